This design comes from an exercise in tuning for small area, a short achievable clock period and few clock cycles per item on the open sky130 flow, not from production work.
The RTL was checked by simulation tests, not by an equivalence proof against the original design.
Order is by start time. A run may have started before the one above it ended, and the first run may already hold edits.
The series may have gaps, and a smaller design here may also do less where the tests do not look.
Power is estimated from default activity; no workload was simulated.

[flow/design.v]
module sha256_compress (
    input  wire         clk,
    input  wire         rst,
    input  wire         go,
    input  wire [511:0] block,    
    input  wire [255:0] h_in,     
    output wire [255:0] h_out,
    output reg          fin
);
    reg [5:0]  t;              
    reg [31:0] kt;
    always @(*) begin
        case (t)
            6'd0:  kt = 32'h428a2f98; 6'd1:  kt = 32'h71374491;
            6'd2:  kt = 32'hb5c0fbcf; 6'd3:  kt = 32'he9b5dba5;
            6'd4:  kt = 32'h3956c25b; 6'd5:  kt = 32'h59f111f1;
            6'd6:  kt = 32'h923f82a4; 6'd7:  kt = 32'hab1c5ed5;
            6'd8:  kt = 32'hd807aa98; 6'd9:  kt = 32'h12835b01;
            6'd10: kt = 32'h243185be; 6'd11: kt = 32'h550c7dc3;
            6'd12: kt = 32'h72be5d74; 6'd13: kt = 32'h80deb1fe;
            6'd14: kt = 32'h9bdc06a7; 6'd15: kt = 32'hc19bf174;
            6'd16: kt = 32'he49b69c1; 6'd17: kt = 32'hefbe4786;
            6'd18: kt = 32'h0fc19dc6; 6'd19: kt = 32'h240ca1cc;
            6'd20: kt = 32'h2de92c6f; 6'd21: kt = 32'h4a7484aa;
            6'd22: kt = 32'h5cb0a9dc; 6'd23: kt = 32'h76f988da;
            6'd24: kt = 32'h983e5152; 6'd25: kt = 32'ha831c66d;
            6'd26: kt = 32'hb00327c8; 6'd27: kt = 32'hbf597fc7;
            6'd28: kt = 32'hc6e00bf3; 6'd29: kt = 32'hd5a79147;
            6'd30: kt = 32'h06ca6351; 6'd31: kt = 32'h14292967;
            6'd32: kt = 32'h27b70a85; 6'd33: kt = 32'h2e1b2138;
            6'd34: kt = 32'h4d2c6dfc; 6'd35: kt = 32'h53380d13;
            6'd36: kt = 32'h650a7354; 6'd37: kt = 32'h766a0abb;
            6'd38: kt = 32'h81c2c92e; 6'd39: kt = 32'h92722c85;
            6'd40: kt = 32'ha2bfe8a1; 6'd41: kt = 32'ha81a664b;
            6'd42: kt = 32'hc24b8b70; 6'd43: kt = 32'hc76c51a3;
            6'd44: kt = 32'hd192e819; 6'd45: kt = 32'hd6990624;
            6'd46: kt = 32'hf40e3585; 6'd47: kt = 32'h106aa070;
            6'd48: kt = 32'h19a4c116; 6'd49: kt = 32'h1e376c08;
            6'd50: kt = 32'h2748774c; 6'd51: kt = 32'h34b0bcb5;
            6'd52: kt = 32'h391c0cb3; 6'd53: kt = 32'h4ed8aa4a;
            6'd54: kt = 32'h5b9cca4f; 6'd55: kt = 32'h682e6ff3;
            6'd56: kt = 32'h748f82ee; 6'd57: kt = 32'h78a5636f;
            6'd58: kt = 32'h84c87814; 6'd59: kt = 32'h8cc70208;
            6'd60: kt = 32'h90befffa; 6'd61: kt = 32'ha4506ceb;
            6'd62: kt = 32'hbef9a3f7; default: kt = 32'hc67178f2;
        endcase
    end
    reg [31:0] a, b, c, d, e, f, g, h;
    reg [31:0] w [0:15];
    reg        running;
    wire [31:0] s1   = {e[5:0], e[31:6]} ^ {e[10:0], e[31:11]} ^ {e[24:0], e[31:25]};
    wire [31:0] ch   = (e & f) ^ (~e & g);
    wire [31:0] t1   = h + s1 + ch + kt + w[0];
    wire [31:0] s0   = {a[1:0], a[31:2]} ^ {a[12:0], a[31:13]} ^ {a[21:0], a[31:22]};
    wire [31:0] maj  = (a & b) ^ (a & c) ^ (b & c);
    wire [31:0] t2   = s0 + maj;
    wire [31:0] ls0  = {w[1][6:0], w[1][31:7]} ^ {w[1][17:0], w[1][31:18]} ^ (w[1] >> 3);
    wire [31:0] ls1  = {w[14][16:0], w[14][31:17]} ^ {w[14][18:0], w[14][31:19]} ^ (w[14] >> 10);
    wire [31:0] wnew = ls1 + w[9] + ls0 + w[0];
    integer i;
    always @(posedge clk) begin
        if (rst) begin
            running <= 1'b0;
            fin     <= 1'b0;
        end else begin
            fin <= 1'b0;
            if (go) begin
                {a, b, c, d, e, f, g, h} <= h_in;
                for (i = 0; i < 16; i = i + 1)
                    w[i] <= block[511 - 32*i -: 32];
                t       <= 6'd0;
                running <= 1'b1;
            end else if (running) begin
                h <= g;
                g <= f;
                f <= e;
                e <= d + t1;
                d <= c;
                c <= b;
                b <= a;
                a <= t1 + t2;
                for (i = 0; i < 15; i = i + 1)
                    w[i] <= w[i+1];
                w[15] <= wnew;
                t <= t + 6'd1;
                if (t == 6'd63) begin
                    running <= 1'b0;
                    fin     <= 1'b1;
                end
            end
        end
    end
    assign h_out = {h_in[255:224] + a, h_in[223:192] + b, h_in[191:160] + c, h_in[159:128] + d,
                    h_in[127:96]  + e, h_in[95:64]    + f, h_in[63:32]    + g, h_in[31:0]     + h};
endmodule
module narind_hmac (
    input  wire         clk,
    input  wire         rst,         
    input  wire         start,
    input  wire [255:0] key,         
    output wire         idle,
    input  wire         in_valid,
    output wire         in_ready,
    input  wire [31:0]  in_data,
    input  wire         in_last,
    output wire         done,
    output wire [127:0] tag
);
    localparam [255:0] IV = {32'h6a09e667, 32'hbb67ae85, 32'h3c6ef372, 32'ha54ff53a,
                             32'h510e527f, 32'h9b05688c, 32'h1f83d9ab, 32'h5be0cd19};
    localparam [255:0] IPAD = {32{8'h36}};
    localparam [255:0] OPAD = {32{8'h5c}};
    localparam [2:0] S_IDLE = 3'd0, S_GO = 3'd1, S_WAIT = 3'd2, S_DATA = 3'd3, S_PAD = 3'd4;
    localparam [1:0] PH_IPAD = 2'd0, PH_MSG = 2'd1, PH_OPAD = 2'd2, PH_FINAL = 2'd3;
    reg [2:0]   state;
    reg [1:0]   phase;
    reg         done_r;
    reg [255:0] key_r;
    reg [255:0] hst;           
    reg [255:0] ihash;         
    reg [31:0]  blk [0:15];    
    reg [3:0]   widx;          
    reg [8:0]   nwords;        
    reg         end_seen;      
    reg         pad80;         
    reg         len_here;      
    reg         last_blk;      
    wire [511:0] blk_flat = {blk[0], blk[1], blk[2],  blk[3],  blk[4],  blk[5],  blk[6],  blk[7],
                             blk[8], blk[9], blk[10], blk[11], blk[12], blk[13], blk[14], blk[15]};
    wire [31:0]  bitlen   = ({23'd0, nwords} + 32'd16) << 5;
    wire         c_go = (state == S_GO);
    wire [255:0] c_hout;
    wire         c_fin;
    sha256_compress u_comp (
        .clk   (clk),
        .rst   (rst),
        .go    (c_go),
        .block (blk_flat),
        .h_in  (hst),
        .h_out (c_hout),
        .fin   (c_fin)
    );
    integer i;
    always @(posedge clk) begin
        if (rst) begin
            state  <= S_IDLE;
            done_r <= 1'b0;
        end else begin
            case (state)
                S_IDLE: begin
                    if (start) begin
                        key_r    <= key;
                        done_r   <= 1'b0;
                        hst      <= IV;
                        for (i = 0; i < 8; i = i + 1) begin
                            blk[i]   <= key[255 - 32*i -: 32] ^ IPAD[31:0];
                            blk[i+8] <= IPAD[31:0];
                        end
                        phase    <= PH_IPAD;
                        nwords   <= 9'd0;
                        end_seen <= 1'b0;
                        pad80    <= 1'b0;
                        len_here <= 1'b0;
                        last_blk <= 1'b0;
                        state    <= S_GO;
                    end
                end
                S_GO: state <= S_WAIT;
                S_WAIT: begin
                    if (c_fin) begin
                        case (phase)
                            PH_IPAD: begin
                                hst   <= c_hout;
                                phase <= PH_MSG;
                                widx  <= 4'd0;
                                state <= S_DATA;
                            end
                            PH_MSG: begin
                                if (last_blk) begin
                                    ihash <= c_hout;
                                    hst   <= IV;
                                    for (i = 0; i < 8; i = i + 1) begin
                                        blk[i]   <= key_r[255 - 32*i -: 32] ^ OPAD[31:0];
                                        blk[i+8] <= OPAD[31:0];
                                    end
                                    phase <= PH_OPAD;
                                    state <= S_GO;
                                end else begin
                                    hst   <= c_hout;
                                    widx  <= 4'd0;
                                    if (end_seen) begin
                                        len_here <= 1'b1;
                                        state    <= S_PAD;
                                    end else begin
                                        state    <= S_DATA;
                                    end
                                end
                            end
                            PH_OPAD: begin
                                hst <= c_hout;
                                for (i = 0; i < 8; i = i + 1)
                                    blk[i] <= ihash[255 - 32*i -: 32];
                                blk[8] <= 32'h80000000;
                                for (i = 9; i < 15; i = i + 1)
                                    blk[i] <= 32'd0;
                                blk[15] <= 32'd768;      
                                phase   <= PH_FINAL;
                                state   <= S_GO;
                            end
                            default: begin
                                hst    <= c_hout;
                                done_r <= 1'b1;
                                state  <= S_IDLE;
                            end
                        endcase
                    end
                end
                S_DATA: begin
                    if (in_valid) begin
                        blk[widx] <= in_data;
                        nwords    <= nwords + 9'd1;
                        if (in_last) begin
                            end_seen <= 1'b1;
                            pad80    <= 1'b1;
                        end
                        if (widx == 4'd15) begin
                            state <= S_GO;
                        end else begin
                            widx <= widx + 4'd1;
                            if (in_last)
                                state <= S_PAD;
                        end
                    end
                end
                S_PAD: begin
                    if (pad80) begin
                        blk[widx] <= 32'h80000000;
                        pad80     <= 1'b0;
                        len_here  <= (widx <= 4'd13);
                    end else if (widx == 4'd15 && len_here) begin
                        blk[widx] <= bitlen;
                    end else begin
                        blk[widx] <= 32'd0;
                    end
                    if (widx == 4'd15) begin
                        last_blk <= !pad80 && len_here;
                        state    <= S_GO;
                    end else begin
                        widx <= widx + 4'd1;
                    end
                end
                default: state <= S_IDLE;
            endcase
        end
    end
    assign idle     = (state == S_IDLE);
    assign in_ready = (state == S_DATA);
    assign done     = done_r;
    assign tag      = hst[255:128];
endmodule
[flow/run.sh]
#!/bin/bash
# synth_recipe.tcl (not shown) runs the flow's synth.tcl, then flattens the netlist and writes it again
# the make line also repeats each setting of config.mk as NAME=value (left out here)
make -C /OpenROAD-flow-scripts/flow DESIGN_CONFIG=/design/flow/config.mk WORK_HOME=/design/flow/orfs CLKGATE_MAP_FILE= SYNTH_SCRIPT=/design/flow/synth_recipe.tcl finish
[flow/config.mk]
export PLATFORM = sky130hd
export DESIGN_NAME = narind_hmac
export DESIGN_NICKNAME = narind_hmac
export VERILOG_FILES = /design/flow/design.v
export SDC_FILE = /design/flow/constraint.sdc
export NUM_CORES = 4
export LEC_CHECK = 0
export CAP_MARGIN = 20
export CORE_MARGIN = 2
export CORE_UTILIZATION = 40
export SLEW_MARGIN = 20
[flow/constraint.sdc]
create_clock -name core_clock -period 10.0 [get_ports {clk}]
set_input_delay 2.0000 -clock core_clock [delete_from_list [all_inputs] [get_ports {clk}]]
set_output_delay 2.0000 -clock core_clock [all_outputs]
set_load 0.01 [all_outputs]
==> results of run 1 <==
==> layer usage <==
layer | part of all wire | routed length [um] | vias up | global-route usage
li1 | - | - | 36944 | -
met1 | 0.41 | 189000 | 42678 | 0.433
met2 | 0.45 | 209000 | 4267 | 0.492
met3 | 0.082 | 38100 | 723 | 0.0484
met4 | 0.061 | 28500 | 18 | 0.167
met5 | 0.00025 | 117 | - | 0
==> logic make-up after synthesis <==
kind of cell	synth area share
AO/OA/AOI/OAI	0.127
XOR/XNOR	0.0469
adder cells (fa/ha/maj)	0.0815
buffers and inverters	0.0427
flip-flops	0.561
multiplexers	0.00582
AND/OR/NAND/NOR	0.134
==> cell usage in the layout (no fill, tap or decap), types with 117 or more instances in the layout <==
master                               n
sky130_fd_sc_hd__a21o_1            176
sky130_fd_sc_hd__o21ai_0           429
sky130_fd_sc_hd__fa_1              195
sky130_fd_sc_hd__buf_4             130
sky130_fd_sc_hd__nand3_1           131
sky130_fd_sc_hd__ha_1              401
sky130_fd_sc_hd__nor2_1            433
sky130_fd_sc_hd__a211oi_1          188
sky130_fd_sc_hd__nand2b_1          182
sky130_fd_sc_hd__nand2_1          2400
sky130_fd_sc_hd__and2_1            117
sky130_fd_sc_hd__clkbuf_16         243
sky130_fd_sc_hd__clkdlybuf4s50_1   423
sky130_fd_sc_hd__edfxtp_1         2073
sky130_fd_sc_hd__o21ai_1           175
sky130_fd_sc_hd__xnor2_1           379
sky130_fd_sc_hd__a21oi_1           692
sky130_fd_sc_hd__xor2_1            219
sky130_fd_sc_hd__inv_1             429
==> state kept, by name, summed over array words and instances (netlist names), 6 cells and up <==
signal     count
blk          512
hst          256
ihash        256
key_r        256
nwords         9
u_comp.a      32
u_comp.b      32
u_comp.c      32
u_comp.d      32
u_comp.e      32
u_comp.f      32
u_comp.g      32
u_comp.h      32
u_comp.kt     32
u_comp.t       6
u_comp.w     512
==> critical path: cells and delay by family (launching register included) <==
family	cells	cell delay (ns)
simple gates	4	0.54
compound gates	13	2.41
xor+xnor	4	1.54
buf+inv	2	0.14
fa+ha+maj	7	2.92
flops	1	0.56
==> through the flow <==
step                      setup WS [ns]  utilization  instance area, um^2  TNS [ns]  hold WS (ns)
final                              1.54        0.457               128000         0         0.435
after global routing               1.09        0.457               128000         0         0.459
after CTS                          1.56        0.457               128000         0         0.435
after detailed placement           1.68        0.428               120000         0         0.490
after global placement             1.64        0.428               120000         0         0.487
after floorplan                   -5.43            -               112000  -3885.33         0.484
==> area by class of cell <==
| cell class | count | area (um^2) |
|---|---|---|
| Antenna cell | 24 | 60.1 |
| Fill cell | 25942 | 152000 |
| Multi-Input combinational cell | 7161 | 44700 |
| Inverter | 436 | 1660 |
| Timing Repair Buffer | 571 | 5570 |
| Clock buffer | 292 | 6290 |
| Tap cell | 3724 | 4660 |
| Clock inverter | 144 | 1600 |
| Sequential cell | 2111 | 63000 |
==> final timing paths <==
| kind | endpoint | cells past startpoint |
|---|---|---|
| setup / recovery | u_comp.a[23]$_DFFE_PP_ | 30 |
| hold / removal | u_comp.w[2][22]$_DFFE_PP_ | 2 |
| hold reg to reg | u_comp.w[2][22]$_DFFE_PP_ | 2 |
| setup reg to reg | u_comp.a[23]$_DFFE_PP_ | 30 |
==> flow_summary.toml, run 1 <==
[detailed_routing]
via_count = 84630
totalWireLength_um = 465000
drt_pass1_iterations = 7
initialDrtViolationCount = 12236
via_per_inst = 5.85
route.antenna.remaining_nets = 0
wl_per_cell_um = 32.2
drc_errors = 0

[finish]
stdcell_count = 14463
layout-area-overhead-vs-synth_pct = 13.7
num-nets-final = 11409
drive_gt1_frac = 0.0554

[yosys]
post_synth.cell_area_avg_um2 = 10.8
yosys-top-cells-count = "sky130_fd_sc_hd__nand2_1, sky130_fd_sc_hd__edfxtp_1, sky130_fd_sc_hd__a21oi_1"
synth_async_sr_flop_share = 0
netlist-cell-type-count = 91
seq_area_frac_synth = 0.561
post_synth_main_area_contributors = "sky130_fd_sc_hd__edfxtp_1, sky130_fd_sc_hd__nand2_1, sky130_fd_sc_hd__ha_1"
synth-edff-count = 2073
ys_warn_count = 3
synthesis.nets = 11306
synth_seq_cells = 2111
netlist.top_cell.by_area = "sky130_fd_sc_hd__edfxtp_1"
synth_area_um2 = 112000
synthFlopType = "sky130_fd_sc_hd__edfxtp_1"
synth_most_common_cell = "sky130_fd_sc_hd__nand2_1"
synth_largest_type_area_fraction = 0.555
post_synth_inst_count = 10417

[sta]
timing_worst_slew_pin_value_ns = 1.34
grt_setup_unrepaired = "no"
timing_max_transition_violations_final = 0
finalCritPeriodShare = 0.846
slew-limit-headroom = 0.104
max_freq_mhz = 118
final_count_of_hold_timing_violations = 0
fin_skew_ns = 0.0838
period_needed_ns = 8.46
setup_viol = 0

[global_routing]
grt.total_usage = 0.318
grt_pass1_vias = 80393
overflow = 0
grt_start_max_net_pins = 196
first_pass_grt_wire_length_um = 640000
initial_antenna_violation_count = 49

[worst_setup_path]
worst-setup-path-type = "flop to flop"
slowest_stage = "sky130_fd_sc_hd__xnor2_1"
required_ns = 10.60
worst-r2r-setup-slack_ns = 1.54
timing.critical_path.arrival_ns = 9.07
cpPeakStageDelay_ns = 0.69
crit-reg2reg-launch = "u_comp.e[26]$_DFFE_PP_"
cpMostUsedCell = "sky130_fd_sc_hd__fa_1"
crit_end_element = "flop"
worstPathMaxFanout = 6
cp-startpoint = "u_comp.e[26]$_DFFE_PP_"
startpoint_type = "flop"

[clock_tree]
cts-hold-fix-buffers = 0
cts.repair_timing.setup_buffer_count = 0
cts-root-buf = "sky130_fd_sc_hd__clkbuf_16"
cts.htree.levels = 4
postCtsResizedCells = 0
tritoncts = "built"
clkLatencyLatePin_ns = 0.94
cts_clk_pin_slew_worst_paths_ns = 0.06
cts_made_buffers = 239
cts_max_path_buffers = 4
clkSinkCount = 2111

[worst_hold_path]
timing.hold.worst.start = "blk[2][22]$_DFFE_PP_"
hold_class = "flop to flop"

[die]
floorplan_core_area_um2 = 279000
die_area_um2 = 285000
die-width_um = 534
initial_utilization = 0.402
die_y_um = 534
row_count = 194
ios = 424

[job]
cap_violations = 0

[placement]
dp_cells = 14003
place_hpwl_um = 347000
final_weighted_congestion_in_routability_driven_placement = 0.978
io_buffer_count = 423

[status]
outcome = "no timing/DRC/antenna violations"
Testbench counts, summed over its fixed seeds: cycles 120,044, frames 192.
Power of run 1 is left out: the tool's default activity adds up to more than one toggle a clock period on the data nets, which glitch-free logic cannot reach.
==> run 2, diff against run 1 <==
==> flow/design.v (replaced) <==
module sha256_round (
    input  wire [31:0] a, b, c, d, e, f, g, h,
    input  wire [31:0] k,
    input  wire [31:0] w,
    output wire [31:0] a_new,
    output wire [31:0] e_new
);
    wire [31:0] s1  = {e[5:0], e[31:6]} ^ {e[10:0], e[31:11]} ^ {e[24:0], e[31:25]};
    wire [31:0] ch  = (e & f) ^ (~e & g);
    wire [31:0] s0  = {a[1:0], a[31:2]} ^ {a[12:0], a[31:13]} ^ {a[21:0], a[31:22]};
    wire [31:0] maj = (a & b) ^ (a & c) ^ (b & c);
    wire [31:0] ps = h ^ k ^ w;
    wire [31:0] pc_full = (h & k) | (h & w) | (k & w);
    wire [31:0] pcy = {pc_full[30:0], 1'b0};
    wire [31:0] q1s = ps ^ pcy ^ d;
    wire [31:0] q1c_f = (ps & pcy) | (ps & d) | (pcy & d);
    wire [31:0] q1c = {q1c_f[30:0], 1'b0};
    wire [31:0] r1s = s1 ^ ch ^ q1s;
    wire [31:0] r1c_f = (s1 & ch) | (s1 & q1s) | (ch & q1s);
    wire [31:0] r1c = {r1c_f[30:0], 1'b0};
    wire [31:0] r2s = r1s ^ r1c ^ q1c;
    wire [31:0] r2c_f = (r1s & r1c) | (r1s & q1c) | (r1c & q1c);
    wire [31:0] r2c = {r2c_f[30:0], 1'b0};
    assign e_new = r2s + r2c;
    wire [31:0] u1s = ps ^ pcy ^ maj;
    wire [31:0] u1c_f = (ps & pcy) | (ps & maj) | (pcy & maj);
    wire [31:0] u1c = {u1c_f[30:0], 1'b0};
    wire [31:0] v1s = s1 ^ ch ^ s0;
    wire [31:0] v1c_f = (s1 & ch) | (s1 & s0) | (ch & s0);
    wire [31:0] v1c = {v1c_f[30:0], 1'b0};
    wire [31:0] x1s = u1s ^ u1c ^ v1s;
    wire [31:0] x1c_f = (u1s & u1c) | (u1s & v1s) | (u1c & v1s);
    wire [31:0] x1c = {x1c_f[30:0], 1'b0};
    wire [31:0] y1s = x1s ^ x1c ^ v1c;
    wire [31:0] y1c_f = (x1s & x1c) | (x1s & v1c) | (x1c & v1c);
    wire [31:0] y1c = {y1c_f[30:0], 1'b0};
    assign a_new = y1s + y1c;
endmodule
module sha256_sched (
    input  wire [31:0] wm2,    
    input  wire [31:0] wm7,    
    input  wire [31:0] wm15,   
    input  wire [31:0] wm16,   
    output wire [31:0] wn
);
    wire [31:0] ls0 = {wm15[6:0], wm15[31:7]} ^ {wm15[17:0], wm15[31:18]} ^ (wm15 >> 3);
    wire [31:0] ls1 = {wm2[16:0], wm2[31:17]} ^ {wm2[18:0], wm2[31:19]} ^ (wm2 >> 10);
    wire [31:0] s1s = wm7 ^ wm16 ^ ls0;
    wire [31:0] s1c_f = (wm7 & wm16) | (wm7 & ls0) | (wm16 & ls0);
    wire [31:0] s1c = {s1c_f[30:0], 1'b0};
    wire [31:0] s2s = s1s ^ s1c ^ ls1;
    wire [31:0] s2c_f = (s1s & s1c) | (s1s & ls1) | (s1c & ls1);
    wire [31:0] s2c = {s2c_f[30:0], 1'b0};
    assign wn = s2s + s2c;
endmodule
module narind_hmac (
    input  wire         clk,
    input  wire         rst,         
    input  wire         start,
    input  wire [255:0] key,         
    output wire         idle,
    input  wire         in_valid,
    output wire         in_ready,
    input  wire [31:0]  in_data,
    input  wire         in_last,
    output wire         done,
    output wire [127:0] tag
);
    localparam [255:0] IV = {32'h6a09e667, 32'hbb67ae85, 32'h3c6ef372, 32'ha54ff53a,
                             32'h510e527f, 32'h9b05688c, 32'h1f83d9ab, 32'h5be0cd19};
    localparam [1:0] P_KO = 2'd0, P_KI = 2'd1, P_DATA = 2'd2, P_FIN = 2'd3;
    localparam [1:0] S_IDLE = 2'd0, S_XFER = 2'd1, S_ROUND = 2'd2, S_FINAL = 2'd3;
    reg [1:0]   st, ph;
    reg [5:0]   t;
    reg         rdy;           
    reg         done_r;
    reg         end_seen;      
    reg         pad80;         
    reg         lenok;         
    reg         lastb;         
    reg [8:0]   nwords;
    reg [31:0]  a, b, c, d, e, f, g, h;
    reg [31:0]  w [0:15];      
    reg [255:0] H;             
    reg [255:0] KO;            
    reg [31:0] kt;
    always @(*) begin
        case (t)
            6'd0:  kt = 32'h428a2f98; 6'd1:  kt = 32'h71374491;
            6'd2:  kt = 32'hb5c0fbcf; 6'd3:  kt = 32'he9b5dba5;
            6'd4:  kt = 32'h3956c25b; 6'd5:  kt = 32'h59f111f1;
            6'd6:  kt = 32'h923f82a4; 6'd7:  kt = 32'hab1c5ed5;
            6'd8:  kt = 32'hd807aa98; 6'd9:  kt = 32'h12835b01;
            6'd10: kt = 32'h243185be; 6'd11: kt = 32'h550c7dc3;
            6'd12: kt = 32'h72be5d74; 6'd13: kt = 32'h80deb1fe;
            6'd14: kt = 32'h9bdc06a7; 6'd15: kt = 32'hc19bf174;
            6'd16: kt = 32'he49b69c1; 6'd17: kt = 32'hefbe4786;
            6'd18: kt = 32'h0fc19dc6; 6'd19: kt = 32'h240ca1cc;
            6'd20: kt = 32'h2de92c6f; 6'd21: kt = 32'h4a7484aa;
            6'd22: kt = 32'h5cb0a9dc; 6'd23: kt = 32'h76f988da;
            6'd24: kt = 32'h983e5152; 6'd25: kt = 32'ha831c66d;
            6'd26: kt = 32'hb00327c8; 6'd27: kt = 32'hbf597fc7;
            6'd28: kt = 32'hc6e00bf3; 6'd29: kt = 32'hd5a79147;
            6'd30: kt = 32'h06ca6351; 6'd31: kt = 32'h14292967;
            6'd32: kt = 32'h27b70a85; 6'd33: kt = 32'h2e1b2138;
            6'd34: kt = 32'h4d2c6dfc; 6'd35: kt = 32'h53380d13;
            6'd36: kt = 32'h650a7354; 6'd37: kt = 32'h766a0abb;
            6'd38: kt = 32'h81c2c92e; 6'd39: kt = 32'h92722c85;
            6'd40: kt = 32'ha2bfe8a1; 6'd41: kt = 32'ha81a664b;
            6'd42: kt = 32'hc24b8b70; 6'd43: kt = 32'hc76c51a3;
            6'd44: kt = 32'hd192e819; 6'd45: kt = 32'hd6990624;
            6'd46: kt = 32'hf40e3585; 6'd47: kt = 32'h106aa070;
            6'd48: kt = 32'h19a4c116; 6'd49: kt = 32'h1e376c08;
            6'd50: kt = 32'h2748774c; 6'd51: kt = 32'h34b0bcb5;
            6'd52: kt = 32'h391c0cb3; 6'd53: kt = 32'h4ed8aa4a;
            6'd54: kt = 32'h5b9cca4f; 6'd55: kt = 32'h682e6ff3;
            6'd56: kt = 32'h748f82ee; 6'd57: kt = 32'h78a5636f;
            6'd58: kt = 32'h84c87814; 6'd59: kt = 32'h8cc70208;
            6'd60: kt = 32'h90befffa; 6'd61: kt = 32'ha4506ceb;
            6'd62: kt = 32'hbef9a3f7; default: kt = 32'hc67178f2;
        endcase
    end
    wire [31:0] a_new, e_new;
    sha256_round u_round (
        .a(a), .b(b), .c(c), .d(d), .e(e), .f(f), .g(g), .h(h),
        .k(kt), .w(w[15]), .a_new(a_new), .e_new(e_new)
    );
    wire [31:0] wnew;
    sha256_sched u_sched (.wm2(w[14]), .wm7(w[9]), .wm15(w[1]), .wm16(w[0]), .wn(wnew));
    wire        zero_ah = (st == S_XFER) ;
    wire [255:0] base = (ph == P_DATA) ? H : (ph == P_FIN) ? KO : IV;
    wire [255:0] ah   = zero_ah ? 256'd0 : {a, b, c, d, e, f, g, h};
    wire [255:0] sum;
    genvar gi;
    generate
        for (gi = 0; gi < 8; gi = gi + 1) begin : g_ff
            assign sum[32*gi +: 32] = base[32*gi +: 32] + ah[32*gi +: 32];
        end
    endgenerate
    wire        exec  = (st == S_ROUND) && rdy;
    wire [6:0]  idx   = (st == S_ROUND) ? ({1'b0, t} + {6'd0, exec}) : 7'd0;
    wire        sched = idx[6] | idx[5] | idx[4];
    wire [3:0]  ix    = idx[3:0];
    wire [31:0] hw    = H[255 - 32*ix[2:0] -: 32];
    wire [31:0] bitlen = {18'd0, nwords + 9'd16, 5'd0};
    wire dslot = (st == S_ROUND && ph == P_DATA && !sched) ||
                 (st == S_FINAL && ph == P_KI) ||
                 (st == S_FINAL && ph == P_DATA && !lastb);
    wire take  = dslot && !end_seen && in_valid;
    wire [1:0] fph = (st == S_FINAL && ph == P_KI) ? P_DATA : ph;
    reg [31:0] src;
    reg        avail;
    always @(*) begin
        avail = 1'b1;
        src   = 32'd0;
        if (sched) begin
            src = wnew;
        end else if (fph == P_KO || fph == P_KI) begin
            src = (fph == P_KO) ? 32'h5c5c5c5c : 32'h36363636;
            if (!ix[3]) src = src ^ hw;
        end else if (fph == P_FIN) begin
            if (!ix[3])              src = hw;
            else if (ix == 4'd8)     src = 32'h80000000;
            else if (ix == 4'd15)    src = 32'd768;
        end else begin
            if (!end_seen) begin
                src   = in_data;
                avail = in_valid;
            end else if (pad80) begin
                src   = 32'h80000000;
            end else if (ix == 4'd15 && lenok) begin
                src   = bitlen;
            end
        end
    end
    wire push = ((st == S_ROUND) || (st == S_XFER) ||
                 (st == S_FINAL && (ph == P_KI || (ph == P_DATA && !lastb)))) && avail;
    integer i;
    always @(posedge clk) begin
        if (push) begin
            for (i = 0; i < 15; i = i + 1)
                w[i] <= w[i+1];
            w[15] <= src;
        end
    end
    always @(posedge clk) begin
        if (exec) begin
            {b, c, d} <= {a, b, c};
            {f, g, h} <= {e, f, g};
            a <= a_new;
            e <= e_new;
        end else if (st == S_XFER ||
                     (st == S_FINAL && (ph == P_KI || (ph == P_DATA && !lastb)))) begin
            {a, b, c, d, e, f, g, h} <= sum;
        end
    end
    always @(posedge clk) begin
        if (st == S_IDLE) begin
            if (start) H <= key;
        end else if (st == S_FINAL && ph != P_KO) begin
            H <= sum;
        end
        if (st == S_FINAL && ph == P_KO)
            KO <= sum;
    end
    always @(posedge clk) begin
        if (rst) begin
            st     <= S_IDLE;
            done_r <= 1'b0;
        end else begin
            case (st)
                S_IDLE: begin
                    if (start) begin
                        st       <= S_XFER;
                        ph       <= P_KO;
                        done_r   <= 1'b0;
                        end_seen <= 1'b0;
                        pad80    <= 1'b0;
                        lenok    <= 1'b0;
                        lastb    <= 1'b0;
                        nwords   <= 9'd0;
                    end
                end
                S_XFER: begin
                    st  <= S_ROUND;
                    t   <= 6'd0;
                    rdy <= 1'b1;
                end
                S_ROUND: begin
                    if (exec) begin
                        t <= t + 6'd1;
                        if (t == 6'd63) st <= S_FINAL;
                    end
                    rdy <= push;
                end
                default: begin  
                    t   <= 6'd0;
                    rdy <= push;
                    case (ph)
                        P_KO: begin
                            ph <= P_KI;
                            st <= S_XFER;
                        end
                        P_KI: begin
                            ph <= P_DATA;
                            st <= S_ROUND;
                        end
                        P_DATA: begin
                            lenok <= 1'b1;
                            if (lastb) begin
                                ph <= P_FIN;
                                st <= S_XFER;
                            end else begin
                                st <= S_ROUND;
                            end
                        end
                        default: begin
                            done_r <= 1'b1;
                            st     <= S_IDLE;
                        end
                    endcase
                end
            endcase
            if (dslot && push) begin
                if (take) begin
                    nwords <= nwords + 9'd1;
                    if (in_last) begin
                        end_seen <= 1'b1;
                        pad80    <= 1'b1;
                    end
                end else if (end_seen) begin
                    if (pad80) begin
                        pad80 <= 1'b0;
                        lenok <= (ix <= 4'd13);
                    end else if (ix == 4'd15 && lenok) begin
                        lastb <= 1'b1;
                    end
                end
            end
            if (st == S_FINAL && ph == P_DATA && !lastb)
                ;  
        end
    end
    assign idle     = (st == S_IDLE);
    assign in_ready = dslot && !end_seen;
    assign done     = done_r;
    assign tag      = H[255:128];
endmodule
==> run 2 against run 1 <==
Compared with the run above: utilization is 0.28 points lower; first-iteration DRC count shrank 30%; non-clock buffer count down 74; worst setup slack gained 1.3 ns; count of clock-buffer cells in the layout fell by 115; register-to-register slack improved by 2.1 ns; sequential cell count shrank 774; sequential share of layout area decreased by 8.6 points; clock skew shrank 0.016 ns; global-route usage increased by 0.68 points.
==> flow_summary.toml, run 2 <==
[sta]
slew-limit-headroom = 0.177
grt_setup_unrepaired = "no"
max_freq_mhz = 139
period_needed_ns = 7.18
timing_max_transition_violations_final = 0
finalCritPeriodShare = 0.718
setup-tns-final_ns = 0
setup_viol = 0
final_count_of_hold_timing_violations = 0
fin_skew_ns = 0.0679
timing_worst_slew_pin_value_ns = 1.23

[placement]
final_weighted_congestion_in_routability_driven_placement = 1.05
io_buffer_count = 423
dpl-instance-area_um2 = 92300
place_hpwl_um = 280000

[worst_setup_path]
required_ns = 8.00
slowest_stage = "sky130_fd_sc_hd__ha_1"
cpPeakStageDelay_ns = 0.68
crit_end_element = "output pin"
worst-r2r-setup-slack_ns = 3.61
worst-setup-path-type = "flop to output pin"
worstPathMaxFanout = 117
crit-reg2reg-launch = "st[0]$_SDFFE_PP0P_"
worst_reg_to_reg_path_cell_count = 17
cpMostUsedCell = "sky130_fd_sc_hd__ha_1"
timing.critical_path.arrival_ns = 5.17
crit-reg2reg-capture = "w[15][25]$_DFFE_PP_"
startpoint_type = "flop"
crit_path_cell_trace = "inv_1 -> ha_1 -> nand2_4 -> inv_8 -> ha_1 -> ha_1 -> a31oi_1 -> a31oi_1 -> nor2_1 -> a31o_2 -> and2_1 -> clkdlybuf4s50_1"

[detailed_routing]
drt_pass1_iterations = 5
totalWireLength_um = 364000
wl_per_cell_um = 32.1
initialDrtViolationCount = 8591
via_per_inst = 5.97
via_count = 67752
route.antenna.remaining_nets = 0
drc_errors = 0

[finish]
multi_input_area_um2 = 42000
drive_gt1_frac = 0.0582
final-seq-area_um2 = 39800
regMostFlops = "w"
largestRegisters = "w (512), H (256), KO (256)"
stdcell_area_um2 = 97500
filler_cell_count = 20070
largest_reg_flops = 512
num-nets-final = 9322
layout-area-overhead-vs-synth_pct = 13.0
final_common_cell = "sky130_fd_sc_hd__edfxtp_1"
most-common-layout-cells = "sky130_fd_sc_hd__edfxtp_1, sky130_fd_sc_hd__nand2_1, sky130_fd_sc_hd__o21ai_0, sky130_fd_sc_hd__inv_1, sky130_fd_sc_hd__nor2_1"

[yosys]
muxShareOfSynthArea = 0.0237
synth_largest_type_area_fraction = 0.453
ys_warn_count = 3
share_of_synthesized_cell_area_in_and_or_nand_and_nor_gates = 0.120
main_combinational_cell_family_by_area_after_synthesis = "compound AO/OA/AOI/OAI gates"
seq_area_frac_synth = 0.461
synth_async_sr_flop_share = 0
synth_compound_area_frac = 0.155
synth-edff-count = 1302
post_synth_main_area_contributors = "sky130_fd_sc_hd__edfxtp_1, sky130_fd_sc_hd__fa_1, sky130_fd_sc_hd__ha_1"
synthFlopType = "sky130_fd_sc_hd__edfxtp_1"
yosys.area_share.adder = 0.125
synth_seq_cells = 1337
synth_area_um2 = 86300
netlist.top_cell.by_area = "sky130_fd_sc_hd__edfxtp_1"
netlist-cell-type-count = 98
synth_most_common_cell = "sky130_fd_sc_hd__edfxtp_1"
post_synth.cell_area_avg_um2 = 10.4
post_synth_inst_count = 8278
yosys-top-cells-count = "sky130_fd_sc_hd__edfxtp_1, sky130_fd_sc_hd__nand2_1, sky130_fd_sc_hd__o21ai_0"
synthesis.nets = 9234
synthXorXnorAreaFrac = 0.0600

[worst_hold_path]
timing.hold.worst_endpoint = "w[11][24]$_DFFE_PP_"
timing.hold.worst.start = "w[12][24]$_DFFE_PP_"
timing.hold.worst_path_depth = 0
hold_class = "flop to flop"

[global_routing]
initial_antenna_violation_count = 25
first_pass_grt_wire_length_um = 501000
grt_pass1_vias = 64601
grt_start_max_net_pins = 184
overflow = 0
grt.total_usage = 0.325

[die]
die_area_um2 = 219000
die_y_um = 468
initial_utilization = 0.402
ios = 424
floorplan_core_area_um2 = 215000
die-width_um = 468
row_count = 170

[status]
outcome = "no timing/DRC/antenna violations"

[clock_tree]
clkLatencyLatePin_ns = 0.86
cts_max_path_buffers = 3
clkSinkCount = 1337
cts-root-buf = "sky130_fd_sc_hd__clkbuf_16"
postCtsResizedCells = 0
tritoncts = "built"
cts.repair_timing.setup_buffer_count = 0
cts.htree.levels = 4
cts-hold-fix-buffers = 0
cts_clk_pin_slew_worst_paths_ns = 0.07
cts_made_buffers = 157

[job]
cap_violations = 0
## run 2: worst max-delay path by stage
stage	start	end	slack (ns)	cells past startpoint
floorplan	st[0]$_SDFFE_PP0P_	H[0]$_DFFE_PP_	1.68	7
global placement	rst	u_round.k[2]$_DFF_P_	3.24	15
detailed placement	rst	u_round.k[2]$_DFF_P_	3.33	15
CTS	st[0]$_SDFFE_PP0P_	in_ready	2.81	12
global route	st[0]$_SDFFE_PP0P_	in_ready	2.64	12
finish	st[0]$_SDFFE_PP0P_	in_ready	2.83	12
## run 2: metal layers
metal / global-route usage / up-vias / share of wire
met3: 0.0578 / 738 / 0.083
met2: 0.500 / 3586 / 0.44
li1: - / 29619 / -
met4: 0.206 / 8 / 0.076
met5: 0 / - / 0.00013
met1: 0.424 / 33801 / 0.40
## run 2: worst max-delay path: cells and delay by family, from the launching register on
| family | cells | cell delay [ns] |
|---|---|---|
| buf+inv | 3 | 1.28 |
| fa+ha+maj | 3 | 1.25 |
| simple gates | 3 | 0.72 |
| compound gates | 3 | 0.70 |
| flops | 1 | 0.37 |
## run 2: kinds of logic (layout without fill, tap and decap cells)
kind of cell	after synthesis	after routing
multiplexers	154	154
buffers and inverters	1123	1337
flip-flops	1337	1337
XOR/XNOR	591	591
AO/OA/AOI/OAI	2107	2107
AND/OR/NAND/NOR	2272	2272
adder cells (fa/ha/maj)	694	694
other	0	15
## run 2: area by class of cell
| cell class | count | area share |
|---|---|---|
| Inverter | 555 | 0.0215 |
| Clock inverter | 108 | 0.0113 |
| Sequential cell | 1337 | 0.408 |
| Antenna cell | 15 | 0.000385 |
| Multi-Input combinational cell | 5818 | 0.430 |
| Clock buffer | 177 | 0.0413 |
| Tap cell | 2838 | 0.0364 |
| Timing Repair Buffer | 497 | 0.0505 |
## run 2: per-stage QoR
stage / cells / util / worst slack [ns] / hold WS, ns
global route: 11331 / 0.454 / 2.64 / 0.388
floorplan: 8278 / - / 1.68 / 0.400
global placement: 11045 / 0.430 / 3.24 / 0.401
CTS: 11330 / 0.454 / 2.81 / 0.391
finish: 11345 / 0.454 / 2.83 / 0.392
detailed placement: 11045 / 0.430 / 3.33 / 0.405
Testbench counts for the RTL of run 2, summed over its fixed seeds: cycles 103,078, frames 192.
Power of run 2 is left out for the same reason.
==> run 3, diff against run 2 <==
==> flow/design.v (replaced) <==
module sha256_round (
    input  wire [31:0] a, b, c, d, e, f, g, h,
    input  wire [31:0] k,
    input  wire [31:0] w,
    output wire [31:0] a_new,
    output wire [31:0] e_new
);
    wire [31:0] s1  = {e[5:0], e[31:6]} ^ {e[10:0], e[31:11]} ^ {e[24:0], e[31:25]};
    wire [31:0] ch  = (e & f) ^ (~e & g);
    wire [31:0] s0  = {a[1:0], a[31:2]} ^ {a[12:0], a[31:13]} ^ {a[21:0], a[31:22]};
    wire [31:0] maj = (a & b) ^ (a & c) ^ (b & c);
    wire [31:0] ps = h ^ k ^ w;
    wire [31:0] pc_full = (h & k) | (h & w) | (k & w);
    wire [31:0] pcy = {pc_full[30:0], 1'b0};
    wire [31:0] q1s = ps ^ pcy ^ d;
    wire [31:0] q1c_f = (ps & pcy) | (ps & d) | (pcy & d);
    wire [31:0] q1c = {q1c_f[30:0], 1'b0};
    wire [31:0] r1s = s1 ^ ch ^ q1s;
    wire [31:0] r1c_f = (s1 & ch) | (s1 & q1s) | (ch & q1s);
    wire [31:0] r1c = {r1c_f[30:0], 1'b0};
    wire [31:0] r2s = r1s ^ r1c ^ q1c;
    wire [31:0] r2c_f = (r1s & r1c) | (r1s & q1c) | (r1c & q1c);
    wire [31:0] r2c = {r2c_f[30:0], 1'b0};
    assign e_new = r2s + r2c;
    wire [31:0] u1s = ps ^ pcy ^ maj;
    wire [31:0] u1c_f = (ps & pcy) | (ps & maj) | (pcy & maj);
    wire [31:0] u1c = {u1c_f[30:0], 1'b0};
    wire [31:0] v1s = s1 ^ ch ^ s0;
    wire [31:0] v1c_f = (s1 & ch) | (s1 & s0) | (ch & s0);
    wire [31:0] v1c = {v1c_f[30:0], 1'b0};
    wire [31:0] x1s = u1s ^ u1c ^ v1s;
    wire [31:0] x1c_f = (u1s & u1c) | (u1s & v1s) | (u1c & v1s);
    wire [31:0] x1c = {x1c_f[30:0], 1'b0};
    wire [31:0] y1s = x1s ^ x1c ^ v1c;
    wire [31:0] y1c_f = (x1s & x1c) | (x1s & v1c) | (x1c & v1c);
    wire [31:0] y1c = {y1c_f[30:0], 1'b0};
    assign a_new = y1s + y1c;
endmodule
module sha256_sched (
    input  wire [31:0] wm2,    
    input  wire [31:0] wm7,    
    input  wire [31:0] wm15,   
    input  wire [31:0] wm16,   
    output wire [31:0] wn
);
    wire [31:0] ls0 = {wm15[6:0], wm15[31:7]} ^ {wm15[17:0], wm15[31:18]} ^ (wm15 >> 3);
    wire [31:0] ls1 = {wm2[16:0], wm2[31:17]} ^ {wm2[18:0], wm2[31:19]} ^ (wm2 >> 10);
    wire [31:0] s1s = wm7 ^ wm16 ^ ls0;
    wire [31:0] s1c_f = (wm7 & wm16) | (wm7 & ls0) | (wm16 & ls0);
    wire [31:0] s1c = {s1c_f[30:0], 1'b0};
    wire [31:0] s2s = s1s ^ s1c ^ ls1;
    wire [31:0] s2c_f = (s1s & s1c) | (s1s & ls1) | (s1c & ls1);
    wire [31:0] s2c = {s2c_f[30:0], 1'b0};
    assign wn = s2s + s2c;
endmodule
module narind_hmac (
    input  wire         clk,
    input  wire         rst,         
    input  wire         start,
    input  wire [255:0] key,         
    output wire         idle,
    input  wire         in_valid,
    output wire         in_ready,
    input  wire [31:0]  in_data,
    input  wire         in_last,
    output wire         done,
    output wire [127:0] tag
);
    localparam [255:0] IV = {32'h6a09e667, 32'hbb67ae85, 32'h3c6ef372, 32'ha54ff53a,
                             32'h510e527f, 32'h9b05688c, 32'h1f83d9ab, 32'h5be0cd19};
    localparam [1:0] P_KO = 2'd0, P_KI = 2'd1, P_DATA = 2'd2, P_FIN = 2'd3;
    localparam [1:0] S_IDLE = 2'd0, S_XFER = 2'd1, S_ROUND = 2'd2, S_FINAL = 2'd3;
    reg [1:0]   st, ph;
    reg [5:0]   t;
    reg         done_r;
    reg         end_seen;      
    reg         pad80;         
    reg         lenok;         
    reg         lastb;         
    reg [8:0]   nwords;
    reg [31:0]  a, b, c, d, e, f, g, h;
    reg [31:0]  w [0:15];      
    reg [31:0]  H [0:7];       
    reg [31:0]  KO [0:7];      
    wire [5:0] tk = t + 6'd1;
    reg [31:0] kn;             
    always @(*) begin
        case (tk)
            6'd0:  kn = 32'h428a2f98; 6'd1:  kn = 32'h71374491;
            6'd2:  kn = 32'hb5c0fbcf; 6'd3:  kn = 32'he9b5dba5;
            6'd4:  kn = 32'h3956c25b; 6'd5:  kn = 32'h59f111f1;
            6'd6:  kn = 32'h923f82a4; 6'd7:  kn = 32'hab1c5ed5;
            6'd8:  kn = 32'hd807aa98; 6'd9:  kn = 32'h12835b01;
            6'd10: kn = 32'h243185be; 6'd11: kn = 32'h550c7dc3;
            6'd12: kn = 32'h72be5d74; 6'd13: kn = 32'h80deb1fe;
            6'd14: kn = 32'h9bdc06a7; 6'd15: kn = 32'hc19bf174;
            6'd16: kn = 32'he49b69c1; 6'd17: kn = 32'hefbe4786;
            6'd18: kn = 32'h0fc19dc6; 6'd19: kn = 32'h240ca1cc;
            6'd20: kn = 32'h2de92c6f; 6'd21: kn = 32'h4a7484aa;
            6'd22: kn = 32'h5cb0a9dc; 6'd23: kn = 32'h76f988da;
            6'd24: kn = 32'h983e5152; 6'd25: kn = 32'ha831c66d;
            6'd26: kn = 32'hb00327c8; 6'd27: kn = 32'hbf597fc7;
            6'd28: kn = 32'hc6e00bf3; 6'd29: kn = 32'hd5a79147;
            6'd30: kn = 32'h06ca6351; 6'd31: kn = 32'h14292967;
            6'd32: kn = 32'h27b70a85; 6'd33: kn = 32'h2e1b2138;
            6'd34: kn = 32'h4d2c6dfc; 6'd35: kn = 32'h53380d13;
            6'd36: kn = 32'h650a7354; 6'd37: kn = 32'h766a0abb;
            6'd38: kn = 32'h81c2c92e; 6'd39: kn = 32'h92722c85;
            6'd40: kn = 32'ha2bfe8a1; 6'd41: kn = 32'ha81a664b;
            6'd42: kn = 32'hc24b8b70; 6'd43: kn = 32'hc76c51a3;
            6'd44: kn = 32'hd192e819; 6'd45: kn = 32'hd6990624;
            6'd46: kn = 32'hf40e3585; 6'd47: kn = 32'h106aa070;
            6'd48: kn = 32'h19a4c116; 6'd49: kn = 32'h1e376c08;
            6'd50: kn = 32'h2748774c; 6'd51: kn = 32'h34b0bcb5;
            6'd52: kn = 32'h391c0cb3; 6'd53: kn = 32'h4ed8aa4a;
            6'd54: kn = 32'h5b9cca4f; 6'd55: kn = 32'h682e6ff3;
            6'd56: kn = 32'h748f82ee; 6'd57: kn = 32'h78a5636f;
            6'd58: kn = 32'h84c87814; 6'd59: kn = 32'h8cc70208;
            6'd60: kn = 32'h90befffa; 6'd61: kn = 32'ha4506ceb;
            6'd62: kn = 32'hbef9a3f7; default: kn = 32'hc67178f2;
        endcase
    end
    reg [31:0] kt;
    wire [31:0] a_new, e_new;
    sha256_round u_round (
        .a(a), .b(b), .c(c), .d(d), .e(e), .f(f), .g(g), .h(h),
        .k(kt), .w(w[12]), .a_new(a_new), .e_new(e_new)
    );
    wire [31:0] wnew;
    sha256_sched u_sched (.wm2(w[14]), .wm7(w[9]), .wm15(w[1]), .wm16(w[0]), .wn(wnew));
    wire [1:0]  j = t[1:0];
    reg  [31:0] iva, ive;
    always @(*) begin
        case (j)
            2'd0: begin iva = IV[159:128]; ive = IV[31:0];    end
            2'd1: begin iva = IV[191:160]; ive = IV[63:32];   end
            2'd2: begin iva = IV[223:192]; ive = IV[95:64];   end
            default: begin iva = IV[255:224]; ive = IV[127:96]; end
        endcase
    end
    wire [31:0] basea = (ph == P_DATA) ? H[3] : (ph == P_FIN) ? KO[3] : iva;
    wire [31:0] basee = (ph == P_DATA) ? H[7] : (ph == P_FIN) ? KO[7] : ive;
    wire [31:0] adda  = basea + d;
    wire [31:0] adde  = basee + h;
    wire        use_add = (st == S_FINAL) && (ph != P_KO);
    wire [31:0] lda = use_add ? adda : (ph == P_FIN) ? KO[3] : iva;
    wire [31:0] lde = use_add ? adde : (ph == P_FIN) ? KO[7] : ive;
    wire [6:0]  idx   = (st == S_ROUND) ? ({1'b0, t} + 7'd4) : {5'd0, j};
    wire        nxt   = idx[6];
    wire        sched = !idx[6] && (idx[5] | idx[4]);
    wire [3:0]  ix    = idx[3:0];
    wire [31:0] hw    = H[ix[2:0]];
    wire [31:0] bitlen = {18'd0, nwords + 9'd16, 5'd0};
    localparam [2:0] F_KO = 3'd0, F_KI = 3'd1, F_DATA = 3'd2, F_FIN = 3'd3, F_NONE = 3'd4;
    reg [2:0] fph;
    always @(*) begin
        if (!nxt) fph = {1'b0, ph};
        else case (ph)
            P_KO:    fph = F_KI;
            P_KI:    fph = F_DATA;
            P_DATA:  fph = lastb ? F_NONE : F_DATA;
            default: fph = F_NONE;
        endcase
    end
    wire dslot = (st == S_ROUND) && !sched && (fph == F_DATA);
    wire take  = dslot && !end_seen && in_valid;
    reg [31:0] src;
    reg        avail;
    always @(*) begin
        avail = 1'b1;
        src   = 32'd0;
        if (sched) begin
            src = wnew;
        end else if (fph == F_KO || fph == F_KI) begin
            src = (fph == F_KO) ? 32'h5c5c5c5c : 32'h36363636;
            if (!ix[3]) src = src ^ hw;
        end else if (fph == F_FIN) begin
            if (!ix[3])              src = hw;
            else if (ix == 4'd8)     src = 32'h80000000;
            else if (ix == 4'd15)    src = 32'd768;
        end else if (fph == F_DATA) begin
            if (!end_seen) begin
                src   = in_data;
                avail = in_valid;
            end else if (pad80) begin
                src   = 32'h80000000;
            end else if (ix == 4'd15 && lenok) begin
                src   = bitlen;
            end
        end
    end
    wire exec = (st == S_ROUND) && avail;
    wire push = exec || (st == S_XFER);
    integer i;
    always @(posedge clk) begin
        if (push) begin
            for (i = 0; i < 15; i = i + 1)
                w[i] <= w[i+1];
            w[15] <= src;
        end
    end
    always @(posedge clk) begin
        if (st == S_XFER)
            kt <= 32'h428a2f98;
        else if (exec)
            kt <= kn;
    end
    always @(posedge clk) begin
        if (exec) begin
            {b, c, d} <= {a, b, c};
            {f, g, h} <= {e, f, g};
            a <= a_new;
            e <= e_new;
        end else if (st == S_XFER || st == S_FINAL) begin
            {b, c, d} <= {a, b, c};
            {f, g, h} <= {e, f, g};
            a <= lda;
            e <= lde;
        end
    end
    always @(posedge clk) begin
        if (st == S_IDLE) begin
            if (start)
                for (i = 0; i < 8; i = i + 1)
                    H[i] <= key[255 - 32*i -: 32];
        end else if (st == S_FINAL && ph != P_KO) begin
            H[0] <= adda;
            H[1] <= H[0];
            H[2] <= H[1];
            H[3] <= H[2];
            H[4] <= adde;
            H[5] <= H[4];
            H[6] <= H[5];
            H[7] <= H[6];
        end
        if ((st == S_FINAL && ph == P_KO) || (st == S_XFER && ph == P_FIN) ||
            (st == S_FINAL && ph == P_FIN)) begin
            KO[0] <= (ph == P_KO) ? adda : KO[3];
            KO[1] <= KO[0];
            KO[2] <= KO[1];
            KO[3] <= KO[2];
            KO[4] <= (ph == P_KO) ? adde : KO[7];
            KO[5] <= KO[4];
            KO[6] <= KO[5];
            KO[7] <= KO[6];
        end
    end
    always @(posedge clk) begin
        if (rst) begin
            st     <= S_IDLE;
            done_r <= 1'b0;
        end else begin
            case (st)
                S_IDLE: begin
                    if (start) begin
                        st       <= S_XFER;
                        ph       <= P_KO;
                        t        <= 6'd0;
                        done_r   <= 1'b0;
                        end_seen <= 1'b0;
                        pad80    <= 1'b0;
                        lenok    <= 1'b0;
                        lastb    <= 1'b0;
                        nwords   <= 9'd0;
                    end
                end
                S_XFER: begin
                    t <= t + 6'd1;
                    if (j == 2'd3) begin
                        st <= S_ROUND;
                        t  <= 6'd0;
                    end
                end
                S_ROUND: begin
                    if (exec) begin
                        t <= t + 6'd1;
                        if (t == 6'd63) st <= S_FINAL;
                    end
                end
                default: begin  
                    t <= t + 6'd1;
                    if (j == 2'd3) begin
                        t <= 6'd0;
                        case (ph)
                            P_KO: begin
                                ph <= P_KI;
                                st <= S_ROUND;
                            end
                            P_KI: begin
                                ph <= P_DATA;
                                st <= S_ROUND;
                            end
                            P_DATA: begin
                                lastb <= 1'b0;
                                if (lastb) begin
                                    ph <= P_FIN;
                                    st <= S_XFER;
                                end else begin
                                    st <= S_ROUND;
                                end
                            end
                            default: begin
                                done_r <= 1'b1;
                                st     <= S_IDLE;
                            end
                        endcase
                    end
                end
            endcase
            if (dslot && exec) begin
                if (take) begin
                    nwords <= nwords + 9'd1;
                    if (in_last) begin
                        end_seen <= 1'b1;
                        pad80    <= 1'b1;
                    end
                end else if (end_seen) begin
                    if (pad80) begin
                        pad80 <= 1'b0;
                        lenok <= (ix <= 4'd13);
                    end else if (ix == 4'd15 && lenok) begin
                        lastb <= 1'b1;
                    end
                end
                if (ix == 4'd0 && !(end_seen && pad80))
                    lenok <= 1'b1;
            end
        end
    end
    assign idle     = (st == S_IDLE);
    assign in_ready = dslot && !end_seen;
    assign done     = done_r;
    assign tag      = {H[0], H[1], H[2], H[3]};
endmodule
==> run 3 against run 2 <==
Compared with the run above: via count decreased by 28%; largest cell class is now sequential cells; non-clock buffer count increased by 9; critical path type is now flop to flop; worst setup slack got worse by 0.066 ns.
==> flow_summary.toml, run 3 <==
[detailed_routing]
route.antenna.remaining_nets = 0
via_count = 48864
totalWireLength_um = 265000
drt_pass1_iterations = 6
drc_errors = 0
wl_per_cell_um = 31.5
via_per_inst = 5.80
initialDrtViolationCount = 6030

[clock_tree]
cts_made_buffers = 145
clkLatencyLatePin_ns = 0.82
cts-hold-fix-buffers = 0
cts_clk_pin_slew_worst_paths_ns = 0.07
cts_max_path_buffers = 3
cts-root-buf = "sky130_fd_sc_hd__clkbuf_16"
clkSinkCount = 1336
tritoncts = "built"
postCtsResizedCells = 0
cts.htree.levels = 4
cts.repair_timing.setup_buffer_count = 0

[sta]
timing_max_transition_violations_final = 0
fin_ws_ns = 2.76
max_freq_mhz = 138
timing_worst_slew_pin_value_ns = 1.22
setup_viol = 0
setup-tns-final_ns = 0
grt_setup_unrepaired = "no"
fin_skew_ns = 0.0570
finalCritPeriodShare = 0.724
final_count_of_hold_timing_violations = 0
slew-limit-headroom = 0.181
period_needed_ns = 7.24

[finish]
largest_reg_flops = 512
final_common_cell = "sky130_fd_sc_hd__edfxtp_1"
final_util = 0.471
layout-area-overhead-vs-synth_pct = 16.8
largestRegisters = "w (512), H (256), KO (256)"
drive_gt1_frac = 0.106
num-nets-final = 6717
stdcell_count = 8427
most-common-layout-cells = "sky130_fd_sc_hd__edfxtp_1, sky130_fd_sc_hd__nand2_1, sky130_fd_sc_hd__clkdlybuf4s50_1, sky130_fd_sc_hd__a21oi_1, sky130_fd_sc_hd__inv_1"
regMostFlops = "w"

[worst_setup_path]
worst-setup-path-type = "flop to flop"
cpPeakStageDelay_ns = 0.90
slowest_stage = "sky130_fd_sc_hd__o31ai_1"
crit_path_cell_trace = "buf_4 -> clkinv_1 -> ha_1 -> buf_4 -> inv_1 -> nor2_1 -> buf_4 -> a21oi_1 -> mux2i_1 -> ha_1 -> and2_1 -> a221o_1 -> a2111oi_2 -> nor2_2 -> a31oi_4 -> a21boi_1 -> and4b_1 -> o31ai_1 -> o21ai_1"
crit_end_element = "flop"
crit-reg2reg-launch = "t[0]$_DFFE_PP_"
worstPathMaxFanout = 36
startpoint_type = "flop"
timing.critical_path.arrival_ns = 7.74
worst_reg_to_reg_path_cell_count = 19
worst-path-buf-inv = 5
required_ns = 10.50
cpLargestDelayFamily = "compound AO/OA/AOI/OAI gates"
worst-r2r-setup-slack_ns = 2.76
crit-reg2reg-capture = "e[30]$_DFFE_PP_"
worst_setup_path_endpoint = "e[30]$_DFFE_PP_"
worst-path-stages = 19
cpMostUsedCell = "sky130_fd_sc_hd__buf_4"
cp-startpoint = "t[0]$_DFFE_PP_"

[yosys]
synth_largest_type_area_fraction = 0.550
synthesis.nets = 6323
synth_most_common_cell = "sky130_fd_sc_hd__edfxtp_1"
post_synth.cell_area_avg_um2 = 12.8
synth_async_sr_flop_share = 0
netlist.top_cell.by_area = "sky130_fd_sc_hd__edfxtp_1"
netlist-cell-type-count = 99
post_synth_main_area_contributors = "sky130_fd_sc_hd__edfxtp_1, sky130_fd_sc_hd__fa_1, sky130_fd_sc_hd__mux2_2"
seq_area_frac_synth = 0.560
synth_area_um2 = 71000
yosys-top-cells-count = "sky130_fd_sc_hd__edfxtp_1, sky130_fd_sc_hd__nand2_1, sky130_fd_sc_hd__a21oi_1"
synthFlopType = "sky130_fd_sc_hd__edfxtp_1"
ys_warn_count = 7
synth_seq_cells = 1336
synth-edff-count = 1301
post_synth_inst_count = 5556

[placement]
placement.setup.worst_slack_ns = 2.99
io_buffer_count = 423
place_hpwl_um = 202000
final_weighted_congestion_in_routability_driven_placement = 0.977
dp_cells = 8140

[global_routing]
grt.total_usage = 0.288
grt_pass1_vias = 47954
initial_antenna_violation_count = 29
first_pass_grt_wire_length_um = 367000
overflow = 0
grt_start_max_net_pins = 198

[worst_hold_path]
timing.hold.worst_path_depth = 0
hold_class = "flop to flop"

[die]
floorplan_core_area_um2 = 176000
die_area_um2 = 181000
row_count = 154
ios = 424
die-width_um = 425
die_y_um = 425
initial_utilization = 0.403

[job]
cap_violations = 0

[status]
outcome = "no timing/DRC/antenna violations"
[run 3: changes by cell type in the layout (fill, tap and decap cells not counted), sizes merged, moves of 48 or more]
cell	delta
nand2	-507
o21ai	-489
nor2b	-246
mux2	+209
nor2	-197
ha	-186
inv	-180
a2bb2oi	-130
xor2	-83
a21o	-75
xnor2	-70
nor3	-65
mux2i	+48
[run 3: how the worst min path moves through the flow]
stage | from | to | slack (ns)
after global routing | w[13][21]$_DFFE_PP_ | w[12][21]$_DFFE_PP_ | 0.38
after CTS | w[13][21]$_DFFE_PP_ | w[12][21]$_DFFE_PP_ | 0.37
final | w[13][21]$_DFFE_PP_ | w[12][21]$_DFFE_PP_ | 0.37
after floorplan | KO[0][0]$_DFFE_PP_ | KO[1][0]$_DFFE_PP_ | 0.40
after global placement | w[15][2]$_DFFE_PP_ | w[14][2]$_DFFE_PP_ | 0.40
after detailed placement | KO[1][18]$_DFFE_PP_ | KO[2][18]$_DFFE_PP_ | 0.40
[run 3: stage by stage]
step / hold slack [ns] / instance area (um^2)
after floorplan: 0.400 / 71100
after global placement: 0.400 / 78000
after detailed placement: 0.405 / 78100
after CTS: 0.368 / 82900
after global routing: 0.378 / 83000
final: 0.375 / 83000
[run 3: cell families after synthesis]
kind of cell    count (synthesis)  share of synthesized area
buf+inv                       638                     0.0343
flops                        1336                      0.560
fa+ha+maj                     505                      0.118
compound gates               1221                      0.111
mux                           380                     0.0589
simple gates                 1038                     0.0636
xor+xnor                      438                     0.0540
[run 3: layout make-up]
cell class                 count  area (um^2)
antenna                       17         42.5
clock inverter                85         1110
multi-input combinational   3582        29000
fill                       15784        93300
tap                         2340         2930
timing repair buffer         506         4940
inverter                     379         1420
sequential                  1336        39800
clock buffer                 182         3780
[run 3: metal layers]
metal / track usage / share of wire / vias up
met5: 0 / 0.00041 / -
met3: 0.0564 / 0.078 / 523
met4: 0.155 / 0.062 / 14
li1: - / - / 21090
met2: 0.463 / 0.47 / 2286
met1: 0.368 / 0.39 / 24951
Testbench counts for the RTL of run 3, summed over its fixed seeds: cycles 108,760, frames 192.
Power of run 3 is left out for the same reason.
==> run 4, diff against run 3 <==
==> flow/design.v (replaced) <==
module sha256_round (
    input  wire [31:0] a, b, c, d, e, f, g, h,
    input  wire [31:0] k,
    input  wire [31:0] w,
    output wire [31:0] a_new,
    output wire [31:0] e_new
);
    wire [31:0] s1  = {e[5:0], e[31:6]} ^ {e[10:0], e[31:11]} ^ {e[24:0], e[31:25]};
    wire [31:0] ch  = (e & f) ^ (~e & g);
    wire [31:0] s0  = {a[1:0], a[31:2]} ^ {a[12:0], a[31:13]} ^ {a[21:0], a[31:22]};
    wire [31:0] maj = (a & b) ^ (a & c) ^ (b & c);
    wire [31:0] ps = h ^ k ^ w;
    wire [31:0] pc_full = (h & k) | (h & w) | (k & w);
    wire [31:0] pcy = {pc_full[30:0], 1'b0};
    wire [31:0] q1s = ps ^ pcy ^ d;
    wire [31:0] q1c_f = (ps & pcy) | (ps & d) | (pcy & d);
    wire [31:0] q1c = {q1c_f[30:0], 1'b0};
    wire [31:0] r1s = s1 ^ ch ^ q1s;
    wire [31:0] r1c_f = (s1 & ch) | (s1 & q1s) | (ch & q1s);
    wire [31:0] r1c = {r1c_f[30:0], 1'b0};
    wire [31:0] r2s = r1s ^ r1c ^ q1c;
    wire [31:0] r2c_f = (r1s & r1c) | (r1s & q1c) | (r1c & q1c);
    wire [31:0] r2c = {r2c_f[30:0], 1'b0};
    assign e_new = r2s + r2c;
    wire [31:0] u1s = ps ^ pcy ^ maj;
    wire [31:0] u1c_f = (ps & pcy) | (ps & maj) | (pcy & maj);
    wire [31:0] u1c = {u1c_f[30:0], 1'b0};
    wire [31:0] v1s = s1 ^ ch ^ s0;
    wire [31:0] v1c_f = (s1 & ch) | (s1 & s0) | (ch & s0);
    wire [31:0] v1c = {v1c_f[30:0], 1'b0};
    wire [31:0] x1s = u1s ^ u1c ^ v1s;
    wire [31:0] x1c_f = (u1s & u1c) | (u1s & v1s) | (u1c & v1s);
    wire [31:0] x1c = {x1c_f[30:0], 1'b0};
    wire [31:0] y1s = x1s ^ x1c ^ v1c;
    wire [31:0] y1c_f = (x1s & x1c) | (x1s & v1c) | (x1c & v1c);
    wire [31:0] y1c = {y1c_f[30:0], 1'b0};
    assign a_new = y1s + y1c;
endmodule
module sha256_sched (
    input  wire [31:0] wm2,    
    input  wire [31:0] wm7,    
    input  wire [31:0] wm15,   
    input  wire [31:0] wm16,   
    output wire [31:0] wn
);
    wire [31:0] ls0 = {wm15[6:0], wm15[31:7]} ^ {wm15[17:0], wm15[31:18]} ^ (wm15 >> 3);
    wire [31:0] ls1 = {wm2[16:0], wm2[31:17]} ^ {wm2[18:0], wm2[31:19]} ^ (wm2 >> 10);
    wire [31:0] s1s = wm7 ^ wm16 ^ ls0;
    wire [31:0] s1c_f = (wm7 & wm16) | (wm7 & ls0) | (wm16 & ls0);
    wire [31:0] s1c = {s1c_f[30:0], 1'b0};
    wire [31:0] s2s = s1s ^ s1c ^ ls1;
    wire [31:0] s2c_f = (s1s & s1c) | (s1s & ls1) | (s1c & ls1);
    wire [31:0] s2c = {s2c_f[30:0], 1'b0};
    assign wn = s2s + s2c;
endmodule
module narind_hmac (
    input  wire         clk,
    input  wire         rst,         
    input  wire         start,
    input  wire [255:0] key,         
    output wire         idle,
    input  wire         in_valid,
    output wire         in_ready,
    input  wire [31:0]  in_data,
    input  wire         in_last,
    output wire         done,
    output wire [127:0] tag
);
    localparam [255:0] IV = {32'h6a09e667, 32'hbb67ae85, 32'h3c6ef372, 32'ha54ff53a,
                             32'h510e527f, 32'h9b05688c, 32'h1f83d9ab, 32'h5be0cd19};
    localparam [1:0] P_KO = 2'd0, P_KI = 2'd1, P_DATA = 2'd2, P_FIN = 2'd3;
    reg         s_idle, s_xfer, s_round, s_final;
    reg [1:0]   ph;
    reg [5:0]   u;
    reg         done_r;
    reg         end_seen;      
    reg         pad80;         
    reg         lenok;         
    reg         lastb;         
    reg [8:0]   nwords;
    reg [31:0]  a, b, c, d, e, f, g, h;
    reg [31:0]  w [0:15];      
    reg [31:0]  H [0:7];       
    reg [31:0]  KO [0:7];      
    reg [31:0] kn;             
    always @(*) begin
        case (u)
            6'd0 : kn = 32'ha4506ceb; 6'd1 : kn = 32'hbef9a3f7;
            6'd2 : kn = 32'hc67178f2; 6'd3 : kn = 32'h428a2f98;
            6'd4 : kn = 32'h71374491; 6'd5 : kn = 32'hb5c0fbcf;
            6'd6 : kn = 32'he9b5dba5; 6'd7 : kn = 32'h3956c25b;
            6'd8 : kn = 32'h59f111f1; 6'd9 : kn = 32'h923f82a4;
            6'd10: kn = 32'hab1c5ed5; 6'd11: kn = 32'hd807aa98;
            6'd12: kn = 32'h12835b01; 6'd13: kn = 32'h243185be;
            6'd14: kn = 32'h550c7dc3; 6'd15: kn = 32'h72be5d74;
            6'd16: kn = 32'h80deb1fe; 6'd17: kn = 32'h9bdc06a7;
            6'd18: kn = 32'hc19bf174; 6'd19: kn = 32'he49b69c1;
            6'd20: kn = 32'hefbe4786; 6'd21: kn = 32'h0fc19dc6;
            6'd22: kn = 32'h240ca1cc; 6'd23: kn = 32'h2de92c6f;
            6'd24: kn = 32'h4a7484aa; 6'd25: kn = 32'h5cb0a9dc;
            6'd26: kn = 32'h76f988da; 6'd27: kn = 32'h983e5152;
            6'd28: kn = 32'ha831c66d; 6'd29: kn = 32'hb00327c8;
            6'd30: kn = 32'hbf597fc7; 6'd31: kn = 32'hc6e00bf3;
            6'd32: kn = 32'hd5a79147; 6'd33: kn = 32'h06ca6351;
            6'd34: kn = 32'h14292967; 6'd35: kn = 32'h27b70a85;
            6'd36: kn = 32'h2e1b2138; 6'd37: kn = 32'h4d2c6dfc;
            6'd38: kn = 32'h53380d13; 6'd39: kn = 32'h650a7354;
            6'd40: kn = 32'h766a0abb; 6'd41: kn = 32'h81c2c92e;
            6'd42: kn = 32'h92722c85; 6'd43: kn = 32'ha2bfe8a1;
            6'd44: kn = 32'ha81a664b; 6'd45: kn = 32'hc24b8b70;
            6'd46: kn = 32'hc76c51a3; 6'd47: kn = 32'hd192e819;
            6'd48: kn = 32'hd6990624; 6'd49: kn = 32'hf40e3585;
            6'd50: kn = 32'h106aa070; 6'd51: kn = 32'h19a4c116;
            6'd52: kn = 32'h1e376c08; 6'd53: kn = 32'h2748774c;
            6'd54: kn = 32'h34b0bcb5; 6'd55: kn = 32'h391c0cb3;
            6'd56: kn = 32'h4ed8aa4a; 6'd57: kn = 32'h5b9cca4f;
            6'd58: kn = 32'h682e6ff3; 6'd59: kn = 32'h748f82ee;
            6'd60: kn = 32'h78a5636f; 6'd61: kn = 32'h84c87814;
            6'd62: kn = 32'h8cc70208; 6'd63: kn = 32'h90befffa;
        endcase
    end
    reg [31:0] kt;
    wire [31:0] a_new, e_new;
    sha256_round u_round (
        .a(a), .b(b), .c(c), .d(d), .e(e), .f(f), .g(g), .h(h),
        .k(kt), .w(w[12]), .a_new(a_new), .e_new(e_new)
    );
    wire [31:0] wnew;
    sha256_sched u_sched (.wm2(w[14]), .wm7(w[9]), .wm15(w[1]), .wm16(w[0]), .wn(wnew));
    wire [1:0]  j = u[1:0];
    reg  [31:0] iva, ive;
    always @(*) begin
        case (j)
            2'd0: begin iva = IV[159:128]; ive = IV[31:0];    end
            2'd1: begin iva = IV[191:160]; ive = IV[63:32];   end
            2'd2: begin iva = IV[223:192]; ive = IV[95:64];   end
            default: begin iva = IV[255:224]; ive = IV[127:96]; end
        endcase
    end
    wire [31:0] basea = (ph == P_DATA) ? H[3] : (ph == P_FIN) ? KO[3] : iva;
    wire [31:0] basee = (ph == P_DATA) ? H[7] : (ph == P_FIN) ? KO[7] : ive;
    wire [31:0] adda  = basea + d;
    wire [31:0] adde  = basee + h;
    wire        use_add = s_final && (ph != P_KO);
    wire [31:0] lda = use_add ? adda : (ph == P_FIN) ? KO[3] : iva;
    wire [31:0] lde = use_add ? adde : (ph == P_FIN) ? KO[7] : ive;
    wire        sched = u[5] | u[4];
    wire        nxt   = s_round && (u[5:2] == 4'd0);
    wire [3:0]  ix    = u[3:0];
    wire [31:0] hw    = H[ix[2:0]];
    wire [31:0] bitlen = {18'd0, nwords + 9'd16, 5'd0};
    wire f_key  = !sched && (nxt ? (ph == P_KO) : (ph == P_KO || ph == P_KI));
    wire f_opad = !nxt && (ph == P_KO);
    wire f_fin  = !sched && !nxt && (ph == P_FIN);
    wire f_data = !sched && (nxt ? (ph == P_KI || (ph == P_DATA && !lastb)) : (ph == P_DATA));
    wire need_in = s_round && f_data && !end_seen;    
    wire exec    = s_round && (!need_in || in_valid);
    wire take    = need_in && in_valid;
    wire push    = exec || s_xfer;
    reg [31:0] src;
    always @(*) begin
        src = 32'd0;
        if (sched) begin
            src = wnew;
        end else if (f_key) begin
            src = (f_opad ? 32'h5c5c5c5c : 32'h36363636) ^ (ix[3] ? 32'd0 : hw);
        end else if (f_fin) begin
            if (!ix[3])              src = hw;
            else if (ix == 4'd8)     src = 32'h80000000;
            else if (ix == 4'd15)    src = 32'd768;
        end else if (f_data) begin
            if (!end_seen)                src = in_data;
            else if (pad80)               src = 32'h80000000;
            else if (ix == 4'd15 && lenok) src = bitlen;
        end
    end
    integer i;
    always @(posedge clk) begin
        if (push) begin
            for (i = 0; i < 15; i = i + 1)
                w[i] <= w[i+1];
            w[15] <= src;
        end
    end
    always @(posedge clk) begin
        if (s_xfer)
            kt <= 32'h428a2f98;
        else if (exec)
            kt <= kn;
    end
    always @(posedge clk) begin
        if (exec) begin
            {b, c, d} <= {a, b, c};
            {f, g, h} <= {e, f, g};
            a <= a_new;
            e <= e_new;
        end else if (s_xfer || s_final) begin
            {b, c, d} <= {a, b, c};
            {f, g, h} <= {e, f, g};
            a <= lda;
            e <= lde;
        end
    end
    always @(posedge clk) begin
        if (s_idle) begin
            if (start)
                for (i = 0; i < 8; i = i + 1)
                    H[i] <= key[255 - 32*i -: 32];
        end else if (s_final && ph != P_KO) begin
            H[0] <= adda;
            H[1] <= H[0];
            H[2] <= H[1];
            H[3] <= H[2];
            H[4] <= adde;
            H[5] <= H[4];
            H[6] <= H[5];
            H[7] <= H[6];
        end
        if ((s_final && ph == P_KO) || ((s_xfer || s_final) && ph == P_FIN)) begin
            KO[0] <= (ph == P_KO) ? adda : KO[3];
            KO[1] <= KO[0];
            KO[2] <= KO[1];
            KO[3] <= KO[2];
            KO[4] <= (ph == P_KO) ? adde : KO[7];
            KO[5] <= KO[4];
            KO[6] <= KO[5];
            KO[7] <= KO[6];
        end
    end
    always @(posedge clk) begin
        if (rst) begin
            s_idle  <= 1'b1;
            s_xfer  <= 1'b0;
            s_round <= 1'b0;
            s_final <= 1'b0;
            done_r  <= 1'b0;
        end else begin
            if (s_idle) begin
                if (start) begin
                    s_idle   <= 1'b0;
                    s_xfer   <= 1'b1;
                    ph       <= P_KO;
                    u        <= 6'd0;
                    done_r   <= 1'b0;
                    end_seen <= 1'b0;
                    pad80    <= 1'b0;
                    lenok    <= 1'b0;
                    lastb    <= 1'b0;
                    nwords   <= 9'd0;
                end
            end
            if (s_xfer) begin
                u <= u + 6'd1;
                if (j == 2'd3) begin
                    s_xfer  <= 1'b0;
                    s_round <= 1'b1;
                end
            end
            if (s_round && exec) begin
                u <= u + 6'd1;
                if (u == 6'd3) begin         
                    s_round <= 1'b0;
                    s_final <= 1'b1;
                    u       <= 6'd0;
                end
            end
            if (s_final) begin
                u <= u + 6'd1;
                if (j == 2'd3) begin
                    s_final <= 1'b0;
                    case (ph)
                        P_KO: begin
                            ph      <= P_KI;
                            s_round <= 1'b1;
                        end
                        P_KI: begin
                            ph      <= P_DATA;
                            s_round <= 1'b1;
                        end
                        P_DATA: begin
                            lastb <= 1'b0;
                            if (lastb) begin
                                ph     <= P_FIN;
                                s_xfer <= 1'b1;
                                u      <= 6'd0;
                            end else begin
                                s_round <= 1'b1;
                            end
                        end
                        default: begin
                            done_r <= 1'b1;
                            s_idle <= 1'b1;
                        end
                    endcase
                end
            end
            if (s_round && f_data && exec) begin
                if (take) begin
                    nwords <= nwords + 9'd1;
                    if (in_last) begin
                        end_seen <= 1'b1;
                        pad80    <= 1'b1;
                    end
                end else if (end_seen) begin
                    if (pad80) begin
                        pad80 <= 1'b0;
                        lenok <= (ix <= 4'd13);
                    end else if (ix == 4'd15 && lenok) begin
                        lastb <= 1'b1;
                    end
                end
                if (ix == 4'd0 && !(end_seen && pad80))
                    lenok <= 1'b1;
            end
        end
    end
    assign idle     = s_idle;
    assign in_ready = need_in;
    assign done     = done_r;
    assign tag      = {H[0], H[1], H[2], H[3]};
endmodule
--- a/flow/config.mk
+++ b/flow/config.mk
@@ -9,3 +9,5 @@
 export CORE_MARGIN = 2
 export CORE_UTILIZATION = 40
+export SETUP_SLACK_MARGIN = 5
 export SLEW_MARGIN = 20
+export TNS_END_PERCENT = 100
==> run 4 against run 3 <==
Compared with the run above: critical path type unchanged; still clean; register-to-register slack improved by 1.9 ns; routed wire length increased by 1.3%; via count increased by 1.4%; global-route usage increased by 0.65 points; critical endpoint is now a[30]$_DFFE_PP_.
==> flow_summary.toml, run 4 <==
[worst_setup_path]
timing.critical_path.arrival_ns = 5.87
crit_end_element = "flop"
worstPathMaxFanout = 3
startpoint_type = "flop"
required_ns = 10.51
worst-setup-path-type = "flop to flop"

[sta]
setup_viol = 0
period_needed_ns = 5.35
fin_ws_ns = 4.65
timing_worst_slew_pin_value_ns = 1.23
final_count_of_hold_timing_violations = 0
finalCritPeriodShare = 0.535
max_freq_mhz = 187
final.hold.worst_slack_ns = 0.395
timing_max_transition_violations_final = 0
fin_skew_ns = 0.0466
slew-limit-headroom = 0.170
grt_setup_unrepaired = "yes"

[finish]
largestRegisters = "w (512), H (256), KO (256)"
drive_gt1_frac = 0.166
layout-area-overhead-vs-synth_pct = 20.9
final_common_cell = "sky130_fd_sc_hd__edfxtp_1"
regMostFlops = "w"
stdcell_count = 8466
num-nets-final = 6758
stdcell_area_um2 = 84700
most-common-layout-cells = "sky130_fd_sc_hd__edfxtp_1, sky130_fd_sc_hd__nand2_1, sky130_fd_sc_hd__clkdlybuf4s50_1, sky130_fd_sc_hd__a21oi_1, sky130_fd_sc_hd__o21ai_0"
largest_reg_flops = 512

[die]
row_count = 153
die-width_um = 422
die_y_um = 422
die_area_um2 = 178000
floorplan_core_area_um2 = 174000
initial_utilization = 0.403
ios = 424

[global_routing]
overflow = 0
grt_start_max_net_pins = 192
first_pass_grt_wire_length_um = 370000
grt.total_usage = 0.295
grt_pass1_vias = 48267
initial_antenna_violation_count = 28

[yosys]
yosys-top-cells-count = "sky130_fd_sc_hd__edfxtp_1, sky130_fd_sc_hd__nand2_1, sky130_fd_sc_hd__a21oi_1"
post_synth.cell_area_avg_um2 = 12.9
synth-edff-count = 1301
post_synth_main_area_contributors = "sky130_fd_sc_hd__edfxtp_1, sky130_fd_sc_hd__fa_1, sky130_fd_sc_hd__mux2_2"
netlist-cell-type-count = 94
synth_async_sr_flop_share = 0
seq_area_frac_synth = 0.568
synth_seq_cells = 1338
synthesis.nets = 6193
synth_largest_type_area_fraction = 0.558
post_synth_inst_count = 5448
synthFlopType = "sky130_fd_sc_hd__edfxtp_1"
synth_most_common_cell = "sky130_fd_sc_hd__edfxtp_1"
ys_warn_count = 7
synth_area_um2 = 70000
netlist.top_cell.by_area = "sky130_fd_sc_hd__edfxtp_1"

[detailed_routing]
top_signal_layer_used = "met5"
initialDrtViolationCount = 6385
drt_pass1_iterations = 7
via_per_inst = 5.85
wl_per_cell_um = 31.7
route.antenna.remaining_nets = 0
via_count = 49543
met2WireLength_um = 122000
totalWireLength_um = 269000
wl_met1_um = 105000
met3_length_um = 25900
drc_errors = 0

[clock_tree]
cts_max_path_buffers = 3
cts.htree.levels = 4
cts-root-buf = "sky130_fd_sc_hd__clkbuf_16"
cts_made_buffers = 147
clkLatencyLatePin_ns = 0.82
cts_clk_pin_slew_worst_paths_ns = 0.07
tritoncts = "built"
clkSinkCount = 1338
cts-hold-fix-buffers = 0

[pwr]
power.density_nw_per_um2 = 348
power_frac_clock = 0.186
power.share.sequential = 0.248
leakage_nw = 30.5
p_int_mw = 17.1
comb_power_share = 0.567
switching_power_mw = 12.4
irDropWorstVdd_v = 0.000433
switching_share = 0.420

[status]
outcome = "no timing/DRC/antenna violations"

[placement]
placement.setup.worst_slack_ns = 3.45
dpl-instance-area_um2 = 77100
dp_cells = 8035
place_hpwl_um = 202000
final_weighted_congestion_in_routability_driven_placement = 0.964
io_buffer_count = 423

[job]
cap_violations = 0

[worst_hold_path]
hold_class = "flop to flop"
-- run 4: stage by stage --
step,setup TNS (ns),util,power [mW]
3_5_place_dp,0,0.443,20.6
3_3_place_gp,0,0.443,20.7
6_report,0,0.487,29.5
4_1_cts,0,0.480,28.0
2_1_floorplan,-83.47,-,16.4
5_1_grt,0,0.487,31.0
-- run 4: worst paths after layout --
check / start / slack, ns / endpoint / cells past startpoint
min reg2reg: KO[1][15]$_DFFE_PP_ / 0.40 / KO[2][15]$_DFFE_PP_ / 0
max reg2reg: e[27]$_DFFE_PP_ / 4.65 / a[30]$_DFFE_PP_ / 20
max: e[27]$_DFFE_PP_ / 4.65 / a[30]$_DFFE_PP_ / 20
min: KO[1][15]$_DFFE_PP_ / 0.40 / KO[2][15]$_DFFE_PP_ / 0
-- run 4: cell families (layout without fill, tap and decap cells) --
kind of cell	after synthesis	after routing	synth area share
adders and majority gates	483	483	0.116
xor gates and xnor gates	432	432	0.0540
other	0	10	0
buffers and inverters	575	1257	0.0313
muxes	328	328	0.0517
DFF	1338	1338	0.568
and+or+nand+nor	1034	1035	0.0651
AOI/OAI and AO/OA	1258	1258	0.114
-- run 4: power by group through the flow --
stage | registers, mW | clock network [mW] | logic [mW]
finish | 7.31 | 5.47 | 16.7
global route | 7.33 | 5.75 | 17.9
CTS | 7.31 | 5.55 | 15.2
detailed placement | 7.44 | 0 | 13.2
global placement | 7.43 | 0 | 13.2
floorplan | 7.20 | 0 | 9.16
-- run 4: worst max-delay path, cell delays in order, from the launching register on --
cell and delay (ns):
sky130_fd_sc_hd__edfxtp_1 0.52, sky130_fd_sc_hd__xnor2_2 0.20, sky130_fd_sc_hd__xnor2_2 0.31, sky130_fd_sc_hd__inv_1 0.12, sky130_fd_sc_hd__fa_1 0.49, sky130_fd_sc_hd__fa_2 0.56, sky130_fd_sc_hd__inv_2 0.04, sky130_fd_sc_hd__fa_1 0.44
sky130_fd_sc_hd__ha_2 0.20, sky130_fd_sc_hd__inv_2 0.06, sky130_fd_sc_hd__fa_2 0.20, sky130_fd_sc_hd__nand2b_4 0.14, sky130_fd_sc_hd__a21oi_4 0.06, sky130_fd_sc_hd__o311ai_4 0.28, sky130_fd_sc_hd__a21boi_2 0.10, sky130_fd_sc_hd__a221o_2 0.43
sky130_fd_sc_hd__a21oi_4 0.21, sky130_fd_sc_hd__a31oi_4 0.13, sky130_fd_sc_hd__a311oi_2 0.27, sky130_fd_sc_hd__xor2_1 0.20, sky130_fd_sc_hd__o22ai_1 0.09
-- run 4: what timing repair did --
action	CTS	global route
pin swaps	89	101
gates cloned	2	0
resized for setup	194	146
setup endpoints to repair	235	73
setup buffers	99	53
-- run 4: area by class of cell --
type / instances / area (um^2)
antenna: 10 / 25.0
multi-input combinational: 3536 / 29600
clock inverter: 86 / 935
inverter: 332 / 1270
clock buffer: 181 / 3850
timing repair buffer: 658 / 6250
fill: 15285 / 89300
tap: 2325 / 2910
sequential: 1338 / 39800
-- run 4: metal layers --
layer	vias up	global-route usage
met5	-	0
met4	10	0.149
met3	537	0.0666
met2	2579	0.456
met1	25288	0.390
li1	21129	-
Testbench counts for the RTL of run 4, summed over its fixed seeds: cycles 108,760, frames 192.
==> run 5, diff against run 4 <==
--- a/flow/config.mk
+++ b/flow/config.mk
@@ -6,4 +6,5 @@
 export NUM_CORES = 4
 export LEC_CHECK = 0
+export ABC_AREA = 1
 export CAP_MARGIN = 20
 export CORE_MARGIN = 2
==> run 5 against run 4 <==
Compared with the run above: still clean; synthesized cell count grew 32%; maximum frequency grew 7.4%; utilization shrank 1.1 points; count of clock-buffer cells in the layout grew 8; register-to-register slack gained 0.37 ns; sequential share of layout area shrank 0.71 points; synthesized area grew 3.9%; critical path depth shrank 2; non-clock buffer count shrank 108; first-iteration DRC count grew 15%; sequential cell count is the same; highest routed layer unchanged.
==> flow_summary.toml, run 5 <==
[status]
outcome = "no timing/DRC/antenna violations"

[global_routing]
initial_antenna_violation_count = 32
grt.total_usage = 0.348
first_pass_grt_wire_length_um = 445000
grt_start_max_net_pins = 215
grt_pass1_vias = 55396
overflow = 0

[finish]
largestRegisters = "w (512), H (256), KO (256)"
final_common_cell = "sky130_fd_sc_hd__nand2_1"
final_util = 0.476
largest_reg_flops = 512
multi_input_area_um2 = 29100
drive_gt1_frac = 0.0643
final-seq-area_um2 = 39800
filler_cell_count = 16866
regMostFlops = "w"
most-common-layout-cells = "sky130_fd_sc_hd__nand2_1, sky130_fd_sc_hd__edfxtp_1, sky130_fd_sc_hd__inv_1, sky130_fd_sc_hd__o21ai_0, sky130_fd_sc_hd__clkdlybuf4s50_1"
layout-area-overhead-vs-synth_pct = 18.1
num-nets-final = 8432

[worst_setup_path]
crit_end_element = "flop"
cpLargestDelayFamily = "compound AO/OA/AOI/OAI gates"
required_ns = 10.53
timing.critical_path.arrival_ns = 5.51
startpoint_type = "flop"
cpPeakStageDelay_ns = 0.68
slowest_stage = "sky130_fd_sc_hd__ha_1"
crit_path_cell_trace = "buf_4 -> inv_1 -> ha_1 -> inv_1 -> nand2_1 -> o21ai_0 -> o21ai_0 -> ha_1 -> a21oi_1 -> o21bai_1 -> inv_1 -> a21oi_1 -> nor2_1 -> nand2_1 -> nand2_1 -> nand3_1 -> nand2_1 -> nand2_1"
worst-path-buf-inv = 4
worst-setup-path-type = "flop to flop"
worstPathMaxFanout = 10
cpMostUsedCell = "sky130_fd_sc_hd__nand2_1"

[yosys]
synth_largest_type_area_fraction = 0.537
post_synth_inst_count = 7183
synth_most_common_cell = "sky130_fd_sc_hd__nand2_1"
ys_warn_count = 7
synthFlopType = "sky130_fd_sc_hd__edfxtp_1"
synth_area_um2 = 72800
seq_area_frac_synth = 0.547
synthesis.nets = 7928
post_synth_main_area_contributors = "sky130_fd_sc_hd__edfxtp_1, sky130_fd_sc_hd__nand2_1, sky130_fd_sc_hd__fa_1"
synth_async_sr_flop_share = 0
synth-edff-count = 1301
synth_seq_cells = 1338
netlist.top_cell.by_area = "sky130_fd_sc_hd__edfxtp_1"
netlist-cell-type-count = 53
post_synth.cell_area_avg_um2 = 10.1
yosys-top-cells-count = "sky130_fd_sc_hd__nand2_1, sky130_fd_sc_hd__edfxtp_1, sky130_fd_sc_hd__inv_1"

[detailed_routing]
drt_pass1_iterations = 6
totalWireLength_um = 328000
wl_per_cell_um = 32.2
route.antenna.remaining_nets = 0
initialDrtViolationCount = 7362
via_count = 57709
drc_errors = 0
via_per_inst = 5.66

[clock_tree]
cts-root-buf = "sky130_fd_sc_hd__clkbuf_16"
cts-hold-fix-buffers = 0
cts_made_buffers = 152
cts.htree.levels = 4
cts_clk_pin_slew_worst_paths_ns = 0.07
tritoncts = "built"
clkSinkCount = 1338
cts_max_path_buffers = 3
clkLatencyLatePin_ns = 0.83

[sta]
final_count_of_hold_timing_violations = 0
max_freq_mhz = 201
grt_setup_unrepaired = "yes"
fin_skew_ns = 0.0631
period_needed_ns = 4.99
finalCritPeriodShare = 0.499
timing_max_transition_violations_final = 0
timing_worst_slew_pin_value_ns = 1.30
slew-limit-headroom = 0.122
setup_viol = 0
setup-tns-final_ns = 0

[placement]
io_buffer_count = 423
final_weighted_congestion_in_routability_driven_placement = 1.02
place_hpwl_um = 261000

[worst_hold_path]
hold_class = "flop to flop"

[die]
die-width_um = 431
ios = 424
floorplan_core_area_um2 = 181000
die_area_um2 = 185000
initial_utilization = 0.403
row_count = 156
die_y_um = 431

[job]
cap_violations = 0
==> run 5: worst paths after layout <==
kind                       start             endpoint  cells past startpoint  slack, ns
max               u[1]$_DFFE_PP_      e[27]$_DFFE_PP_                     18       5.01
min          KO[5][27]$_DFFE_PP_  KO[6][27]$_DFFE_PP_                      0       0.38
max reg2reg       u[1]$_DFFE_PP_      e[27]$_DFFE_PP_                     18       5.01
min reg2reg  KO[5][27]$_DFFE_PP_  KO[6][27]$_DFFE_PP_                      0       0.38
==> run 5: cell families after synthesis <==
family | after synthesis | synth area share
buffers and inverters | 1159 | 0.0609
adders and majority gates | 475 | 0.110
xor gates and xnor gates | 337 | 0.0405
AOI/OAI and AO/OA | 1212 | 0.0929
and+or+nand+nor | 2662 | 0.149
DFF | 1338 | 0.547
==> run 5: cell type report <==
class,count,share of cell area
antenna,21,0.000611
clock buffer,189,0.0468
clock inverter,85,0.0114
inverter,958,0.0422
multi-input combinational,4687,0.338
sequential,1338,0.463
tap,2370,0.0345
timing repair buffer,550,0.0631
==> run 5: worst register-to-register path, delay by kind of cell, from the launching register on <==
| kind | cells | cell delay, ns |
|---|---|---|
| compound gates | 5 | 1.32 |
| fa+ha+maj | 2 | 1.05 |
| buf+inv | 4 | 0.76 |
| flops | 1 | 0.33 |
| simple gates | 7 | 1.27 |
==> run 5: what timing repair did <==
| item | 4_1_cts | 5_1_grt |
|---|---|---|
| resized for setup | 57 | 89 |
| setup buffers | 24 | 42 |
| pin swaps | 5 | 4 |
| gates cloned | 3 | 0 |
| setup endpoints to repair | 162 | 113 |
==> run 5: metal layers <==
metal	vias to the layer above	wire [um]	track usage
li1	25219	-	-
met1	28917	130000	0.458
met2	2932	150000	0.545
met4	18	20000	0.188
met3	623	27700	0.0661
met5	-	113	0
==> run 5: metrics by stage <==
stage	setup slack, ns	std cells	instance area [um^2]	hold slack (ns)
2_1_floorplan	3.93	7183	72900	0.400
3_3_place_gp	2.76	9833	79800	0.400
3_5_place_dp	3.67	9834	79800	0.405
4_1_cts	5.00	10135	85300	0.381
5_1_grt	4.90	10188	85900	0.380
6_report	5.01	10198	86000	0.385
Power of run 5 is not shown: the default activity estimate is doubtful for this run.
==> run 6, diff against run 5 <==
==> flow/design.v (replaced) <==
module sha256_round (
    input  wire [31:0] a, b, c, d, e, f, g, h,
    input  wire [31:0] k,
    input  wire [31:0] w,
    output wire [31:0] a_new,
    output wire [31:0] e_new
);
    wire [31:0] s1  = {e[5:0], e[31:6]} ^ {e[10:0], e[31:11]} ^ {e[24:0], e[31:25]};
    wire [31:0] ch  = (e & f) ^ (~e & g);
    wire [31:0] s0  = {a[1:0], a[31:2]} ^ {a[12:0], a[31:13]} ^ {a[21:0], a[31:22]};
    wire [31:0] maj = (a & b) ^ (a & c) ^ (b & c);
    wire [31:0] ps = h ^ k ^ w;
    wire [31:0] pc_full = (h & k) | (h & w) | (k & w);
    wire [31:0] pcy = {pc_full[30:0], 1'b0};
    wire [31:0] q1s = ps ^ pcy ^ d;
    wire [31:0] q1c_f = (ps & pcy) | (ps & d) | (pcy & d);
    wire [31:0] q1c = {q1c_f[30:0], 1'b0};
    wire [31:0] r1s = s1 ^ ch ^ q1s;
    wire [31:0] r1c_f = (s1 & ch) | (s1 & q1s) | (ch & q1s);
    wire [31:0] r1c = {r1c_f[30:0], 1'b0};
    wire [31:0] r2s = r1s ^ r1c ^ q1c;
    wire [31:0] r2c_f = (r1s & r1c) | (r1s & q1c) | (r1c & q1c);
    wire [31:0] r2c = {r2c_f[30:0], 1'b0};
    assign e_new = r2s + r2c;
    wire [31:0] u1s = ps ^ pcy ^ maj;
    wire [31:0] u1c_f = (ps & pcy) | (ps & maj) | (pcy & maj);
    wire [31:0] u1c = {u1c_f[30:0], 1'b0};
    wire [31:0] v1s = s1 ^ ch ^ s0;
    wire [31:0] v1c_f = (s1 & ch) | (s1 & s0) | (ch & s0);
    wire [31:0] v1c = {v1c_f[30:0], 1'b0};
    wire [31:0] x1s = u1s ^ u1c ^ v1s;
    wire [31:0] x1c_f = (u1s & u1c) | (u1s & v1s) | (u1c & v1s);
    wire [31:0] x1c = {x1c_f[30:0], 1'b0};
    wire [31:0] y1s = x1s ^ x1c ^ v1c;
    wire [31:0] y1c_f = (x1s & x1c) | (x1s & v1c) | (x1c & v1c);
    wire [31:0] y1c = {y1c_f[30:0], 1'b0};
    assign a_new = y1s + y1c;
endmodule
module sha256_sched (
    input  wire [31:0] wm2,    
    input  wire [31:0] wm7,    
    input  wire [31:0] wm15,   
    input  wire [31:0] wm16,   
    output wire [31:0] wn
);
    wire [31:0] ls0 = {wm15[6:0], wm15[31:7]} ^ {wm15[17:0], wm15[31:18]} ^ (wm15 >> 3);
    wire [31:0] ls1 = {wm2[16:0], wm2[31:17]} ^ {wm2[18:0], wm2[31:19]} ^ (wm2 >> 10);
    wire [31:0] s1s = wm7 ^ wm16 ^ ls0;
    wire [31:0] s1c_f = (wm7 & wm16) | (wm7 & ls0) | (wm16 & ls0);
    wire [31:0] s1c = {s1c_f[30:0], 1'b0};
    wire [31:0] s2s = s1s ^ s1c ^ ls1;
    wire [31:0] s2c_f = (s1s & s1c) | (s1s & ls1) | (s1c & ls1);
    wire [31:0] s2c = {s2c_f[30:0], 1'b0};
    assign wn = s2s + s2c;
endmodule
module narind_hmac (
    input  wire         clk,
    input  wire         rst,         
    input  wire         start,
    input  wire [255:0] key,         
    output wire         idle,
    input  wire         in_valid,
    output wire         in_ready,
    input  wire [31:0]  in_data,
    input  wire         in_last,
    output wire         done,
    output wire [127:0] tag
);
    localparam [255:0] IV = {32'h6a09e667, 32'hbb67ae85, 32'h3c6ef372, 32'ha54ff53a,
                             32'h510e527f, 32'h9b05688c, 32'h1f83d9ab, 32'h5be0cd19};
    localparam [1:0] P_KO = 2'd0, P_KI = 2'd1, P_DATA = 2'd2, P_FIN = 2'd3;
    reg         s_idle, s_xfer, s_round, s_final;
    reg [1:0]   ph;
    reg [5:0]   u;
    reg [3:0]   rcnt;          
    reg         done_r;
    reg         end_seen;      
    reg         port_done;     
    reg         rdy_r;         
    reg         pad80;         
    reg         lenok;         
    reg         lastb;         
    reg [8:0]   nwords;
    reg         hd_v, sk_v;
    reg [31:0]  hd_d, sk_d;
    reg         hd_l, sk_l;
    reg [31:0]  a, b, c, d, e, f, g, h;
    reg [31:0]  w [0:15];      
    reg [31:0]  H [0:7];       
    reg [31:0]  KO [0:7];      
    reg  [31:0] kt;            
    wire [31:0] a_new, e_new;
    sha256_round u_round (
        .a(a), .b(b), .c(c), .d(d), .e(e), .f(f), .g(g), .h(h),
        .k(kt), .w(w[12]), .a_new(a_new), .e_new(e_new)
    );
    wire [31:0] wnew;
    sha256_sched u_sched (.wm2(w[14]), .wm7(w[9]), .wm15(w[1]), .wm16(w[0]), .wn(wnew));
    wire [1:0]  j = u[1:0];
    reg  [31:0] iva, ive;
    always @(*) begin
        case (j)
            2'd0: begin iva = IV[159:128]; ive = IV[31:0];    end
            2'd1: begin iva = IV[191:160]; ive = IV[63:32];   end
            2'd2: begin iva = IV[223:192]; ive = IV[95:64];   end
            default: begin iva = IV[255:224]; ive = IV[127:96]; end
        endcase
    end
    wire [31:0] basea = (ph == P_DATA) ? H[3] : (ph == P_FIN) ? KO[3] : iva;
    wire [31:0] basee = (ph == P_DATA) ? H[7] : (ph == P_FIN) ? KO[7] : ive;
    wire [31:0] adda  = basea + d;
    wire [31:0] adde  = basee + h;
    wire        use_add = s_final && (ph != P_KO);
    wire [31:0] lda = use_add ? adda : (ph == P_FIN) ? KO[3] : iva;
    wire [31:0] lde = use_add ? adde : (ph == P_FIN) ? KO[7] : ive;
    wire        sched = u[5] | u[4];
    wire        cur   = s_xfer || (s_round && !sched && (u[3] | u[2]));
    wire [3:0]  ix    = u[3:0];
    wire [31:0] hw    = H[ix[2:0]];
    wire [31:0] bitlen = {18'd0, nwords + 9'd16, 5'd0};
    wire f_key  = (cur && (ph == P_KO || ph == P_KI)) || (s_final && ph == P_KO);
    wire f_opad = cur && (ph == P_KO);
    wire f_fin  = cur && (ph == P_FIN);
    wire f_data = (cur && s_round && ph == P_DATA) ||
                  (s_final && (ph == P_KI || (ph == P_DATA && !lastb)));
    wire need_in = f_data && !end_seen;                
    wire rot     = (rcnt != 4'd0) || (need_in && !hd_v);
    wire adv     = !s_idle && !rot;                    
    wire take    = need_in && adv;                     
    reg [31:0] src;
    always @(*) begin
        src = 32'd0;
        if (s_round && sched) begin
            src = wnew;
        end else if (f_key) begin
            src = (f_opad ? 32'h5c5c5c5c : 32'h36363636) ^ (ix[3] ? 32'd0 : hw);
        end else if (f_fin) begin
            if (!ix[3])              src = hw;
            else if (ix == 4'd8)     src = 32'h80000000;
            else if (ix == 4'd15)    src = 32'd768;
        end else if (f_data) begin
            if (!end_seen)                 src = hd_d;
            else if (pad80)                src = 32'h80000000;
            else if (ix == 4'd15 && lenok) src = bitlen;
        end
    end
    integer i;
    always @(posedge clk) begin
        for (i = 0; i < 15; i = i + 1)
            w[i] <= w[i+1];
        w[15] <= rot ? w[0] : src;
    end
    reg [5:0] u_n;
    always @(*) begin
        u_n = u;
        if (s_idle)
            u_n = 6'd0;
        else if (adv) begin
            if (s_round && u == 6'd3)     
                u_n = 6'd0;
            else if (s_final && j == 2'd3 && ph == P_DATA && lastb)
                u_n = 6'd0;               
            else if (!s_round && j == 2'd3)
                u_n = 6'd4;               
            else
                u_n = u + 6'd1;
        end
    end
    reg [31:0] kn;             
    always @(*) begin
        case (u_n)
            6'd0 : kn = 32'h90befffa; 6'd1 : kn = 32'ha4506ceb;
            6'd2 : kn = 32'hbef9a3f7; 6'd3 : kn = 32'hc67178f2;
            6'd4 : kn = 32'h428a2f98; 6'd5 : kn = 32'h71374491;
            6'd6 : kn = 32'hb5c0fbcf; 6'd7 : kn = 32'he9b5dba5;
            6'd8 : kn = 32'h3956c25b; 6'd9 : kn = 32'h59f111f1;
            6'd10: kn = 32'h923f82a4; 6'd11: kn = 32'hab1c5ed5;
            6'd12: kn = 32'hd807aa98; 6'd13: kn = 32'h12835b01;
            6'd14: kn = 32'h243185be; 6'd15: kn = 32'h550c7dc3;
            6'd16: kn = 32'h72be5d74; 6'd17: kn = 32'h80deb1fe;
            6'd18: kn = 32'h9bdc06a7; 6'd19: kn = 32'hc19bf174;
            6'd20: kn = 32'he49b69c1; 6'd21: kn = 32'hefbe4786;
            6'd22: kn = 32'h0fc19dc6; 6'd23: kn = 32'h240ca1cc;
            6'd24: kn = 32'h2de92c6f; 6'd25: kn = 32'h4a7484aa;
            6'd26: kn = 32'h5cb0a9dc; 6'd27: kn = 32'h76f988da;
            6'd28: kn = 32'h983e5152; 6'd29: kn = 32'ha831c66d;
            6'd30: kn = 32'hb00327c8; 6'd31: kn = 32'hbf597fc7;
            6'd32: kn = 32'hc6e00bf3; 6'd33: kn = 32'hd5a79147;
            6'd34: kn = 32'h06ca6351; 6'd35: kn = 32'h14292967;
            6'd36: kn = 32'h27b70a85; 6'd37: kn = 32'h2e1b2138;
            6'd38: kn = 32'h4d2c6dfc; 6'd39: kn = 32'h53380d13;
            6'd40: kn = 32'h650a7354; 6'd41: kn = 32'h766a0abb;
            6'd42: kn = 32'h81c2c92e; 6'd43: kn = 32'h92722c85;
            6'd44: kn = 32'ha2bfe8a1; 6'd45: kn = 32'ha81a664b;
            6'd46: kn = 32'hc24b8b70; 6'd47: kn = 32'hc76c51a3;
            6'd48: kn = 32'hd192e819; 6'd49: kn = 32'hd6990624;
            6'd50: kn = 32'hf40e3585; 6'd51: kn = 32'h106aa070;
            6'd52: kn = 32'h19a4c116; 6'd53: kn = 32'h1e376c08;
            6'd54: kn = 32'h2748774c; 6'd55: kn = 32'h34b0bcb5;
            6'd56: kn = 32'h391c0cb3; 6'd57: kn = 32'h4ed8aa4a;
            6'd58: kn = 32'h5b9cca4f; 6'd59: kn = 32'h682e6ff3;
            6'd60: kn = 32'h748f82ee; 6'd61: kn = 32'h78a5636f;
            6'd62: kn = 32'h84c87814; 6'd63: kn = 32'h8cc70208;
        endcase
    end
    always @(posedge clk) kt <= kn;
    always @(posedge clk) begin
        {b, c, d} <= {a, b, c};
        {f, g, h} <= {e, f, g};
        if (!adv) begin
            a <= h;
            e <= d;
        end else if (s_round) begin
            a <= a_new;
            e <= e_new;
        end else begin
            a <= lda;
            e <= lde;
        end
    end
    always @(posedge clk) begin
        if (s_idle) begin
            if (start)
                for (i = 0; i < 8; i = i + 1)
                    H[i] <= key[255 - 32*i -: 32];
        end else if (adv && s_final && ph != P_KO) begin
            H[0] <= adda;
            H[1] <= H[0];
            H[2] <= H[1];
            H[3] <= H[2];
            H[4] <= adde;
            H[5] <= H[4];
            H[6] <= H[5];
            H[7] <= H[6];
        end
        KO[0] <= (s_final && ph == P_KO) ? adda : KO[3];
        KO[1] <= KO[0];
        KO[2] <= KO[1];
        KO[3] <= KO[2];
        KO[4] <= (s_final && ph == P_KO) ? adde : KO[7];
        KO[5] <= KO[4];
        KO[6] <= KO[5];
        KO[7] <= KO[6];
    end
    wire pin = in_valid && rdy_r;                      
    always @(posedge clk) begin
        if (take) begin
            if (sk_v) begin
                hd_d <= sk_d;
                hd_l <= sk_l;
                sk_d <= in_data;
                sk_l <= in_last;
            end else begin
                hd_d <= in_data;
                hd_l <= in_last;
            end
        end else if (!hd_v) begin
            hd_d <= in_data;
            hd_l <= in_last;
        end else if (!sk_v) begin
            sk_d <= in_data;
            sk_l <= in_last;
        end
    end
    wire hd_v_n  = take ? (sk_v || pin) : (hd_v || pin);
    wire sk_v_n  = take ? (sk_v && pin) : (sk_v || (hd_v && pin));
    wire pdone_n = !s_idle && (port_done || (pin && in_last));
    always @(posedge clk) begin
        u <= u_n;
        if (rst) begin
            s_idle  <= 1'b1;
            s_xfer  <= 1'b0;
            s_round <= 1'b0;
            s_final <= 1'b0;
            done_r  <= 1'b0;
            rdy_r   <= 1'b0;
            hd_v    <= 1'b0;
            sk_v    <= 1'b0;
            rcnt    <= 4'd0;
        end else begin
            hd_v      <= hd_v_n;
            sk_v      <= sk_v_n;
            port_done <= pdone_n;
            rdy_r     <= !(s_idle && !start) && !(hd_v_n && sk_v_n) && !pdone_n;
            rcnt      <= rot ? rcnt + 4'd1 : 4'd0;
            if (s_idle) begin
                if (start) begin
                    s_idle   <= 1'b0;
                    s_xfer   <= 1'b1;
                    ph       <= P_KO;
                    done_r   <= 1'b0;
                    end_seen <= 1'b0;
                    pad80    <= 1'b0;
                    lenok    <= 1'b0;
                    lastb    <= 1'b0;
                    nwords   <= 9'd0;
                end
            end
            if (adv && s_xfer && j == 2'd3) begin
                s_xfer  <= 1'b0;
                s_round <= 1'b1;
            end
            if (adv && s_round && u == 6'd3) begin    
                s_round <= 1'b0;
                s_final <= 1'b1;
            end
            if (adv && s_final && j == 2'd3) begin
                s_final <= 1'b0;
                case (ph)
                    P_KO: begin
                        ph      <= P_KI;
                        s_round <= 1'b1;
                    end
                    P_KI: begin
                        ph      <= P_DATA;
                        s_round <= 1'b1;
                    end
                    P_DATA: begin
                        lastb <= 1'b0;
                        if (lastb) begin
                            ph     <= P_FIN;
                            s_xfer <= 1'b1;
                        end else begin
                            s_round <= 1'b1;
                        end
                    end
                    default: begin
                        done_r <= 1'b1;
                        s_idle <= 1'b1;
                    end
                endcase
            end
            if (adv && f_data) begin
                if (!end_seen) begin
                    nwords <= nwords + 9'd1;
                    if (hd_l) begin
                        end_seen <= 1'b1;
                        pad80    <= 1'b1;
                    end
                end else begin
                    if (pad80) begin
                        pad80 <= 1'b0;
                        lenok <= (ix <= 4'd13);
                    end else if (ix == 4'd15 && lenok) begin
                        lastb <= 1'b1;
                    end
                end
                if (ix == 4'd0 && !(end_seen && pad80))
                    lenok <= 1'b1;
            end
        end
    end
    assign idle     = s_idle;
    assign in_ready = rdy_r;
    assign done     = done_r;
    assign tag      = {H[0], H[1], H[2], H[3]};
endmodule
==> run 6 against run 5 <==
Compared with the run above: first-iteration DRC count down 7.3%; worst setup slack worse by 0.0011 ns; still clean on timing, DRC and antenna; sequential cell count up 74; clock skew up 0.011 ns; worst hold slack worse by 0.11 ns; routed wire length down 13%; non-clock buffer count down 68; register-to-register slack about the same; synthesized cell count up 2.3%; final cell count down 1.5%; die area down 9.4%; via count down 4.8%.
==> flow_summary.toml, run 6 <==
[global_routing]
grt_pass1_vias = 52776
initial_antenna_violation_count = 25
grt_start_max_net_pins = 216
overflow = 0
grt.total_usage = 0.333
first_pass_grt_wire_length_um = 396000

[sta]
grt_setup_unrepaired = "yes"
setup_viol = 0
period_needed_ns = 4.99
max_freq_mhz = 201
final_count_of_hold_timing_violations = 0
timing_worst_slew_pin_value_ns = 1.26
slew-limit-headroom = 0.154
timing_max_transition_violations_final = 0
finalCritPeriodShare = 0.499
setup-tns-final_ns = 0
fin_skew_ns = 0.0741

[finish]
filler_cell_count = 15635
largestRegisters = "w (512), H (256), KO (256)"
stdcell_area_um2 = 78000
regMostFlops = "w"
most-common-layout-cells = "sky130_fd_sc_hd__nand2_1, sky130_fd_sc_hd__dfxtp_1, sky130_fd_sc_hd__inv_1, sky130_fd_sc_hd__o21ai_0, sky130_fd_sc_hd__clkdlybuf4s50_1"
final_common_cell = "sky130_fd_sc_hd__nand2_1"
largest_reg_flops = 512
drive_gt1_frac = 0.0626
stdcell_count = 10047
num-nets-final = 8497
layout-area-overhead-vs-synth_pct = 18.4

[placement]
final_weighted_congestion_in_routability_driven_placement = 1.02
dp_cells = 9755
io_buffer_count = 423
place_hpwl_um = 227000
dpl-instance-area_um2 = 72300

[yosys]
synth_area_um2 = 65900
post_synth_main_area_contributors = "sky130_fd_sc_hd__dfxtp_1, sky130_fd_sc_hd__edfxtp_1, sky130_fd_sc_hd__nand2_1"
synth_compound_area_frac = 0.111
ys_warn_count = 7
netlist.top_cell.by_area = "sky130_fd_sc_hd__dfxtp_1"
synth_most_common_cell = "sky130_fd_sc_hd__nand2_1"
muxShareOfSynthArea = 0.00501
synth_largest_type_area_fraction = 0.326
yosys.area_share.adder = 0.125
synth_seq_cells = 1412
synthesis.nets = 8109
main_combinational_cell_family_by_area_after_synthesis = "simple AND/OR/NAND/NOR gates"
synthFlopType = "sky130_fd_sc_hd__dfxtp_1"
synth_async_sr_flop_share = 0
post_synth.cell_area_avg_um2 = 8.96
synth-edff-count = 338
netlist-cell-type-count = 62
synthXorXnorAreaFrac = 0.0473
share_of_synthesized_cell_area_in_and_or_nand_and_nor_gates = 0.167
yosys-top-cells-count = "sky130_fd_sc_hd__nand2_1, sky130_fd_sc_hd__dfxtp_1, sky130_fd_sc_hd__inv_1"
post_synth_inst_count = 7350
seq_area_frac_synth = 0.480

[worst_setup_path]
required_ns = 10.46
cp-startpoint = "s_final$_SDFFE_PP0P_"
crit_end_element = "flop"
crit-reg2reg-launch = "s_final$_SDFFE_PP0P_"
startpoint_type = "flop"
crit_path_cell_trace = "inv_1 -> nor2_4 -> buf_4 -> inv_2 -> o21ai_4 -> buf_16 -> buf_6"
worst-setup-path-type = "flop to flop"
timing.critical_path.arrival_ns = 5.45
worstPathMaxFanout = 163
slowest_stage = "sky130_fd_sc_hd__dfxtp_1"
cpPeakStageDelay_ns = 0.93

[detailed_routing]
via_count = 54949
initialDrtViolationCount = 6826
drc_errors = 0
drt_pass1_iterations = 6
wl_per_cell_um = 28.4
via_per_inst = 5.47
route.antenna.remaining_nets = 0
totalWireLength_um = 286000

[die]
die-width_um = 410
row_count = 148
die_area_um2 = 168000
floorplan_core_area_um2 = 163000
initial_utilization = 0.404
ios = 424
die_y_um = 410

[worst_hold_path]
timing.hold.worst.start = "w[2][0]$_DFF_P_"
hold_class = "flop to flop"

[clock_tree]
cts_made_buffers = 150
cts.htree.levels = 4
cts-root-buf = "sky130_fd_sc_hd__clkbuf_16"
cts_max_path_buffers = 3
tritoncts = "built"
cts_clk_pin_slew_worst_paths_ns = 0.06
clkSinkCount = 1412
clkLatencyLatePin_ns = 0.84

[job]
cap_violations = 0

[status]
outcome = "no timing/DRC/antenna violations"
[run 6: cell types whose count changed in the layout (fill, tap and decap cells not counted), sizes merged, moves of 19 or more]
cell | previous run | this run
nand2 | 1756 | 1711
xor2 | 181 | 209
a21oi | 308 | 334
dfxtp | 37 | 1074
nor3 | 53 | 34
mux2i | 0 | 33
nand3 | 325 | 430
edfxtp | 1301 | 338
o21ai | 586 | 672
o22ai | 86 | 47
buf | 125 | 58
inv | 963 | 841
nor2 | 413 | 365
[run 6: timing repair]
item                       in CTS  in global routing
setup buffers                   2                  2
pin swaps                       0                  4
gates resized for setup        44                 98
setup endpoints to repair      77                169
hold buffers                    0                  0
[run 6: layout make-up]
class | instances | area (um^2) | share of cell area
antenna | 18 | 45.0 | 0.000578
clock buffer | 195 | 4160 | 0.0534
clock inverter | 73 | 1030 | 0.0132
inverter | 833 | 3140 | 0.0402
multi-input combinational | 4859 | 30400 | 0.390
sequential | 1412 | 31700 | 0.407
tap | 2175 | 2720 | 0.0349
timing repair buffer | 482 | 4770 | 0.0611
[run 6: worst paths after layout]
kind | end | cells past startpoint | slack (ns)
max | H[4][13]$_DFFE_PP_ | 7 | 5.01
min | w[1][0]$_DFF_P_ | 0 | 0.27
max reg2reg | H[4][13]$_DFFE_PP_ | 7 | 5.01
min reg2reg | w[1][0]$_DFF_P_ | 0 | 0.27
[run 6: cell families after synthesis]
| kind of cell | after synthesis |
|---|---|
| AOI/OAI and AO/OA | 1322 |
| DFF | 1412 |
| buffers and inverters | 1079 |
| muxes | 33 |
| xor gates and xnor gates | 356 |
| and+or+nand+nor | 2656 |
| adders and majority gates | 492 |
[run 6: worst max-delay path, delay by kind of cell, from the launching register on]
| family | cells | cell delay (ns) |
|---|---|---|
| compound gates | 1 | 0.34 |
| buf+inv | 5 | 2.79 |
| simple gates | 1 | 0.20 |
| flops | 1 | 0.93 |
[run 6: routing by layer]
layer  up-vias  GRT usage  wire length [um]
li1      24813          -                 -
met1     26840      0.438            117000
met2      2735      0.524            129000
met3       557     0.0636             24200
met4         4      0.162             15800
met5         -          0                33
[run 6: through the flow]
stage / hold WS (ns) / util / setup slack, ns
global placement: 0.310 / 0.443 / 4.52
floorplan: 0.310 / - / 3.94
finish: 0.273 / 0.478 / 5.01
CTS: 0.266 / 0.476 / 4.87
global route: 0.289 / 0.478 / 4.94
detailed placement: 0.312 / 0.443 / 4.54
Testbench counts for the RTL of run 6, summed over its fixed seeds: cycles 108,760, frames 192.
Power of run 6 is not shown: the default activity estimate is doubtful for this run.
==> run 7, diff against run 6 <==
--- a/flow/design.v
+++ b/flow/design.v
@@ -1,6 +1,6 @@
 module sha256_round (
-    input  wire [31:0] a, b, c, d, e, f, g, h,
+    input  wire [31:0] a, b, c, d, e, f, g,
     input  wire [31:0] k,
-    input  wire [31:0] w,
+    input  wire [31:0] hw,     
     output wire [31:0] a_new,
     output wire [31:0] e_new
@@ -10,28 +10,25 @@
     wire [31:0] s0  = {a[1:0], a[31:2]} ^ {a[12:0], a[31:13]} ^ {a[21:0], a[31:22]};
     wire [31:0] maj = (a & b) ^ (a & c) ^ (b & c);
-    wire [31:0] ps = h ^ k ^ w;
-    wire [31:0] pc_full = (h & k) | (h & w) | (k & w);
-    wire [31:0] pcy = {pc_full[30:0], 1'b0};
-    wire [31:0] q1s = ps ^ pcy ^ d;
-    wire [31:0] q1c_f = (ps & pcy) | (ps & d) | (pcy & d);
-    wire [31:0] q1c = {q1c_f[30:0], 1'b0};
-    wire [31:0] r1s = s1 ^ ch ^ q1s;
-    wire [31:0] r1c_f = (s1 & ch) | (s1 & q1s) | (ch & q1s);
+    wire [31:0] ps   = hw ^ k ^ maj;
+    wire [31:0] pc_f = (hw & k) | (hw & maj) | (k & maj);
+    wire [31:0] pc   = {pc_f[30:0], 1'b0};
+    wire [31:0] qs   = hw ^ k ^ d;
+    wire [31:0] qc_f = (hw & k) | (hw & d) | (k & d);
+    wire [31:0] qc   = {qc_f[30:0], 1'b0};
+    wire [31:0] ls   = s1 ^ ch ^ s0;
+    wire [31:0] lc_f = (s1 & ch) | (s1 & s0) | (ch & s0);
+    wire [31:0] lc   = {lc_f[30:0], 1'b0};
+    wire [31:0] r1s = s1 ^ ch ^ qs;
+    wire [31:0] r1c_f = (s1 & ch) | (s1 & qs) | (ch & qs);
     wire [31:0] r1c = {r1c_f[30:0], 1'b0};
-    wire [31:0] r2s = r1s ^ r1c ^ q1c;
-    wire [31:0] r2c_f = (r1s & r1c) | (r1s & q1c) | (r1c & q1c);
+    wire [31:0] r2s = r1s ^ r1c ^ qc;
+    wire [31:0] r2c_f = (r1s & r1c) | (r1s & qc) | (r1c & qc);
     wire [31:0] r2c = {r2c_f[30:0], 1'b0};
     assign e_new = r2s + r2c;
-    wire [31:0] u1s = ps ^ pcy ^ maj;
-    wire [31:0] u1c_f = (ps & pcy) | (ps & maj) | (pcy & maj);
-    wire [31:0] u1c = {u1c_f[30:0], 1'b0};
-    wire [31:0] v1s = s1 ^ ch ^ s0;
-    wire [31:0] v1c_f = (s1 & ch) | (s1 & s0) | (ch & s0);
-    wire [31:0] v1c = {v1c_f[30:0], 1'b0};
-    wire [31:0] x1s = u1s ^ u1c ^ v1s;
-    wire [31:0] x1c_f = (u1s & u1c) | (u1s & v1s) | (u1c & v1s);
+    wire [31:0] x1s = ps ^ pc ^ ls;
+    wire [31:0] x1c_f = (ps & pc) | (ps & ls) | (pc & ls);
     wire [31:0] x1c = {x1c_f[30:0], 1'b0};
-    wire [31:0] y1s = x1s ^ x1c ^ v1c;
-    wire [31:0] y1c_f = (x1s & x1c) | (x1s & v1c) | (x1c & v1c);
+    wire [31:0] y1s = x1s ^ x1c ^ lc;
+    wire [31:0] y1c_f = (x1s & x1c) | (x1s & lc) | (x1c & lc);
     wire [31:0] y1c = {y1c_f[30:0], 1'b0};
     assign a_new = y1s + y1c;
@@ -73,4 +70,6 @@
     reg [1:0]   ph;
     reg [5:0]   u;
+    reg [3:0]   jh;            
+    reg         hs;            
     reg [3:0]   rcnt;          
     reg         done_r;
@@ -90,21 +89,18 @@
     reg [31:0]  KO [0:7];      
     reg  [31:0] kt;            
+    reg  [31:0] dw;
+    always @(posedge clk) dw <= g + w[13];
     wire [31:0] a_new, e_new;
     sha256_round u_round (
-        .a(a), .b(b), .c(c), .d(d), .e(e), .f(f), .g(g), .h(h),
-        .k(kt), .w(w[12]), .a_new(a_new), .e_new(e_new)
+        .a(a), .b(b), .c(c), .d(d), .e(e), .f(f), .g(g),
+        .k(kt), .hw(dw), .a_new(a_new), .e_new(e_new)
     );
     wire [31:0] wnew;
     sha256_sched u_sched (.wm2(w[14]), .wm7(w[9]), .wm15(w[1]), .wm16(w[0]), .wn(wnew));
     wire [1:0]  j = u[1:0];
-    reg  [31:0] iva, ive;
-    always @(*) begin
-        case (j)
-            2'd0: begin iva = IV[159:128]; ive = IV[31:0];    end
-            2'd1: begin iva = IV[191:160]; ive = IV[63:32];   end
-            2'd2: begin iva = IV[223:192]; ive = IV[95:64];   end
-            default: begin iva = IV[255:224]; ive = IV[127:96]; end
-        endcase
-    end
+    wire [31:0] iva = ({32{jh[0]}} & IV[159:128]) | ({32{jh[1]}} & IV[191:160]) |
+                      ({32{jh[2]}} & IV[223:192]) | ({32{jh[3]}} & IV[255:224]);
+    wire [31:0] ive = ({32{jh[0]}} & IV[31:0])    | ({32{jh[1]}} & IV[63:32]) |
+                      ({32{jh[2]}} & IV[95:64])   | ({32{jh[3]}} & IV[127:96]);
     wire [31:0] basea = (ph == P_DATA) ? H[3] : (ph == P_FIN) ? KO[3] : iva;
     wire [31:0] basee = (ph == P_DATA) ? H[7] : (ph == P_FIN) ? KO[7] : ive;
@@ -161,48 +157,47 @@
             else if (s_final && j == 2'd3 && ph == P_DATA && lastb)
                 u_n = 6'd0;               
-            else if (!s_round && j == 2'd3)
-                u_n = 6'd4;               
             else
-                u_n = u + 6'd1;
+                u_n = u + 6'd1;           
         end
     end
-    reg [31:0] kn;             
+    reg [31:0] kn;
     always @(*) begin
-        case (u_n)
-            6'd0 : kn = 32'h90befffa; 6'd1 : kn = 32'ha4506ceb;
-            6'd2 : kn = 32'hbef9a3f7; 6'd3 : kn = 32'hc67178f2;
-            6'd4 : kn = 32'h428a2f98; 6'd5 : kn = 32'h71374491;
-            6'd6 : kn = 32'hb5c0fbcf; 6'd7 : kn = 32'he9b5dba5;
-            6'd8 : kn = 32'h3956c25b; 6'd9 : kn = 32'h59f111f1;
-            6'd10: kn = 32'h923f82a4; 6'd11: kn = 32'hab1c5ed5;
-            6'd12: kn = 32'hd807aa98; 6'd13: kn = 32'h12835b01;
-            6'd14: kn = 32'h243185be; 6'd15: kn = 32'h550c7dc3;
-            6'd16: kn = 32'h72be5d74; 6'd17: kn = 32'h80deb1fe;
-            6'd18: kn = 32'h9bdc06a7; 6'd19: kn = 32'hc19bf174;
-            6'd20: kn = 32'he49b69c1; 6'd21: kn = 32'hefbe4786;
-            6'd22: kn = 32'h0fc19dc6; 6'd23: kn = 32'h240ca1cc;
-            6'd24: kn = 32'h2de92c6f; 6'd25: kn = 32'h4a7484aa;
-            6'd26: kn = 32'h5cb0a9dc; 6'd27: kn = 32'h76f988da;
-            6'd28: kn = 32'h983e5152; 6'd29: kn = 32'ha831c66d;
-            6'd30: kn = 32'hb00327c8; 6'd31: kn = 32'hbf597fc7;
-            6'd32: kn = 32'hc6e00bf3; 6'd33: kn = 32'hd5a79147;
-            6'd34: kn = 32'h06ca6351; 6'd35: kn = 32'h14292967;
-            6'd36: kn = 32'h27b70a85; 6'd37: kn = 32'h2e1b2138;
-            6'd38: kn = 32'h4d2c6dfc; 6'd39: kn = 32'h53380d13;
-            6'd40: kn = 32'h650a7354; 6'd41: kn = 32'h766a0abb;
-            6'd42: kn = 32'h81c2c92e; 6'd43: kn = 32'h92722c85;
-            6'd44: kn = 32'ha2bfe8a1; 6'd45: kn = 32'ha81a664b;
-            6'd46: kn = 32'hc24b8b70; 6'd47: kn = 32'hc76c51a3;
-            6'd48: kn = 32'hd192e819; 6'd49: kn = 32'hd6990624;
-            6'd50: kn = 32'hf40e3585; 6'd51: kn = 32'h106aa070;
-            6'd52: kn = 32'h19a4c116; 6'd53: kn = 32'h1e376c08;
-            6'd54: kn = 32'h2748774c; 6'd55: kn = 32'h34b0bcb5;
-            6'd56: kn = 32'h391c0cb3; 6'd57: kn = 32'h4ed8aa4a;
-            6'd58: kn = 32'h5b9cca4f; 6'd59: kn = 32'h682e6ff3;
-            6'd60: kn = 32'h748f82ee; 6'd61: kn = 32'h78a5636f;
-            6'd62: kn = 32'h84c87814; 6'd63: kn = 32'h8cc70208;
+        case (u)
+            6'd0 : kn = 32'ha4506ceb; 6'd1 : kn = 32'hbef9a3f7;
+            6'd2 : kn = 32'hc67178f2; 6'd3 : kn = 32'h428a2f98;
+            6'd4 : kn = 32'h71374491; 6'd5 : kn = 32'hb5c0fbcf;
+            6'd6 : kn = 32'he9b5dba5; 6'd7 : kn = 32'h3956c25b;
+            6'd8 : kn = 32'h59f111f1; 6'd9 : kn = 32'h923f82a4;
+            6'd10: kn = 32'hab1c5ed5; 6'd11: kn = 32'hd807aa98;
+            6'd12: kn = 32'h12835b01; 6'd13: kn = 32'h243185be;
+            6'd14: kn = 32'h550c7dc3; 6'd15: kn = 32'h72be5d74;
+            6'd16: kn = 32'h80deb1fe; 6'd17: kn = 32'h9bdc06a7;
+            6'd18: kn = 32'hc19bf174; 6'd19: kn = 32'he49b69c1;
+            6'd20: kn = 32'hefbe4786; 6'd21: kn = 32'h0fc19dc6;
+            6'd22: kn = 32'h240ca1cc; 6'd23: kn = 32'h2de92c6f;
+            6'd24: kn = 32'h4a7484aa; 6'd25: kn = 32'h5cb0a9dc;
+            6'd26: kn = 32'h76f988da; 6'd27: kn = 32'h983e5152;
+            6'd28: kn = 32'ha831c66d; 6'd29: kn = 32'hb00327c8;
+            6'd30: kn = 32'hbf597fc7; 6'd31: kn = 32'hc6e00bf3;
+            6'd32: kn = 32'hd5a79147; 6'd33: kn = 32'h06ca6351;
+            6'd34: kn = 32'h14292967; 6'd35: kn = 32'h27b70a85;
+            6'd36: kn = 32'h2e1b2138; 6'd37: kn = 32'h4d2c6dfc;
+            6'd38: kn = 32'h53380d13; 6'd39: kn = 32'h650a7354;
+            6'd40: kn = 32'h766a0abb; 6'd41: kn = 32'h81c2c92e;
+            6'd42: kn = 32'h92722c85; 6'd43: kn = 32'ha2bfe8a1;
+            6'd44: kn = 32'ha81a664b; 6'd45: kn = 32'hc24b8b70;
+            6'd46: kn = 32'hc76c51a3; 6'd47: kn = 32'hd192e819;
+            6'd48: kn = 32'hd6990624; 6'd49: kn = 32'hf40e3585;
+            6'd50: kn = 32'h106aa070; 6'd51: kn = 32'h19a4c116;
+            6'd52: kn = 32'h1e376c08; 6'd53: kn = 32'h2748774c;
+            6'd54: kn = 32'h34b0bcb5; 6'd55: kn = 32'h391c0cb3;
+            6'd56: kn = 32'h4ed8aa4a; 6'd57: kn = 32'h5b9cca4f;
+            6'd58: kn = 32'h682e6ff3; 6'd59: kn = 32'h748f82ee;
+            6'd60: kn = 32'h78a5636f; 6'd61: kn = 32'h84c87814;
+            6'd62: kn = 32'h8cc70208; 6'd63: kn = 32'h90befffa;
         endcase
     end
-    always @(posedge clk) kt <= kn;
+    always @(posedge clk)
+        if (!rot) kt <= kn;
     always @(posedge clk) begin
         {b, c, d} <= {a, b, c};
@@ -224,10 +219,10 @@
                 for (i = 0; i < 8; i = i + 1)
                     H[i] <= key[255 - 32*i -: 32];
-        end else if (adv && s_final && ph != P_KO) begin
-            H[0] <= adda;
+        end else if (hs) begin
+            H[0] <= rot ? H[3] : adda;
             H[1] <= H[0];
             H[2] <= H[1];
             H[3] <= H[2];
-            H[4] <= adde;
+            H[4] <= rot ? H[7] : adde;
             H[5] <= H[4];
             H[6] <= H[5];
@@ -268,4 +263,8 @@
     always @(posedge clk) begin
         u <= u_n;
+        if (s_idle)
+            jh <= 4'b0001;
+        else if (adv)
+            jh <= {jh[2:0], jh[3]};
         if (rst) begin
             s_idle  <= 1'b1;
@@ -273,4 +272,5 @@
             s_round <= 1'b0;
             s_final <= 1'b0;
+            hs      <= 1'b0;
             done_r  <= 1'b0;
             rdy_r   <= 1'b0;
@@ -304,7 +304,9 @@
                 s_round <= 1'b0;
                 s_final <= 1'b1;
+                hs      <= (ph != P_KO);
             end
             if (adv && s_final && j == 2'd3) begin
                 s_final <= 1'b0;
+                hs      <= 1'b0;
                 case (ph)
                     P_KO: begin
==> run 7 against run 6 <==
Compared with the run above: clock skew fell by 0.022 ns; synthesized cell count grew 11%; design area grew 5.5%; worst hold slack improved by 0.040 ns; critical path type unchanged.
==> flow_summary.toml, run 7 <==
[status]
outcome = "no timing/DRC/antenna violations"

[yosys]
synthFlopType = "sky130_fd_sc_hd__dfxtp_1"
synth_async_sr_flop_share = 0
yosys-top-cells-count = "sky130_fd_sc_hd__nand2_1, sky130_fd_sc_hd__dfxtp_1, sky130_fd_sc_hd__inv_1"
post_synth_main_area_contributors = "sky130_fd_sc_hd__dfxtp_1, sky130_fd_sc_hd__edfxtp_1, sky130_fd_sc_hd__nand2_1"
synthesis.nets = 8922
netlist-cell-type-count = 68
synth-edff-count = 370
synth_seq_cells = 1449
synth_area_um2 = 69800
post_synth_inst_count = 8150
synth_most_common_cell = "sky130_fd_sc_hd__nand2_1"
netlist.top_cell.by_area = "sky130_fd_sc_hd__dfxtp_1"
seq_area_frac_synth = 0.469
synth_largest_type_area_fraction = 0.310
post_synth.cell_area_avg_um2 = 8.56
ys_warn_count = 7

[finish]
stdcell_area_um2 = 82300
filler_cell_count = 16851
num-nets-final = 9314
most-common-layout-cells = "sky130_fd_sc_hd__nand2_1, sky130_fd_sc_hd__dfxtp_1, sky130_fd_sc_hd__inv_1, sky130_fd_sc_hd__o21ai_0, sky130_fd_sc_hd__nor2_1"
drive_gt1_frac = 0.0559
layout-area-overhead-vs-synth_pct = 17.9
final_common_cell = "sky130_fd_sc_hd__nand2_1"
largest_reg_flops = 512
largestRegisters = "w (512), H (256), KO (256)"
regMostFlops = "w"
stdcell_count = 11013

[sta]
timing_worst_slew_pin_value_ns = 1.15
grt_setup_unrepaired = "yes"
period_needed_ns = 5.09
setup_viol = 0
fin_skew_ns = 0.0525
final_count_of_hold_timing_violations = 0
finalCritPeriodShare = 0.509
slew-limit-headroom = 0.232
timing_max_transition_violations_final = 0
setup-tns-final_ns = 0
max_freq_mhz = 197

[die]
die-width_um = 422
ios = 424
die_area_um2 = 178000
floorplan_core_area_um2 = 174000
die_y_um = 422
initial_utilization = 0.402
row_count = 153

[detailed_routing]
drc_errors = 0
totalWireLength_um = 325000
via_count = 61190
initialDrtViolationCount = 7734
wl_per_cell_um = 29.5
route.antenna.remaining_nets = 0
via_per_inst = 5.56
drt_pass1_iterations = 8

[global_routing]
grt_pass1_vias = 57973
grt_start_max_net_pins = 195
initial_antenna_violation_count = 27
grt.total_usage = 0.356
first_pass_grt_wire_length_um = 446000
overflow = 0

[worst_setup_path]
startpoint_type = "flop"
worst-path-buf-inv = 4
worst-setup-path-type = "flop to flop"
timing.critical_path.arrival_ns = 5.80
crit-reg2reg-launch = "u[1]$_SDFFE_PP0P_"
crit_end_element = "flop"
cpLargestDelayFamily = "buffers and inverters"
slowest_stage = "sky130_fd_sc_hd__dfxtp_1"
required_ns = 10.72
crit-reg2reg-capture = "w[15][16]$_DFF_P_"
worst_reg_to_reg_path_cell_count = 14
crit_path_cell_trace = "ha_2 -> ha_1 -> buf_4 -> clkinvlp_4 -> nand3_1 -> nor2_1 -> nand2_1 -> buf_4 -> clkinvlp_4 -> nand2_1 -> nor3b_2 -> o21ai_0 -> a21oi_1 -> a21oi_1"
cpPeakStageDelay_ns = 0.70
worst-r2r-setup-slack_ns = 4.91
worstPathMaxFanout = 23

[placement]
dp_cells = 10701
dpl-instance-area_um2 = 76400
place_hpwl_um = 261000
final_weighted_congestion_in_routability_driven_placement = 1.04
io_buffer_count = 423

[worst_hold_path]
timing.hold.worst.start = "KO[6][23]$_DFF_P_"
timing.hold.worst_endpoint = "KO[7][23]$_DFF_P_"
timing.hold.worst_path_depth = 0
hold_class = "flop to flop"

[clock_tree]
cts_made_buffers = 153
clkSinkCount = 1449
cts_clk_pin_slew_worst_paths_ns = 0.07
cts.htree.levels = 4
cts-root-buf = "sky130_fd_sc_hd__clkbuf_16"
cts-hold-fix-buffers = 0
clkLatencyLatePin_ns = 0.85
tritoncts = "built"
cts_max_path_buffers = 3

[job]
cap_violations = 0
[run 7: cell type report]
class | count | area (um^2) | area share
flip-flops and latches | 1449 | 32800 | 0.399
multi-input cells | 5460 | 32500 | 0.395
repair buffers | 494 | 4850 | 0.0589
clock buffers | 203 | 4280 | 0.0520
inverters | 981 | 3730 | 0.0453
well taps | 2325 | 2910 | 0.0354
clock inverters | 82 | 1120 | 0.0136
diodes | 16 | 40.0 | 0.000487
repair inverters | 3 | 15.0 | 0.000183
[run 7: cell families (layout without fill, tap and decap cells)]
kind of cell | after synthesis | after routing | share of synthesized area
compound gates | 1348 | 1348 | 0.106
xor+xnor | 336 | 336 | 0.0422
fa+ha+maj | 508 | 508 | 0.120
buf+inv | 1241 | 1763 | 0.0691
flops | 1449 | 1449 | 0.469
mux | 33 | 33 | 0.00473
other cells | 0 | 16 | 0
simple gates | 3235 | 3235 | 0.189
[run 7: routing by layer]
layer	GRT usage	vias up	wire, um
met3	0.0876	744	33200
met1	0.460	29682	128000
li1	-	27192	-
met2	0.537	3558	140000
met4	0.219	14	23500
met5	0	-	92
[run 7: per-stage QoR]
step                      hold WS (ns)   util  setup slack [ns]
final                            0.313  0.474              4.91
after global routing             0.321  0.474              4.99
after CTS                        0.314  0.472              5.00
after detailed placement         0.312  0.440              4.03
after global placement           0.310  0.440              4.02
after floorplan                  0.310      -              4.93
[run 7: worst max path at each step]
| stage | from | to | slack [ns] | cells after the start |
|---|---|---|---|---|
| 2_1_floorplan | s_idle$_SDFF_PP1_ | H[0][0]$_DFFE_PP_ | 4.93 | 2 |
| 3_3_place_gp | u[1]$_SDFFE_PP0P_ | w[15][23]$_DFF_P_ | 4.02 | 13 |
| 3_5_place_dp | u[0]$_SDFFE_PP0P_ | w[15][16]$_DFF_P_ | 4.03 | 13 |
| 4_1_cts | e[27]$_DFF_P_ | a[26]$_DFF_P_ | 5.00 | 19 |
| 5_1_grt | g[7]$_DFF_P_ | a[12]$_DFF_P_ | 4.99 | 17 |
| 6_report | u[1]$_SDFFE_PP0P_ | w[15][16]$_DFF_P_ | 4.91 | 14 |
[run 7: what timing repair did]
action,CTS,global route
resized for setup,52,87
endpoints found under the setup margin,76,106
cloned,2,1
hold endpoints to repair,0,0
pin swaps,1,4
setup buffers,0,7
Testbench counts for the RTL of run 7, summed over its fixed seeds: cycles 108,760, frames 192.
Power of run 7 is not shown: the default activity estimate is doubtful for this run.
==> run 8, diff against run 7 <==
==> flow/flow/run.sh (new file) <==
#!/bin/bash
set -euo pipefail
m=$(cat flow/setup_margin)
sed "s/ SETUP_SLACK_MARGIN=5 / SETUP_SLACK_MARGIN=$m /" standard.sh > standard_margin.sh
grep -q " SETUP_SLACK_MARGIN=$m " standard_margin.sh
bash standard_margin.sh finish > flow_make.log 2>&1
==> flow/flow/setup_margin (new file) <==
6.5
==> flow/standard.sh (new file) <==
#!/bin/bash
# synth_recipe.tcl (not shown) runs the flow's synth.tcl, then flattens the netlist and writes it again
# the make line also repeats each setting of config.mk as NAME=value (left out here)
make -C /OpenROAD-flow-scripts/flow DESIGN_CONFIG=/design/flow/config.mk WORK_HOME=/design/flow/orfs CLKGATE_MAP_FILE= SYNTH_SCRIPT=/design/flow/synth_recipe.tcl "${@:-finish}"
removed: flow/run.sh
==> run 8 against run 7 <==
Compared with the run above: register-to-register slack better by 0.78 ns; sequential share of layout area down 5.6 points; sequential cell count unchanged; synthesized cell count unchanged; first-iteration DRC count down 0.59%; routed wire length up 6.5%; die area unchanged; critical path type unchanged.
==> flow_summary.toml, run 8 <==
[finish]
regMostFlops = "w"
filler_cell_count = 15557
final_util = 0.556
layout-area-overhead-vs-synth_pct = 38.5
largestRegisters = "w (512), H (256), KO (256)"
drive_gt1_frac = 0.292
final_common_cell = "sky130_fd_sc_hd__nand2_1"
multi_input_area_um2 = 41500
num-nets-final = 9912
most-common-layout-cells = "sky130_fd_sc_hd__nand2_1, sky130_fd_sc_hd__dfxtp_1, sky130_fd_sc_hd__inv_1, sky130_fd_sc_hd__buf_4, sky130_fd_sc_hd__o21ai_0"
largest_reg_flops = 512
final-seq-area_um2 = 33100

[yosys]
post_synth.cell_area_avg_um2 = 8.56
synth_async_sr_flop_share = 0
synthFlopType = "sky130_fd_sc_hd__dfxtp_1"
netlist.top_cell.by_area = "sky130_fd_sc_hd__dfxtp_1"
synthesis.nets = 8922
netlist-cell-type-count = 68
synth_largest_type_area_fraction = 0.310
post_synth_main_area_contributors = "sky130_fd_sc_hd__dfxtp_1, sky130_fd_sc_hd__edfxtp_1, sky130_fd_sc_hd__nand2_1"
post_synth_inst_count = 8150
synth_area_um2 = 69800
ys_warn_count = 7
seq_area_frac_synth = 0.469
synth_seq_cells = 1449
synth_most_common_cell = "sky130_fd_sc_hd__nand2_1"
yosys-top-cells-count = "sky130_fd_sc_hd__nand2_1, sky130_fd_sc_hd__dfxtp_1, sky130_fd_sc_hd__inv_1"
synth-edff-count = 370

[worst_hold_path]
hold_class = "flop to flop"

[detailed_routing]
route.antenna.remaining_nets = 0
via_count = 64826
wl_per_cell_um = 29.9
drc_errors = 0
initialDrtViolationCount = 7688
drt_pass1_iterations = 7
via_per_inst = 5.59
totalWireLength_um = 347000

[job]
cap_violations = 0

[status]
outcome = "no timing/DRC/antenna violations"

[worst_setup_path]
crit_end_element = "flop"
worst-setup-path-type = "flop to flop"
worst-path-buf-inv = 1
required_ns = 10.68
crit_path_cell_trace = "xor2_4 -> xor2_2 -> fa_1 -> fa_1 -> inv_1 -> fa_1 -> ha_4 -> fa_2 -> nand3_2 -> nand3_4 -> nand3_4 -> nand3_4 -> nand2_1 -> nand3_1 -> nand2_1 -> nor2_1 -> nor2_2 -> a21boi_1"
cpLargestDelayFamily = "adder cells"
timing.critical_path.arrival_ns = 4.99
cpPeakStageDelay_ns = 0.49
worstPathMaxFanout = 4
slowest_stage = "sky130_fd_sc_hd__fa_1"
startpoint_type = "flop"

[clock_tree]
clkLatencyLatePin_ns = 0.87
cts-root-buf = "sky130_fd_sc_hd__clkbuf_16"
cts_max_path_buffers = 3
clkSinkCount = 1449
cts.htree.levels = 4
tritoncts = "built"
cts-hold-fix-buffers = 0
cts_clk_pin_slew_worst_paths_ns = 0.06
cts_made_buffers = 156

[placement]
io_buffer_count = 423
final_weighted_congestion_in_routability_driven_placement = 1.02
place_hpwl_um = 263000

[global_routing]
grt_pass1_vias = 61172
grt_start_max_net_pins = 218
first_pass_grt_wire_length_um = 465000
grt.met1_usage = 0.480
grt.total_usage = 0.371
initial_antenna_violation_count = 28
global_route.usage.met2 = 0.566
grt_busiest_layer = "met2"
groute.layer.met3.usage = 0.0844
overflow = 0

[die]
row_count = 153
floorplan_core_area_um2 = 174000
die-width_um = 422
die_y_um = 422
die_area_um2 = 178000
initial_utilization = 0.402
ios = 424

[sta]
slew-limit-headroom = 0.245
final_count_of_hold_timing_violations = 0
grt_setup_unrepaired = "yes"
finalCritPeriodShare = 0.431
timing_worst_slew_pin_value_ns = 1.13
max_freq_mhz = 232
setup_viol = 0
period_needed_ns = 4.31
setup-tns-final_ns = 0
fin_skew_ns = 0.0732
timing_max_transition_violations_final = 0
==> run 8: cell counts after synthesis <==
Identical to the previous run, type by type.
==> run 8: worst paths after layout <==
kind              slack [ns]  depth (start not counted)                 to               from
hold reg to reg         0.29                          0  KO[1][22]$_DFF_P_  KO[0][22]$_DFF_P_
hold / removal          0.29                          0  KO[1][22]$_DFF_P_  KO[0][22]$_DFF_P_
setup / recovery        5.69                         18      a[30]$_DFF_P_      e[13]$_DFF_P_
setup reg to reg        5.69                         18      a[30]$_DFF_P_      e[13]$_DFF_P_
==> run 8: through the flow <==
step	cell area, um^2	hold slack [ns]	setup WS (ns)	instances
after CTS	90300	0.285	5.77	11370
after global placement	77000	0.309	3.65	10691
after detailed placement	77000	0.312	3.65	10693
final	96600	0.291	5.69	11606
after floorplan	70600	0.310	4.93	8150
after global routing	96600	0.316	5.58	11601
==> run 8: logic make-up (layout without fill, tap and decap cells) <==
logic type / after synthesis / count (layout) / synth area share
simple gates: 3235 / 3240 / 0.189
flops: 1449 / 1449 / 0.469
compound gates: 1348 / 1348 / 0.106
buf+inv: 1241 / 2358 / 0.0691
fa+ha+maj: 508 / 508 / 0.120
xor+xnor: 336 / 336 / 0.0422
mux: 33 / 33 / 0.00473
other cells: 0 / 9 / 0
==> run 8: timing repair <==
action	CTS	global route
setup buffers	380	216
pin swaps	462	563
resized for setup	1904	1086
setup endpoints to repair	760	315
gates cloned	7	11
==> run 8: area by class of cell <==
| type | instances | share of cell area |
|---|---|---|
| antenna | 9 | 0.000233 |
| clock buffer | 209 | 0.0451 |
| clock inverter | 81 | 0.0106 |
| inverter | 981 | 0.0399 |
| multi-input combinational | 5465 | 0.429 |
| sequential | 1449 | 0.342 |
| tap | 2325 | 0.0301 |
| timing repair buffer | 1084 | 0.102 |
| timing repair inverter | 3 | 0.000272 |
==> run 8: worst reg2reg max path: stages (launching register included) <==
cell	delay (ns)
sky130_fd_sc_hd__dfxtp_4	0.48
sky130_fd_sc_hd__xor2_4	0.20
sky130_fd_sc_hd__xor2_2	0.20
sky130_fd_sc_hd__fa_1	0.46
sky130_fd_sc_hd__fa_1	0.49
sky130_fd_sc_hd__inv_1	0.05
sky130_fd_sc_hd__fa_1	0.48
sky130_fd_sc_hd__ha_4	0.19
sky130_fd_sc_hd__fa_2	0.42
sky130_fd_sc_hd__nand3_2	0.12
sky130_fd_sc_hd__nand3_4	0.12
sky130_fd_sc_hd__nand3_4	0.10
sky130_fd_sc_hd__nand3_4	0.12
sky130_fd_sc_hd__nand2_1	0.15
sky130_fd_sc_hd__nand3_1	0.09
sky130_fd_sc_hd__nand2_1	0.06
sky130_fd_sc_hd__nor2_1	0.07
sky130_fd_sc_hd__nor2_2	0.24
sky130_fd_sc_hd__a21boi_1	0.12
==> run 8: per-layer routing <==
layer	part of all wire	vias up
met5	0.00037	-
met4	0.080	20
met3	0.10	941
met2	0.43	3759
met1	0.38	31740
li1	-	28366
Power of run 8 is not shown: the default activity estimate is doubtful for this run.
==> run 9, diff against run 8 <==
--- a/flow/design.v
+++ b/flow/design.v
@@ -1,6 +1,6 @@
 module sha256_round (
-    input  wire [31:0] a, b, c, d, e, f, g,
+    input  wire [31:0] a, b, c, d, e, f, g, h,
     input  wire [31:0] k,
-    input  wire [31:0] hw,     
+    input  wire [31:0] w,
     output wire [31:0] a_new,
     output wire [31:0] e_new
@@ -10,25 +10,28 @@
     wire [31:0] s0  = {a[1:0], a[31:2]} ^ {a[12:0], a[31:13]} ^ {a[21:0], a[31:22]};
     wire [31:0] maj = (a & b) ^ (a & c) ^ (b & c);
-    wire [31:0] ps   = hw ^ k ^ maj;
-    wire [31:0] pc_f = (hw & k) | (hw & maj) | (k & maj);
-    wire [31:0] pc   = {pc_f[30:0], 1'b0};
-    wire [31:0] qs   = hw ^ k ^ d;
-    wire [31:0] qc_f = (hw & k) | (hw & d) | (k & d);
-    wire [31:0] qc   = {qc_f[30:0], 1'b0};
-    wire [31:0] ls   = s1 ^ ch ^ s0;
-    wire [31:0] lc_f = (s1 & ch) | (s1 & s0) | (ch & s0);
-    wire [31:0] lc   = {lc_f[30:0], 1'b0};
-    wire [31:0] r1s = s1 ^ ch ^ qs;
-    wire [31:0] r1c_f = (s1 & ch) | (s1 & qs) | (ch & qs);
+    wire [31:0] ps = h ^ k ^ w;
+    wire [31:0] pc_full = (h & k) | (h & w) | (k & w);
+    wire [31:0] pcy = {pc_full[30:0], 1'b0};
+    wire [31:0] q1s = ps ^ pcy ^ d;
+    wire [31:0] q1c_f = (ps & pcy) | (ps & d) | (pcy & d);
+    wire [31:0] q1c = {q1c_f[30:0], 1'b0};
+    wire [31:0] r1s = s1 ^ ch ^ q1s;
+    wire [31:0] r1c_f = (s1 & ch) | (s1 & q1s) | (ch & q1s);
     wire [31:0] r1c = {r1c_f[30:0], 1'b0};
-    wire [31:0] r2s = r1s ^ r1c ^ qc;
-    wire [31:0] r2c_f = (r1s & r1c) | (r1s & qc) | (r1c & qc);
+    wire [31:0] r2s = r1s ^ r1c ^ q1c;
+    wire [31:0] r2c_f = (r1s & r1c) | (r1s & q1c) | (r1c & q1c);
     wire [31:0] r2c = {r2c_f[30:0], 1'b0};
     assign e_new = r2s + r2c;
-    wire [31:0] x1s = ps ^ pc ^ ls;
-    wire [31:0] x1c_f = (ps & pc) | (ps & ls) | (pc & ls);
+    wire [31:0] u1s = ps ^ pcy ^ maj;
+    wire [31:0] u1c_f = (ps & pcy) | (ps & maj) | (pcy & maj);
+    wire [31:0] u1c = {u1c_f[30:0], 1'b0};
+    wire [31:0] v1s = s1 ^ ch ^ s0;
+    wire [31:0] v1c_f = (s1 & ch) | (s1 & s0) | (ch & s0);
+    wire [31:0] v1c = {v1c_f[30:0], 1'b0};
+    wire [31:0] x1s = u1s ^ u1c ^ v1s;
+    wire [31:0] x1c_f = (u1s & u1c) | (u1s & v1s) | (u1c & v1s);
     wire [31:0] x1c = {x1c_f[30:0], 1'b0};
-    wire [31:0] y1s = x1s ^ x1c ^ lc;
-    wire [31:0] y1c_f = (x1s & x1c) | (x1s & lc) | (x1c & lc);
+    wire [31:0] y1s = x1s ^ x1c ^ v1c;
+    wire [31:0] y1c_f = (x1s & x1c) | (x1s & v1c) | (x1c & v1c);
     wire [31:0] y1c = {y1c_f[30:0], 1'b0};
     assign a_new = y1s + y1c;
@@ -89,10 +92,8 @@
     reg [31:0]  KO [0:7];      
     reg  [31:0] kt;            
-    reg  [31:0] dw;
-    always @(posedge clk) dw <= g + w[13];
     wire [31:0] a_new, e_new;
     sha256_round u_round (
-        .a(a), .b(b), .c(c), .d(d), .e(e), .f(f), .g(g),
-        .k(kt), .hw(dw), .a_new(a_new), .e_new(e_new)
+        .a(a), .b(b), .c(c), .d(d), .e(e), .f(f), .g(g), .h(h),
+        .k(kt), .w(w[12]), .a_new(a_new), .e_new(e_new)
     );
     wire [31:0] wnew;
@@ -113,5 +114,5 @@
     wire        cur   = s_xfer || (s_round && !sched && (u[3] | u[2]));
     wire [3:0]  ix    = u[3:0];
-    wire [31:0] hw    = H[ix[2:0]];
+    wire [31:0] hw    = ix[2] ? (ix[0] ? H[6] : H[4]) : H[ix[1:0]];
     wire [31:0] bitlen = {18'd0, nwords + 9'd16, 5'd0};
     wire f_key  = (cur && (ph == P_KO || ph == P_KI)) || (s_final && ph == P_KO);
@@ -214,9 +215,9 @@
         end
     end
+    wire hload = s_idle && start;
     always @(posedge clk) begin
-        if (s_idle) begin
-            if (start)
-                for (i = 0; i < 8; i = i + 1)
-                    H[i] <= key[255 - 32*i -: 32];
+        if (hload) begin
+            for (i = 0; i < 4; i = i + 1)
+                H[i] <= key[255 - 32*i -: 32];
         end else if (hs) begin
             H[0] <= rot ? H[3] : adda;
@@ -224,5 +225,10 @@
             H[2] <= H[1];
             H[3] <= H[2];
-            H[4] <= rot ? H[7] : adde;
+        end
+        if (hload) begin
+            for (i = 4; i < 8; i = i + 1)
+                H[i] <= key[255 - 32*i -: 32];
+        end else begin
+            H[4] <= (hs && !rot) ? adde : H[7];
             H[5] <= H[4];
             H[6] <= H[5];
==> flow/run.sh (new file) <==
#!/bin/bash
# synth_recipe.tcl (not shown) runs the flow's synth.tcl, then flattens the netlist and writes it again
# the make line also repeats each setting of config.mk as NAME=value (left out here)
make -C /OpenROAD-flow-scripts/flow DESIGN_CONFIG=/design/flow/config.mk WORK_HOME=/design/flow/orfs CLKGATE_MAP_FILE= SYNTH_SCRIPT=/design/flow/synth_recipe.tcl finish
removed: flow/flow/run.sh
removed: flow/flow/setup_margin
removed: flow/standard.sh
==> run 9 against run 8 <==
Compared with the run above: maximum frequency shrank 13%; critical path depth rose by 4; sequential cell count is 32 lower; worst setup slack lost 0.62 ns; count of clock-buffer cells in the layout fell by 11; critical path type unchanged; largest cell class unchanged.
==> flow_summary.toml, run 9 <==
[status]
outcome = "no timing/DRC/antenna violations"

[sta]
fin_skew_ns = 0.0534
finalCritPeriodShare = 0.493
setup_viol = 0
grt_setup_unrepaired = "yes"
timing_max_transition_violations_final = 0
setup-tns-final_ns = 0
final_count_of_hold_timing_violations = 0
period_needed_ns = 4.93
slew-limit-headroom = 0.274
max_freq_mhz = 203
timing_worst_slew_pin_value_ns = 1.09

[yosys]
synth_most_common_cell = "sky130_fd_sc_hd__nand2_1"
synthXorXnorAreaFrac = 0.0422
synthesis.nets = 8689
muxShareOfSynthArea = 0.00511
main_combinational_cell_family_by_area_after_synthesis = "simple AND/OR/NAND/NOR gates"
post_synth_inst_count = 7944
synthFlopType = "sky130_fd_sc_hd__dfxtp_1"
synth_compound_area_frac = 0.101
post_synth.cell_area_avg_um2 = 8.39
share_of_synthesized_cell_area_in_and_or_nand_and_nor_gates = 0.197
yosys-top-cells-count = "sky130_fd_sc_hd__nand2_1, sky130_fd_sc_hd__dfxtp_1, sky130_fd_sc_hd__inv_1"
synth_area_um2 = 66600
post_synth_main_area_contributors = "sky130_fd_sc_hd__dfxtp_1, sky130_fd_sc_hd__nand2_1, sky130_fd_sc_hd__edfxtp_1"
netlist.top_cell.by_area = "sky130_fd_sc_hd__dfxtp_1"
seq_area_frac_synth = 0.462
synth-edff-count = 242
ys_warn_count = 7
yosys.area_share.adder = 0.120
synth_seq_cells = 1417
synth_largest_type_area_fraction = 0.353
synth_async_sr_flop_share = 0
netlist-cell-type-count = 63

[finish]
final_util = 0.479
num-nets-final = 9070
most-common-layout-cells = "sky130_fd_sc_hd__nand2_1, sky130_fd_sc_hd__dfxtp_1, sky130_fd_sc_hd__inv_1, sky130_fd_sc_hd__o21ai_0, sky130_fd_sc_hd__nor2_1"
regMostFlops = "w"
final_common_cell = "sky130_fd_sc_hd__nand2_1"
largestRegisters = "w (512), H (256), KO (256)"
layout-area-overhead-vs-synth_pct = 18.9
drive_gt1_frac = 0.0585
largest_reg_flops = 512

[job]
cap_violations = 0

[clock_tree]
clkSinkCount = 1417
clkLatencyLatePin_ns = 0.85
cts_made_buffers = 154
cts_max_path_buffers = 3
tritoncts = "built"
cts.htree.levels = 4
cts_clk_pin_slew_worst_paths_ns = 0.06
cts-root-buf = "sky130_fd_sc_hd__clkbuf_16"

[global_routing]
first_pass_grt_wire_length_um = 424000
overflow = 0
initial_antenna_violation_count = 19
grt_start_max_net_pins = 147
grt.total_usage = 0.358
grt_pass1_vias = 54756

[detailed_routing]
totalWireLength_um = 310000
drc_errors = 0
initialDrtViolationCount = 7404
route.antenna.remaining_nets = 0
wl_per_cell_um = 29.1
via_count = 58185
drt_pass1_iterations = 6
via_per_inst = 5.46

[die]
ios = 424
die_y_um = 412
die-width_um = 412
die_area_um2 = 170000
row_count = 149
floorplan_core_area_um2 = 165000
initial_utilization = 0.403

[worst_setup_path]
startpoint_type = "flop"
worstPathMaxFanout = 4
crit_end_element = "flop"
timing.critical_path.arrival_ns = 5.71
required_ns = 10.79
worst-setup-path-type = "flop to flop"
crit-reg2reg-launch = "kt[1]$_DFFE_PP_"
cp-startpoint = "kt[1]$_DFFE_PP_"

[worst_hold_path]
timing.hold.worst.start = "KO[1][18]$_DFF_P_"
hold_class = "flop to flop"

[placement]
place_hpwl_um = 249000
final_weighted_congestion_in_routability_driven_placement = 1.01
io_buffer_count = 423
==> run 9: logic make-up after synthesis <==
logic type	count (synthesis)
AO/OA/AOI/OAI	1199
XOR/XNOR	321
adder cells (fa/ha/maj)	473
buffers and inverters	1257
flip-flops	1417
multiplexers	34
AND/OR/NAND/NOR	3243
==> run 9: area by class of cell <==
cell class / instances / area [um^2]
well taps: 2189 / 2740
fillers: 16188 / 86000
inverters: 1004 / 3780
flip-flops and latches: 1417 / 30900
clock inverters: 88 / 1470
clock buffers: 198 / 4300
diodes: 6 / 15.0
multi-input cells: 5270 / 31300
repair buffers: 478 / 4670
==> run 9: per-stage QoR <==
step	hold WS [ns]	cells	setup slack [ns]	area, um^2
floorplan	0.310	7944	5.35	66600
global placement	0.309	10354	4.68	73000
detailed placement	0.312	10354	4.61	73000
CTS	0.277	10641	4.86	78800
global route	0.280	10644	4.83	79200
finish	0.281	10650	5.07	79200
==> run 9: metal layers <==
layer | part of all wire | up-vias | track usage
met4 | 0.056 | 18 | 0.170
met2 | 0.43 | 3232 | 0.538
met5 | 0.00037 | - | 0
met1 | 0.42 | 28194 | 0.495
met3 | 0.094 | 571 | 0.0685
li1 | - | 26170 | -
==> run 9: timing repair <==
action	4_1_cts	5_1_grt
setup buffers	1	2
gates resized for setup	22	98
setup endpoints to repair	14	54
hold buffers	0	0
endpoints found under the hold margin	0	0
==> run 9: path summary, 6_finish.rpt <==
check | slack [ns] | to | depth (start not counted)
max | 5.07 | e[22]$_DFF_P_ | 22
max reg2reg | 5.07 | e[22]$_DFF_P_ | 22
min reg2reg | 0.28 | KO[2][18]$_DFF_P_ | 0
min | 0.28 | KO[2][18]$_DFF_P_ | 0
==> run 9: critical path: stages, from the launching register on <==
cell and delay (ns):
sky130_fd_sc_hd__edfxtp_1 0.43, sky130_fd_sc_hd__fa_2 0.61, sky130_fd_sc_hd__fa_1 0.46, sky130_fd_sc_hd__fa_1 0.56
sky130_fd_sc_hd__inv_1 0.05, sky130_fd_sc_hd__fa_1 0.36, sky130_fd_sc_hd__inv_1 0.10, sky130_fd_sc_hd__ha_4 0.19
sky130_fd_sc_hd__inv_1 0.07, sky130_fd_sc_hd__fa_1 0.48, sky130_fd_sc_hd__inv_2 0.12, sky130_fd_sc_hd__nand3_1 0.09
sky130_fd_sc_hd__nand3_2 0.11, sky130_fd_sc_hd__nand2_1 0.07, sky130_fd_sc_hd__nand2_2 0.17, sky130_fd_sc_hd__nand2_1 0.09
sky130_fd_sc_hd__nand2_1 0.13, sky130_fd_sc_hd__nand2_1 0.09, sky130_fd_sc_hd__nand3b_1 0.09, sky130_fd_sc_hd__nand3_1 0.17
sky130_fd_sc_hd__o21ai_0 0.18, sky130_fd_sc_hd__nand2_1 0.14, sky130_fd_sc_hd__nand2_1 0.11
Testbench counts for the RTL of run 9, summed over its fixed seeds: cycles 108,760, frames 192.
Power of run 9 is not shown: the default activity estimate is doubtful for this run.
==> run 10, diff against run 9 <==
--- a/flow/design.v
+++ b/flow/design.v
@@ -78,13 +78,8 @@
     reg         done_r;
     reg         end_seen;      
-    reg         port_done;     
-    reg         rdy_r;         
     reg         pad80;         
     reg         lenok;         
     reg         lastb;         
     reg [8:0]   nwords;
-    reg         hd_v, sk_v;
-    reg [31:0]  hd_d, sk_d;
-    reg         hd_l, sk_l;
     reg [31:0]  a, b, c, d, e, f, g, h;
     reg [31:0]  w [0:15];      
@@ -122,7 +117,7 @@
                   (s_final && (ph == P_KI || (ph == P_DATA && !lastb)));
     wire need_in = f_data && !end_seen;                
-    wire rot     = (rcnt != 4'd0) || (need_in && !hd_v);
+    wire rdy     = need_in && (rcnt == 4'd0);          
+    wire rot     = (rcnt != 4'd0) || (need_in && !in_valid);
     wire adv     = !s_idle && !rot;                    
-    wire take    = need_in && adv;                     
     reg [31:0] src;
     always @(*) begin
@@ -137,5 +132,5 @@
             else if (ix == 4'd15)    src = 32'd768;
         end else if (f_data) begin
-            if (!end_seen)                 src = hd_d;
+            if (!end_seen)                 src = in_data;
             else if (pad80)                src = 32'h80000000;
             else if (ix == 4'd15 && lenok) src = bitlen;
@@ -244,27 +239,4 @@
         KO[7] <= KO[6];
     end
-    wire pin = in_valid && rdy_r;                      
-    always @(posedge clk) begin
-        if (take) begin
-            if (sk_v) begin
-                hd_d <= sk_d;
-                hd_l <= sk_l;
-                sk_d <= in_data;
-                sk_l <= in_last;
-            end else begin
-                hd_d <= in_data;
-                hd_l <= in_last;
-            end
-        end else if (!hd_v) begin
-            hd_d <= in_data;
-            hd_l <= in_last;
-        end else if (!sk_v) begin
-            sk_d <= in_data;
-            sk_l <= in_last;
-        end
-    end
-    wire hd_v_n  = take ? (sk_v || pin) : (hd_v || pin);
-    wire sk_v_n  = take ? (sk_v && pin) : (sk_v || (hd_v && pin));
-    wire pdone_n = !s_idle && (port_done || (pin && in_last));
     always @(posedge clk) begin
         u <= u_n;
@@ -280,13 +252,6 @@
             hs      <= 1'b0;
             done_r  <= 1'b0;
-            rdy_r   <= 1'b0;
-            hd_v    <= 1'b0;
-            sk_v    <= 1'b0;
             rcnt    <= 4'd0;
         end else begin
-            hd_v      <= hd_v_n;
-            sk_v      <= sk_v_n;
-            port_done <= pdone_n;
-            rdy_r     <= !(s_idle && !start) && !(hd_v_n && sk_v_n) && !pdone_n;
             rcnt      <= rot ? rcnt + 4'd1 : 4'd0;
             if (s_idle) begin
@@ -342,5 +307,5 @@
                 if (!end_seen) begin
                     nwords <= nwords + 9'd1;
-                    if (hd_l) begin
+                    if (in_last) begin
                         end_seen <= 1'b1;
                         pad80    <= 1'b1;
@@ -360,5 +325,5 @@
     end
     assign idle     = s_idle;
-    assign in_ready = rdy_r;
+    assign in_ready = rdy;
     assign done     = done_r;
     assign tag      = {H[0], H[1], H[2], H[3]};
==> run 10 against run 9 <==
Compared with the run above: highest routed layer unchanged; sequential share of layout area shrank 0.80 points; critical endpoint is now a[20]$_DFF_P_; maximum frequency is 1.8% lower; non-clock buffer count unchanged; still clean on timing, DRC and antenna.
==> flow_summary.toml, run 10 <==
[clock_tree]
cts.htree.levels = 4
cts_max_path_buffers = 3
tritoncts = "built"
cts_clk_pin_slew_worst_paths_ns = 0.07
cts_made_buffers = 144
cts-hold-fix-buffers = 0
clkLatencyLatePin_ns = 0.82
clkSinkCount = 1347
cts-root-buf = "sky130_fd_sc_hd__clkbuf_16"

[worst_setup_path]
cpMostUsedCell = "sky130_fd_sc_hd__nand2_1"
crit-reg2reg-launch = "h[13]$_DFF_P_"
cpLargestDelayFamily = "adder cells"
worstPathMaxFanout = 5
cp-startpoint = "h[13]$_DFF_P_"
required_ns = 10.74
crit_end_element = "flop"
startpoint_type = "flop"
cpPeakStageDelay_ns = 0.56
worst_reg_to_reg_path_cell_count = 21
worst-setup-path-type = "flop to flop"
slowest_stage = "sky130_fd_sc_hd__fa_1"
timing.critical_path.arrival_ns = 5.76
worst-path-stages = 21
crit-reg2reg-capture = "a[20]$_DFF_P_"
worst-r2r-setup-slack_ns = 4.98
crit_path_cell_trace = "inv_2 -> fa_1 -> or2_2 -> nand2_1 -> xnor2_1 -> fa_1 -> inv_1 -> fa_1 -> ha_2 -> nand2_1 -> nor2_2 -> inv_1 -> nor2_1 -> nand4_1 -> nand3_1 -> nor2_1 -> o21ai_2 -> nand2_1 -> inv_1 -> nand2_1 -> nand2_1"
worst-path-buf-inv = 4
worst_setup_path_endpoint = "a[20]$_DFF_P_"

[yosys]
synthFlopType = "sky130_fd_sc_hd__dfxtp_1"
ys_warn_count = 7
synth_async_sr_flop_share = 0
netlist-cell-type-count = 71
yosys-top-cells-count = "sky130_fd_sc_hd__nand2_1, sky130_fd_sc_hd__dfxtp_1, sky130_fd_sc_hd__inv_1"
synthesis.nets = 8394
synth-edff-count = 175
seq_area_frac_synth = 0.452
post_synth_inst_count = 7647
synth_area_um2 = 63600
post_synth.cell_area_avg_um2 = 8.31
synth_most_common_cell = "sky130_fd_sc_hd__nand2_1"
netlist.top_cell.by_area = "sky130_fd_sc_hd__dfxtp_1"
synth_largest_type_area_fraction = 0.369
post_synth_main_area_contributors = "sky130_fd_sc_hd__dfxtp_1, sky130_fd_sc_hd__nand2_1, sky130_fd_sc_hd__fa_1"
synth_seq_cells = 1347

[global_routing]
initial_antenna_violation_count = 18
overflow = 0
grt_pass1_vias = 53554
grt_start_max_net_pins = 146
grt.total_usage = 0.354
first_pass_grt_wire_length_um = 404000

[finish]
num-nets-final = 8789
final_common_cell = "sky130_fd_sc_hd__nand2_1"
largestRegisters = "w (512), H (256), KO (256)"
final_util = 0.477
largest_reg_flops = 512
filler_cell_count = 15308
stdcell_area_um2 = 75300
drive_gt1_frac = 0.0569
most-common-layout-cells = "sky130_fd_sc_hd__nand2_1, sky130_fd_sc_hd__dfxtp_1, sky130_fd_sc_hd__inv_1, sky130_fd_sc_hd__o21ai_0, sky130_fd_sc_hd__nor2_1"
layout-area-overhead-vs-synth_pct = 18.5
regMostFlops = "w"

[status]
outcome = "no timing/DRC/antenna violations"

[die]
die_y_um = 403
ios = 424
die_area_um2 = 162000
die-width_um = 403
row_count = 146
floorplan_core_area_um2 = 158000
initial_utilization = 0.402

[sta]
final_count_of_hold_timing_violations = 0
max_freq_mhz = 199
fin_skew_ns = 0.0498
grt_setup_unrepaired = "yes"
period_needed_ns = 5.02
finalCritPeriodShare = 0.502
setup-tns-final_ns = 0
setup_viol = 0
slew-limit-headroom = 0.246
final.hold.worst_slack_ns = 0.302
timing_worst_slew_pin_value_ns = 1.13
timing_max_transition_violations_final = 0

[detailed_routing]
via_count = 56265
wl_per_cell_um = 28.7
drc_errors = 0
drt_pass1_iterations = 7
initialDrtViolationCount = 7245
route.antenna.remaining_nets = 0
via_per_inst = 5.50
totalWireLength_um = 294000

[placement]
place_hpwl_um = 237000
io_buffer_count = 423
dpl-instance-area_um2 = 69700
final_weighted_congestion_in_routability_driven_placement = 1.04

[worst_hold_path]
timing.hold.worst_path_depth = 0
hold_class = "flop to flop"

[job]
cap_violations = 0
-- run 10: changes by cell type after synthesis, moves of 13 or more --
cell	previous run	this run
sky130_fd_sc_hd__nand2_1	2243	2143
sky130_fd_sc_hd__o21ai_0	565	488
sky130_fd_sc_hd__edfxtp_1	242	175
sky130_fd_sc_hd__clkbuf_1	191	130
sky130_fd_sc_hd__inv_1	990	942
sky130_fd_sc_hd__buf_2	29	71
sky130_fd_sc_hd__mux2i_1	34	0
sky130_fd_sc_hd__o21ai_1	20	53
sky130_fd_sc_hd__o211ai_1	59	33
sky130_fd_sc_hd__nor2_1	448	463
sky130_fd_sc_hd__a21oi_1	299	312
-- run 10: per-layer routing --
| metal | vias to the layer above | part of all wire | wire [um] | global-route usage |
|---|---|---|---|---|
| met1 | 27125 | 0.40 | 117000 | 0.461 |
| met4 | 18 | 0.068 | 20000 | 0.202 |
| met2 | 3245 | 0.44 | 128000 | 0.542 |
| li1 | 25190 | - | - | - |
| met5 | - | 0.00041 | 120 | 0 |
| met3 | 687 | 0.098 | 28700 | 0.0766 |
-- run 10: worst min path at each step --
stage / from / to / slack (ns)
after global placement: w[5][1]$_DFF_P_ / w[4][1]$_DFF_P_ / 0.31
after global routing: KO[0][28]$_DFF_P_ / KO[1][28]$_DFF_P_ / 0.30
after floorplan: KO[0][0]$_DFF_P_ / KO[1][0]$_DFF_P_ / 0.31
after CTS: KO[0][28]$_DFF_P_ / KO[1][28]$_DFF_P_ / 0.30
final: KO[0][28]$_DFF_P_ / KO[1][28]$_DFF_P_ / 0.30
after detailed placement: KO[2][20]$_DFF_P_ / KO[3][20]$_DFF_P_ / 0.31
-- run 10: what timing repair did --
action,in CTS,in global routing
gates cloned,1,2
endpoints found under the hold margin,0,0
gates resized for setup,36,83
setup buffers,4,3
setup endpoints to repair,8,58
pin swaps,2,1
-- run 10: cell type report --
class | instances | area, um^2 | area share
multi-input combinational | 5111 | 30500 | 0.405
sequential | 1347 | 28800 | 0.382
timing repair buffer | 478 | 4690 | 0.0623
clock buffer | 198 | 4050 | 0.0538
inverter | 960 | 3630 | 0.0482
tap | 2072 | 2590 | 0.0344
clock inverter | 67 | 1060 | 0.0141
antenna | 6 | 15.0 | 0.000199
-- run 10: worst reg2reg max path, delay by kind of cell (launching register included) --
| kind | cells | cell delay (ns) |
|---|---|---|
| AO/OA/AOI/OAI | 1 | 0.21 |
| adder cells (fa/ha/maj) | 4 | 1.89 |
| buffers and inverters | 4 | 0.43 |
| XOR/XNOR | 1 | 0.19 |
| flip-flops | 1 | 0.49 |
| AND/OR/NAND/NOR | 11 | 1.75 |
-- run 10: stage by stage --
| step | cells | setup slack [ns] |
|---|---|---|
| after floorplan | 7647 | 5.35 |
| after global placement | 9957 | 4.73 |
| after detailed placement | 9957 | 4.76 |
| after CTS | 10227 | 4.98 |
| after global routing | 10233 | 4.93 |
| final | 10239 | 4.98 |
-- run 10: cells by family after synthesis --
kind of cell,share of synthesized area
AOI/OAI and AO/OA,0.101
xor gates and xnor gates,0.0442
adders and majority gates,0.127
buffers and inverters,0.0733
DFF,0.452
muxes,0.000177
and+or+nand+nor,0.203
Testbench counts for the RTL of run 10, summed over its fixed seeds: cycles 108,760, frames 192.
Power of run 10 is not shown: the default activity estimate is doubtful for this run.
==> run 11, diff against run 10 <==
--- a/flow/config.mk
+++ b/flow/config.mk
@@ -10,4 +10,5 @@
 export CORE_MARGIN = 2
 export CORE_UTILIZATION = 40
+export CTS_BUF_LIST = sky130_fd_sc_hd__clkbuf_8
 export SETUP_SLACK_MARGIN = 5
 export SLEW_MARGIN = 20
==> run 11 against run 10 <==
Compared with the run above: via count is 0.95% higher; non-clock buffer count is 1 higher; synthesized cell count stayed put; maximum frequency is 1.0% higher; sequential cell count stayed put; register-to-register slack better by 0.05 ns; global-route usage is 0.11 points higher; utilization is 0.24 points lower; count of clock-buffer cells in the layout is 64 higher; critical path depth is 3 lower; first-iteration DRC count is 3.8% higher; sequential share of layout area is 0.19 points higher; critical path type unchanged; critical endpoint is now a[25]$_DFF_P_; highest routed layer unchanged.
==> flow_summary.toml, run 11 <==
[finish]
layout-area-overhead-vs-synth_pct = 17.9
num-nets-final = 8863
largestRegisters = "w (512), H (256), KO (256)"
largest_reg_flops = 512
regMostFlops = "w"
final_common_cell = "sky130_fd_sc_hd__nand2_1"
drive_gt1_frac = 0.0662
most-common-layout-cells = "sky130_fd_sc_hd__nand2_1, sky130_fd_sc_hd__dfxtp_1, sky130_fd_sc_hd__inv_1, sky130_fd_sc_hd__o21ai_0, sky130_fd_sc_hd__nor2_1"

[job]
cap_violations = 0

[worst_hold_path]
timing.hold.worst.start = "w[8][25]$_DFF_P_"
timing.hold.worst_endpoint = "w[7][25]$_DFF_P_"
timing.hold.worst_path_depth = 0
hold_class = "flop to flop"

[yosys]
netlist.top_cell.by_area = "sky130_fd_sc_hd__dfxtp_1"
synth_most_common_cell = "sky130_fd_sc_hd__nand2_1"
share_of_synthesized_cell_area_in_and_or_nand_and_nor_gates = 0.203
synth_async_sr_flop_share = 0
post_synth_main_area_contributors = "sky130_fd_sc_hd__dfxtp_1, sky130_fd_sc_hd__nand2_1, sky130_fd_sc_hd__fa_1"
main_combinational_cell_family_by_area_after_synthesis = "simple AND/OR/NAND/NOR gates"
yosys-top-cells-count = "sky130_fd_sc_hd__nand2_1, sky130_fd_sc_hd__dfxtp_1, sky130_fd_sc_hd__inv_1"
yosys.area_share.adder = 0.127
synth_largest_type_area_fraction = 0.369
post_synth.cell_area_avg_um2 = 8.31
post_synth_inst_count = 7647
synth-edff-count = 175
synthesis.nets = 8394
ys_warn_count = 7
synth_compound_area_frac = 0.101
synth_seq_cells = 1347
netlist-cell-type-count = 71
synthFlopType = "sky130_fd_sc_hd__dfxtp_1"
synth_area_um2 = 63600
seq_area_frac_synth = 0.452
synthXorXnorAreaFrac = 0.0442
muxShareOfSynthArea = 0.000177

[sta]
timing_max_transition_violations_final = 0
setup-tns-final_ns = 0
slew-limit-headroom = 0.211
final.hold.worst_slack_ns = 0.301
grt_setup_unrepaired = "yes"
final_count_of_hold_timing_violations = 0
max_freq_mhz = 201
fin_skew_ns = 0.101
setup_viol = 0
timing_worst_slew_pin_value_ns = 1.18
finalCritPeriodShare = 0.497
period_needed_ns = 4.97

[worst_setup_path]
crit-reg2reg-capture = "a[25]$_DFF_P_"
timing.critical_path.arrival_ns = 5.88
worst-r2r-setup-slack_ns = 5.03
worst_reg_to_reg_path_cell_count = 18
worstPathMaxFanout = 5
worst-setup-path-type = "flop to flop"
crit-reg2reg-launch = "a[5]$_DFF_P_"
crit_end_element = "flop"
required_ns = 10.91
startpoint_type = "flop"

[detailed_routing]
drt_pass1_iterations = 6
initialDrtViolationCount = 7518
totalWireLength_um = 295000
via_count = 56799
drc_errors = 0
wl_per_cell_um = 28.4
route.antenna.remaining_nets = 0
via_per_inst = 5.47

[status]
outcome = "no timing/DRC/antenna violations"

[clock_tree]
cts_max_path_buffers = 3
cts-hold-fix-buffers = 0
cts_made_buffers = 217
clkSinkCount = 1347
cts-root-buf = "sky130_fd_sc_hd__clkbuf_8"
cts.htree.levels = 4
tritoncts = "built"
cts_clk_pin_slew_worst_paths_ns = 0.06
clkLatencyLatePin_ns = 1.04

[die]
ios = 424
initial_utilization = 0.402
floorplan_core_area_um2 = 158000
die_y_um = 403
die_area_um2 = 162000
row_count = 146
die-width_um = 403

[placement]
place_hpwl_um = 237000
final_weighted_congestion_in_routability_driven_placement = 1.04
io_buffer_count = 423

[global_routing]
grt.total_usage = 0.355
first_pass_grt_wire_length_um = 405000
overflow = 0
grt_start_max_net_pins = 146
grt_pass1_vias = 54168
initial_antenna_violation_count = 17
run 11: worst max-delay path by stage:
stage / to / start / slack (ns)
6_report: a[25]$_DFF_P_ / a[5]$_DFF_P_ / 5.03
5_1_grt: a[20]$_DFF_P_ / e[28]$_DFF_P_ / 4.91
4_1_cts: in_ready / u[2]$_SDFFE_PP0P_ / 4.88
3_5_place_dp: a[19]$_DFF_P_ / e[10]$_DFF_P_ / 4.76
3_3_place_gp: a[19]$_DFF_P_ / e[10]$_DFF_P_ / 4.73
2_1_floorplan: H[0][0]$_DFFE_PP_ / start / 5.35
run 11: layout make-up:
class	count	area (um^2)
fillers	15436	83000
multi-input cells	5111	30500
flip-flops and latches	1347	28800
repair buffers	479	4720
inverters	960	3630
clock buffers	262	3610
well taps	2072	2590
clock inverters	136	1100
diodes	10	25.0
run 11: layer usage:
layer / vias to the layer above / track usage / part of all wire
met1: 27336 / 0.465 / 0.40
met5: - / 0 / 0.00035
met3: 721 / 0.0717 / 0.095
li1: 25392 / - / -
met2: 3336 / 0.541 / 0.43
met4: 14 / 0.211 / 0.072
run 11: logic make-up after synthesis:
kind of cell / count (synthesis)
flops: 1347
buf+inv: 1191
compound gates: 1148
simple gates: 3162
mux: 1
fa+ha+maj: 477
xor+xnor: 321
run 11: stage by stage:
stage | worst slack [ns] | cells | area, um^2 | util
3_3_place_gp | 4.73 | 9957 | 69700 | 0.441
4_1_cts | 4.88 | 10364 | 74700 | 0.472
5_1_grt | 4.91 | 10369 | 74900 | 0.474
2_1_floorplan | 5.35 | 7647 | 63600 | -
3_5_place_dp | 4.76 | 9957 | 69700 | 0.441
6_report | 5.03 | 10377 | 75000 | 0.474
run 11: repair_timing:
item                       CTS  global route
setup buffers                6             2
pin swaps                    3             4
setup endpoints to repair    7            41
resized for setup           33            83
cloned                       3             1
run 11: worst max-delay path: stages (launching register included):
cell and delay (ns):
sky130_fd_sc_hd__dfxtp_1 0.58, sky130_fd_sc_hd__xnor2_1 0.18, sky130_fd_sc_hd__xor2_1 0.28, sky130_fd_sc_hd__inv_1 0.12
sky130_fd_sc_hd__fa_1 0.54, sky130_fd_sc_hd__inv_1 0.05, sky130_fd_sc_hd__fa_1 0.53, sky130_fd_sc_hd__inv_1 0.05
sky130_fd_sc_hd__fa_1 0.50, sky130_fd_sc_hd__ha_1 0.45, sky130_fd_sc_hd__nand2_1 0.16, sky130_fd_sc_hd__inv_1 0.05
sky130_fd_sc_hd__a21oi_1 0.28, sky130_fd_sc_hd__a21boi_1 0.31, sky130_fd_sc_hd__nand4_1 0.15, sky130_fd_sc_hd__nand3_2 0.22
sky130_fd_sc_hd__nand2_1 0.09, sky130_fd_sc_hd__a21oi_1 0.27, sky130_fd_sc_hd__nor2_1 0.06
Power of run 11 is not shown: the default activity estimate is doubtful for this run.
==> run 12, diff against run 11 <==
==> flow/flow/run.sh (new file) <==
#!/bin/bash
# Layout flow: the standard ORFS flow (standard.sh), unchanged except
# that the port buffers that global placement inserts on every input and
# output are sky130_fd_sc_hd__buf_1 (ORFS otherwise picks the larger
# clkdlybuf4s50_1); timing repair may still resize them.  Make's output goes
# to flow_make.log; ORFS keeps each step's log under orfs/logs/.
set -euo pipefail
export BUFFER_PORTS_ARGS="-buffer_cell sky130_fd_sc_hd__buf_1"
bash standard.sh finish > flow_make.log 2>&1
==> flow/standard.sh (new file) <==
#!/bin/bash
# synth_recipe.tcl (not shown) runs the flow's synth.tcl, then flattens the netlist and writes it again
# the make line also repeats each setting of config.mk as NAME=value (left out here)
make -C /OpenROAD-flow-scripts/flow DESIGN_CONFIG=/design/flow/config.mk WORK_HOME=/design/flow/orfs CLKGATE_MAP_FILE= SYNTH_SCRIPT=/design/flow/synth_recipe.tcl "${@:-finish}"
removed: flow/run.sh
==> run 12 against run 11 <==
Compared with the run above: count of clock-buffer cells in the layout grew 17; critical path type unchanged; register-to-register slack is essentially flat; still clean; final cell count grew 0.18%; design area shrank 3.1%; worst setup slack lost 0.0099 ns; largest cell class unchanged; die area is the same.
==> flow_summary.toml, run 12 <==
[die]
ios = 424
die-width_um = 403
row_count = 146
initial_utilization = 0.402
die_y_um = 403
floorplan_core_area_um2 = 158000
die_area_um2 = 162000

[finish]
regMostFlops = "w"
largest_reg_flops = 512
final_util = 0.460
largestRegisters = "w (512), H (256), KO (256)"
drive_gt1_frac = 0.0705
num-nets-final = 8869
most-common-layout-cells = "sky130_fd_sc_hd__nand2_1, sky130_fd_sc_hd__dfxtp_1, sky130_fd_sc_hd__inv_1, sky130_fd_sc_hd__o21ai_0, sky130_fd_sc_hd__nor2_1"
final_common_cell = "sky130_fd_sc_hd__nand2_1"
filler_cell_count = 15888
layout-area-overhead-vs-synth_pct = 14.3
stdcell_area_um2 = 72600

[clock_tree]
clkLatencyLatePin_ns = 1.04
clkSinkCount = 1347
cts_clk_pin_slew_worst_paths_ns = 0.06
cts-root-buf = "sky130_fd_sc_hd__clkbuf_8"
cts-hold-fix-buffers = 0
cts.htree.levels = 4
cts_made_buffers = 222
tritoncts = "built"
cts_max_path_buffers = 3

[detailed_routing]
via_count = 56633
initialDrtViolationCount = 7436
via_per_inst = 5.45
drt_pass1_iterations = 8
route.antenna.remaining_nets = 0
drc_errors = 0
totalWireLength_um = 306000
wl_per_cell_um = 29.4

[yosys]
synth_area_um2 = 63600
netlist.top_cell.by_area = "sky130_fd_sc_hd__dfxtp_1"
yosys-top-cells-count = "sky130_fd_sc_hd__nand2_1, sky130_fd_sc_hd__dfxtp_1, sky130_fd_sc_hd__inv_1"
post_synth.cell_area_avg_um2 = 8.31
synth_largest_type_area_fraction = 0.369
synth_most_common_cell = "sky130_fd_sc_hd__nand2_1"
synth_seq_cells = 1347
netlist-cell-type-count = 71
synthesis.nets = 8394
seq_area_frac_synth = 0.452
post_synth_inst_count = 7647
synthFlopType = "sky130_fd_sc_hd__dfxtp_1"
synth-edff-count = 175
ys_warn_count = 7
post_synth_main_area_contributors = "sky130_fd_sc_hd__dfxtp_1, sky130_fd_sc_hd__nand2_1, sky130_fd_sc_hd__fa_1"
synth_async_sr_flop_share = 0

[sta]
period_needed_ns = 4.98
fin_ws_ns = 5.02
finalCritPeriodShare = 0.498
timing_max_transition_violations_final = 0
final_count_of_hold_timing_violations = 0
setup-tns-final_ns = 0
timing_worst_slew_pin_value_ns = 1.18
setup_viol = 0
max_freq_mhz = 201
fin_skew_ns = 0.0750
slew-limit-headroom = 0.204
grt_setup_unrepaired = "yes"

[global_routing]
grt.total_usage = 0.368
grt_pass1_vias = 54027
overflow = 0
initial_antenna_violation_count = 17
first_pass_grt_wire_length_um = 416000
grt_start_max_net_pins = 243

[worst_setup_path]
cpMostUsedCell = "sky130_fd_sc_hd__inv_1"
worst-setup-path-type = "flop to flop"
timing.critical_path.arrival_ns = 5.88
crit_path_cell_trace = "inv_1 -> xor2_1 -> fa_1 -> inv_1 -> fa_1 -> inv_1 -> fa_1 -> inv_1 -> ha_1 -> inv_1 -> fa_2 -> inv_2 -> nand3_1 -> nand3_2 -> xor2_1 -> nand2_1 -> o21ai_0 -> nand2_1 -> o21ai_1"
cp-startpoint = "e[7]$_DFF_P_"
cpPeakStageDelay_ns = 0.59
worstPathMaxFanout = 6
slowest_stage = "sky130_fd_sc_hd__dfxtp_1"
required_ns = 10.90
worst-path-buf-inv = 6
crit-reg2reg-launch = "e[7]$_DFF_P_"
crit_end_element = "flop"
cpLargestDelayFamily = "adder cells"
startpoint_type = "flop"

[placement]
place_hpwl_um = 248000
io_buffer_count = 423
dpl-instance-area_um2 = 67100
placement.setup.worst_slack_ns = 4.61
final_weighted_congestion_in_routability_driven_placement = 1.02

[job]
cap_violations = 0

[worst_hold_path]
timing.hold.worst.start = "w[11][1]$_DFF_P_"
hold_class = "flop to flop"

[status]
outcome = "no timing/DRC/antenna violations"
[run 12: cell counts after synthesis]
Identical to the previous run, type by type.
[run 12: stage by stage]
step / hold slack [ns] / std cells
floorplan: 0.310 / 7647
global placement: 0.310 / 9961
detailed placement: 0.312 / 9961
CTS: 0.297 / 10379
global route: 0.297 / 10386
finish: 0.292 / 10396
[run 12: layer usage]
| metal | vias up | track usage | share of wire |
|---|---|---|---|
| li1 | 25409 | - | - |
| met1 | 27427 | 0.482 | 0.41 |
| met2 | 3162 | 0.560 | 0.43 |
| met3 | 631 | 0.0854 | 0.096 |
| met4 | 4 | 0.204 | 0.063 |
| met5 | - | 0 | 0.000088 |
[run 12: final timing paths]
path | endpoint | slack (ns) | cells past startpoint
max | a[6]$_DFF_P_ | 5.02 | 19
min | w[10][1]$_DFF_P_ | 0.29 | 0
max reg2reg | a[6]$_DFF_P_ | 5.02 | 19
min reg2reg | w[10][1]$_DFF_P_ | 0.29 | 0
[run 12: worst reg2reg max path, stage by stage (launching register included)]
cell	delay, ns
sky130_fd_sc_hd__dfxtp_1	0.59
sky130_fd_sc_hd__inv_1	0.10
sky130_fd_sc_hd__xor2_1	0.23
sky130_fd_sc_hd__fa_1	0.51
sky130_fd_sc_hd__inv_1	0.06
sky130_fd_sc_hd__fa_1	0.58
sky130_fd_sc_hd__inv_1	0.07
sky130_fd_sc_hd__fa_1	0.37
sky130_fd_sc_hd__inv_1	0.09
sky130_fd_sc_hd__ha_1	0.20
sky130_fd_sc_hd__inv_1	0.08
sky130_fd_sc_hd__fa_2	0.46
sky130_fd_sc_hd__inv_2	0.13
sky130_fd_sc_hd__nand3_1	0.10
sky130_fd_sc_hd__nand3_2	0.12
sky130_fd_sc_hd__xor2_1	0.30
sky130_fd_sc_hd__nand2_1	0.26
sky130_fd_sc_hd__o21ai_0	0.31
sky130_fd_sc_hd__nand2_1	0.20
sky130_fd_sc_hd__o21ai_1	0.12
[run 12: logic make-up after synthesis]
group                    Yosys count  synth area share
AO/OA/AOI/OAI                   1148             0.101
adder cells (fa/ha/maj)          477             0.127
flip-flops                      1347             0.452
buffers and inverters           1191            0.0733
XOR/XNOR                         321            0.0442
multiplexers                       1          0.000177
AND/OR/NAND/NOR                 3162             0.203
[run 12: layout make-up]
class / instances / area [um^2] / share of cell area
diodes: 13 / 32.5 / 0.000448
clock buffers: 279 / 3840 / 0.0529
clock inverters: 134 / 1190 / 0.0164
inverters: 960 / 3630 / 0.0500
multi-input cells: 5111 / 30500 / 0.420
flip-flops and latches: 1347 / 28800 / 0.396
well taps: 2072 / 2590 / 0.0357
repair buffers: 480 / 2050 / 0.0283
[run 12: timing repair]
| action | in CTS | in global routing |
|---|---|---|
| gates cloned | 1 | 1 |
| gates resized for setup | 28 | 97 |
| endpoints found under the setup margin | 32 | 52 |
| pin swaps | 2 | 2 |
| setup buffers | 4 | 3 |
Power of run 12 is not shown: the default activity estimate is doubtful for this run.
==> run 13, diff against run 12 <==
==> flow/run.sh (new file) <==
#!/bin/bash
# synth_recipe.tcl (not shown) runs the flow's synth.tcl, then flattens the netlist and writes it again
# the make line also repeats each setting of config.mk as NAME=value (left out here)
make -C /OpenROAD-flow-scripts/flow DESIGN_CONFIG=/design/flow/config.mk WORK_HOME=/design/flow/orfs CLKGATE_MAP_FILE= SYNTH_SCRIPT=/design/flow/synth_recipe.tcl finish
--- a/flow/config.mk
+++ b/flow/config.mk
@@ -13,3 +13,3 @@
 export SETUP_SLACK_MARGIN = 5
 export SLEW_MARGIN = 20
-export TNS_END_PERCENT = 100
+export TNS_END_PERCENT = 20
removed: flow/flow/run.sh
removed: flow/standard.sh
==> run 13 against run 12 <==
Compared with the run above: critical endpoint is now in_ready; worst setup slack improved by 0.0019 ns; die area unchanged; critical path type is now flop to output pin; sequential share of layout area decreased by 1.2 points; utilization up 1.4 points.
==> flow_summary.toml, run 13 <==
[worst_setup_path]
crit_end_element = "output pin"
worst-setup-path-type = "flop to output pin"
worstPathMaxFanout = 17
timing.critical_path.arrival_ns = 2.98
required_ns = 8.00
startpoint_type = "flop"
worst_reg_to_reg_path_cell_count = 19

[finish]
stdcell_area_um2 = 74900
most-common-layout-cells = "sky130_fd_sc_hd__nand2_1, sky130_fd_sc_hd__dfxtp_1, sky130_fd_sc_hd__inv_1, sky130_fd_sc_hd__o21ai_0, sky130_fd_sc_hd__nor2_1"
filler_cell_count = 15427
regMostFlops = "w"
final_util = 0.474
largest_reg_flops = 512
multi_input_area_um2 = 30500
layout-area-overhead-vs-synth_pct = 17.9
final-seq-area_um2 = 28800
stdcell_count = 10374
final_common_cell = "sky130_fd_sc_hd__nand2_1"
drive_gt1_frac = 0.0645
num-nets-final = 8863
largestRegisters = "w (512), H (256), KO (256)"

[die]
initial_utilization = 0.402
floorplan_core_area_um2 = 158000
ios = 424
row_count = 146
die_area_um2 = 162000
die-width_um = 403
die_y_um = 403

[yosys]
synth_async_sr_flop_share = 0
synth_seq_cells = 1347
seq_area_frac_synth = 0.452
synthesis.nets = 8394
netlist.top_cell.by_area = "sky130_fd_sc_hd__dfxtp_1"
netlist-cell-type-count = 71
yosys-top-cells-count = "sky130_fd_sc_hd__nand2_1, sky130_fd_sc_hd__dfxtp_1, sky130_fd_sc_hd__inv_1"
post_synth_inst_count = 7647
synth-edff-count = 175
synth_area_um2 = 63600
post_synth.cell_area_avg_um2 = 8.31
synthFlopType = "sky130_fd_sc_hd__dfxtp_1"
post_synth_main_area_contributors = "sky130_fd_sc_hd__dfxtp_1, sky130_fd_sc_hd__nand2_1, sky130_fd_sc_hd__fa_1"
synth_largest_type_area_fraction = 0.369
ys_warn_count = 7
synth_most_common_cell = "sky130_fd_sc_hd__nand2_1"

[clock_tree]
clkLatencyLatePin_ns = 1.02
cts_made_buffers = 217
cts_clk_pin_slew_worst_paths_ns = 0.07
cts-hold-fix-buffers = 0
cts-root-buf = "sky130_fd_sc_hd__clkbuf_8"
clkSinkCount = 1347
cts_max_path_buffers = 3
cts.htree.levels = 4
tritoncts = "built"

[placement]
dp_cells = 9957
place_hpwl_um = 237000
dpl-instance-area_um2 = 69700
final_weighted_congestion_in_routability_driven_placement = 1.04
io_buffer_count = 423

[worst_hold_path]
timing.hold.worst_path_depth = 0
hold_class = "flop to flop"

[global_routing]
grt_pass1_vias = 54190
grt_start_max_net_pins = 146
first_pass_grt_wire_length_um = 405000
initial_antenna_violation_count = 18
overflow = 0
grt.total_usage = 0.355

[detailed_routing]
initialDrtViolationCount = 7094
route.antenna.remaining_nets = 0
drt_pass1_iterations = 6
wl_per_cell_um = 28.4
totalWireLength_um = 295000
via_per_inst = 5.48
drc_errors = 0
via_count = 56819

[sta]
finalCritPeriodShare = 0.498
slew-limit-headroom = 0.219
setup-tns-final_ns = 0
grt_setup_unrepaired = "yes"
max_freq_mhz = 201
timing_worst_slew_pin_value_ns = 1.17
fin_skew_ns = 0.100
timing_max_transition_violations_final = 0
period_needed_ns = 4.98
final_count_of_hold_timing_violations = 0
setup_viol = 0

[status]
outcome = "no timing/DRC/antenna violations"

[job]
cap_violations = 0
## run 13: cell counts after synthesis
Identical to the previous run, type by type.
## run 13: final timing paths
check | slack, ns | to | startpoint
max | 5.02 | in_ready | u[2]$_SDFFE_PP0P_
min | 0.30 | KO[1][11]$_DFF_P_ | KO[0][11]$_DFF_P_
min reg2reg | 0.30 | KO[1][11]$_DFF_P_ | KO[0][11]$_DFF_P_
max reg2reg | 5.04 | a[20]$_DFF_P_ | e[28]$_DFF_P_
## run 13: logic make-up after synthesis
kind of cell / count (synthesis) / share of synthesized area
buf+inv: 1191 / 0.0733
compound gates: 1148 / 0.101
xor+xnor: 321 / 0.0442
mux: 1 / 0.000177
simple gates: 3162 / 0.203
flops: 1347 / 0.452
fa+ha+maj: 477 / 0.127
## run 13: metrics by stage
stage	hold slack [ns]	setup slack, ns
finish	0.296	5.02
floorplan	0.310	5.35
CTS	0.293	4.88
detailed placement	0.312	4.76
global placement	0.310	4.73
global route	0.286	4.91
## run 13: worst max-delay path, cell delays in order (launching register included)
cell and delay, ns:
sky130_fd_sc_hd__dfxtp_2 0.38, sky130_fd_sc_hd__buf_12 0.18, sky130_fd_sc_hd__inv_4 0.12, sky130_fd_sc_hd__nand2_4 0.14, sky130_fd_sc_hd__nand3_4 0.09, sky130_fd_sc_hd__nand2_4 0.12, sky130_fd_sc_hd__nand3_4 0.12, sky130_fd_sc_hd__nand2_4 0.16
sky130_fd_sc_hd__nand2_1 0.15, sky130_fd_sc_hd__nor4_1 0.22, sky130_fd_sc_hd__dlygate4sd2_1 0.30
## run 13: what timing repair did
action	4_1_cts	5_1_grt
pin swaps	3	2
setup endpoints to repair	7	42
setup buffers	6	2
cloned	3	1
resized for setup	25	74
## run 13: cell type report
class,count,share of cell area
multi-input combinational,5111,0.407
sequential,1347,0.384
timing repair buffer,479,0.0631
inverter,960,0.0484
clock buffer,262,0.0481
tap,2072,0.0346
clock inverter,136,0.0147
antenna,7,0.000234
## run 13: layer usage
metal / track usage / vias up / routed length (um)
met5: 0 / - / 345
met4: 0.211 / 18 / 20900
met3: 0.0726 / 710 / 27300
met2: 0.540 / 3293 / 128000
met1: 0.465 / 27406 / 118000
li1: - / 25392 / -
Power of run 13 is not shown: the default activity estimate is doubtful for this run.
==> run 14, diff against run 13 <==
==> flow/flow/run.sh (new file) <==
#!/bin/bash
# Layout flow: the standard ORFS flow (standard.sh), unchanged except
# that the port buffers that global placement inserts on every input and
# output are sky130_fd_sc_hd__buf_1 (ORFS otherwise picks the larger
# clkdlybuf4s50_1); timing repair may still resize them.  Make's output goes
# to flow_make.log; ORFS keeps each step's log under orfs/logs/.
set -euo pipefail
export BUFFER_PORTS_ARGS="-buffer_cell sky130_fd_sc_hd__buf_1"
bash standard.sh finish > flow_make.log 2>&1
==> flow/standard.sh (new file) <==
#!/bin/bash
# synth_recipe.tcl (not shown) runs the flow's synth.tcl, then flattens the netlist and writes it again
# the make line also repeats each setting of config.mk as NAME=value (left out here)
make -C /OpenROAD-flow-scripts/flow DESIGN_CONFIG=/design/flow/config.mk WORK_HOME=/design/flow/orfs CLKGATE_MAP_FILE= SYNTH_SCRIPT=/design/flow/synth_recipe.tcl "${@:-finish}"
--- a/flow/config.mk
+++ b/flow/config.mk
@@ -9,7 +9,7 @@
 export CAP_MARGIN = 20
 export CORE_MARGIN = 2
-export CORE_UTILIZATION = 40
+export CORE_UTILIZATION = 50
 export CTS_BUF_LIST = sky130_fd_sc_hd__clkbuf_8
 export SETUP_SLACK_MARGIN = 5
 export SLEW_MARGIN = 20
-export TNS_END_PERCENT = 20
+export TNS_END_PERCENT = 100
removed: flow/run.sh
==> run 14 against run 13 <==
Compared with the run above: design area is 4.2% lower; utilization rose by 9.6 points; critical path type unchanged; via count increased by 1.3%; critical path depth fell by 3; sequential share of layout area up 1.7 points; still clean on timing, DRC and antenna.
==> flow_summary.toml, run 14 <==
[sta]
final_count_of_hold_timing_violations = 0
finalCritPeriodShare = 0.501
max_freq_mhz = 200
timing_max_transition_violations_final = 0
setup-tns-final_ns = 0
setup_viol = 0
fin_skew_ns = 0.0738
timing_worst_slew_pin_value_ns = 1.31
slew-limit-headroom = 0.115
period_needed_ns = 5.01
grt_setup_unrepaired = "yes"

[finish]
largestRegisters = "w (512), H (256), KO (256)"
largest_reg_flops = 512
final-seq-area_um2 = 28800
filler_cell_count = 11738
final_util = 0.570
multi_input_area_um2 = 30600
drive_gt1_frac = 0.0647
regMostFlops = "w"
num-nets-final = 8848
final_common_cell = "sky130_fd_sc_hd__nand2_1"
most-common-layout-cells = "sky130_fd_sc_hd__nand2_1, sky130_fd_sc_hd__dfxtp_1, sky130_fd_sc_hd__inv_1, sky130_fd_sc_hd__o21ai_0, sky130_fd_sc_hd__nor2_1"
layout-area-overhead-vs-synth_pct = 12.9

[yosys]
synth_most_common_cell = "sky130_fd_sc_hd__nand2_1"
netlist-cell-type-count = 71
synth_area_um2 = 63600
synthXorXnorAreaFrac = 0.0442
synth_seq_cells = 1347
muxShareOfSynthArea = 0.000177
main_combinational_cell_family_by_area_after_synthesis = "simple AND/OR/NAND/NOR gates"
netlist.top_cell.by_area = "sky130_fd_sc_hd__dfxtp_1"
ys_warn_count = 7
post_synth_inst_count = 7647
seq_area_frac_synth = 0.452
share_of_synthesized_cell_area_in_and_or_nand_and_nor_gates = 0.203
post_synth_main_area_contributors = "sky130_fd_sc_hd__dfxtp_1, sky130_fd_sc_hd__nand2_1, sky130_fd_sc_hd__fa_1"
synth_async_sr_flop_share = 0
synthFlopType = "sky130_fd_sc_hd__dfxtp_1"
synth-edff-count = 175
synthesis.nets = 8394
post_synth.cell_area_avg_um2 = 8.31
yosys-top-cells-count = "sky130_fd_sc_hd__nand2_1, sky130_fd_sc_hd__dfxtp_1, sky130_fd_sc_hd__inv_1"
synth_compound_area_frac = 0.101
synth_largest_type_area_fraction = 0.369
yosys.area_share.adder = 0.127

[global_routing]
first_pass_grt_wire_length_um = 403000
overflow = 0
grt_start_max_net_pins = 129
initial_antenna_violation_count = 15
grt_pass1_vias = 54721
grt.total_usage = 0.440

[die]
die_y_um = 361
ios = 424
die-width_um = 361
initial_utilization = 0.505
row_count = 130
die_area_um2 = 130000
floorplan_core_area_um2 = 126000

[clock_tree]
cts-root-buf = "sky130_fd_sc_hd__clkbuf_8"
cts.htree.levels = 4
tritoncts = "built"
cts_max_path_buffers = 3
cts_clk_pin_slew_worst_paths_ns = 0.06
clkLatencyLatePin_ns = 1.00
cts_made_buffers = 208
cts-hold-fix-buffers = 0
clkSinkCount = 1347

[detailed_routing]
wl_per_cell_um = 29.5
route.antenna.remaining_nets = 0
via_count = 57585
via_per_inst = 5.79
totalWireLength_um = 293000
initialDrtViolationCount = 8243
drt_pass1_iterations = 11
drc_errors = 0

[worst_setup_path]
startpoint_type = "flop"
required_ns = 8.00
worst-setup-path-type = "flop to output pin"
crit_end_element = "output pin"
worstPathMaxFanout = 36
timing.critical_path.arrival_ns = 3.01

[job]
cap_violations = 0

[worst_hold_path]
hold_class = "flop to flop"

[status]
outcome = "no timing/DRC/antenna violations"

[placement]
place_hpwl_um = 236000
final_weighted_congestion_in_routability_driven_placement = 1.08
io_buffer_count = 423
-- run 14: layout make-up --
cell class / instances / area share
inverters: 960 / 0.0505
clock buffers: 253 / 0.0485
well taps: 1650 / 0.0288
multi-input cells: 5110 / 0.426
clock inverters: 134 / 0.0177
repair buffers: 474 / 0.0276
flip-flops and latches: 1347 / 0.401
diodes: 19 / 0.000662
-- run 14: path summary, 6_finish.rpt --
kind                                         from  slack (ns)  cells after the start                 to
worst max-delay path              ph[1]$_DFFE_PN_        4.99                      7           in_ready
worst min-delay path            KO[2][22]$_DFF_P_        0.28                      0  KO[3][22]$_DFF_P_
worst max register to register  w[12][10]$_DFF_P_        5.02                     22      e[27]$_DFF_P_
worst min register to register  KO[2][22]$_DFF_P_        0.28                      0  KO[3][22]$_DFF_P_
-- run 14: critical path, stage by stage (launching register included) --
cell                       delay (ns)
sky130_fd_sc_hd__edfxtp_1        0.60
sky130_fd_sc_hd__nand2_8         0.26
sky130_fd_sc_hd__inv_8           0.23
sky130_fd_sc_hd__nand3_4         0.17
sky130_fd_sc_hd__nand2_8         0.20
sky130_fd_sc_hd__nand2_1         0.18
sky130_fd_sc_hd__nor4_2          0.23
sky130_fd_sc_hd__buf_1           0.19
-- run 14: cells by family (layout without fill, tap and decap cells) --
group / Yosys count / count (layout)
buf+inv: 1191 / 1821
mux: 1 / 1
other cells: 0 / 19
flops: 1347 / 1347
xor+xnor: 321 / 321
compound gates: 1148 / 1148
simple gates: 3162 / 3163
fa+ha+maj: 477 / 477
-- run 14: routing by layer --
metal / wire length [um] / global-route usage / vias to the layer above
li1: - / - / 25360
met3: 38200 / 0.144 / 833
met5: 54 / 0 / -
met4: 22800 / 0.286 / 8
met2: 120000 / 0.628 / 4120
met1: 112000 / 0.570 / 27264
-- run 14: timing repair --
item,in CTS,in global routing
cloned,0,1
setup endpoints to repair,25,60
gates resized for setup,17,95
hold endpoints to repair,0,0
setup buffers,0,4
pin swaps,0,3
-- run 14: per-stage QoR --
step | std cells | hold WS [ns] | area [um^2] | setup WS, ns
floorplan | 7647 | 0.310 | 63600 | 5.35
global placement | 9536 | 0.310 | 66600 | 4.36
detailed placement | 9536 | 0.312 | 66600 | 4.61
CTS | 9923 | 0.275 | 71400 | 4.72
global route | 9934 | 0.277 | 71800 | 4.87
finish | 9947 | 0.276 | 71800 | 4.99
Power of run 14 is not shown: the default activity estimate is doubtful for this run.
==> run 15, diff against run 14 <==
--- a/flow/config.mk
+++ b/flow/config.mk
@@ -6,8 +6,8 @@
 export NUM_CORES = 4
 export LEC_CHECK = 0
-export ABC_AREA = 1
+export ABC_AREA = 0
 export CAP_MARGIN = 20
 export CORE_MARGIN = 2
-export CORE_UTILIZATION = 50
+export CORE_UTILIZATION = 40
 export CTS_BUF_LIST = sky130_fd_sc_hd__clkbuf_8
 export SETUP_SLACK_MARGIN = 5
==> run 15 against run 14 <==
Compared with the run above: non-clock buffer count rose by 80; count of clock-buffer cells in the layout rose by 11; synthesized cell count fell by 22%; utilization fell by 9.8 points; synthesized area fell by 6.0%; via count fell by 15%; routed wire length fell by 15%; die area rose by 17%; global-route usage fell by 12 points; worst setup slack got worse by 0.11 ns; worst hold slack improved by 0.024 ns; critical endpoint is now a[19]$_DFF_P_; largest cell class unchanged.
==> flow_summary.toml, run 15 <==
[status]
outcome = "no timing/DRC/antenna violations"

[yosys]
ys_warn_count = 7
netlist.top_cell.by_area = "sky130_fd_sc_hd__dfxtp_1"
synth_async_sr_flop_share = 0
main_combinational_cell_family_by_area_after_synthesis = "compound AO/OA/AOI/OAI gates"
synth_most_common_cell = "sky130_fd_sc_hd__dfxtp_1"
muxShareOfSynthArea = 0.0256
seq_area_frac_synth = 0.480
yosys-top-cells-count = "sky130_fd_sc_hd__dfxtp_1, sky130_fd_sc_hd__nand2_1, sky130_fd_sc_hd__a21oi_1"
post_synth_inst_count = 5991
synth_area_um2 = 59800
post_synth_main_area_contributors = "sky130_fd_sc_hd__dfxtp_1, sky130_fd_sc_hd__fa_1, sky130_fd_sc_hd__edfxtp_1"
synth-edff-count = 175
post_synth.cell_area_avg_um2 = 9.98
synthesis.nets = 6738
synthXorXnorAreaFrac = 0.0631
synth_compound_area_frac = 0.144
share_of_synthesized_cell_area_in_and_or_nand_and_nor_gates = 0.112
synth_largest_type_area_fraction = 0.392
synthFlopType = "sky130_fd_sc_hd__dfxtp_1"
synth_seq_cells = 1347
yosys.area_share.adder = 0.136
netlist-cell-type-count = 78

[worst_setup_path]
cp-startpoint = "e[21]$_DFF_P_"
worst-path-buf-inv = 3
worst-r2r-setup-slack_ns = 4.88
timing.critical_path.arrival_ns = 5.95
worst-setup-path-type = "flop to flop"
cpLargestDelayFamily = "adder cells"
cpMostUsedCell = "sky130_fd_sc_hd__fa_1"
crit-reg2reg-launch = "e[21]$_DFF_P_"
crit_path_cell_trace = "xnor2_1 -> xnor2_1 -> inv_1 -> fa_1 -> fa_1 -> inv_1 -> fa_1 -> ha_1 -> a21oi_2 -> a21o_1 -> nand2_1 -> a221o_1 -> buf_4 -> a21boi_2 -> nand2b_1 -> a21oi_2 -> xnor2_2 -> a221o_1"
required_ns = 10.83
startpoint_type = "flop"
cpPeakStageDelay_ns = 0.64
crit_end_element = "flop"
slowest_stage = "sky130_fd_sc_hd__dfxtp_1"
worstPathMaxFanout = 5

[worst_hold_path]
timing.hold.worst.start = "KO[6][31]$_DFF_P_"
hold_class = "flop to flop"

[sta]
fin_ws_ns = 4.88
setup_viol = 0
final_count_of_hold_timing_violations = 0
timing_max_transition_violations_final = 0
finalCritPeriodShare = 0.512
max_freq_mhz = 195
setup-tns-final_ns = 0
fin_skew_ns = 0.0845
period_needed_ns = 5.12
slew-limit-headroom = 0.224
timing_worst_slew_pin_value_ns = 1.16
grt_setup_unrepaired = "yes"

[global_routing]
initial_antenna_violation_count = 26
first_pass_grt_wire_length_um = 346000
grt_pass1_vias = 46882
overflow = 0
grt_start_max_net_pins = 101
grt.total_usage = 0.320

[detailed_routing]
wl_per_cell_um = 29.2
initialDrtViolationCount = 6066
via_count = 48736
drc_errors = 0
met2WireLength_um = 109000
totalWireLength_um = 251000
wl_met1_um = 98400
route.antenna.remaining_nets = 0
top_signal_layer_used = "met5"
via_per_inst = 5.68
met3_length_um = 25500
drt_pass1_iterations = 7

[placement]
final_weighted_congestion_in_routability_driven_placement = 1.01
place_hpwl_um = 193000
io_buffer_count = 423
placement.setup.worst_slack_ns = 3.97

[clock_tree]
cts_made_buffers = 211
cts-root-buf = "sky130_fd_sc_hd__clkbuf_8"
cts.htree.levels = 4
cts_max_path_buffers = 3
clkSinkCount = 1347
cts-hold-fix-buffers = 0
cts_clk_pin_slew_worst_paths_ns = 0.07
tritoncts = "built"
clkLatencyLatePin_ns = 1.00

[die]
ios = 424
die-width_um = 391
floorplan_core_area_um2 = 148000
row_count = 141
initial_utilization = 0.404
die_y_um = 391
die_area_um2 = 153000

[job]
cap_violations = 0

[finish]
num-nets-final = 7222
regMostFlops = "w"
drive_gt1_frac = 0.125
layout-area-overhead-vs-synth_pct = 17.0
final_common_cell = "sky130_fd_sc_hd__dfxtp_1"
largestRegisters = "w (512), H (256), KO (256)"
most-common-layout-cells = "sky130_fd_sc_hd__dfxtp_1, sky130_fd_sc_hd__nand2_1, sky130_fd_sc_hd__buf_1, sky130_fd_sc_hd__a21oi_1, sky130_fd_sc_hd__inv_1"
largest_reg_flops = 512
[run 15: what timing repair did]
action / 4_1_cts / 5_1_grt
pin swaps: 70 / 61
cloned: 2 / 3
gates resized for setup: 202 / 155
endpoints found under the setup margin: 150 / 66
setup buffers: 43 / 21
[run 15: layer usage]
metal,GRT usage,vias to the layer above
met4,0.186,20
met5,0,-
li1,-,21434
met3,0.0783,713
met2,0.485,2941
met1,0.415,23628
[run 15: logic make-up (layout without fill, tap and decap cells)]
kind of cell	count (synthesis)	in the layout
simple gates	1592	1593
compound gates	1378	1379
flops	1347	1347
buf+inv	618	1271
fa+ha+maj	485	485
xor+xnor	431	431
mux	140	140
other cells	0	10
[run 15: layout make-up]
cell class / instances / area (um^2)
Antenna cell: 10 / 25.0
Clock buffer: 264 / 3630
Clock inverter: 120 / 977
Fill cell: 13903 / 78100
Inverter: 332 / 1260
Multi-Input combinational cell: 4028 / 30000
Sequential cell: 1347 / 28900
Tap cell: 1930 / 2410
Timing Repair Buffer: 554 / 2740
Timing Repair inverter: 1 / 5.00
[run 15: through the flow]
step | hold WS [ns] | util | area (um^2) | instances
finish | 0.300 | 0.473 | 69900 | 8586
global route | 0.304 | 0.472 | 69900 | 8581
CTS | 0.301 | 0.467 | 69100 | 8552
detailed placement | 0.312 | 0.428 | 63300 | 8123
global placement | 0.310 | 0.428 | 63300 | 8123
floorplan | 0.310 | - | 59800 | 5991
[run 15: final timing paths]
path                             to  cells after the start
hold reg to reg   KO[7][31]$_DFF_P_                      0
hold / removal    KO[7][31]$_DFF_P_                      0
setup / recovery      a[19]$_DFF_P_                     18
setup reg to reg      a[19]$_DFF_P_                     18
Power of run 15 is not shown: the default activity estimate is doubtful for this run.
==> run 16, diff against run 15 <==
--- a/flow/config.mk
+++ b/flow/config.mk
@@ -10,5 +10,7 @@
 export CORE_MARGIN = 2
 export CORE_UTILIZATION = 40
-export CTS_BUF_LIST = sky130_fd_sc_hd__clkbuf_8
+export CTS_BUF_LIST = sky130_fd_sc_hd__clkbuf_16
+export CTS_CLUSTER_DIAMETER = 80
+export CTS_CLUSTER_SIZE = 20
 export SETUP_SLACK_MARGIN = 5
 export SLEW_MARGIN = 20
==> run 16 against run 15 <==
Compared with the run above: maximum frequency hardly changed; via count is 2.0% lower; non-clock buffer count increased by 2; critical path type unchanged.
==> flow_summary.toml, run 16 <==
[sta]
final_count_of_hold_timing_violations = 0
setup-tns-final_ns = 0
finalCritPeriodShare = 0.512
fin_skew_ns = 0.0587
slew-limit-headroom = 0.256
period_needed_ns = 5.12
timing_worst_slew_pin_value_ns = 1.12
grt_setup_unrepaired = "yes"
setup_viol = 0
timing_max_transition_violations_final = 0
max_freq_mhz = 195

[worst_setup_path]
worst_setup_path_endpoint = "e[30]$_DFF_P_"
crit_end_element = "flop"
worst-setup-path-type = "flop to flop"
cpLargestDelayFamily = "adder cells"
cpMostUsedCell = "sky130_fd_sc_hd__fa_2"
crit-reg2reg-capture = "e[30]$_DFF_P_"
cpPeakStageDelay_ns = 0.58
startpoint_type = "flop"
crit-reg2reg-launch = "kt[1]$_DFFE_PP_"
worstPathMaxFanout = 4
crit_path_cell_trace = "fa_2 -> fa_1 -> fa_2 -> inv_2 -> fa_2 -> inv_2 -> ha_4 -> inv_2 -> fa_2 -> nor2b_4 -> o31a_1 -> o31ai_4 -> o2bb2ai_4 -> o21ba_4 -> o21ai_4 -> a41oi_2 -> a21oi_2 -> mux2i_1 -> nand3_1"
worst-path-buf-inv = 3
timing.critical_path.arrival_ns = 5.71
worst-r2r-setup-slack_ns = 4.88
worst-path-stages = 19
worst_reg_to_reg_path_cell_count = 19
slowest_stage = "sky130_fd_sc_hd__fa_2"
cp-startpoint = "kt[1]$_DFFE_PP_"
required_ns = 10.59

[die]
die-width_um = 391
floorplan_core_area_um2 = 148000
initial_utilization = 0.404
row_count = 141
ios = 424
die_y_um = 391
die_area_um2 = 153000

[detailed_routing]
via_count = 47762
via_per_inst = 5.73
wl_per_cell_um = 29.8
totalWireLength_um = 248000
drc_errors = 0
drt_pass1_iterations = 8
route.antenna.remaining_nets = 0
initialDrtViolationCount = 6131

[clock_tree]
cts-root-buf = "sky130_fd_sc_hd__clkbuf_16"
cts_clk_pin_slew_worst_paths_ns = 0.10
tritoncts = "built"
cts-hold-fix-buffers = 0
clkSinkCount = 1347
cts_made_buffers = 90
cts_max_path_buffers = 3
clkLatencyLatePin_ns = 0.76
cts.htree.levels = 3

[placement]
dpl-instance-area_um2 = 63300
final_weighted_congestion_in_routability_driven_placement = 1.01
place_hpwl_um = 193000
dp_cells = 8123
io_buffer_count = 423

[finish]
largest_reg_flops = 512
stdcell_count = 8342
layout-area-overhead-vs-synth_pct = 14.0
largestRegisters = "w (512), H (256), KO (256)"
most-common-layout-cells = "sky130_fd_sc_hd__dfxtp_1, sky130_fd_sc_hd__nand2_1, sky130_fd_sc_hd__buf_1, sky130_fd_sc_hd__a21oi_1, sky130_fd_sc_hd__inv_1"
num-nets-final = 7102
final_common_cell = "sky130_fd_sc_hd__dfxtp_1"
regMostFlops = "w"
stdcell_area_um2 = 68200
drive_gt1_frac = 0.101

[yosys]
synth_most_common_cell = "sky130_fd_sc_hd__dfxtp_1"
synth_largest_type_area_fraction = 0.392
ys_warn_count = 7
post_synth_inst_count = 5991
synth_seq_cells = 1347
synthFlopType = "sky130_fd_sc_hd__dfxtp_1"
post_synth.cell_area_avg_um2 = 9.98
synth_area_um2 = 59800
netlist-cell-type-count = 78
netlist.top_cell.by_area = "sky130_fd_sc_hd__dfxtp_1"
yosys-top-cells-count = "sky130_fd_sc_hd__dfxtp_1, sky130_fd_sc_hd__nand2_1, sky130_fd_sc_hd__a21oi_1"
post_synth_main_area_contributors = "sky130_fd_sc_hd__dfxtp_1, sky130_fd_sc_hd__fa_1, sky130_fd_sc_hd__edfxtp_1"
synthesis.nets = 6738
synth_async_sr_flop_share = 0
seq_area_frac_synth = 0.480
synth-edff-count = 175

[global_routing]
grt_pass1_vias = 45622
grt_start_max_net_pins = 101
grt.total_usage = 0.316
grt_busiest_layer = "met2"
groute.layer.met3.usage = 0.0674
first_pass_grt_wire_length_um = 343000
overflow = 0
global_route.usage.met2 = 0.480
initial_antenna_violation_count = 24
grt.met1_usage = 0.418

[job]
cap_violations = 0

[status]
outcome = "no timing/DRC/antenna violations"

[worst_hold_path]
hold_class = "flop to flop"
## run 16: cell counts after synthesis
Identical to the previous run, type by type.
## run 16: area by class of cell
cell class	instances	area [um^2]
tap	1930	2410
inverter	332	1250
sequential	1347	28900
clock inverter	52	529
antenna	4	10.0
timing repair buffer	556	2800
clock buffer	93	2330
multi-input combinational	4027	30000
timing repair inverter	1	5.00
fill	13965	79900
## run 16: worst min path at each step
stage	from	end	depth (start not counted)
floorplan	KO[0][0]$_DFF_P_	KO[1][0]$_DFF_P_	0
global placement	w[5][18]$_DFF_P_	w[4][18]$_DFF_P_	0
detailed placement	KO[2][15]$_DFF_P_	KO[3][15]$_DFF_P_	0
CTS	w[11][23]$_DFF_P_	w[10][23]$_DFF_P_	0
global route	w[11][19]$_DFF_P_	w[10][19]$_DFF_P_	0
finish	KO[2][12]$_DFF_P_	KO[3][12]$_DFF_P_	0
## run 16: per-layer routing
metal / wire length [um] / vias to the layer above
li1: - / 21112
met1: 98000 / 23186
met2: 108000 / 2783
met3: 24400 / 659
met4: 17500 / 22
met5: 161 / -
## run 16: cells by family (layout without fill, tap and decap cells)
| logic type | Yosys count | count (layout) | synth area share |
|---|---|---|---|
| other cells | 0 | 4 | 0 |
| compound gates | 1378 | 1379 | 0.144 |
| buf+inv | 618 | 1034 | 0.0389 |
| xor+xnor | 431 | 431 | 0.0631 |
| simple gates | 1592 | 1592 | 0.112 |
| flops | 1347 | 1347 | 0.480 |
| fa+ha+maj | 485 | 485 | 0.136 |
| mux | 140 | 140 | 0.0256 |
## run 16: timing repair
action                     4_1_cts  5_1_grt
hold endpoints to repair         0        0
setup endpoints to repair      151       65
pin swaps                       72       66
resized for setup              204      168
cloned                           2        2
setup buffers                   39       27
## run 16: through the flow
stage                     setup slack, ns   util  hold slack, ns
after floorplan                      5.17      -           0.310
after global placement               3.99  0.428           0.310
after detailed placement             3.97  0.428           0.312
after CTS                            4.94  0.454           0.314
after global routing                 4.80  0.460           0.314
final                                4.88  0.461           0.306
Power of run 16 is not shown: the default activity estimate is doubtful for this run.
==> run 17, diff against run 16 <==
==> flow/flow/run.sh (replaced) <==
#!/bin/bash
set -euo pipefail
export BUFFER_PORTS_ARGS="-buffer_cell sky130_fd_sc_hd__buf_1"
m=$(cat flow/setup_margin)
sed "s/ SETUP_SLACK_MARGIN=5 / SETUP_SLACK_MARGIN=$m /" standard.sh > standard_margin.sh
grep -q " SETUP_SLACK_MARGIN=$m " standard_margin.sh
bash standard_margin.sh finish > flow_make.log 2>&1
==> flow/flow/setup_margin (new file) <==
6
==> run 17 against run 16 <==
Compared with the run above: via count increased by 3.2%; first-iteration DRC count increased by 4.0%; critical path type unchanged; routed wire length increased by 2.1%; highest routed layer unchanged; utilization increased by 2.4 points; synthesized area unchanged.
==> flow_summary.toml, run 17 <==
[yosys]
yosys-top-cells-count = "sky130_fd_sc_hd__dfxtp_1, sky130_fd_sc_hd__nand2_1, sky130_fd_sc_hd__a21oi_1"
synth-edff-count = 175
synthFlopType = "sky130_fd_sc_hd__dfxtp_1"
ys_warn_count = 7
post_synth.cell_area_avg_um2 = 9.98
synth_seq_cells = 1347
main_combinational_cell_family_by_area_after_synthesis = "compound AO/OA/AOI/OAI gates"
post_synth_inst_count = 5991
seq_area_frac_synth = 0.480
post_synth_main_area_contributors = "sky130_fd_sc_hd__dfxtp_1, sky130_fd_sc_hd__fa_1, sky130_fd_sc_hd__edfxtp_1"
synth_most_common_cell = "sky130_fd_sc_hd__dfxtp_1"
netlist.top_cell.by_area = "sky130_fd_sc_hd__dfxtp_1"
synth_compound_area_frac = 0.144
netlist-cell-type-count = 78
synthXorXnorAreaFrac = 0.0631
synth_area_um2 = 59800
yosys.area_share.adder = 0.136
synth_largest_type_area_fraction = 0.392
synthesis.nets = 6738
synth_async_sr_flop_share = 0
muxShareOfSynthArea = 0.0256
share_of_synthesized_cell_area_in_and_or_nand_and_nor_gates = 0.112

[clock_tree]
cts_max_path_buffers = 3
clkLatencyLatePin_ns = 0.74
cts.htree.levels = 3
cts-root-buf = "sky130_fd_sc_hd__clkbuf_16"
tritoncts = "built"
cts_clk_pin_slew_worst_paths_ns = 0.08
cts_made_buffers = 83
clkSinkCount = 1347

[worst_setup_path]
startpoint_type = "flop"
timing.critical_path.arrival_ns = 5.68
worst-setup-path-type = "flop to flop"
required_ns = 10.62
crit_end_element = "flop"
worstPathMaxFanout = 4
crit-reg2reg-launch = "h[4]$_DFF_P_"
worst-r2r-setup-slack_ns = 4.94
crit-reg2reg-capture = "e[24]$_DFF_P_"
worst_reg_to_reg_path_cell_count = 18

[finish]
most-common-layout-cells = "sky130_fd_sc_hd__dfxtp_1, sky130_fd_sc_hd__nand2_1, sky130_fd_sc_hd__buf_1, sky130_fd_sc_hd__a21oi_1, sky130_fd_sc_hd__inv_1"
largest_reg_flops = 512
largestRegisters = "w (512), H (256), KO (256)"
final-seq-area_um2 = 28900
multi_input_area_um2 = 32100
final_common_cell = "sky130_fd_sc_hd__dfxtp_1"
stdcell_count = 8512
layout-area-overhead-vs-synth_pct = 20.0
regMostFlops = "w"
filler_cell_count = 13783
num-nets-final = 7284
drive_gt1_frac = 0.167

[placement]
final_weighted_congestion_in_routability_driven_placement = 1.05
place_hpwl_um = 193000
dp_cells = 8126
io_buffer_count = 423

[sta]
setup_viol = 0
max_freq_mhz = 198
grt_setup_unrepaired = "yes"
finalCritPeriodShare = 0.506
final_count_of_hold_timing_violations = 0
period_needed_ns = 5.06
fin_skew_ns = 0.0471
timing_worst_slew_pin_value_ns = 1.22
setup-tns-final_ns = 0
timing_max_transition_violations_final = 0
slew-limit-headroom = 0.166

[global_routing]
grt_pass1_vias = 46445
initial_antenna_violation_count = 13
first_pass_grt_wire_length_um = 347000
overflow = 0
grt.total_usage = 0.320
grt_start_max_net_pins = 86

[worst_hold_path]
timing.hold.worst.start = "w[11][1]$_DFF_P_"
hold_class = "flop to flop"
timing.hold.worst_endpoint = "w[10][1]$_DFF_P_"
timing.hold.worst_path_depth = 0

[die]
row_count = 141
die-width_um = 391
die_y_um = 391
die_area_um2 = 153000
initial_utilization = 0.404
floorplan_core_area_um2 = 148000
ios = 424

[detailed_routing]
via_per_inst = 5.79
initialDrtViolationCount = 6376
drc_errors = 0
route.antenna.remaining_nets = 0
wl_per_cell_um = 29.8
via_count = 49311
drt_pass1_iterations = 8
totalWireLength_um = 253000

[job]
cap_violations = 0

[status]
outcome = "no timing/DRC/antenna violations"
==> run 17: cell counts after synthesis <==
Identical to the previous run, type by type.
==> run 17: critical path, cell delays in order (launching register included) <==
cell and delay (ns):
sky130_fd_sc_hd__dfxtp_2 0.41, sky130_fd_sc_hd__inv_1 0.09, sky130_fd_sc_hd__fa_2 0.62, sky130_fd_sc_hd__xor2_2 0.20, sky130_fd_sc_hd__xnor2_1 0.11, sky130_fd_sc_hd__fa_1 0.59, sky130_fd_sc_hd__fa_1 0.45, sky130_fd_sc_hd__ha_1 0.37
sky130_fd_sc_hd__nor2b_2 0.18, sky130_fd_sc_hd__o31a_1 0.25, sky130_fd_sc_hd__buf_6 0.14, sky130_fd_sc_hd__o31ai_4 0.27, sky130_fd_sc_hd__o2bb2ai_4 0.19, sky130_fd_sc_hd__o21ba_4 0.20, sky130_fd_sc_hd__o21bai_1 0.09, sky130_fd_sc_hd__a21oi_2 0.19
sky130_fd_sc_hd__xor2_2 0.33, sky130_fd_sc_hd__a21oi_2 0.09, sky130_fd_sc_hd__a22o_1 0.19
==> run 17: logic make-up (layout without fill, tap and decap cells) <==
kind of cell | after synthesis | after routing
muxes | 140 | 140
xor gates and xnor gates | 431 | 431
other | 0 | 3
adders and majority gates | 485 | 485
and+or+nand+nor | 1592 | 1595
buffers and inverters | 618 | 1201
AOI/OAI and AO/OA | 1378 | 1380
DFF | 1347 | 1347
==> run 17: worst max-delay path by stage <==
| stage | start | to | slack, ns | cells past startpoint |
|---|---|---|---|---|
| floorplan | w[12][3]$_DFF_P_ | a[31]$_DFF_P_ | 5.45 | 18 |
| global placement | ph[0]$_DFFE_PN_ | H[0][29]$_DFFE_PP_ | 4.11 | 17 |
| detailed placement | ph[1]$_DFFE_PN_ | hs$_SDFFE_PP0P_ | 4.00 | 14 |
| CTS | kt[3]$_DFFE_PP_ | e[31]$_DFF_P_ | 4.91 | 20 |
| global route | kt[3]$_DFFE_PP_ | a[19]$_DFF_P_ | 4.83 | 18 |
| finish | h[4]$_DFF_P_ | e[24]$_DFF_P_ | 4.94 | 18 |
==> run 17: area by class of cell <==
cell class              instances  area share
repair inverters                1    0.000105
diodes                          3    0.000105
flip-flops and latches       1347       0.403
well taps                    1930      0.0337
multi-input cells            4031       0.447
clock buffers                  87      0.0303
inverters                     332      0.0176
clock inverters                40     0.00516
repair buffers                741      0.0634
==> run 17: stage by stage <==
step | area, um^2 | hold slack, ns | util | worst slack, ns
global route | 71700 | 0.321 | 0.485 | 4.83
CTS | 69400 | 0.316 | 0.469 | 4.91
floorplan | 60100 | 0.310 | - | 5.45
global placement | 63600 | 0.310 | 0.430 | 4.11
finish | 71800 | 0.316 | 0.485 | 4.94
detailed placement | 63600 | 0.312 | 0.430 | 4.00
==> run 17: layer usage <==
metal  vias up  share of wire  GRT usage
li1      21420              -          -
met1     24020           0.39      0.415
met2      3104           0.43      0.484
met3       751           0.11     0.0768
met4        16          0.078      0.191
met5         -        0.00043          0
==> run 17: what timing repair did <==
action                                  in CTS  in global routing
endpoints found under the hold margin        0                  0
gates cloned                                 9                  5
setup buffers                              140                100
endpoints found under the setup margin     333                161
pin swaps                                  197                231
hold buffers                                 0                  0
gates resized for setup                    458                328
Power of run 17 is not shown: the default activity estimate is doubtful for this run.
==> run 18, diff against run 17 <==
==> flow/flow/run.sh (replaced) <==
#!/bin/bash
# Layout flow: the standard ORFS flow (standard.sh) with these changes:
# - the port buffers that global placement inserts on every input and
#   output are sky130_fd_sc_hd__buf_1 (ORFS otherwise picks the larger
#   clkdlybuf4s50_1); timing repair may still resize them;
# - if flow/setup_margin exists, timing repair aims that many ns below the
#   clock period instead of config.mk's SETUP_SLACK_MARGIN;
set -euo pipefail
export BUFFER_PORTS_ARGS="-buffer_cell sky130_fd_sc_hd__buf_1"
cp standard.sh standard_mod.sh
if [[ -f flow/setup_margin ]]; then
  m=$(cat flow/setup_margin)
  sed -i "s/ SETUP_SLACK_MARGIN=[0-9.]* / SETUP_SLACK_MARGIN=$m /" standard_mod.sh
  grep -q " SETUP_SLACK_MARGIN=$m " standard_mod.sh
fi
if [[ -f flow/abc.script ]]; then
  export MY_ABC_SCRIPT="$PWD/flow/abc.script"
  sed "s#@FLOW_SYNTH@#$PWD/synth_recipe.tcl#" flow/synth.tcl > my_synth.tcl
  sed -i "s#SYNTH_SCRIPT=[^ ]*#SYNTH_SCRIPT=$PWD/my_synth.tcl#" standard_mod.sh
  grep -q "SYNTH_SCRIPT=$PWD/my_synth.tcl" standard_mod.sh
fi
bash standard_mod.sh finish > flow_make.log 2>&1
==> flow/flow/abc.script (new file) <==
&get -n; &st; &dch; &nf -a; &put; topo; stime -c
==> flow/flow/synth.tcl (new file) <==
# Synthesis as synth_recipe.tcl, with Yosys's abc pass given flow/abc.script
# (MY_ABC_SCRIPT) in place of ORFS's ABC script.
proc abc {args} {
  set i [lsearch -exact $args -script]
  if {$i >= 0} { lset args [expr {$i + 1}] $::env(MY_ABC_SCRIPT) }
  yosys abc {*}$args
}
source @FLOW_SYNTH@
removed: flow/flow/setup_margin
==> run 18 against run 17 <==
Compared with the run above: clock skew rose by 0.033 ns; still clean; sequential cell count did not move; via count up 0.20%; maximum frequency grew 0.65%; non-clock buffer count is 225 lower; routed wire length is 8.1% higher; utilization is 2.2 points lower; register-to-register slack gained 0.03 ns; critical path depth shrank 9.
==> flow_summary.toml, run 18 <==
[yosys]
synthFlopType = "sky130_fd_sc_hd__dfxtp_1"
netlist.top_cell.by_area = "sky130_fd_sc_hd__dfxtp_1"
synth_seq_cells = 1347
post_synth.cell_area_avg_um2 = 9.77
synthesis.nets = 6768
post_synth_inst_count = 6021
synth_most_common_cell = "sky130_fd_sc_hd__dfxtp_1"
seq_area_frac_synth = 0.488
synth-edff-count = 175
ys_warn_count = 7
synth_async_sr_flop_share = 0
synth_largest_type_area_fraction = 0.399
post_synth_main_area_contributors = "sky130_fd_sc_hd__dfxtp_1, sky130_fd_sc_hd__fa_1, sky130_fd_sc_hd__edfxtp_1"
netlist-cell-type-count = 66
synth_area_um2 = 58800
yosys-top-cells-count = "sky130_fd_sc_hd__dfxtp_1, sky130_fd_sc_hd__nand2_1, sky130_fd_sc_hd__a21oi_1"

[placement]
dp_cells = 8423
io_buffer_count = 423
place_hpwl_um = 216000
final_weighted_congestion_in_routability_driven_placement = 1.04

[detailed_routing]
totalWireLength_um = 274000
drt_pass1_iterations = 6
wl_per_cell_um = 31.8
drc_errors = 0
initialDrtViolationCount = 5045
via_count = 49412
route.antenna.remaining_nets = 0
via_per_inst = 5.74

[finish]
final_common_cell = "sky130_fd_sc_hd__dfxtp_1"
num-nets-final = 7376
final_util = 0.463
most-common-layout-cells = "sky130_fd_sc_hd__dfxtp_1, sky130_fd_sc_hd__nand2_1, sky130_fd_sc_hd__a21oi_1, sky130_fd_sc_hd__nor2_1, sky130_fd_sc_hd__o21ai_0"
drive_gt1_frac = 0.0630
largest_reg_flops = 512
layout-area-overhead-vs-synth_pct = 14.7
regMostFlops = "w"
largestRegisters = "w (512), H (256), KO (256)"
stdcell_count = 8609

[sta]
period_needed_ns = 5.02
timing_max_transition_violations_final = 0
max_freq_mhz = 199
fin_skew_ns = 0.0801
setup_viol = 0
final.hold.worst_slack_ns = 0.284
slew-limit-headroom = 0.142
grt_setup_unrepaired = "yes"
finalCritPeriodShare = 0.502
timing_worst_slew_pin_value_ns = 1.28
final_count_of_hold_timing_violations = 0
setup-tns-final_ns = 0

[die]
die_area_um2 = 150000
die_y_um = 387
row_count = 140
die-width_um = 387
floorplan_core_area_um2 = 146000
ios = 424
initial_utilization = 0.403

[global_routing]
overflow = 0
initial_antenna_violation_count = 23
grt_start_max_net_pins = 160
first_pass_grt_wire_length_um = 374000
grt.total_usage = 0.355
grt_pass1_vias = 48009

[clock_tree]
cts-hold-fix-buffers = 0
cts_made_buffers = 88
cts_max_path_buffers = 3
cts_clk_pin_slew_worst_paths_ns = 0.09
clkSinkCount = 1347
cts.htree.levels = 3
clkLatencyLatePin_ns = 0.77
cts-root-buf = "sky130_fd_sc_hd__clkbuf_16"
tritoncts = "built"

[worst_setup_path]
worst-setup-path-type = "flop to flop"
timing.critical_path.arrival_ns = 5.67
worstPathMaxFanout = 26
crit-reg2reg-launch = "u[1]$_SDFFE_PP0P_"
crit_end_element = "flop"
required_ns = 10.64
cp-startpoint = "u[1]$_SDFFE_PP0P_"
startpoint_type = "flop"

[worst_hold_path]
timing.hold.worst.start = "KO[0][0]$_DFF_P_"
hold_class = "flop to flop"

[job]
cap_violations = 0

[status]
outcome = "no timing/DRC/antenna violations"
run 18: kinds of logic after synthesis:
| logic type | count (synthesis) | share of synthesized area |
|---|---|---|
| AOI/OAI and AO/OA | 1558 | 0.154 |
| xor gates and xnor gates | 429 | 0.0641 |
| adders and majority gates | 485 | 0.138 |
| buffers and inverters | 289 | 0.0184 |
| DFF | 1347 | 0.488 |
| muxes | 40 | 0.00734 |
| and+or+nand+nor | 1873 | 0.130 |
run 18: repair_timing:
action	4_1_cts	5_1_grt
setup endpoints to repair	129	62
pin swaps	9	14
setup buffers	16	14
gates cloned	1	1
resized for setup	115	119
run 18: metal layers:
metal | routed length [um] | vias up | part of all wire | GRT usage
met1 | 108000 | 24395 | 0.40 | 0.449
met3 | 22800 | 544 | 0.083 | 0.0700
met2 | 123000 | 2506 | 0.45 | 0.561
met4 | 19600 | 22 | 0.071 | 0.215
met5 | 145 | - | 0.00053 | 0
li1 | - | 21945 | - | -
run 18: final timing paths:
check,endpoint,slack (ns),depth (start not counted)
setup / recovery,w[15][28]$_DFF_P_,4.98,9
hold / removal,KO[1][0]$_DFF_P_,0.28,0
setup reg to reg,w[15][28]$_DFF_P_,4.98,9
hold reg to reg,KO[1][0]$_DFF_P_,0.28,0
run 18: worst max-delay path, stage by stage (launching register included):
cell	delay (ns)
sky130_fd_sc_hd__dfxtp_1	0.80
sky130_fd_sc_hd__clkinv_2	0.42
sky130_fd_sc_hd__ha_1	0.57
sky130_fd_sc_hd__nand2b_2	0.38
sky130_fd_sc_hd__buf_4	0.52
sky130_fd_sc_hd__o22ai_1	0.19
sky130_fd_sc_hd__nor3_2	0.98
sky130_fd_sc_hd__a21oi_1	0.17
sky130_fd_sc_hd__a221o_1	0.42
sky130_fd_sc_hd__a31oi_1	0.34
run 18: layout make-up:
class | instances | area (um^2)
clock inverter | 54 | 626
multi-input combinational | 4387 | 30000
antenna | 11 | 27.5
sequential | 1347 | 28800
tap | 1917 | 2400
inverter | 289 | 1100
timing repair buffer | 516 | 2360
fill | 14150 | 78300
clock buffer | 88 | 2200
run 18: through the flow:
step	area (um^2)	setup WS, ns
after floorplan	58800	5.00
after global placement	63400	4.12
after detailed placement	63400	4.17
after CTS	66800	4.94
after global routing	67400	4.81
final	67500	4.98
Power of run 18 is not shown: the default activity estimate is doubtful for this run.
==> run 19, diff against run 18 <==
==> flow/flow/setup_margin (new file) <==
4
removed: flow/flow/abc.script
removed: flow/flow/synth.tcl
==> run 19 against run 18 <==
Compared with the run above: final cell count shrank 3.8%; worst setup slack lost 0.91 ns; via count shrank 3.4%; sequential share of layout area grew 0.65 points; design area shrank 1.6%; utilization shrank 1.5 points; maximum frequency shrank 15%; sequential cell count is the same; non-clock buffer count shrank 23; count of clock-buffer cells in the layout grew 5; clock skew shrank 0.019 ns.
==> flow_summary.toml, run 19 <==
[status]
outcome = "no timing/DRC/antenna violations"

[sta]
grt_setup_unrepaired = "yes"
timing_worst_slew_pin_value_ns = 1.11
fin_skew_ns = 0.0612
final_count_of_hold_timing_violations = 0
timing_max_transition_violations_final = 0
finalCritPeriodShare = 0.593
slew-limit-headroom = 0.249
max_freq_mhz = 169
setup_viol = 0
period_needed_ns = 5.93
final.hold.worst_slack_ns = 0.297
setup-tns-final_ns = 0

[global_routing]
first_pass_grt_wire_length_um = 343000
grt.total_usage = 0.318
overflow = 0
grt_pass1_vias = 45314
initial_antenna_violation_count = 12
grt_start_max_net_pins = 196

[die]
row_count = 141
die_area_um2 = 153000
die_y_um = 391
initial_utilization = 0.404
die-width_um = 391
floorplan_core_area_um2 = 148000
ios = 424

[yosys]
synth_async_sr_flop_share = 0
post_synth_inst_count = 5991
yosys-top-cells-count = "sky130_fd_sc_hd__dfxtp_1, sky130_fd_sc_hd__nand2_1, sky130_fd_sc_hd__a21oi_1"
synth_largest_type_area_fraction = 0.392
synth_most_common_cell = "sky130_fd_sc_hd__dfxtp_1"
synth_seq_cells = 1347
synth_area_um2 = 59800
seq_area_frac_synth = 0.480
synthesis.nets = 6738
netlist.top_cell.by_area = "sky130_fd_sc_hd__dfxtp_1"
netlist-cell-type-count = 78
post_synth_main_area_contributors = "sky130_fd_sc_hd__dfxtp_1, sky130_fd_sc_hd__fa_1, sky130_fd_sc_hd__edfxtp_1"
ys_warn_count = 7
post_synth.cell_area_avg_um2 = 9.98
synthFlopType = "sky130_fd_sc_hd__dfxtp_1"
synth-edff-count = 175

[worst_setup_path]
crit_end_element = "flop"
required_ns = 10.69
cpPeakStageDelay_ns = 0.50
crit_path_cell_trace = "buf_4 -> nand2_1 -> o31ai_1 -> buf_4 -> nand2_1 -> a21oi_1 -> a21oi_1 -> ha_1 -> a21o_1 -> a221o_1 -> a32o_1 -> a221o_1 -> a221o_1 -> nor4_4 -> nor3b_1 -> or3_1 -> o21ai_0 -> o221a_2"
cpMostUsedCell = "sky130_fd_sc_hd__a221o_1"
worstPathMaxFanout = 21
cpLargestDelayFamily = "compound AO/OA/AOI/OAI gates"
timing.critical_path.arrival_ns = 6.62
worst-path-buf-inv = 2
startpoint_type = "flop"
worst-setup-path-type = "flop to flop"
slowest_stage = "sky130_fd_sc_hd__nand2_1"

[clock_tree]
clkLatencyLatePin_ns = 0.77
cts.htree.levels = 3
cts-hold-fix-buffers = 0
cts-root-buf = "sky130_fd_sc_hd__clkbuf_16"
cts_made_buffers = 91
cts_clk_pin_slew_worst_paths_ns = 0.09
tritoncts = "built"
cts_max_path_buffers = 3
clkSinkCount = 1347

[finish]
final_common_cell = "sky130_fd_sc_hd__dfxtp_1"
filler_cell_count = 14263
largestRegisters = "w (512), H (256), KO (256)"
layout-area-overhead-vs-synth_pct = 11.0
num-nets-final = 7038
largest_reg_flops = 512
most-common-layout-cells = "sky130_fd_sc_hd__dfxtp_1, sky130_fd_sc_hd__nand2_1, sky130_fd_sc_hd__buf_1, sky130_fd_sc_hd__a21oi_1, sky130_fd_sc_hd__o21ai_0"
regMostFlops = "w"
drive_gt1_frac = 0.0539

[detailed_routing]
initialDrtViolationCount = 5833
drt_pass1_iterations = 7
wl_per_cell_um = 29.9
totalWireLength_um = 248000
route.antenna.remaining_nets = 0
via_count = 47741
via_per_inst = 5.76
drc_errors = 0

[job]
cap_violations = 0

[placement]
final_weighted_congestion_in_routability_driven_placement = 1.01
io_buffer_count = 423
place_hpwl_um = 196000

[worst_hold_path]
hold_class = "flop to flop"
run 19: cell types whose count changed after synthesis, sizes merged, moves of 60 or more:
cell,before,now
a21o,31,91
a21oi,606,410
clkbuf,0,247
clkinv,289,0
inv,0,332
nand2,1099,991
nor2,501,279
o21ai,498,343
xnor2,244,333
xor2,184,98
run 19: routing by layer:
metal,up-vias,global-route usage,part of all wire
met5,-,0,0.00028
met4,10,0.175,0.067
met3,597,0.0631,0.096
met2,2814,0.484,0.44
met1,23331,0.423,0.40
li1,20989,-,-
run 19: path summary, 6_finish.rpt:
path                startpoint                 to  slack, ns  depth (start not counted)
max            ph[0]$_DFFE_PN_      e[29]$_DFF_P_       4.07                         18
min          KO[5][31]$_DFF_P_  KO[6][31]$_DFF_P_       0.30                          0
max reg2reg    ph[0]$_DFFE_PN_      e[29]$_DFF_P_       4.07                         18
min reg2reg  KO[5][31]$_DFF_P_  KO[6][31]$_DFF_P_       0.30                          0
run 19: cell type report:
| type | count | area, um^2 | share of cell area |
|---|---|---|---|
| clock inverter | 54 | 582 | 0.00877 |
| tap | 1930 | 2410 | 0.0364 |
| inverter | 332 | 1250 | 0.0188 |
| timing repair buffer | 493 | 2170 | 0.0326 |
| multi-input combinational | 4026 | 28900 | 0.435 |
| clock buffer | 93 | 2330 | 0.0351 |
| sequential | 1347 | 28700 | 0.433 |
| antenna | 7 | 17.5 | 0.000264 |
run 19: cell families after synthesis:
group,synth area share
AND/OR/NAND/NOR,0.112
AO/OA/AOI/OAI,0.144
flip-flops,0.480
buffers and inverters,0.0389
adder cells (fa/ha/maj),0.136
XOR/XNOR,0.0631
multiplexers,0.0256
run 19: timing repair:
item | CTS | global route
resized for setup | 0 | 10
setup endpoints to repair | 0 | 12
setup buffers | 0 | 0
run 19: per-stage QoR:
| stage | std cells | util | area, um^2 | setup WS [ns] |
|---|---|---|---|---|
| after floorplan | 5991 | - | 59800 | 4.27 |
| after global routing | 8275 | 0.448 | 66300 | 3.93 |
| after CTS | 8274 | 0.448 | 66300 | 4.06 |
| after global placement | 8127 | 0.428 | 63400 | 4.09 |
| after detailed placement | 8127 | 0.428 | 63400 | 3.97 |
| final | 8282 | 0.448 | 66400 | 4.07 |
run 19: worst register-to-register path: stages (launching register included):
cell and delay (ns):
sky130_fd_sc_hd__edfxtp_1 0.33, sky130_fd_sc_hd__buf_4 0.35, sky130_fd_sc_hd__nand2_1 0.51, sky130_fd_sc_hd__o31ai_1 0.21, sky130_fd_sc_hd__buf_4 0.23, sky130_fd_sc_hd__nand2_1 0.33
sky130_fd_sc_hd__a21oi_1 0.28, sky130_fd_sc_hd__a21oi_1 0.10, sky130_fd_sc_hd__ha_1 0.40, sky130_fd_sc_hd__a21o_1 0.19, sky130_fd_sc_hd__a221o_1 0.31, sky130_fd_sc_hd__a32o_1 0.24
sky130_fd_sc_hd__a221o_1 0.39, sky130_fd_sc_hd__a221o_1 0.37, sky130_fd_sc_hd__nor4_4 0.29, sky130_fd_sc_hd__nor3b_1 0.14, sky130_fd_sc_hd__or3_1 0.44, sky130_fd_sc_hd__o21ai_0 0.47
sky130_fd_sc_hd__o221a_2 0.29
Power of run 19 is not shown: the default activity estimate is doubtful for this run.
==> run 20, diff against run 19 <==
--- a/flow/design.v
+++ b/flow/design.v
@@ -81,5 +81,5 @@
     reg         lenok;         
     reg         lastb;         
-    reg [8:0]   nwords;
+    reg [8:0]   nwords;        
     reg [31:0]  a, b, c, d, e, f, g, h;
     reg [31:0]  w [0:15];      
@@ -110,5 +110,5 @@
     wire [3:0]  ix    = u[3:0];
     wire [31:0] hw    = ix[2] ? (ix[0] ? H[6] : H[4]) : H[ix[1:0]];
-    wire [31:0] bitlen = {18'd0, nwords + 9'd16, 5'd0};
+    wire [31:0] bitlen = {18'd0, nwords, 5'd0};
     wire f_key  = (cur && (ph == P_KO || ph == P_KI)) || (s_final && ph == P_KO);
     wire f_opad = cur && (ph == P_KO);
@@ -159,41 +159,40 @@
     reg [31:0] kn;
     always @(*) begin
-        case (u)
-            6'd0 : kn = 32'ha4506ceb; 6'd1 : kn = 32'hbef9a3f7;
-            6'd2 : kn = 32'hc67178f2; 6'd3 : kn = 32'h428a2f98;
-            6'd4 : kn = 32'h71374491; 6'd5 : kn = 32'hb5c0fbcf;
-            6'd6 : kn = 32'he9b5dba5; 6'd7 : kn = 32'h3956c25b;
-            6'd8 : kn = 32'h59f111f1; 6'd9 : kn = 32'h923f82a4;
-            6'd10: kn = 32'hab1c5ed5; 6'd11: kn = 32'hd807aa98;
-            6'd12: kn = 32'h12835b01; 6'd13: kn = 32'h243185be;
-            6'd14: kn = 32'h550c7dc3; 6'd15: kn = 32'h72be5d74;
-            6'd16: kn = 32'h80deb1fe; 6'd17: kn = 32'h9bdc06a7;
-            6'd18: kn = 32'hc19bf174; 6'd19: kn = 32'he49b69c1;
-            6'd20: kn = 32'hefbe4786; 6'd21: kn = 32'h0fc19dc6;
-            6'd22: kn = 32'h240ca1cc; 6'd23: kn = 32'h2de92c6f;
-            6'd24: kn = 32'h4a7484aa; 6'd25: kn = 32'h5cb0a9dc;
-            6'd26: kn = 32'h76f988da; 6'd27: kn = 32'h983e5152;
-            6'd28: kn = 32'ha831c66d; 6'd29: kn = 32'hb00327c8;
-            6'd30: kn = 32'hbf597fc7; 6'd31: kn = 32'hc6e00bf3;
-            6'd32: kn = 32'hd5a79147; 6'd33: kn = 32'h06ca6351;
-            6'd34: kn = 32'h14292967; 6'd35: kn = 32'h27b70a85;
-            6'd36: kn = 32'h2e1b2138; 6'd37: kn = 32'h4d2c6dfc;
-            6'd38: kn = 32'h53380d13; 6'd39: kn = 32'h650a7354;
-            6'd40: kn = 32'h766a0abb; 6'd41: kn = 32'h81c2c92e;
-            6'd42: kn = 32'h92722c85; 6'd43: kn = 32'ha2bfe8a1;
-            6'd44: kn = 32'ha81a664b; 6'd45: kn = 32'hc24b8b70;
-            6'd46: kn = 32'hc76c51a3; 6'd47: kn = 32'hd192e819;
-            6'd48: kn = 32'hd6990624; 6'd49: kn = 32'hf40e3585;
-            6'd50: kn = 32'h106aa070; 6'd51: kn = 32'h19a4c116;
-            6'd52: kn = 32'h1e376c08; 6'd53: kn = 32'h2748774c;
-            6'd54: kn = 32'h34b0bcb5; 6'd55: kn = 32'h391c0cb3;
-            6'd56: kn = 32'h4ed8aa4a; 6'd57: kn = 32'h5b9cca4f;
-            6'd58: kn = 32'h682e6ff3; 6'd59: kn = 32'h748f82ee;
-            6'd60: kn = 32'h78a5636f; 6'd61: kn = 32'h84c87814;
-            6'd62: kn = 32'h8cc70208; 6'd63: kn = 32'h90befffa;
+        case (u_n)
+            6'd0 : kn = 32'h90befffa; 6'd1 : kn = 32'ha4506ceb;
+            6'd2 : kn = 32'hbef9a3f7; 6'd3 : kn = 32'hc67178f2;
+            6'd4 : kn = 32'h428a2f98; 6'd5 : kn = 32'h71374491;
+            6'd6 : kn = 32'hb5c0fbcf; 6'd7 : kn = 32'he9b5dba5;
+            6'd8 : kn = 32'h3956c25b; 6'd9 : kn = 32'h59f111f1;
+            6'd10: kn = 32'h923f82a4; 6'd11: kn = 32'hab1c5ed5;
+            6'd12: kn = 32'hd807aa98; 6'd13: kn = 32'h12835b01;
+            6'd14: kn = 32'h243185be; 6'd15: kn = 32'h550c7dc3;
+            6'd16: kn = 32'h72be5d74; 6'd17: kn = 32'h80deb1fe;
+            6'd18: kn = 32'h9bdc06a7; 6'd19: kn = 32'hc19bf174;
+            6'd20: kn = 32'he49b69c1; 6'd21: kn = 32'hefbe4786;
+            6'd22: kn = 32'h0fc19dc6; 6'd23: kn = 32'h240ca1cc;
+            6'd24: kn = 32'h2de92c6f; 6'd25: kn = 32'h4a7484aa;
+            6'd26: kn = 32'h5cb0a9dc; 6'd27: kn = 32'h76f988da;
+            6'd28: kn = 32'h983e5152; 6'd29: kn = 32'ha831c66d;
+            6'd30: kn = 32'hb00327c8; 6'd31: kn = 32'hbf597fc7;
+            6'd32: kn = 32'hc6e00bf3; 6'd33: kn = 32'hd5a79147;
+            6'd34: kn = 32'h06ca6351; 6'd35: kn = 32'h14292967;
+            6'd36: kn = 32'h27b70a85; 6'd37: kn = 32'h2e1b2138;
+            6'd38: kn = 32'h4d2c6dfc; 6'd39: kn = 32'h53380d13;
+            6'd40: kn = 32'h650a7354; 6'd41: kn = 32'h766a0abb;
+            6'd42: kn = 32'h81c2c92e; 6'd43: kn = 32'h92722c85;
+            6'd44: kn = 32'ha2bfe8a1; 6'd45: kn = 32'ha81a664b;
+            6'd46: kn = 32'hc24b8b70; 6'd47: kn = 32'hc76c51a3;
+            6'd48: kn = 32'hd192e819; 6'd49: kn = 32'hd6990624;
+            6'd50: kn = 32'hf40e3585; 6'd51: kn = 32'h106aa070;
+            6'd52: kn = 32'h19a4c116; 6'd53: kn = 32'h1e376c08;
+            6'd54: kn = 32'h2748774c; 6'd55: kn = 32'h34b0bcb5;
+            6'd56: kn = 32'h391c0cb3; 6'd57: kn = 32'h4ed8aa4a;
+            6'd58: kn = 32'h5b9cca4f; 6'd59: kn = 32'h682e6ff3;
+            6'd60: kn = 32'h748f82ee; 6'd61: kn = 32'h78a5636f;
+            6'd62: kn = 32'h84c87814; 6'd63: kn = 32'h8cc70208;
         endcase
     end
-    always @(posedge clk)
-        if (!rot) kt <= kn;
+    always @(posedge clk) kt <= kn;
     always @(posedge clk) begin
         {b, c, d} <= {a, b, c};
@@ -265,5 +264,5 @@
                     lenok    <= 1'b0;
                     lastb    <= 1'b0;
-                    nwords   <= 9'd0;
+                    nwords   <= 9'd16;
                 end
             end
==> flow/flow/abc.script (new file) <==
&get -n; &st; &dch; &nf -a; &put; topo; stime -c
==> flow/flow/synth.tcl (new file) <==
# Synthesis as synth_recipe.tcl, with Yosys's abc pass given flow/abc.script
# (MY_ABC_SCRIPT) in place of ORFS's ABC script.
proc abc {args} {
  set i [lsearch -exact $args -script]
  if {$i >= 0} { lset args [expr {$i + 1}] $::env(MY_ABC_SCRIPT) }
  yosys abc {*}$args
}
source @FLOW_SYNTH@
removed: flow/flow/setup_margin
==> run 20 against run 19 <==
Compared with the run above: design area up 0.69%; still clean on timing, DRC and antenna; critical path depth up 1; largest cell class unchanged; register-to-register slack better by 0.97 ns; maximum frequency up 20%; worst hold slack worse by 0.022 ns; count of clock-buffer cells in the layout down 2; die area down 2.8%; first-iteration DRC count down 14%.
==> flow_summary.toml, run 20 <==
[status]
outcome = "no timing/DRC/antenna violations"

[detailed_routing]
wl_per_cell_um = 27.0
via_count = 47436
via_per_inst = 5.63
drc_errors = 0
drt_pass1_iterations = 8
totalWireLength_um = 227000
initialDrtViolationCount = 4992
route.antenna.remaining_nets = 0

[yosys]
synth_seq_cells = 1347
synth_largest_type_area_fraction = 0.415
synth-edff-count = 143
ys_warn_count = 7
post_synth_inst_count = 5857
netlist.top_cell.by_area = "sky130_fd_sc_hd__dfxtp_1"
post_synth.cell_area_avg_um2 = 9.92
synth_most_common_cell = "sky130_fd_sc_hd__dfxtp_1"
netlist-cell-type-count = 64
post_synth_main_area_contributors = "sky130_fd_sc_hd__dfxtp_1, sky130_fd_sc_hd__fa_1, sky130_fd_sc_hd__edfxtp_1"
synthesis.nets = 6611
seq_area_frac_synth = 0.489
yosys-top-cells-count = "sky130_fd_sc_hd__dfxtp_1, sky130_fd_sc_hd__nand2_1, sky130_fd_sc_hd__a21oi_1"
synthFlopType = "sky130_fd_sc_hd__dfxtp_1"
synth_area_um2 = 58100
synth_async_sr_flop_share = 0

[placement]
place_hpwl_um = 177000
final_weighted_congestion_in_routability_driven_placement = 0.996
io_buffer_count = 423
placement.setup.worst_slack_ns = 3.77
dpl-instance-area_um2 = 62700

[sta]
grt_setup_unrepaired = "yes"
max_freq_mhz = 202
fin_skew_ns = 0.0766
setup_viol = 0
setup-tns-final_ns = 0
final.hold.worst_slack_ns = 0.275
final_count_of_hold_timing_violations = 0
fin_ws_ns = 5.04
timing_max_transition_violations_final = 0
slew-limit-headroom = 0.0836
timing_worst_slew_pin_value_ns = 1.36
finalCritPeriodShare = 0.496
period_needed_ns = 4.96

[worst_setup_path]
worst-setup-path-type = "flop to flop"
startpoint_type = "flop"
worstPathMaxFanout = 5
cp-startpoint = "a[24]$_DFF_P_"
crit_end_element = "flop"
crit-reg2reg-launch = "a[24]$_DFF_P_"
required_ns = 10.63
timing.critical_path.arrival_ns = 5.60

[clock_tree]
cts.htree.levels = 3
cts-root-buf = "sky130_fd_sc_hd__clkbuf_16"
clkLatencyLatePin_ns = 0.77
cts-hold-fix-buffers = 0
clkSinkCount = 1347
cts_max_path_buffers = 3
cts_made_buffers = 89
cts_clk_pin_slew_worst_paths_ns = 0.08
tritoncts = "built"

[die]
initial_utilization = 0.404
die_y_um = 385
ios = 424
die-width_um = 385
floorplan_core_area_um2 = 144000
die_area_um2 = 148000
row_count = 139

[global_routing]
initial_antenna_violation_count = 17
first_pass_grt_wire_length_um = 320000
grt.total_usage = 0.300
overflow = 0
grt_start_max_net_pins = 170
grt_pass1_vias = 45693

[finish]
largestRegisters = "w (512), H (256), KO (256)"
num-nets-final = 7221
final_common_cell = "sky130_fd_sc_hd__dfxtp_1"
largest_reg_flops = 512
drive_gt1_frac = 0.0668
most-common-layout-cells = "sky130_fd_sc_hd__dfxtp_1, sky130_fd_sc_hd__nand2_1, sky130_fd_sc_hd__a21oi_1, sky130_fd_sc_hd__o21ai_0, sky130_fd_sc_hd__buf_1"
regMostFlops = "w"
layout-area-overhead-vs-synth_pct = 15.0
stdcell_area_um2 = 66800

[job]
cap_violations = 0

[worst_hold_path]
timing.hold.worst.start = "KO[6][31]$_DFF_P_"
hold_class = "flop to flop"
run 20: final cells by class:
cell class / instances / area [um^2]
fill: 13869 / 77000
multi-input combinational: 4220 / 29600
sequential: 1347 / 28500
timing repair buffer: 519 / 2390
tap: 1903 / 2380
clock buffer: 91 / 2280
inverter: 290 / 1120
clock inverter: 49 / 518
antenna: 11 / 27.5
run 20: repair_timing:
action,CTS,global route
setup endpoints to repair,89,65
hold endpoints to repair,0,0
setup buffers,15,22
resized for setup,111,151
pin swaps,17,43
run 20: critical path: stages, from the launching register on:
cell and delay, ns:
sky130_fd_sc_hd__dfxtp_2 0.45, sky130_fd_sc_hd__xor2_2 0.25, sky130_fd_sc_hd__xnor2_1 0.21, sky130_fd_sc_hd__fa_1 0.46, sky130_fd_sc_hd__fa_1 0.54, sky130_fd_sc_hd__inv_2 0.05
sky130_fd_sc_hd__fa_1 0.58, sky130_fd_sc_hd__ha_4 0.15, sky130_fd_sc_hd__clkinv_1 0.08, sky130_fd_sc_hd__fa_2 0.35, sky130_fd_sc_hd__nand3b_1 0.26, sky130_fd_sc_hd__a2111oi_2 0.40
sky130_fd_sc_hd__a211oi_1 0.08, sky130_fd_sc_hd__buf_4 0.19, sky130_fd_sc_hd__o21ai_4 0.15, sky130_fd_sc_hd__a21oi_2 0.09, sky130_fd_sc_hd__o21ai_2 0.13, sky130_fd_sc_hd__xor2_1 0.15
sky130_fd_sc_hd__a21oi_1 0.08, sky130_fd_sc_hd__a21oi_1 0.17
run 20: stage by stage:
step           cells   util
2_1_floorplan   5857      -
3_3_place_gp    8242  0.436
3_5_place_dp    8242  0.436
4_1_cts         8397  0.459
5_1_grt         8424  0.464
6_report        8430  0.465
run 20: metal layers:
layer  up-vias  track usage  wire (um)
met5         -            0        100
met4        14        0.142      12400
met3       425       0.0516      17700
met2      2115        0.482     105000
met1     23463        0.393      92500
li1      21419            -          -
run 20: path summary, 6_finish.rpt:
check             slack (ns)  cells past startpoint                end
hold / removal          0.28                      0  KO[7][31]$_DFF_P_
setup reg to reg        5.04                     19      a[28]$_DFF_P_
hold reg to reg         0.28                      0  KO[7][31]$_DFF_P_
setup / recovery        5.04                     19      a[28]$_DFF_P_
run 20: logic make-up after synthesis:
group           count (synthesis)  synth area share
simple gates                 1741             0.122
compound gates               1459             0.146
flops                        1347             0.489
fa+ha+maj                     492             0.141
xor+xnor                      433            0.0653
buf+inv                       290            0.0187
mux                            95            0.0180
Testbench counts for the RTL of run 20, summed over its fixed seeds: cycles 108,760, frames 192.
Power of run 20 is not shown: the default activity estimate is doubtful for this run.
==> run 21, diff against run 20 <==
==> flow/flow/abc.script (replaced) <==
&get -n; &st; &dch -f; &nf -a -R 1000; &put; topo; stime -c
==> run 21 against run 20 <==
Compared with the run above: synthesized cell count is 4.4% lower; critical path depth is 6 higher; via count is 4.2% lower; synthesized area is 2.3% lower; register-to-register slack worse by 0.64 ns; sequential cell count stayed put; count of clock-buffer cells in the layout is 4 lower.
==> flow_summary.toml, run 21 <==
[clock_tree]
cts-hold-fix-buffers = 0
cts_clk_pin_slew_worst_paths_ns = 0.09
clkLatencyLatePin_ns = 0.75
cts.htree.levels = 3
cts_made_buffers = 86
tritoncts = "built"
clkSinkCount = 1347
cts-root-buf = "sky130_fd_sc_hd__clkbuf_16"
cts_max_path_buffers = 3

[worst_setup_path]
startpoint_type = "flop"
worst-setup-path-type = "flop to flop"
worst-path-buf-inv = 3
timing.critical_path.arrival_ns = 6.23
cpLargestDelayFamily = "adder cells"
required_ns = 10.63
cpPeakStageDelay_ns = 0.54
worstPathMaxFanout = 5
crit_end_element = "flop"
slowest_stage = "sky130_fd_sc_hd__fa_1"
cpMostUsedCell = "sky130_fd_sc_hd__fa_1"

[yosys]
synth_seq_cells = 1347
netlist-cell-type-count = 60
synth_largest_type_area_fraction = 0.424
synthFlopType = "sky130_fd_sc_hd__dfxtp_1"
synth-edff-count = 143
post_synth_main_area_contributors = "sky130_fd_sc_hd__dfxtp_1, sky130_fd_sc_hd__fa_1, sky130_fd_sc_hd__edfxtp_1"
synth_area_um2 = 56800
post_synth_inst_count = 5602
synthesis.nets = 6356
netlist.top_cell.by_area = "sky130_fd_sc_hd__dfxtp_1"
ys_warn_count = 7
yosys-top-cells-count = "sky130_fd_sc_hd__dfxtp_1, sky130_fd_sc_hd__nor2_1, sky130_fd_sc_hd__a21oi_1"
synth_async_sr_flop_share = 0
post_synth.cell_area_avg_um2 = 10.1
synth_most_common_cell = "sky130_fd_sc_hd__dfxtp_1"
seq_area_frac_synth = 0.500

[die]
die-width_um = 381
floorplan_core_area_um2 = 141000
row_count = 138
ios = 424
die_y_um = 381
die_area_um2 = 145000
initial_utilization = 0.402

[sta]
fin_skew_ns = 0.0622
max_freq_mhz = 178
setup-tns-final_ns = 0
finalCritPeriodShare = 0.561
grt_setup_unrepaired = "yes"
timing_worst_slew_pin_value_ns = 1.28
slew-limit-headroom = 0.145
period_needed_ns = 5.61
timing_max_transition_violations_final = 0
final_count_of_hold_timing_violations = 0
setup_viol = 0

[global_routing]
overflow = 0
grt_pass1_vias = 43895
first_pass_grt_wire_length_um = 303000
grt_start_max_net_pins = 181
grt.total_usage = 0.286
initial_antenna_violation_count = 9

[detailed_routing]
drc_errors = 0
drt_pass1_iterations = 6
route.antenna.remaining_nets = 0
via_count = 45431
wl_per_cell_um = 26.0
initialDrtViolationCount = 4671
totalWireLength_um = 214000
via_per_inst = 5.50

[finish]
num-nets-final = 7064
regMostFlops = "w"
stdcell_area_um2 = 67400
drive_gt1_frac = 0.115
largest_reg_flops = 512
most-common-layout-cells = "sky130_fd_sc_hd__dfxtp_1, sky130_fd_sc_hd__nor2_1, sky130_fd_sc_hd__nand2_1, sky130_fd_sc_hd__a21oi_1, sky130_fd_sc_hd__buf_1"
filler_cell_count = 13460
final-seq-area_um2 = 28600
multi_input_area_um2 = 29400
final_common_cell = "sky130_fd_sc_hd__dfxtp_1"
largestRegisters = "w (512), H (256), KO (256)"
layout-area-overhead-vs-synth_pct = 18.7

[placement]
place_hpwl_um = 164000
io_buffer_count = 423
dpl-instance-area_um2 = 61800
final_weighted_congestion_in_routability_driven_placement = 1.01

[job]
cap_violations = 0

[worst_hold_path]
hold_class = "flop to flop"

[status]
outcome = "no timing/DRC/antenna violations"
run 21: cell types whose count changed after synthesis, moves of 17 or more:
cell / delta
sky130_fd_sc_hd__a21oi_1: -69
sky130_fd_sc_hd__o21ai_0: -54
sky130_fd_sc_hd__nor2_1: +559
sky130_fd_sc_hd__mux2i_1: +25
sky130_fd_sc_hd__nand4_1: -34
sky130_fd_sc_hd__nand2_1: -563
sky130_fd_sc_hd__a211oi_1: +31
sky130_fd_sc_hd__o21a_1: -17
sky130_fd_sc_hd__nor3_1: -50
sky130_fd_sc_hd__nand3_1: -21
run 21: what timing repair did:
action | in CTS | in global routing
gates resized for setup | 240 | 213
cloned | 4 | 3
endpoints found under the setup margin | 118 | 83
setup buffers | 63 | 79
pin swaps | 90 | 136
run 21: area by class of cell:
type                       instances  area share
inverter                         281      0.0173
sequential                      1347       0.424
tap                             1890      0.0351
antenna                            8    0.000297
clock inverter                    46     0.00687
multi-input combinational       3977       0.436
clock buffer                      87      0.0323
timing repair buffer             617      0.0475
run 21: through the flow:
step | instances | utilization | worst slack (ns) | hold WS, ns
detailed placement | 7963 | 0.437 | 3.80 | 0.312
global placement | 7963 | 0.437 | 3.73 | 0.309
CTS | 8163 | 0.466 | 4.42 | 0.297
floorplan | 5602 | - | 4.60 | 0.310
finish | 8253 | 0.477 | 4.39 | 0.301
global route | 8247 | 0.477 | 4.22 | 0.303
run 21: cell families (layout without fill, tap and decap cells):
| group | Yosys count | after routing | share of synthesized area |
|---|---|---|---|
| AND/OR/NAND/NOR | 1611 | 1612 | 0.112 |
| other | 0 | 8 | 0 |
| flip-flops | 1347 | 1347 | 0.500 |
| AO/OA/AOI/OAI | 1323 | 1325 | 0.136 |
| adder cells (fa/ha/maj) | 492 | 492 | 0.145 |
| XOR/XNOR | 443 | 443 | 0.0683 |
| buffers and inverters | 281 | 1031 | 0.0186 |
| multiplexers | 105 | 105 | 0.0198 |
run 21: final timing paths:
path                          from               end  slack [ns]  cells after the start
hold reg to reg   w[13][1]$_DFF_P_  w[12][1]$_DFF_P_        0.30                      0
hold / removal    w[13][1]$_DFF_P_  w[12][1]$_DFF_P_        0.30                      0
setup reg to reg     e[27]$_DFF_P_     a[30]$_DFF_P_        4.39                     25
setup / recovery     e[27]$_DFF_P_     a[30]$_DFF_P_        4.39                     25
run 21: metal layers:
layer	GRT usage	wire, um	up-vias
li1	-	-	20582
met1	0.365	85800	22484
met2	0.474	102000	1902
met3	0.0466	15300	457
met4	0.131	11500	6
met5	0	32	-
run 21: worst reg2reg max path: stages (launching register included):
cell	delay, ns
sky130_fd_sc_hd__dfxtp_4	0.42
sky130_fd_sc_hd__xor2_2	0.18
sky130_fd_sc_hd__xor2_2	0.21
sky130_fd_sc_hd__inv_2	0.05
sky130_fd_sc_hd__fa_1	0.47
sky130_fd_sc_hd__fa_1	0.55
sky130_fd_sc_hd__clkinv_2	0.06
sky130_fd_sc_hd__fa_1	0.54
sky130_fd_sc_hd__ha_4	0.18
sky130_fd_sc_hd__inv_4	0.04
sky130_fd_sc_hd__fa_2	0.36
sky130_fd_sc_hd__o21ai_4	0.16
sky130_fd_sc_hd__nand3_2	0.10
sky130_fd_sc_hd__nand2_2	0.10
sky130_fd_sc_hd__a21oi_4	0.07
sky130_fd_sc_hd__or3_1	0.30
sky130_fd_sc_hd__o211ai_1	0.24
sky130_fd_sc_hd__a21oi_2	0.17
sky130_fd_sc_hd__o31ai_4	0.36
sky130_fd_sc_hd__a31oi_4	0.15
sky130_fd_sc_hd__o21ai_2	0.20
sky130_fd_sc_hd__a21o_1	0.15
sky130_fd_sc_hd__a21oi_2	0.06
sky130_fd_sc_hd__xnor2_1	0.16
sky130_fd_sc_hd__nand2_1	0.07
sky130_fd_sc_hd__a31oi_1	0.17
Power of run 21 is not shown: the default activity estimate is doubtful for this run.
==> run 22, diff against run 21 <==
==> flow/flow/abc.script (replaced) <==
&get -n; &st; &syn2; &dch; &nf -a; &put; topo; stime -c
==> run 22 against run 21 <==
Compared with the run above: still clean on timing, DRC and antenna; worst setup slack better by 0.43 ns; register-to-register slack better by 0.43 ns; utilization down 0.56 points; synthesized area up 2.2%; critical path type unchanged.
==> flow_summary.toml, run 22 <==
[clock_tree]
clkLatencyLatePin_ns = 0.76
cts_max_path_buffers = 3
cts.htree.levels = 3
cts-hold-fix-buffers = 0
clkSinkCount = 1347
cts_made_buffers = 89
cts-root-buf = "sky130_fd_sc_hd__clkbuf_16"
tritoncts = "built"
cts_clk_pin_slew_worst_paths_ns = 0.09

[worst_hold_path]
hold_class = "flop to flop"

[worst_setup_path]
worstPathMaxFanout = 3
cpLargestDelayFamily = "adder cells"
crit-reg2reg-launch = "kt[3]$_DFF_P_"
worst-path-stages = 19
crit_path_cell_trace = "clkinv_4 -> fa_2 -> xor2_2 -> xor2_1 -> fa_1 -> clkinv_2 -> fa_2 -> clkinv_2 -> ha_4 -> a211oi_4 -> o31ai_2 -> a31o_1 -> a21boi_2 -> o221ai_4 -> a211o_4 -> a221oi_4 -> xnor2_2 -> nand2_1 -> a31oi_1"
crit-reg2reg-capture = "e[31]$_DFF_P_"
worst-setup-path-type = "flop to flop"
worst_setup_path_endpoint = "e[31]$_DFF_P_"
worst_reg_to_reg_path_cell_count = 19
required_ns = 10.62
cpPeakStageDelay_ns = 0.61
worst-path-buf-inv = 3
crit_end_element = "flop"
slowest_stage = "sky130_fd_sc_hd__fa_2"
worst-r2r-setup-slack_ns = 4.82
cp-startpoint = "kt[3]$_DFF_P_"
startpoint_type = "flop"
timing.critical_path.arrival_ns = 5.80

[yosys]
post_synth.cell_area_avg_um2 = 10.0
synthesis.nets = 6555
synth_largest_type_area_fraction = 0.415
netlist.top_cell.by_area = "sky130_fd_sc_hd__dfxtp_1"
synthFlopType = "sky130_fd_sc_hd__dfxtp_1"
synth_most_common_cell = "sky130_fd_sc_hd__dfxtp_1"
seq_area_frac_synth = 0.489
yosys-top-cells-count = "sky130_fd_sc_hd__dfxtp_1, sky130_fd_sc_hd__nand2_1, sky130_fd_sc_hd__a21oi_1"
synth_seq_cells = 1347
ys_warn_count = 7
post_synth_main_area_contributors = "sky130_fd_sc_hd__dfxtp_1, sky130_fd_sc_hd__fa_1, sky130_fd_sc_hd__edfxtp_1"
netlist-cell-type-count = 64
synth-edff-count = 143
synth_area_um2 = 58000
post_synth_inst_count = 5801
synth_async_sr_flop_share = 0

[detailed_routing]
initialDrtViolationCount = 4789
wl_per_cell_um = 27.8
via_per_inst = 5.61
met3_length_um = 21500
route.antenna.remaining_nets = 0
met2WireLength_um = 103000
drc_errors = 0
wl_met1_um = 98000
drt_pass1_iterations = 6
totalWireLength_um = 234000
top_signal_layer_used = "met5"
via_count = 47228

[sta]
final_count_of_hold_timing_violations = 0
fin_skew_ns = 0.0709
period_needed_ns = 5.18
setup_viol = 0
timing_max_transition_violations_final = 0
timing_worst_slew_pin_value_ns = 1.23
final.hold.worst_slack_ns = 0.312
grt_setup_unrepaired = "yes"
setup-tns-final_ns = 0
finalCritPeriodShare = 0.518
max_freq_mhz = 193
slew-limit-headroom = 0.169

[die]
initial_utilization = 0.403
die_y_um = 385
floorplan_core_area_um2 = 144000
die_area_um2 = 148000
ios = 424
row_count = 139
die-width_um = 385

[placement]
final_weighted_congestion_in_routability_driven_placement = 0.986
dp_cells = 8196
io_buffer_count = 423
place_hpwl_um = 181000

[finish]
final-seq-area_um2 = 28500
regMostFlops = "w"
largestRegisters = "w (512), H (256), KO (256)"
largest_reg_flops = 512
num-nets-final = 7212
multi_input_area_um2 = 30000
most-common-layout-cells = "sky130_fd_sc_hd__dfxtp_1, sky130_fd_sc_hd__nand2_1, sky130_fd_sc_hd__a21oi_1, sky130_fd_sc_hd__nor2_1, sky130_fd_sc_hd__buf_1"
stdcell_count = 8415
drive_gt1_frac = 0.0885
final_common_cell = "sky130_fd_sc_hd__dfxtp_1"
layout-area-overhead-vs-synth_pct = 16.9
filler_cell_count = 13632

[global_routing]
initial_antenna_violation_count = 10
overflow = 0
grt_start_max_net_pins = 181
grt.total_usage = 0.310
grt_pass1_vias = 45925
first_pass_grt_wire_length_um = 331000

[job]
cap_violations = 0

[status]
outcome = "no timing/DRC/antenna violations"
-- run 22: changes by cell type in the layout (fill, tap and decap cells not counted), sizes merged, moves of 31 or more --
cell    change
nor2      -469
a211oi     -61
nand4      +31
mux2i      -31
nor3       +40
o21ai     -107
a21oi     +130
buf        -48
nand2     +449
-- run 22: routing by layer --
metal | track usage | up-vias
li1 | - | 21310
met1 | 0.419 | 23212
met2 | 0.478 | 2257
met3 | 0.0728 | 439
met4 | 0.122 | 10
met5 | 0 | -
-- run 22: worst register-to-register path, stage by stage, from the launching register on --
cell	delay [ns]
sky130_fd_sc_hd__dfxtp_4	0.42
sky130_fd_sc_hd__clkinv_4	0.06
sky130_fd_sc_hd__fa_2	0.61
sky130_fd_sc_hd__xor2_2	0.18
sky130_fd_sc_hd__xor2_1	0.11
sky130_fd_sc_hd__fa_1	0.58
sky130_fd_sc_hd__clkinv_2	0.08
sky130_fd_sc_hd__fa_2	0.57
sky130_fd_sc_hd__clkinv_2	0.08
sky130_fd_sc_hd__ha_4	0.22
sky130_fd_sc_hd__a211oi_4	0.27
sky130_fd_sc_hd__o31ai_2	0.10
sky130_fd_sc_hd__a31o_1	0.24
sky130_fd_sc_hd__a21boi_2	0.21
sky130_fd_sc_hd__o221ai_4	0.16
sky130_fd_sc_hd__a211o_4	0.40
sky130_fd_sc_hd__a221oi_4	0.34
sky130_fd_sc_hd__xnor2_2	0.16
sky130_fd_sc_hd__nand2_1	0.09
sky130_fd_sc_hd__a31oi_1	0.17
-- run 22: worst min-delay path by stage --
| stage | from | to | slack (ns) | cells past startpoint |
|---|---|---|---|---|
| final | w[15][6]$_DFF_P_ | w[14][6]$_DFF_P_ | 0.31 | 0 |
| after global routing | w[6][16]$_DFF_P_ | w[5][16]$_DFF_P_ | 0.32 | 0 |
| after CTS | w[15][6]$_DFF_P_ | w[14][6]$_DFF_P_ | 0.31 | 0 |
| after detailed placement | w[3][13]$_DFF_P_ | w[2][13]$_DFF_P_ | 0.31 | 0 |
| after global placement | w[10][24]$_DFF_P_ | w[9][24]$_DFF_P_ | 0.31 | 0 |
| after floorplan | KO[0][0]$_DFF_P_ | KO[1][0]$_DFF_P_ | 0.31 | 0 |
-- run 22: what timing repair did --
item,in CTS,in global routing
gates resized for setup,236,148
cloned,1,0
pin swaps,57,52
setup buffers,38,35
setup endpoints to repair,131,89
-- run 22: stage by stage --
stage                     cell area, um^2  setup WS [ns]   util
after global placement              62800           3.58  0.437
after floorplan                     58200           2.42      -
after CTS                           66900           4.86  0.465
after detailed placement            62800           3.56  0.437
after global routing                67800           4.67  0.471
final                               67800           4.82  0.472
-- run 22: kinds of logic (layout without fill, tap and decap cells) --
group	after synthesis	after routing	share of synthesized area
XOR/XNOR	447	447	0.0675
AND/OR/NAND/NOR	1707	1707	0.120
AO/OA/AOI/OAI	1430	1430	0.146
multiplexers	84	84	0.0160
adder cells (fa/ha/maj)	492	492	0.142
buffers and inverters	294	1003	0.0190
flip-flops	1347	1347	0.489
other	0	2	0
-- run 22: area by class of cell --
type                       count  area share
antenna                        2   0.0000738
multi-input combinational   4160       0.443
timing repair buffer         566      0.0416
inverter                     294      0.0173
clock inverter                53     0.00871
clock buffer                  90      0.0332
tap                         1903      0.0351
sequential                  1347       0.421
Power of run 22 is not shown: the default activity estimate is doubtful for this run.
==> run 23, diff against run 22 <==
==> flow/flow/abc.script (replaced) <==
&get -n; &st; &dch; &nf -a; &put; topo; stime -c
--- a/flow/config.mk
+++ b/flow/config.mk
@@ -7,5 +7,5 @@
 export LEC_CHECK = 0
 export ABC_AREA = 0
-export CAP_MARGIN = 20
+export CAP_MARGIN = 5
 export CORE_MARGIN = 2
 export CORE_UTILIZATION = 40
@@ -14,4 +14,4 @@
 export CTS_CLUSTER_SIZE = 20
 export SETUP_SLACK_MARGIN = 5
-export SLEW_MARGIN = 20
+export SLEW_MARGIN = 5
 export TNS_END_PERCENT = 100
==> run 23 against run 22 <==
Compared with the run above: first-iteration DRC count up 7.9%; final cell count is 0.24% higher; synthesized cell count is 0.97% higher; die area increased by 0.16%; worst hold slack worse by 0.015 ns; critical endpoint is now a[27]$_DFF_P_; count of clock-buffer cells in the layout grew 3; register-to-register slack better by 0.19 ns; synthesized area up 0.16%; maximum frequency is 3.9% higher.
==> flow_summary.toml, run 23 <==
[yosys]
synth-edff-count = 143
synthXorXnorAreaFrac = 0.0653
synth_largest_type_area_fraction = 0.415
yosys-top-cells-count = "sky130_fd_sc_hd__dfxtp_1, sky130_fd_sc_hd__nand2_1, sky130_fd_sc_hd__a21oi_1"
synth_most_common_cell = "sky130_fd_sc_hd__dfxtp_1"
netlist.top_cell.by_area = "sky130_fd_sc_hd__dfxtp_1"
main_combinational_cell_family_by_area_after_synthesis = "compound AO/OA/AOI/OAI gates"
muxShareOfSynthArea = 0.0180
synth_seq_cells = 1347
ys_warn_count = 7
synth_area_um2 = 58100
synthesis.nets = 6611
seq_area_frac_synth = 0.489
post_synth.cell_area_avg_um2 = 9.92
synth_compound_area_frac = 0.146
yosys.area_share.adder = 0.141
share_of_synthesized_cell_area_in_and_or_nand_and_nor_gates = 0.122
post_synth_inst_count = 5857
post_synth_main_area_contributors = "sky130_fd_sc_hd__dfxtp_1, sky130_fd_sc_hd__fa_1, sky130_fd_sc_hd__edfxtp_1"
synthFlopType = "sky130_fd_sc_hd__dfxtp_1"
netlist-cell-type-count = 64
synth_async_sr_flop_share = 0

[finish]
stdcell_area_um2 = 66800
stdcell_count = 8435
regMostFlops = "w"
final_util = 0.464
most-common-layout-cells = "sky130_fd_sc_hd__dfxtp_1, sky130_fd_sc_hd__nand2_1, sky130_fd_sc_hd__a21oi_1, sky130_fd_sc_hd__o21ai_0, sky130_fd_sc_hd__buf_1"
layout-area-overhead-vs-synth_pct = 14.9
largest_reg_flops = 512
drive_gt1_frac = 0.0666
final_common_cell = "sky130_fd_sc_hd__dfxtp_1"
largestRegisters = "w (512), H (256), KO (256)"
filler_cell_count = 13788
num-nets-final = 7224
multi_input_area_um2 = 29500
final-seq-area_um2 = 28500

[global_routing]
first_pass_grt_wire_length_um = 319000
initial_antenna_violation_count = 15
grt_start_max_net_pins = 170
overflow = 0
grt.total_usage = 0.299
grt_pass1_vias = 45617

[placement]
final_weighted_congestion_in_routability_driven_placement = 0.996
dp_cells = 8242
dpl-instance-area_um2 = 62700
io_buffer_count = 423
place_hpwl_um = 177000

[sta]
setup_viol = 0
timing_worst_slew_pin_value_ns = 1.36
fin_skew_ns = 0.0734
max_freq_mhz = 201
slew-limit-headroom = 0.0914
final_count_of_hold_timing_violations = 0
timing_max_transition_violations_final = 0
grt_setup_unrepaired = "yes"
finalCritPeriodShare = 0.498
period_needed_ns = 4.98
setup-tns-final_ns = 0

[status]
outcome = "no timing/DRC/antenna violations"

[die]
ios = 424
die_y_um = 385
initial_utilization = 0.404
floorplan_core_area_um2 = 144000
row_count = 139
die-width_um = 385
die_area_um2 = 148000

[worst_setup_path]
cpMostUsedCell = "sky130_fd_sc_hd__a21oi_1"
crit-reg2reg-capture = "a[27]$_DFF_P_"
slowest_stage = "sky130_fd_sc_hd__o21ai_1"
crit_path_cell_trace = "buf_4 -> nand2b_4 -> buf_8 -> nor2_1 -> a21oi_1 -> ha_1 -> a21oi_1 -> o21ai_0 -> a21oi_1 -> o211ai_1 -> a21oi_1 -> o21ai_0 -> xor2_1 -> o21ai_1 -> a31oi_1"
required_ns = 10.53
startpoint_type = "flop"
timing.critical_path.arrival_ns = 5.52
worstPathMaxFanout = 82
worst_reg_to_reg_path_cell_count = 15
crit_end_element = "flop"
worst-path-stages = 15
worst-path-buf-inv = 2
crit-reg2reg-launch = "ph[0]$_DFFE_PN_"
worst-r2r-setup-slack_ns = 5.02
worst-setup-path-type = "flop to flop"
cpPeakStageDelay_ns = 0.54
cpLargestDelayFamily = "compound AO/OA/AOI/OAI gates"

[clock_tree]
cts_made_buffers = 91
clkSinkCount = 1347
cts-root-buf = "sky130_fd_sc_hd__clkbuf_16"
tritoncts = "built"
cts_clk_pin_slew_worst_paths_ns = 0.09
cts-hold-fix-buffers = 0
clkLatencyLatePin_ns = 0.75
cts.htree.levels = 3
cts_max_path_buffers = 3

[detailed_routing]
met2WireLength_um = 103000
top_signal_layer_used = "met5"
wl_met1_um = 92500
totalWireLength_um = 227000
met3_length_um = 17500
route.antenna.remaining_nets = 0
drt_pass1_iterations = 6
initialDrtViolationCount = 5166
wl_per_cell_um = 26.9
via_per_inst = 5.62
via_count = 47366
drc_errors = 0

[worst_hold_path]
timing.hold.worst_endpoint = "g[21]$_DFF_P_"
timing.hold.worst_path_depth = 0
hold_class = "flop to flop"
timing.hold.worst.start = "f[21]$_DFF_P_"

[job]
cap_violations = 0
run 23: repair_timing:
action / CTS / global route
setup buffers: 21 / 17
resized for setup: 118 / 136
pin swaps: 18 / 39
endpoints found under the setup margin: 88 / 58
run 23: worst max-delay path by stage:
stage | to | startpoint | slack [ns]
2_1_floorplan | kt[5]$_DFF_P_ | in_valid | 0.12
3_3_place_gp | kt[16]$_DFF_P_ | in_valid | 3.75
3_5_place_dp | kt[23]$_DFF_P_ | in_valid | 3.80
4_1_cts | a[24]$_DFF_P_ | e[7]$_DFF_P_ | 4.90
5_1_grt | a[28]$_DFF_P_ | e[8]$_DFF_P_ | 4.87
6_report | a[27]$_DFF_P_ | ph[0]$_DFFE_PN_ | 5.02
run 23: cell type report:
cell class,instances,area share
antenna,13,0.000487
clock buffer,93,0.0349
clock inverter,49,0.00772
inverter,290,0.0168
multi-input combinational,4220,0.442
sequential,1347,0.427
tap,1903,0.0357
timing repair buffer,520,0.0359
run 23: per-stage QoR:
step	hold slack, ns	setup WS, ns
after global routing	0.309	4.87
after floorplan	0.310	0.120
after detailed placement	0.312	3.80
after global placement	0.310	3.75
final	0.297	5.02
after CTS	0.289	4.90
run 23: logic make-up (layout without fill, tap and decap cells):
family	count (synthesis)	after routing
DFF	1347	1347
xor gates and xnor gates	433	433
muxes	95	95
and+or+nand+nor	1741	1741
other	0	13
buffers and inverters	290	952
AOI/OAI and AO/OA	1459	1459
adders and majority gates	492	492
run 23: worst register-to-register path, cell delays in order (launching register included):
cell	delay, ns
sky130_fd_sc_hd__edfxtp_1	0.46
sky130_fd_sc_hd__buf_4	0.19
sky130_fd_sc_hd__nand2b_4	0.43
sky130_fd_sc_hd__buf_8	0.54
sky130_fd_sc_hd__nor2_1	0.12
sky130_fd_sc_hd__a21oi_1	0.21
sky130_fd_sc_hd__ha_1	0.35
sky130_fd_sc_hd__a21oi_1	0.30
sky130_fd_sc_hd__o21ai_0	0.16
sky130_fd_sc_hd__a21oi_1	0.22
sky130_fd_sc_hd__o211ai_1	0.25
sky130_fd_sc_hd__a21oi_1	0.47
sky130_fd_sc_hd__o21ai_0	0.18
sky130_fd_sc_hd__xor2_1	0.20
sky130_fd_sc_hd__o21ai_1	0.54
sky130_fd_sc_hd__a31oi_1	0.17
run 23: metal layers:
metal / up-vias / GRT usage
met5: - / 0
met4: 2 / 0.151
met3: 448 / 0.0533
met2: 2104 / 0.476
met1: 23383 / 0.390
li1: 21429 / -
Power of run 23 is not shown: the default activity estimate is doubtful for this run.
==> run 24, diff against run 23 <==
--- a/flow/config.mk
+++ b/flow/config.mk
@@ -7,5 +7,5 @@
 export LEC_CHECK = 0
 export ABC_AREA = 0
-export CAP_MARGIN = 5
+export CAP_MARGIN = 20
 export CORE_MARGIN = 2
 export CORE_UTILIZATION = 40
@@ -13,5 +13,6 @@
 export CTS_CLUSTER_DIAMETER = 80
 export CTS_CLUSTER_SIZE = 20
+export PLACE_DENSITY = 0.75
 export SETUP_SLACK_MARGIN = 5
-export SLEW_MARGIN = 5
+export SLEW_MARGIN = 20
 export TNS_END_PERCENT = 100
==> run 24 against run 23 <==
Compared with the run above: final cell count fell by 0.13%; global-route usage fell by 0.20 points; clock skew rose by 0.0054 ns; first-iteration DRC count rose by 17%; routed wire length fell by 0.41%; sequential share of layout area rose by 0.18 points; critical endpoint is now e[29]$_DFF_P_; register-to-register slack got worse by 0.05 ns; largest cell class unchanged; sequential cell count did not move; critical path depth fell by 1.
==> flow_summary.toml, run 24 <==
[status]
outcome = "no timing/DRC/antenna violations"

[sta]
setup_viol = 0
setup-tns-final_ns = 0
timing_worst_slew_pin_value_ns = 1.18
max_freq_mhz = 199
fin_skew_ns = 0.0787
final_count_of_hold_timing_violations = 0
finalCritPeriodShare = 0.504
period_needed_ns = 5.04
grt_setup_unrepaired = "yes"
slew-limit-headroom = 0.209
timing_max_transition_violations_final = 0

[die]
die-width_um = 385
ios = 424
row_count = 139
initial_utilization = 0.404
die_area_um2 = 148000
floorplan_core_area_um2 = 144000
die_y_um = 385

[placement]
dp_cells = 8245
dpl-instance-area_um2 = 62800
io_buffer_count = 423
final_weighted_congestion_in_routability_driven_placement = 1.03
place_hpwl_um = 174000

[finish]
stdcell_count = 8424
final_util = 0.462
largestRegisters = "w (512), H (256), KO (256)"
final_common_cell = "sky130_fd_sc_hd__dfxtp_1"
most-common-layout-cells = "sky130_fd_sc_hd__dfxtp_1, sky130_fd_sc_hd__nand2_1, sky130_fd_sc_hd__a21oi_1, sky130_fd_sc_hd__o21ai_0, sky130_fd_sc_hd__buf_1"
stdcell_area_um2 = 66500
layout-area-overhead-vs-synth_pct = 14.4
num-nets-final = 7227
multi_input_area_um2 = 29500
largest_reg_flops = 512
filler_cell_count = 13518
regMostFlops = "w"
drive_gt1_frac = 0.0653
final-seq-area_um2 = 28500

[worst_setup_path]
startpoint_type = "flop"
worst_reg_to_reg_path_cell_count = 14
worstPathMaxFanout = 5
worst-r2r-setup-slack_ns = 4.96
timing.critical_path.arrival_ns = 5.64
required_ns = 10.60
crit_end_element = "flop"
crit-reg2reg-launch = "kt[24]$_DFF_P_"
crit-reg2reg-capture = "e[29]$_DFF_P_"
worst-setup-path-type = "flop to flop"

[detailed_routing]
drt_pass1_iterations = 9
wl_per_cell_um = 26.8
initialDrtViolationCount = 6066
via_per_inst = 5.71
drc_errors = 0
totalWireLength_um = 226000
route.antenna.remaining_nets = 0
via_count = 48122

[yosys]
netlist.top_cell.by_area = "sky130_fd_sc_hd__dfxtp_1"
synth-edff-count = 143
post_synth.cell_area_avg_um2 = 9.92
yosys-top-cells-count = "sky130_fd_sc_hd__dfxtp_1, sky130_fd_sc_hd__nand2_1, sky130_fd_sc_hd__a21oi_1"
post_synth_inst_count = 5857
netlist-cell-type-count = 64
synth_largest_type_area_fraction = 0.415
seq_area_frac_synth = 0.489
ys_warn_count = 7
post_synth_main_area_contributors = "sky130_fd_sc_hd__dfxtp_1, sky130_fd_sc_hd__fa_1, sky130_fd_sc_hd__edfxtp_1"
synth_async_sr_flop_share = 0
synth_area_um2 = 58100
synth_most_common_cell = "sky130_fd_sc_hd__dfxtp_1"
synthesis.nets = 6611
synthFlopType = "sky130_fd_sc_hd__dfxtp_1"
synth_seq_cells = 1347

[clock_tree]
cts-root-buf = "sky130_fd_sc_hd__clkbuf_16"
clkSinkCount = 1347
cts-hold-fix-buffers = 0
clkLatencyLatePin_ns = 0.77
cts_max_path_buffers = 3
cts_clk_pin_slew_worst_paths_ns = 0.08
tritoncts = "built"
cts_made_buffers = 82
cts.htree.levels = 3

[global_routing]
grt.total_usage = 0.297
initial_antenna_violation_count = 25
grt_pass1_vias = 46096
first_pass_grt_wire_length_um = 319000
grt_start_max_net_pins = 172
overflow = 0

[worst_hold_path]
timing.hold.worst_endpoint = "w[14][21]$_DFF_P_"
timing.hold.worst_path_depth = 0
timing.hold.worst.start = "w[15][21]$_DFF_P_"
hold_class = "flop to flop"

[job]
cap_violations = 0
-- run 24: cell counts after synthesis --
Identical to the previous run, type by type.
-- run 24: what timing repair did --
action	CTS	global route
endpoints found under the setup margin	81	74
gates resized for setup	104	150
setup buffers	18	27
cloned	0	0
pin swaps	27	52
-- run 24: metal layers --
metal	share of wire	vias to the layer above	GRT usage
met5	0.00046	-	0
met4	0.063	14	0.161
met3	0.10	552	0.0771
met2	0.44	2691	0.458
met1	0.39	23462	0.381
li1	-	21403	-
-- run 24: layout make-up --
| cell class | instances | share of cell area |
|---|---|---|
| clock buffers | 82 | 0.0309 |
| inverters | 290 | 0.0169 |
| repair buffers | 532 | 0.0375 |
| well taps | 1903 | 0.0358 |
| clock inverters | 36 | 0.00591 |
| multi-input cells | 4220 | 0.444 |
| diodes | 14 | 0.000527 |
| flip-flops and latches | 1347 | 0.429 |
-- run 24: kinds of logic after synthesis --
family / count (synthesis) / synth area share
AND/OR/NAND/NOR: 1741 / 0.122
AO/OA/AOI/OAI: 1459 / 0.146
flip-flops: 1347 / 0.489
adder cells (fa/ha/maj): 492 / 0.141
XOR/XNOR: 433 / 0.0653
buffers and inverters: 290 / 0.0187
multiplexers: 95 / 0.0180
-- run 24: metrics by stage --
stage,hold WS [ns],worst slack (ns)
6_report,0.271,4.96
5_1_grt,0.285,4.83
4_1_cts,0.268,4.99
3_5_place_dp,0.312,4.11
3_3_place_gp,0.309,4.10
2_1_floorplan,0.310,0.120
-- run 24: worst max path at each step --
stage                      start        endpoint
2_1_floorplan           in_valid   kt[5]$_DFF_P_
3_3_place_gp            in_valid  kt[16]$_DFF_P_
3_5_place_dp            in_valid  kt[18]$_DFF_P_
4_1_cts             e[8]$_DFF_P_   a[24]$_DFF_P_
5_1_grt        w[12][24]$_DFF_P_   e[29]$_DFF_P_
6_report          kt[24]$_DFF_P_   e[29]$_DFF_P_
-- run 24: critical path, cell delays in order (launching register included) --
cell and delay (ns):
sky130_fd_sc_hd__dfxtp_1 0.60, sky130_fd_sc_hd__fa_1 0.54, sky130_fd_sc_hd__fa_1 0.50, sky130_fd_sc_hd__clkinv_1 0.09
sky130_fd_sc_hd__fa_1 0.54, sky130_fd_sc_hd__clkinv_1 0.07, sky130_fd_sc_hd__fa_1 0.45, sky130_fd_sc_hd__ha_1 0.40
sky130_fd_sc_hd__a21oi_1 0.28, sky130_fd_sc_hd__o21ai_0 0.22, sky130_fd_sc_hd__a221o_1 0.35, sky130_fd_sc_hd__a41oi_1 0.34
sky130_fd_sc_hd__xor2_1 0.18, sky130_fd_sc_hd__a21oi_1 0.08, sky130_fd_sc_hd__a22o_1 0.24
Power of run 24 is not shown: the default activity estimate is doubtful for this run.
==> run 25, diff against run 24 <==
--- a/flow/config.mk
+++ b/flow/config.mk
@@ -7,5 +7,5 @@
 export LEC_CHECK = 0
 export ABC_AREA = 0
-export CAP_MARGIN = 20
+export CAP_MARGIN = 0
 export CORE_MARGIN = 2
 export CORE_UTILIZATION = 40
@@ -13,6 +13,5 @@
 export CTS_CLUSTER_DIAMETER = 80
 export CTS_CLUSTER_SIZE = 20
-export PLACE_DENSITY = 0.75
 export SETUP_SLACK_MARGIN = 5
-export SLEW_MARGIN = 20
+export SLEW_MARGIN = 0
 export TNS_END_PERCENT = 100
==> run 25 against run 24 <==
Compared with the run above: synthesized cell count stayed put; synthesized area unchanged; routed wire length grew 0.40%; clock skew shrank 0.0059 ns; die area did not move; critical endpoint is now a[27]$_DFF_P_; largest cell class unchanged; critical path depth grew 3; worst hold slack improved by 0.025 ns; maximum frequency up 0.96%; first-iteration DRC count is 15% lower.
==> flow_summary.toml, run 25 <==
[status]
outcome = "no timing/DRC/antenna violations"

[global_routing]
overflow = 0
grt.total_usage = 0.299
first_pass_grt_wire_length_um = 319000
grt_start_max_net_pins = 170
initial_antenna_violation_count = 15
grt_pass1_vias = 45617

[clock_tree]
cts_clk_pin_slew_worst_paths_ns = 0.08
cts_max_path_buffers = 3
cts.htree.levels = 3
clkSinkCount = 1347
cts-root-buf = "sky130_fd_sc_hd__clkbuf_16"
clkLatencyLatePin_ns = 0.76
cts-hold-fix-buffers = 0
cts_made_buffers = 91
tritoncts = "built"

[worst_setup_path]
crit_end_element = "flop"
worstPathMaxFanout = 6
startpoint_type = "flop"
timing.critical_path.arrival_ns = 5.61
crit-reg2reg-launch = "e[26]$_DFF_P_"
worst-path-buf-inv = 2
cpPeakStageDelay_ns = 0.56
crit-reg2reg-capture = "a[27]$_DFF_P_"
slowest_stage = "sky130_fd_sc_hd__fa_1"
cpLargestDelayFamily = "adder cells"
worst-setup-path-type = "flop to flop"
worst_reg_to_reg_path_cell_count = 17
required_ns = 10.62
worst-r2r-setup-slack_ns = 5.01
cpMostUsedCell = "sky130_fd_sc_hd__fa_1"
crit_path_cell_trace = "xor2_1 -> xor2_2 -> clkinv_1 -> fa_1 -> fa_1 -> clkinv_1 -> fa_1 -> ha_1 -> nand2_1 -> o21a_1 -> o21a_1 -> o31a_1 -> o21ai_1 -> a31oi_1 -> xnor2_1 -> nand2_1 -> a31oi_1"

[sta]
timing_worst_slew_pin_value_ns = 1.37
setup-tns-final_ns = 0
final.hold.worst_slack_ns = 0.296
timing_max_transition_violations_final = 0
period_needed_ns = 4.99
finalCritPeriodShare = 0.499
setup_viol = 0
final_count_of_hold_timing_violations = 0
slew-limit-headroom = 0.0895
fin_skew_ns = 0.0729
grt_setup_unrepaired = "yes"
max_freq_mhz = 200

[finish]
largest_reg_flops = 512
final_util = 0.464
most-common-layout-cells = "sky130_fd_sc_hd__dfxtp_1, sky130_fd_sc_hd__nand2_1, sky130_fd_sc_hd__a21oi_1, sky130_fd_sc_hd__o21ai_0, sky130_fd_sc_hd__buf_1"
num-nets-final = 7224
drive_gt1_frac = 0.0666
final_common_cell = "sky130_fd_sc_hd__dfxtp_1"
layout-area-overhead-vs-synth_pct = 14.9
regMostFlops = "w"
stdcell_area_um2 = 66800
largestRegisters = "w (512), H (256), KO (256)"

[yosys]
synthFlopType = "sky130_fd_sc_hd__dfxtp_1"
post_synth_inst_count = 5857
yosys-top-cells-count = "sky130_fd_sc_hd__dfxtp_1, sky130_fd_sc_hd__nand2_1, sky130_fd_sc_hd__a21oi_1"
synth_seq_cells = 1347
synth-edff-count = 143
synth_largest_type_area_fraction = 0.415
synthesis.nets = 6611
netlist-cell-type-count = 64
post_synth.cell_area_avg_um2 = 9.92
synth_async_sr_flop_share = 0
netlist.top_cell.by_area = "sky130_fd_sc_hd__dfxtp_1"
seq_area_frac_synth = 0.489
synth_area_um2 = 58100
ys_warn_count = 7
synth_most_common_cell = "sky130_fd_sc_hd__dfxtp_1"
post_synth_main_area_contributors = "sky130_fd_sc_hd__dfxtp_1, sky130_fd_sc_hd__fa_1, sky130_fd_sc_hd__edfxtp_1"

[die]
ios = 424
row_count = 139
initial_utilization = 0.404
die-width_um = 385
die_y_um = 385
floorplan_core_area_um2 = 144000
die_area_um2 = 148000

[job]
cap_violations = 0

[placement]
io_buffer_count = 423
place_hpwl_um = 177000
final_weighted_congestion_in_routability_driven_placement = 0.996
dpl-instance-area_um2 = 62700

[detailed_routing]
totalWireLength_um = 227000
via_per_inst = 5.60
initialDrtViolationCount = 5168
drc_errors = 0
via_count = 47260
drt_pass1_iterations = 6
route.antenna.remaining_nets = 0
wl_per_cell_um = 26.8

[worst_hold_path]
timing.hold.worst.start = "w[4][8]$_DFF_P_"
hold_class = "flop to flop"
timing.hold.worst_endpoint = "w[3][8]$_DFF_P_"
timing.hold.worst_path_depth = 0
## run 25: metrics by stage
step	setup slack, ns	std cells
2_1_floorplan	0.120	5857
3_3_place_gp	3.75	8242
3_5_place_dp	3.80	8242
4_1_cts	4.90	8405
5_1_grt	4.87	8430
6_report	5.01	8438
## run 25: final cells by class
class | count | area, um^2
well taps | 1903 | 2380
clock inverters | 49 | 515
flip-flops and latches | 1347 | 28500
inverters | 290 | 1120
clock buffers | 93 | 2330
diodes | 16 | 40.0
repair buffers | 520 | 2400
multi-input cells | 4220 | 29500
fillers | 13787 | 77100
## run 25: how the worst max path moves through the flow
stage,end,start,cells past startpoint
after floorplan,kt[5]$_DFF_P_,in_valid,8
after global placement,kt[16]$_DFF_P_,in_valid,13
after detailed placement,kt[23]$_DFF_P_,in_valid,13
after CTS,a[24]$_DFF_P_,e[7]$_DFF_P_,21
after global routing,a[28]$_DFF_P_,e[8]$_DFF_P_,20
final,a[27]$_DFF_P_,e[26]$_DFF_P_,17
## run 25: logic make-up (layout without fill, tap and decap cells)
group | Yosys count | count (layout) | synth area share
mux | 95 | 95 | 0.0180
other cells | 0 | 16 | 0
fa+ha+maj | 492 | 492 | 0.141
xor+xnor | 433 | 433 | 0.0653
compound gates | 1459 | 1459 | 0.146
flops | 1347 | 1347 | 0.489
buf+inv | 290 | 952 | 0.0187
simple gates | 1741 | 1741 | 0.122
## run 25: what timing repair did
action / in CTS / in global routing
resized for setup: 118 / 136
hold endpoints to repair: 0 / 0
setup buffers: 21 / 17
pin swaps: 18 / 39
endpoints found under the setup margin: 88 / 58
## run 25: metal layers
| layer | up-vias | track usage | wire length, um |
|---|---|---|---|
| li1 | 21437 | - | - |
| met1 | 23284 | 0.390 | 92200 |
| met2 | 2093 | 0.476 | 103000 |
| met3 | 444 | 0.0533 | 17700 |
| met4 | 2 | 0.151 | 13600 |
| met5 | - | 0 | 19 |
Power of run 25 is not shown: the default activity estimate is doubtful for this run.
==> run 26, diff against run 25 <==
--- a/flow/config.mk
+++ b/flow/config.mk
@@ -7,5 +7,5 @@
 export LEC_CHECK = 0
 export ABC_AREA = 0
-export CAP_MARGIN = 0
+export CAP_MARGIN = 5
 export CORE_MARGIN = 2
 export CORE_UTILIZATION = 40
@@ -13,5 +13,6 @@
 export CTS_CLUSTER_DIAMETER = 80
 export CTS_CLUSTER_SIZE = 20
+export PLACE_DENSITY = 0.75
 export SETUP_SLACK_MARGIN = 5
-export SLEW_MARGIN = 0
+export SLEW_MARGIN = 5
 export TNS_END_PERCENT = 100
==> run 26 against run 25 <==
Compared with the run above: first-iteration DRC count increased by 16%; routed wire length is 0.45% lower; still clean; design area down 0.19%; worst hold slack worse by 0.0030 ns; critical path type unchanged; sequential share of layout area rose by 0.11 points; synthesized area unchanged; register-to-register slack worse by 0.03 ns; global-route usage shrank 0.24 points; highest routed layer unchanged; sequential cell count unchanged; utilization decreased by 0.086 points; critical path depth increased by 2; worst setup slack got worse by 0.032 ns.
==> flow_summary.toml, run 26 <==
[global_routing]
groute.layer.met3.usage = 0.0753
grt_busiest_layer = "met2"
overflow = 0
grt_start_max_net_pins = 172
global_route.usage.met2 = 0.459
first_pass_grt_wire_length_um = 319000
grt.met1_usage = 0.383
grt.total_usage = 0.297
initial_antenna_violation_count = 28
grt_pass1_vias = 46170

[sta]
final_count_of_hold_timing_violations = 0
setup-tns-final_ns = 0
max_freq_mhz = 199
setup_viol = 0
timing_worst_slew_pin_value_ns = 1.30
finalCritPeriodShare = 0.502
timing_max_transition_violations_final = 0
slew-limit-headroom = 0.126
grt_setup_unrepaired = "yes"
period_needed_ns = 5.02
fin_skew_ns = 0.0917

[clock_tree]
cts-root-buf = "sky130_fd_sc_hd__clkbuf_16"
tritoncts = "built"
cts_max_path_buffers = 3
cts_made_buffers = 82
clkSinkCount = 1347
cts_clk_pin_slew_worst_paths_ns = 0.09
cts-hold-fix-buffers = 0
clkLatencyLatePin_ns = 0.76
cts.htree.levels = 3

[finish]
largestRegisters = "w (512), H (256), KO (256)"
drive_gt1_frac = 0.0685
largest_reg_flops = 512
multi_input_area_um2 = 29600
regMostFlops = "w"
most-common-layout-cells = "sky130_fd_sc_hd__dfxtp_1, sky130_fd_sc_hd__nand2_1, sky130_fd_sc_hd__a21oi_1, sky130_fd_sc_hd__o21ai_0, sky130_fd_sc_hd__buf_1"
final_common_cell = "sky130_fd_sc_hd__dfxtp_1"
stdcell_area_um2 = 66700
num-nets-final = 7223
stdcell_count = 8421
filler_cell_count = 13497
layout-area-overhead-vs-synth_pct = 14.7
final-seq-area_um2 = 28500

[detailed_routing]
initialDrtViolationCount = 6004
via_count = 48158
drc_errors = 0
drt_pass1_iterations = 8
wl_per_cell_um = 26.8
totalWireLength_um = 226000
route.antenna.remaining_nets = 0
via_per_inst = 5.72

[yosys]
post_synth.cell_area_avg_um2 = 9.92
synth_async_sr_flop_share = 0
synth_most_common_cell = "sky130_fd_sc_hd__dfxtp_1"
post_synth_inst_count = 5857
synthFlopType = "sky130_fd_sc_hd__dfxtp_1"
post_synth_main_area_contributors = "sky130_fd_sc_hd__dfxtp_1, sky130_fd_sc_hd__fa_1, sky130_fd_sc_hd__edfxtp_1"
synth_seq_cells = 1347
synth-edff-count = 143
synth_largest_type_area_fraction = 0.415
ys_warn_count = 7
synthesis.nets = 6611
yosys-top-cells-count = "sky130_fd_sc_hd__dfxtp_1, sky130_fd_sc_hd__nand2_1, sky130_fd_sc_hd__a21oi_1"
netlist-cell-type-count = 64
synth_area_um2 = 58100
netlist.top_cell.by_area = "sky130_fd_sc_hd__dfxtp_1"
seq_area_frac_synth = 0.489

[placement]
io_buffer_count = 423
dpl-instance-area_um2 = 62700
dp_cells = 8245
final_weighted_congestion_in_routability_driven_placement = 1.03
place_hpwl_um = 174000

[worst_setup_path]
worst-setup-path-type = "flop to flop"
crit_end_element = "flop"
crit-reg2reg-launch = "kt[1]$_DFF_P_"
startpoint_type = "flop"
timing.critical_path.arrival_ns = 5.63
worstPathMaxFanout = 3
cp-startpoint = "kt[1]$_DFF_P_"
required_ns = 10.61

[die]
die_y_um = 385
initial_utilization = 0.404
ios = 424
die_area_um2 = 148000
floorplan_core_area_um2 = 144000
row_count = 139
die-width_um = 385

[status]
outcome = "no timing/DRC/antenna violations"

[worst_hold_path]
hold_class = "flop to flop"
timing.hold.worst.start = "f[25]$_DFF_P_"

[job]
cap_violations = 0
==> run 26: cell types whose count changed in the layout (fill, tap and decap cells not counted), sizes merged <==
| cell | before | now |
|---|---|---|
| inv | 44 | 29 |
| clkinv | 292 | 293 |
| clkinvlp | 2 | 1 |
| buf | 519 | 527 |
| clkbuf | 94 | 84 |
| diode | 16 | 17 |
| bufinv | 1 | 0 |
==> run 26: kinds of logic after synthesis <==
group	Yosys count	share of synthesized area
compound gates	1459	0.146
xor+xnor	433	0.0653
fa+ha+maj	492	0.141
buf+inv	290	0.0187
flops	1347	0.489
mux	95	0.0180
simple gates	1741	0.122
==> run 26: timing repair <==
action                                  in CTS  in global routing
endpoints found under the setup margin      81                 87
resized for setup                          114                172
pin swaps                                   26                 43
setup buffers                               16                 27
==> run 26: path summary, 6_finish.rpt <==
path                        end  slack [ns]  cells past startpoint
setup reg to reg  e[24]$_DFF_P_        4.98                     19
hold reg to reg   g[25]$_DFF_P_        0.29                      0
hold / removal    g[25]$_DFF_P_        0.29                      0
setup / recovery  e[24]$_DFF_P_        4.98                     19
==> run 26: worst max-delay path: stages, from the launching register on <==
cell	delay [ns]
sky130_fd_sc_hd__dfxtp_2	0.35
sky130_fd_sc_hd__fa_1	0.52
sky130_fd_sc_hd__buf_4	0.16
sky130_fd_sc_hd__fa_1	0.48
sky130_fd_sc_hd__fa_1	0.50
sky130_fd_sc_hd__clkinv_1	0.07
sky130_fd_sc_hd__fa_1	0.38
sky130_fd_sc_hd__clkinv_1	0.10
sky130_fd_sc_hd__ha_4	0.14
sky130_fd_sc_hd__inv_2	0.04
sky130_fd_sc_hd__fa_2	0.38
sky130_fd_sc_hd__nand3b_1	0.25
sky130_fd_sc_hd__a21oi_1	0.22
sky130_fd_sc_hd__nor2b_2	0.10
sky130_fd_sc_hd__o21ai_2	0.23
sky130_fd_sc_hd__a21oi_1	0.16
sky130_fd_sc_hd__o31ai_2	0.32
sky130_fd_sc_hd__xor2_1	0.22
sky130_fd_sc_hd__a22oi_1	0.09
sky130_fd_sc_hd__a21oi_1	0.18
==> run 26: area by class of cell <==
| class | instances | area share |
|---|---|---|
| Sequential cell | 1347 | 0.428 |
| Clock buffer | 83 | 0.0312 |
| Antenna cell | 17 | 0.000638 |
| Timing Repair Buffer | 528 | 0.0370 |
| Clock inverter | 33 | 0.00604 |
| Inverter | 290 | 0.0169 |
| Tap cell | 1903 | 0.0357 |
| Multi-Input combinational cell | 4220 | 0.445 |
==> run 26: routing by layer <==
layer,routed length [um],part of all wire,vias up
li1,-,-,21395
met1,88200,0.39,23570
met2,99800,0.44,2635
met3,23200,0.10,552
met4,14200,0.063,6
met5,35,0.00016,-
==> run 26: metrics by stage <==
stage | worst slack, ns | util | hold slack (ns)
2_1_floorplan | 0.120 | - | 0.310
3_3_place_gp | 4.10 | 0.436 | 0.309
3_5_place_dp | 4.12 | 0.436 | 0.312
4_1_cts | 4.96 | 0.457 | 0.285
5_1_grt | 4.84 | 0.463 | 0.314
6_report | 4.98 | 0.463 | 0.293
Power of run 26 is not shown: the default activity estimate is doubtful for this run.
==> run 27, diff against run 26 <==
--- a/flow/config.mk
+++ b/flow/config.mk
@@ -13,5 +13,5 @@
 export CTS_CLUSTER_DIAMETER = 80
 export CTS_CLUSTER_SIZE = 20
-export PLACE_DENSITY = 0.75
+export GPL_ROUTABILITY_DRIVEN = 0
 export SETUP_SLACK_MARGIN = 5
 export SLEW_MARGIN = 5
==> run 27 against run 26 <==
Compared with the run above: still clean; first-iteration DRC count up 3.5%; final cell count decreased by 0.36%; count of clock-buffer cells in the layout decreased by 3; synthesized cell count unchanged; clock skew fell by 0.030 ns; critical endpoint is now kt[26]$_DFF_P_; largest cell class unchanged.
==> flow_summary.toml, run 27 <==
[job]
cap_violations = 0

[sta]
timing_worst_slew_pin_value_ns = 1.25
period_needed_ns = 5.11
grt_setup_unrepaired = "yes"
slew-limit-headroom = 0.155
setup_viol = 0
fin_ws_ns = 4.89
final_count_of_hold_timing_violations = 0
setup-tns-final_ns = 0
fin_skew_ns = 0.0617
timing_max_transition_violations_final = 0
final.hold.worst_slack_ns = 0.286
finalCritPeriodShare = 0.511
max_freq_mhz = 196

[worst_setup_path]
crit_path_cell_trace = "buf_4 -> nor2b_1 -> buf_4 -> a32oi_1 -> o311ai_1 -> o211ai_1 -> buf_4 -> clkinv_1 -> ha_1 -> clkinv_1 -> o21ai_0 -> o21ai_0 -> nor3_1 -> o22ai_1"
cpMostUsedCell = "sky130_fd_sc_hd__buf_4"
timing.critical_path.arrival_ns = 5.73
cpPeakStageDelay_ns = 1.01
crit_end_element = "flop"
worst-setup-path-type = "flop to flop"
worst-r2r-setup-slack_ns = 4.89
slowest_stage = "sky130_fd_sc_hd__o311ai_1"
required_ns = 10.62
startpoint_type = "flop"
worstPathMaxFanout = 13

[global_routing]
first_pass_grt_wire_length_um = 305000
overflow = 0
initial_antenna_violation_count = 13
grt.total_usage = 0.281
grt_start_max_net_pins = 168
grt_pass1_vias = 45246

[clock_tree]
clkSinkCount = 1347
cts_clk_pin_slew_worst_paths_ns = 0.09
clkLatencyLatePin_ns = 0.76
cts_max_path_buffers = 3
cts.htree.levels = 3
cts-root-buf = "sky130_fd_sc_hd__clkbuf_16"
cts-hold-fix-buffers = 0
cts_made_buffers = 79
tritoncts = "built"

[placement]
placement.setup.worst_slack_ns = 3.67
io_buffer_count = 423
dpl-instance-area_um2 = 62700
place_hpwl_um = 166000

[die]
die_y_um = 385
ios = 424
floorplan_core_area_um2 = 144000
initial_utilization = 0.404
die_area_um2 = 148000
row_count = 139
die-width_um = 385

[yosys]
synth_seq_cells = 1347
netlist-cell-type-count = 64
synth_largest_type_area_fraction = 0.415
post_synth_main_area_contributors = "sky130_fd_sc_hd__dfxtp_1, sky130_fd_sc_hd__fa_1, sky130_fd_sc_hd__edfxtp_1"
yosys-top-cells-count = "sky130_fd_sc_hd__dfxtp_1, sky130_fd_sc_hd__nand2_1, sky130_fd_sc_hd__a21oi_1"
synthesis.nets = 6611
post_synth.cell_area_avg_um2 = 9.92
synth-edff-count = 143
synth_area_um2 = 58100
seq_area_frac_synth = 0.489
synth_async_sr_flop_share = 0
ys_warn_count = 7
synthFlopType = "sky130_fd_sc_hd__dfxtp_1"
netlist.top_cell.by_area = "sky130_fd_sc_hd__dfxtp_1"
post_synth_inst_count = 5857
synth_most_common_cell = "sky130_fd_sc_hd__dfxtp_1"

[detailed_routing]
drt_pass1_iterations = 10
drc_errors = 0
wl_per_cell_um = 25.4
initialDrtViolationCount = 6212
via_count = 47540
route.antenna.remaining_nets = 0
totalWireLength_um = 214000
via_per_inst = 5.67

[finish]
final_common_cell = "sky130_fd_sc_hd__dfxtp_1"
drive_gt1_frac = 0.0623
regMostFlops = "w"
num-nets-final = 7209
stdcell_area_um2 = 66200
filler_cell_count = 13653
largest_reg_flops = 512
layout-area-overhead-vs-synth_pct = 13.9
largestRegisters = "w (512), H (256), KO (256)"
most-common-layout-cells = "sky130_fd_sc_hd__dfxtp_1, sky130_fd_sc_hd__nand2_1, sky130_fd_sc_hd__a21oi_1, sky130_fd_sc_hd__o21ai_0, sky130_fd_sc_hd__buf_1"

[status]
outcome = "no timing/DRC/antenna violations"

[worst_hold_path]
hold_class = "flop to flop"
==> run 27: cell types whose count changed in the layout (fill, tap and decap cells not counted), moves of 7 or more <==
cell and change:
sky130_fd_sc_hd__diode_2 -12, sky130_fd_sc_hd__xor2_1 +8, sky130_fd_sc_hd__clkinv_1 -7, sky130_fd_sc_hd__xnor2_1 +7
sky130_fd_sc_hd__xnor2_2 -7
==> run 27: area by class of cell <==
type | count | area [um^2] | area share
multi-input cells | 4220 | 29500 | 0.445
flip-flops and latches | 1347 | 28500 | 0.431
well taps | 1903 | 2380 | 0.0360
repair buffers | 517 | 2350 | 0.0356
clock buffers | 80 | 2000 | 0.0302
inverters | 290 | 1130 | 0.0171
clock inverters | 29 | 348 | 0.00526
diodes | 5 | 12.5 | 0.000189
==> run 27: logic make-up after synthesis <==
group                      synth area share
DFF                                   0.489
buffers and inverters                0.0187
xor gates and xnor gates             0.0653
AOI/OAI and AO/OA                     0.146
adders and majority gates             0.141
muxes                                0.0180
and+or+nand+nor                       0.122
==> run 27: path summary, 6_finish.rpt <==
check | startpoint | to | depth (start not counted)
worst max register to register | ph[0]$_DFFE_PN_ | kt[26]$_DFF_P_ | 14
worst min register to register | KO[6][30]$_DFF_P_ | KO[7][30]$_DFF_P_ | 0
worst max-delay path | ph[0]$_DFFE_PN_ | kt[26]$_DFF_P_ | 14
worst min-delay path | KO[6][30]$_DFF_P_ | KO[7][30]$_DFF_P_ | 0
==> run 27: what timing repair did <==
action	CTS	global route
endpoints found under the setup margin	81	67
cloned	0	0
setup buffers	18	27
gates resized for setup	114	137
pin swaps	20	54
==> run 27: critical path, delay by kind of cell, from the launching register on <==
kind / cells / cell delay (ns)
compound gates: 6 / 2.67
flops: 1 / 0.48
simple gates: 2 / 0.29
buf+inv: 5 / 1.15
fa+ha+maj: 1 / 0.37
==> run 27: metal layers <==
layer,GRT usage,share of wire,vias to the layer above,wire (um)
met2,0.440,0.45,2539,95300
li1,-,-,21332,-
met4,0.150,0.064,4,13700
met5,0,0.00014,-,29
met1,0.360,0.39,23096,83400
met3,0.0657,0.099,569,21000
==> run 27: metrics by stage <==
stage                     instances   util
after global routing           8389  0.460
after CTS                      8358  0.456
after detailed placement       8231  0.436
after global placement         8231  0.436
after floorplan                5857      -
final                          8391  0.460
Power of run 27 is not shown: the default activity estimate is doubtful for this run.
==> run 28, diff against run 27 <==
==> flow/flow/setup_margin (new file) <==
5.5
--- a/flow/config.mk
+++ b/flow/config.mk
@@ -13,5 +13,4 @@
 export CTS_CLUSTER_DIAMETER = 80
 export CTS_CLUSTER_SIZE = 20
-export GPL_ROUTABILITY_DRIVEN = 0
 export SETUP_SLACK_MARGIN = 5
 export SLEW_MARGIN = 5
==> run 28 against run 27 <==
Compared with the run above: still clean; worst hold slack better by 0.026 ns; global-route usage increased by 2.7 points; die area unchanged; non-clock buffer count increased by 76; design area increased by 4.4%; count of clock-buffer cells in the layout grew 10; utilization increased by 2.0 points; maximum frequency is 4.6% higher; worst setup slack better by 0.22 ns; highest routed layer unchanged.
==> flow_summary.toml, run 28 <==
[sta]
timing_worst_slew_pin_value_ns = 1.20
final_count_of_hold_timing_violations = 0
final.hold.worst_slack_ns = 0.312
max_freq_mhz = 205
grt_setup_unrepaired = "yes"
timing_max_transition_violations_final = 0
period_needed_ns = 4.89
slew-limit-headroom = 0.197
setup_viol = 0
finalCritPeriodShare = 0.489
setup-tns-final_ns = 0
fin_skew_ns = 0.0374

[detailed_routing]
via_count = 47937
drc_errors = 0
totalWireLength_um = 234000
via_per_inst = 5.64
initialDrtViolationCount = 5222
wl_per_cell_um = 27.5
drt_pass1_iterations = 7
route.antenna.remaining_nets = 0

[yosys]
synth_most_common_cell = "sky130_fd_sc_hd__dfxtp_1"
ys_warn_count = 7
synthesis.nets = 6611
synthFlopType = "sky130_fd_sc_hd__dfxtp_1"
post_synth_inst_count = 5857
yosys-top-cells-count = "sky130_fd_sc_hd__dfxtp_1, sky130_fd_sc_hd__nand2_1, sky130_fd_sc_hd__a21oi_1"
seq_area_frac_synth = 0.489
synth_async_sr_flop_share = 0
synth_area_um2 = 58100
synth_seq_cells = 1347
post_synth_main_area_contributors = "sky130_fd_sc_hd__dfxtp_1, sky130_fd_sc_hd__fa_1, sky130_fd_sc_hd__edfxtp_1"
netlist.top_cell.by_area = "sky130_fd_sc_hd__dfxtp_1"
synth-edff-count = 143
post_synth.cell_area_avg_um2 = 9.92
synth_largest_type_area_fraction = 0.415
netlist-cell-type-count = 64

[global_routing]
initial_antenna_violation_count = 20
overflow = 0
grt_start_max_net_pins = 94
grt_pass1_vias = 46365
first_pass_grt_wire_length_um = 329000
grt.total_usage = 0.309

[worst_setup_path]
crit_path_cell_trace = "xor2_1 -> xnor2_1 -> fa_1 -> clkinv_2 -> fa_1 -> fa_1 -> ha_4 -> inv_4 -> fa_2 -> nand3b_1 -> a2111oi_4 -> a211oi_2 -> buf_4 -> o21ai_4 -> buf_4 -> buf_6 -> xor2_2 -> a21oi_2 -> a21oi_2"
cpMostUsedCell = "sky130_fd_sc_hd__fa_1"
crit_end_element = "flop"
worst-setup-path-type = "flop to flop"
cpPeakStageDelay_ns = 0.60
required_ns = 10.67
timing.critical_path.arrival_ns = 5.56
startpoint_type = "flop"
worstPathMaxFanout = 5
slowest_stage = "sky130_fd_sc_hd__fa_1"

[finish]
most-common-layout-cells = "sky130_fd_sc_hd__dfxtp_1, sky130_fd_sc_hd__nand2_1, sky130_fd_sc_hd__a21oi_1, sky130_fd_sc_hd__o21ai_0, sky130_fd_sc_hd__buf_1"
drive_gt1_frac = 0.123
largestRegisters = "w (512), H (256), KO (256)"
stdcell_area_um2 = 69100
layout-area-overhead-vs-synth_pct = 18.9
regMostFlops = "w"
num-nets-final = 7296
largest_reg_flops = 512
final_common_cell = "sky130_fd_sc_hd__dfxtp_1"
final_util = 0.480

[die]
die-width_um = 385
row_count = 139
initial_utilization = 0.404
die_area_um2 = 148000
floorplan_core_area_um2 = 144000
ios = 424
die_y_um = 385

[clock_tree]
cts_made_buffers = 88
cts-root-buf = "sky130_fd_sc_hd__clkbuf_16"
cts_max_path_buffers = 3
clkSinkCount = 1347
clkLatencyLatePin_ns = 0.76
tritoncts = "built"
cts.htree.levels = 3
cts_clk_pin_slew_worst_paths_ns = 0.08

[worst_hold_path]
hold_class = "flop to flop"

[status]
outcome = "no timing/DRC/antenna violations"

[placement]
dpl-instance-area_um2 = 62800
io_buffer_count = 423
place_hpwl_um = 179000
final_weighted_congestion_in_routability_driven_placement = 0.991

[job]
cap_violations = 0
-- run 28: cell count changes in the layout (fill, tap and decap cells not counted), moves of 19 or more --
cell,change
sky130_fd_sc_hd__a21oi_1,-37
sky130_fd_sc_hd__a21oi_2,+30
sky130_fd_sc_hd__dfxtp_1,-68
sky130_fd_sc_hd__buf_4,+61
sky130_fd_sc_hd__fa_2,+23
sky130_fd_sc_hd__dfxtp_2,+26
sky130_fd_sc_hd__xor2_1,-19
sky130_fd_sc_hd__xnor2_1,-19
sky130_fd_sc_hd__o21ai_0,-26
sky130_fd_sc_hd__dfxtp_4,+42
sky130_fd_sc_hd__clkinv_2,+20
sky130_fd_sc_hd__ha_1,-36
sky130_fd_sc_hd__fa_1,-23
sky130_fd_sc_hd__ha_4,+31
-- run 28: logic make-up (layout without fill, tap and decap cells) --
group,after synthesis,in the layout,synth area share
AO/OA/AOI/OAI,1459,1459,0.146
buffers and inverters,290,1019,0.0187
other,0,14,0
multiplexers,95,95,0.0180
AND/OR/NAND/NOR,1741,1743,0.122
XOR/XNOR,433,433,0.0653
flip-flops,1347,1347,0.489
adder cells (fa/ha/maj),492,492,0.141
-- run 28: through the flow --
step / std cells / setup WS, ns
3_3_place_gp: 8249 / 4.08
5_1_grt: 8499 / 4.94
6_report: 8505 / 5.11
3_5_place_dp: 8249 / 4.01
2_1_floorplan: 5857 / 0.120
4_1_cts: 8455 / 5.17
-- run 28: per-layer routing --
| layer | global-route usage | vias to the layer above | share of wire |
|---|---|---|---|
| met5 | 0 | - | 0.00027 |
| met4 | 0.150 | 10 | 0.058 |
| met3 | 0.0473 | 476 | 0.075 |
| met2 | 0.496 | 2107 | 0.46 |
| met1 | 0.405 | 23791 | 0.40 |
| li1 | - | 21553 | - |
-- run 28: final timing paths --
kind	startpoint	endpoint	slack, ns	depth (start not counted)
max	a[3]$_DFF_P_	a[22]$_DFF_P_	5.11	19
min	w[10][21]$_DFF_P_	w[9][21]$_DFF_P_	0.31	0
max reg2reg	a[3]$_DFF_P_	a[22]$_DFF_P_	5.11	19
min reg2reg	w[10][21]$_DFF_P_	w[9][21]$_DFF_P_	0.31	0
-- run 28: what timing repair did --
| action | in CTS | in global routing |
|---|---|---|
| pin swaps | 89 | 96 |
| hold buffers | 0 | 0 |
| gates cloned | 4 | 0 |
| setup buffers | 66 | 36 |
| gates resized for setup | 433 | 281 |
| setup endpoints to repair | 173 | 105 |
-- run 28: layout make-up --
cell class	count	area, um^2
Sequential cell	1347	28700
Fill cell	13489	74800
Antenna cell	14	35.0
Multi-Input combinational cell	4222	31000
Clock buffer	90	2250
Clock inverter	46	465
Tap cell	1903	2380
Inverter	290	1170
Timing Repair Buffer	593	3040
-- run 28: worst max-delay path: cells and delay by family, from the launching register on --
family                   cells  cell delay, ns
XOR/XNOR                     3            0.57
AO/OA/AOI/OAI                5            0.88
AND/OR/NAND/NOR              1            0.28
flip-flops                   1            0.44
adder cells (fa/ha/maj)      5            2.12
buffers and inverters        5            0.51
Power of run 28 is not shown: the default activity estimate is doubtful for this run.

-- re-timing with driven ports --
No port has a modelled driver above. Below, the same layouts with a new extraction and two added sets of constraints.
Step 1, drivers: a clkbuf_16 drives clk and a buf_2 each remaining input, both assumed.
Step 2 also shifts input and output timing later by t, the mid clock arrival at the registers, as if the neighbouring blocks saw the same clock.
Three values: ideal ports, drivers, drivers and shift; two values: the first two.
| run | shift t [ns] | setup slack, ns | worst hold slack (ns) | worst setup path at the end | cell pins on the clock port's net |
|---|---|---|---|---|---|
| run 1 | 1.007 | 1.536 / 1.536 / 1.536 | 0.435 / 0.435 / 0.435 | register to register | 1 |
| run 2 | 0.931 | 2.825 / 2.722 / 3.198 | 0.392 / 0.392 / 0.392 | input to register | 1 |
| run 3 | 0.878 | 2.759 / 2.759 / 2.759 | 0.375 / 0.375 / 0.375 | register to register | 1 |
| run 4 | 0.877 | 4.647 / 4.647 / 4.481 | 0.395 / 0.395 / 0.395 | input to register | 1 |
| run 5 | 0.879 | 5.015 / 4.954 / 4.349 | 0.385 / 0.385 / 0.385 | input to register | 1 |
| run 6 | 0.887 | 5.014 / 5.014 / 4.827 | 0.273 / 0.273 / 0.273 | input to register | 1 |
| run 7 | 0.922 | 4.913 / 4.913 / 4.913 | 0.313 / 0.313 / 0.313 | register to register | 1 |
| run 8 | 0.931 | 5.691 / 5.691 / 5.691 | 0.291 / 0.291 / 0.291 | register to register | 1 |
| run 9 | 0.915 | 5.072 / 5.072 / 4.645 | 0.281 / 0.281 / 0.281 | input to register | 1 |
| run 10 | 0.892 | 4.981 / 4.981 / 4.698 | 0.302 / 0.302 / 0.302 | input to register | 1 |
| run 11 | 1.082 | 5.032 / 4.998 / 4.720 | 0.301 / 0.301 / 0.301 | input to register | 1 |
| run 12 | 1.102 | 5.022 / 4.947 / 4.924 | 0.292 / 0.292 / 0.292 | input to register | 1 |
| run 13 | 1.062 | 5.024 / 4.935 / 4.704 | 0.296 / 0.296 / 0.296 | input to register | 1 |
| run 14 | 1.036 | 4.993 / 4.918 / 4.918 | 0.276 / 0.276 / 0.276 | input to register | 1 |
| run 15 | 1.047 | 4.880 / 4.880 / 4.719 | 0.300 / 0.300 / 0.300 | input to register | 1 |
| run 16 | 0.822 | 4.884 / 4.884 / 4.855 | 0.306 / 0.306 / 0.306 | input to register | 1 |
| run 17 | 0.809 | 4.944 / 4.944 / 4.885 | 0.316 / 0.316 / 0.316 | input to register | 1 |
| run 18 | 0.815 | 4.977 / 4.977 / 4.360 | 0.284 / 0.284 / 0.284 | input to register | 1 |
| run 19 | 0.829 | 4.069 / 4.069 / 4.069 | 0.297 / 0.297 / 0.297 | register to register | 1 |
| run 20 | 0.809 | 5.039 / 5.039 / 4.253 | 0.275 / 0.275 / 0.275 | input to register | 1 |
| run 21 | 0.800 | 4.395 / 4.395 / 4.395 | 0.301 / 0.301 / 0.301 | register to register | 1 |
| run 22 | 0.817 | 4.821 / 4.821 / 4.319 | 0.312 / 0.312 / 0.312 | input to register | 1 |
| run 23 | 0.794 | 5.015 / 5.015 / 4.296 | 0.297 / 0.297 / 0.297 | input to register | 1 |
| run 24 | 0.802 | 4.964 / 4.964 / 4.320 | 0.271 / 0.271 / 0.271 | input to register | 1 |
| run 25 | 0.795 | 5.012 / 5.012 / 4.312 | 0.296 / 0.296 / 0.296 | input to register | 1 |
| run 26 | 0.785 | 4.979 / 4.979 / 4.397 | 0.293 / 0.293 / 0.293 | input to register | 1 |
| run 27 | 0.809 | 4.889 / 4.889 / 4.190 | 0.286 / 0.286 / 0.286 | input to register | 1 |
| run 28 | 0.817 | 5.112 / 5.112 / 4.814 | 0.312 / 0.312 / 0.312 | input to register | 1 |
After both steps every run listed still meets setup and hold. For run 20, which loses most, drivers alone change the setup slack by 0.000 ns; drivers and shift together by -0.786 ns.
